Source: an optimization exercise on an open RTL-to-GDS flow (aim: small area and a short achievable clock period). Production flows keep margins and buffers that such runs may drop.
At most, simulation tests tie the RTL to the original design; equivalence was not proved.
Order is by start time. A run may have started before the one above it ended, and the first run may already hold edits.
Some runs may be left out. An edit can pass the tests and still lose a function that they never use.
Only the layout flow was run in runs 1 to 5, 7 and 27; the RTL was not checked for function there.
In runs 6 to 27 the design's own scripts or RTL, not TritonCTS, make the clock network.
The clock input has no modelled driver; a real chip could not lean on it and would need a root buffer or a full tree.
Power and IR drop assume default switching activity.

[flow/design.v]
module rerok_rx (
    input  wire        clk,
    input  wire        rst,           
    input  wire        from_board,    
    input  wire        sym_valid,
    input  wire [9:0]  sym,
    output reg         word_valid,
    output wire [5:0]  word_index,
    output wire [31:0] word_data,
    output reg         frame_done,
    output reg  [2:0]  frame_reason,
    output wire [7:0]  frame_type,
    output wire [15:0] frame_seq,
    output wire [7:0]  frame_len
);
    localparam [2:0] R_OK    = 3'd0;
    localparam [2:0] R_CODE  = 3'd1;
    localparam [2:0] R_TYPE  = 3'd2;
    localparam [2:0] R_LEN   = 3'd3;
    localparam [2:0] R_CRC   = 3'd4;
    localparam [2:0] R_FIELD = 3'd5;
    localparam [2:0] S_HUNT  = 3'd0;    
    localparam [2:0] S_COMMA = 3'd1;    
    localparam [2:0] S_HDR   = 3'd2;    
    localparam [2:0] S_PAY   = 3'd3;
    localparam [2:0] S_CRC   = 3'd4;
    localparam [31:0] CRC_RESIDUE = 32'hDEBB20E3;
    function [31:0] crc_byte;
        input [31:0] crc;
        input [7:0]  d;
        integer      k;
        reg   [31:0] c;
        begin
            c = crc;
            for (k = 0; k < 8; k = k + 1) begin
                if (c[0] ^ d[k])
                    c = (c >> 1) ^ 32'hEDB88320;
                else
                    c = c >> 1;
            end
            crc_byte = c;
        end
    endfunction
    reg       in_valid;
    reg [9:0] in_sym;
    always @(posedge clk) begin
        in_valid <= sym_valid & ~rst;
        in_sym   <= sym;
    end
    reg        rd;             
    wire [5:0] c6 = in_sym[9:4];
    wire [3:0] c4 = in_sym[3:0];
    reg [4:0] dx;
    reg       ok6n, ok6p;
    always @(*) begin
        ok6n = 1'b1;
        ok6p = 1'b1;
        case (c6)
            6'b100111: begin dx = 5'd0;  ok6p = 1'b0; end
            6'b011000: begin dx = 5'd0;  ok6n = 1'b0; end
            6'b011101: begin dx = 5'd1;  ok6p = 1'b0; end
            6'b100010: begin dx = 5'd1;  ok6n = 1'b0; end
            6'b101101: begin dx = 5'd2;  ok6p = 1'b0; end
            6'b010010: begin dx = 5'd2;  ok6n = 1'b0; end
            6'b110001:       dx = 5'd3;
            6'b110101: begin dx = 5'd4;  ok6p = 1'b0; end
            6'b001010: begin dx = 5'd4;  ok6n = 1'b0; end
            6'b101001:       dx = 5'd5;
            6'b011001:       dx = 5'd6;
            6'b111000: begin dx = 5'd7;  ok6p = 1'b0; end
            6'b000111: begin dx = 5'd7;  ok6n = 1'b0; end
            6'b111001: begin dx = 5'd8;  ok6p = 1'b0; end
            6'b000110: begin dx = 5'd8;  ok6n = 1'b0; end
            6'b100101:       dx = 5'd9;
            6'b010101:       dx = 5'd10;
            6'b110100:       dx = 5'd11;
            6'b001101:       dx = 5'd12;
            6'b101100:       dx = 5'd13;
            6'b011100:       dx = 5'd14;
            6'b010111: begin dx = 5'd15; ok6p = 1'b0; end
            6'b101000: begin dx = 5'd15; ok6n = 1'b0; end
            6'b011011: begin dx = 5'd16; ok6p = 1'b0; end
            6'b100100: begin dx = 5'd16; ok6n = 1'b0; end
            6'b100011:       dx = 5'd17;
            6'b010011:       dx = 5'd18;
            6'b110010:       dx = 5'd19;
            6'b001011:       dx = 5'd20;
            6'b101010:       dx = 5'd21;
            6'b011010:       dx = 5'd22;
            6'b111010: begin dx = 5'd23; ok6p = 1'b0; end
            6'b000101: begin dx = 5'd23; ok6n = 1'b0; end
            6'b110011: begin dx = 5'd24; ok6p = 1'b0; end
            6'b001100: begin dx = 5'd24; ok6n = 1'b0; end
            6'b100110:       dx = 5'd25;
            6'b010110:       dx = 5'd26;
            6'b110110: begin dx = 5'd27; ok6p = 1'b0; end
            6'b001001: begin dx = 5'd27; ok6n = 1'b0; end
            6'b001110:       dx = 5'd28;
            6'b101110: begin dx = 5'd29; ok6p = 1'b0; end
            6'b010001: begin dx = 5'd29; ok6n = 1'b0; end
            6'b011110: begin dx = 5'd30; ok6p = 1'b0; end
            6'b100001: begin dx = 5'd30; ok6n = 1'b0; end
            6'b101011: begin dx = 5'd31; ok6p = 1'b0; end
            6'b010100: begin dx = 5'd31; ok6n = 1'b0; end
            default:   begin dx = 5'd0;  ok6n = 1'b0; ok6p = 1'b0; end
        endcase
    end
    wire alt_n = (c6 == 6'b100011) || (c6 == 6'b010011) || (c6 == 6'b001011);
    wire alt_p = (c6 == 6'b110100) || (c6 == 6'b101100) || (c6 == 6'b011100);
    reg [2:0] dy;
    reg       ok4n, ok4p;
    always @(*) begin
        ok4n = 1'b1;
        ok4p = 1'b1;
        case (c4)
            4'b1011: begin dy = 3'd0; ok4p = 1'b0; end
            4'b0100: begin dy = 3'd0; ok4n = 1'b0; end
            4'b1001:       dy = 3'd1;
            4'b0101:       dy = 3'd2;
            4'b1100: begin dy = 3'd3; ok4p = 1'b0; end
            4'b0011: begin dy = 3'd3; ok4n = 1'b0; end
            4'b1101: begin dy = 3'd4; ok4p = 1'b0; end
            4'b0010: begin dy = 3'd4; ok4n = 1'b0; end
            4'b1010:       dy = 3'd5;
            4'b0110:       dy = 3'd6;
            4'b1110: begin dy = 3'd7; ok4p = 1'b0; ok4n = ~alt_n; end
            4'b0111: begin dy = 3'd7; ok4p = 1'b0; ok4n =  alt_n; end
            4'b0001: begin dy = 3'd7; ok4n = 1'b0; ok4p = ~alt_p; end
            4'b1000: begin dy = 3'd7; ok4n = 1'b0; ok4p =  alt_p; end
            default: begin dy = 3'd0; ok4n = 1'b0; ok4p = 1'b0; end
        endcase
    end
    wire [7:0] dbyte = {dy, dx};
    wire [2:0] n6 = {2'b00, c6[0]} + {2'b00, c6[1]} + {2'b00, c6[2]} +
                    {2'b00, c6[3]} + {2'b00, c6[4]} + {2'b00, c6[5]};
    wire [2:0] n4 = {2'b00, c4[0]} + {2'b00, c4[1]} + {2'b00, c4[2]} + {2'b00, c4[3]};
    wire rd_mid  = (n6 > 3'd3) ? 1'b1 : (n6 < 3'd3) ? 1'b0 :
                   (c6 == 6'b000111) ? 1'b1 : (c6 == 6'b111000) ? 1'b0 : rd;
    wire rd_next = (n4 > 3'd2) ? 1'b1 : (n4 < 3'd2) ? 1'b0 :
                   (c4 == 4'b0011) ? 1'b1 : (c4 == 4'b1100) ? 1'b0 : rd_mid;
    wire is_data  = (rd ? ok6p : ok6n) & (rd_mid ? ok4p : ok4n);
    wire is_comma = rd ? (in_sym == 10'b1100000101) : (in_sym == 10'b0011111010);
    always @(posedge clk) begin
        if (rst)
            rd <= 1'b0;
        else if (in_valid)
            rd <= rd_next;
    end
    reg  [2:0]  state;
    reg  [7:0]  f_type;
    reg  [15:0] f_seq;
    reg  [7:0]  f_len;
    reg  [1:0]  bc;            
    reg  [5:0]  wi;            
    reg  [31:0] crc;
    reg  [31:0] wsr;           
    reg         field_bad;
    assign word_index = wi;
    assign word_data  = wsr;
    assign frame_type = f_type;
    assign frame_seq  = f_seq;
    assign frame_len  = f_len;
    reg type_ok;
    always @(*) begin
        case (f_type)
            8'h03, 8'h06, 8'h09: type_ok = 1'b1;
            8'h04, 8'h05:        type_ok = from_board;
            8'h01, 8'h02, 8'h07, 8'h08: type_ok = ~from_board;
            default:             type_ok = 1'b0;
        endcase
    end
    reg len_ok;
    always @(*) begin
        case (f_type[3:0])
            4'h1:    len_ok = (dbyte == 8'd7);
            4'h2:    len_ok = (dbyte >= 8'd3) && (dbyte <= 8'd33) && dbyte[0];
            4'h3:    len_ok = (dbyte == 8'd2);
            4'h4:    len_ok = (dbyte == 8'd2);
            4'h5:    len_ok = (dbyte >= 8'd3) && (dbyte <= 8'd35);
            4'h6:    len_ok = (dbyte == 8'd3) || (dbyte == 8'd4);
            4'h7:    len_ok = (dbyte == 8'd3);
            4'h8:    len_ok = (dbyte == 8'd4);
            default: len_ok = (dbyte >= 8'd3) && (dbyte <= 8'd19);
        endcase
    end
    wire [5:0] nrep     = dbyte[5:0];
    wire [7:0] mgt_stat = dbyte;
    wire [1:0] mgt_op   = wsr[25:24];
    wire [3:0] mgt_cnt  = wsr[31:28];
    wire [5:0] len6     = f_len[5:0];
    reg field_ok;
    always @(*) begin
        field_ok = 1'b1;
        if (from_board) begin
            if (f_type == 8'h05)
                field_ok = (len6 == nrep + 6'd3);
            else if (f_type == 8'h06)
                field_ok = (len6 == 6'd4);
            else if (f_type == 8'h09) begin
                if (mgt_stat != 8'd0 || mgt_op == 2'd1)
                    field_ok = (len6 == 6'd3);
                else if (mgt_op == 2'd0)
                    field_ok = (len6 == {2'b00, mgt_cnt} + 6'd4);
            end
        end else begin
            if (f_type == 8'h06)
                field_ok = (len6 == 6'd3);
            else if (f_type == 8'h09) begin
                if (mgt_op == 2'd1)
                    field_ok = (len6 == {2'b00, mgt_cnt} + 6'd4);
                else if (mgt_op == 2'd0)
                    field_ok = (len6 == 6'd3);
            end
        end
    end
    wire        in_frame = (state == S_HDR) || (state == S_PAY) || (state == S_CRC);
    wire [31:0] crc_nx   = crc_byte(crc, dbyte);
    wire        last_word = (wi + 6'd1 == len6);
    always @(posedge clk) begin
        if (in_valid) begin
            crc <= is_comma ? 32'hFFFFFFFF : crc_nx;
            bc  <= is_comma ? 2'd0 : bc + 2'd1;
            if (is_comma)
                wi <= 6'd62;
            else if (bc == 2'd0)
                wi <= wi + 6'd1;
            wsr <= {dbyte, wsr[31:8]};
            if (state == S_COMMA)
                f_type <= dbyte;
            if (state == S_HDR && bc == 2'd1)
                f_seq[7:0] <= dbyte;
            if (state == S_HDR && bc == 2'd2)
                f_seq[15:8] <= dbyte;
            if (state == S_HDR && bc == 2'd3)
                f_len <= dbyte;
            if (state == S_PAY && wi == 6'd1 && bc == 2'd2)
                field_bad <= ~field_ok;
        end
    end
    always @(posedge clk) begin
        if (rst) begin
            state        <= S_HUNT;
            word_valid   <= 1'b0;
            frame_done   <= 1'b0;
            frame_reason <= R_OK;
        end else begin
            word_valid <= 1'b0;
            frame_done <= 1'b0;
            if (in_valid) begin
                if (is_comma) begin
                    state <= S_COMMA;
                    if (in_frame) begin
                        frame_done   <= 1'b1;
                        frame_reason <= R_CODE;
                    end
                end else if (!is_data) begin
                    state <= S_HUNT;
                    if (in_frame) begin
                        frame_done   <= 1'b1;
                        frame_reason <= R_CODE;
                    end
                end else begin
                    case (state)
                        S_COMMA:
                            state <= (dbyte == 8'hC5 || dbyte == 8'h50) ? S_HUNT : S_HDR;
                        S_HDR:
                            if (bc == 2'd3) begin
                                if (!type_ok || !len_ok) begin
                                    frame_done   <= 1'b1;
                                    frame_reason <= !type_ok ? R_TYPE : R_LEN;
                                    state        <= S_HUNT;
                                end else
                                    state <= S_PAY;
                            end
                        S_PAY: begin
                            if (bc == 2'd3) begin
                                word_valid <= 1'b1;
                                if (last_word)
                                    state <= S_CRC;
                            end
                        end
                        S_CRC:
                            if (bc == 2'd3) begin
                                frame_done   <= 1'b1;
                                frame_reason <= (crc_nx != CRC_RESIDUE) ? R_CRC :
                                                field_bad ? R_FIELD : R_OK;
                                state        <= S_HUNT;
                            end
                        default: ;
                    endcase
                end
            end
        end
    end
endmodule
[flow/run.sh]
#!/bin/bash
# synth_recipe.tcl (not shown) runs the flow's synth.tcl, then flattens the netlist and writes it again
# the make line also repeats each setting of config.mk as NAME=value (left out here)
make -C /OpenROAD-flow-scripts/flow DESIGN_CONFIG=/design/flow/config.mk WORK_HOME=/design/flow/orfs CLKGATE_MAP_FILE= SYNTH_SCRIPT=/design/flow/synth_recipe.tcl finish
[flow/constraint.sdc]
create_clock -name core_clock -period 10.0 [get_ports {clk}]
set_input_delay 2.0000 -clock core_clock [delete_from_list [all_inputs] [get_ports {clk}]]
set_output_delay 2.0000 -clock core_clock [all_outputs]
set_load 0.01 [all_outputs]
[flow/config.mk]
export PLATFORM = sky130hd
export DESIGN_NAME = rerok_rx
export DESIGN_NICKNAME = rerok_rx
export VERILOG_FILES = /design/flow/design.v
export SDC_FILE = /design/flow/constraint.sdc
export NUM_CORES = 4
export LEC_CHECK = 0
export CAP_MARGIN = 20
export CORE_MARGIN = 2
export CORE_UTILIZATION = 40
export SLEW_MARGIN = 20
==> results of run 1 <==
==> cell type report <==
cell class	instances	area [µm²]	area share [%]
well taps	265	331.6	3.427
multi-input cells	528	3989	41.23
clock buffers	17	425.4	4.397
repair buffers	95	928.4	9.596
flip-flops and latches	132	3697	38.22
clock inverters	15	163.9	1.694
inverters	37	138.9	1.436
==> per-layer routing <==
| metal | up-vias | global-route usage [%] | routed length (µm) |
|---|---|---|---|
| met1 | 2797 | 24.73 | 8426 |
| li1 | 2842 | - | - |
| met3 | 33 | 3.522 | 826 |
| met2 | 174 | 29.79 | 9079 |
| met4 | 0 | 7.327 | 429 |
| met5 | - | 0 | 0 |
==> per-stage QoR <==
stage | total power, µW | hold WS [ps] | cell area [µm²]
floorplan | 1766 | 472.0 | 7944
global placement | 1978 | 432.1 | 9085
detailed placement | 2001 | 433.5 | 9085
CTS | 2622 | 447.5 | 9674
global route | 2771 | 457.5 | 9674
finish | 2607 | 447.5 | 9674
==> how the worst max path moves through the flow <==
stage	end	slack, ps	cells past startpoint
after floorplan	state[1]	6540	7
after global placement	dbyte[4]	5600	8
after detailed placement	dbyte[4]	5560	8
after CTS	dbyte[4]	6010	8
after global routing	dbyte[4]	5830	8
final	dbyte[4]	6010	8
==> sequential cells by signal, summed over array words and instances, names as in the netlist, 3 cells and up <==
register / flops
state: 3
frame_reason: 3
f_type: 8
crc: 32
wsr: 32
wi: 6
f_len: 8
dbyte: 5
in_sym: 10
f_seq: 16
==> cells by family after synthesis <==
kind of cell	count (synthesis)
multiplexers	15
adder cells (fa/ha/maj)	34
AND/OR/NAND/NOR	240
buffers and inverters	71
XOR/XNOR	101
flip-flops	132
AO/OA/AOI/OAI	138
==> power by group through the flow <==
stage	Combinational [µW]	Sequential, µW	Clock [µW]
after floorplan	948	819	0
after global placement	1140	839	0
after detailed placement	1160	842	0
after CTS	1170	831	624
after global routing	1280	843	649
final	1170	829	611
==> synth_stat cells, types with 3 or more instances <==
master | instances | area, µm²
xnor2_1 | 52 | 455.4
nand3_1 | 17 | 85.08
o211ai_1 | 3 | 22.52
o21a_1 | 3 | 22.52
xnor3_1 | 10 | 225.2
nor3_1 | 17 | 85.08
and4b_1 | 3 | 30.03
clkbuf_1 | 23 | 86.33
buf_2 | 5 | 25.02
o22ai_1 | 4 | 25.02
a211oi_1 | 13 | 97.59
mux2_2 | 3 | 33.78
or2_2 | 5 | 31.28
nand2b_1 | 9 | 56.30
a22oi_1 | 3 | 22.52
a311oi_1 | 4 | 35.03
o31ai_1 | 5 | 37.54
dfxtp_1 | 27 | 540.5
xor2_1 | 29 | 254.0
fa_1 | 4 | 80.08
a31oi_1 | 8 | 50.05
nand4b_1 | 7 | 61.31
nor3b_1 | 4 | 30.03
xor3_1 | 7 | 166.4
inv_1 | 37 | 138.9
mux2i_1 | 12 | 120.1
nor4_1 | 10 | 62.56
a21oi_1 | 31 | 155.2
edfxtp_1 | 105 | 3153
nor4bb_1 | 3 | 30.03
and2_1 | 8 | 50.05
or3_1 | 5 | 31.28
buf_1 | 6 | 22.52
o21ai_0 | 32 | 160.2
nor2_1 | 49 | 183.9
nand2_1 | 66 | 247.7
and3_1 | 6 | 37.54
nor4b_1 | 4 | 35.03
ha_1 | 29 | 362.9
nand4_1 | 10 | 62.56
nor2b_1 | 12 | 75.07
==> impl.org, run 1 <==
** Outcome
- The flow ran to the end and the layout has no timing, DRC or antenna violations.

** GRT
- The first global-routing pass estimated 30.87 mm of wire.
- The initial antenna violation count was 0.
- Overall overflow remaining after global route :: 0
- The via count of the first global-routing pass came to 5698.
- Largest net degree at the start of global routing :: 78
- Global routing consumed, over all layers together, 18.51% of the routing resources.

** Worst setup path
- Of all nets on the critical path, the largest fanout is 26.
- CP cell instances :: clkdlybuf4s50_1 -> inv_1 -> ha_1 -> nor3b_1 -> a31oi_1 -> o21ai_0 -> nand2_1 -> o21ai_0
- CP max stage delay :: 1030 ps
- The most critical setup path has its startpoint at sym[6].
- Measured in cells, the most critical reg-to-reg path has a length of 14.
- Critical path data required time :: 10280 ps
- Count of buffer and inverter cells on the critical path :: 2
- Worst setup path category :: in2reg
- In this design, the largest share of critical-path delay is due to buffers and inverters.
- The worst setup path is captured at a flop.
- The worst setup path is launched from an input pin.
- Data arrives at the worst endpoint at 4270 ps.
- The cell that appears most often on the critical path is o21ai_0.
- For this design, the slowest cell found on the critical path is clkdlybuf4s50_1.
- Worst reg2reg setup slack :: 6300 ps
- The worst register-to-register path begins at in_sym[1].
- The worst register-to-register path ends at frame_reason[2].

** CTS
- In this run the number of H-tree levels came out at 4.
- For this design, the sink count on the clock tree is 132.
- TritonCTS built the clock tree.
- At the later pin of the worst-skew pair, clock insertion delay measures 430 ps.
- Counting the buffers created by CTS gives 17.
- After clock tree synthesis, the clock-pin slew on the worst setup and hold paths is 70 ps.
- Post-CTS repair changed the size of 0 cells.
- Buffers added to address setup during post-CTS repair amount to 0.
- For this design, the CTS-stage hold fixing added 0 buffers.
- The root buffer cell chosen for the clock tree is clkbuf_16.
- In this run the deepest clock path goes through 2 buffers.

** Logic synthesis
- Summing the areas of all compound-gate instances in the mapped netlist gives 12.10% of the synthesized area.
- The synthesized design contains 132 register bits.
- Area fraction in and, or, nand and nor cells after synthesis :: 15.58%
- Number of warnings printed during yosys synthesis :: 1
- Of the synthesized area, sequential elements account for 46.50%.
- After Yosys synthesis, full adders, half adders and majority gates account for 5.702% of the synthesized area.
- Summing every instance area after synthesis gives 7944 µm².
- Dividing the synthesized area by the synthesized cell count gives 10.87 µm².
- Number of synthesized flops with an enable pin :: 105
- Main flop type after synthesis :: edfxtp_1
- Multiplexer share of the synthesized area :: 1.937%
- Share of synthesized flip-flops with an asynchronous set or reset :: 0%
- Synthesis produced a netlist with a net count of 778.
- XOR/XNOR share of the synthesized area :: 14.76%
- Count of cell types in the netlist :: 72
- Post-Synthesis Cells :: 731
- Largest family of logic cells by synthesized area :: simple AND/OR/NAND/NOR gates

** Route
- In this run the remaining antenna-violating nets after routing total 0.
- The routed layout has 5846 vias.
- Violation count after the first detailed-route iteration :: 498
- Wire length after detailed routing :: 18.76 mm
- After detailed routing, the average wire length per cell comes to 17.23 µm.
- Number of iterations in the first detailed-routing pass :: 5
- In the routed layout, each cell is associated on average with a via count of 5.368.
- Count of unresolved DRC violations after routing :: 0

** Hold path
- Worst min-delay path endpoint :: wsr[14]
- Hold Path Class :: reg2reg
- Counting instances, the worst hold path has a depth of 0.
- In this run the most critical hold path is launched from wsr[22].

** Timing
- The clock period could shrink to 3989 ps.
- Setup Skew :: 11.19 ps
- Worst-Margin Slew :: 1021 ps
- Ratio of final minimum period to clock period :: 39.89%
- Setup repair after global routing missed its margin :: no
- Setup violations remaining at the end of the flow were counted as 0.
- Maximum clock rate :: 250.7 MHz
- In this run the tightest slew margin relative to its limit is 31.95%.
- Total Negative Setup Slacks :: 0 ps
- In the post-route analysis, the smallest setup slack over all paths is 6011 ps.
- The final-report hold violation count came to 0.
- Max Slew Vio Count :: 0

** Final layout
- After filler insertion, the fill cell instance count of the layout stands at 1755.
- Relative to the synthesized area, the layout overhead comes to 21.78%.
- Most used cells in the layout excluding fill and tap cells :: edfxtp_1, clkdlybuf4s50_1, nand2_1
- Final layout net count :: 858
- 0 antenna diodes ended up in the layout.
- For this run, the share of the core covered by cells in the final layout is 49.71%.
- The post-route netlist has 7.282% of its cells at a drive strength greater than 1.
- Once layout is complete, the cells apart from fillers number 1089.
- Leaving out fill and tap cells, the most frequent cell in the layout is edfxtp_1.

** Placed design
- Once detailed placement completed, the half-perimeter wirelength came to 13.36 mm.
- The congestion estimate from routability-driven global placement came to 0.8147.
- Placed cell count :: 1057
- Before CTS, the worst setup slack after placement is 5560 ps.
- I/O Buffers :: 88

** Power and ir drop
- Switching Power :: 958.5 µW
- VDD sags by at most 0.1272 mV.
- Power per unit of standard cell area :: 269.4 nW/µm²
- Clk network pwr share :: 23.4%
- Sequential cell fraction of total power :: 31.8%
- Switching share of power :: 36.77%
- Pleak :: 0.003655 µW
- Relative contribution of combinational cells to total power :: 44.7%
- Internal power summed over all cells :: 1648 µW

** Die
- From left edge to right edge, the die measures 144.9 µm.
- Number of cell rows :: 51
- Height of the chip :: 144.9 µm
- Top-level I/O count :: 89
- The die covers 21000 µm².
- Total core area :: 19460 µm²
- Initial core utilization :: 40.82%

** Run
- Number of max-cap violations :: 0
==> inputs of run 2 (changes only) <==
--- a/flow/design.v
+++ b/flow/design.v
@@ -19,11 +19,11 @@
     localparam [2:0] R_LEN   = 3'd3;
     localparam [2:0] R_CRC   = 3'd4;
     localparam [2:0] R_FIELD = 3'd5;
-    localparam [2:0] S_HUNT  = 3'd0;    
-    localparam [2:0] S_COMMA = 3'd1;    
-    localparam [2:0] S_HDR   = 3'd2;    
-    localparam [2:0] S_PAY   = 3'd3;
-    localparam [2:0] S_CRC   = 3'd4;
+    localparam [2:0] S_HUNT  = 3'b000;    
+    localparam [2:0] S_COMMA = 3'b001;    
+    localparam [2:0] S_HDR   = 3'b100;    
+    localparam [2:0] S_PAY   = 3'b101;
+    localparam [2:0] S_CRC   = 3'b110;
     localparam [31:0] CRC_RESIDUE = 32'hDEBB20E3;
     function [31:0] crc_byte;
         input [31:0] crc;
@@ -102,7 +102,7 @@
             6'b100001: begin dx = 5'd30; ok6n = 1'b0; end
             6'b101011: begin dx = 5'd31; ok6p = 1'b0; end
             6'b010100: begin dx = 5'd31; ok6n = 1'b0; end
-            default:   begin dx = 5'd0;  ok6n = 1'b0; ok6p = 1'b0; end
+            default:   begin dx = c6[4:0]; ok6n = 1'b0; ok6p = 1'b0; end
         endcase
     end
     wire alt_n = (c6 == 6'b100011) || (c6 == 6'b010011) || (c6 == 6'b001011);
@@ -127,7 +127,7 @@
             4'b0111: begin dy = 3'd7; ok4p = 1'b0; ok4n =  alt_n; end
             4'b0001: begin dy = 3'd7; ok4n = 1'b0; ok4p = ~alt_p; end
             4'b1000: begin dy = 3'd7; ok4n = 1'b0; ok4p =  alt_p; end
-            default: begin dy = 3'd0; ok4n = 1'b0; ok4p = 1'b0; end
+            default: begin dy = c4[2:0]; ok4n = 1'b0; ok4p = 1'b0; end
         endcase
     end
     wire [7:0] dbyte = {dy, dx};
@@ -138,7 +138,10 @@
                    (c6 == 6'b000111) ? 1'b1 : (c6 == 6'b111000) ? 1'b0 : rd;
     wire rd_next = (n4 > 3'd2) ? 1'b1 : (n4 < 3'd2) ? 1'b0 :
                    (c4 == 4'b0011) ? 1'b1 : (c4 == 4'b1100) ? 1'b0 : rd_mid;
-    wire is_data  = (rd ? ok6p : ok6n) & (rd_mid ? ok4p : ok4n);
+    wire unbal6   = (n6 != 3'd3);
+    wire data_n   = ok6n & (unbal6 ? ok4p : ok4n);
+    wire data_p   = ok6p & (unbal6 ? ok4n : ok4p);
+    wire is_data  = rd ? data_p : data_n;
     wire is_comma = rd ? (in_sym == 10'b1100000101) : (in_sym == 10'b0011111010);
     always @(posedge clk) begin
         if (rst)
@@ -183,10 +186,10 @@
             default: len_ok = (dbyte >= 8'd3) && (dbyte <= 8'd19);
         endcase
     end
-    wire [5:0] nrep     = dbyte[5:0];
-    wire [7:0] mgt_stat = dbyte;
-    wire [1:0] mgt_op   = wsr[25:24];
-    wire [3:0] mgt_cnt  = wsr[31:28];
+    wire [5:0] nrep     = wsr[29:24];
+    wire [7:0] mgt_stat = wsr[31:24];
+    wire [1:0] mgt_op   = wsr[17:16];
+    wire [3:0] mgt_cnt  = wsr[23:20];
     wire [5:0] len6     = f_len[5:0];
     reg field_ok;
     always @(*) begin
@@ -213,9 +216,10 @@
             end
         end
     end
-    wire        in_frame = (state == S_HDR) || (state == S_PAY) || (state == S_CRC);
-    wire [31:0] crc_nx   = crc_byte(crc, dbyte);
+    wire        in_frame  = state[2];
+    wire [31:0] crc_nx    = crc_byte(crc, dbyte);
     wire        last_word = (wi + 6'd1 == len6);
+    reg         crc_end;       
     always @(posedge clk) begin
         if (in_valid) begin
             crc <= is_comma ? 32'hFFFFFFFF : crc_nx;
@@ -233,7 +237,7 @@
                 f_seq[15:8] <= dbyte;
             if (state == S_HDR && bc == 2'd3)
                 f_len <= dbyte;
-            if (state == S_PAY && wi == 6'd1 && bc == 2'd2)
+            if (state == S_PAY && wi == 6'd1 && bc == 2'd3)
                 field_bad <= ~field_ok;
         end
     end
@@ -243,9 +247,16 @@
             word_valid   <= 1'b0;
             frame_done   <= 1'b0;
             frame_reason <= R_OK;
+            crc_end      <= 1'b0;
         end else begin
             word_valid <= 1'b0;
             frame_done <= 1'b0;
+            crc_end    <= 1'b0;
+            if (crc_end) begin
+                frame_done   <= 1'b1;
+                frame_reason <= (crc != CRC_RESIDUE) ? R_CRC :
+                                field_bad ? R_FIELD : R_OK;
+            end
             if (in_valid) begin
                 if (is_comma) begin
                     state <= S_COMMA;
@@ -281,10 +292,8 @@
                         end
                         S_CRC:
                             if (bc == 2'd3) begin
-                                frame_done   <= 1'b1;
-                                frame_reason <= (crc_nx != CRC_RESIDUE) ? R_CRC :
-                                                field_bad ? R_FIELD : R_OK;
-                                state        <= S_HUNT;
+                                crc_end <= 1'b1;
+                                state   <= S_HUNT;
                             end
                         default: ;
                     endcase
==> run 2 against run 1 <==
Still clean. Clock skew increased by 2.7 ps. Routed wire length increased by 7.3%. Critical path depth increased by 7. Largest cell class unchanged.
==> impl.org, run 2 <==
** Run
- The total of max-cap violations was 0 (unchanged).

** CTS
- Clock input transition at the sequential cells of the worst setup and hold paths :: 60 ps (about the same)
- Hold buffers post-CTS :: 0 (unchanged)
- Clock Latency Late Sink :: 420 ps (about the same)
- The count of cells resized by post-cts repair was 0 (unchanged).
- The buffer levels on the longest clock path is 2 (unchanged).
- The number of setup buffers added after CTS is 0 (unchanged).
- H-tree levels :: 4 (unchanged)
- TritonCTS built the clock tree.
- The tree is rooted in a clkbuf_16.
- The CTS buffer count is 17 (unchanged).
- The number of sinks driven by the clock tree is 126 (-4.5%).

** Outcome
- Status :: complete, no violations

** Final layout
- The total inserted antenna cells came to 0 (unchanged).
- Area Growth Syn to Fin :: 21.74% (about the same)
- In the layout the commonest cells are edfxtp_1, clkdlybuf4s50_1, nand2_1.
- Share of the core filled with cells :: 49.16% (-0.55 points)
- Final layout net count :: 851 (-0.82%)
- The final cell count without fillers was 1090 (+0.092%).
- Largest registers :: crc (32), wsr (32), f_seq (16)
- Leading cell type in the layout, fill and taps excluded :: edfxtp_1
- The fraction of final layout cells with drive strength greater than 1 is 7.879% (+0.60 points).

** Hold path
- Worst min-delay path endpoint :: wsr[7]
- Hold path startpoint :: wsr[15]
- WHS Path Cells :: 0 (unchanged)
- Hold Path Class :: reg2reg

** Logic synthesis
- The post-synthesis net count is 779 (+0.13%).
- The number of warnings reported in the yosys synthesis log came to 1 (unchanged).
- Mean instance size in the synthesized netlist :: 10.52 µm² (-3.2%)
- The sequential-to-total area share from yosys stat came to 45.92% (-0.58 points).
- The share of flip-flops with an asynchronous set or reset was 0% (unchanged).
- Post-Synthesis Cells :: 740 (+1.2%)
- Number of synthesized flops with an enable pin :: 105 (unchanged)
- Ranked by total cell area, the synthesized netlist is headed by edfxtp_1, xnor2_1, dfxtp_1, xor2_1, ha_1.
- Among all flip-flop cells after synthesis, the most frequent one is edfxtp_1.
- The cell area after synthesis came to 7782 µm² (-2.0%).
- Cell with the most instances after synthesis :: edfxtp_1
- By count the netlist is led by edfxtp_1, nand2_1, xnor2_1.
- Count of cell types in the netlist :: 84 (+17%)
- Cell accounting for the most synthesized area :: edfxtp_1
- The area share of the largest cell type after synthesis is 40.51% (+0.82 points).
- Synth Register Bits :: 126 (-4.5%)

** Power and ir drop
- The power per unit of standard cell area is 259.2 nW/µm² (-3.8%).
- The static leakage came to 0.003398 µW (-7.0%).
- VDD IR max :: 0.2142 mV (+68%)

** Die
- Total core area :: 19270 µm² (-0.98%)
- Area of the die :: 20590 µm² (-2.0%)
- Die extent in x :: 143.5 µm (-0.99%)
- Top-level I/O count :: 89 (unchanged)
- The vertical die dimension was 143.5 µm (-0.99%).
- The row count was 51 (unchanged).
- The effective utilization at floorplan came to 40.38% (-0.43 points).

** Placed design
- I/O Buffers :: 88 (unchanged)
- Placed cell count :: 1058 (+0.095%)
- Placer Congestion :: 0.9008 (+11%)
- Pre-CTS worst setup slack :: 5339 ps (-220.8 ps)
- HPWL after DPL :: 14.38 mm (+7.6%)

** Worst setup path
- The count of buffering cells on the critical path with inverters included came to 4 (+2).
- Launch point of the worst reg-to-reg path :: in_sym[7]
- Endpoint of the worst register-to-register path :: state[0]
- The number of cell instances on the worst register-to-register path came to 15 (+1).
- The worst setup path is launched from a flop.
- The slowest stage of the critical path is the o32ai_1 cell.
- The cell family contributing the most delay on the critical path is adder cells.
- Critical path capture point type :: flop
- The critical path in this run is classified as reg2reg.
- Crit-path max FO :: 52 (+100%)
- Critical path data required time :: 10280 ps (about the same)
- CP max stage delay :: 610 ps (-420 ps)
- Data arrival time of the critical path :: 5020 ps (+750 ps)
- The setup slack of the most critical reg-to-reg path was 5270 ps (-1030 ps).
- Traced cell by cell, the critical path runs through buf_4 -> fa_1 -> inv_1 -> fa_1 -> inv_1 -> ha_1 -> inv_1 -> fa_1 -> nand3b_1 -> mux2i_1 -> o32ai_1 -> nand2_1 -> o21ai_0 -> or3_1 -> o22ai_1.

** Timing
- Setup repair after global routing left no endpoint under its margin.
- The time the final worst path needs with I/O delays and setup came to 4734 ps (+745.1 ps).
- The number of endpoints failing setup at the final stage is 0 (unchanged).
- Ratio of final minimum period to clock period :: 47.34% (+7.5 points)
- Worst hold slack :: 447.8 ps (+0.2940 ps)
- The maximum clock rate was 211.3 MHz (-16%).
- Total Negative Setup Slacks :: 0 ps (unchanged)
- The worst slew margin relative to its limit is 40.27% (+8.3 points).
- The number of max-slew violations in the final report was 0 (unchanged).
- Final setup slack of the worst path :: 5266 ps (-745.1 ps)
- Setup Skew :: 13.84 ps (+2.651 ps)
- The final-report hold violation count came to 0 (unchanged).
- The transition at the pin with the smallest max-transition slack is 889.6 ps (-131.1 ps).

** Route
- The number of detailed-routing iterations run before antenna repair is 5 (unchanged).
- Average routed wire per standard cell :: 18.47 µm (+7.2%)
- Count of unresolved DRC violations after routing :: 0 (unchanged)
- Number of antenna-violating nets in the routed design :: 0 (unchanged)
- Violation count after the first detailed-route iteration :: 454 (-8.8%)
- The average via count per standard cell came to 5.515 (+2.7%).
- The via total after detailed routing is 6011 (+2.8%).
- The total wire length is 20.14 mm (+7.3%).

** GRT
- Overall overflow remaining after global route :: 0 (unchanged)
- The wire length of the first global-routing pass was 31.93 mm (+3.4%).
- Vias in the first global route :: 5778 (+1.4%)
- Largest net degree at the start of global routing :: 67 (-14%)
- Initial antenna violation count :: 0 (unchanged)
- Total routing usage reported by global routing :: 20.05% (+1.5 points)
-- run 2: through the flow --
step / instance area (µm²) / power, µW
after floorplan: 7782 / 1625
after global placement: 8862 / 1807
after detailed placement: 8862 / 1822
after CTS: 9474 / 2478
after global routing: 9474 / 2618
final: 9474 / 2455
-- run 2: cell type report --
| class | count | area (µm²) |
|---|---|---|
| Fill cell | 1768 | 9797 |
| Multi-Input combinational cell | 536 | 3877 |
| Sequential cell | 126 | 3577 |
| Timing Repair Buffer | 97 | 948.4 |
| Clock buffer | 18 | 429.2 |
| Tap cell | 265 | 331.6 |
| Clock inverter | 14 | 182.7 |
| Inverter | 34 | 127.6 |
-- run 2: how the worst max path moves through the flow --
stage | startpoint | end | slack (ps) | depth (start not counted)
after floorplan | in_sym[4] | frame_reason[2] | 6240 | 14
after global placement | in_sym[7] | frame_reason[2] | 5430 | 15
after detailed placement | in_sym[7] | frame_reason[2] | 5340 | 15
after CTS | in_sym[7] | frame_reason[2] | 5350 | 15
after global routing | in_sym[7] | state[0] | 4990 | 15
final | in_sym[7] | state[0] | 5270 | 15
-- run 2: cell families (layout without fill, tap and decap cells) --
| group | Yosys count | count (layout) | synth area share (%) |
|---|---|---|---|
| AO/OA/AOI/OAI | 141 | 141 | 13.25 |
| XOR/XNOR | 96 | 96 | 12.23 |
| adder cells (fa/ha/maj) | 25 | 25 | 4.405 |
| buffers and inverters | 78 | 163 | 4.260 |
| flip-flops | 126 | 126 | 45.92 |
| multiplexers | 14 | 14 | 1.833 |
| AND/OR/NAND/NOR | 260 | 260 | 18.10 |
-- run 2: worst reg2reg max path, stage by stage (launching register included) --
cell	delay, ps
dfxtp_1	310
buf_4	430
fa_1	540
inv_1	80
fa_1	410
inv_1	70
ha_1	130
inv_1	50
fa_1	410
nand3b_1	330
mux2i_1	210
o32ai_1	610
nand2_1	310
o21ai_0	480
or3_1	190
o22ai_1	60
-- run 2: report_power, final --
part	internal (µW)	switching, µW	total (µW)
Sequential	765	70.4	835
Combinational	451	525	976
Clock	397	247	644
-- run 2: routing by layer --
metal | up-vias | global-route usage (%) | share of wire [%]
met5 | - | 0 | 0
met4 | 0 | 5.573 | 1.5
met3 | 23 | 4.265 | 5.5
met2 | 194 | 31.53 | 46
met1 | 2930 | 28.04 | 47
li1 | 2864 | - | -
==> inputs of run 3 (changes only) <==
--- a/flow/config.mk
+++ b/flow/config.mk
@@ -8,4 +8,7 @@
 export CAP_MARGIN = 20
 export CORE_MARGIN = 2
 export CORE_UTILIZATION = 40
+export CTS_BUF_LIST = sky130_fd_sc_hd__clkbuf_4 sky130_fd_sc_hd__clkbuf_8
+export CTS_CLUSTER_DIAMETER = 100
+export CTS_CLUSTER_SIZE = 40
 export SLEW_MARGIN = 20
==> run 3 against run 2 <==
Global-route usage is essentially flat. Largest cell class unchanged. Sequential power is essentially flat. Via count is essentially flat. Hold slack gained 6.9 ps. First-iteration DRC count shrank 2.6%. Routed wire length shrank 0.10%. Highest routed layer unchanged. Sequential share of layout area grew 0.76 points. Flip-flop and latch count is the same. Synthesized cell count is the same. Register-to-register slack gained 30 ps.
==> impl.org, run 3 <==
** Worst setup path
- The data required time of the critical path came to 10340 ps (+60 ps).
- Critical path capture point type :: flop
- The delay of the slowest critical-path stage was 580 ps (-30 ps).
- Slowest cell on the critical path :: o32ai_1
- The critical path goes through buf_4 -> fa_1 -> inv_1 -> fa_1 -> inv_1 -> ha_1 -> inv_1 -> fa_1 -> nand3b_1 -> mux2i_1 -> o32ai_1 -> nand2_1 -> o41ai_1 -> a21oi_1 -> a31o_2.
- The arrival time at the worst endpoint was 5050 ps (+30 ps).
- STA classifies the critical path startpoint as a flop.
- The top fanout value on the critical path came to 52 (unchanged).
- The critical path in this run is classified as reg2reg.

** Logic synthesis
- Main flop type after synthesis :: edfxtp_1
- The count of cell types in the netlist is 84 (unchanged).
- Area share of the largest cell type after synthesis :: 40.51% (unchanged)
- edfxtp_1 is the most common cell in the netlist.
- Number of warnings printed during yosys synthesis :: 1 (unchanged)
- The count of flip-flops with a built-in enable after synthesis came to 105 (unchanged).
- The number of standard cells after synthesis came to 740 (unchanged).
- Synth Register Bits :: 126 (unchanged)
- Most numerous cell types in the synthesized netlist :: edfxtp_1, nand2_1, xnor2_1
- Netlist Area Pre-Place :: 7782 µm² (unchanged)
- The post-synthesis net count was 779 (unchanged).
- The per-instance average area after synthesis is 10.52 µm² (unchanged).
- After synthesis, the cell types taking the most area are edfxtp_1, xnor2_1, dfxtp_1, xor2_1, ha_1.
- Cell accounting for the most synthesized area :: edfxtp_1
- Share of synthesized flip-flops with an asynchronous set or reset :: 0% (unchanged)
- Sequential area share after synthesis :: 45.92% (unchanged)

** Final layout
- Multi-input logic area :: 3877 µm² (unchanged)
- The fraction of final layout cells with drive strength greater than 1 was 8.000% (+0.12 points).
- The cell area after layout is 9286 µm² (-2.0%).
- The register area came to 3577 µm² (unchanged).
- Post-route insts no fill :: 1090 (unchanged)
- In the final layout, the registers with the most flip-flops are crc (32), wsr (32), f_seq (16).
- FILL cells :: 1797 (+1.6%)
- The library cell used most frequently in the layout, excluding fill and tap cells, is edfxtp_1.
- In the layout the commonest cells are edfxtp_1, clkdlybuf4s50_1, nand2_1.
- The net total in the final layout is 851 (unchanged).
- The area growth from synthesis to layout is 19.32%.
- The total inserted antenna cells is 0 (unchanged).

** Placed design
- The count of port buffers added during placement was 88 (unchanged).
- The routability congestion estimate was 0.9008 (unchanged).
- Placed cell count :: 1058 (unchanged)
- The detailed placer's ending HPWL was 14.38 mm (unchanged).
- Area after DPL :: 8862 µm² (unchanged)

** GRT
- The maximum number of pins on one net before global-route repair is 67 (unchanged).
- Initial antenna violation count :: 0 (unchanged)
- First-pass GRT wire length :: 31.88 mm (-0.15%)
- Vias in the first global route :: 5802 (+0.42%)
- Total routing usage reported by global routing :: 20.00% (-0.048 points)
- The sum of overflow across all layers after global routing was 0 (unchanged).

** Timing
- The maximum clock skew at final layout came to 13.25 ps (-0.5974 ps).
- Max Slew Vio Count :: 0 (unchanged)
- Worst-Margin Slew :: 894.2 ps (+4.554 ps)
- The final-report hold violation count came to 0 (unchanged).
- The final cycle utilization of the critical path is 47.07% (-0.27 points).
- The maximum clock rate is 212.4 MHz (+0.57%).
- The worst slew margin relative to its limit was 39.96% (-0.31 points).
- The sum of negative setup slack was 0 ps (unchanged).
- The worst hold slack came to 454.7 ps (+6.926 ps).
- Endpoints failing setup :: 0 (unchanged)
- Setup repair after global routing missed its margin :: no
- The time the final worst path needs with I/O delays and setup is 4707 ps (-26.64 ps).

** CTS
- The count of cells resized by post-cts repair was 0 (unchanged).
- Hold buffers post-CTS :: 0 (unchanged)
- The clock insertion delay at the later pin of the skew report is 460 ps (+40 ps).
- The clock transition at the register clock pins on the worst setup and hold paths after CTS was 80 ps (+20 ps).
- H-tree levels :: 4 (unchanged)
- Clock Root Buffer :: clkbuf_8
- Clock Sink Count :: 126 (unchanged)
- CTS tree :: done
- CTS max path bufs :: 2 (unchanged)
- The CTS buffer count came to 17 (unchanged).
- The number of setup buffers added after CTS came to 0 (unchanged).

** Route
- Violation count after the first detailed-route iteration :: 442 (-2.6%)
- Number of iterations in the first detailed-routing pass :: 5 (unchanged)
- The total wire length came to 20.11 mm (-0.10%).
- Number of vias in the routed layout :: 6009 (-0.033%)
- The remaining antenna violation count after routing came to 0 (unchanged).
- The final routed wire length divided by cell count came to 18.45 µm (-0.10%).
- Via count normalized by instance count :: 5.513 (about the same)
- Count of unresolved DRC violations after routing :: 0 (unchanged)

** Die
- Area of the die :: 20590 µm² (unchanged)
- The die outline width came to 143.5 µm (unchanged).
- The effective utilization at floorplan was 40.38% (unchanged).
- The vertical die dimension came to 143.5 µm (unchanged).
- The top-level port count is 89 (unchanged).
- Total core area :: 19270 µm² (unchanged)
- Number of cell rows :: 51 (unchanged)

** Power and ir drop
- VDD IR max :: 0.2245 mV (+4.8%)
- The static leakage is 0.003314 µW (-2.5%).
- Power per unit of standard cell area :: 247.2 nW/µm² (-4.6%)

** Hold path
- Hold Path Class :: reg2reg

** Outcome
- Status :: complete, no violations

** Run
- Number of max-cap violations :: 0 (unchanged)
-- run 3: cell counts after synthesis --
Identical to the previous run, type by type.
-- run 3: kinds of logic (layout without fill, tap and decap cells) --
| kind of cell | after synthesis | in the layout | synth area share (%) |
|---|---|---|---|
| flip-flops | 126 | 126 | 45.92 |
| AND/OR/NAND/NOR | 260 | 260 | 18.10 |
| XOR/XNOR | 96 | 96 | 12.23 |
| multiplexers | 14 | 14 | 1.833 |
| buffers and inverters | 78 | 163 | 4.260 |
| adder cells (fa/ha/maj) | 25 | 25 | 4.405 |
| AO/OA/AOI/OAI | 141 | 141 | 13.25 |
-- run 3: through the flow --
stage / power [µW] / util [%] / setup WS, ps
2_1_floorplan: 1625 / - / 6242
3_3_place_gp: 1807 / 45.99 / 5428
3_5_place_dp: 1822 / 45.99 / 5339
4_1_cts: 2314 / 48.19 / 5341
5_1_grt: 2453 / 48.19 / 4989
6_report: 2295 / 48.19 / 5293
-- run 3: worst max-delay path, delay by kind of cell, from the launching register on --
| kind | cells | cell delay, ps |
|---|---|---|
| adder cells (fa/ha/maj) | 4 | 1460 |
| AO/OA/AOI/OAI | 4 | 1340 |
| buffers and inverters | 4 | 640 |
| AND/OR/NAND/NOR | 2 | 630 |
| flip-flops | 1 | 310 |
| multiplexers | 1 | 210 |
-- run 3: per-layer routing --
layer	wire (µm)	part of all wire [%]	global-route usage, %
met5	0	0	0
met4	303	1.5	5.934
met3	1161	5.8	4.132
met2	9258	46	31.40
met1	9391	47	27.94
-- run 3: layout make-up --
class | count | area share [%]
Clock buffer | 18 | 2.600
Clock inverter | 14 | 1.967
Inverter | 34 | 1.374
Multi-Input combinational cell | 536 | 41.75
Sequential cell | 126 | 38.52
Tap cell | 265 | 3.570
Timing Repair Buffer | 97 | 10.21
-- run 3: final timing paths --
check,start,to,slack (ps),cells after the start
worst max-delay path,in_sym[7],frame_reason[0],5290,15
worst min-delay path,wsr[11],wsr[3],450,0
worst max register to register,in_sym[7],frame_reason[0],5290,15
worst min register to register,wsr[11],wsr[3],450,0
-- run 3: power breakdown --
part	switching [µW]	leakage, µW	internal (µW)
logic	525	0.00196	451
registers	69.9	0.00115	764
clock network	232	0.000210	254
==> inputs of run 4 (changes only) <==
--- a/flow/design.v
+++ b/flow/design.v
@@ -53,56 +53,54 @@
     reg [4:0] dx;
     reg       ok6n, ok6p;
     always @(*) begin
-        ok6n = 1'b1;
-        ok6p = 1'b1;
         case (c6)
-            6'b100111: begin dx = 5'd0;  ok6p = 1'b0; end
-            6'b011000: begin dx = 5'd0;  ok6n = 1'b0; end
-            6'b011101: begin dx = 5'd1;  ok6p = 1'b0; end
-            6'b100010: begin dx = 5'd1;  ok6n = 1'b0; end
-            6'b101101: begin dx = 5'd2;  ok6p = 1'b0; end
-            6'b010010: begin dx = 5'd2;  ok6n = 1'b0; end
-            6'b110001:       dx = 5'd3;
-            6'b110101: begin dx = 5'd4;  ok6p = 1'b0; end
-            6'b001010: begin dx = 5'd4;  ok6n = 1'b0; end
-            6'b101001:       dx = 5'd5;
-            6'b011001:       dx = 5'd6;
-            6'b111000: begin dx = 5'd7;  ok6p = 1'b0; end
-            6'b000111: begin dx = 5'd7;  ok6n = 1'b0; end
-            6'b111001: begin dx = 5'd8;  ok6p = 1'b0; end
-            6'b000110: begin dx = 5'd8;  ok6n = 1'b0; end
-            6'b100101:       dx = 5'd9;
-            6'b010101:       dx = 5'd10;
-            6'b110100:       dx = 5'd11;
-            6'b001101:       dx = 5'd12;
-            6'b101100:       dx = 5'd13;
-            6'b011100:       dx = 5'd14;
-            6'b010111: begin dx = 5'd15; ok6p = 1'b0; end
-            6'b101000: begin dx = 5'd15; ok6n = 1'b0; end
-            6'b011011: begin dx = 5'd16; ok6p = 1'b0; end
-            6'b100100: begin dx = 5'd16; ok6n = 1'b0; end
-            6'b100011:       dx = 5'd17;
-            6'b010011:       dx = 5'd18;
-            6'b110010:       dx = 5'd19;
-            6'b001011:       dx = 5'd20;
-            6'b101010:       dx = 5'd21;
-            6'b011010:       dx = 5'd22;
-            6'b111010: begin dx = 5'd23; ok6p = 1'b0; end
-            6'b000101: begin dx = 5'd23; ok6n = 1'b0; end
-            6'b110011: begin dx = 5'd24; ok6p = 1'b0; end
-            6'b001100: begin dx = 5'd24; ok6n = 1'b0; end
-            6'b100110:       dx = 5'd25;
-            6'b010110:       dx = 5'd26;
-            6'b110110: begin dx = 5'd27; ok6p = 1'b0; end
-            6'b001001: begin dx = 5'd27; ok6n = 1'b0; end
-            6'b001110:       dx = 5'd28;
-            6'b101110: begin dx = 5'd29; ok6p = 1'b0; end
-            6'b010001: begin dx = 5'd29; ok6n = 1'b0; end
-            6'b011110: begin dx = 5'd30; ok6p = 1'b0; end
-            6'b100001: begin dx = 5'd30; ok6n = 1'b0; end
-            6'b101011: begin dx = 5'd31; ok6p = 1'b0; end
-            6'b010100: begin dx = 5'd31; ok6n = 1'b0; end
-            default:   begin dx = c6[4:0]; ok6n = 1'b0; ok6p = 1'b0; end
+            6'b000101: begin dx = 5'd23; ok6n = 1'b0; ok6p = 1'b1; end
+            6'b000110: begin dx = 5'd8; ok6n = 1'b0; ok6p = 1'b1; end
+            6'b000111: begin dx = 5'd7; ok6n = 1'b0; ok6p = 1'b1; end
+            6'b001001: begin dx = 5'd27; ok6n = 1'b0; ok6p = 1'b1; end
+            6'b001010: begin dx = 5'd4; ok6n = 1'b0; ok6p = 1'b1; end
+            6'b001011: begin dx = 5'd20; ok6n = 1'b1; ok6p = 1'b1; end
+            6'b001100: begin dx = 5'd24; ok6n = 1'b0; ok6p = 1'b1; end
+            6'b001101: begin dx = 5'd12; ok6n = 1'b1; ok6p = 1'b1; end
+            6'b001110: begin dx = 5'd28; ok6n = 1'b1; ok6p = 1'b1; end
+            6'b010001: begin dx = 5'd29; ok6n = 1'b0; ok6p = 1'b1; end
+            6'b010010: begin dx = 5'd2; ok6n = 1'b0; ok6p = 1'b1; end
+            6'b010011: begin dx = 5'd18; ok6n = 1'b1; ok6p = 1'b1; end
+            6'b010100: begin dx = 5'd31; ok6n = 1'b0; ok6p = 1'b1; end
+            6'b010101: begin dx = 5'd10; ok6n = 1'b1; ok6p = 1'b1; end
+            6'b010110: begin dx = 5'd26; ok6n = 1'b1; ok6p = 1'b1; end
+            6'b010111: begin dx = 5'd15; ok6n = 1'b1; ok6p = 1'b0; end
+            6'b011000: begin dx = 5'd0; ok6n = 1'b0; ok6p = 1'b1; end
+            6'b011001: begin dx = 5'd6; ok6n = 1'b1; ok6p = 1'b1; end
+            6'b011010: begin dx = 5'd22; ok6n = 1'b1; ok6p = 1'b1; end
+            6'b011011: begin dx = 5'd16; ok6n = 1'b1; ok6p = 1'b0; end
+            6'b011100: begin dx = 5'd14; ok6n = 1'b1; ok6p = 1'b1; end
+            6'b011101: begin dx = 5'd1; ok6n = 1'b1; ok6p = 1'b0; end
+            6'b011110: begin dx = 5'd30; ok6n = 1'b1; ok6p = 1'b0; end
+            6'b100001: begin dx = 5'd30; ok6n = 1'b0; ok6p = 1'b1; end
+            6'b100010: begin dx = 5'd1; ok6n = 1'b0; ok6p = 1'b1; end
+            6'b100011: begin dx = 5'd17; ok6n = 1'b1; ok6p = 1'b1; end
+            6'b100100: begin dx = 5'd16; ok6n = 1'b0; ok6p = 1'b1; end
+            6'b100101: begin dx = 5'd9; ok6n = 1'b1; ok6p = 1'b1; end
+            6'b100110: begin dx = 5'd25; ok6n = 1'b1; ok6p = 1'b1; end
+            6'b100111: begin dx = 5'd0; ok6n = 1'b1; ok6p = 1'b0; end
+            6'b101000: begin dx = 5'd15; ok6n = 1'b0; ok6p = 1'b1; end
+            6'b101001: begin dx = 5'd5; ok6n = 1'b1; ok6p = 1'b1; end
+            6'b101010: begin dx = 5'd21; ok6n = 1'b1; ok6p = 1'b1; end
+            6'b101011: begin dx = 5'd31; ok6n = 1'b1; ok6p = 1'b0; end
+            6'b101100: begin dx = 5'd13; ok6n = 1'b1; ok6p = 1'b1; end
+            6'b101101: begin dx = 5'd2; ok6n = 1'b1; ok6p = 1'b0; end
+            6'b101110: begin dx = 5'd29; ok6n = 1'b1; ok6p = 1'b0; end
+            6'b110001: begin dx = 5'd3; ok6n = 1'b1; ok6p = 1'b1; end
+            6'b110010: begin dx = 5'd19; ok6n = 1'b1; ok6p = 1'b1; end
+            6'b110011: begin dx = 5'd24; ok6n = 1'b1; ok6p = 1'b0; end
+            6'b110100: begin dx = 5'd11; ok6n = 1'b1; ok6p = 1'b1; end
+            6'b110101: begin dx = 5'd4; ok6n = 1'b1; ok6p = 1'b0; end
+            6'b110110: begin dx = 5'd27; ok6n = 1'b1; ok6p = 1'b0; end
+            6'b111000: begin dx = 5'd7; ok6n = 1'b1; ok6p = 1'b0; end
+            6'b111001: begin dx = 5'd8; ok6n = 1'b1; ok6p = 1'b0; end
+            6'b111010: begin dx = 5'd23; ok6n = 1'b1; ok6p = 1'b0; end
+            default: begin dx = c6[4:0]; ok6n = 1'b0; ok6p = 1'b0; end
         endcase
     end
     wire alt_n = (c6 == 6'b100011) || (c6 == 6'b010011) || (c6 == 6'b001011);
@@ -130,25 +128,36 @@
             default: begin dy = c4[2:0]; ok4n = 1'b0; ok4p = 1'b0; end
         endcase
     end
-    wire [7:0] dbyte = {dy, dx};
-    wire [2:0] n6 = {2'b00, c6[0]} + {2'b00, c6[1]} + {2'b00, c6[2]} +
-                    {2'b00, c6[3]} + {2'b00, c6[4]} + {2'b00, c6[5]};
-    wire [2:0] n4 = {2'b00, c4[0]} + {2'b00, c4[1]} + {2'b00, c4[2]} + {2'b00, c4[3]};
-    wire rd_mid  = (n6 > 3'd3) ? 1'b1 : (n6 < 3'd3) ? 1'b0 :
-                   (c6 == 6'b000111) ? 1'b1 : (c6 == 6'b111000) ? 1'b0 : rd;
-    wire rd_next = (n4 > 3'd2) ? 1'b1 : (n4 < 3'd2) ? 1'b0 :
-                   (c4 == 4'b0011) ? 1'b1 : (c4 == 4'b1100) ? 1'b0 : rd_mid;
-    wire unbal6   = (n6 != 3'd3);
-    wire data_n   = ok6n & (unbal6 ? ok4p : ok4n);
-    wire data_p   = ok6p & (unbal6 ? ok4n : ok4p);
-    wire is_data  = rd ? data_p : data_n;
-    wire is_comma = rd ? (in_sym == 10'b1100000101) : (in_sym == 10'b0011111010);
+    wire pos6 = (c6 == 6'b000111) || (c6 == 6'b001111) || (c6 == 6'b010111) || (c6 == 6'b011011) || (c6 == 6'b011101) || (c6 == 6'b011110) ||
+                      (c6 == 6'b011111) || (c6 == 6'b100111) || (c6 == 6'b101011) || (c6 == 6'b101101) || (c6 == 6'b101110) || (c6 == 6'b101111) ||
+                      (c6 == 6'b110011) || (c6 == 6'b110101) || (c6 == 6'b110110) || (c6 == 6'b110111) || (c6 == 6'b111001) || (c6 == 6'b111010) ||
+                      (c6 == 6'b111011) || (c6 == 6'b111100) || (c6 == 6'b111101) || (c6 == 6'b111110) || (c6 == 6'b111111);
+    wire neg6 = (c6 == 6'b000000) || (c6 == 6'b000001) || (c6 == 6'b000010) || (c6 == 6'b000011) || (c6 == 6'b000100) || (c6 == 6'b000101) ||
+                      (c6 == 6'b000110) || (c6 == 6'b001000) || (c6 == 6'b001001) || (c6 == 6'b001010) || (c6 == 6'b001100) || (c6 == 6'b010000) ||
+                      (c6 == 6'b010001) || (c6 == 6'b010010) || (c6 == 6'b010100) || (c6 == 6'b011000) || (c6 == 6'b100000) || (c6 == 6'b100001) ||
+                      (c6 == 6'b100010) || (c6 == 6'b100100) || (c6 == 6'b101000) || (c6 == 6'b110000) || (c6 == 6'b111000);
+    wire pos4 = (c4 == 4'b0011) || (c4 == 4'b0111) || (c4 == 4'b1011) || (c4 == 4'b1101) || (c4 == 4'b1110) || (c4 == 4'b1111);
+    wire neg4 = (c4 == 4'b0000) || (c4 == 4'b0001) || (c4 == 4'b0010) || (c4 == 4'b0100) || (c4 == 4'b1000) || (c4 == 4'b1100);
+    wire rd_mid  = pos6 | (rd & ~neg6);
+    wire rd_next = pos4 | (rd_mid & ~neg4);
+    wire data_n   = ok6n & (pos6 ? ok4p : ok4n);
+    wire data_p   = ok6p & (neg6 ? ok4n : ok4p);
     always @(posedge clk) begin
         if (rst)
             rd <= 1'b0;
         else if (in_valid)
             rd <= rd_next;
     end
+    reg       d_valid;
+    reg [7:0] dbyte;           
+    reg       is_data;         
+    reg       is_comma;        
+    always @(posedge clk) begin
+        d_valid  <= in_valid & ~rst;
+        dbyte    <= {dy, dx};
+        is_data  <= rd ? data_p : data_n;
+        is_comma <= rd ? (in_sym == 10'b1100000101) : (in_sym == 10'b0011111010);
+    end
     reg  [2:0]  state;
     reg  [7:0]  f_type;
     reg  [15:0] f_seq;
@@ -158,6 +167,7 @@
     reg  [31:0] crc;
     reg  [31:0] wsr;           
     reg         field_bad;
+    reg         crc_end;       
     assign word_index = wi;
     assign word_data  = wsr;
     assign frame_type = f_type;
@@ -166,10 +176,10 @@
     reg type_ok;
     always @(*) begin
         case (f_type)
-            8'h03, 8'h06, 8'h09: type_ok = 1'b1;
-            8'h04, 8'h05:        type_ok = from_board;
+            8'h03, 8'h06, 8'h09:        type_ok = 1'b1;
+            8'h04, 8'h05:               type_ok = from_board;
             8'h01, 8'h02, 8'h07, 8'h08: type_ok = ~from_board;
-            default:             type_ok = 1'b0;
+            default:                    type_ok = 1'b0;
         endcase
     end
     reg len_ok;
@@ -216,13 +226,11 @@
             end
         end
     end
-    wire        in_frame  = state[2];
-    wire [31:0] crc_nx    = crc_byte(crc, dbyte);
-    wire        last_word = (wi + 6'd1 == len6);
-    reg         crc_end;       
+    wire in_frame  = state[2];
+    wire last_word = (wi + 6'd1 == len6);
     always @(posedge clk) begin
-        if (in_valid) begin
-            crc <= is_comma ? 32'hFFFFFFFF : crc_nx;
+        if (d_valid) begin
+            crc <= is_comma ? 32'hFFFFFFFF : crc_byte(crc, dbyte);
             bc  <= is_comma ? 2'd0 : bc + 2'd1;
             if (is_comma)
                 wi <= 6'd62;
@@ -257,7 +265,7 @@
                 frame_reason <= (crc != CRC_RESIDUE) ? R_CRC :
                                 field_bad ? R_FIELD : R_OK;
             end
-            if (in_valid) begin
+            if (d_valid) begin
                 if (is_comma) begin
                     state <= S_COMMA;
                     if (in_frame) begin
--- a/flow/config.mk
+++ b/flow/config.mk
@@ -8,7 +8,4 @@
 export CAP_MARGIN = 20
 export CORE_MARGIN = 2
 export CORE_UTILIZATION = 40
-export CTS_BUF_LIST = sky130_fd_sc_hd__clkbuf_4 sky130_fd_sc_hd__clkbuf_8
-export CTS_CLUSTER_DIAMETER = 100
-export CTS_CLUSTER_SIZE = 40
 export SLEW_MARGIN = 20
==> run 4 against run 3 <==
Still clean. Register-to-register slack improved by 2100 ps. Via count fell by 13%. Global-route usage fell by 1.8 points. Critical path depth fell by 14. Worst setup slack improved by 1000 ps. Area after synthesis fell by 5.9%. Sequential share of layout area rose by 3.9 points. Critical path type is now reg2out. Critical endpoint is now frame_type[3]. Largest power group is now sequential cells.
==> impl.org, run 4 <==
** Outcome
- Status :: complete, no violations

** Power and ir drop
- VDD IR max :: 0.1251 mV (-44%)
- Design Power :: 1697 µW (-26%)
- Power per unit of standard cell area :: 189.7 nW/µm² (-23%)
- Pleak :: 0.003093 µW (-6.7%)

** Logic synthesis
- Number of warnings printed during yosys synthesis :: 1 (unchanged)
- Netlist Area Pre-Place :: 7322 µm² (-5.9%)
- After synthesis, the largest family of logic cells by area is simple AND/OR/NAND/NOR gates.
- The adder-cell area share of the yosys netlist came to 1.828% (-2.6 points).
- Summed over all instances, the cell type with the most area after synthesis is edfxtp_1.
- Multiplexer share of the synthesized area :: 0.5810% (-1.3 points)
- Count of cell types in the netlist :: 77 (-8.3%)
- Area share of the largest cell type after synthesis :: 43.06% (+2.5 points)
- Cell with the most instances after synthesis :: edfxtp_1
- The sequential-to-total area share from yosys stat was 51.81% (+5.9 points).
- Main flop type after synthesis :: edfxtp_1
- Share of synthesized flip-flops with an asynchronous set or reset :: 0% (unchanged)
- The number of register bits inferred by synthesis is 137 (+8.7%).
- Post-Synthesis Cells :: 631 (-15%)
- Area fraction in and, or, nand and nor cells after synthesis :: 16.90% (-1.2 points)
- The compound-cell area share of the yosys netlist was 10.61% (-2.6 points).
- Mean instance size in the synthesized netlist :: 11.60 µm² (+10%)
- The post-synthesis net count came to 654 (-16%).
- The xor and xnor fraction of the mapped netlist area is 15.19% (+3.0 points).
- Top cells by area in the synthesized netlist :: edfxtp_1, dfxtp_1, xnor2_1, nand2b_1, xor2_1
- The count of flip-flops with a built-in enable after synthesis came to 105 (unchanged).
- The commonest cells after synthesis are edfxtp_1, nand2b_1, xnor2_1.

** Worst setup path
- By startpoint and endpoint, the worst setup path is classified as reg2out.
- Critical path data required time :: 8000 ps (-2340 ps)
- Type of origin of the critical path :: flop
- The slowest stage of the critical path is the clkdlybuf4s50_1 cell.
- In this run the critical register-to-register path is captured at state[0].
- The critical path goes through clkdlybuf4s50_1.
- STA classifies the critical path endpoint as a primary output.
- CP max stage delay :: 630 ps (+50 ps)
- Launch point of the worst reg-to-reg path :: d_valid
- The setup slack of the most critical reg-to-reg path came to 7360 ps (+2070 ps).
- Count of buffer and inverter cells on the critical path :: 1 (-3)
- Data arrival time of the critical path :: 1670 ps (-3380 ps)
- The number of cell instances on the worst register-to-register path was 7 (-8).
- Largest delay contributor family on the critical path :: buffers and inverters
- The top fanout value on the critical path came to 15 (-71%).

** GRT
- First-pass GRT wire length :: 27.82 mm (-13%)
- The initial antenna violation count came to 0 (unchanged).
- Overall overflow remaining after global route :: 0 (unchanged)
- The aggregate global-route resource usage is 18.18% (-1.8 points).
- Vias in the first global route :: 5052 (-13%)
- Largest net degree at the start of global routing :: 74 (+10%)

** CTS
- The clock transition at the register clock pins on the worst setup and hold paths after CTS came to 60 ps (-20 ps).
- The number of sinks driven by the clock tree came to 137 (+8.7%).
- Clock Root Buffer :: clkbuf_16
- The clock insertion delay at the later pin of the skew report was 430 ps (-30 ps).
- The hold buffer count at cts is 0 (unchanged).
- The buffer levels on the longest clock path was 2 (unchanged).
- H-tree levels :: 4 (unchanged)
- The count of cells resized by post-cts repair is 0 (unchanged).
- TritonCTS built the clock tree.
- Setup Buffers After CTS :: 0 (unchanged)
- Number of clock buffers inserted by TritonCTS :: 17 (unchanged)

** Die
- Number of cell rows :: 49 (-3.9%)
- Height of the chip :: 139.3 µm (-2.9%)
- The effective utilization at floorplan is 40.76% (+0.38 points).
- Area of the die :: 19400 µm² (-5.8%)
- The total core area came to 17960 µm² (-6.8%).
- Top-level I/O count :: 89 (unchanged)
- Die extent in x :: 139.3 µm (-2.9%)

** Hold path
- The number of cells traversed by the worst hold path was 0 (unchanged).
- Hold path startpoint :: wsr[19]
- Worst min-delay path endpoint :: wsr[11]
- The path class of the tightest hold or removal check is reg2reg.

** Route
- The number of detailed-routing iterations run before antenna repair came to 6 (+1).
- The via total after detailed routing is 5198 (-13%).
- The total DRC errors in the routed layout is 0 (unchanged).
- The violation count after the first detailed-routing iteration came to 442 (unchanged).
- The total wire length was 17.31 mm (-14%).
- Via count normalized by instance count :: 5.477 (-0.64%)
- Number of antenna-violating nets in the routed design :: 0 (unchanged)
- The final routed wire length divided by cell count came to 18.24 µm (-1.2%).

** Timing
- The number of endpoints failing setup at the final stage was 0 (unchanged).
- The transition at the pin with the smallest max-transition slack came to 956.7 ps (+62.51 ps).
- Relative max-transition margin :: 36.14% (-3.8 points)
- Final critical-path required period :: 3674 ps (-1034 ps)
- The least setup slack across all paths after layout was 6326 ps (+1034 ps).
- Setup repair after global routing left no endpoint under its margin.
- Max Slew Vio Count :: 0 (unchanged)
- The final cycle utilization of the critical path was 36.74% (-10 points).
- The maximum clock rate is 272.2 MHz (+28%).
- Setup Skew :: 10.97 ps (-2.274 ps)
- The final-report hold violation count was 0 (unchanged).
- The sum of negative setup slack was 0 ps (unchanged).

** Final layout
- The net total in the final layout was 731 (-14%).
- Number of antenna diodes :: 0 (unchanged)
- Share of the core filled with cells :: 49.80% (+1.6 points)
- The filler cell count was 1592 (-11%).
- The top cell types in the final layout, fill and taps aside, are edfxtp_1, clkdlybuf4s50_1, nand2b_1, xnor2_1.
- The largest registers in the layout are crc (32), wsr (32), f_seq (16).
- Multi-input logic area :: 3308 µm² (-15%)
- Relative to the synthesized area, the layout overhead comes to 22.18%.
- Sequential standard cell area :: 3795 µm² (+6.1%)
- The fraction of final layout cells with drive strength greater than 1 was 10.14% (+2.1 points).
- Leading cell type in the layout, fill and taps excluded :: edfxtp_1

** Placed design
- HPWL after DPL :: 12.02 mm (-16%)
- I/O Buffers :: 88 (unchanged)
- The worst-case setup slack after placement is 6110 ps (+770.2 ps).
- The routability congestion estimate came to 0.9098 (+1.0%).

** Run
- The total of max-cap violations came to 0 (unchanged).
## run 4: worst max-delay path by stage
stage / depth (start not counted) / to / slack [ps] / startpoint
floorplan: 2 / f_len[0] / 6750 / d_valid
global placement: 7 / state[0] / 6210 / from_board
detailed placement: 7 / state[0] / 6110 / from_board
CTS: 1 / frame_type[1] / 6320 / f_type[1]
global route: 1 / frame_type[2] / 6240 / f_type[2]
finish: 1 / frame_type[3] / 6330 / f_type[3]
## run 4: logic make-up (layout without fill, tap and decap cells)
family / Yosys count / in the layout
compound gates: 111 / 111
xor+xnor: 100 / 100
fa+ha+maj: 11 / 11
buf+inv: 54 / 143
flops: 137 / 137
mux: 4 / 4
simple gates: 214 / 214
## run 4: worst reg2reg max path, stage by stage (launching register included)
cell and delay [ps]:
dfxtp_2 310, buf_4 680, inv_1 300, nor4_1 490, o2111ai_1 220, o21ai_1 260
nor2_1 70, a211oi_1 220
## run 4: layout make-up
cell class	instances	area share, %
flip-flops and latches	137	42.42
multi-input cells	440	36.98
repair buffers	91	10.07
clock buffers	18	4.797
well taps	229	3.203
clock inverters	13	1.650
inverters	21	0.8811
## run 4: power breakdown
part	switching, µW	internal [µW]
registers	48.6	677
clock network	250	368
logic	175	178
## run 4: metal layers
metal | wire, µm | track usage [%] | up-vias
met1 | 7903 | 25.07 | 2525
met4 | 339 | 6.486 | 0
met2 | 8128 | 28.46 | 187
met5 | 0 | 0 | -
li1 | - | - | 2459
met3 | 938 | 3.923 | 27
## run 4: per-stage QoR
stage	instance area (µm²)	cells	hold slack (ps)
global route	8946	949	457.1
finish	8946	949	452.8
global placement	8359	917	435.7
detailed placement	8364	918	441.1
CTS	8941	949	455.7
floorplan	7322	631	472.0
==> inputs of run 5 (changes only) <==
==> flow/flow/run.sh (new file) <==
#!/bin/bash
# The standard layout, with plain buf_2 cells as the port buffers.
set -euo pipefail
export BUFFER_PORTS_ARGS="-buffer_cell sky130_fd_sc_hd__buf_2"
bash standard.sh > standard.log 2>&1
==> flow/standard.sh (new file) <==
#!/bin/bash
# synth_recipe.tcl (not shown) runs the flow's synth.tcl, then flattens the netlist and writes it again
# the make line also repeats each setting of config.mk as NAME=value (left out here)
make -C /OpenROAD-flow-scripts/flow DESIGN_CONFIG=/design/flow/config.mk WORK_HOME=/design/flow/orfs CLKGATE_MAP_FILE= SYNTH_SCRIPT=/design/flow/synth_recipe.tcl "${@:-finish}"
--- a/flow/config.mk
+++ b/flow/config.mk
@@ -8,4 +8,7 @@
 export CAP_MARGIN = 20
 export CORE_MARGIN = 2
 export CORE_UTILIZATION = 40
+export CTS_BUF_LIST = sky130_fd_sc_hd__clkbuf_4 sky130_fd_sc_hd__clkbuf_8
+export CTS_CLUSTER_DIAMETER = 100
+export CTS_CLUSTER_SIZE = 40
 export SLEW_MARGIN = 20
removed: flow/run.sh
==> run 5 against run 4 <==
Still clean. Combinational power about the same. Critical path depth unchanged. Area after synthesis unchanged. Die area unchanged. Total power down 9.4%. Routed wire length down 3.2%. Hold slack worse by 2.9 ps. Clock power down 25%. Register-to-register slack better by 70 ps. Non-clock buffer count unchanged. First-iteration DRC count down 19%. Critical path type unchanged. Largest cell class unchanged. Largest power group unchanged.
==> impl.org, run 5 <==
** CTS
- Clock Latency Late Sink :: 450 ps (+20 ps)
- Post-cts resize count :: 0 (unchanged)
- The CTS buffer count was 17 (unchanged).
- Hold buffers post-CTS :: 0 (unchanged)
- H-tree levels :: 4 (unchanged)
- Setup Buffers After CTS :: 0 (unchanged)
- CTS tree :: done
- CTS max path bufs :: 2 (unchanged)
- Clock Sink Count :: 137 (unchanged)
- The tree is rooted in a clkbuf_8.
- Clock input transition at the sequential cells of the worst setup and hold paths :: 80 ps (+20 ps)

** GRT
- First-pass GRT wire length :: 26.24 mm (-5.7%)
- Total routing usage reported by global routing :: 17.18% (-1.0 points)
- Largest net degree at the start of global routing :: 74 (unchanged)
- The initial antenna violation count was 0 (unchanged).
- The via count of the first global-routing pass is 4895 (-3.1%).
- Overall overflow remaining after global route :: 0 (unchanged)

** Route
- Via count normalized by instance count :: 5.357 (-2.2%)
- The violation count after the first detailed-routing iteration is 358 (-19%).
- The remaining antenna violation count after routing came to 0 (unchanged).
- Wire length after detailed routing :: 16.75 mm (-3.2%)
- Number of iterations in the first detailed-routing pass :: 5 (-1)
- Average routed wire per standard cell :: 17.63 µm (-3.3%)
- Number of vias in the routed layout :: 5089 (-2.1%)
- The total DRC errors in the routed layout was 0 (unchanged).

** Worst setup path
- Worst setup path category :: reg2out
- The arrival time at the worst endpoint was 1300 ps (-370 ps).
- The delay of the slowest critical-path stage was 620 ps (about the same).
- The data required time of the critical path is 8000 ps (about the same).
- Crit-path max FO :: 15 (unchanged)
- STA classifies the critical path startpoint as a flop.
- The count of buffering cells on the critical path with inverters included is 1 (unchanged).
- Critical path capture point type :: primary output
- The setup slack of the most critical reg-to-reg path came to 7430 ps (+70 ps).
- Walking the worst path, the cells encountered are buf_2.
- Slowest cell on the critical path :: edfxtp_1
- Largest delay contributor family on the critical path :: flip-flops

** Power and ir drop
- The power per unit of standard cell area is 184.5 nW/µm² (-2.7%).
- The switching component of the power is 456.5 µW (-3.6%).
- Pleak :: 0.003028 µW (-2.1%)
- The clock group share of total power is 30.1% (-6.4 points).
- Switching share of power :: 29.70% (+1.8 points)
- The internal power is 1080 µW (-12%).
- The worst IR drop on VDD is 0.09318 mV (-26%).
- Relative contribution of combinational cells to total power :: 22.8% (+2.0 points)
- Sequential cell fraction of total power :: 47.1% (+4.4 points)

** Logic synthesis
- Main flop type after synthesis :: edfxtp_1
- Sorting the synthesized cells by area gives the leading types as edfxtp_1, dfxtp_1, xnor2_1, nand2b_1, xor2_1.
- Mean instance size in the synthesized netlist :: 11.60 µm² (unchanged)
- The count of flip-flops with a built-in enable after synthesis was 105 (unchanged).
- Share of synthesized flip-flops with an asynchronous set or reset :: 0% (unchanged)
- The number of warnings reported in the yosys synthesis log is 1 (unchanged).
- The cell area after synthesis came to 7322 µm² (unchanged).
- The area share of the largest cell type after synthesis was 43.06% (unchanged).
- Net count after synthesis :: 654 (unchanged)
- The count of cell types in the netlist was 77 (unchanged).
- The sequential-to-total area share from yosys stat was 51.81% (unchanged).
- Most numerous cell types in the synthesized netlist :: edfxtp_1, nand2b_1, xnor2_1
- Of all cell types, the one taking the most synthesized area is edfxtp_1.
- Cell with the most instances after synthesis :: edfxtp_1
- The number of register bits inferred by synthesis came to 137 (unchanged).
- The number of standard cells after synthesis came to 631 (unchanged).

** Placed design
- Placer Congestion :: 0.8774 (-3.6%)
- I/O Buffers :: 88 (unchanged)
- The detailed placer's ending HPWL came to 11.76 mm (-2.1%).

** Final layout
- The total inserted antenna cells came to 0 (unchanged).
- From synthesis to final layout, the design area changed by 13.74%.
- Most used cells in the layout excluding fill and tap cells :: edfxtp_1, buf_2, nand2b_1, xnor2_1
- The library cell used most frequently in the layout, excluding fill and tap cells, is edfxtp_1.
- The fraction of final layout cells with drive strength greater than 1 is 22.61% (+12 points).
- Final layout net count :: 731 (unchanged)
- Largest registers :: crc (32), wsr (32), f_seq (16)

** Timing
- The number of max-slew violations in the final report is 0 (unchanged).
- Worst hold slack :: 449.9 ps (-2.944 ps)
- The time the final worst path needs with I/O delays and setup is 3296 ps (-377.7 ps).
- Endpoints failing setup :: 0 (unchanged)
- Relative max-transition margin :: 35.85% (-0.29 points)
- Setup Skew :: 10.50 ps (-0.4785 ps)
- Worst-Margin Slew :: 960.9 ps (+4.289 ps)
- Setup repair after global routing missed its margin :: no
- Final count of hold timing violations :: 0 (unchanged)
- The sum of negative setup slack is 0 ps (unchanged).
- Maximum clock rate :: 303.4 MHz (+11%)
- The final cycle utilization of the critical path was 32.96% (-3.8 points).

** Die
- Area of the die :: 19400 µm² (unchanged)
- Total core area :: 17960 µm² (unchanged)
- Height of the chip :: 139.3 µm (unchanged)
- The top-level port count came to 89 (unchanged).
- The row count came to 49 (unchanged).
- Die extent in x :: 139.3 µm (unchanged)
- The effective utilization at floorplan was 40.76% (unchanged).

** Hold path
- The worst hold path belongs to the class reg2reg.

** Outcome
- The flow ran to the end and the layout has no timing, DRC or antenna violations.

** Run
- Number of max-cap violations :: 0 (unchanged)
==> run 5: cell counts after synthesis <==
No cell type changed its count.
==> run 5: power groups by stage <==
stage | Combinational (µW) | Sequential, µW | Clock, µW
global route | 390 | 729 | 497
detailed placement | 355 | 737 | 0
finish | 351 | 724 | 462
floorplan | 308 | 712 | 0
global placement | 347 | 736 | 0
CTS | 356 | 724 | 474
==> run 5: final timing paths <==
path / startpoint / to / depth (start not counted)
worst max register to register: d_valid / state[0] / 7
worst min-delay path: wsr[9] / wsr[1] / 0
worst max-delay path: f_type[2] / frame_type[2] / 1
worst min register to register: wsr[9] / wsr[1] / 0
==> run 5: cells by family (layout without fill, tap and decap cells) <==
family | Yosys count | in the layout | synth area share [%]
DFF | 137 | 137 | 51.81
AOI/OAI and AO/OA | 111 | 111 | 10.61
and+or+nand+nor | 214 | 214 | 16.90
xor gates and xnor gates | 100 | 100 | 15.19
muxes | 4 | 4 | 0.5810
adders and majority gates | 11 | 11 | 1.828
buffers and inverters | 54 | 144 | 3.076
==> run 5: through the flow <==
stage,cells,utilization [%],setup slack [ps],cell area (µm²),total power [µW]
2_1_floorplan,631,-,6754,7322,1020
3_3_place_gp,917,44.08,6656,7919,1083
3_5_place_dp,917,44.08,6575,7919,1092
4_1_cts,949,46.30,6684,8318,1554
5_1_grt,950,46.36,6620,8328,1616
6_report,950,46.36,6704,8328,1537
==> run 5: cell type report <==
cell class | count | area, µm²
fill | 1675 | 9635
sequential | 137 | 3795
multi-input combinational | 440 | 3308
timing repair buffer | 91 | 460.4
tap | 229 | 286.5
clock buffer | 18 | 241.5
clock inverter | 14 | 157.7
inverter | 21 | 78.83
==> run 5: routing by layer <==
metal,up-vias,GRT usage (%),part of all wire (%),wire [µm]
met4,0,6.114,1.9,323
met5,-,0,0,0
met2,151,26.63,47,7807
li1,2462,-,-,-
met1,2452,23.66,46,7686
met3,24,4.026,5.6,935
==> run 5: worst reg2reg max path, cell delays in order, from the launching register on <==
cell	delay, ps
dfxtp_2	320
buf_4	700
inv_1	290
nor4_1	450
o2111ai_1	180
o21ai_1	260
nor2_1	80
a211oi_1	220
==> inputs of run 6 (changes only) <==
--- a/flow/design.v
+++ b/flow/design.v
@@ -42,9 +42,11 @@
         end
     endfunction
     reg       in_valid;
+    reg       fb;              
     reg [9:0] in_sym;
     always @(posedge clk) begin
         in_valid <= sym_valid & ~rst;
+        fb       <= from_board;
         in_sym   <= sym;
     end
     reg        rd;             
@@ -173,18 +175,21 @@
     assign frame_type = f_type;
     assign frame_seq  = f_seq;
     assign frame_len  = f_len;
+    reg        t_ok;
+    reg  [3:0] t_lo;
+    reg  [5:0] len6;
     reg type_ok;
     always @(*) begin
-        case (f_type)
+        case (dbyte)
             8'h03, 8'h06, 8'h09:        type_ok = 1'b1;
-            8'h04, 8'h05:               type_ok = from_board;
-            8'h01, 8'h02, 8'h07, 8'h08: type_ok = ~from_board;
+            8'h04, 8'h05:               type_ok = fb;
+            8'h01, 8'h02, 8'h07, 8'h08: type_ok = ~fb;
             default:                    type_ok = 1'b0;
         endcase
     end
     reg len_ok;
     always @(*) begin
-        case (f_type[3:0])
+        case (t_lo)
             4'h1:    len_ok = (dbyte == 8'd7);
             4'h2:    len_ok = (dbyte >= 8'd3) && (dbyte <= 8'd33) && dbyte[0];
             4'h3:    len_ok = (dbyte == 8'd2);
@@ -200,25 +205,24 @@
     wire [7:0] mgt_stat = wsr[31:24];
     wire [1:0] mgt_op   = wsr[17:16];
     wire [3:0] mgt_cnt  = wsr[23:20];
-    wire [5:0] len6     = f_len[5:0];
     reg field_ok;
     always @(*) begin
         field_ok = 1'b1;
-        if (from_board) begin
-            if (f_type == 8'h05)
+        if (fb) begin
+            if (t_lo == 4'h5)
                 field_ok = (len6 == nrep + 6'd3);
-            else if (f_type == 8'h06)
+            else if (t_lo == 4'h6)
                 field_ok = (len6 == 6'd4);
-            else if (f_type == 8'h09) begin
+            else if (t_lo == 4'h9) begin
                 if (mgt_stat != 8'd0 || mgt_op == 2'd1)
                     field_ok = (len6 == 6'd3);
                 else if (mgt_op == 2'd0)
                     field_ok = (len6 == {2'b00, mgt_cnt} + 6'd4);
             end
         end else begin
-            if (f_type == 8'h06)
+            if (t_lo == 4'h6)
                 field_ok = (len6 == 6'd3);
-            else if (f_type == 8'h09) begin
+            else if (t_lo == 4'h9) begin
                 if (mgt_op == 2'd1)
                     field_ok = (len6 == {2'b00, mgt_cnt} + 6'd4);
                 else if (mgt_op == 2'd0)
@@ -237,14 +241,19 @@
             else if (bc == 2'd0)
                 wi <= wi + 6'd1;
             wsr <= {dbyte, wsr[31:8]};
-            if (state == S_COMMA)
+            if (state == S_COMMA) begin
                 f_type <= dbyte;
+                t_ok   <= type_ok;
+                t_lo   <= dbyte[3:0];
+            end
             if (state == S_HDR && bc == 2'd1)
                 f_seq[7:0] <= dbyte;
             if (state == S_HDR && bc == 2'd2)
                 f_seq[15:8] <= dbyte;
-            if (state == S_HDR && bc == 2'd3)
+            if (state == S_HDR && bc == 2'd3) begin
                 f_len <= dbyte;
+                len6  <= dbyte[5:0];
+            end
             if (state == S_PAY && wi == 6'd1 && bc == 2'd3)
                 field_bad <= ~field_ok;
         end
@@ -284,9 +293,9 @@
                             state <= (dbyte == 8'hC5 || dbyte == 8'h50) ? S_HUNT : S_HDR;
                         S_HDR:
                             if (bc == 2'd3) begin
-                                if (!type_ok || !len_ok) begin
+                                if (!t_ok || !len_ok) begin
                                     frame_done   <= 1'b1;
-                                    frame_reason <= !type_ok ? R_TYPE : R_LEN;
+                                    frame_reason <= !t_ok ? R_TYPE : R_LEN;
                                     state        <= S_HUNT;
                                 end else
                                     state <= S_PAY;
==> flow/flow/run.sh (replaced) <==
#!/bin/bash
# Standard layout with two changes: plain buf_2 cells as the port buffers, and a
# shallow clock distribution (flow/clock.tcl) in place of TritonCTS.
set -euo pipefail
export BUFFER_PORTS_ARGS="-buffer_cell sky130_fd_sc_hd__buf_2"
RES=$PWD/orfs/results/sky130hd/rerok_rx/base
bash standard.sh place > place.log 2>&1
RES=$RES NROOT=4 NLEAF=4 LEAF=inv_16 ROOT=inv_8 openroad -no_init -exit flow/clock.tcl > clock.log 2>&1
bash standard.sh finish > finish.log 2>&1
==> flow/flow/clock.tcl (new file) <==
set plat $::env(FLOW_HOME)/platforms/sky130hd
set res $::env(RES)
read_lef $plat/lef/sky130_fd_sc_hd.tlef
read_lef $plat/lef/sky130_fd_sc_hd_merged.lef
read_liberty $plat/lib/sky130_fd_sc_hd__tt_025C_1v80.lib
read_db $res/3_place.odb
read_sdc $res/3_place.sdc
source $plat/setRC.tcl

set block [ord::get_db_block]
set clknet [$block findNet clk]
$clknet setSigType CLOCK
set nroot $::env(NROOT)
set nleaf $::env(NLEAF)
set leafm [[ord::get_db] findMaster sky130_fd_sc_hd__$::env(LEAF)]
set rootm [[ord::get_db] findMaster sky130_fd_sc_hd__$::env(ROOT)]

proc bisect {pts n axis} {
  if {$n <= 1} { return [list $pts] }
  set pts [lsort -integer -index $axis $pts]
  set h [expr {[llength $pts] / 2}]
  return [concat [bisect [lrange $pts 0 [expr {$h - 1}]] [expr {$n / 2}] [expr {1 - $axis}]] \
                 [bisect [lrange $pts $h end] [expr {$n / 2}] [expr {1 - $axis}]]]
}

proc outterm {inst} {
  set t [$inst findITerm X]
  if {$t eq "NULL"} { set t [$inst findITerm Y] }
  return $t
}

proc drive {name master grp innet} {
  set block [ord::get_db_block]
  set inst [odb::dbInst_create $block $master $name]
  set net [odb::dbNet_create $block ${name}_net]
  $net setSigType CLOCK
  set sx 0
  set sy 0
  foreach e $grp {
    lassign $e x y term
    $term disconnect
    $term connect $net
    incr sx $x
    incr sy $y
  }
  [$inst findITerm A] connect $innet
  [outterm $inst] connect $net
  set cx [expr {$sx / [llength $grp]}]
  set cy [expr {$sy / [llength $grp]}]
  $inst setLocation $cx $cy
  $inst setPlacementStatus PLACED
  return [list $cx $cy [$inst findITerm A]]
}

set pts {}
foreach it [$clknet getITerms] {
  set bb [[$it getInst] getBBox]
  lappend pts [list [expr {([$bb xMin] + [$bb xMax]) / 2}] [expr {([$bb yMin] + [$bb yMax]) / 2}] $it]
}
puts "clock sinks: [llength $pts]"
set leaves {}
set g 0
foreach grp [bisect $pts $nleaf 0] {
  lappend leaves [drive clkleaf_$g $leafm $grp $clknet]
  incr g
}
if {$nroot > 0} {
  set g 0
  foreach grp [bisect $leaves $nroot 0] {
    drive clkroot_$g $rootm $grp $clknet
    incr g
  }
}
detailed_placement
check_placement -verbose
set_propagated_clock [all_clocks]
estimate_parasitics -placement
report_clock_latency
set w 0
foreach pin [all_registers -clock_pins] {
  foreach e {rise fall} { set w [expr {max($w, [get_property $pin slew_max_$e])}] }
}
puts "estimated worst clock pin slew: $w"
report_checks -path_delay max -format end -group_path_count 5
write_db $res/4_1_cts.odb
write_sdc -no_timestamp $res/4_cts.sdc
==> flow/config.mk (replaced) <==
export PLATFORM = sky130hd
export DESIGN_NAME = rerok_rx
export DESIGN_NICKNAME = rerok_rx
export VERILOG_FILES = /design/flow/design.v
export SDC_FILE = /design/flow/constraint.sdc
export NUM_CORES = 4
export LEC_CHECK = 0
export CAP_MARGIN = 20
export CORE_MARGIN = 2
export CORE_UTILIZATION = 60
export PLACE_DENSITY = 0.8
export SLEW_MARGIN = 20
==> run 6 against run 5 <==
Cell count fell by 12%. Largest cell class unchanged. Utilization is 21 points higher. Register-to-register slack worse by 140 ps. Combinational power up 4%. Still clean on timing, DRC and antenna. Sequential share of layout area is 3.6 points higher. Worst setup slack better by 370 ps. Critical endpoint is now frame_type[1]. Die area down 34%.
==> impl.org, run 6 <==
** Logic synthesis
- Number of synthesized flops with an enable pin :: 106 (+0.95%)
- The post-synthesis net count was 653 (-0.15%).
- Main flop type after synthesis :: edfxtp_1
- The area share of the largest cell type after synthesis is 44.31% (+1.2 points).
- The largest total area in the synthesized netlist belongs to edfxtp_1.
- Netlist Area Pre-Place :: 7184 µm² (-1.9%)
- Post-Synthesis Cells :: 630 (-0.16%)
- Number of warnings printed during yosys synthesis :: 1 (unchanged)
- The per-instance average area after synthesis came to 11.40 µm² (-1.7%).
- The count of cell types in the netlist is 75 (-2.6%).
- In the synthesized netlist, the cells that appear most often are edfxtp_1, xnor2_1, nand2b_1.
- The number of register bits inferred by synthesis is 139 (+1.5%).
- Sequential area share after synthesis :: 53.50% (+1.7 points)
- The share of flip-flops with an asynchronous set or reset was 0% (unchanged).
- In the post-synthesis netlist, the biggest area contributors are edfxtp_1, dfxtp_1, xnor2_1, xor2_1, nand2b_1.
- The most common cell in the synthesized netlist is edfxtp_1.

** GRT
- Total routing usage reported by global routing :: 23.00% (+5.8 points)
- The wire length of the first global-routing pass came to 24.39 mm (-7.0%).
- The maximum number of pins on one net before global-route repair was 72 (-2.7%).
- Overall overflow remaining after global route :: 0 (unchanged)
- The via count of the first global-routing pass is 4830 (-1.3%).
- The initial antenna violation count is 1 (+1).

** Timing
- The worst slew margin relative to its limit is 38.70% (+2.8 points).
- Worst-Margin Slew :: 919.5 ps (-41.41 ps)
- The final-report hold violation count came to 0 (unchanged).
- Setup repair after global routing left no endpoint under its margin.
- Total Negative Setup Slacks :: 0 ps (unchanged)
- Ratio of final minimum period to clock period :: 29.27% (-3.7 points)
- Worst hold slack :: 450.2 ps (+0.2810 ps)
- Setup Skew :: 19.34 ps (+8.842 ps)
- Maximum clock rate :: 341.6 MHz (+13%)
- Max Slew Vio Count :: 0 (unchanged)
- The time the final worst path needs with I/O delays and setup was 2927 ps (-368.6 ps).
- The number of endpoints failing setup at the final stage is 0 (unchanged).

** Placed design
- The count of port buffers added during placement came to 88 (unchanged).
- The routability congestion estimate came to 0.8687 (-0.99%).
- Placed cell count :: 831 (-9.4%)
- The detailed placer's ending HPWL was 10.58 mm (-10%).

** Route
- Uppermost metal layer occupied by signal nets :: met4
- Average routed wire per standard cell :: 17.97 µm (+1.9%)
- The sum of met3 wire segment lengths after detailed routing came to 926 µm (-0.96%).
- Routed met2 length :: 7.529 mm (-3.6%)
- The total DRC errors in the routed layout was 0 (unchanged).
- Wire length on met1 :: 6.445 mm (-16%)
- Number of antenna-violating nets in the routed design :: 0 (unchanged)
- Wire length after detailed routing :: 15.07 mm (-10%)
- The average via count per standard cell came to 6.079 (+13%).
- Number of vias in the routed layout :: 5100 (+0.22%)
- Violation count after the first detailed-route iteration :: 486 (+36%)
- The number of detailed-routing iterations run before antenna repair came to 5 (unchanged).

** Power and ir drop
- VDD IR max :: 0.1318 mV (+41%)
- Power per unit of standard cell area :: 170.3 nW/µm² (-7.7%)
- Pleak :: 0.002866 µW (-5.3%)

** Hold path
- Hold Path Class :: reg2reg

** Worst setup path
- STA classifies the critical path endpoint as a primary output.
- Largest delay contributor family on the critical path :: flip-flops
- Critical path data required time :: 8000 ps (about the same)
- Worst setup path category :: reg2out
- The arrival time at the worst endpoint came to 930 ps (-370 ps).
- Among all stages on the critical path, the largest delay is contributed by edfxtp_1.
- The delay of the slowest critical-path stage is 590 ps (-30 ps).
- The worst setup path is launched from a flop.
- Count of buffer and inverter cells on the critical path :: 1 (unchanged)
- Walking the worst path, the cells encountered are buf_2.
- Crit-path max FO :: 13 (-2)

** Die
- The top-level port count is 89 (unchanged).
- The overall die area is 12870 µm² (-34%).
- The die outline width is 113.4 µm (-19%).
- Height of the chip :: 113.4 µm (-19%)
- Total core area :: 11560 µm² (-36%)
- Number of cell rows :: 39 (-20%)
- The effective utilization at floorplan came to 62.12% (+21 points).

** Outcome
- The run finished with no timing, DRC or antenna violations.

** Final layout
- Post-route insts no fill :: 839 (-12%)
- The library cell used most frequently in the layout, excluding fill and tap cells, is edfxtp_1.
- In the final layout, the registers with the most flip-flops are crc (32), wsr (32), f_seq (16).
- Number of antenna diodes :: 0 (unchanged)
- Compared with the post-synthesis result, the final layout area differs by 8.795%.
- The net total in the final layout is 721 (-1.4%).
- The fraction of final layout cells with drive strength greater than 1 came to 17.82% (-4.8 points).
- Most used cells in the layout excluding fill and tap cells :: edfxtp_1, buf_2, xnor2_1

** Run
- The total of max-cap violations was 0 (unchanged).

** CTS
- Clock Latency Late Sink :: 140 ps (-310 ps)
- The clock transition at the register clock pins on the worst setup and hold paths after CTS came to 110 ps (+30 ps).
run 6: changes by cell type after synthesis, moves of 5 or more:
cell	delta
xnor2_1	+12
clkbuf_1	+10
nand2b_1	-10
xnor2_2	-9
nand4_1	-6
a21oi_1	-5
buf_2	-5
nor4_1	+5
o21ai_1	-5
xnor2_4	-5
xor2_1	+5
run 6: worst paths after layout:
kind / endpoint / startpoint / cells past startpoint / slack (ps)
worst max-delay path: frame_type[1] / t_lo[1] / 1 / 7070
worst min-delay path: wsr[1] / wsr[9] / 0 / 450
worst max register to register: crc[23] / dbyte[7] / 6 / 7290
worst min register to register: wsr[1] / wsr[9] / 0 / 450
run 6: per-layer routing:
layer | track usage, % | up-vias
met3 | 1.753 | 13
met1 | 32.25 | 2471
met2 | 40.32 | 205
met4 | 3.821 | 0
li1 | - | 2411
met5 | 0 | -
run 6: power breakdown:
group          internal (µW)  switching [µW]  leakage [µW]
combinational            173             190       0.00156
clock                   48.4             186     0.0000633
sequential               689            43.0       0.00124
run 6: cell type report:
type / instances / area [µm²]
Fill cell: 867 / 3749
Timing Repair Buffer: 93 / 478.0
Multi-Input combinational cell: 434 / 3107
Inverter: 30 / 207.7
Tap cell: 143 / 178.9
Sequential cell: 139 / 3845
run 6: per-stage QoR:
| step | area (µm²) | util (%) | setup slack [ps] | power [µW] |
|---|---|---|---|---|
| global placement | 7691 | 66.50 | 7116 | 1092 |
| detailed placement | 7691 | 66.50 | 7075 | 1108 |
| global route | 7816 | 67.59 | 7042 | 1400 |
| finish | 7816 | 67.59 | 7073 | 1331 |
| floorplan | 7184 | - | 6761 | 1034 |
run 6: cells by family (layout without fill, tap and decap cells):
kind of cell | after synthesis | count (layout) | synth area share [%]
AOI/OAI and AO/OA | 105 | 105 | 11.08
xor gates and xnor gates | 100 | 100 | 12.71
adders and majority gates | 11 | 11 | 1.846
buffers and inverters | 57 | 123 | 3.257
DFF | 139 | 139 | 53.50
muxes | 6 | 6 | 0.8534
and+or+nand+nor | 212 | 212 | 16.75
==> inputs of run 7 (changes only) <==
--- a/flow/design.v
+++ b/flow/design.v
@@ -43,10 +43,12 @@
     endfunction
     reg       in_valid;
     reg       fb;              
+    reg       rst_q;           
     reg [9:0] in_sym;
     always @(posedge clk) begin
         in_valid <= sym_valid & ~rst;
         fb       <= from_board;
+        rst_q    <= rst;
         in_sym   <= sym;
     end
     reg        rd;             
@@ -145,7 +147,7 @@
     wire data_n   = ok6n & (pos6 ? ok4p : ok4n);
     wire data_p   = ok6p & (neg6 ? ok4n : ok4p);
     always @(posedge clk) begin
-        if (rst)
+        if (rst_q)
             rd <= 1'b0;
         else if (in_valid)
             rd <= rd_next;
@@ -175,9 +177,9 @@
     assign frame_type = f_type;
     assign frame_seq  = f_seq;
     assign frame_len  = f_len;
-    reg        t_ok;
     reg  [3:0] t_lo;
-    reg  [5:0] len6;
+    reg  [5:0] lm1;
+    wire       t_ok = (t_lo != 4'd0);
     reg type_ok;
     always @(*) begin
         case (dbyte)
@@ -210,28 +212,28 @@
         field_ok = 1'b1;
         if (fb) begin
             if (t_lo == 4'h5)
-                field_ok = (len6 == nrep + 6'd3);
+                field_ok = (lm1 == nrep + 6'd2);
             else if (t_lo == 4'h6)
-                field_ok = (len6 == 6'd4);
+                field_ok = (lm1 == 6'd3);
             else if (t_lo == 4'h9) begin
                 if (mgt_stat != 8'd0 || mgt_op == 2'd1)
-                    field_ok = (len6 == 6'd3);
+                    field_ok = (lm1 == 6'd2);
                 else if (mgt_op == 2'd0)
-                    field_ok = (len6 == {2'b00, mgt_cnt} + 6'd4);
+                    field_ok = (lm1 == {2'b00, mgt_cnt} + 6'd3);
             end
         end else begin
             if (t_lo == 4'h6)
-                field_ok = (len6 == 6'd3);
+                field_ok = (lm1 == 6'd2);
             else if (t_lo == 4'h9) begin
                 if (mgt_op == 2'd1)
-                    field_ok = (len6 == {2'b00, mgt_cnt} + 6'd4);
+                    field_ok = (lm1 == {2'b00, mgt_cnt} + 6'd3);
                 else if (mgt_op == 2'd0)
-                    field_ok = (len6 == 6'd3);
+                    field_ok = (lm1 == 6'd2);
             end
         end
     end
     wire in_frame  = state[2];
-    wire last_word = (wi + 6'd1 == len6);
+    wire last_word = (wi == lm1);
     always @(posedge clk) begin
         if (d_valid) begin
             crc <= is_comma ? 32'hFFFFFFFF : crc_byte(crc, dbyte);
@@ -243,8 +245,7 @@
             wsr <= {dbyte, wsr[31:8]};
             if (state == S_COMMA) begin
                 f_type <= dbyte;
-                t_ok   <= type_ok;
-                t_lo   <= dbyte[3:0];
+                t_lo   <= type_ok ? dbyte[3:0] : 4'd0;
             end
             if (state == S_HDR && bc == 2'd1)
                 f_seq[7:0] <= dbyte;
@@ -252,70 +253,58 @@
                 f_seq[15:8] <= dbyte;
             if (state == S_HDR && bc == 2'd3) begin
                 f_len <= dbyte;
-                len6  <= dbyte[5:0];
+                lm1   <= dbyte[5:0] - 6'd1;
             end
             if (state == S_PAY && wi == 6'd1 && bc == 2'd3)
                 field_bad <= ~field_ok;
         end
     end
     always @(posedge clk) begin
+        if (rst_q)
+            state <= S_HUNT;
+        else if (d_valid) begin
+            if (is_comma)
+                state <= S_COMMA;
+            else if (!is_data)
+                state <= S_HUNT;
+            else begin
+                case (state)
+                    S_COMMA:
+                        state <= (dbyte == 8'hC5 || dbyte == 8'h50) ? S_HUNT : S_HDR;
+                    S_HDR:
+                        if (bc == 2'd3)
+                            state <= (t_ok && len_ok) ? S_PAY : S_HUNT;
+                    S_PAY:
+                        if (bc == 2'd3 && last_word)
+                            state <= S_CRC;
+                    S_CRC:
+                        if (bc == 2'd3)
+                            state <= S_HUNT;
+                    default: ;
+                endcase
+            end
+        end
+    end
+    always @(posedge clk) begin
         if (rst) begin
-            state        <= S_HUNT;
-            word_valid   <= 1'b0;
-            frame_done   <= 1'b0;
-            frame_reason <= R_OK;
-            crc_end      <= 1'b0;
-        end else begin
             word_valid <= 1'b0;
             frame_done <= 1'b0;
             crc_end    <= 1'b0;
-            if (crc_end) begin
-                frame_done   <= 1'b1;
-                frame_reason <= (crc != CRC_RESIDUE) ? R_CRC :
-                                field_bad ? R_FIELD : R_OK;
-            end
-            if (d_valid) begin
-                if (is_comma) begin
-                    state <= S_COMMA;
-                    if (in_frame) begin
-                        frame_done   <= 1'b1;
-                        frame_reason <= R_CODE;
-                    end
-                end else if (!is_data) begin
-                    state <= S_HUNT;
-                    if (in_frame) begin
-                        frame_done   <= 1'b1;
-                        frame_reason <= R_CODE;
-                    end
-                end else begin
-                    case (state)
-                        S_COMMA:
-                            state <= (dbyte == 8'hC5 || dbyte == 8'h50) ? S_HUNT : S_HDR;
-                        S_HDR:
-                            if (bc == 2'd3) begin
-                                if (!t_ok || !len_ok) begin
-                                    frame_done   <= 1'b1;
-                                    frame_reason <= !t_ok ? R_TYPE : R_LEN;
-                                    state        <= S_HUNT;
-                                end else
-                                    state <= S_PAY;
-                            end
-                        S_PAY: begin
-                            if (bc == 2'd3) begin
-                                word_valid <= 1'b1;
-                                if (last_word)
-                                    state <= S_CRC;
-                            end
-                        end
-                        S_CRC:
-                            if (bc == 2'd3) begin
-                                crc_end <= 1'b1;
-                                state   <= S_HUNT;
-                            end
-                        default: ;
-                    endcase
-                end
-            end
+        end else begin
+            word_valid <= d_valid && is_data && state == S_PAY && bc == 2'd3;
+            crc_end    <= d_valid && is_data && state == S_CRC && bc == 2'd3;
+            frame_done <= crc_end ||
+                          (d_valid && (is_data ? (state == S_HDR && bc == 2'd3 && !(t_ok && len_ok))
+                                               : in_frame));
         end
     end
+    always @(posedge clk) begin
+        if (crc_end)
+            frame_reason <= (crc != CRC_RESIDUE) ? R_CRC :
+                            field_bad ? R_FIELD : R_OK;
+        else if (!is_data)
+            frame_reason <= R_CODE;
+        else
+            frame_reason <= !t_ok ? R_TYPE : R_LEN;
+    end
 endmodule
==> flow/flow/run.sh (replaced) <==
#!/bin/bash
# Standard layout with these changes: plain buf_2 cells as the port buffers, and
# between placement and routing flow/post_place.tcl (output isolation and a
# shallow clock distribution) in place of TritonCTS.
set -euo pipefail
export BUFFER_PORTS_ARGS="-buffer_cell sky130_fd_sc_hd__buf_2"
RES=$PWD/orfs/results/sky130hd/rerok_rx/base
bash standard.sh place > place.log 2>&1
RES=$RES ISO_MIN=2 NROOT=4 NLEAF=4 LEAF=inv_16 ROOT=inv_8 \
  openroad -no_init -exit flow/post_place.tcl > post_place.log 2>&1
bash standard.sh finish > finish.log 2>&1
==> flow/flow/post_place.tcl (new file) <==
# Runs between placement and routing, in place of TritonCTS.
#
# 1. Output isolation: where the register behind an output port's buffer also
#    drives ISO_MIN or more other pins, those pins get a buf_1 of their own, so
#    that the register drives little more than the port buffer.
set plat $::env(FLOW_HOME)/platforms/sky130hd
set res $::env(RES)
read_lef $plat/lef/sky130_fd_sc_hd.tlef
read_lef $plat/lef/sky130_fd_sc_hd_merged.lef
read_liberty $plat/lib/sky130_fd_sc_hd__tt_025C_1v80.lib
read_db $res/3_place.odb
read_sdc $res/3_place.sdc
source $plat/setRC.tcl

set block [ord::get_db_block]

# --- output isolation
set iso_min $::env(ISO_MIN)
set n 0
foreach bt [$block getBTerms] {
  if {[$bt getIoType] ne "OUTPUT"} { continue }
  set buf ""
  foreach it [[$bt getNet] getITerms] {
    if {[$it isOutputSignal]} { set buf [$it getInst] }
  }
  if {$buf eq ""} { continue }
  set inet [[$buf findITerm A] getNet]
  set others {}
  foreach it [$inet getITerms] {
    if {[$it isInputSignal] && [$it getInst] ne $buf} {
      lappend others [sta::find_pin "[[$it getInst] getName]/[[$it getMTerm] getName]"]
    }
  }
  if {[llength $others] >= $iso_min} {
    insert_buffer -buffer_cell sky130_fd_sc_hd__buf_1 -net [sta::find_net [$inet getName]] -load_pins $others
    incr n
  }
}
puts "output isolation buffers: $n"

# --- clock distribution
set clknet [$block findNet clk]
$clknet setSigType CLOCK
set nroot $::env(NROOT)
set nleaf $::env(NLEAF)
set leafm [[ord::get_db] findMaster sky130_fd_sc_hd__$::env(LEAF)]
set rootm [[ord::get_db] findMaster sky130_fd_sc_hd__$::env(ROOT)]

proc bisect {pts n axis} {
  if {$n <= 1} { return [list $pts] }
  set pts [lsort -integer -index $axis $pts]
  set h [expr {[llength $pts] / 2}]
  return [concat [bisect [lrange $pts 0 [expr {$h - 1}]] [expr {$n / 2}] [expr {1 - $axis}]] \
                 [bisect [lrange $pts $h end] [expr {$n / 2}] [expr {1 - $axis}]]]
}

proc outterm {inst} {
  set t [$inst findITerm X]
  if {$t eq "NULL"} { set t [$inst findITerm Y] }
  return $t
}

proc drive {name master grp innet} {
  set block [ord::get_db_block]
  set inst [odb::dbInst_create $block $master $name]
  set net [odb::dbNet_create $block ${name}_net]
  $net setSigType CLOCK
  set sx 0
  set sy 0
  foreach e $grp {
    lassign $e x y term
    $term disconnect
    $term connect $net
    incr sx $x
    incr sy $y
  }
  [$inst findITerm A] connect $innet
  [outterm $inst] connect $net
  set cx [expr {$sx / [llength $grp]}]
  set cy [expr {$sy / [llength $grp]}]
  $inst setLocation $cx $cy
  $inst setPlacementStatus PLACED
  return [list $cx $cy [$inst findITerm A]]
}

set pts {}
foreach it [$clknet getITerms] {
  set bb [[$it getInst] getBBox]
  lappend pts [list [expr {([$bb xMin] + [$bb xMax]) / 2}] [expr {([$bb yMin] + [$bb yMax]) / 2}] $it]
}
puts "clock sinks: [llength $pts]"
set leaves {}
set g 0
foreach grp [bisect $pts $nleaf 0] {
  lappend leaves [drive clkleaf_$g $leafm $grp $clknet]
  incr g
}
if {$nroot > 0} {
  set g 0
  foreach grp [bisect $leaves $nroot 0] {
    drive clkroot_$g $rootm $grp $clknet
    incr g
  }
}

detailed_placement
check_placement -verbose
set_propagated_clock [all_clocks]
estimate_parasitics -placement
report_clock_latency
set w 0
foreach pin [all_registers -clock_pins] {
  foreach e {rise fall} { set w [expr {max($w, [get_property $pin slew_max_$e])}] }
}
puts "estimated worst clock pin slew: $w"
report_checks -path_delay max -format end -group_path_count 10
report_checks -path_delay max -fields {fanout cap slew}
write_db $res/4_1_cts.odb
write_sdc -no_timestamp $res/4_cts.sdc
removed: flow/flow/clock.tcl
==> run 7 against run 6 <==
Design area increased by 6.2%. Via count grew 3.4%. Flip-flop and latch count increased by 10.
==> impl.org, run 7 <==
** Power and ir drop
- Pleak :: 0.003032 µW (+5.8%)
- The power per unit of standard cell area is 170.0 nW/µm² (-0.18%).
- Design Power :: 1411 µW (+6.0%)
- The worst IR drop on VDD is 0.1459 mV (+11%).

** GRT
- Largest net degree at the start of global routing :: 73 (+1.4%)
- The aggregate global-route resource usage is 22.93% (-0.066 points).
- The via count of the first global-routing pass is 5007 (+3.7%).
- The initial antenna violation count is 0 (-1).
- Overall overflow remaining after global route :: 0 (unchanged)
- The wire length of the first global-routing pass was 24.85 mm (+1.9%).

** Timing
- The worst hold slack was 451.6 ps (+1.472 ps).
- Worst-Margin Slew :: 979.7 ps (+60.19 ps)
- The number of max-slew violations in the final report came to 0 (unchanged).
- The sum of negative setup slack is 0 ps (unchanged).
- The least setup slack across all paths after layout is 7264 ps (+191.4 ps).
- The final-report hold violation count came to 0 (unchanged).
- The maximum clock skew at final layout was 12.74 ps (-6.596 ps).
- The maximum clock rate was 365.5 MHz (+7.0%).
- The worst slew margin relative to its limit was 34.60% (-4.1 points).
- Setup repair after global routing left no endpoint under its margin.
- Endpoints failing setup :: 0 (unchanged)
- The time the final worst path needs with I/O delays and setup came to 2736 ps (-191.4 ps).
- Ratio of final minimum period to clock period :: 27.36% (-1.9 points)

** Die
- The vertical die dimension is 116.0 µm (+2.3%).
- The top-level port count is 89 (unchanged).
- The total core area was 12110 µm² (+4.7%).
- Die extent in x :: 116.0 µm (+2.3%)
- The overall die area came to 13470 µm² (+4.7%).
- Number of cell rows :: 40 (+2.6%)
- Initial core utilization :: 62.19% (+0.067 points)

** Placed design
- I/O Buffers :: 88 (unchanged)
- The worst-case setup slack after placement is 7199 ps (+124.0 ps).
- HPWL after DPL :: 10.64 mm (+0.57%)
- Placer Congestion :: 0.8553 (-1.5%)
- The cell area reported after detailed placement was 8102 µm² (+5.3%).

** CTS
- Clock Latency Late Sink :: 130 ps (about the same)
- Clock input transition at the sequential cells of the worst setup and hold paths :: 110 ps (about the same)

** Hold path
- Hold Path Class :: reg2reg

** Final layout
- The area occupied by multi-input gates was 3218 µm² (+3.6%).
- In the final layout, the registers with the most flip-flops are crc (32), wsr (32), f_seq (16).
- The total inserted antenna cells was 0 (unchanged).
- Leaving out fill and tap cells, the most frequent cell in the layout is edfxtp_1.
- The register area is 4135 µm² (+7.5%).
- In the layout the commonest cells are edfxtp_1, buf_2, xnor2_1.
- Area Growth Syn to Fin :: 10.22%
- Layout Cell Area excl Fill :: 8302 µm² (+6.2%)
- Ratio of cells with drive above 1 in the final layout :: 16.87% (-0.94 points)
- The filler cell count is 920 (+6.1%).
- Final layout net count :: 758 (+5.1%)

** Route
- The total DRC errors in the routed layout came to 0 (unchanged).
- The final routed wire length divided by cell count is 17.33 µm (-3.5%).
- Routed met2 length :: 7.782 mm (+3.4%)
- The violation count after the first detailed-routing iteration was 509 (+4.7%).
- The number of detailed-routing iterations run before antenna repair is 5 (unchanged).
- Uppermost metal layer occupied by signal nets :: met4
- Via count normalized by instance count :: 5.876 (-3.3%)
- The remaining antenna violation count after routing was 0 (unchanged).
- Wire length after detailed routing :: 15.55 mm (+3.1%)
- The via total after detailed routing came to 5271 (+3.4%).
- Routed length on met3 :: 941 µm (+1.6%)
- The wire length on met1 came to 6.504 mm (+0.92%).

** Logic synthesis
- The cell area after synthesis was 7532 µm² (+4.8%).
- Count of cell types in the netlist :: 73 (-2.7%)
- The count of flip-flops with a built-in enable after synthesis came to 115 (+8.5%).
- Number of warnings printed during yosys synthesis :: 1 (unchanged)
- Post-Synthesis Cells :: 638 (+1.3%)
- The share of flip-flops with an asynchronous set or reset was 0% (unchanged).
- The per-instance average area after synthesis came to 11.81 µm² (+3.5%).
- Top cells by area in the synthesized netlist :: edfxtp_1, dfxtp_1, xnor2_1, xor2_1, nand2b_1
- Counting instances in the post-synthesis netlist gives the leading cell types as edfxtp_1, xnor2_1, nor2_1.
- Synth Register Bits :: 149 (+7.2%)
- Area share of the largest cell type after synthesis :: 45.85% (+1.5 points)
- The post-synthesis net count was 665 (+1.8%).
- Main flop type after synthesis :: edfxtp_1
- Cell with the most instances after synthesis :: edfxtp_1
- Sequential area share after synthesis :: 54.88% (+1.4 points)
- edfxtp_1 takes more of the synthesized area than any other cell.

** Worst setup path
- Walking the worst path, the cells encountered are buf_2.
- Worst setup path category :: reg2out
- CP max stage delay :: 440 ps (-150 ps)
- The worst setup path is captured at a primary output.
- The arrival time at the worst endpoint came to 740 ps (-190 ps).
- The data required time of the critical path came to 8000 ps (about the same).
- Largest delay contributor family on the critical path :: flip-flops
- Count of buffer and inverter cells on the critical path :: 1 (unchanged)
- Slowest cell on the critical path :: edfxtp_1
- Crit-path max FO :: 2 (-11)
- STA classifies the critical path startpoint as a flop.

** Outcome
- Status :: complete, no violations

** Run
- Number of max-cap violations :: 0 (unchanged)
==> run 7: changes by cell type after synthesis, sizes merged, moves of 4 or more <==
| cell | change |
|---|---|
| edfxtp | +9 |
| nor2 | +8 |
| and3 | +6 |
| clkbuf | -6 |
| xnor2 | +5 |
| a21oi | -4 |
| ha | +4 |
| inv | -4 |
| nand4 | +4 |
==> run 7: cell families after synthesis <==
kind of cell               Yosys count  synth area share [%]
buffers and inverters               47                 2.475
DFF                                149                 54.88
AOI/OAI and AO/OA                  101                 9.419
muxes                                5                0.6811
xor gates and xnor gates           102                 13.90
and+or+nand+nor                    220                 16.35
adders and majority gates           14                 2.292
==> run 7: where the power goes <==
group	switching, µW	total, µW	internal [µW]	leakage (µW)
combinational	202	391	188	0.00165
sequential	46.3	783	736	0.00132
clock	189	238	48.5	0.0000633
==> run 7: worst paths after layout <==
path	from	cells after the start	slack, ps	endpoint
max	wsr[25]	1	7260	word_data[25]
min	wsr[15]	0	450	wsr[7]
max reg2reg	dbyte[0]	8	7370	frame_done
min reg2reg	wsr[15]	0	450	wsr[7]
==> run 7: layout make-up <==
cell class	instances	area share (%)
sequential	149	49.81
tap	168	2.532
multi-input combinational	442	38.76
timing repair buffer	112	6.571
inverter	26	2.321
==> run 7: through the flow <==
stage / util [%] / std cells
final: 68.54 / 897
after global routing: 68.54 / 897
after detailed placement: 66.89 / 869
after global placement: 66.89 / 869
after floorplan: - / 638
==> run 7: routing by layer <==
metal  up-vias  GRT usage [%]
met5         -              0
met4         0          4.444
met3        26          1.621
met2       203          41.44
met1      2545          30.81
li1       2497              -
==> inputs of run 8 (changes only) <==
--- a/flow/design.v
+++ b/flow/design.v
@@ -177,9 +177,9 @@
     assign frame_type = f_type;
     assign frame_seq  = f_seq;
     assign frame_len  = f_len;
-    reg  [3:0] t_lo;
-    reg  [5:0] lm1;
-    wire       t_ok = (t_lo != 4'd0);
+    reg        t_ok;           
+    wire [3:0] t_lo = f_type[3:0];
+    wire [5:0] len6 = f_len[5:0];
     reg type_ok;
     always @(*) begin
         case (dbyte)
@@ -207,33 +207,42 @@
     wire [7:0] mgt_stat = wsr[31:24];
     wire [1:0] mgt_op   = wsr[17:16];
     wire [3:0] mgt_cnt  = wsr[23:20];
+    wire [5:0] len_m3   = len6 - 6'd3;
+    wire [5:0] len_m4   = len6 - 6'd4;
+    wire is_sts = (t_lo == 4'h5);
+    wire is_hb  = (t_lo == 4'h6);
+    wire is_mgt = (t_lo == 4'h9);
+    wire len_3  = (len6 == 6'd3);
+    wire len_4  = (len6 == 6'd4);
+    wire len_nrep = (nrep == len_m3);                  
+    wire len_cnt  = ({2'b00, mgt_cnt} == len_m4);      
     reg field_ok;
     always @(*) begin
         field_ok = 1'b1;
         if (fb) begin
-            if (t_lo == 4'h5)
-                field_ok = (lm1 == nrep + 6'd2);
-            else if (t_lo == 4'h6)
-                field_ok = (lm1 == 6'd3);
-            else if (t_lo == 4'h9) begin
+            if (is_sts)
+                field_ok = len_nrep;
+            else if (is_hb)
+                field_ok = len_4;
+            else if (is_mgt) begin
                 if (mgt_stat != 8'd0 || mgt_op == 2'd1)
-                    field_ok = (lm1 == 6'd2);
+                    field_ok = len_3;
                 else if (mgt_op == 2'd0)
-                    field_ok = (lm1 == {2'b00, mgt_cnt} + 6'd3);
+                    field_ok = len_cnt;
             end
         end else begin
-            if (t_lo == 4'h6)
-                field_ok = (lm1 == 6'd2);
-            else if (t_lo == 4'h9) begin
+            if (is_hb)
+                field_ok = len_3;
+            else if (is_mgt) begin
                 if (mgt_op == 2'd1)
-                    field_ok = (lm1 == {2'b00, mgt_cnt} + 6'd3);
+                    field_ok = len_cnt;
                 else if (mgt_op == 2'd0)
-                    field_ok = (lm1 == 6'd2);
+                    field_ok = len_3;
             end
         end
     end
     wire in_frame  = state[2];
-    wire last_word = (wi == lm1);
+    wire last_word = (wi + 6'd1 == len6);
     always @(posedge clk) begin
         if (d_valid) begin
             crc <= is_comma ? 32'hFFFFFFFF : crc_byte(crc, dbyte);
@@ -245,7 +254,7 @@
             wsr <= {dbyte, wsr[31:8]};
             if (state == S_COMMA) begin
                 f_type <= dbyte;
-                t_lo   <= type_ok ? dbyte[3:0] : 4'd0;
+                t_ok   <= type_ok;
             end
             if (state == S_HDR && bc == 2'd1)
                 f_seq[7:0] <= dbyte;
@@ -253,7 +262,6 @@
                 f_seq[15:8] <= dbyte;
             if (state == S_HDR && bc == 2'd3) begin
                 f_len <= dbyte;
-                lm1   <= dbyte[5:0] - 6'd1;
             end
             if (state == S_PAY && wi == 6'd1 && bc == 2'd3)
                 field_bad <= ~field_ok;
--- a/flow/config.mk
+++ b/flow/config.mk
@@ -6,7 +6,7 @@
 export NUM_CORES = 4
 export LEC_CHECK = 0
 export CAP_MARGIN = 20
-export CORE_MARGIN = 2
-export CORE_UTILIZATION = 60
+export CORE_AREA = 2.3 2.72 113.62 111.52
+export DIE_AREA = 0 0 116.045 116.045
 export PLACE_DENSITY = 0.8
 export SLEW_MARGIN = 20
==> run 8 against run 7 <==
Area after synthesis shrank 5.4%. Utilization shrank 3.2 points. Worst setup slack lost 120 ps. Cell count shrank 1.2%. Total power shrank 4.7%. Global-route usage grew 0.34 points. Clock skew shrank 0.75 ps. Flip-flop and latch count shrank 9. Synthesized cell count shrank 2.0%. Critical path depth grew 5. Largest power group unchanged.
==> impl.org, run 8 <==
** Outcome
- The run finished with no timing, DRC or antenna violations.

** Route
- Number of vias in the routed layout :: 5267 (-0.076%)
- Violation count after the first detailed-route iteration :: 517 (+1.6%)
- Wire length on met1 :: 6.357 mm (-2.3%)
- The total DRC errors in the routed layout was 0 (unchanged).
- Routed met2 length :: 8.010 mm (+2.9%)
- Number of antenna-violating nets in the routed design :: 0 (unchanged)
- Average routed wire per standard cell :: 17.78 µm (+2.6%)
- Via count normalized by instance count :: 5.945 (+1.2%)
- The highest metal layer carrying signal wires in the routed design is met4.
- The total wire length came to 15.75 mm (+1.3%).
- The sum of met3 wire segment lengths after detailed routing came to 1.024 mm (+8.8%).
- Number of iterations in the first detailed-routing pass :: 5 (unchanged)

** Worst setup path
- The most critical setup path has its startpoint at dbyte[1].
- Worst reg2reg setup slack :: 7150 ps (-220 ps)
- Endpoint of the worst setup timing path :: crc[23]
- The worst setup path is captured at a flop.
- The worst register-to-register path ends at crc[23].
- The arrival time at the worst endpoint was 2740 ps (+2000 ps).
- Worst setup path category :: reg2reg
- The top fanout value on the critical path is 15 (+13).
- Critical path data required time :: 9890 ps (+1890 ps)
- Launch point of the worst reg-to-reg path :: dbyte[1]
- Register-to-Register Path Depth :: 6 (-2)
- STA classifies the critical path startpoint as a flop.

** Die
- Top-level I/O count :: 89 (unchanged)
- Number of cell rows :: 40 (unchanged)
- Total core area :: 12110 µm² (unchanged)
- Area of the die :: 13470 µm² (unchanged)
- The die outline width is 116.0 µm (unchanged).
- Height of the chip :: 116.0 µm (unchanged)
- The effective utilization at floorplan was 58.84% (-3.3 points).

** GRT
- Initial antenna violation count :: 0 (unchanged)
- The maximum number of pins on one net before global-route repair came to 74 (+1.4%).
- Total routing usage reported by global routing :: 23.27% (+0.34 points)
- First-pass GRT wire length :: 25.25 mm (+1.6%)
- Overall overflow remaining after global route :: 0 (unchanged)
- Vias in the first global route :: 5072 (+1.3%)

** Placed design
- The detailed placer's ending HPWL came to 10.48 mm (-1.5%).
- I/O Buffers :: 88 (unchanged)
- Area after DPL :: 7660 µm² (-5.5%)
- Pre-CTS worst setup slack :: 7149 ps (-49.39 ps)
- The routability congestion estimate was 0.9593 (+12%).

** Final layout
- Most used cells in the layout excluding fill and tap cells :: edfxtp_1, buf_2, xnor2_1
- The area occupied by multi-input gates came to 3067 µm² (-4.7%).
- The filler cell count came to 949 (+3.2%).
- The library cell used most frequently in the layout, excluding fill and tap cells, is edfxtp_1.
- Final layout net count :: 744 (-1.8%)
- In the final layout, the registers with the most flip-flops are crc (32), wsr (32), f_seq (16).
- Sequential standard cell area :: 3866 µm² (-6.5%)
- Ratio of cells with drive above 1 in the final layout :: 16.16% (-0.72 points)
- Share of the core filled with cells :: 65.32% (-3.2 points)
- Number of antenna diodes :: 0 (unchanged)
- Layout Cell Area excl Fill :: 7911 µm² (-4.7%)
- Area Growth Syn to Fin :: 11.01%

** Logic synthesis
- The most used flip-flop cell after synthesis is edfxtp_1.
- The count of cell types in the netlist came to 69 (-5.5%).
- Summed over all instances, the cell type with the most area after synthesis is edfxtp_1.
- In the synthesized netlist, the cells that appear most often are edfxtp_1, xnor2_1, nand2b_1.
- The sequential-to-total area share from yosys stat came to 54.21% (-0.67 points).
- The area share of the largest cell type after synthesis was 44.66% (-1.2 points).
- Yosys instantiated no cell more often than edfxtp_1.
- Net count after synthesis :: 649 (-2.4%)
- Share of synthesized flip-flops with an asynchronous set or reset :: 0% (unchanged)
- The number of warnings reported in the yosys synthesis log came to 1 (unchanged).
- The cell area after synthesis came to 7127 µm² (-5.4%).
- Synth Register Bits :: 140 (-6.0%)
- Number of synthesized flops with an enable pin :: 106 (-7.8%)
- Top cells by area in the synthesized netlist :: edfxtp_1, dfxtp_1, xnor2_1, xor2_1, nand2b_1
- The number of standard cells after synthesis is 625 (-2.0%).
- The per-instance average area after synthesis was 11.40 µm² (-3.4%).

** Power and ir drop
- Pleak :: 0.002848 µW (-6.0%)
- The fraction of power consumed by sequential logic is 55.2% (-0.3 points).
- Relative contribution of combinational cells to total power :: 27.6% (about the same)
- The worst IR drop on VDD is 0.1075 mV (-26%).
- Clk network pwr share :: 17.1% (+0.3 points)
- The switching component of the power came to 423.3 µW (-3.3%).
- The internal power came to 921.6 µW (-5.3%).
- The power per unit of standard cell area is 170.0 nW/µm² (about the same).
- Switching share of power :: 31.48% (+0.46 points)

** Timing
- Setup repair after global routing left no endpoint under its margin.
- The number of max-slew violations in the final report was 0 (unchanged).
- Final count of hold timing violations :: 0 (unchanged)
- The worst slew margin relative to its limit came to 28.04% (-6.6 points).
- The worst hold slack is 454.2 ps (+2.602 ps).
- The transition at the pin with the smallest max-transition slack came to 1077 ps (+96.93 ps).
- The number of endpoints failing setup at the final stage is 0 (unchanged).
- Maximum clock rate :: 350.7 MHz (-4.0%)
- The sum of negative setup slack was 0 ps (unchanged).
- Ratio of final minimum period to clock period :: 28.51% (+1.2 points)
- Setup Skew :: 11.99 ps (-0.7525 ps)
- The least setup slack across all paths after layout came to 7149 ps (-115.4 ps).
- Final critical-path required period :: 2851 ps (+115.4 ps)

** CTS
- The clock insertion delay at the later pin of the skew report was 130 ps (about the same).
- Clock input transition at the sequential cells of the worst setup and hold paths :: 100 ps (about the same)

** Hold path
- Hold Path Class :: reg2reg

** Run
- The total of max-cap violations came to 0 (unchanged).
## run 8: cell count changes after synthesis, moves of 6 or more
| cell | previous run | this run |
|---|---|---|
| clkbuf_1 | 21 | 30 |
| edfxtp_1 | 115 | 106 |
| o21ai_0 | 24 | 15 |
| nor4b_1 | 1 | 9 |
| a21oi_1 | 16 | 23 |
| nor3_1 | 15 | 21 |
## run 8: cells by family (layout without fill, tap and decap cells)
group / after synthesis / after routing / synth area share [%]
AO/OA/AOI/OAI: 100 / 100 / 9.832
buffers and inverters: 56 / 149 / 3.020
multiplexers: 6 / 6 / 0.8427
XOR/XNOR: 100 / 100 / 13.41
flip-flops: 140 / 140 / 54.21
AND/OR/NAND/NOR: 209 / 209 / 16.36
adder cells (fa/ha/maj): 14 / 14 / 2.317
## run 8: power by group through the flow
stage | combinational (µW) | sequential (µW) | clock (µW)
2_1_floorplan | 314 | 731 | 0
3_3_place_gp | 354 | 753 | 0
3_5_place_dp | 366 | 755 | 0
5_1_grt | 412 | 747 | 255
6_report | 371 | 743 | 231
## run 8: how the worst min path moves through the flow
| stage | from | to | slack (ps) | depth (start not counted) |
|---|---|---|---|---|
| after detailed placement | wsr[19] | wsr[11] | 430 | 0 |
| final | wsr[14] | wsr[6] | 450 | 0 |
| after global routing | wsr[14] | wsr[6] | 460 | 0 |
| after floorplan | crc_end | frame_reason[1] | 430 | 1 |
| after global placement | wsr[18] | wsr[10] | 430 | 0 |
## run 8: cell type report
class,count,share of cell area (%)
repair buffers,119,7.085
flip-flops and latches,140,48.87
multi-input cells,429,38.76
inverters,30,2.625
well taps,168,2.657
## run 8: per-stage QoR
step | std cells | power (µW)
floorplan | 625 | 1045
global placement | 848 | 1106
detailed placement | 848 | 1121
global route | 886 | 1414
finish | 886 | 1345
## run 8: layer usage
layer | vias up | global-route usage, %
met5 | - | 0
met4 | 0 | 6.111
met3 | 32 | 1.517
met2 | 244 | 42.73
met1 | 2545 | 30.00
li1 | 2446 | -
## run 8: critical path, stage by stage, from the launching register on
cell	delay, ps
dfxtp_1	720
xnor2_1	330
xnor2_2	530
xnor3_1	480
xnor2_2	190
xnor2_1	150
or2_1	200
==> inputs of run 9 (changes only) <==
==> flow/flow/run.sh (replaced) <==
#!/bin/bash
# Standard layout with these changes:
# - synthesis: the standard flow's synthesis script, with an area-oriented ABC mapping script
#   (flow/abc_area.script) in place of ORFS's abc_speed.script; everything else
#   (registers, -nofsm -noshare, flattening, renaming) is the standard flow's own;
# - plain buf_2 cells as the port buffers;
# - between placement and routing, flow/post_place.tcl (output isolation and a
#   shallow clock distribution) in place of TritonCTS.
set -euo pipefail
RES=$PWD/orfs/results/sky130hd/rerok_rx/base
# ORFS's scripts folder, with the ABC script replaced, for the synthesis step only
rm -rf scripts
cp -r "$FLOW_HOME/scripts" scripts
cp flow/abc_area.script scripts/abc_speed.script
bash standard.sh SCRIPTS_DIR=$PWD/scripts synth > synth.log 2>&1
export BUFFER_PORTS_ARGS="-buffer_cell sky130_fd_sc_hd__buf_2"
bash standard.sh place > place.log 2>&1
RES=$RES ISO_MIN=2 NROOT=4 NLEAF=4 LEAF=inv_16 ROOT=inv_8 \
  openroad -no_init -exit flow/post_place.tcl > post_place.log 2>&1
bash standard.sh finish > finish.log 2>&1
==> flow/flow/abc_area.script (new file) <==
&get -n
&st
&syn2
&dch
&nf -a
&put
==> run 9 against run 8 <==
Worst setup slack got worse by 150 ps. Clock skew rose by 0.82 ps. First-iteration DRC count rose by 26%. Combinational power fell by 18%.
==> impl.org, run 9 <==
** Outcome
- The run finished with no timing, DRC or antenna violations.

** Logic synthesis
- Cell with the most instances after synthesis :: edfxtp_1
- Largest family of logic cells by synthesized area :: simple AND/OR/NAND/NOR gates
- The number of standard cells after synthesis was 581 (-7.0%).
- Main flop type after synthesis :: edfxtp_1
- The count of flip-flops with a built-in enable after synthesis came to 106 (unchanged).
- The adder-cell area share of the yosys netlist came to 2.046% (-0.27 points).
- The share of flip-flops with an asynchronous set or reset came to 0% (unchanged).
- The mux contribution to synthesized area came to 0.3031% (-0.54 points).
- The post-synthesis net count was 605 (-6.8%).
- Area share of the largest cell type after synthesis :: 48.20% (+3.5 points)
- Count of cell types in the netlist :: 57 (-17%)
- The number of register bits inferred by synthesis was 140 (unchanged).
- Post-synthesis compound-gate area fraction :: 12.41% (+2.6 points)
- The sequential-to-total area share from yosys stat was 58.51% (+4.3 points).
- Mean instance size in the synthesized netlist :: 11.37 µm² (-0.32%)
- Netlist Area Pre-Place :: 6604 µm² (-7.3%)
- Of all cell types, the one taking the most synthesized area is edfxtp_1.
- Counting instances in the post-synthesis netlist gives the leading cell types as edfxtp_1, nand2_1, nor2_1.
- XOR/XNOR share of the synthesized area :: 10.74% (-2.7 points)
- Number of warnings printed during yosys synthesis :: 1 (unchanged)
- In the post-synthesis netlist, the biggest area contributors are edfxtp_1, dfxtp_1, xnor2_1, xor2_1, nand2_1.
- Area fraction in and, or, nand and nor cells after synthesis :: 14.97% (-1.4 points)

** Worst setup path
- The arrival time at the worst endpoint was 2870 ps (+130 ps).
- The number of cell instances on the worst register-to-register path came to 6 (unchanged).
- Traced cell by cell, the critical path runs through xor2_1 -> xor2_1 -> xnor2_1 -> xnor2_1 -> xor2_1 -> nand2_1.
- Setup crit start :: dbyte[1]
- Critical path data required time :: 9870 ps (-20 ps)
- The delay of the slowest critical-path stage is 690 ps (-30 ps).
- Launch point of the worst reg-to-reg path :: dbyte[1]
- Type of origin of the critical path :: flop
- The critical path ends at crc[20].
- Slowest cell on the critical path :: dfxtp_1
- The critical path in this run is classified as reg2reg.
- In this run the critical register-to-register path is captured at crc[20].
- The setup slack of the most critical reg-to-reg path came to 7000 ps (-150 ps).
- The most numerous cell type found on the critical path is xor2_1.
- Crit-path max FO :: 16 (+1)
- Critical path capture point type :: flop

** Timing
- Final count of hold timing violations :: 0 (unchanged)
- The number of endpoints failing setup at the final stage came to 0 (unchanged).
- Final critical-path required period :: 2999 ps (+148.2 ps)
- The sum of negative setup slack came to 0 ps (unchanged).
- Relative max-transition margin :: 38.35% (+10 points)
- The maximum clock rate came to 333.4 MHz (-4.9%).
- Ratio of final minimum period to clock period :: 29.99% (+1.5 points)
- The transition at the pin with the smallest max-transition slack is 924.8 ps (-151.8 ps).
- Setup Skew :: 12.81 ps (+0.8220 ps)
- Max Slew Vio Count :: 0 (unchanged)
- Setup repair after global routing missed its margin :: no

** Die
- The top-level port count is 89 (unchanged).
- Total core area :: 12110 µm² (unchanged)
- The row count was 40 (unchanged).
- The overall die area is 13470 µm² (unchanged).
- The effective utilization at floorplan came to 54.52% (-4.3 points).
- Die extent in x :: 116.0 µm (unchanged)
- The vertical die dimension is 116.0 µm (unchanged).

** Power and ir drop
- The worst IR drop on VDD is 0.1193 mV (+11%).
- The power per unit of standard cell area came to 168.5 nW/µm² (-0.89%).
- Design Power :: 1266 µW (-5.8%)
- The switching portion of total power is 31.93% (+0.45 points).
- Internal power summed over all cells :: 862.0 µW (-6.5%)
- Sequential cell fraction of total power :: 57.5% (+2.3 points)
- The clock group share of total power was 18.4% (+1.3 points).
- The static leakage was 0.002658 µW (-6.7%).
- Relative contribution of combinational cells to total power :: 24.1% (-3.5 points)
- Switching Power :: 404.4 µW (-4.5%)

** Placed design
- I/O Buffers :: 88 (unchanged)
- The routability congestion estimate came to 0.9102 (-5.1%).
- HPWL after DPL :: 10.66 mm (+1.8%)

** Route
- Number of iterations in the first detailed-routing pass :: 5 (unchanged)
- The total wire length came to 15.41 mm (-2.2%).
- Violation count after the first detailed-route iteration :: 649 (+26%)
- Number of antenna-violating nets in the routed design :: 0 (unchanged)
- Average routed wire per standard cell :: 17.55 µm (-1.3%)
- Number of vias in the routed layout :: 5165 (-1.9%)
- The total DRC errors in the routed layout was 0 (unchanged).
- The average via count per standard cell came to 5.883 (-1.0%).

** GRT
- The wire length of the first global-routing pass came to 24.27 mm (-3.9%).
- The maximum number of pins on one net before global-route repair was 76 (+2.7%).
- The via count of the first global-routing pass came to 4786 (-5.6%).
- Overall overflow remaining after global route :: 0 (unchanged)
- Total routing usage reported by global routing :: 22.45% (-0.82 points)
- Initial antenna violation count :: 0 (unchanged)

** Final layout
- Most used cells in the layout excluding fill and tap cells :: edfxtp_1, buf_2, nand2_1
- Area Growth Syn to Fin :: 13.81%
- The library cell used most frequently in the layout, excluding fill and tap cells, is edfxtp_1.
- Ratio of cells with drive above 1 in the final layout :: 14.08% (-2.1 points)
- The total inserted antenna cells is 0 (unchanged).
- Largest registers :: crc (32), wsr (32), f_seq (16)
- The net total in the final layout is 736 (-1.1%).

** CTS
- The clock insertion delay at the later pin of the skew report is 130 ps (about the same).
- The clock transition at the register clock pins on the worst setup and hold paths after CTS came to 110 ps (about the same).

** Hold path
- Hold Path Class :: reg2reg

** Run
- The total of max-cap violations was 0 (unchanged).
==> run 9: cell count changes after synthesis, moves of 18 or more <==
cell,delta
inv_1,-20
o21ai_0,+20
nand2_1,+24
a21oi_1,+18
nand2b_1,-32
clkbuf_1,-30
==> run 9: area by class of cell <==
type / instances / area (µm²)
well taps: 168 / 210.2
repair buffers: 121 / 575.6
fillers: 969 / 4596
inverters: 26 / 192.7
multi-input cells: 423 / 2673
flip-flops and latches: 140 / 3865
==> run 9: power by group through the flow <==
stage / Combinational, µW / Clock, µW / Sequential (µW)
after floorplan: 232 / 0 / 732
after global placement: 285 / 0 / 739
after detailed placement: 299 / 0 / 741
after global routing: 342 / 253 / 732
final: 305 / 232 / 729
==> run 9: kinds of logic (layout without fill, tap and decap cells) <==
family          count (synthesis)  in the layout
compound gates                132            132
xor+xnor                       81             81
fa+ha+maj                      11             11
buf+inv                        18            147
flops                         140            140
mux                             2              2
simple gates                  197            197
==> run 9: worst max-delay path, delay by kind of cell, from the launching register on <==
kind	cells	cell delay, ps
xor gates and xnor gates	5	1990
DFF	1	690
and+or+nand+nor	1	70
==> run 9: worst min-delay path by stage <==
stage | startpoint | endpoint | slack [ps] | cells after the start
finish | wsr[15] | wsr[7] | 460 | 0
global route | wsr[8] | wsr[0] | 480 | 0
detailed placement | wsr[15] | wsr[7] | 440 | 0
global placement | wsr[13] | wsr[5] | 430 | 0
floorplan | crc_end | frame_reason[1] | 410 | 1
==> run 9: layer usage <==
layer	vias up	GRT usage, %	share of wire, %
li1	2429	-	-
met1	2503	30.10	42
met2	214	40.74	51
met3	19	1.621	5.2
met4	0	3.968	1.7
met5	-	0	0
==> run 9: per-stage QoR <==
step / std cells / setup slack [ps] / cell area [µm²] / hold WS [ps] / utilization (%)
after global placement: 840 / 7233 / 7278 / 429.3 / 60.09
final: 878 / 7001 / 7516 / 460.5 / 62.06
after detailed placement: 840 / 7043 / 7278 / 439.7 / 60.09
after global routing: 878 / 6739 / 7516 / 477.5 / 62.06
after floorplan: 581 / 6689 / 6604 / 411.7 / -
==> inputs of run 10 (changes only) <==
==> flow/flow/run.sh (replaced) <==
#!/bin/bash
# Standard layout with these changes: plain buf_2 cells as the port buffers, and
# between placement and routing flow/post_place.tcl (output isolation, a
# shallow clock distribution and setup repair) in place of TritonCTS.
set -euo pipefail
export BUFFER_PORTS_ARGS="-buffer_cell sky130_fd_sc_hd__buf_2"
RES=$PWD/orfs/results/sky130hd/rerok_rx/base
bash standard.sh place > place.log 2>&1
RES=$RES RT_MARGIN=7.28 ISO_MIN=2 NROOT=4 NLEAF=4 LEAF=inv_16 ROOT=inv_8 \
  openroad -no_init -exit flow/post_place.tcl > post_place.log 2>&1
bash standard.sh finish > finish.log 2>&1
--- a/flow/flow/post_place.tcl
+++ b/flow/flow/post_place.tcl
@@ -3,6 +3,8 @@
 # 1. Output isolation: where the register behind an output port's buffer also
 #    drives ISO_MIN or more other pins, those pins get a buf_1 of their own, so
 #    that the register drives little more than the port buffer.
+# 3. Setup repair (resizing and buffering) aimed at a period of 10 ns less
+#    RT_MARGIN, where RT_MARGIN is above 0.
 set plat $::env(FLOW_HOME)/platforms/sky130hd
 set res $::env(RES)
 read_lef $plat/lef/sky130_fd_sc_hd.tlef
@@ -104,9 +106,16 @@
 }
 
 detailed_placement
-check_placement -verbose
 set_propagated_clock [all_clocks]
 estimate_parasitics -placement
+
+# 3. Setup repair aimed at a period of 10 ns less RT_MARGIN.
+if {$::env(RT_MARGIN) > 0} {
+  repair_timing -setup -setup_margin $::env(RT_MARGIN)
+  detailed_placement
+  estimate_parasitics -placement
+}
+check_placement -verbose
 report_clock_latency
 set w 0
 foreach pin [all_registers -clock_pins] {
removed: flow/flow/abc_area.script
==> run 10 against run 9 <==
Still clean. Register-to-register slack improved by 250 ps. Total power increased by 6.2%. Area after synthesis rose by 7.9%. Global-route usage rose by 0.90 points. Flip-flop and latch count unchanged. Fmax is 8.8% higher. Critical path type is now reg2out.
==> impl.org, run 10 <==
** Logic synthesis
- The per-instance average area after synthesis was 11.40 µm² (+0.32%).
- In the post-synthesis netlist, the biggest area contributors are edfxtp_1, dfxtp_1, xnor2_1, xor2_1, nand2b_1.
- The count of flip-flops with a built-in enable after synthesis came to 106 (unchanged).
- Sequential area share after synthesis :: 54.21% (-4.3 points)
- Cell with the most instances after synthesis :: edfxtp_1
- Share of synthesized flip-flops with an asynchronous set or reset :: 0% (unchanged)
- The count of cell types in the netlist was 69 (+21%).
- The post-synthesis net count came to 649 (+7.3%).
- Post-Synthesis Cells :: 625 (+7.6%)
- Number of warnings printed during yosys synthesis :: 1 (unchanged)
- Main flop type after synthesis :: edfxtp_1
- Area share of the largest cell type after synthesis :: 44.66% (-3.5 points)
- Netlist Area Pre-Place :: 7127 µm² (+7.9%)
- Summed over all instances, the cell type with the most area after synthesis is edfxtp_1.
- Most numerous cell types in the synthesized netlist :: edfxtp_1, xnor2_1, nand2b_1
- Synth Register Bits :: 140 (unchanged)

** Worst setup path
- The count of buffering cells on the critical path with inverters included was 1 (+1).
- Largest delay contributor family on the critical path :: flip-flops
- Data arrival time of the critical path :: 760 ps (-2110 ps)
- Worst reg2reg setup slack :: 7250 ps (+250 ps)
- STA classifies the critical path endpoint as a primary output.
- Launch point of the worst reg-to-reg path :: dbyte[3]
- The largest individual stage delay along the critical path comes from the cell edfxtp_1.
- The delay of the slowest critical-path stage was 460 ps (-230 ps).
- Type of origin of the critical path :: flop
- Register-to-Register Path Depth :: 6 (unchanged)
- The critical path is of the reg2out type.
- CP cell instances :: buf_2
- The top fanout value on the critical path is 2 (-14).
- The worst register-to-register path ends at crc[23].
- Critical path data required time :: 8000 ps (-1870 ps)

** Placed design
- Placer Congestion :: 0.9593 (+5.4%)
- HPWL after DPL :: 10.48 mm (-1.7%)
- Area after DPL :: 7660 µm² (+5.2%)
- Pre-CTS worst setup slack :: 7149 ps (+106.3 ps)
- I/O Buffers :: 88 (unchanged)

** GRT
- Largest net degree at the start of global routing :: 74 (-2.6%)
- The sum of overflow across all layers after global routing came to 0 (unchanged).
- The aggregate global-route resource usage came to 23.35% (+0.90 points).
- Vias in the first global route :: 5093 (+6.4%)
- Initial antenna violation count :: 0 (unchanged)
- First-pass GRT wire length :: 25.29 mm (+4.2%)

** Timing
- The number of endpoints failing setup at the final stage was 0 (unchanged).
- The worst slew margin relative to its limit was 28.50% (-9.8 points).
- Ratio of final minimum period to clock period :: 27.58% (-2.4 points)
- The maximum clock skew at final layout is 10.62 ps (-2.186 ps).
- Worst hold slack :: 453.9 ps (-6.614 ps)
- Final setup slack of the worst path :: 7242 ps (+241.8 ps)
- Max Slew Vio Count :: 0 (unchanged)
- The time the final worst path needs with I/O delays and setup was 2758 ps (-241.8 ps).
- The transition at the pin with the smallest max-transition slack is 1070 ps (+144.9 ps).
- Total Negative Setup Slacks :: 0 ps (unchanged)
- Setup repair after global routing missed its margin :: no
- Maximum clock rate :: 362.6 MHz (+8.8%)
- Final count of hold timing violations :: 0 (unchanged)

** Die
- The top-level port count was 89 (unchanged).
- Area of the die :: 13470 µm² (unchanged)
- The row count came to 40 (unchanged).
- The effective utilization at floorplan was 58.84% (+4.3 points).
- Die extent in x :: 116.0 µm (unchanged)
- Total core area :: 12110 µm² (unchanged)
- The vertical die dimension came to 116.0 µm (unchanged).

** Power and ir drop
- The static leakage is 0.002863 µW (+7.7%).
- The worst IR drop on VDD came to 0.1079 mV (-9.5%).
- Power per unit of standard cell area :: 169.4 nW/µm² (+0.54%)

** Route
- The average via count per standard cell is 5.911 (+0.48%).
- The total DRC errors in the routed layout came to 0 (unchanged).
- Number of iterations in the first detailed-routing pass :: 5 (unchanged)
- The total wire length is 15.75 mm (+2.2%).
- The via total after detailed routing was 5255 (+1.7%).
- The final routed wire length divided by cell count came to 17.72 µm (+0.95%).
- Number of antenna-violating nets in the routed design :: 0 (unchanged)
- Violation count after the first detailed-route iteration :: 506 (-22%)

** Final layout
- Final layout net count :: 747 (+1.5%)
- The library cell used most frequently in the layout, excluding fill and tap cells, is edfxtp_1.
- Layout Cell Area excl Fill :: 7941 µm² (+5.7%)
- The utilization after layout was 65.57% (+3.5 points).
- The total inserted antenna cells is 0 (unchanged).
- Ratio of cells with drive above 1 in the final layout :: 17.06% (+3.0 points)
- In the layout the commonest cells are edfxtp_1, buf_2, xnor2_1.
- Largest registers :: crc (32), wsr (32), f_seq (16)
- The filler cell count was 942 (-2.8%).
- Area Growth Syn to Fin :: 11.43%

** CTS
- Clock input transition at the sequential cells of the worst setup and hold paths :: 110 ps (about the same)
- Clock Latency Late Sink :: 130 ps (about the same)

** Outcome
- The flow ran to the end and the layout has no timing, DRC or antenna violations.

** Hold path
- WHS Path Cells :: 0 (unchanged)
- The path class of the tightest hold or removal check is reg2reg.
- Hold path startpoint :: wsr[14]
- Worst min-delay path endpoint :: wsr[6]

** Run
- Number of max-cap violations :: 0 (unchanged)
## run 10: cell types whose count changed after synthesis, moves of 18 or more
cell	before	now
nand2_1	56	32
o21ai_0	35	15
nand2b_1	8	40
a21oi_1	41	23
inv_1	0	20
clkbuf_1	0	30
## run 10: final cells by class
| class | instances | area, µm² | area share (%) |
|---|---|---|---|
| well taps | 168 | 210.2 | 2.647 |
| repair buffers | 122 | 583.1 | 7.342 |
| multi-input cells | 429 | 3069 | 38.65 |
| flip-flops and latches | 140 | 3871 | 48.75 |
| inverters | 30 | 207.7 | 2.615 |
## run 10: how the worst max path moves through the flow
stage	start	endpoint	slack, ps	depth (start not counted)
after detailed placement	dbyte[1]	crc[23]	7150	6
after global routing	dbyte[3]	crc[23]	7090	6
final	wsr[27]	word_data[27]	7240	1
after floorplan	d_valid	f_type[0]	6440	2
after global placement	dbyte[1]	crc[23]	7230	6
## run 10: metrics by stage
stage / std cells / total power [µW]
6_report: 889 / 1345
5_1_grt: 889 / 1416
3_5_place_dp: 848 / 1121
3_3_place_gp: 848 / 1106
2_1_floorplan: 625 / 1045
## run 10: metal layers
metal	vias up	track usage, %	routed length [µm]
li1	2455	-	-
met1	2524	30.17	6394
met2	243	42.73	7985
met3	33	1.517	993
met4	0	6.270	381
met5	-	0	0
## run 10: where the power goes
part	total (µW)	switching (µW)	internal (µW)
clock	231	183	48.3
combinational	371	192	179
sequential	743	48.4	695
total	1350	423	922
## run 10: cells by family (layout without fill, tap and decap cells)
logic type | after synthesis | count (layout) | synth area share [%]
buf+inv | 56 | 152 | 3.020
xor+xnor | 100 | 100 | 13.41
mux | 6 | 6 | 0.8427
simple gates | 209 | 209 | 16.36
fa+ha+maj | 14 | 14 | 2.317
flops | 140 | 140 | 54.21
compound gates | 100 | 100 | 9.832
==> inputs of run 11 (changes only) <==
==> flow/flow/run.sh (replaced) <==
#!/bin/bash
# Standard layout with these changes:
# - synthesis: the standard flow's synthesis script, with an area-oriented ABC mapping script
#   (flow/abc_area.script) in place of ORFS's abc_speed.script; everything else
#   (registers, -nofsm -noshare, flattening, renaming) is the standard flow's own;
# - plain buf_2 cells as the port buffers;
# - between placement and routing, flow/post_place.tcl (output isolation, a
#   shallow clock distribution) in place of TritonCTS.
set -euo pipefail
RES=$PWD/orfs/results/sky130hd/rerok_rx/base
# ORFS's scripts folder, with the ABC script replaced, for the synthesis step only
rm -rf scripts
cp -r "$FLOW_HOME/scripts" scripts
cp flow/abc_area.script scripts/abc_speed.script
bash standard.sh SCRIPTS_DIR=$PWD/scripts synth > synth.log 2>&1
export BUFFER_PORTS_ARGS="-buffer_cell sky130_fd_sc_hd__buf_2"
bash standard.sh place > place.log 2>&1
RES=$RES RT_MARGIN=7.28 ISO_MIN=2 NROOT=4 NLEAF=4 LEAF=inv_16 ROOT=inv_8 \
  openroad -no_init -exit flow/post_place.tcl > post_place.log 2>&1
bash standard.sh finish > finish.log 2>&1
==> flow/flow/abc_area.script (new file) <==
&get -n
&st
&syn2
&dch
&nf -a
&put
==> run 11 against run 10 <==
Largest cell class unchanged. Utilization fell by 3.3 points. Via count shrank 2.4%. Critical endpoint is now crc[19]. Area after synthesis down 7.3%. First-iteration DRC count increased by 35%. Largest power group unchanged. Combinational power shrank 17%.
==> impl.org, run 11 <==
** Timing
- The final-report hold violation count is 0 (unchanged).
- The maximum clock rate was 361.5 MHz (-0.31%).
- Final critical-path required period :: 2766 ps (+8.570 ps)
- The transition at the pin with the smallest max-transition slack is 921.8 ps (-147.9 ps).
- Relative max-transition margin :: 38.54% (+10 points)
- Total Negative Setup Slacks :: 0 ps (unchanged)
- The final cycle utilization of the critical path came to 27.66% (+0.086 points).
- Setup Skew :: 11.33 ps (+0.7054 ps)
- The number of max-slew violations in the final report came to 0 (unchanged).
- Endpoints failing setup :: 0 (unchanged)
- Worst hold slack :: 460.6 ps (+6.758 ps)
- Setup repair after global routing left no endpoint under its margin.

** Die
- Top-level I/O count :: 89 (unchanged)
- The vertical die dimension is 116.0 µm (unchanged).
- The overall die area came to 13470 µm² (unchanged).
- Number of cell rows :: 40 (unchanged)
- Total core area :: 12110 µm² (unchanged)
- Initial core utilization :: 54.52% (-4.3 points)
- The die outline width came to 116.0 µm (unchanged).

** Power and ir drop
- The power per unit of standard cell area is 168.5 nW/µm² (-0.55%).
- The sum of internal, switching and leakage power is 1270 µW (-5.6%).
- VDD IR max :: 0.1196 mV (+11%)
- The static leakage is 0.002669 µW (-6.8%).

** Route
- The violation count after the first detailed-routing iteration is 684 (+35%).
- The average via count per standard cell was 5.842 (-1.2%).
- Count of unresolved DRC violations after routing :: 0 (unchanged)
- The final routed wire length divided by cell count was 17.65 µm (-0.42%).
- Number of vias in the routed layout :: 5129 (-2.4%)
- Number of iterations in the first detailed-routing pass :: 5 (unchanged)
- The total wire length was 15.49 mm (-1.7%).
- Number of antenna-violating nets in the routed design :: 0 (unchanged)

** Placed design
- HPWL after DPL :: 10.66 mm (+1.8%)
- Placer Congestion :: 0.9102 (-5.1%)
- Placed cell count :: 840 (-0.94%)
- The count of port buffers added during placement is 88 (unchanged).

** Logic synthesis
- Mean instance size in the synthesized netlist :: 11.37 µm² (-0.32%)
- Share of synthesized flip-flops with an asynchronous set or reset :: 0% (unchanged)
- Cell with the most instances after synthesis :: edfxtp_1
- Cell accounting for the most synthesized area :: edfxtp_1
- The number of standard cells after synthesis is 581 (-7.0%).
- For this run, the leading register cell type out of synthesis is edfxtp_1.
- Number of warnings printed during yosys synthesis :: 1 (unchanged)
- The post-synthesis net count is 605 (-6.8%).
- Number of synthesized flops with an enable pin :: 106 (unchanged)
- Area share of the largest cell type after synthesis :: 48.20% (+3.5 points)
- Netlist Area Pre-Place :: 6604 µm² (-7.3%)
- After synthesis, the cell types taking the most area are edfxtp_1, dfxtp_1, xnor2_1, xor2_1, nand2_1.
- Sequential area share after synthesis :: 58.51% (+4.3 points)
- The count of cell types in the netlist is 57 (-17%).
- Most numerous cell types in the synthesized netlist :: edfxtp_1, nand2_1, nor2_1
- The number of register bits inferred by synthesis is 140 (unchanged).

** GRT
- The sum of overflow across all layers after global routing was 0 (unchanged).
- Total routing usage reported by global routing :: 22.51% (-0.84 points)
- Initial antenna violation count :: 0 (unchanged)
- Vias in the first global route :: 4811 (-5.5%)
- Largest net degree at the start of global routing :: 76 (+2.7%)
- First-pass GRT wire length :: 24.36 mm (-3.7%)

** Final layout
- The largest registers in the layout are crc (32), wsr (32), f_seq (16).
- The register area came to 3865 µm² (-0.16%).
- Leading cell type in the layout, fill and taps excluded :: edfxtp_1
- The utilization after layout is 62.25% (-3.3 points).
- In the layout the commonest cells are edfxtp_1, buf_2, nand2_1.
- The final cell count without fillers came to 878 (-1.2%).
- The fraction of final layout cells with drive strength greater than 1 came to 14.65% (-2.4 points).
- Area Growth Syn to Fin :: 14.17%
- The filler cell count is 968 (+2.8%).
- The total inserted antenna cells was 0 (unchanged).
- Multi-input logic area :: 2695 µm² (-12%)
- Final layout net count :: 736 (-1.5%)

** CTS
- The clock insertion delay at the later pin of the skew report was 130 ps (about the same).
- The clock transition at the register clock pins on the worst setup and hold paths after CTS is 110 ps (about the same).

** Worst setup path
- Critical path capture point type :: flop
- The data required time of the critical path was 9880 ps (+1880 ps).
- Data arrival time of the critical path :: 2650 ps (+1890 ps)
- The top fanout value on the critical path came to 13 (+11).
- Worst setup path category :: reg2reg
- STA classifies the critical path startpoint as a flop.

** Run
- The total of max-cap violations is 0 (unchanged).

** Hold path
- The path class of the tightest hold or removal check is reg2reg.

** Outcome
- Status :: complete, no violations
## run 11: final timing paths
check	startpoint	cells past startpoint	endpoint	slack, ps
setup / recovery	dbyte[3]	6	crc[19]	7230
hold / removal	wsr[15]	0	wsr[7]	460
setup reg to reg	dbyte[3]	6	crc[19]	7230
hold reg to reg	wsr[15]	0	wsr[7]	460
## run 11: per-layer routing
layer,track usage [%],vias to the layer above,wire length (µm)
met5,0,-,0
met4,4.206,0,284
met3,1.726,23,926
met2,40.82,216,7855
met1,30.05,2464,6426
li1,-,2426,-
## run 11: report_power, final
part	internal, µW	total [µW]	leakage, µW	switching (µW)
clock	48.4	234	0.0000633	185
sequential	688	729	0.00124	41.6
combinational	127	307	0.00136	180
## run 11: cell type report
class | count | area share [%]
sequential | 140 | 51.26
multi-input combinational | 423 | 35.75
timing repair buffer | 121 | 7.650
tap | 168 | 2.788
inverter | 26 | 2.556
## run 11: cells by family after synthesis
logic type / after synthesis / share of synthesized area [%]
adders and majority gates: 11 / 2.046
buffers and inverters: 18 / 1.023
xor gates and xnor gates: 81 / 10.74
AOI/OAI and AO/OA: 132 / 12.41
DFF: 140 / 58.51
muxes: 2 / 0.3032
and+or+nand+nor: 197 / 14.97
## run 11: critical path, cell delays in order (launching register included)
cell     delay [ps]
dfxtp_1         480
xnor2_1         760
xor2_1          330
xnor2_1         520
xor2_1          170
a21oi_1         180
o21ai_0          90
## run 11: stage by stage
stage                     area, µm²  worst slack [ps]
after floorplan                6604              6689
after global placement         7278              7233
after detailed placement       7278              7043
after global routing           7540              6955
final                          7540              7234
==> inputs of run 12 (changes only) <==
--- a/flow/flow/run.sh
+++ b/flow/flow/run.sh
@@ -15,6 +15,6 @@
 bash standard.sh SCRIPTS_DIR=$PWD/scripts synth > synth.log 2>&1
 export BUFFER_PORTS_ARGS="-buffer_cell sky130_fd_sc_hd__buf_2"
 bash standard.sh place > place.log 2>&1
-RES=$RES RT_MARGIN=7.28 ISO_MIN=2 NROOT=4 NLEAF=4 LEAF=inv_16 ROOT=inv_8 \
+RES=$RES RT_MARGIN=7.4 ISO_MIN=2 NROOT=4 NLEAF=4 LEAF=inv_16 ROOT=inv_8 \
   openroad -no_init -exit flow/post_place.tcl > post_place.log 2>&1
-bash standard.sh finish > finish.log 2>&1
+SETUP_SLACK_MARGIN=7.3 bash standard.sh finish > finish.log 2>&1
==> run 12 against run 11 <==
Still clean on timing, DRC and antenna. Clock power hardly changed. Via count is 5.2% higher. Area after synthesis stayed put. Sequential power hardly changed. Total power is 0.49% higher. Die area stayed put. Global-route usage is 0.77 points higher. Critical endpoint is now frame_len[0]. Highest routed layer unchanged.
==> impl.org, run 12 <==
** Outcome
- The run finished with no timing, DRC or antenna violations.

** Die
- The vertical die dimension came to 116.0 µm (unchanged).
- Top-level I/O count :: 89 (unchanged)
- The overall die area was 13470 µm² (unchanged).
- The die outline width was 116.0 µm (unchanged).
- The row count was 40 (unchanged).
- Initial core utilization :: 54.52% (unchanged)
- Total core area :: 12110 µm² (unchanged)

** Placed design
- I/O Buffers :: 88 (unchanged)
- Placer Congestion :: 0.9102 (unchanged)
- The worst-case setup slack after placement came to 7043 ps (unchanged).
- HPWL after DPL :: 10.66 mm (unchanged)

** Final layout
- Compared with the post-synthesis result, the final layout area differs by 18.53%.
- Leaving out fill and tap cells, the most frequent cells in the layout are edfxtp_1, buf_2, nand2_1.
- The net total in the final layout was 764 (+3.8%).
- Largest registers :: crc (32), wsr (32), f_seq (16)
- The total inserted antenna cells is 0 (unchanged).
- Leading cell type in the layout, fill and taps excluded :: edfxtp_1
- Ratio of cells with drive above 1 in the final layout :: 19.65% (+5.0 points)

** Logic synthesis
- Main flop type after synthesis :: edfxtp_1
- Summed over all instances, the cell type with the most area after synthesis is edfxtp_1.
- Sorting the synthesized cells by area gives the leading types as edfxtp_1, dfxtp_1, xnor2_1, xor2_1, nand2_1.
- The number of warnings reported in the yosys synthesis log was 1 (unchanged).
- The area share of the largest cell type after synthesis is 48.20% (unchanged).
- Share of synthesized flip-flops with an asynchronous set or reset :: 0% (unchanged)
- Sequential area share after synthesis :: 58.51% (unchanged)
- Cell with the most instances after synthesis :: edfxtp_1
- In the synthesized netlist, the cells that appear most often are edfxtp_1, nand2_1, nor2_1.
- The number of standard cells after synthesis was 581 (unchanged).
- Number of synthesized flops with an enable pin :: 106 (unchanged)
- The count of cell types in the netlist came to 57 (unchanged).
- Synth Register Bits :: 140 (unchanged)
- Mean instance size in the synthesized netlist :: 11.37 µm² (unchanged)
- The cell area after synthesis came to 6604 µm² (unchanged).
- Net count after synthesis :: 605 (unchanged)

** Worst setup path
- Largest delay contributor family on the critical path :: flip-flops
- The number of cell instances on the worst register-to-register path came to 11 (+5).
- The top fanout value on the critical path came to 2 (-11).
- CP cell instances :: buf_2
- Depth of the critical timing path with buffers and inverters included :: 1 (-5)
- The worst setup path is captured at a primary output.
- Data arrival time of the critical path :: 750 ps (-1900 ps)
- CP max stage delay :: 450 ps (-310 ps)
- Worst setup path category :: reg2out
- Critical path data required time :: 8000 ps (-1880 ps)
- The count of buffering cells on the critical path with inverters included came to 1 (+1).
- STA classifies the critical path startpoint as a flop.
- The slowest stage of the critical path is the edfxtp_1 cell.

** Hold path
- The number of cells traversed by the worst hold path was 1 (+1).
- In this run the worst hold path is classified as reg2reg.

** Route
- Violation count after the first detailed-route iteration :: 731 (+6.9%)
- Average routed wire per standard cell :: 18.55 µm (+5.1%)
- Number of vias in the routed layout :: 5396 (+5.2%)
- Count of unresolved DRC violations after routing :: 0 (unchanged)
- The total wire length is 16.81 mm (+8.5%).
- Number of iterations in the first detailed-routing pass :: 6 (+1)
- Number of antenna-violating nets in the routed design :: 0 (unchanged)
- Via count normalized by instance count :: 5.956 (+2.0%)

** Timing
- Setup Skew :: 14.48 ps (+3.149 ps)
- The maximum clock rate was 364.1 MHz (+0.71%).
- Ratio of final minimum period to clock period :: 27.47% (-0.20 points)
- The transition at the pin with the smallest max-transition slack came to 739.6 ps (-182.2 ps).
- Setup repair after global routing could not meet its margin everywhere.
- Total Negative Setup Slacks :: 0 ps (unchanged)
- The least setup slack across all paths after layout came to 7253 ps (+19.57 ps).
- Worst hold slack :: 475.7 ps (+15.04 ps)
- Final count of hold timing violations :: 0 (unchanged)
- Relative max-transition margin :: 50.53% (+12 points)
- The number of endpoints failing setup at the final stage was 0 (unchanged).
- The number of max-slew violations in the final report came to 0 (unchanged).
- The time the final worst path needs with I/O delays and setup was 2747 ps (-19.57 ps).

** Run
- The total of max-cap violations was 0 (unchanged).

** GRT
- Overall overflow remaining after global route :: 0 (unchanged)
- Largest net degree at the start of global routing :: 76 (unchanged)
- First-pass GRT wire length :: 25.16 mm (+3.3%)
- Total routing usage reported by global routing :: 23.28% (+0.77 points)
- The via count of the first global-routing pass came to 4976 (+3.4%).
- The initial antenna violation count was 0 (unchanged).

** Power and ir drop
- The static leakage came to 0.002838 µW (+6.3%).
- VDD IR max :: 0.1192 mV (-0.34%)
- Power per unit of standard cell area :: 163.1 nW/µm² (-3.2%)

** CTS
- The clock insertion delay at the later pin of the skew report was 130 ps (about the same).
- The clock transition at the register clock pins on the worst setup and hold paths after CTS was 110 ps (about the same).
==> run 12: layout make-up <==
class | instances | area [µm²]
Inverter | 26 | 192.7
Multi-Input combinational cell | 423 | 2748
Sequential cell | 140 | 3874
Timing Repair Buffer | 149 | 803.3
Fill cell | 899 | 4284
Tap cell | 168 | 210.2
==> run 12: final timing paths <==
kind	startpoint	to	slack, ps
setup / recovery	f_len[0]	frame_len[0]	7250
hold / removal	crc_end	frame_reason[1]	480
setup reg to reg	f_len[3]	field_bad	7380
hold reg to reg	crc_end	frame_reason[1]	480
==> run 12: metal layers <==
layer	vias to the layer above	part of all wire, %	track usage, %
li1	2483	-	-
met1	2582	38	30.22
met2	285	52	42.34
met3	46	7.4	2.092
met4	0	2.7	5.635
met5	-	0	0
==> run 12: cell families (layout without fill, tap and decap cells) <==
kind of cell	count (synthesis)	after routing	share of synthesized area, %
AO/OA/AOI/OAI	132	132	12.41
AND/OR/NAND/NOR	197	197	14.97
buffers and inverters	18	175	1.023
adder cells (fa/ha/maj)	11	11	2.046
flip-flops	140	140	58.51
XOR/XNOR	81	81	10.74
multiplexers	2	2	0.3032
==> run 12: per-stage QoR <==
stage          util, %  instances  total power (µW)  instance area [µm²]
2_1_floorplan        -        581             963.1                 6604
3_5_place_dp     60.09        840              1040                 7278
6_report         64.63        906              1276                 7828
5_1_grt          64.63        906              1335                 7828
3_3_place_gp     60.09        840              1025                 7278
==> run 12: power by group <==
group	leakage, µW	total, µW	switching (µW)	internal, µW
Sequential	0.00124	730	42.2	688
Combinational	0.00153	313	182	130
Clock	0.0000633	234	185	48.4
==> inputs of run 13 (changes only) <==
--- a/flow/flow/run.sh
+++ b/flow/flow/run.sh
@@ -15,6 +15,6 @@
 bash standard.sh SCRIPTS_DIR=$PWD/scripts synth > synth.log 2>&1
 export BUFFER_PORTS_ARGS="-buffer_cell sky130_fd_sc_hd__buf_2"
 bash standard.sh place > place.log 2>&1
-RES=$RES RT_MARGIN=7.4 ISO_MIN=2 NROOT=4 NLEAF=4 LEAF=inv_16 ROOT=inv_8 \
+RES=$RES RT_MARGIN=7.5 ISO_MIN=2 NROOT=4 NLEAF=4 LEAF=inv_16 ROOT=inv_8 \
   openroad -no_init -exit flow/post_place.tcl > post_place.log 2>&1
-SETUP_SLACK_MARGIN=7.3 bash standard.sh finish > finish.log 2>&1
+SETUP_SLACK_MARGIN=7.35 bash standard.sh finish > finish.log 2>&1
==> run 13 against run 12 <==
Critical endpoint is now field_bad. Routed wire length grew 2.4%. Design area grew 0.91%. Area after synthesis is the same. Critical path type is now reg2reg. Register-to-register slack lost 180 ps. Highest routed layer unchanged. Hold slack lost 5.7 ps.
==> impl.org, run 13 <==
** Final layout
- Largest registers :: crc (32), wsr (32), f_seq (16)
- Most used cells in the layout excluding fill and tap cells :: edfxtp_1, buf_2, nand2_1
- Area Growth Syn to Fin :: 19.61%
- Layout Cell Area excl Fill :: 7899 µm² (+0.91%)
- The final cell count without fillers was 908 (+0.22%).
- FILL cells :: 882 (-1.9%)
- The total inserted antenna cells is 0 (unchanged).
- The area occupied by multi-input gates came to 2795 µm² (+1.7%).
- Leaving out fill and tap cells, the most frequent cell in the layout is edfxtp_1.
- Ratio of cells with drive above 1 in the final layout :: 20.54% (+0.89 points)
- The utilization after layout was 65.22% (+0.59 points).
- Sequential standard cell area :: 3876 µm² (about the same)
- The net total in the final layout was 766 (+0.26%).

** Run
- The total of max-cap violations came to 0 (unchanged).

** Worst setup path
- CP max stage delay :: 410 ps (-40 ps)
- The endpoint identified for the worst register-to-register timing path is field_bad.
- On the critical path, the stage with the largest delay is an instance of edfxtp_1.
- Count of buffer and inverter cells on the critical path :: 3 (+2)
- CP cell instances :: buf_4 -> buf_2 -> clkinv_1 -> ha_1 -> xnor2_2 -> nand3_1 -> nor4_2 -> nor3_1 -> o21ai_0 -> nand3_1 -> a31o_1
- Critical path capture point type :: flop
- Critical path data required time :: 9890 ps (+1890 ps)
- Grouping stages by cell kind, the critical path spends the most delay in simple AND/OR/NAND/NOR gates.
- Launch point of the worst reg-to-reg path :: f_len[2]
- The setup slack of the most critical reg-to-reg path is 7200 ps (-180 ps).
- The arrival time at the worst endpoint is 2700 ps (+1950 ps).
- Crit-path max FO :: 8 (+6)
- Worst setup path category :: reg2reg
- Type of origin of the critical path :: flop
- The number of cell instances on the worst register-to-register path was 11 (unchanged).
- Counting stages on the worst path, the most repeated cell is nand3_1.

** Power and ir drop
- The static leakage was 0.002854 µW (+0.56%).
- The switching portion of total power came to 32.30% (+0.20 points).
- Switching Power :: 416.0 µW (+1.5%)
- Internal power summed over all cells :: 872.0 µW (+0.61%)
- The clock group share of total power came to 18.1% (-0.2 points).
- Relative contribution of combinational cells to total power :: 25.1% (+0.6 points)
- Sequential cell fraction of total power :: 56.8% (-0.4 points)
- VDD IR max :: 0.1199 mV (+0.60%)
- The power per unit of standard cell area was 163.1 nW/µm² (about the same).

** Logic synthesis
- Sequential area share after synthesis :: 58.51% (unchanged)
- Adder-cell share of the synthesized area :: 2.046% (unchanged)
- The post-synthesis net count is 605 (unchanged).
- By area, the combinational part of the netlist is dominated by simple AND/OR/NAND/NOR gates.
- Cell with the most instances after synthesis :: edfxtp_1
- Cell accounting for the most synthesized area :: edfxtp_1
- Number of warnings printed during yosys synthesis :: 1 (unchanged)
- The number of standard cells after synthesis is 581 (unchanged).
- Share of synthesized flip-flops with an asynchronous set or reset :: 0% (unchanged)
- The compound-cell area share of the yosys netlist was 12.41% (unchanged).
- Main flop type after synthesis :: edfxtp_1
- Yosys attributes the largest share of cell area to edfxtp_1, dfxtp_1, xnor2_1, xor2_1, nand2_1.
- Synth Register Bits :: 140 (unchanged)
- Mean instance size in the synthesized netlist :: 11.37 µm² (unchanged)
- Area fraction in and, or, nand and nor cells after synthesis :: 14.97% (unchanged)
- By count the netlist is led by edfxtp_1, nand2_1, nor2_1.
- The mux contribution to synthesized area is 0.3031% (unchanged).
- The count of flip-flops with a built-in enable after synthesis is 106 (unchanged).
- Area share of the largest cell type after synthesis :: 48.20% (unchanged)
- The xor and xnor fraction of the mapped netlist area is 10.74% (unchanged).
- Count of cell types in the netlist :: 57 (unchanged)
- Netlist Area Pre-Place :: 6604 µm² (unchanged)

** Hold path
- The number of cells traversed by the worst hold path came to 0 (-1).
- The worst hold path begins at wsr[8].
- Hold Path Class :: reg2reg
- Worst min-delay path endpoint :: wsr[0]

** GRT
- The via count of the first global-routing pass came to 4998 (+0.44%).
- The maximum number of pins on one net before global-route repair was 76 (unchanged).
- The wire length of the first global-routing pass was 25.23 mm (+0.30%).
- Overall overflow remaining after global route :: 0 (unchanged)
- Initial antenna violation count :: 0 (unchanged)
- Total routing usage reported by global routing :: 23.42% (+0.14 points)

** Route
- The via total after detailed routing was 5408 (+0.22%).
- The violation count after the first detailed-routing iteration was 739 (+1.1%).
- The total wire length came to 17.21 mm (+2.4%).
- Count of unresolved DRC violations after routing :: 0 (unchanged)
- Number of antenna-violating nets in the routed design :: 0 (unchanged)
- The number of detailed-routing iterations run before antenna repair came to 6 (unchanged).
- The average via count per standard cell was 5.956 (about the same).
- Average routed wire per standard cell :: 18.95 µm (+2.2%)

** Die
- The effective utilization at floorplan was 54.52% (unchanged).
- The die outline width came to 116.0 µm (unchanged).
- The vertical die dimension is 116.0 µm (unchanged).
- The total core area is 12110 µm² (unchanged).
- Number of cell rows :: 40 (unchanged)
- Top-level I/O count :: 89 (unchanged)
- The overall die area was 13470 µm² (unchanged).

** Timing
- Setup Skew :: 10.47 ps (-4.010 ps)
- The transition at the pin with the smallest max-transition slack was 728.8 ps (-10.84 ps).
- Final count of hold timing violations :: 0 (unchanged)
- The number of max-slew violations in the final report is 0 (unchanged).
- The sum of negative setup slack was 0 ps (unchanged).
- The number of endpoints failing setup at the final stage was 0 (unchanged).
- Setup repair after global routing missed its margin :: yes
- Final critical-path required period :: 2804 ps (+57.11 ps)
- Maximum clock rate :: 356.7 MHz (-2.0%)
- The final cycle utilization of the critical path was 28.04% (+0.57 points).
- The worst slew margin relative to its limit is 51.07% (+0.54 points).

** Placed design
- Placer Congestion :: 0.9102 (unchanged)
- HPWL after DPL :: 10.66 mm (unchanged)
- The cell area reported after detailed placement came to 7278 µm² (unchanged).
- The number of cells in the design after placement came to 840 (unchanged).
- I/O Buffers :: 88 (unchanged)

** CTS
- The clock insertion delay at the later pin of the skew report is 130 ps (about the same).
- The clock transition at the register clock pins on the worst setup and hold paths after CTS is 110 ps (about the same).

** Outcome
- The run finished with no timing, DRC or antenna violations.
-- run 13: cell counts after synthesis --
No cell type changed its count.
-- run 13: worst max-delay path by stage --
stage / startpoint / end / cells past startpoint
floorplan: d_valid / state[0] / 6
global placement: dbyte[1] / crc[23] / 6
detailed placement: dbyte[1] / crc[20] / 6
global route: f_len[2] / field_bad / 11
finish: f_len[2] / field_bad / 11
-- run 13: through the flow --
| stage | power, µW | worst slack (ps) | hold WS, ps |
|---|---|---|---|
| after floorplan | 963.1 | 6689 | 411.7 |
| after global placement | 1025 | 7233 | 429.3 |
| after detailed placement | 1040 | 7043 | 439.7 |
| after global routing | 1345 | 7132 | 479.8 |
| final | 1288 | 7196 | 470.0 |
-- run 13: logic make-up (layout without fill, tap and decap cells) --
kind of cell    after synthesis  in the layout
mux                           2              2
fa+ha+maj                    11             11
buf+inv                      18            177
flops                       140            140
simple gates                197            197
compound gates              132            132
xor+xnor                     81             81
-- run 13: power by group through the flow --
stage / registers, µW / clock network [µW] / logic, µW
finish: 732 / 233 / 323
global route: 735 / 253 / 358
detailed placement: 741 / 0 / 299
global placement: 739 / 0 / 285
floorplan: 732 / 0 / 232
-- run 13: layer usage --
| layer | track usage [%] | part of all wire (%) |
|---|---|---|
| met1 | 30.52 | 38 |
| met2 | 42.42 | 52 |
| met3 | 2.092 | 6.9 |
| met4 | 5.794 | 3.1 |
| met5 | 0 | 0 |
-- run 13: layout make-up --
type,instances,share of cell area (%)
sequential,140,49.07
multi-input combinational,423,35.39
timing repair buffer,151,10.44
tap,168,2.661
inverter,26,2.439
==> inputs of run 14 (changes only) <==
--- a/flow/flow/run.sh
+++ b/flow/flow/run.sh
@@ -5,7 +5,9 @@
 #   (registers, -nofsm -noshare, flattening, renaming) is the standard flow's own;
 # - plain buf_2 cells as the port buffers;
 # - between placement and routing, flow/post_place.tcl (output isolation, a
-#   shallow clock distribution) in place of TritonCTS.
+#   shallow clock distribution and setup repair) in place of TritonCTS.
+# Each tool's output goes to a log of its own here (synth.log, place.log,
+# post_place.log, finish.log) besides ORFS's own logs under orfs/logs.
 set -euo pipefail
 RES=$PWD/orfs/results/sky130hd/rerok_rx/base
 # ORFS's scripts folder, with the ABC script replaced, for the synthesis step only
@@ -15,6 +17,6 @@
 bash standard.sh SCRIPTS_DIR=$PWD/scripts synth > synth.log 2>&1
 export BUFFER_PORTS_ARGS="-buffer_cell sky130_fd_sc_hd__buf_2"
 bash standard.sh place > place.log 2>&1
-RES=$RES RT_MARGIN=7.5 ISO_MIN=2 NROOT=4 NLEAF=4 LEAF=inv_16 ROOT=inv_8 \
+RES=$RES RT_MARGIN=7.28 ISO_MIN=2 NROOT=4 NLEAF=4 LEAF=inv_16 ROOT=inv_8 \
   openroad -no_init -exit flow/post_place.tcl > post_place.log 2>&1
-SETUP_SLACK_MARGIN=7.35 bash standard.sh finish > finish.log 2>&1
+bash standard.sh finish > finish.log 2>&1
==> run 14 against run 13 <==
Critical path depth shrank 5. Combinational power shrank 5%. Largest cell class unchanged. Design area shrank 4.5%. Critical path type unchanged. Still clean on timing, DRC and antenna.
==> impl.org, run 14 <==
** Logic synthesis
- Cell accounting for the most synthesized area :: edfxtp_1
- The per-instance average area after synthesis is 11.37 µm² (unchanged).
- Most numerous cell types in the synthesized netlist :: edfxtp_1, nand2_1, nor2_1
- Top cells by area in the synthesized netlist :: edfxtp_1, dfxtp_1, xnor2_1, xor2_1, nand2_1
- Area share of the largest cell type after synthesis :: 48.20% (unchanged)
- Cell with the most instances after synthesis :: edfxtp_1
- Share of synthesized flip-flops with an asynchronous set or reset :: 0% (unchanged)
- The number of register bits inferred by synthesis was 140 (unchanged).
- Netlist Area Pre-Place :: 6604 µm² (unchanged)
- Sequential area share after synthesis :: 58.51% (unchanged)
- The count of cell types in the netlist was 57 (unchanged).
- The post-synthesis net count was 605 (unchanged).
- Main flop type after synthesis :: edfxtp_1
- Number of warnings printed during yosys synthesis :: 1 (unchanged)
- Number of synthesized flops with an enable pin :: 106 (unchanged)
- The number of standard cells after synthesis came to 581 (unchanged).

** Final layout
- Area Growth Syn to Fin :: 14.17%
- Leaving out fill and tap cells, the most frequent cell in the layout is edfxtp_1.
- The largest registers in the layout are crc (32), wsr (32), f_seq (16).
- The cell area after layout was 7540 µm² (-4.5%).
- FILL cells :: 968 (+9.8%)
- In the layout the commonest cells are edfxtp_1, buf_2, nand2_1.
- Multi-input logic area :: 2695 µm² (-3.6%)
- Ratio of cells with drive above 1 in the final layout :: 14.65% (-5.9 points)
- The register area was 3865 µm² (-0.29%).
- The total inserted antenna cells is 0 (unchanged).
- The net total in the final layout was 736 (-3.9%).

** Die
- The overall die area was 13470 µm² (unchanged).
- The total core area came to 12110 µm² (unchanged).
- Height of the chip :: 116.0 µm (unchanged)
- Die extent in x :: 116.0 µm (unchanged)
- The row count came to 40 (unchanged).
- Initial core utilization :: 54.52% (unchanged)
- The top-level port count was 89 (unchanged).

** Worst setup path
- Critical path data required time :: 9880 ps (about the same)
- Count of buffer and inverter cells on the critical path :: 0 (-3)
- Traced cell by cell, the critical path runs through xnor2_1 -> xor2_1 -> xnor2_1 -> xor2_1 -> a21oi_1 -> o21ai_0.
- Worst setup path category :: reg2reg
- The number of cell instances on the worst register-to-register path is 6 (-5).
- Type of origin of the critical path :: flop
- The most critical setup path has its startpoint at dbyte[3].
- In this design, the largest share of critical-path delay is due to XOR/XNOR gates.
- Endpoint of the worst setup timing path :: crc[19]
- The endpoint identified for the worst register-to-register timing path is crc[19].
- The worst register-to-register path begins at dbyte[3].
- Depth of the critical timing path with buffers and inverters included :: 6 (-5)
- STA classifies the critical path endpoint as a flop.
- The arrival time at the worst endpoint came to 2650 ps (-50 ps).
- Worst reg2reg setup slack :: 7230 ps (+40 ps)
- The slowest stage of the critical path belongs to the cell xnor2_1.
- The top fanout value on the critical path is 13 (+5).
- The delay of the slowest critical-path stage came to 760 ps (+350 ps).

** CTS
- The clock transition at the register clock pins on the worst setup and hold paths after CTS came to 110 ps (about the same).
- The clock insertion delay at the later pin of the skew report came to 130 ps (about the same).

** Placed design
- HPWL after DPL :: 10.66 mm (unchanged)
- I/O Buffers :: 88 (unchanged)
- Area after DPL :: 7278 µm² (unchanged)
- Placer Congestion :: 0.9102 (unchanged)
- The worst-case setup slack after placement is 7043 ps (unchanged).

** Timing
- The worst slew margin relative to its limit came to 38.54% (-13 points).
- Final setup slack of the worst path :: 7234 ps (+37.54 ps)
- The maximum clock rate is 361.5 MHz (+1.4%).
- The final cycle utilization of the critical path came to 27.66% (-0.38 points).
- The transition at the pin with the smallest max-transition slack came to 921.8 ps (+193.1 ps).
- Max Slew Vio Count :: 0 (unchanged)
- Setup Skew :: 11.33 ps (+0.8608 ps)
- The number of endpoints failing setup at the final stage is 0 (unchanged).
- The time the final worst path needs with I/O delays and setup was 2766 ps (-37.54 ps).
- The sum of negative setup slack was 0 ps (unchanged).
- Setup repair after global routing left no endpoint under its margin.
- The final-report hold violation count came to 0 (unchanged).

** Route
- The total DRC errors in the routed layout is 0 (unchanged).
- The number of detailed-routing iterations run before antenna repair came to 5 (-1).
- The total wire length is 15.49 mm (-10%).
- Via count normalized by instance count :: 5.842 (-1.9%)
- The final routed wire length divided by cell count is 17.65 µm (-6.9%).
- Number of vias in the routed layout :: 5129 (-5.2%)
- The remaining antenna violation count after routing came to 0 (unchanged).
- The violation count after the first detailed-routing iteration came to 684 (-7.4%).

** GRT
- The aggregate global-route resource usage came to 22.51% (-0.91 points).
- The met3 track demand over resource in global routing came to 1.726% (-0.37 points).
- After global routing, the most crowded layer is met2.
- First-pass GRT wire length :: 24.36 mm (-3.4%)
- The initial antenna violation count was 0 (unchanged).
- Vias in the first global route :: 4811 (-3.7%)
- GR met2 Demand/Resource :: 40.82% (-1.6 points)
- The met1 track utilization from global routing was 30.05% (-0.47 points).
- Largest net degree at the start of global routing :: 76 (unchanged)
- The sum of overflow across all layers after global routing was 0 (unchanged).

** Run
- Number of max-cap violations :: 0 (unchanged)

** Power and ir drop
- The static leakage is 0.002669 µW (-6.5%).
- VDD IR max :: 0.1196 mV (-0.26%)
- The power per unit of standard cell area was 168.5 nW/µm² (+3.3%).

** Outcome
- Status :: complete, no violations

** Hold path
- In this run the worst hold path is classified as reg2reg.
==> run 14: cell counts after synthesis <==
Identical to the previous run, type by type.
==> run 14: area by class of cell <==
| class | instances | area share [%] |
|---|---|---|
| Timing Repair Buffer | 121 | 7.650 |
| Multi-Input combinational cell | 423 | 35.75 |
| Inverter | 26 | 2.556 |
| Sequential cell | 140 | 51.26 |
| Tap cell | 168 | 2.788 |
==> run 14: worst min-delay path by stage <==
stage / from / endpoint / slack, ps / cells past startpoint
final: wsr[15] / wsr[7] / 460 / 0
after global routing: wsr[8] / wsr[0] / 480 / 0
after detailed placement: wsr[15] / wsr[7] / 440 / 0
after global placement: wsr[13] / wsr[5] / 430 / 0
after floorplan: crc_end / frame_reason[1] / 410 / 1
==> run 14: per-stage QoR <==
step	power (µW)	utilization [%]	cells	hold WS, ps
finish	1270	62.25	878	460.6
global route	1329	62.25	878	477.5
detailed placement	1040	60.09	840	439.7
global placement	1025	60.09	840	429.3
floorplan	963.1	-	581	411.7
==> run 14: cells by family (layout without fill, tap and decap cells) <==
kind of cell / after synthesis / count (layout) / synth area share [%]
buffers and inverters: 18 / 147 / 1.023
flip-flops: 140 / 140 / 58.51
adder cells (fa/ha/maj): 11 / 11 / 2.046
XOR/XNOR: 81 / 81 / 10.74
AO/OA/AOI/OAI: 132 / 132 / 12.41
multiplexers: 2 / 2 / 0.3032
AND/OR/NAND/NOR: 197 / 197 / 14.97
==> run 14: routing by layer <==
metal  vias up  wire length [µm]
li1       2426                 -
met1      2464              6426
met2       216              7855
met3        23               926
met4         0               284
met5         -                 0
==> run 14: power by group <==
group          internal, µW  switching [µW]
clock network          48.4             185
registers               688            41.6
logic                   127             180
total                   863             407
==> inputs of run 15 (changes only) <==
--- a/flow/flow/run.sh
+++ b/flow/flow/run.sh
@@ -17,6 +17,6 @@
 bash standard.sh SCRIPTS_DIR=$PWD/scripts synth > synth.log 2>&1
 export BUFFER_PORTS_ARGS="-buffer_cell sky130_fd_sc_hd__buf_2"
 bash standard.sh place > place.log 2>&1
-RES=$RES RT_MARGIN=7.28 ISO_MIN=2 NROOT=4 NLEAF=4 LEAF=inv_16 ROOT=inv_8 \
+RES=$RES RT_MARGIN=7.38 ISO_MIN=2 NROOT=4 NLEAF=4 LEAF=inv_16 ROOT=inv_8 \
   openroad -no_init -exit flow/post_place.tcl > post_place.log 2>&1
 bash standard.sh finish > finish.log 2>&1
==> run 15 against run 14 <==
Area after synthesis unchanged. Hold slack better by 2.5 ps. Fmax up 0.42%. Global-route usage up 0.78 points. First-iteration DRC count is 12% higher. Sequential share of layout area fell by 1.1 points. Total power up 0.40%. Critical path type is now reg2out. Clock power is essentially flat. Critical path depth shrank 5. Register-to-register slack gained 80 ps. Largest cell class unchanged. Die area unchanged.
==> impl.org, run 15 <==
** Outcome
- Status :: complete, no violations

** Final layout
- Leaving out fill and tap cells, the most frequent cell in the layout is edfxtp_1.
- FILL cells :: 920 (-5.0%)
- Number of antenna diodes :: 0 (unchanged)
- The top cell types in the final layout, fill and taps aside, are edfxtp_1, buf_2, nand2_1.
- The fraction of final layout cells with drive strength greater than 1 came to 17.72% (+3.1 points).
- Share of the core filled with cells :: 63.72% (+1.5 points)
- Final layout net count :: 754 (+2.4%)
- Largest registers :: crc (32), wsr (32), f_seq (16)
- Post-route insts no fill :: 896 (+2.1%)
- Area Growth Syn to Fin :: 16.86%

** Logic synthesis
- After synthesis, the most frequently instantiated cells are edfxtp_1, nand2_1, nor2_1.
- After synthesis, the cell types taking the most area are edfxtp_1, dfxtp_1, xnor2_1, xor2_1, nand2_1.
- Synth Register Bits :: 140 (unchanged)
- Count of cell types in the netlist :: 57 (unchanged)
- Main flop type after synthesis :: edfxtp_1
- Netlist Area Pre-Place :: 6604 µm² (unchanged)
- Cell accounting for the most synthesized area :: edfxtp_1
- The post-synthesis net count is 605 (unchanged).
- Number of synthesized flops with an enable pin :: 106 (unchanged)
- Number of warnings printed during yosys synthesis :: 1 (unchanged)
- Post-Synthesis Cells :: 581 (unchanged)
- The area share of the largest cell type after synthesis came to 48.20% (unchanged).
- Cell with the most instances after synthesis :: edfxtp_1
- The sequential-to-total area share from yosys stat is 58.51% (unchanged).
- Share of synthesized flip-flops with an asynchronous set or reset :: 0% (unchanged)
- Mean instance size in the synthesized netlist :: 11.37 µm² (unchanged)

** Hold path
- Hold path startpoint :: wsr[11]
- The number of cells traversed by the worst hold path is 0 (unchanged).
- Hold Path Class :: reg2reg
- For hold timing, the worst endpoint is wsr[3].

** Run
- The total of max-cap violations was 0 (unchanged).

** Power and ir drop
- VDD IR max :: 0.1190 mV (-0.53%)
- The internal power was 866.3 µW (+0.36%).
- Power per unit of standard cell area :: 165.3 nW/µm² (-1.9%)
- The clock group share of total power is 18.2% (-0.2 points).
- The relative contribution of combinational cells to total power is 24.5% (+0.3 points).
- The static leakage came to 0.002780 µW (+4.1%).
- The fraction of power consumed by sequential logic is 57.2% (-0.2 points).
- The switching portion of total power came to 32.08% (about the same).
- The switching component of the power came to 409.1 µW (+0.50%).

** Die
- The die outline width came to 116.0 µm (unchanged).
- The top-level port count is 89 (unchanged).
- The total core area was 12110 µm² (unchanged).
- The effective utilization at floorplan is 54.52% (unchanged).
- Height of the chip :: 116.0 µm (unchanged)
- The row count was 40 (unchanged).
- Area of the die :: 13470 µm² (unchanged)

** Timing
- Ratio of final minimum period to clock period :: 27.54% (-0.12 points)
- Endpoints failing setup :: 0 (unchanged)
- Final setup slack of the worst path :: 7246 ps (+11.68 ps)
- The worst slew margin relative to its limit is 45.42% (+6.9 points).
- Worst hold slack :: 463.1 ps (+2.486 ps)
- Worst-Margin Slew :: 817.6 ps (-104.2 ps)
- The maximum clock skew at final layout was 12.85 ps (+1.516 ps).
- Final count of hold timing violations :: 0 (unchanged)
- Total Negative Setup Slacks :: 0 ps (unchanged)
- Maximum clock rate :: 363.1 MHz (+0.42%)
- Max Slew Vio Count :: 0 (unchanged)
- The time the final worst path needs with I/O delays and setup was 2754 ps (-11.68 ps).
- Setup repair after global routing missed its margin :: no

** Route
- Count of unresolved DRC violations after routing :: 0 (unchanged)
- The final routed wire length divided by cell count is 18.05 µm (+2.3%).
- Number of antenna-violating nets in the routed design :: 0 (unchanged)
- The violation count after the first detailed-routing iteration was 768 (+12%).
- Via count normalized by instance count :: 5.949 (+1.8%)
- The via total after detailed routing is 5330 (+3.9%).
- The number of detailed-routing iterations run before antenna repair came to 6 (+1).
- Wire length after detailed routing :: 16.18 mm (+4.4%)

** CTS
- The clock insertion delay at the later pin of the skew report came to 130 ps (about the same).
- Clock input transition at the sequential cells of the worst setup and hold paths :: 110 ps (about the same)

** GRT
- The sum of overflow across all layers after global routing is 0 (unchanged).
- The via count of the first global-routing pass was 4976 (+3.4%).
- Initial antenna violation count :: 0 (unchanged)
- The wire length of the first global-routing pass was 25.16 mm (+3.3%).
- The maximum number of pins on one net before global-route repair was 76 (unchanged).
- Total routing usage reported by global routing :: 23.29% (+0.78 points)

** Worst setup path
- The critical path goes through buf_2.
- Slowest cell on the critical path :: edfxtp_1
- Endpoint of the worst register-to-register path :: field_bad
- The setup slack of the most critical reg-to-reg path is 7310 ps (+80 ps).
- Largest delay contributor family on the critical path :: flip-flops
- The count of buffering cells on the critical path with inverters included is 1 (+1).
- The delay of the slowest critical-path stage is 450 ps (-310 ps).
- The number of cell instances on the worst register-to-register path came to 11 (+5).
- The worst setup path is launched from a flop.
- The startpoint identified for the worst register-to-register timing path is f_len[2].
- Data arrival time of the critical path :: 750 ps (-1900 ps)
- The top fanout value on the critical path is 2 (-11).
- Critical path data required time :: 8000 ps (-1880 ps)
- Critical path capture point type :: primary output
- The critical path is of the reg2out type.

** Placed design
- The routability congestion estimate is 0.9102 (unchanged).
- The count of port buffers added during placement was 88 (unchanged).
- HPWL after DPL :: 10.66 mm (unchanged)
- The worst-case setup slack after placement came to 7043 ps (unchanged).
- Placed cell count :: 840 (unchanged)
[run 15: cell counts after synthesis]
No cell type changed its count.
[run 15: power by group through the flow]
| stage | Sequential [µW] | Clock (µW) | Combinational [µW] |
|---|---|---|---|
| 6_report | 730 | 232 | 313 |
| 3_3_place_gp | 739 | 0 | 285 |
| 2_1_floorplan | 732 | 0 | 232 |
| 5_1_grt | 733 | 252 | 348 |
| 3_5_place_dp | 741 | 0 | 299 |
[run 15: per-layer routing]
metal | vias to the layer above | global-route usage (%) | part of all wire, % | wire length (µm)
met5 | - | 0 | 0 | 0
met4 | 0 | 5.635 | 2.7 | 442
met3 | 43 | 2.092 | 7.2 | 1163
met2 | 288 | 42.34 | 51 | 8169
met1 | 2539 | 30.25 | 40 | 6399
li1 | 2460 | - | - | -
[run 15: worst max path at each step]
stage / startpoint / to / cells after the start
after floorplan: d_valid / state[0] / 6
after global placement: dbyte[1] / crc[23] / 6
after detailed placement: dbyte[1] / crc[20] / 6
after global routing: dbyte[0] / crc[19] / 6
final: f_len[1] / frame_len[1] / 1
[run 15: kinds of logic (layout without fill, tap and decap cells)]
logic type / Yosys count / in the layout / share of synthesized area (%)
flops: 140 / 140 / 58.51
buf+inv: 18 / 165 / 1.023
fa+ha+maj: 11 / 11 / 2.046
mux: 2 / 2 / 0.3032
compound gates: 132 / 132 / 12.41
simple gates: 197 / 197 / 14.97
xor+xnor: 81 / 81 / 10.74
[run 15: area by class of cell]
cell class / instances / area (µm²) / share of cell area [%]
Inverter: 26 / 192.7 / 2.497
Multi-Input combinational cell: 423 / 2731 / 35.39
Tap cell: 168 / 210.2 / 2.724
Timing Repair Buffer: 139 / 715.7 / 9.274
Sequential cell: 140 / 3867 / 50.11
[run 15: per-stage QoR]
step	cell area [µm²]	total power, µW
after floorplan	6604	963.1
after global placement	7278	1025
after detailed placement	7278	1040
after global routing	7717	1333
final	7717	1275
==> inputs of run 16 (changes only) <==
--- a/flow/flow/run.sh
+++ b/flow/flow/run.sh
@@ -17,6 +17,6 @@
 bash standard.sh SCRIPTS_DIR=$PWD/scripts synth > synth.log 2>&1
 export BUFFER_PORTS_ARGS="-buffer_cell sky130_fd_sc_hd__buf_2"
 bash standard.sh place > place.log 2>&1
-RES=$RES RT_MARGIN=7.38 ISO_MIN=2 NROOT=4 NLEAF=4 LEAF=inv_16 ROOT=inv_8 \
+RES=$RES RT_MARGIN=7.33 ISO_MIN=1 NROOT=4 NLEAF=4 LEAF=inv_16 ROOT=inv_8 \
   openroad -no_init -exit flow/post_place.tcl > post_place.log 2>&1
 bash standard.sh finish > finish.log 2>&1
==> run 16 against run 15 <==
Critical path depth rose by 9. Area after synthesis is the same. First-iteration DRC count fell by 18%. Combinational power is essentially flat. Critical path type is now reg2reg. Register-to-register slack lost 140 ps. Total power fell by 0.22%. Die area did not move.
==> impl.org, run 16 <==
** Logic synthesis
- The number of warnings reported in the yosys synthesis log is 1 (unchanged).
- Top cells by area in the synthesized netlist :: edfxtp_1, dfxtp_1, xnor2_1, xor2_1, nand2_1
- Share of synthesized flip-flops with an asynchronous set or reset :: 0% (unchanged)
- The number of register bits inferred by synthesis is 140 (unchanged).
- Netlist Area Pre-Place :: 6604 µm² (unchanged)
- Sequential area share after synthesis :: 58.51% (unchanged)
- Area share of the largest cell type after synthesis :: 48.20% (unchanged)
- Net count after synthesis :: 605 (unchanged)
- edfxtp_1 is the most common cell in the netlist.
- The count of cell types in the netlist was 57 (unchanged).
- Most numerous cell types in the synthesized netlist :: edfxtp_1, nand2_1, nor2_1
- Main flop type after synthesis :: edfxtp_1
- Post-Synthesis Cells :: 581 (unchanged)
- The largest total area in the synthesized netlist belongs to edfxtp_1.
- The count of flip-flops with a built-in enable after synthesis was 106 (unchanged).
- Mean instance size in the synthesized netlist :: 11.37 µm² (unchanged)

** Power and ir drop
- The relative contribution of combinational cells to total power is 24.4% (about the same).
- Clk network pwr share :: 18.3% (about the same)
- VDD IR max :: 0.1182 mV (-0.63%)
- The switching portion of total power is 32.04% (about the same).
- The fraction of power consumed by sequential logic is 57.3% (about the same).
- Switching Power :: 407.8 µW (-0.32%)
- The static leakage came to 0.002779 µW (about the same).
- The internal power was 864.7 µW (-0.18%).
- Power per unit of standard cell area :: 164.6 nW/µm² (-0.40%)

** Timing
- The number of max-slew violations in the final report was 0 (unchanged).
- Setup Skew :: 11.28 ps (-1.562 ps)
- The worst slew margin relative to its limit came to 43.56% (-1.9 points).
- Maximum clock rate :: 353.0 MHz (-2.8%)
- The sum of negative setup slack was 0 ps (unchanged).
- The final-report hold violation count was 0 (unchanged).
- Setup repair after global routing missed its margin :: no
- Endpoints failing setup :: 0 (unchanged)
- Ratio of final minimum period to clock period :: 28.33% (+0.78 points)
- Worst hold slack :: 484.3 ps (+21.21 ps)
- The transition at the pin with the smallest max-transition slack was 845.4 ps (+27.76 ps).
- Final critical-path required period :: 2833 ps (+78.49 ps)

** Die
- The top-level port count is 89 (unchanged).
- Area of the die :: 13470 µm² (unchanged)
- Number of cell rows :: 40 (unchanged)
- The vertical die dimension came to 116.0 µm (unchanged).
- Die extent in x :: 116.0 µm (unchanged)
- The effective utilization at floorplan was 54.52% (unchanged).
- Total core area :: 12110 µm² (unchanged)

** CTS
- Clock input transition at the sequential cells of the worst setup and hold paths :: 110 ps (about the same)
- Clock Latency Late Sink :: 130 ps (about the same)

** Final layout
- The top cell types in the final layout, fill and taps aside, are edfxtp_1, buf_2, nand2_1.
- Area Growth Syn to Fin :: 17.07%
- FILL cells :: 922 (+0.22%)
- Ratio of cells with drive above 1 in the final layout :: 16.80% (-0.92 points)
- Leading cell type in the layout, fill and taps excluded :: edfxtp_1
- Post-route insts no fill :: 906 (+1.1%)
- Final layout net count :: 764 (+1.3%)
- The total inserted antenna cells is 0 (unchanged).
- The largest registers in the layout are crc (32), wsr (32), f_seq (16).

** Worst setup path
- The worst setup path is captured at a flop.
- Type of origin of the critical path :: flop
- The top fanout value on the critical path is 3 (+1).
- Critical path data required time :: 9890 ps (+1890 ps)
- Data arrival time of the critical path :: 2730 ps (+1980 ps)
- Register-to-Register Path Depth :: 10 (-1)
- The setup path with the least slack is of type reg2reg.

** GRT
- The met3 track demand over resource in global routing came to 2.720% (+0.63 points).
- The wire length of the first global-routing pass was 25.13 mm (-0.14%).
- The via count of the first global-routing pass is 5070 (+1.9%).
- Overall overflow remaining after global route :: 0 (unchanged)
- The initial antenna violation count was 0 (unchanged).
- Global routing usage on met1 :: 29.30% (-0.95 points)
- GR met2 Demand/Resource :: 41.95% (-0.39 points)
- The aggregate global-route resource usage is 23.37% (+0.081 points).
- GRT busiest layer :: met2
- Largest net degree at the start of global routing :: 76 (unchanged)

** Route
- The via total after detailed routing was 5299 (-0.58%).
- Via count normalized by instance count :: 5.849 (-1.7%)
- Wire length after detailed routing :: 16.32 mm (+0.92%)
- The total DRC errors in the routed layout was 0 (unchanged).
- The number of detailed-routing iterations run before antenna repair was 5 (-1).
- Violation count after the first detailed-route iteration :: 626 (-18%)
- Number of antenna-violating nets in the routed design :: 0 (unchanged)
- Average routed wire per standard cell :: 18.02 µm (-0.19%)

** Placed design
- Placer Congestion :: 0.9102 (unchanged)
- The count of port buffers added during placement was 88 (unchanged).
- The detailed placer's ending HPWL came to 10.66 mm (unchanged).
- Placed cell count :: 840 (unchanged)

** Run
- The total of max-cap violations is 0 (unchanged).

** Hold path
- WHS Path Cells :: 1 (+1)
- Hold Path Class :: reg2reg

** Outcome
- Status :: complete, no violations
run 16: worst max-delay path: stages, from the launching register on:
cell and delay (ps):
edfxtp_1 400, buf_1 190, clkinv_1 180, ha_1 270, xnor2_1 290, nand3_1 150
nor4_1 440, nor3_1 100, o21ai_0 240, nand3_1 110, a31o_1 240
run 16: cells by family after synthesis:
logic type               share of synthesized area (%)
adder cells (fa/ha/maj)                          2.046
AO/OA/AOI/OAI                                    12.41
buffers and inverters                            1.023
AND/OR/NAND/NOR                                  14.97
multiplexers                                    0.3032
XOR/XNOR                                         10.74
flip-flops                                       58.51
run 16: final timing paths:
check | slack (ps) | startpoint | endpoint
min | 480 | in_valid | d_valid
max | 7170 | f_len[3] | field_bad
max reg2reg | 7170 | f_len[3] | field_bad
min reg2reg | 480 | in_valid | d_valid
run 16: cell type report:
cell class	instances	area (µm²)	area share, %
inverters	26	192.7	2.492
repair buffers	149	753.2	9.743
multi-input cells	423	2710	35.05
flip-flops and latches	140	3865	49.99
well taps	168	210.2	2.719
run 16: through the flow:
step	worst slack (ps)	power (µW)	instance area, µm²	utilization (%)
detailed placement	7043	1040	7278	60.09
floorplan	6689	963.1	6604	-
finish	7167	1272	7731	63.83
global route	7046	1330	7731	63.83
global placement	7233	1025	7278	60.09
run 16: power groups by stage:
stage	clock network [µW]	logic, µW	registers (µW)
global placement	0	285	739
floorplan	0	232	732
detailed placement	0	299	741
finish	232	310	730
global route	252	346	733
run 16: routing by layer:
layer	up-vias	part of all wire (%)
met3	59	6.5
met4	0	3.8
li1	2475	-
met2	254	50
met5	-	0
met1	2511	40
==> inputs of run 17 (changes only) <==
--- a/flow/flow/run.sh
+++ b/flow/flow/run.sh
@@ -17,6 +17,6 @@
 bash standard.sh SCRIPTS_DIR=$PWD/scripts synth > synth.log 2>&1
 export BUFFER_PORTS_ARGS="-buffer_cell sky130_fd_sc_hd__buf_2"
 bash standard.sh place > place.log 2>&1
-RES=$RES RT_MARGIN=7.33 ISO_MIN=1 NROOT=4 NLEAF=4 LEAF=inv_16 ROOT=inv_8 \
+RES=$RES RT_MARGIN=7.38 ISO_MIN=3 NROOT=4 NLEAF=4 LEAF=inv_16 ROOT=inv_8 \
   openroad -no_init -exit flow/post_place.tcl > post_place.log 2>&1
 bash standard.sh finish > finish.log 2>&1
==> run 17 against run 16 <==
Register-to-register slack worse by 20 ps. Clock power is essentially flat. Area after synthesis unchanged. First-iteration DRC count is 23% higher. Die area stayed put. Combinational power is essentially flat. Sequential share of layout area up 0.24 points. Routed wire length decreased by 2.2%. Largest power group unchanged.
==> impl.org, run 17 <==
** Route
- Routed length on met3 :: 966 µm (-8.3%)
- Average routed wire per standard cell :: 17.93 µm (-0.51%)
- Number of vias in the routed layout :: 5278 (-0.40%)
- Count of unresolved DRC violations after routing :: 0 (unchanged)
- The average via count per standard cell was 5.924 (+1.3%).
- Routed met2 length :: 8.118 mm (about the same)
- Wire length after detailed routing :: 15.97 mm (-2.2%)
- The remaining antenna violation count after routing is 0 (unchanged).
- Uppermost metal layer occupied by signal nets :: met4
- The violation count after the first detailed-routing iteration was 767 (+23%).
- The wire length on met1 came to 6.425 mm (-1.4%).
- The number of detailed-routing iterations run before antenna repair came to 6 (+1).

** Worst setup path
- The critical path is of the reg2reg type.
- CP dominant cell by count :: nand3_1
- CP cell instances :: buf_4 -> buf_1 -> clkinv_1 -> ha_1 -> xnor2_1 -> nand3_1 -> nor4_1 -> nor3_1 -> o21ai_0 -> nand3_1 -> a31o_1
- The worst register-to-register path ends at field_bad.
- Among all stages on the critical path, the largest delay is contributed by nor4_1.
- Setup crit start :: f_len[3]
- Critical path capture point type :: flop
- Critical path data required time :: 9900 ps (about the same)
- The top fanout value on the critical path came to 3 (unchanged).
- Register-to-Register Path Depth :: 11 (+1)
- Data arrival time of the critical path :: 2750 ps (+20 ps)
- Launch point of the worst reg-to-reg path :: f_len[3]
- The delay of the slowest critical-path stage was 470 ps (+30 ps).
- Type of origin of the critical path :: flop
- Following the worst setup path forward leads to its endpoint at field_bad.
- Worst reg2reg setup slack :: 7150 ps (-20 ps)

** GRT
- Largest net degree at the start of global routing :: 76 (unchanged)
- First-pass GRT wire length :: 24.90 mm (-0.90%)
- The aggregate global-route resource usage is 23.06% (-0.32 points).
- The via count of the first global-routing pass was 4998 (-1.4%).
- Initial antenna violation count :: 0 (unchanged)
- The sum of overflow across all layers after global routing was 0 (unchanged).

** Final layout
- Number of antenna diodes :: 0 (unchanged)
- Share of the core filled with cells :: 63.57% (-0.26 points)
- The library cell used most frequently in the layout, excluding fill and tap cells, is edfxtp_1.
- Largest registers :: crc (32), wsr (32), f_seq (16)
- The area growth from synthesis to layout is 16.60%.
- The net total in the final layout came to 749 (-2.0%).
- Ratio of cells with drive above 1 in the final layout :: 17.98% (+1.2 points)
- The top cell types in the final layout, fill and taps aside, are edfxtp_1, buf_2, nand2_1.

** Timing
- Setup repair after global routing left no endpoint under its margin.
- Ratio of final minimum period to clock period :: 28.51% (+0.18 points)
- Relative max-transition margin :: 45.60% (+2.0 points)
- The number of endpoints failing setup at the final stage was 0 (unchanged).
- The maximum clock skew at final layout is 10.48 ps (-0.8032 ps).
- The sum of negative setup slack came to 0 ps (unchanged).
- Final critical-path required period :: 2851 ps (+17.73 ps)
- The transition at the pin with the smallest max-transition slack is 814.8 ps (-30.53 ps).
- Maximum clock rate :: 350.8 MHz (-0.62%)
- The final-report hold violation count was 0 (unchanged).
- Max Slew Vio Count :: 0 (unchanged)

** Logic synthesis
- Most numerous cell types in the synthesized netlist :: edfxtp_1, nand2_1, nor2_1
- Cell accounting for the most synthesized area :: edfxtp_1
- The adder-cell area share of the yosys netlist was 2.046% (unchanged).
- Largest family of logic cells by synthesized area :: simple AND/OR/NAND/NOR gates
- Count of cell types in the netlist :: 57 (unchanged)
- The xor and xnor fraction of the mapped netlist area was 10.74% (unchanged).
- The cell area after synthesis came to 6604 µm² (unchanged).
- The share of flip-flops with an asynchronous set or reset was 0% (unchanged).
- Sequential area share after synthesis :: 58.51% (unchanged)
- Net count after synthesis :: 605 (unchanged)
- Among all flip-flop cells after synthesis, the most frequent one is edfxtp_1.
- The number of register bits inferred by synthesis came to 140 (unchanged).
- The per-instance average area after synthesis came to 11.37 µm² (unchanged).
- Number of synthesized flops with an enable pin :: 106 (unchanged)
- The number of warnings reported in the yosys synthesis log was 1 (unchanged).
- Area fraction in and, or, nand and nor cells after synthesis :: 14.97% (unchanged)
- The number of standard cells after synthesis was 581 (unchanged).
- The compound-cell area share of the yosys netlist was 12.41% (unchanged).
- The area share of the largest cell type after synthesis came to 48.20% (unchanged).
- Top cells by area in the synthesized netlist :: edfxtp_1, dfxtp_1, xnor2_1, xor2_1, nand2_1
- Cell with the most instances after synthesis :: edfxtp_1
- Multiplexer share of the synthesized area :: 0.3031% (unchanged)

** Power and ir drop
- Power per unit of standard cell area :: 165.4 nW/µm² (+0.51%)
- VDD IR max :: 0.1204 mV (+1.9%)
- Pleak :: 0.002781 µW (about the same)

** Die
- The total core area came to 12110 µm² (unchanged).
- Initial core utilization :: 54.52% (unchanged)
- Number of cell rows :: 40 (unchanged)
- The overall die area is 13470 µm² (unchanged).
- Top-level I/O count :: 89 (unchanged)
- Height of the chip :: 116.0 µm (unchanged)
- Die extent in x :: 116.0 µm (unchanged)

** Run
- Number of max-cap violations :: 0 (unchanged)

** Hold path
- Hold Path Class :: reg2reg

** CTS
- The clock insertion delay at the later pin of the skew report is 130 ps (about the same).
- The clock transition at the register clock pins on the worst setup and hold paths after CTS came to 110 ps (about the same).

** Placed design
- The routability congestion estimate was 0.9102 (unchanged).
- The detailed placer's ending HPWL is 10.66 mm (unchanged).
- The count of port buffers added during placement was 88 (unchanged).

** Outcome
- Status :: complete, no violations
run 17: cell count changes in the layout (fill, tap and decap cells not counted):
| cell | previous run | this run |
|---|---|---|
| buf_1 | 39 | 22 |
| buf_4 | 20 | 22 |
| dfxtp_1 | 33 | 31 |
| dfxtp_2 | 1 | 3 |
| xnor2_1 | 39 | 37 |
| xnor2_2 | 3 | 5 |
run 17: logic make-up after synthesis:
logic type | Yosys count
buffers and inverters | 18
adders and majority gates | 11
DFF | 140
xor gates and xnor gates | 81
muxes | 2
and+or+nand+nor | 197
AOI/OAI and AO/OA | 132
run 17: worst min path at each step:
stage / from / to / slack [ps] / depth (start not counted)
3_5_place_dp: wsr[15] / wsr[7] / 440 / 0
3_3_place_gp: wsr[13] / wsr[5] / 430 / 0
6_report: wsr[11] / wsr[3] / 460 / 0
5_1_grt: wsr[8] / wsr[0] / 480 / 0
2_1_floorplan: crc_end / frame_reason[1] / 410 / 1
run 17: worst max-delay path: cells and delay by family, from the launching register on:
family	cells	cell delay, ps
flops	1	380
buf+inv	3	440
compound gates	2	460
simple gates	4	810
xor+xnor	1	240
fa+ha+maj	1	290
run 17: report_power, final:
part / internal [µW] / switching, µW / total (µW)
clock network: 48.4 / 183 / 232
logic: 130 / 182 / 312
registers: 688 / 42.4 / 730
run 17: layout make-up:
type,instances,area (µm²)
inverter,26,192.7
multi-input combinational,423,2725
timing repair buffer,134,704.4
fill,933,4412
sequential,140,3867
tap,168,210.2
run 17: metal layers:
metal	global-route usage, %	up-vias
li1	-	2453
met1	29.50	2520
met2	41.95	270
met3	1.935	35
met4	6.746	0
met5	0	-
run 17: metrics by stage:
stage                     power (µW)  cells  setup slack [ps]  hold WS [ps]  area [µm²]
after detailed placement        1040    840              7043         439.7        7278
final                           1274    891              7149         464.3        7700
after global placement          1025    840              7233         429.3        7278
after global routing            1332    891              7069         480.0        7700
after floorplan                963.1    581              6689         411.7        6604
==> inputs of run 18 (changes only) <==
--- a/flow/flow/run.sh
+++ b/flow/flow/run.sh
@@ -17,6 +17,6 @@
 bash standard.sh SCRIPTS_DIR=$PWD/scripts synth > synth.log 2>&1
 export BUFFER_PORTS_ARGS="-buffer_cell sky130_fd_sc_hd__buf_2"
 bash standard.sh place > place.log 2>&1
-RES=$RES RT_MARGIN=7.38 ISO_MIN=3 NROOT=4 NLEAF=4 LEAF=inv_16 ROOT=inv_8 \
+RES=$RES RT_MARGIN=7.38 ISO_MIN=2 NROOT=4 NLEAF=4 LEAF=inv_16 ROOT=inv_8 \
   openroad -no_init -exit flow/post_place.tcl > post_place.log 2>&1
 bash standard.sh finish > finish.log 2>&1
--- a/flow/config.mk
+++ b/flow/config.mk
@@ -8,5 +8,5 @@
 export CAP_MARGIN = 20
 export CORE_AREA = 2.3 2.72 113.62 111.52
 export DIE_AREA = 0 0 116.045 116.045
-export PLACE_DENSITY = 0.8
+export PLACE_DENSITY = 0.9
 export SLEW_MARGIN = 20
==> run 18 against run 17 <==
Critical endpoint is now word_data[30]. Critical path depth is 10 lower. Still clean. First-iteration DRC count rose by 14%. Register-to-register slack better by 130 ps. Hold slack better by 12 ps. Routed wire length up 5.8%. Worst setup slack improved by 98 ps.
==> impl.org, run 18 <==
** Outcome
- Status :: complete, no violations

** Timing
- Total Negative Setup Slacks :: 0 ps (unchanged)
- Setup Skew :: 11.16 ps (+0.6785 ps)
- The final-report hold violation count is 0 (unchanged).
- The number of endpoints failing setup at the final stage was 0 (unchanged).
- The worst hold slack came to 475.8 ps (+11.54 ps).
- The maximum clock rate came to 363.3 MHz (+3.6%).
- The number of max-slew violations in the final report is 0 (unchanged).
- The final cycle utilization of the critical path is 27.53% (-0.98 points).
- The time the final worst path needs with I/O delays and setup was 2753 ps (-98.08 ps).
- Worst-Margin Slew :: 829.2 ps (+14.33 ps)
- The worst slew margin relative to its limit was 44.65% (-0.96 points).
- Setup repair after global routing left no endpoint under its margin.

** GRT
- First-pass GRT wire length :: 26.00 mm (+4.4%)
- The aggregate global-route resource usage was 24.22% (+1.2 points).
- The via count of the first global-routing pass is 5214 (+4.3%).
- Overall overflow remaining after global route :: 0 (unchanged)
- Initial antenna violation count :: 0 (unchanged)
- Largest net degree at the start of global routing :: 76 (unchanged)

** Final layout
- The utilization after layout was 63.62% (about the same).
- Most used cells in the layout excluding fill and tap cells :: edfxtp_1, buf_2, nand2_1
- Largest registers :: crc (32), wsr (32), f_seq (16)
- The total inserted antenna cells came to 0 (unchanged).
- Leading cell type in the layout, fill and taps excluded :: edfxtp_1
- Area Growth Syn to Fin :: 16.67% (about the same)
- Ratio of cells with drive above 1 in the final layout :: 16.99% (-0.99 points)
- FILL cells :: 856 (-8.3%)
- The cell area after layout is 7705 µm² (about the same).
- Final layout net count :: 750 (+0.13%)

** Worst setup path
- The critical path goes through buf_6.
- In this design, the largest share of critical-path delay is due to flip-flops.
- Worst setup path category :: reg2out
- Critical path capture point type :: primary output
- The data required time of the critical path is 8000 ps (-1900 ps).
- Type of origin of the critical path :: flop
- The largest individual stage delay along the critical path comes from the cell edfxtp_1.
- Crit-path max FO :: 2 (-1)
- Count of buffer and inverter cells on the critical path :: 1 (-2)
- The delay of the slowest critical-path stage was 460 ps (about the same).
- Data arrival time of the critical path :: 750 ps (-2000 ps)
- Worst reg2reg setup slack :: 7280 ps (+130 ps)

** Logic synthesis
- The count of cell types in the netlist came to 57 (unchanged).
- Net count after synthesis :: 605 (unchanged)
- The count of flip-flops with a built-in enable after synthesis is 106 (unchanged).
- The sequential-to-total area share from yosys stat was 58.51% (unchanged).
- Share of synthesized flip-flops with an asynchronous set or reset :: 0% (unchanged)
- The synthesized design spends more area on one cell type than any other, namely edfxtp_1.
- Top cells by area in the synthesized netlist :: edfxtp_1, dfxtp_1, xnor2_1, xor2_1, nand2_1
- The number of register bits inferred by synthesis is 140 (unchanged).
- The most common cell in the synthesized netlist is edfxtp_1.
- The area share of the largest cell type after synthesis came to 48.20% (unchanged).
- The number of warnings reported in the yosys synthesis log came to 1 (unchanged).
- Main flop type after synthesis :: edfxtp_1
- The per-instance average area after synthesis came to 11.37 µm² (unchanged).
- Most numerous cell types in the synthesized netlist :: edfxtp_1, nand2_1, nor2_1
- The cell area after synthesis came to 6604 µm² (unchanged).
- The number of standard cells after synthesis came to 581 (unchanged).

** Run
- The total of max-cap violations was 0 (unchanged).

** Die
- The top-level port count is 89 (unchanged).
- Area of the die :: 13470 µm² (unchanged)
- Total core area :: 12110 µm² (unchanged)
- Initial core utilization :: 54.52% (unchanged)
- The die outline width was 116.0 µm (unchanged).
- The row count is 40 (unchanged).
- The vertical die dimension is 116.0 µm (unchanged).

** Placed design
- I/O Buffers :: 88 (unchanged)
- HPWL after DPL :: 10.95 mm (+2.7%)
- Area after DPL :: 7263 µm² (-0.21%)
- The routability congestion estimate came to 0.9016 (-0.94%).

** Power and ir drop
- Pleak :: 0.002765 µW (-0.57%)
- The power per unit of standard cell area is 165.4 nW/µm² (about the same).
- The sum of internal, switching and leakage power was 1275 µW (about the same).
- The worst IR drop on VDD is 0.09317 mV (-23%).

** Route
- The total wire length came to 16.90 mm (+5.8%).
- The average via count per standard cell was 6.090 (+2.8%).
- The total DRC errors in the routed layout came to 0 (unchanged).
- The number of detailed-routing iterations run before antenna repair came to 6 (unchanged).
- The final routed wire length divided by cell count is 18.95 µm (+5.7%).
- Number of vias in the routed layout :: 5432 (+2.9%)
- The remaining antenna violation count after routing came to 0 (unchanged).
- Violation count after the first detailed-route iteration :: 875 (+14%)

** Hold path
- Hold Path Class :: reg2reg

** CTS
- Clock Latency Late Sink :: 130 ps (about the same)
- Clock input transition at the sequential cells of the worst setup and hold paths :: 100 ps (about the same)
## run 18: cell types whose count changed in the layout (fill, tap and decap cells not counted), sizes merged
cell,previous run,this run
clkbuf,1,0
buf,133,135
## run 18: cells by family (layout without fill, tap and decap cells)
logic type	Yosys count	after routing	synth area share, %
AO/OA/AOI/OAI	132	132	12.41
flip-flops	140	140	58.51
adder cells (fa/ha/maj)	11	11	2.046
AND/OR/NAND/NOR	197	197	14.97
XOR/XNOR	81	81	10.74
multiplexers	2	2	0.3032
buffers and inverters	18	161	1.023
## run 18: path summary, 6_finish.rpt
check | from | end | cells after the start
worst max-delay path | wsr[30] | word_data[30] | 1
worst min-delay path | wsr[12] | wsr[4] | 0
worst max register to register | f_len[2] | field_bad | 10
worst min register to register | wsr[12] | wsr[4] | 0
## run 18: cell type report
type	count	area [µm²]	area share [%]
flip-flops and latches	140	3866	50.18
inverters	26	192.7	2.501
multi-input cells	423	2733	35.47
well taps	168	210.2	2.728
repair buffers	135	703.2	9.126
## run 18: stage by stage
step           setup slack (ps)  std cells
6_report                   7247        892
5_1_grt                    7131        892
3_5_place_dp               7145        838
3_3_place_gp               7280        838
2_1_floorplan              6689        581
## run 18: report_power, final
part           internal [µW]  leakage (µW)  switching, µW
Clock                   48.3     0.0000633            183
Combinational            130       0.00146            180
Sequential               688       0.00124           46.1
## run 18: routing by layer
metal	vias up	track usage [%]	part of all wire, %
li1	2453	-	-
met1	2572	29.84	37
met2	348	43.70	51
met3	59	2.510	7.9
met4	0	9.762	4.2
met5	-	0	0
==> inputs of run 19 (changes only) <==
--- a/flow/config.mk
+++ b/flow/config.mk
@@ -6,7 +6,7 @@
 export NUM_CORES = 4
 export LEC_CHECK = 0
 export CAP_MARGIN = 20
-export CORE_AREA = 2.3 2.72 113.62 111.52
-export DIE_AREA = 0 0 116.045 116.045
-export PLACE_DENSITY = 0.9
+export CORE_AREA = 2.3 2.72 101.66 100.64
+export DIE_AREA = 0 0 104.1 104.1
+export PLACE_DENSITY = 0.85
 export SLEW_MARGIN = 20
==> run 19 against run 18 <==
Flip-flop and latch count is the same. Clock power shrank 2%. Area after synthesis is the same. Combinational power shrank 3%. Hold slack lost 9.1 ps. Largest power group unchanged.
==> impl.org, run 19 <==
** Worst setup path
- For this design, the slowest cell found on the critical path is edfxtp_1.
- The number of cell instances on the worst register-to-register path was 11 (+1).
- The top fanout value on the critical path came to 2 (unchanged).
- Launch point of the worst reg-to-reg path :: wi[1]
- The worst setup path is launched from a flop.
- The delay of the slowest critical-path stage came to 450 ps (about the same).
- Setup crit start :: f_len[5]
- Data arrival time of the critical path :: 740 ps (about the same)
- The worst register-to-register path ends at state[2].
- Critical path capture point type :: primary output
- Endpoint of the worst setup timing path :: frame_len[5]
- The number of logic stages on the critical path including buffering was 1 (unchanged).
- Worst setup path category :: reg2out
- The kind of cell with the highest combined delay along the critical path is flip-flops.
- The count of buffering cells on the critical path with inverters included was 1 (unchanged).
- The setup slack of the most critical reg-to-reg path came to 7280 ps (about the same).
- The critical path goes through buf_2.
- Critical path data required time :: 8000 ps (about the same)

** Hold path
- Hold Path Class :: reg2reg

** Logic synthesis
- Mean instance size in the synthesized netlist :: 11.37 µm² (unchanged)
- In the synthesized netlist the dominant register cell turns out to be edfxtp_1.
- Most numerous cell types in the synthesized netlist :: edfxtp_1, nand2_1, nor2_1
- Number of synthesized flops with an enable pin :: 106 (unchanged)
- Of all cell types, the one taking the most synthesized area is edfxtp_1.
- Netlist Area Pre-Place :: 6604 µm² (unchanged)
- Area share of the largest cell type after synthesis :: 48.20% (unchanged)
- Synth Register Bits :: 140 (unchanged)
- The share of flip-flops with an asynchronous set or reset was 0% (unchanged).
- Top cells by area in the synthesized netlist :: edfxtp_1, dfxtp_1, xnor2_1, xor2_1, nand2_1
- Sequential area share after synthesis :: 58.51% (unchanged)
- The count of cell types in the netlist came to 57 (unchanged).
- Cell with the most instances after synthesis :: edfxtp_1
- The post-synthesis net count was 605 (unchanged).
- Post-Synthesis Cells :: 581 (unchanged)
- Number of warnings printed during yosys synthesis :: 1 (unchanged)

** GRT
- The aggregate global-route resource usage is 28.29% (+4.1 points).
- The sum of overflow across all layers after global routing came to 0 (unchanged).
- The maximum number of pins on one net before global-route repair came to 75 (-1.3%).
- First-pass GRT wire length :: 25.11 mm (-3.4%)
- Vias in the first global route :: 5053 (-3.1%)
- The initial antenna violation count was 0 (unchanged).

** CTS
- Clock Latency Late Sink :: 130 ps (about the same)
- The clock transition at the register clock pins on the worst setup and hold paths after CTS was 100 ps (about the same).

** Timing
- Setup repair after global routing left no endpoint under its margin.
- Setup Skew :: 13.68 ps (+2.516 ps)
- Max Slew Vio Count :: 0 (unchanged)
- Endpoints failing setup :: 0 (unchanged)
- The time the final worst path needs with I/O delays and setup came to 2744 ps (-8.260 ps).
- The transition at the pin with the smallest max-transition slack was 908.9 ps (+79.74 ps).
- Ratio of final minimum period to clock period :: 27.44% (-0.083 points)
- The worst hold slack was 466.7 ps (-9.070 ps).
- Total Negative Setup Slacks :: 0 ps (unchanged)
- Maximum clock rate :: 364.4 MHz (+0.30%)
- The final-report hold violation count came to 0 (unchanged).
- The least setup slack across all paths after layout is 7256 ps (+8.260 ps).
- The worst slew margin relative to its limit is 39.41% (-5.2 points).

** Placed design
- HPWL after DPL :: 10.45 mm (-4.6%)
- The cell area reported after detailed placement was 7219 µm² (-0.60%).
- Placer Congestion :: 0.9212 (+2.2%)
- Pre-CTS worst setup slack :: 7141 ps (-4.150 ps)
- I/O Buffers :: 88 (unchanged)

** Die
- The die outline width is 104.1 µm (-10%).
- Number of cell rows :: 36 (-10%)
- Area of the die :: 10840 µm² (-20%)
- The vertical die dimension is 104.1 µm (-10%).
- Total core area :: 9729 µm² (-20%)
- Top-level I/O count :: 89 (unchanged)
- The effective utilization at floorplan was 67.88% (+13 points).

** Route
- The violation count after the first detailed-routing iteration is 404 (-54%).
- Average routed wire per standard cell :: 18.56 µm (-2.0%)
- The remaining antenna violation count after routing was 0 (unchanged).
- Via count normalized by instance count :: 6.264 (+2.9%)
- The via total after detailed routing came to 5368 (-1.2%).
- Count of unresolved DRC violations after routing :: 0 (unchanged)
- The number of detailed-routing iterations run before antenna repair came to 6 (unchanged).
- The total wire length is 15.90 mm (-5.9%).

** Final layout
- Layout Cell Area excl Fill :: 7626 µm² (-1.0%)
- Most used cells in the layout excluding fill and tap cells :: edfxtp_1, buf_2, nand2_1
- The area occupied by multi-input gates is 2718 µm² (-0.55%).
- The utilization after layout is 78.38% (+15 points).
- Final layout net count :: 750 (unchanged)
- The filler cell count came to 594 (-31%).
- In the final layout, the registers with the most flip-flops are crc (32), wsr (32), f_seq (16).
- Leaving out fill and tap cells, the most frequent cell in the layout is edfxtp_1.
- Relative to the synthesized area, the layout overhead comes to 15.48%.
- The fraction of final layout cells with drive strength greater than 1 was 16.99% (unchanged).
- Sequential standard cell area :: 3867 µm² (about the same)
- Number of antenna diodes :: 0 (unchanged)

** Power and ir drop
- Pleak :: 0.002749 µW (-0.57%)
- Power per unit of standard cell area :: 165.6 nW/µm² (about the same)
- The worst IR drop on VDD came to 0.1450 mV (+56%).

** Run
- The total of max-cap violations was 0 (unchanged).

** Outcome
- The flow ran to the end and the layout has no timing, DRC or antenna violations.
[run 19: cell counts after synthesis]
No cell type changed its count.
[run 19: stage by stage]
stage | cells | power [µW]
2_1_floorplan | 581 | 963.1
3_3_place_gp | 803 | 1024
3_5_place_dp | 803 | 1034
5_1_grt | 857 | 1322
6_report | 857 | 1263
[run 19: layout make-up]
cell class | count | area share (%)
repair buffers | 135 | 8.942
multi-input cells | 423 | 35.64
flip-flops and latches | 140 | 50.71
inverters | 26 | 2.527
well taps | 133 | 2.182
[run 19: layer usage]
| metal | GRT usage, % | up-vias | routed length (µm) |
|---|---|---|---|
| li1 | - | 2461 | - |
| met1 | 36.43 | 2532 | 5974 |
| met2 | 50.52 | 337 | 7988 |
| met3 | 2.694 | 38 | 1415 |
| met4 | 9.363 | 0 | 525 |
| met5 | 0 | - | 0 |
[run 19: report_power, final]
part	total (µW)	internal, µW	switching, µW
Clock	226	48.2	178
Sequential	734	688	46.4
Combinational	302	128	174
Total	1260	864	398
[run 19: logic make-up (layout without fill, tap and decap cells)]
family | count (synthesis) | count (layout) | synth area share, %
flip-flops | 140 | 140 | 58.51
adder cells (fa/ha/maj) | 11 | 11 | 2.046
AO/OA/AOI/OAI | 132 | 132 | 12.41
multiplexers | 2 | 2 | 0.3032
buffers and inverters | 18 | 161 | 1.023
XOR/XNOR | 81 | 81 | 10.74
AND/OR/NAND/NOR | 197 | 197 | 14.97
[run 19: how the worst min path moves through the flow]
| stage | end | startpoint | cells past startpoint |
|---|---|---|---|
| 2_1_floorplan | frame_reason[1] | crc_end | 1 |
| 3_3_place_gp | wsr[6] | wsr[14] | 0 |
| 3_5_place_dp | wsr[5] | wsr[13] | 0 |
| 5_1_grt | wsr[11] | wsr[19] | 0 |
| 6_report | wsr[11] | wsr[19] | 0 |
==> inputs of run 20 (changes only) <==
--- a/flow/config.mk
+++ b/flow/config.mk
@@ -6,7 +6,7 @@
 export NUM_CORES = 4
 export LEC_CHECK = 0
 export CAP_MARGIN = 20
-export CORE_AREA = 2.3 2.72 101.66 100.64
-export DIE_AREA = 0 0 104.1 104.1
-export PLACE_DENSITY = 0.85
+export CORE_AREA = 2.3 2.72 97.98 97.92
+export DIE_AREA = 0 0 100.1 100.1
+export PLACE_DENSITY = 0.9
 export SLEW_MARGIN = 20
==> run 20 against run 19 <==
Hold slack worse by 4.6 ps. Critical path depth unchanged. Total power up 1.9%. Still clean on timing, DRC and antenna. Combinational power up 4%. Synthesized cell count unchanged. Largest cell class unchanged. Critical endpoint is now word_data[12].
==> impl.org, run 20 <==
** Logic synthesis
- Netlist Area Pre-Place :: 6604 µm² (unchanged)
- Number of synthesized flops with an enable pin :: 106 (unchanged)
- The count of cell types in the netlist was 57 (unchanged).
- The commonest cells after synthesis are edfxtp_1, nand2_1, nor2_1.
- Cell accounting for the most synthesized area :: edfxtp_1
- The sequential-to-total area share from yosys stat was 58.51% (unchanged).
- Post-Synthesis Cells :: 581 (unchanged)
- The share of flip-flops with an asynchronous set or reset was 0% (unchanged).
- Top cells by area in the synthesized netlist :: edfxtp_1, dfxtp_1, xnor2_1, xor2_1, nand2_1
- Net count after synthesis :: 605 (unchanged)
- Cell with the most instances after synthesis :: edfxtp_1
- The number of warnings reported in the yosys synthesis log is 1 (unchanged).
- Among all flip-flop cells after synthesis, the most frequent one is edfxtp_1.
- Area share of the largest cell type after synthesis :: 48.20% (unchanged)
- Mean instance size in the synthesized netlist :: 11.37 µm² (unchanged)
- Synth Register Bits :: 140 (unchanged)

** Timing
- Final count of hold timing violations :: 0 (unchanged)
- The worst slew margin relative to its limit is 44.25% (+4.8 points).
- The maximum clock rate is 355.4 MHz (-2.5%).
- Endpoints failing setup :: 0 (unchanged)
- Ratio of final minimum period to clock period :: 28.14% (+0.70 points)
- Final critical-path required period :: 2814 ps (+69.70 ps)
- The transition at the pin with the smallest max-transition slack is 835.2 ps (-73.74 ps).
- Setup Skew :: 16.25 ps (+2.573 ps)
- The number of max-slew violations in the final report was 0 (unchanged).
- Total Negative Setup Slacks :: 0 ps (unchanged)
- Setup repair after global routing left no endpoint under its margin.

** GRT
- The aggregate global-route resource usage was 36.01% (+7.7 points).
- Initial antenna violation count :: 0 (unchanged)
- Vias in the first global route :: 5292 (+4.7%)
- Largest net degree at the start of global routing :: 76 (+1.3%)
- The sum of overflow across all layers after global routing is 0 (unchanged).
- First-pass GRT wire length :: 28.17 mm (+12%)

** Worst setup path
- STA classifies the critical path startpoint as a flop.
- The arrival time at the worst endpoint was 810 ps (+70 ps).
- Broken down by cell family, the worst path's largest delay share belongs to flip-flops.
- The critical path is of the reg2out type.
- Slowest cell on the critical path :: edfxtp_1
- Count of buffer and inverter cells on the critical path :: 1 (unchanged)
- Critical path capture point type :: primary output
- The top fanout value on the critical path was 2 (unchanged).
- The delay of the slowest critical-path stage was 490 ps (+40 ps).
- Worst reg2reg setup slack :: 7200 ps (-80 ps)
- CP cell instances :: buf_2
- Critical path data required time :: 8000 ps (about the same)

** Final layout
- Number of antenna diodes :: 0 (unchanged)
- Largest registers :: crc (32), wsr (32), f_seq (16)
- The net total in the final layout was 749 (-0.13%).
- Leaving out fill and tap cells, the most frequent cell in the layout is edfxtp_1.
- The area growth from synthesis to layout came to 15.37% (about the same).
- The utilization after layout came to 83.64% (+5.3 points).
- The final cell count without fillers is 834 (-2.7%).
- The library cells used most frequently in the layout, excluding fill and tap cells, are edfxtp_1, buf_2, nand2_1.
- The fraction of final layout cells with drive strength greater than 1 came to 17.57% (+0.58 points).

** Die
- The vertical die dimension came to 100.1 µm (-3.8%).
- The total core area was 9109 µm² (-6.4%).
- The row count is 35 (-2.8%).
- The overall die area came to 10020 µm² (-7.5%).
- The effective utilization at floorplan came to 72.50% (+4.6 points).
- The top-level port count came to 89 (unchanged).
- The die outline width was 100.1 µm (-3.8%).

** Power and ir drop
- Design Power :: 1287 µW (+1.9%)
- Power per unit of standard cell area :: 168.9 nW/µm² (+2.0%)
- The static leakage came to 0.002757 µW (+0.27%).
- VDD IR max :: 0.1232 mV (-15%)

** Run
- Number of max-cap violations :: 0 (unchanged)

** Route
- Number of iterations in the first detailed-routing pass :: 5 (-1)
- Violation count after the first detailed-route iteration :: 625 (+55%)
- Via count normalized by instance count :: 6.782 (+8.3%)
- The final routed wire length divided by cell count came to 21.71 µm (+17%).
- The remaining antenna violation count after routing came to 0 (unchanged).
- Wire length after detailed routing :: 18.10 mm (+14%)
- Number of vias in the routed layout :: 5656 (+5.4%)
- The total DRC errors in the routed layout was 0 (unchanged).

** Placed design
- The count of port buffers added during placement came to 88 (unchanged).
- The routability congestion estimate is 0.8686 (-5.7%).
- The detailed placer's ending HPWL is 10.63 mm (+1.7%).
- Placed cell count :: 781 (-2.7%)

** Outcome
- The run finished with no timing, DRC or antenna violations.

** Hold path
- The min-delay analysis places its worst path in the category reg2reg.

** CTS
- Clock input transition at the sequential cells of the worst setup and hold paths :: 110 ps (about the same)
- Clock Latency Late Sink :: 130 ps (about the same)
## run 20: cell type report
| cell class | count | area, µm² |
|---|---|---|
| inverter | 26 | 192.7 |
| sequential | 140 | 3870 |
| tap | 111 | 138.9 |
| fill | 491 | 1490 |
| multi-input combinational | 423 | 2739 |
| timing repair buffer | 134 | 678.2 |
## run 20: logic make-up after synthesis
family                   after synthesis  synth area share (%)
AO/OA/AOI/OAI                        132                 12.41
multiplexers                           2                0.3032
buffers and inverters                 18                 1.023
XOR/XNOR                              81                 10.74
AND/OR/NAND/NOR                      197                 14.97
adder cells (fa/ha/maj)               11                 2.046
flip-flops                           140                 58.51
## run 20: final timing paths
check                                     end  cells past startpoint  startpoint
worst max-delay path            word_data[12]                      1     wsr[12]
worst max register to register      field_bad                     11    f_len[3]
worst min-delay path                   wsr[7]                      0     wsr[15]
worst min register to register         wsr[7]                      0     wsr[15]
## run 20: report_power, final
part           internal (µW)  leakage [µW]  total (µW)  switching, µW
logic                    130       0.00145         315            185
clock network           48.3     0.0000633         236            188
registers                688       0.00124         736           48.2
total                    866       0.00276        1290            421
## run 20: routing by layer
layer / wire, µm / vias up / global-route usage [%]
met4: 1010 / 0 / 15.28
li1: - / 2453 / -
met2: 8844 / 472 / 61.49
met3: 1917 / 102 / 5.084
met5: 0 / - / 0
met1: 6330 / 2629 / 46.65
## run 20: per-stage QoR
| step | area [µm²] | setup slack (ps) | hold WS (ps) |
|---|---|---|---|
| global placement | 7192 | 7267 | 431.7 |
| floorplan | 6604 | 6689 | 411.7 |
| global route | 7619 | 7099 | 468.9 |
| finish | 7619 | 7186 | 462.2 |
| detailed placement | 7192 | 7031 | 435.4 |
==> inputs of run 21 (changes only) <==
--- a/flow/flow/run.sh
+++ b/flow/flow/run.sh
@@ -3,7 +3,8 @@
 # - synthesis: the standard flow's synthesis script, with an area-oriented ABC mapping script
 #   (flow/abc_area.script) in place of ORFS's abc_speed.script; everything else
 #   (registers, -nofsm -noshare, flattening, renaming) is the standard flow's own;
-# - plain buf_2 cells as the port buffers;
+# - plain buf_2 cells as the output port buffers, buf_1 as the input ones
+#   (flow/pre_gpl.tcl);
 # - between placement and routing, flow/post_place.tcl (output isolation, a
 #   shallow clock distribution and setup repair) in place of TritonCTS.
 # Each tool's output goes to a log of its own here (synth.log, place.log,
@@ -15,7 +16,8 @@
 cp -r "$FLOW_HOME/scripts" scripts
 cp flow/abc_area.script scripts/abc_speed.script
 bash standard.sh SCRIPTS_DIR=$PWD/scripts synth > synth.log 2>&1
-export BUFFER_PORTS_ARGS="-buffer_cell sky130_fd_sc_hd__buf_2"
+export BUFFER_PORTS_ARGS="-outputs -buffer_cell sky130_fd_sc_hd__buf_2"
+export PRE_GLOBAL_PLACE_TCL=$PWD/flow/pre_gpl.tcl
 bash standard.sh place > place.log 2>&1
 RES=$RES RT_MARGIN=7.38 ISO_MIN=2 NROOT=4 NLEAF=4 LEAF=inv_16 ROOT=inv_8 \
   openroad -no_init -exit flow/post_place.tcl > post_place.log 2>&1
==> flow/flow/pre_gpl.tcl (new file) <==
# Sourced by ORFS's global placement step before it buffers the ports: the
# input ports get buf_1 cells here (they drive one or a few flip-flop inputs);
# ORFS then buffers the outputs with the cell BUFFER_PORTS_ARGS names.
buffer_ports -inputs -buffer_cell sky130_fd_sc_hd__buf_1
--- a/flow/config.mk
+++ b/flow/config.mk
@@ -6,7 +6,7 @@
 export NUM_CORES = 4
 export LEC_CHECK = 0
 export CAP_MARGIN = 20
-export CORE_AREA = 2.3 2.72 97.98 97.92
-export DIE_AREA = 0 0 100.1 100.1
-export PLACE_DENSITY = 0.9
+export CORE_AREA = 2.3 2.72 105.8 106.08
+export DIE_AREA = 0 0 108.1 108.1
+export PLACE_DENSITY = 0.8
 export SLEW_MARGIN = 20
==> run 21 against run 20 <==
Worst setup slack worse by 46 ps. Die area is 17% higher. Cell count is 2.2% higher. Via count is 6.2% lower. Utilization is 13 points lower. Clock power hardly changed. Flip-flop and latch count stayed put. Total power is 1.3% lower. Critical endpoint is now field_bad. Largest cell class unchanged.
==> impl.org, run 21 <==
** Outcome
- The flow ran to the end and the layout has no timing, DRC or antenna violations.

** Worst setup path
- Slowest cell on the critical path :: nor4_1
- The worst setup path is captured at a flop.
- Critical path data required time :: 9900 ps (+1900 ps)
- The worst setup path is launched from a flop.
- CP max stage delay :: 420 ps (-70 ps)
- CP cell instances :: buf_1 -> clkinv_1 -> ha_1 -> xnor2_1 -> nand3_1 -> nor4_1 -> nor3_1 -> o21ai_0 -> nand3_1 -> a31o_1
- The top fanout value on the critical path came to 3 (+1).
- The critical path is of the reg2reg type.
- The most numerous cell type found on the critical path is nand3_1.
- The arrival time at the worst endpoint came to 2760 ps (+1950 ps).

** Power and ir drop
- Power per unit of standard cell area :: 167.3 nW/µm² (-0.96%)
- The switching component of the power came to 407.0 µW (-3.4%).
- Internal power summed over all cells :: 863.7 µW (-0.22%)
- Clk network pwr share :: 18.4% (about the same)
- The fraction of power consumed by sequential logic was 57.8% (+0.6 points).
- Switching share of power :: 32.03% (-0.71 points)
- The worst IR drop on VDD was 0.1119 mV (-9.2%).
- The static leakage was 0.002715 µW (-1.5%).
- The relative contribution of combinational cells to total power was 23.8% (-0.6 points).

** Logic synthesis
- Netlist Area Pre-Place :: 6604 µm² (unchanged)
- Yosys attributes the largest share of cell area to edfxtp_1, dfxtp_1, xnor2_1, xor2_1, nand2_1.
- Share of synthesized flip-flops with an asynchronous set or reset :: 0% (unchanged)
- The area share of the largest cell type after synthesis came to 48.20% (unchanged).
- The number of standard cells after synthesis was 581 (unchanged).
- The per-instance average area after synthesis came to 11.37 µm² (unchanged).
- The biggest area contributor in the post-synthesis netlist is edfxtp_1.
- Number of synthesized flops with an enable pin :: 106 (unchanged)
- The post-synthesis net count was 605 (unchanged).
- Sequential area share after synthesis :: 58.51% (unchanged)
- Number of warnings printed during yosys synthesis :: 1 (unchanged)
- The most used flip-flop cell after synthesis is edfxtp_1.
- Cell with the most instances after synthesis :: edfxtp_1
- Counting instances in the post-synthesis netlist gives the leading cell types as edfxtp_1, nand2_1, nor2_1.
- The count of cell types in the netlist came to 57 (unchanged).
- Synth Register Bits :: 140 (unchanged)

** Final layout
- Leading cell type in the layout, fill and taps excluded :: edfxtp_1
- Most used cells in the layout excluding fill and tap cells :: edfxtp_1, buf_2, nand2_1
- The largest registers in the layout are crc (32), wsr (32), f_seq (16).
- Multi-input logic area :: 2733 µm² (-0.23%)
- Sequential standard cell area :: 3866 µm² (about the same)
- The total inserted antenna cells is 0 (unchanged).
- The net total in the final layout was 738 (-1.5%).
- FILL cells :: 743 (+51%)
- Ratio of cells with drive above 1 in the final layout :: 15.73% (-1.8 points)
- Area Growth Syn to Fin :: 15.01%

** Die
- The die outline width came to 108.1 µm (+8.0%).
- Initial core utilization :: 61.73% (-11 points)
- The row count came to 38 (+8.6%).
- Top-level I/O count :: 89 (unchanged)
- Total core area :: 10700 µm² (+17%)
- Area of the die :: 11690 µm² (+17%)
- Height of the chip :: 108.1 µm (+8.0%)

** Placed design
- The count of port buffers added during placement came to 88 (unchanged).
- Placer Congestion :: 0.8810 (+1.4%)
- HPWL after DPL :: 10.41 mm (-2.1%)

** Route
- Average routed wire per standard cell :: 18.84 µm (-13%)
- Routed met2 length :: 7.910 mm (-11%)
- The remaining antenna violation count after routing was 0 (unchanged).
- The via total after detailed routing is 5307 (-6.2%).
- Via count normalized by instance count :: 6.229 (-8.2%)
- Wire length after detailed routing :: 16.05 mm (-11%)
- Number of iterations in the first detailed-routing pass :: 8 (+3)
- Wire length on met1 :: 6.337 mm (+0.11%)
- Violation count after the first detailed-route iteration :: 536 (-14%)
- The sum of met3 wire segment lengths after detailed routing is 1.325 mm (-31%).
- Count of unresolved DRC violations after routing :: 0 (unchanged)
- After detailed routing, no signal wire sits above met4.

** Timing
- Maximum clock rate :: 349.6 MHz (-1.6%)
- Ratio of final minimum period to clock period :: 28.60% (+0.46 points)
- The transition at the pin with the smallest max-transition slack was 843.9 ps (+8.723 ps).
- Total Negative Setup Slacks :: 0 ps (unchanged)
- Worst hold slack :: 454.4 ps (-7.711 ps)
- Final critical-path required period :: 2860 ps (+46.26 ps)
- Setup repair after global routing left no endpoint under its margin.
- Final count of hold timing violations :: 0 (unchanged)
- The number of endpoints failing setup at the final stage was 0 (unchanged).
- Max Slew Vio Count :: 0 (unchanged)
- Relative max-transition margin :: 43.66% (-0.58 points)
- Setup Skew :: 19.40 ps (+3.156 ps)

** GRT
- Largest net degree at the start of global routing :: 76 (unchanged)
- The wire length of the first global-routing pass is 25.39 mm (-9.8%).
- The initial antenna violation count was 0 (unchanged).
- The aggregate global-route resource usage came to 27.20% (-8.8 points).
- Overall overflow remaining after global route :: 0 (unchanged)
- The via count of the first global-routing pass is 4962 (-6.2%).

** CTS
- The clock transition at the register clock pins on the worst setup and hold paths after CTS is 110 ps (about the same).
- The clock insertion delay at the later pin of the skew report came to 130 ps (about the same).

** Hold path
- Hold Path Class :: reg2reg

** Run
- The total of max-cap violations was 0 (unchanged).
==> run 21: layout make-up <==
cell class                      instances  area share [%]
Inverter                               26           2.537
Multi-Input combinational cell        423           35.98
Timing Repair Buffer                  123           8.270
Sequential cell                       140           50.91
Tap cell                              140           2.306
==> run 21: worst paths after layout <==
path,startpoint,end,slack [ps],cells past startpoint
max,f_len[3],field_bad,7140,10
min,wsr[12],wsr[4],450,0
max reg2reg,f_len[3],field_bad,7140,10
min reg2reg,wsr[12],wsr[4],450,0
==> run 21: cell families (layout without fill, tap and decap cells) <==
| family | Yosys count | after routing | share of synthesized area, % |
|---|---|---|---|
| compound gates | 132 | 132 | 12.41 |
| flops | 140 | 140 | 58.51 |
| mux | 2 | 2 | 0.3032 |
| buf+inv | 18 | 149 | 1.023 |
| fa+ha+maj | 11 | 11 | 2.046 |
| simple gates | 197 | 197 | 14.97 |
| xor+xnor | 81 | 81 | 10.74 |
==> run 21: critical path: cells and delay by family, from the launching register on <==
kind	cells	cell delay, ps
adder cells (fa/ha/maj)	1	290
flip-flops	1	400
AND/OR/NAND/NOR	4	790
buffers and inverters	2	430
AO/OA/AOI/OAI	2	420
XOR/XNOR	1	310
==> run 21: per-stage QoR <==
stage | util [%] | std cells | worst slack (ps) | cell area, µm² | power (µW)
after global routing | 70.99 | 852 | 6988 | 7595 | 1333
after global placement | 66.96 | 797 | 7249 | 7163 | 1023
final | 70.99 | 852 | 7140 | 7595 | 1271
after detailed placement | 66.96 | 797 | 7130 | 7163 | 1036
after floorplan | - | 581 | 6689 | 6604 | 963.1
==> run 21: layer usage <==
layer,vias up,global-route usage (%)
met3,42,2.592
met2,334,46.18
met5,-,0
met4,0,7.875
met1,2509,37.60
li1,2422,-
==> run 21: power by group through the flow <==
stage               combinational, µW  sequential (µW)  clock [µW]
global placement                  280              744           0
global route                      344              738         251
detailed placement                291              746           0
floorplan                         232              732           0
finish                            302              734         234
==> inputs of run 22 (changes only) <==
--- a/flow/flow/run.sh
+++ b/flow/flow/run.sh
@@ -3,8 +3,7 @@
 # - synthesis: the standard flow's synthesis script, with an area-oriented ABC mapping script
 #   (flow/abc_area.script) in place of ORFS's abc_speed.script; everything else
 #   (registers, -nofsm -noshare, flattening, renaming) is the standard flow's own;
-# - plain buf_2 cells as the output port buffers, buf_1 as the input ones
-#   (flow/pre_gpl.tcl);
+# - plain buf_2 cells as the port buffers;
 # - between placement and routing, flow/post_place.tcl (output isolation, a
 #   shallow clock distribution and setup repair) in place of TritonCTS.
 # Each tool's output goes to a log of its own here (synth.log, place.log,
@@ -16,8 +15,7 @@
 cp -r "$FLOW_HOME/scripts" scripts
 cp flow/abc_area.script scripts/abc_speed.script
 bash standard.sh SCRIPTS_DIR=$PWD/scripts synth > synth.log 2>&1
-export BUFFER_PORTS_ARGS="-outputs -buffer_cell sky130_fd_sc_hd__buf_2"
-export PRE_GLOBAL_PLACE_TCL=$PWD/flow/pre_gpl.tcl
+export BUFFER_PORTS_ARGS="-buffer_cell sky130_fd_sc_hd__buf_2"
 bash standard.sh place > place.log 2>&1
 RES=$RES RT_MARGIN=7.38 ISO_MIN=2 NROOT=4 NLEAF=4 LEAF=inv_16 ROOT=inv_8 \
   openroad -no_init -exit flow/post_place.tcl > post_place.log 2>&1
removed: flow/flow/pre_gpl.tcl
==> run 22 against run 21 <==
Die area stayed put. Total power fell by 0.16%. Global-route usage fell by 1.1 points. Area after synthesis stayed put. Fmax rose by 4.3%. First-iteration DRC count grew 4.3%. Highest routed layer unchanged. Sequential power is essentially flat. Critical endpoint is now frame_len[5].
==> impl.org, run 22 <==
** Route
- The remaining antenna violation count after routing came to 0 (unchanged).
- The final routed wire length divided by cell count is 18.37 µm (-2.5%).
- Violation count after the first detailed-route iteration :: 559 (+4.3%)
- Wire length after detailed routing :: 15.82 mm (-1.4%)
- The total DRC errors in the routed layout was 0 (unchanged).
- Number of vias in the routed layout :: 5281 (-0.49%)
- Via count normalized by instance count :: 6.134 (-1.5%)
- Number of iterations in the first detailed-routing pass :: 5 (-3)

** Logic synthesis
- Cell accounting for the most synthesized area :: edfxtp_1
- The share of flip-flops with an asynchronous set or reset is 0% (unchanged).
- Counting instances in the post-synthesis netlist gives the leading cell types as edfxtp_1, nand2_1, nor2_1.
- For this run, the leading register cell type out of synthesis is edfxtp_1.
- Number of synthesized flops with an enable pin :: 106 (unchanged)
- The area share of the largest cell type after synthesis was 48.20% (unchanged).
- In the post-synthesis netlist, the cell with the most instances is edfxtp_1.
- Net count after synthesis :: 605 (unchanged)
- The cell area after synthesis was 6604 µm² (unchanged).
- The sequential-to-total area share from yosys stat came to 58.51% (unchanged).
- The number of register bits inferred by synthesis is 140 (unchanged).
- Number of warnings printed during yosys synthesis :: 1 (unchanged)
- The count of cell types in the netlist is 57 (unchanged).
- The number of standard cells after synthesis was 581 (unchanged).
- Top cells by area in the synthesized netlist :: edfxtp_1, dfxtp_1, xnor2_1, xor2_1, nand2_1
- The per-instance average area after synthesis came to 11.37 µm² (unchanged).

** Die
- Initial core utilization :: 61.73% (unchanged)
- Total core area :: 10700 µm² (unchanged)
- Area of the die :: 11690 µm² (unchanged)
- Number of cell rows :: 38 (unchanged)
- The die outline width is 108.1 µm (unchanged).
- The top-level port count came to 89 (unchanged).
- Height of the chip :: 108.1 µm (unchanged)

** CTS
- The clock insertion delay at the later pin of the skew report was 130 ps (about the same).
- Clock input transition at the sequential cells of the worst setup and hold paths :: 110 ps (about the same)

** Outcome
- Status :: complete, no violations

** Placed design
- HPWL after DPL :: 10.36 mm (-0.47%)
- I/O Buffers :: 88 (unchanged)
- Placer Congestion :: 0.8703 (-1.2%)

** Timing
- Maximum clock rate :: 364.6 MHz (+4.3%)
- Max Slew Vio Count :: 0 (unchanged)
- Ratio of final minimum period to clock period :: 27.42% (-1.2 points)
- The transition at the pin with the smallest max-transition slack was 844.5 ps (+0.6056 ps).
- Total Negative Setup Slacks :: 0 ps (unchanged)
- The maximum clock skew at final layout is 14.63 ps (-4.775 ps).
- Setup repair after global routing missed its margin :: no
- The worst slew margin relative to its limit is 43.62% (about the same).
- The final-report hold violation count was 0 (unchanged).
- The number of endpoints failing setup at the final stage came to 0 (unchanged).
- The time the final worst path needs with I/O delays and setup is 2742 ps (-117.8 ps).

** Worst setup path
- The count of buffering cells on the critical path with inverters included was 1 (-1).
- Data arrival time of the critical path :: 740 ps (-2020 ps)
- Register-to-Register Path Depth :: 10 (unchanged)
- The worst setup path is of the reg2out kind.
- The setup slack of the most critical reg-to-reg path was 7350 ps (+210 ps).
- Critical path capture point type :: primary output
- The data required time of the critical path was 8000 ps (-1900 ps).
- Crit-path max FO :: 2 (-1)
- Tracing the worst setup path back leads to its startpoint at f_len[5].
- Slowest cell on the critical path :: edfxtp_1
- Endpoint of the worst setup timing path :: frame_len[5]
- STA classifies the critical path startpoint as a flop.
- The kind of cell with the highest combined delay along the critical path is flip-flops.
- The delay of the slowest critical-path stage was 440 ps (+20 ps).
- Launch point of the worst reg-to-reg path :: f_len[3]
- In this run the critical register-to-register path is captured at field_bad.
- Depth of the critical timing path with buffers and inverters included :: 1 (-9)
- CP cell instances :: buf_2

** Power and ir drop
- The worst IR drop on VDD is 0.1219 mV (+9.0%).
- The power per unit of standard cell area is 166.4 nW/µm² (-0.54%).
- Pleak :: 0.002741 µW (+0.98%)

** Final layout
- Leading cell type in the layout, fill and taps excluded :: edfxtp_1
- Area Growth Syn to Fin :: 15.44%
- The largest registers in the layout are crc (32), wsr (32), f_seq (16).
- The utilization after layout is 71.26% (+0.27 points).
- The total inserted antenna cells came to 0 (unchanged).
- Ratio of cells with drive above 1 in the final layout :: 16.78% (+1.1 points)
- FILL cells :: 751 (+1.1%)
- Final layout net count :: 747 (+1.2%)
- The top cell types in the final layout, fill and taps aside, are edfxtp_1, buf_2, nand2_1.

** GRT
- Largest net degree at the start of global routing :: 76 (unchanged)
- The sum of overflow across all layers after global routing is 0 (unchanged).
- First-pass GRT wire length :: 24.51 mm (-3.5%)
- Initial antenna violation count :: 0 (unchanged)
- Vias in the first global route :: 5040 (+1.6%)
- Total routing usage reported by global routing :: 26.11% (-1.1 points)

** Hold path
- Hold Path Class :: reg2reg
- The number of cells traversed by the worst hold path is 1 (+1).

** Run
- Number of max-cap violations :: 0 (unchanged)
[run 22: cell count changes in the layout (fill, tap and decap cells not counted), sizes merged]
cell  delta
buf      +9
[run 22: final cells by class]
cell class              count  area [µm²]  area share (%)
repair buffers            132       663.1           8.699
multi-input cells         423        2725           35.75
well taps                 140       175.2           2.298
inverters                  26       192.7           2.527
flip-flops and latches    140        3867           50.73
[run 22: layer usage]
metal  GRT usage (%)  part of all wire [%]  routed length, µm
met3           2.652                   7.7               1225
met4           9.341                   3.2                507
met1           33.29                    39               6166
met5               0                     0                  0
met2           46.45                    50               7916
[run 22: kinds of logic after synthesis]
| family | synth area share (%) |
|---|---|
| buf+inv | 1.023 |
| fa+ha+maj | 2.046 |
| mux | 0.3032 |
| flops | 58.51 |
| compound gates | 12.41 |
| xor+xnor | 10.74 |
| simple gates | 14.97 |
[run 22: how the worst min path moves through the flow]
stage | start | endpoint | slack (ps)
3_5_place_dp | wsr[8] | wsr[0] | 430
5_1_grt | crc_end | frame_reason[1] | 470
2_1_floorplan | crc_end | frame_reason[1] | 410
6_report | in_valid | d_valid | 460
3_3_place_gp | wsr[11] | wsr[3] | 430
[run 22: power by group]
part	switching, µW	internal [µW]	leakage [µW]
Combinational	173	129	0.00143
Clock	183	48.3	0.0000633
Sequential	47.4	688	0.00124
Total	404	865	0.00274
[run 22: per-stage QoR]
step	power, µW	std cells	area [µm²]	setup WS (ps)	hold slack (ps)
2_1_floorplan	963.1	581	6604	6689	411.7
6_report	1269	861	7624	7258	460.0
3_5_place_dp	1037	810	7228	7056	430.3
5_1_grt	1324	861	7624	7220	474.8
3_3_place_gp	1022	810	7228	7241	429.5
==> inputs of run 23 (changes only) <==
--- a/flow/flow/run.sh
+++ b/flow/flow/run.sh
@@ -17,6 +17,6 @@
 bash standard.sh SCRIPTS_DIR=$PWD/scripts synth > synth.log 2>&1
 export BUFFER_PORTS_ARGS="-buffer_cell sky130_fd_sc_hd__buf_2"
 bash standard.sh place > place.log 2>&1
-RES=$RES RT_MARGIN=7.38 ISO_MIN=2 NROOT=4 NLEAF=4 LEAF=inv_16 ROOT=inv_8 \
+RES=$RES RT_MARGIN=7.38 ISO_MIN=2 OUTBUF_NEAR=1 NROOT=4 NLEAF=4 LEAF=inv_16 ROOT=inv_8 \
   openroad -no_init -exit flow/post_place.tcl > post_place.log 2>&1
 bash standard.sh finish > finish.log 2>&1
--- a/flow/flow/post_place.tcl
+++ b/flow/flow/post_place.tcl
@@ -2,7 +2,8 @@
 #
 # 1. Output isolation: where the register behind an output port's buffer also
 #    drives ISO_MIN or more other pins, those pins get a buf_1 of their own, so
-#    that the register drives little more than the port buffer.
+#    that the register drives little more than the port buffer. With
+#    OUTBUF_NEAR 1 the port buffer is moved next to that register.
 # 3. Setup repair (resizing and buffering) aimed at a period of 10 ns less
 #    RT_MARGIN, where RT_MARGIN is above 0.
 set plat $::env(FLOW_HOME)/platforms/sky130hd
@@ -36,6 +37,16 @@
   if {[llength $others] >= $iso_min} {
     insert_buffer -buffer_cell sky130_fd_sc_hd__buf_1 -net [sta::find_net [$inet getName]] -load_pins $others
     incr n
+  }
+  # The port buffer goes next to the register that drives it, so that the
+  # register sees a short wire and the buffer drives the wire to the pin.
+  if {$::env(OUTBUF_NEAR) && [[[$buf findITerm A] getNet] getITerms] ne ""} {
+    foreach it [$inet getITerms] {
+      if {[$it isOutputSignal]} {
+        set bb [[$it getInst] getBBox]
+        $buf setLocation [$bb xMin] [$bb yMin]
+      }
+    }
   }
 }
 puts "output isolation buffers: $n"
==> run 23 against run 22 <==
Critical endpoint is now word_data[17]. Critical path depth stayed put. Still clean on timing, DRC and antenna. Fmax fell by 1.6%. Flip-flop and latch count did not move. Total power increased by 0.67%. Sequential power barely moved. Area after synthesis unchanged. Design area increased by 1.5%.
==> impl.org, run 23 <==
** GRT
- The maximum number of pins on one net before global-route repair was 76 (unchanged).
- Overall overflow remaining after global route :: 0 (unchanged)
- Vias in the first global route :: 5285 (+4.9%)
- First-pass GRT wire length :: 28.29 mm (+15%)
- Total routing usage reported by global routing :: 30.72% (+4.6 points)
- The initial antenna violation count came to 0 (unchanged).

** Logic synthesis
- The post-synthesis net count was 605 (unchanged).
- Mean instance size in the synthesized netlist :: 11.37 µm² (unchanged)
- The number of register bits inferred by synthesis came to 140 (unchanged).
- XOR/XNOR share of the synthesized area :: 10.74% (unchanged)
- For this run, the leading register cell type out of synthesis is edfxtp_1.
- Top cells by area in the synthesized netlist :: edfxtp_1, dfxtp_1, xnor2_1, xor2_1, nand2_1
- By area, the combinational part of the netlist is dominated by simple AND/OR/NAND/NOR gates.
- Area fraction in and, or, nand and nor cells after synthesis :: 14.97% (unchanged)
- The compound-cell area share of the yosys netlist is 12.41% (unchanged).
- The count of cell types in the netlist was 57 (unchanged).
- Share of synthesized flip-flops with an asynchronous set or reset :: 0% (unchanged)
- After synthesis, the most frequently instantiated cells are edfxtp_1, nand2_1, nor2_1.
- By instance count, the leading cell after synthesis is edfxtp_1.
- Of all cell types, the one taking the most synthesized area is edfxtp_1.
- Adder-cell share of the synthesized area :: 2.046% (unchanged)
- Sequential area share after synthesis :: 58.51% (unchanged)
- The number of standard cells after synthesis is 581 (unchanged).
- Multiplexer share of the synthesized area :: 0.3031% (unchanged)
- The area share of the largest cell type after synthesis came to 48.20% (unchanged).
- Number of synthesized flops with an enable pin :: 106 (unchanged)
- Number of warnings printed during yosys synthesis :: 1 (unchanged)
- The cell area after synthesis is 6604 µm² (unchanged).

** Worst setup path
- Largest delay contributor family on the critical path :: flip-flops
- Type of origin of the critical path :: flop
- Slowest cell on the critical path :: edfxtp_1
- CP max stage delay :: 460 ps (+20 ps)
- The arrival time at the worst endpoint was 790 ps (+50 ps).
- Endpoint of the worst register-to-register path :: field_bad
- The startpoint identified for the worst register-to-register timing path is f_len[2].
- STA classifies the critical path endpoint as a primary output.
- Worst reg2reg setup slack :: 7220 ps (-130 ps)
- The number of cell instances on the worst register-to-register path is 10 (unchanged).
- The data required time of the critical path was 8000 ps (about the same).
- Worst setup path category :: reg2out
- The count of buffering cells on the critical path with inverters included is 1 (unchanged).
- Crit-path max FO :: 2 (unchanged)
- Walking the worst path, the cells encountered are buf_2.

** Final layout
- Largest registers :: crc (32), wsr (32), f_seq (16)
- FILL cells :: 710 (-5.5%)
- The area occupied by multi-input gates was 2725 µm² (unchanged).
- In the layout the commonest cells are edfxtp_1, buf_2, nand2_1.
- The library cell used most frequently in the layout, excluding fill and tap cells, is edfxtp_1.
- Layout Cell Area excl Fill :: 7741 µm² (+1.5%)
- Relative to the synthesized area, the layout overhead comes to 17.22%.
- The fraction of final layout cells with drive strength greater than 1 came to 17.78% (+1.0 points).
- Sequential standard cell area :: 3867 µm² (unchanged)
- The utilization after layout was 72.36% (+1.1 points).
- Final layout net count :: 757 (+1.3%)
- Number of antenna diodes :: 0 (unchanged)

** Hold path
- The worst hold path begins at crc_end.
- The path with the worst hold slack has its endpoint at frame_reason[1].
- WHS Path Cells :: 1 (unchanged)
- Hold Path Class :: reg2reg

** Route
- Wire length after detailed routing :: 18.27 mm (+15%)
- Number of iterations in the first detailed-routing pass :: 7 (+2)
- Number of antenna-violating nets in the routed design :: 0 (unchanged)
- The final routed wire length divided by cell count was 20.97 µm (+14%).
- Number of vias in the routed layout :: 5524 (+4.6%)
- Via count normalized by instance count :: 6.342 (+3.4%)
- The total DRC errors in the routed layout was 0 (unchanged).
- The violation count after the first detailed-routing iteration came to 666 (+19%).

** Die
- Area of the die :: 11690 µm² (unchanged)
- The vertical die dimension was 108.1 µm (unchanged).
- The top-level port count was 89 (unchanged).
- The row count came to 38 (unchanged).
- Initial core utilization :: 61.73% (unchanged)
- The total core area was 10700 µm² (unchanged).
- The die outline width is 108.1 µm (unchanged).

** Timing
- Max Slew Vio Count :: 0 (unchanged)
- The transition at the pin with the smallest max-transition slack was 848.7 ps (+4.240 ps).
- Setup Skew :: 18.18 ps (+3.546 ps)
- Final critical-path required period :: 2787 ps (+44.99 ps)
- Relative max-transition margin :: 43.34% (-0.28 points)
- Ratio of final minimum period to clock period :: 27.87% (+0.45 points)
- Setup repair after global routing left no endpoint under its margin.
- The maximum clock rate came to 358.8 MHz (-1.6%).
- The number of endpoints failing setup at the final stage was 0 (unchanged).
- The final-report hold violation count came to 0 (unchanged).
- The sum of negative setup slack was 0 ps (unchanged).

** Power and ir drop
- The power per unit of standard cell area is 165.0 nW/µm² (-0.85%).
- The relative contribution of combinational cells to total power is 23.8% (about the same).
- VDD IR max :: 0.1971 mV (+62%)
- Switching share of power :: 32.23% (+0.41 points)
- Pleak :: 0.002801 µW (+2.2%)
- The clock group share of total power came to 18.6% (+0.4 points).
- The fraction of power consumed by sequential logic was 57.6% (-0.3 points).
- Internal power summed over all cells :: 865.5 µW (about the same)
- The switching component of the power came to 411.6 µW (+2.0%).

** Placed design
- The count of port buffers added during placement came to 88 (unchanged).
- The detailed placer's ending HPWL is 10.36 mm (unchanged).
- The routability congestion estimate is 0.8703 (unchanged).
- The cell area reported after detailed placement was 7228 µm² (unchanged).

** Run
- The total of max-cap violations came to 0 (unchanged).

** CTS
- The clock transition at the register clock pins on the worst setup and hold paths after CTS is 110 ps (about the same).
- Clock Latency Late Sink :: 130 ps (about the same)

** Outcome
- Status :: complete, no violations
-- run 23: logic make-up (layout without fill, tap and decap cells) --
family | Yosys count | count (layout)
flip-flops | 140 | 140
adder cells (fa/ha/maj) | 11 | 11
XOR/XNOR | 81 | 81
buffers and inverters | 18 | 168
multiplexers | 2 | 2
AND/OR/NAND/NOR | 197 | 197
AO/OA/AOI/OAI | 132 | 132
-- run 23: worst register-to-register path: stages (launching register included) --
cell      delay [ps]
edfxtp_1         400
buf_1            410
clkinv_1         150
ha_1             280
xnor2_1          240
nand3_1          100
nor4_1           360
nor3_1            90
o21ai_0          160
nand3_1          110
a31o_1           240
-- run 23: area by class of cell --
type                       count  share of cell area, %
timing repair buffer         142                  10.09
multi-input combinational    423                  35.20
tap                          140                  2.263
sequential                   140                  49.96
inverter                      26                  2.489
-- run 23: power by group through the flow --
stage          registers (µW)  clock network, µW  logic (µW)
2_1_floorplan             732                  0         232
3_3_place_gp              743                  0         279
3_5_place_dp              746                  0         291
5_1_grt                   739                257         334
6_report                  735                238         304
-- run 23: per-layer routing --
layer | track usage [%] | up-vias | wire (µm) | share of wire, %
li1 | - | 2469 | - | -
met4 | 10.71 | 0 | 689 | 3.8
met2 | 51.03 | 370 | 8524 | 47
met3 | 6.570 | 69 | 2136 | 12
met1 | 40.23 | 2616 | 6916 | 38
met5 | 0 | - | 0 | 0
-- run 23: worst max-delay path by stage --
stage,from,to,cells after the start
after floorplan,d_valid,state[0],6
after global placement,dbyte[1],crc[20],6
after detailed placement,dbyte[1],crc[23],6
after global routing,f_len[2],field_bad,10
final,wsr[17],word_data[17],1
-- run 23: metrics by stage --
stage,hold WS [ps],cells,worst slack (ps),total power (µW)
3_5_place_dp,430.3,810,7056,1037
3_3_place_gp,429.5,810,7241,1022
2_1_floorplan,411.7,581,6689,963.1
6_report,458.4,871,7213,1277
5_1_grt,470.7,871,7073,1330
==> inputs of run 24 (changes only) <==
--- a/flow/flow/run.sh
+++ b/flow/flow/run.sh
@@ -17,6 +17,6 @@
 bash standard.sh SCRIPTS_DIR=$PWD/scripts synth > synth.log 2>&1
 export BUFFER_PORTS_ARGS="-buffer_cell sky130_fd_sc_hd__buf_2"
 bash standard.sh place > place.log 2>&1
-RES=$RES RT_MARGIN=7.38 ISO_MIN=2 OUTBUF_NEAR=1 NROOT=4 NLEAF=4 LEAF=inv_16 ROOT=inv_8 \
+RES=$RES RT_MARGIN=7.33 ISO_MIN=2 NROOT=4 NLEAF=4 LEAF=inv_16 ROOT=inv_8 \
   openroad -no_init -exit flow/post_place.tcl > post_place.log 2>&1
 bash standard.sh finish > finish.log 2>&1
--- a/flow/flow/post_place.tcl
+++ b/flow/flow/post_place.tcl
@@ -2,8 +2,7 @@
 #
 # 1. Output isolation: where the register behind an output port's buffer also
 #    drives ISO_MIN or more other pins, those pins get a buf_1 of their own, so
-#    that the register drives little more than the port buffer. With
-#    OUTBUF_NEAR 1 the port buffer is moved next to that register.
+#    that the register drives little more than the port buffer.
 # 3. Setup repair (resizing and buffering) aimed at a period of 10 ns less
 #    RT_MARGIN, where RT_MARGIN is above 0.
 set plat $::env(FLOW_HOME)/platforms/sky130hd
@@ -37,16 +36,6 @@
   if {[llength $others] >= $iso_min} {
     insert_buffer -buffer_cell sky130_fd_sc_hd__buf_1 -net [sta::find_net [$inet getName]] -load_pins $others
     incr n
-  }
-  # The port buffer goes next to the register that drives it, so that the
-  # register sees a short wire and the buffer drives the wire to the pin.
-  if {$::env(OUTBUF_NEAR) && [[[$buf findITerm A] getNet] getITerms] ne ""} {
-    foreach it [$inet getITerms] {
-      if {[$it isOutputSignal]} {
-        set bb [[$it getInst] getBBox]
-        $buf setLocation [$bb xMin] [$bb yMin]
-      }
-    }
   }
 }
 puts "output isolation buffers: $n"
==> run 24 against run 23 <==
Critical path type unchanged. Cell count shrank 1.1%. Clock power shrank 3%. Total power shrank 0.69%. Critical path depth is the same. Routed wire length shrank 13%. Fmax grew 1.6%.
==> impl.org, run 24 <==
** Hold path
- Hold Path Class :: reg2reg

** Final layout
- Area Growth Syn to Fin :: 15.42%
- Layout Cell Area excl Fill :: 7622 µm² (-1.5%)
- Ratio of cells with drive above 1 in the final layout :: 16.64% (-1.1 points)
- The largest registers in the layout are crc (32), wsr (32), f_seq (16).
- Leading cell type in the layout, fill and taps excluded :: edfxtp_1
- Most used cells in the layout excluding fill and tap cells :: edfxtp_1, buf_2, nand2_1
- Number of antenna diodes :: 0 (unchanged)
- The net total in the final layout was 747 (-1.3%).
- The utilization after layout is 71.25% (-1.1 points).
- The filler cell count is 750 (+5.6%).

** GRT
- First-pass GRT wire length :: 24.51 mm (-13%)
- The sum of overflow across all layers after global routing is 0 (unchanged).
- The initial antenna violation count is 0 (unchanged).
- The maximum number of pins on one net before global-route repair came to 76 (unchanged).
- Total routing usage reported by global routing :: 26.11% (-4.6 points)
- The via count of the first global-routing pass came to 5040 (-4.6%).

** Die
- The row count came to 38 (unchanged).
- Total core area :: 10700 µm² (unchanged)
- The vertical die dimension is 108.1 µm (unchanged).
- The overall die area was 11690 µm² (unchanged).
- Top-level I/O count :: 89 (unchanged)
- Initial core utilization :: 61.73% (unchanged)
- Die extent in x :: 108.1 µm (unchanged)

** CTS
- Clock Latency Late Sink :: 130 ps (about the same)
- Clock input transition at the sequential cells of the worst setup and hold paths :: 110 ps (about the same)

** Logic synthesis
- Netlist Area Pre-Place :: 6604 µm² (unchanged)
- The adder-cell area share of the yosys netlist was 2.046% (unchanged).
- Main flop type after synthesis :: edfxtp_1
- Cell with the most instances after synthesis :: edfxtp_1
- The share of flip-flops with an asynchronous set or reset was 0% (unchanged).
- The post-synthesis net count is 605 (unchanged).
- The per-instance average area after synthesis came to 11.37 µm² (unchanged).
- Number of synthesized flops with an enable pin :: 106 (unchanged)
- The xor and xnor fraction of the mapped netlist area came to 10.74% (unchanged).
- By area, the combinational part of the netlist is dominated by simple AND/OR/NAND/NOR gates.
- The count of cell types in the netlist came to 57 (unchanged).
- Number of warnings printed during yosys synthesis :: 1 (unchanged)
- Multiplexer share of the synthesized area :: 0.3031% (unchanged)
- Area fraction in and, or, nand and nor cells after synthesis :: 14.97% (unchanged)
- After synthesis, the cell types taking the most area are edfxtp_1, dfxtp_1, xnor2_1, xor2_1, nand2_1.
- Post-Synthesis Cells :: 581 (unchanged)
- Sequential area share after synthesis :: 58.51% (unchanged)
- Area share of the largest cell type after synthesis :: 48.20% (unchanged)
- Cell accounting for the most synthesized area :: edfxtp_1
- Most numerous cell types in the synthesized netlist :: edfxtp_1, nand2_1, nor2_1
- The number of register bits inferred by synthesis is 140 (unchanged).
- Post-synthesis compound-gate area fraction :: 12.41% (unchanged)

** Route
- The remaining antenna violation count after routing came to 0 (unchanged).
- The violation count after the first detailed-routing iteration is 559 (-16%).
- Number of iterations in the first detailed-routing pass :: 5 (-2)
- The total DRC errors in the routed layout was 0 (unchanged).
- The average via count per standard cell came to 6.138 (-3.2%).
- The total wire length is 15.82 mm (-13%).
- Average routed wire per standard cell :: 18.37 µm (-12%)
- The via total after detailed routing was 5285 (-4.3%).

** Worst setup path
- Slowest cell on the critical path :: edfxtp_1
- Crit-path max FO :: 2 (unchanged)
- Critical path capture point type :: primary output
- Register-to-Register Path Depth :: 10 (unchanged)
- In this run the critical register-to-register path is captured at field_bad.
- Worst reg2reg setup slack :: 7310 ps (+90 ps)
- In this design, the largest share of critical-path delay is due to flip-flops.
- The worst register-to-register path begins at f_len[3].
- The data required time of the critical path was 8000 ps (about the same).
- Tracing the worst setup path back leads to its startpoint at f_len[5].
- Traced cell by cell, the critical path runs through buf_2.
- The critical path is of the reg2out type.
- Count of buffer and inverter cells on the critical path :: 1 (unchanged)
- The number of logic stages on the critical path including buffering is 1 (unchanged).
- CP max stage delay :: 450 ps (about the same)
- STA classifies the critical path startpoint as a flop.
- In this run the worst setup path terminates at frame_len[5].
- Data arrival time of the critical path :: 740 ps (-50 ps)

** Timing
- The time the final worst path needs with I/O delays and setup came to 2743 ps (-44.78 ps).
- The number of max-slew violations in the final report was 0 (unchanged).
- The maximum clock rate is 364.6 MHz (+1.6%).
- Worst-Margin Slew :: 844.6 ps (-4.175 ps)
- Relative max-transition margin :: 43.62% (+0.28 points)
- Setup repair after global routing left no endpoint under its margin.
- The final-report hold violation count is 0 (unchanged).
- Setup Skew :: 14.04 ps (-4.140 ps)
- The worst hold slack is 460.0 ps (+1.592 ps).
- The sum of negative setup slack is 0 ps (unchanged).
- The number of endpoints failing setup at the final stage was 0 (unchanged).
- Ratio of final minimum period to clock period :: 27.43% (-0.45 points)

** Power and ir drop
- VDD IR max :: 0.1219 mV (-38%)
- The power per unit of standard cell area came to 166.4 nW/µm² (+0.86%).
- The switching portion of total power was 31.81% (-0.41 points).
- The switching component of the power was 403.5 µW (-2.0%).
- The fraction of power consumed by sequential logic was 57.9% (+0.3 points).
- Pleak :: 0.002741 µW (-2.1%)
- Clk network pwr share :: 18.2% (-0.4 points)
- Relative contribution of combinational cells to total power :: 23.8% (about the same)
- The internal power was 864.9 µW (about the same).

** Placed design
- Area after DPL :: 7228 µm² (unchanged)
- The routability congestion estimate is 0.8703 (unchanged).
- The count of port buffers added during placement is 88 (unchanged).
- HPWL after DPL :: 10.36 mm (unchanged)

** Outcome
- Status :: complete, no violations

** Run
- Number of max-cap violations :: 0 (unchanged)
run 24: logic make-up (layout without fill, tap and decap cells):
logic type | after synthesis | after routing
mux | 2 | 2
flops | 140 | 140
compound gates | 132 | 132
fa+ha+maj | 11 | 11
xor+xnor | 81 | 81
simple gates | 197 | 197
buf+inv | 18 | 158
run 24: per-layer routing:
layer | up-vias | track usage, % | wire length (µm)
li1 | 2444 | - | -
met1 | 2502 | 33.29 | 6094
met2 | 294 | 46.45 | 7941
met3 | 45 | 2.652 | 1294
met4 | 0 | 9.341 | 484
met5 | - | 0 | 0
run 24: layout make-up:
| type | count | area, µm² | area share (%) |
|---|---|---|---|
| inverters | 26 | 192.7 | 2.528 |
| multi-input cells | 423 | 2725 | 35.75 |
| flip-flops and latches | 140 | 3866 | 50.72 |
| well taps | 140 | 175.2 | 2.298 |
| repair buffers | 132 | 663.1 | 8.700 |
run 24: worst reg2reg max path: cells and delay by family (launching register included):
family,cells,cell delay [ps]
compound gates,2,460
simple gates,4,600
fa+ha+maj,1,340
flops,1,400
xor+xnor,1,210
buf+inv,2,450
run 24: power by group through the flow:
stage	registers, µW	logic (µW)	clock network, µW
2_1_floorplan	732	232	0
3_3_place_gp	743	279	0
3_5_place_dp	746	291	0
5_1_grt	739	332	253
6_report	735	302	231
run 24: per-stage QoR:
step	power (µW)	setup WS, ps	std cells
2_1_floorplan	963.1	6689	581
3_3_place_gp	1022	7241	810
3_5_place_dp	1037	7056	810
5_1_grt	1324	7165	861
6_report	1268	7257	861
run 24: worst min path at each step:
stage / from / endpoint / depth (start not counted)
global route: crc_end / frame_reason[1] / 1
finish: in_valid / d_valid / 1
floorplan: crc_end / frame_reason[1] / 1
detailed placement: wsr[8] / wsr[0] / 0
global placement: wsr[11] / wsr[3] / 0
==> inputs of run 25 (changes only) <==
--- a/flow/flow/run.sh
+++ b/flow/flow/run.sh
@@ -17,6 +17,6 @@
 bash standard.sh SCRIPTS_DIR=$PWD/scripts synth > synth.log 2>&1
 export BUFFER_PORTS_ARGS="-buffer_cell sky130_fd_sc_hd__buf_2"
 bash standard.sh place > place.log 2>&1
-RES=$RES RT_MARGIN=7.33 ISO_MIN=2 NROOT=4 NLEAF=4 LEAF=inv_16 ROOT=inv_8 \
+RES=$RES RT_MARGIN=7.45 ISO_MIN=2 NROOT=4 NLEAF=4 LEAF=inv_16 ROOT=inv_8 \
   openroad -no_init -exit flow/post_place.tcl > post_place.log 2>&1
 bash standard.sh finish > finish.log 2>&1
==> run 25 against run 24 <==
Sequential share of layout area fell by 0.092 points. Synthesized cell count did not move. Die area did not move. Flip-flop and latch count did not move. Routed wire length rose by 0.20%. Register-to-register slack improved by 80 ps. Total power rose by 0.11%. Global-route usage barely moved. Via count fell by 0.21%. Worst setup slack improved by 1.8 ps. Fmax barely moved. Critical path type unchanged. Critical endpoint is now frame_len[2]. Largest power group unchanged.
==> impl.org, run 25 <==
** Logic synthesis
- The sequential-to-total area share from yosys stat is 58.51% (unchanged).
- Sorting the synthesized cells by area gives the leading types as edfxtp_1, dfxtp_1, xnor2_1, xor2_1, nand2_1.
- By count the netlist is led by edfxtp_1, nand2_1, nor2_1.
- Yosys instantiated no cell more often than edfxtp_1.
- Synth Register Bits :: 140 (unchanged)
- Net count after synthesis :: 605 (unchanged)
- Area share of the largest cell type after synthesis :: 48.20% (unchanged)
- Number of warnings printed during yosys synthesis :: 1 (unchanged)
- Count of cell types in the netlist :: 57 (unchanged)
- Post-Synthesis Cells :: 581 (unchanged)
- The share of flip-flops with an asynchronous set or reset came to 0% (unchanged).
- In the synthesized netlist the dominant register cell turns out to be edfxtp_1.
- Number of synthesized flops with an enable pin :: 106 (unchanged)
- The biggest area contributor in the post-synthesis netlist is edfxtp_1.
- Netlist Area Pre-Place :: 6604 µm² (unchanged)
- Mean instance size in the synthesized netlist :: 11.37 µm² (unchanged)

** Route
- Via count normalized by instance count :: 6.125 (-0.21%)
- Number of iterations in the first detailed-routing pass :: 5 (unchanged)
- The remaining antenna violation count after routing came to 0 (unchanged).
- Number of vias in the routed layout :: 5274 (-0.21%)
- Wire length after detailed routing :: 15.85 mm (+0.20%)
- The final routed wire length divided by cell count came to 18.40 µm (+0.20%).
- Violation count after the first detailed-route iteration :: 509 (-8.9%)
- Count of unresolved DRC violations after routing :: 0 (unchanged)

** GRT
- The wire length of the first global-routing pass is 24.53 mm (about the same).
- The sum of overflow across all layers after global routing came to 0 (unchanged).
- Total routing usage reported by global routing :: 26.15% (+0.039 points)
- Initial antenna violation count :: 0 (unchanged)
- Largest net degree at the start of global routing :: 76 (unchanged)
- Vias in the first global route :: 5042 (+0.040%)

** Worst setup path
- The critical path is of the reg2out type.
- CP cell instances :: buf_2
- Crit-path max FO :: 2 (unchanged)
- Worst reg2reg setup slack :: 7390 ps (+80 ps)
- STA classifies the critical path startpoint as a flop.
- Largest delay contributor family on the critical path :: flip-flops
- Register-to-Register Path Depth :: 6 (-4)
- The startpoint identified for the worst register-to-register timing path is dbyte[0].
- Data arrival time of the critical path :: 740 ps (about the same)
- STA classifies the critical path endpoint as a primary output.
- The data required time of the critical path was 8000 ps (about the same).
- The delay of the slowest critical-path stage is 440 ps (about the same).
- Slowest cell on the critical path :: edfxtp_1
- Endpoint of the worst register-to-register path :: crc[19]
- Count of buffer and inverter cells on the critical path :: 1 (unchanged)

** Hold path
- WHS Path Cells :: 1 (unchanged)
- Hold path startpoint :: crc_end
- Worst min-delay path endpoint :: frame_reason[1]
- In this run the worst hold path is classified as reg2reg.

** Timing
- Worst-Margin Slew :: 857.1 ps (+12.56 ps)
- Endpoints failing setup :: 0 (unchanged)
- Setup repair after global routing missed its margin :: no
- The maximum clock skew at final layout came to 16.93 ps (+2.895 ps).
- Final count of hold timing violations :: 0 (unchanged)
- The final cycle utilization of the critical path came to 27.41% (about the same).
- Final critical-path required period :: 2741 ps (-1.830 ps)
- Relative max-transition margin :: 42.78% (-0.84 points)
- Total Negative Setup Slacks :: 0 ps (unchanged)
- The number of max-slew violations in the final report was 0 (unchanged).
- Maximum clock rate :: 364.9 MHz (about the same)

** Final layout
- FILL cells :: 749 (-0.13%)
- The total inserted antenna cells came to 0 (unchanged).
- Final layout net count :: 747 (unchanged)
- Leading cell type in the layout, fill and taps excluded :: edfxtp_1
- Ratio of cells with drive above 1 in the final layout :: 17.34% (+0.69 points)
- The area occupied by multi-input gates was 2731 µm² (+0.23%).
- From synthesis to final layout, the design area changed by 15.78%.
- Sequential standard cell area :: 3871 µm² (+0.13%)
- The final cell count without fillers came to 861 (unchanged).
- Layout Cell Area excl Fill :: 7646 µm² (+0.31%)
- Share of the core filled with cells :: 71.47% (+0.22 points)
- The largest registers in the layout are crc (32), wsr (32), f_seq (16).
- Most used cells in the layout excluding fill and tap cells :: edfxtp_1, buf_2, nand2_1

** Die
- The row count was 38 (unchanged).
- The overall die area came to 11690 µm² (unchanged).
- Top-level I/O count :: 89 (unchanged)
- Die extent in x :: 108.1 µm (unchanged)
- The effective utilization at floorplan was 61.73% (unchanged).
- Height of the chip :: 108.1 µm (unchanged)
- Total core area :: 10700 µm² (unchanged)

** Run
- Number of max-cap violations :: 0 (unchanged)

** Power and ir drop
- VDD IR max :: 0.1215 mV (-0.38%)
- Design Power :: 1270 µW (+0.11%)
- The static leakage was 0.002746 µW (+0.16%).
- The power per unit of standard cell area was 166.1 nW/µm² (-0.20%).

** Placed design
- I/O Buffers :: 88 (unchanged)
- The detailed placer's ending HPWL is 10.36 mm (unchanged).
- Placed cell count :: 810 (unchanged)
- The routability congestion estimate was 0.8703 (unchanged).
- The cell area reported after detailed placement is 7228 µm² (unchanged).

** CTS
- Clock Latency Late Sink :: 130 ps (about the same)
- The clock transition at the register clock pins on the worst setup and hold paths after CTS is 110 ps (about the same).

** Outcome
- Status :: complete, no violations
## run 25: how the worst max path moves through the flow
| stage | startpoint | end | slack [ps] | cells past startpoint |
|---|---|---|---|---|
| after global placement | dbyte[1] | crc[20] | 7240 | 6 |
| after detailed placement | dbyte[1] | crc[23] | 7060 | 6 |
| final | f_len[2] | frame_len[2] | 7260 | 1 |
| after floorplan | d_valid | state[0] | 6690 | 6 |
| after global routing | wi[1] | state[0] | 7230 | 10 |
## run 25: report_power, final
group,internal (µW),switching [µW],total (µW)
Sequential,688,47.4,735
Clock,48.3,184,233
Combinational,129,173,302
## run 25: logic make-up (layout without fill, tap and decap cells)
kind of cell	after synthesis	in the layout	synth area share, %
simple gates	197	197	14.97
flops	140	140	58.51
compound gates	132	132	12.41
xor+xnor	81	81	10.74
buf+inv	18	158	1.023
fa+ha+maj	11	11	2.046
mux	2	2	0.3032
## run 25: area by class of cell
cell class / count / area share (%)
flip-flops and latches: 140 / 50.63
multi-input cells: 423 / 35.72
repair buffers: 132 / 8.837
inverters: 26 / 2.520
well taps: 140 / 2.291
## run 25: layer usage
metal / vias up / wire, µm / GRT usage [%]
li1: 2449 / - / -
met1: 2501 / 6150 / 33.17
met2: 276 / 7910 / 46.41
met3: 48 / 1254 / 2.773
met4: 0 / 531 / 9.799
met5: - / 0 / 0
## run 25: metrics by stage
step | setup WS [ps] | hold WS, ps
final | 7259 | 455.3
after global routing | 7232 | 474.8
after detailed placement | 7056 | 430.3
after global placement | 7241 | 429.5
after floorplan | 6689 | 411.7
==> inputs of run 26 (changes only) <==
--- a/flow/flow/run.sh
+++ b/flow/flow/run.sh
@@ -17,6 +17,6 @@
 bash standard.sh SCRIPTS_DIR=$PWD/scripts synth > synth.log 2>&1
 export BUFFER_PORTS_ARGS="-buffer_cell sky130_fd_sc_hd__buf_2"
 bash standard.sh place > place.log 2>&1
-RES=$RES RT_MARGIN=7.45 ISO_MIN=2 NROOT=4 NLEAF=4 LEAF=inv_16 ROOT=inv_8 \
+RES=$RES RT_MARGIN=7.38 ISO_MIN=1 OUTBUF_NEAR=1 NROOT=4 NLEAF=4 LEAF=inv_16 ROOT=inv_8 \
   openroad -no_init -exit flow/post_place.tcl > post_place.log 2>&1
 bash standard.sh finish > finish.log 2>&1
--- a/flow/flow/post_place.tcl
+++ b/flow/flow/post_place.tcl
@@ -2,7 +2,8 @@
 #
 # 1. Output isolation: where the register behind an output port's buffer also
 #    drives ISO_MIN or more other pins, those pins get a buf_1 of their own, so
-#    that the register drives little more than the port buffer.
+#    that the register drives little more than the port buffer. With
+#    OUTBUF_NEAR 1 the port buffer is moved next to that register.
 # 3. Setup repair (resizing and buffering) aimed at a period of 10 ns less
 #    RT_MARGIN, where RT_MARGIN is above 0.
 set plat $::env(FLOW_HOME)/platforms/sky130hd
@@ -33,9 +34,31 @@
       lappend others [sta::find_pin "[[$it getInst] getName]/[[$it getMTerm] getName]"]
     }
   }
+  set loc {}
+  foreach it [$inet getITerms] {
+    if {[$it isOutputSignal]} {
+      set bb [[$it getInst] getBBox]
+      set dbu [[ord::get_db_block] getDbUnitsPerMicron]
+      set loc [list [expr {double([$bb xMin]) / $dbu}] [expr {double([$bb yMin]) / $dbu}]]
+    }
+  }
   if {[llength $others] >= $iso_min} {
-    insert_buffer -buffer_cell sky130_fd_sc_hd__buf_1 -net [sta::find_net [$inet getName]] -load_pins $others
+    if {$::env(OUTBUF_NEAR) && $loc ne {}} {
+      insert_buffer -buffer_cell sky130_fd_sc_hd__buf_1 -net [sta::find_net [$inet getName]] -load_pins $others -location $loc
+    } else {
+      insert_buffer -buffer_cell sky130_fd_sc_hd__buf_1 -net [sta::find_net [$inet getName]] -load_pins $others
+    }
     incr n
+  }
+  # The port buffer goes next to the register that drives it, so that the
+  # register sees a short wire and the buffer drives the wire to the pin.
+  if {$::env(OUTBUF_NEAR) && [[[$buf findITerm A] getNet] getITerms] ne ""} {
+    foreach it [$inet getITerms] {
+      if {[$it isOutputSignal]} {
+        set bb [[$it getInst] getBBox]
+        $buf setLocation [$bb xMin] [$bb yMin]
+      }
+    }
   }
 }
 puts "output isolation buffers: $n"
==> run 26 against run 25 <==
Sequential share of layout area down 0.17 points. Clock skew up 3.7 ps. Sequential power about the same. Area after synthesis did not move. Register-to-register slack worse by 50 ps. Clock power hardly changed. Synthesized cell count did not move. Routed wire length up 13%. Combinational power hardly changed. Cell count is 0.35% higher. Utilization rose by 0.18 points. Fmax fell by 0.18%.
==> impl.org, run 26 <==
** Outcome
- The flow ran to the end and the layout has no timing, DRC or antenna violations.

** CTS
- Clock Latency Late Sink :: 140 ps (about the same)
- Clock input transition at the sequential cells of the worst setup and hold paths :: 110 ps (about the same)

** Die
- Die extent in x :: 108.1 µm (unchanged)
- The top-level port count came to 89 (unchanged).
- The row count came to 38 (unchanged).
- The effective utilization at floorplan was 61.73% (unchanged).
- Height of the chip :: 108.1 µm (unchanged)
- The overall die area was 11690 µm² (unchanged).
- Total core area :: 10700 µm² (unchanged)

** Logic synthesis
- Among all flip-flop cells after synthesis, the most frequent one is edfxtp_1.
- edfxtp_1 takes more of the synthesized area than any other cell.
- Most numerous cell types in the synthesized netlist :: edfxtp_1, nand2_1, nor2_1
- The sequential-to-total area share from yosys stat was 58.51% (unchanged).
- Netlist Area Pre-Place :: 6604 µm² (unchanged)
- The post-synthesis net count is 605 (unchanged).
- Number of warnings printed during yosys synthesis :: 1 (unchanged)
- The per-instance average area after synthesis came to 11.37 µm² (unchanged).
- The area share of the largest cell type after synthesis is 48.20% (unchanged).
- Cell with the most instances after synthesis :: edfxtp_1
- By area the synthesized netlist is led by edfxtp_1, dfxtp_1, xnor2_1, xor2_1, nand2_1.
- The count of flip-flops with a built-in enable after synthesis came to 106 (unchanged).
- The count of cell types in the netlist was 57 (unchanged).
- Synth Register Bits :: 140 (unchanged)
- The share of flip-flops with an asynchronous set or reset is 0% (unchanged).
- Post-Synthesis Cells :: 581 (unchanged)

** Route
- The violation count after the first detailed-routing iteration came to 670 (+32%).
- Number of antenna-violating nets in the routed design :: 0 (unchanged)
- The total wire length was 17.90 mm (+13%).
- Count of unresolved DRC violations after routing :: 0 (unchanged)
- The final routed wire length divided by cell count is 20.71 µm (+13%).
- The via total after detailed routing came to 5429 (+2.9%).
- Via count normalized by instance count :: 6.284 (+2.6%)
- The number of detailed-routing iterations run before antenna repair is 5 (unchanged).

** Timing
- The worst slew margin relative to its limit was 43.43% (+0.65 points).
- The number of max-slew violations in the final report was 0 (unchanged).
- Final critical-path required period :: 2746 ps (+5.000 ps)
- The transition at the pin with the smallest max-transition slack was 847.5 ps (-9.674 ps).
- The final-report hold violation count is 0 (unchanged).
- Endpoints failing setup :: 0 (unchanged)
- Total Negative Setup Slacks :: 0 ps (unchanged)
- The maximum clock rate was 364.2 MHz (-0.18%).
- Ratio of final minimum period to clock period :: 27.46% (+0.050 points)
- The maximum clock skew at final layout came to 20.67 ps (+3.742 ps).
- Setup repair after global routing left no endpoint under its margin.

** Final layout
- Compared with the post-synthesis result, the final layout area differs by 16.07%.
- Post-route insts no fill :: 864 (+0.35%)
- The library cell used most frequently in the layout, excluding fill and tap cells, is edfxtp_1.
- In the layout the commonest cells are edfxtp_1, buf_2, nand2_1.
- Layout Cell Area excl Fill :: 7665 µm² (+0.25%)
- The net total in the final layout was 750 (+0.40%).
- The fraction of final layout cells with drive strength greater than 1 is 15.88% (-1.5 points).
- The largest registers in the layout are crc (32), wsr (32), f_seq (16).
- The total inserted antenna cells was 0 (unchanged).

** Power and ir drop
- Pleak :: 0.002738 µW (-0.29%)
- VDD IR max :: 0.1734 mV (+43%)
- The power per unit of standard cell area is 165.8 nW/µm² (-0.14%).

** Worst setup path
- CP max stage delay :: 440 ps (about the same)
- In this run the critical register-to-register path is captured at state[0].
- The worst setup path is captured at a primary output.
- Crit-path max FO :: 2 (unchanged)
- The setup slack of the most critical reg-to-reg path was 7340 ps (-50 ps).
- The largest individual stage delay along the critical path comes from the cell edfxtp_1.
- In this design, the largest share of critical-path delay is due to flip-flops.
- Type of origin of the critical path :: flop
- Critical path data required time :: 8000 ps (about the same)
- Count of buffer and inverter cells on the critical path :: 1 (unchanged)
- Traced cell by cell, the critical path runs through buf_2.
- The arrival time at the worst endpoint came to 750 ps (about the same).
- Worst setup path category :: reg2out
- In this run the critical register-to-register path is launched from wi[1].
- The number of cell instances on the worst register-to-register path came to 11 (+5).

** Hold path
- Hold path startpoint :: crc_end
- Worst min-delay path endpoint :: frame_reason[1]
- Hold Path Class :: reg2reg
- WHS Path Cells :: 1 (unchanged)

** GRT
- Initial antenna violation count :: 0 (unchanged)
- The maximum number of pins on one net before global-route repair is 76 (unchanged).
- Total routing usage reported by global routing :: 30.48% (+4.3 points)
- The sum of overflow across all layers after global routing is 0 (unchanged).
- The wire length of the first global-routing pass was 27.94 mm (+14%).
- The via count of the first global-routing pass came to 5164 (+2.4%).

** Placed design
- The detailed placer's ending HPWL is 10.36 mm (unchanged).
- I/O Buffers :: 88 (unchanged)
- Placer Congestion :: 0.8703 (unchanged)
- Area after DPL :: 7228 µm² (unchanged)
- The number of cells in the design after placement is 810 (unchanged).

** Run
- The total of max-cap violations was 0 (unchanged).
-- run 26: cell counts after synthesis --
Identical to the previous run, type by type.
-- run 26: cell families (layout without fill, tap and decap cells) --
logic type | Yosys count | in the layout | share of synthesized area (%)
AO/OA/AOI/OAI | 132 | 132 | 12.41
XOR/XNOR | 81 | 81 | 10.74
adder cells (fa/ha/maj) | 11 | 11 | 2.046
buffers and inverters | 18 | 161 | 1.023
flip-flops | 140 | 140 | 58.51
multiplexers | 2 | 2 | 0.3032
AND/OR/NAND/NOR | 197 | 197 | 14.97
-- run 26: how the worst max path moves through the flow --
stage          startpoint            end  slack (ps)  cells after the start
2_1_floorplan     d_valid       state[0]        6690                      6
3_3_place_gp     dbyte[1]        crc[20]        7240                      6
3_5_place_dp     dbyte[1]        crc[23]        7060                      6
5_1_grt             wi[1]       state[0]        7150                     11
6_report          wsr[13]  word_data[13]        7250                      1
-- run 26: layer usage --
metal / share of wire, % / global-route usage [%] / wire (µm) / vias to the layer above
met1: 39 / 41.35 / 6897 / 2561
met4: 2.7 / 8.700 / 488 / 0
met5: 0 / 0 / 0 / -
met2: 47 / 49.78 / 8432 / 365
met3: 12 / 6.811 / 2079 / 47
li1: - / - / - / 2456
-- run 26: final cells by class --
cell class,instances,area (µm²)
Sequential cell,140,3867
Multi-Input combinational cell,423,2731
Inverter,26,192.7
Tap cell,140,175.2
Timing Repair Buffer,135,698.2
Fill cell,735,3033
-- run 26: through the flow --
step	total power (µW)	setup slack (ps)	hold slack (ps)	utilization (%)
2_1_floorplan	963.1	6689	411.7	-
3_5_place_dp	1037	7056	430.3	67.57
6_report	1271	7254	460.0	71.65
3_3_place_gp	1022	7241	429.5	67.57
5_1_grt	1328	7149	469.5	71.65
-- run 26: power breakdown --
group	switching, µW	internal [µW]
sequential	47.2	688
combinational	174	129
clock	185	48.4
total	406	865
==> inputs of run 27 (changes only) <==
--- a/flow/design.v
+++ b/flow/design.v
@@ -256,11 +256,8 @@
                 f_type <= dbyte;
                 t_ok   <= type_ok;
             end
-            if (state == S_HDR && bc == 2'd1)
-                f_seq[7:0] <= dbyte;
-            if (state == S_HDR && bc == 2'd2)
-                f_seq[15:8] <= dbyte;
             if (state == S_HDR && bc == 2'd3) begin
+                f_seq <= wsr[31:16];
                 f_len <= dbyte;
             end
             if (state == S_PAY && wi == 6'd1 && bc == 2'd3)
--- a/flow/flow/run.sh
+++ b/flow/flow/run.sh
@@ -17,6 +17,6 @@
 bash standard.sh SCRIPTS_DIR=$PWD/scripts synth > synth.log 2>&1
 export BUFFER_PORTS_ARGS="-buffer_cell sky130_fd_sc_hd__buf_2"
 bash standard.sh place > place.log 2>&1
-RES=$RES RT_MARGIN=7.38 ISO_MIN=1 OUTBUF_NEAR=1 NROOT=4 NLEAF=4 LEAF=inv_16 ROOT=inv_8 \
+RES=$RES RT_MARGIN=7.38 ISO_MIN=2 NROOT=4 NLEAF=4 LEAF=inv_16 ROOT=inv_8 \
   openroad -no_init -exit flow/post_place.tcl > post_place.log 2>&1
 bash standard.sh finish > finish.log 2>&1
--- a/flow/flow/post_place.tcl
+++ b/flow/flow/post_place.tcl
@@ -2,8 +2,7 @@
 #
 # 1. Output isolation: where the register behind an output port's buffer also
 #    drives ISO_MIN or more other pins, those pins get a buf_1 of their own, so
-#    that the register drives little more than the port buffer. With
-#    OUTBUF_NEAR 1 the port buffer is moved next to that register.
+#    that the register drives little more than the port buffer.
 # 3. Setup repair (resizing and buffering) aimed at a period of 10 ns less
 #    RT_MARGIN, where RT_MARGIN is above 0.
 set plat $::env(FLOW_HOME)/platforms/sky130hd
@@ -34,31 +33,9 @@
       lappend others [sta::find_pin "[[$it getInst] getName]/[[$it getMTerm] getName]"]
     }
   }
-  set loc {}
-  foreach it [$inet getITerms] {
-    if {[$it isOutputSignal]} {
-      set bb [[$it getInst] getBBox]
-      set dbu [[ord::get_db_block] getDbUnitsPerMicron]
-      set loc [list [expr {double([$bb xMin]) / $dbu}] [expr {double([$bb yMin]) / $dbu}]]
-    }
-  }
   if {[llength $others] >= $iso_min} {
-    if {$::env(OUTBUF_NEAR) && $loc ne {}} {
-      insert_buffer -buffer_cell sky130_fd_sc_hd__buf_1 -net [sta::find_net [$inet getName]] -load_pins $others -location $loc
-    } else {
-      insert_buffer -buffer_cell sky130_fd_sc_hd__buf_1 -net [sta::find_net [$inet getName]] -load_pins $others
-    }
+    insert_buffer -buffer_cell sky130_fd_sc_hd__buf_1 -net [sta::find_net [$inet getName]] -load_pins $others
     incr n
-  }
-  # The port buffer goes next to the register that drives it, so that the
-  # register sees a short wire and the buffer drives the wire to the pin.
-  if {$::env(OUTBUF_NEAR) && [[[$buf findITerm A] getNet] getITerms] ne ""} {
-    foreach it [$inet getITerms] {
-      if {[$it isOutputSignal]} {
-        set bb [[$it getInst] getBBox]
-        $buf setLocation [$bb xMin] [$bb yMin]
-      }
-    }
   }
 }
 puts "output isolation buffers: $n"
==> run 27 against run 26 <==
Hold slack worse by 4.0 ps. Highest routed layer unchanged. Critical endpoint is now frame_len[0]. First-iteration DRC count down 35%. Combinational power about the same. Utilization up 0.12 points. Clock skew down 13 ps. Critical path type unchanged. Synthesized cell count up 2.9%. Via count down 2.5%. Total power down 1.4%.
==> impl.org, run 27 <==
** Logic synthesis
- The simple-gate share of the synthesized area was 16.74% (+1.8 points).
- Mean instance size in the synthesized netlist :: 11.18 µm² (-1.7%)
- Count of cell types in the netlist :: 54 (-5.3%)
- Cell accounting for the most synthesized area :: edfxtp_1
- Synth Register Bits :: 140 (unchanged)
- Most numerous cell types in the synthesized netlist :: edfxtp_1, nor2_1, a21oi_1
- The most common cell in the synthesized netlist is edfxtp_1.
- Number of synthesized flops with an enable pin :: 106 (unchanged)
- The sequential-to-total area share from yosys stat was 57.81% (-0.70 points).
- The post-synthesis net count was 620 (+2.5%).
- Adder-cell share of the synthesized area :: 1.797% (-0.25 points)
- Largest family of logic cells by synthesized area :: simple AND/OR/NAND/NOR gates
- Sorting the synthesized cells by area gives the leading types as edfxtp_1, dfxtp_1, xnor2_1, xor2_1, nor2_1.
- Multiplexer share of the synthesized area :: 0.2995% (-0.0036 points)
- The cell area after synthesis was 6684 µm² (+1.2%).
- In the synthesized netlist the dominant register cell turns out to be edfxtp_1.
- Area share of the largest cell type after synthesis :: 47.62% (-0.58 points)
- The compound-cell area share of the yosys netlist is 12.86% (+0.45 points).
- The xor and xnor fraction of the mapped netlist area was 9.715% (-1.0 points).
- The number of standard cells after synthesis was 598 (+2.9%).
- Share of synthesized flip-flops with an asynchronous set or reset :: 0% (unchanged)
- Number of warnings printed during yosys synthesis :: 1 (unchanged)

** Run
- Number of max-cap violations :: 0 (unchanged)

** Final layout
- The net total in the final layout came to 760 (+1.3%).
- Share of the core filled with cells :: 71.77% (+0.12 points)
- Largest registers :: crc (32), wsr (32), f_seq (16)
- Most used cells in the layout excluding fill and tap cells :: edfxtp_1, buf_2, nor2_1
- The total inserted antenna cells came to 0 (unchanged).
- The fraction of final layout cells with drive strength greater than 1 was 15.76% (-0.12 points).
- The library cell used most frequently in the layout, excluding fill and tap cells, is edfxtp_1.
- Compared with the post-synthesis result, the final layout area differs by 14.86%.

** Worst setup path
- CP cell instances :: buf_2
- The arrival time at the worst endpoint was 750 ps (about the same).
- CP max stage delay :: 450 ps (about the same)
- STA classifies the critical path endpoint as a primary output.
- Largest delay contributor family on the critical path :: flip-flops
- The worst setup path is launched from a flop.
- The worst setup path is of the reg2out kind.
- Crit-path max FO :: 2 (unchanged)
- The largest individual stage delay along the critical path comes from the cell edfxtp_1.
- The data required time of the critical path is 8000 ps (about the same).
- The setup slack of the most critical reg-to-reg path is 7350 ps (about the same).
- Count of buffer and inverter cells on the critical path :: 1 (unchanged)

** Power and ir drop
- The power per unit of standard cell area is 163.2 nW/µm² (-1.6%).
- Pleak :: 0.002768 µW (+1.1%)
- VDD IR max :: 0.1058 mV (-39%)

** Timing
- Setup repair after global routing left no endpoint under its margin.
- Max Slew Vio Count :: 0 (unchanged)
- Total Negative Setup Slacks :: 0 ps (unchanged)
- The transition at the pin with the smallest max-transition slack is 959.6 ps (+112.1 ps).
- The maximum clock rate is 364.2 MHz (about the same).
- Ratio of final minimum period to clock period :: 27.46% (about the same)
- The number of endpoints failing setup at the final stage came to 0 (unchanged).
- The final-report hold violation count was 0 (unchanged).
- Final critical-path required period :: 2746 ps (+0.1000 ps)
- Relative max-transition margin :: 36.03% (-7.4 points)
- The maximum clock skew at final layout came to 7.861 ps (-12.81 ps).

** Hold path
- Hold Path Class :: reg2reg

** CTS
- The clock transition at the register clock pins on the worst setup and hold paths after CTS is 110 ps (about the same).
- The clock insertion delay at the later pin of the skew report came to 130 ps (about the same).

** Route
- Number of antenna-violating nets in the routed design :: 0 (unchanged)
- The final routed wire length divided by cell count came to 17.48 µm (-16%).
- The number of detailed-routing iterations run before antenna repair was 5 (unchanged).
- Wire length after detailed routing :: 15.31 mm (-14%)
- Count of unresolved DRC violations after routing :: 0 (unchanged)
- The violation count after the first detailed-routing iteration came to 434 (-35%).
- Number of vias in the routed layout :: 5293 (-2.5%)
- Via count normalized by instance count :: 6.042 (-3.8%)

** Placed design
- The routability congestion estimate was 0.9258 (+6.4%).
- I/O Buffers :: 88 (unchanged)
- HPWL after DPL :: 10.35 mm (about the same)

** Die
- The top-level port count is 89 (unchanged).
- The overall die area was 11690 µm² (unchanged).
- The effective utilization at floorplan was 62.48% (+0.75 points).
- Height of the chip :: 108.1 µm (unchanged)
- Number of cell rows :: 38 (unchanged)
- Total core area :: 10700 µm² (unchanged)
- The die outline width was 108.1 µm (unchanged).

** GRT
- Vias in the first global route :: 4934 (-4.5%)
- Total routing usage reported by global routing :: 25.62% (-4.9 points)
- Largest net degree at the start of global routing :: 74 (-2.6%)
- First-pass GRT wire length :: 23.99 mm (-14%)
- Initial antenna violation count :: 0 (unchanged)
- Overall overflow remaining after global route :: 0 (unchanged)

** Outcome
- Status :: complete, no violations
## run 27: changes by cell type in the layout (fill, tap and decap cells not counted), moves of 8 or more
cell      change
buf_6         -9
xor2_1        -8
nor2b_1       +9
nor2_1       +18
nand2_1      -12
buf_2         +8
buf_1         -8
nand2b_1     +13
## run 27: worst paths after layout
kind | start | endpoint | depth (start not counted)
max | f_len[0] | frame_len[0] | 1
min | wsr[14] | wsr[6] | 0
max reg2reg | f_len[2] | field_bad | 9
min reg2reg | wsr[14] | wsr[6] | 0
## run 27: metal layers
metal	track usage (%)	routed length, µm	vias to the layer above
met5	0	0	-
met4	7.418	417	0
met3	2.592	1128	43
met2	44.52	7566	256
met1	34.39	6199	2498
li1	-	-	2496
## run 27: power by group
part / switching (µW) / total [µW] / internal [µW]
Sequential: 39.2 / 721 / 681
Clock: 184 / 232 / 48.3
Combinational: 179 / 300 / 122
## run 27: logic make-up (layout without fill, tap and decap cells)
logic type	count (synthesis)	in the layout
mux	2	2
flops	140	140
xor+xnor	71	71
simple gates	221	221
compound gates	140	140
fa+ha+maj	10	10
buf+inv	14	152
## run 27: layout make-up
| class | instances | area, µm² |
|---|---|---|
| Multi-Input combinational cell | 444 | 2823 |
| Tap cell | 140 | 175.2 |
| Fill cell | 758 | 3020 |
| Inverter | 22 | 177.7 |
| Timing Repair Buffer | 130 | 636.9 |
| Sequential cell | 140 | 3865 |
## run 27: through the flow
| stage | cells | worst slack (ps) | hold slack [ps] | cell area (µm²) | total power, µW |
|---|---|---|---|---|---|
| after floorplan | 598 | 6464 | 425.9 | 6684 | 950.7 |
| after global placement | 829 | 7247 | 426.7 | 7332 | 1013 |
| after detailed placement | 829 | 7221 | 430.3 | 7332 | 1024 |
| after global routing | 876 | 7143 | 476.7 | 7677 | 1319 |
| final | 876 | 7254 | 456.1 | 7677 | 1253 |

-- re-timing with driven ports --
In the flow no input, the clock included, has a driving cell. The finished layouts below were timed again as built, in two steps. Step 1 sets driving cells, clkbuf_16 on the clock port and buf_2 on the other inputs (assumed; they add their load-dependent delay and slew). Step 2 times the ports against the registers' clock, not the clock port: input delays grow and output delays shrink by t, the midpoint of the rising clock arrivals with the driver on. a / b / c = ideal / step 1 / step 2; a / b = the first two.
run | t, ns | setup WS [ns] | worst slew at a driven data input, ns
run 1 | 0.464 | 6.011 / 6.034 / 5.570 | 0.04
run 2 | 0.457 | 5.266 / 5.266 / 5.266 | 0.04
run 3 | 0.485 | 5.293 / 5.293 / 5.293 | 0.04
run 4 | 0.463 | 6.326 / 6.284 / 6.069 | 0.04
run 5 | 0.486 | 6.704 / 6.666 / 6.533 | 0.03
run 6 | 0.253 | 7.073 / 6.946 / 7.040 | 0.05
run 7 | 0.252 | 7.264 / 7.137 / 7.183 | 0.03
run 8 | 0.250 | 7.149 / 7.120 / 7.149 | 0.03
run 9 | 0.253 | 7.001 / 7.001 / 7.001 | 0.03
run 10 | 0.249 | 7.242 / 7.116 / 7.249 | 0.03
run 11 | 0.255 | 7.234 / 7.133 / 7.234 | 0.03
run 12 | 0.254 | 7.253 / 7.124 / 7.378 | 0.04
run 13 | 0.251 | 7.196 / 7.115 / 7.196 | 0.03
run 14 | 0.255 | 7.234 / 7.133 / 7.234 | 0.03
run 15 | 0.254 | 7.246 / 7.116 / 7.313 | 0.03
run 16 | 0.254 | 7.167 / 7.122 / 7.167 | 0.03
run 17 | 0.252 | 7.149 / 7.134 / 7.149 | 0.04
run 18 | 0.254 | 7.247 / 7.119 / 7.282 | 0.03
run 19 | 0.249 | 7.256 / 7.129 / 7.275 | 0.03
run 20 | 0.256 | 7.186 / 7.057 / 7.197 | 0.05
run 21 | 0.252 | 7.140 / 7.129 / 7.140 | 0.13
run 22 | 0.251 | 7.258 / 7.130 / 7.349 | 0.03
run 23 | 0.252 | 7.213 / 7.086 / 7.222 | 0.03
run 24 | 0.250 | 7.257 / 7.130 / 7.313 | 0.03
run 25 | 0.250 | 7.259 / 7.133 / 7.383 | 0.03
run 26 | 0.253 | 7.254 / 7.127 / 7.339 | 0.03
run 27 | 0.251 | 7.254 / 7.127 / 7.348 | 0.03
After both steps setup and hold are still met in every run listed. The setup slack of run 1, which loses most, moves by +0.023 ns with the drivers and by -0.441 ns with both steps.
